This design comes from an exercise in tuning for small area, a short achievable clock period and few clock cycles on the open sky130 flow, not from production work.
At most, simulation tests tie the RTL to the original design; equivalence was not proved.
Order is by start time. A run may have started before the one above it ended, and the first run may already hold edits.
The series may have gaps, and a smaller design here may also do less where the tests do not look.
Function not checked in runs 2 to 9 and 11: the RTL went through the layout flow alone.

$ cat design.v
module strobe_energy (
    input  wire        clk,
    input  wire        rst,
    input  wire        tbl_we,
    input  wire [2:0]  tbl_sel,
    input  wire [3:0]  tbl_idx,
    input  wire [31:0] tbl_data,
    input  wire        step_start,
    input  wire [15:0] step_theta,
    input  wire [10:0] step_density,
    input  wire        step_boost,
    input  wire [2:0]  step_pclass,
    input  wire [1:0]  step_nsub,
    input  wire        step_clamp,
    input  wire        dot_valid,
    output wire        dot_ready,
    input  wire [1:0]  dot_value,
    input  wire [3:0]  dot_hist,
    output wire        res_valid,
    input  wire        res_ready,
    output wire [22:0] res_energy,
    output wire [3:0]  res_mask
);
    localparam TBL_HI     = 3'd1;
    localparam TBL_LO     = 3'd2;
    localparam TBL_TARGET = 3'd3;
    localparam TBL_TEMP   = 3'd4;
    localparam TBL_SUB    = 3'd5;
    localparam TBL_BOOST  = 3'd6;
    reg [11:0] energy_hi [0:15];
    reg [11:0] energy_lo [0:15];
    reg [15:0] energy_target [0:1];
    reg [15:0] temp_pt [0:15];
    reg [11:0] temp_scale [0:15];
    reg [10:0] sub_share [0:3];
    reg [11:0] boost_tbl [0:7];
    always @(posedge clk) begin
        if (tbl_we) begin
            case (tbl_sel)
                TBL_HI:     energy_hi[tbl_idx] <= tbl_data[11:0];
                TBL_LO:     energy_lo[tbl_idx] <= tbl_data[11:0];
                TBL_TARGET: energy_target[tbl_idx[0]] <= tbl_data[15:0];
                TBL_TEMP: begin
                    temp_pt[tbl_idx]    <= tbl_data[31:16];
                    temp_scale[tbl_idx] <= tbl_data[11:0];
                end
                TBL_SUB:    sub_share[tbl_idx[1:0]] <= tbl_data[10:0];
                TBL_BOOST:  boost_tbl[tbl_idx[2:0]] <= tbl_data[11:0];
                default: ;
            endcase
        end
    end
    localparam ST_IDLE = 3'd0;
    localparam ST_SEG  = 3'd1;
    localparam ST_DIV  = 3'd2;
    localparam ST_FIX  = 3'd3;
    localparam ST_UNIT = 3'd4;
    localparam ST_EK   = 3'd5;
    localparam ST_RUN  = 3'd6;
    reg [2:0]  state;
    reg signed [15:0] theta;
    reg [10:0] density;
    reg        boost_on;
    reg [2:0]  pclass;
    reg [1:0]  nsub;
    reg        clamp_on;
    reg [11:0] scale;           
    reg [11:0] boost;           
    reg [20:0] unit_e;          
    reg [20:0] sub_e [0:3];     
    reg [15:0] clamp_e;         
    reg        below;
    reg        above;
    reg [3:0]  seg;
    integer    i;
    always @(*) begin
        below = ($signed(theta) <= $signed(temp_pt[0]));
        above = ($signed(theta) >= $signed(temp_pt[15]));
        seg = 4'd0;
        for (i = 0; i < 15; i = i + 1) begin
            if ($signed(theta) >= $signed(temp_pt[i]) && $signed(theta) < $signed(temp_pt[i+1]))
                seg = i[3:0];
        end
    end
    wire signed [16:0] dtheta_w = $signed({theta[15], theta}) - $signed({temp_pt[seg][15], temp_pt[seg]});
    wire signed [16:0] span_w   = $signed({temp_pt[seg+4'd1][15], temp_pt[seg+4'd1]}) -
                                  $signed({temp_pt[seg][15], temp_pt[seg]});
    wire signed [12:0] dscale_w = $signed({1'b0, temp_scale[seg+4'd1]}) - $signed({1'b0, temp_scale[seg]});
    wire signed [30:0] num_w    = dscale_w * dtheta_w;
    reg [29:0] div_num;
    reg [15:0] div_den;
    reg [29:0] div_quo;
    reg [16:0] div_rem;
    reg [4:0]  div_cnt;
    reg        div_neg;
    reg [11:0] base_scale;
    wire [16:0] rem_shift = {div_rem[15:0], div_num[29]};
    wire [16:0] rem_sub   = rem_shift - {1'b0, div_den};
    wire        rem_ge    = (rem_shift >= {1'b0, div_den});
    wire [12:0] quo_mag   = div_quo[12:0] + {12'd0, (div_neg && div_rem != 17'd0)};
    wire [11:0] scale_fix = div_neg ? (base_scale - quo_mag[11:0]) : (base_scale + div_quo[11:0]);
    wire [11:0] boost_sel = (boost_tbl[pclass] == 12'd0) ? 12'd1024 : boost_tbl[pclass];
    wire [27:0] u_p1 = energy_target[0] * scale;
    wire [17:0] u_1  = u_p1[27:10];
    wire [28:0] u_p2 = u_1 * density;
    wire [18:0] u_2  = u_p2[28:10];
    wire [30:0] u_p3 = u_2 * boost;
    wire [20:0] u_3  = u_p3[30:10];
    wire [25:0] clamp_p = energy_target[0] * 10'd614;
    wire [31:0] ek_p [0:3];
    genvar g;
    generate
        for (g = 0; g < 4; g = g + 1) begin : g_ek
            assign ek_p[g] = unit_e * sub_share[g];
        end
    endgenerate
    integer k;
    always @(posedge clk) begin
        if (rst) begin
            state <= ST_IDLE;
        end else begin
            case (state)
                ST_IDLE, ST_RUN: begin
                    if (step_start) begin
                        theta    <= step_theta;
                        density  <= step_density;
                        boost_on <= step_boost;
                        pclass   <= step_pclass;
                        nsub     <= step_nsub;
                        clamp_on <= step_clamp;
                        state    <= ST_SEG;
                    end
                end
                ST_SEG: begin
                    boost <= boost_on ? boost_sel : 12'd1024;
                    if (below) begin
                        scale <= temp_scale[0];
                        state <= ST_UNIT;
                    end else if (above) begin
                        scale <= temp_scale[15];
                        state <= ST_UNIT;
                    end else begin
                        base_scale <= temp_scale[seg];
                        div_neg    <= num_w[30];
                        div_num    <= num_w[30] ? (~num_w[29:0] + 30'd1) : num_w[29:0];
                        div_den    <= span_w[15:0];
                        div_rem    <= 17'd0;
                        div_quo    <= 30'd0;
                        div_cnt    <= 5'd0;
                        state      <= ST_DIV;
                    end
                end
                ST_DIV: begin
                    div_rem <= rem_ge ? rem_sub : rem_shift;
                    div_quo <= {div_quo[28:0], rem_ge};
                    div_num <= {div_num[28:0], 1'b0};
                    div_cnt <= div_cnt + 5'd1;
                    if (div_cnt == 5'd29)
                        state <= ST_FIX;
                end
                ST_FIX: begin
                    scale <= scale_fix;
                    state <= ST_UNIT;
                end
                ST_UNIT: begin
                    unit_e  <= u_3;
                    clamp_e <= clamp_p[25:10];
                    state   <= ST_EK;
                end
                ST_EK: begin
                    for (k = 0; k < 4; k = k + 1)
                        sub_e[k] <= (k <= nsub) ? ek_p[k][30:10] : 21'd0;
                    state <= ST_RUN;
                end
                default: state <= ST_IDLE;
            endcase
        end
    end
    reg        out_valid;
    reg [22:0] out_energy;
    reg [3:0]  out_mask;
    assign dot_ready  = (state == ST_RUN) && (!out_valid || res_ready);
    assign res_valid  = out_valid;
    assign res_energy = out_energy;
    assign res_mask   = out_mask;
    wire        cls_lo  = (dot_value == 2'b01);
    wire [15:0] d_tgt   = cls_lo ? energy_target[1] : energy_target[0];
    wire [11:0] d_mult  = cls_lo ? energy_lo[dot_hist] : energy_hi[dot_hist];
    wire [27:0] d_p1 = d_tgt * d_mult;
    wire [17:0] d_1  = d_p1[27:10];
    wire [29:0] d_p2 = d_1 * scale;
    wire [19:0] d_2  = d_p2[29:10];
    wire [30:0] d_p3 = d_2 * density;
    wire [20:0] d_3  = d_p3[30:10];
    wire [32:0] d_p4 = d_3 * boost;
    wire [22:0] d_4  = d_p4[32:10];
    wire [22:0] d_energy = (dot_value == 2'b00) ? 23'd0 :
                           (clamp_on && d_4 > {7'd0, clamp_e}) ? {7'd0, clamp_e} : d_4;
    reg [25:0] acc;
    reg [3:0]  d_mask;
    integer    j;
    always @(*) begin
        acc    = 26'd0;
        d_mask = 4'd0;
        for (j = 0; j < 4; j = j + 1) begin
            if (j <= nsub && dot_value != 2'b00 &&
                ({acc[24:0], 1'b0} + {5'd0, sub_e[j]} <= {2'd0, d_energy, 1'b0})) begin
                d_mask[j] = 1'b1;
                acc = acc + {5'd0, sub_e[j]};
            end
        end
    end
    always @(posedge clk) begin
        if (rst) begin
            out_valid <= 1'b0;
        end else begin
            if (res_ready)
                out_valid <= 1'b0;
            if (dot_valid && dot_ready) begin
                out_valid  <= 1'b1;
                out_energy <= d_energy;
                out_mask   <= d_mask;
            end
        end
    end
endmodule
$ cat run.sh
#!/bin/bash
# synth_recipe.tcl (not shown) runs the flow's synth.tcl, then flattens the netlist and writes it again
# the make line also repeats each setting of config.mk as NAME=value (left out here)
make -C /OpenROAD-flow-scripts/flow DESIGN_CONFIG=/design/flow/config.mk WORK_HOME=/design/flow/orfs CLKGATE_MAP_FILE= SYNTH_SCRIPT=/design/flow/synth_recipe.tcl finish
$ cat config.mk
export PLATFORM = sky130hd
export DESIGN_NAME = strobe_energy
export DESIGN_NICKNAME = strobe_energy
export VERILOG_FILES = /design/flow/design.v
export SDC_FILE = /design/flow/constraint.sdc
export NUM_CORES = 4
export LEC_CHECK = 0
export CAP_MARGIN = 20
export CORE_MARGIN = 2
export CORE_UTILIZATION = 40
export PLACE_DENSITY = 0.6
export SLEW_MARGIN = 20
$ cat constraint.sdc
create_clock -name core_clock -period 52.0 [get_ports {clk}]
set_input_delay 10.4000 -clock core_clock [delete_from_list [all_inputs] [get_ports {clk}]]
set_output_delay 10.4000 -clock core_clock [all_outputs]
set_load 0.01 [all_outputs]
==> flow_summary.html, run 1 <==
<table>
<tr><th>Metric</th><th>Value</th></tr>
<tr><th colspan="2">Finish</th></tr>
<tr><td>Total non-filler cell area in the finished layout</td><td>167000 um2</td></tr>
<tr><td>Number of fill cells in the layout</td><td>35.4k</td></tr>
<tr><td>Final nets</td><td>18.3k</td></tr>
<tr><td>Finished Layout Cells</td><td>19.9k</td></tr>
<tr><td>Commonest cells after routing, fill and taps aside</td><td>2393 x sky130_fd_sc_hd__inv_1, 2021 x sky130_fd_sc_hd__fa_1, 1879 x sky130_fd_sc_hd__nand2_1, 1393 x sky130_fd_sc_hd__ha_1, 1303 x sky130_fd_sc_hd__edfxtp_1</td></tr>
<tr><td>Area grow syn2layout</td><td>10.8%</td></tr>
<tr><td>Fraction of final layout cells with drive strength greater than 1</td><td>0.0982</td></tr>
<tr><td>Most frequent standard cell in the layout excluding fill and tap cells</td><td>sky130_fd_sc_hd__inv_1</td></tr>
<tr><th colspan="2">Critical path</th></tr>
<tr><td>Startpoint kind of the worst setup timing path</td><td>input pin</td></tr>
<tr><td>Data required time of the critical path</td><td>52.68 ns</td></tr>
<tr><td>Crit path capture type</td><td>flip-flop</td></tr>
<tr><td>Data arrival time of the worst path</td><td>50.52 ns</td></tr>
<tr><td>Critical path start-end classification</td><td>input pin to flip-flop</td></tr>
<tr><td>Master of the slowest instance on the critical path</td><td>sky130_fd_sc_hd__fa_1</td></tr>
<tr><td>Start of the worst register-to-register path</td><td>energy_hi[11][4]</td></tr>
<tr><td>Crit-path leading delay family</td><td>compound AO/OA/AOI/OAI gates</td></tr>
<tr><td>Worst setup startpoint</td><td>dot_hist[0]</td></tr>
<tr><td>Bufs and invs on worst path</td><td>23</td></tr>
<tr><td>Most used cell along the critical path</td><td>sky130_fd_sc_hd__a21o_1</td></tr>
<tr><td>Largest fanout on the critical path</td><td>10</td></tr>
<tr><td>Worst stage delay on the critical path</td><td>0.56 ns</td></tr>
<tr><th colspan="2">Die</th></tr>
<tr><td>Number of cell rows</td><td>225</td></tr>
<tr><td>Die Y-Extent</td><td>618 um</td></tr>
<tr><td>I/O pin cnt</td><td>114</td></tr>
<tr><td>Area of the die</td><td>382000 um2</td></tr>
<tr><td>Floorplan core area</td><td>376000 um2</td></tr>
<tr><td>Effective utilization at floorplan</td><td>0.402</td></tr>
<tr><td>Die extent in x</td><td>618 um</td></tr>
<tr><th colspan="2">Yosys</th></tr>
<tr><td>Number of distinct library cell variants in the gate-level netlist after synthesis</td><td>101</td></tr>
<tr><td>Synth Net Count</td><td>18.0k</td></tr>
<tr><td>Post-synth top flop</td><td>sky130_fd_sc_hd__edfxtp_1</td></tr>
<tr><td>Ys async rst share</td><td>0</td></tr>
<tr><td>Number of synthesized register bits</td><td>1310</td></tr>
<tr><td>Synth warnings</td><td>2</td></tr>
<tr><td>Number of flops mapped to enable cells by yosys</td><td>1303</td></tr>
<tr><td>Netlist area before placement</td><td>151000 um2</td></tr>
<tr><td>Synthesized instance count</td><td>14.5k</td></tr>
<tr><td>Share of the yosys chip area belonging to registers</td><td>0.260</td></tr>
<tr><td>Mapped Avg Cell Area</td><td>10.4 um2</td></tr>
<tr><th colspan="2">Routing</th></tr>
<tr><td>Sum of routed wire length over all layers</td><td>423000 um</td></tr>
<tr><td>Post-route DRC</td><td>0</td></tr>
<tr><td>Number of design-rule violations left by the first detailed-router iteration</td><td>7632</td></tr>
<tr><td>Drt pass-1 iters</td><td>6</td></tr>
<tr><td>Residual antenna-violating net count after detailed routing</td><td>0</td></tr>
<tr><td>Total number of vias</td><td>105k</td></tr>
<tr><td>Wire length per cell after detailed routing</td><td>21.3 um</td></tr>
<tr><td>DR vias/cell</td><td>5.27</td></tr>
<tr><th colspan="2">Global route</th></tr>
<tr><td>GRT Overall Usage</td><td>0.222</td></tr>
<tr><td>Initial antenna violation count</td><td>26</td></tr>
<tr><td>Largest net degree at the start of global routing</td><td>131</td></tr>
<tr><td>Global-route wire length before repair</td><td>654000 um</td></tr>
<tr><td>Number of global-route vias before repair</td><td>109k</td></tr>
<tr><td>Remaining global-route overflow</td><td>0</td></tr>
<tr><th colspan="2">Placed design</th></tr>
<tr><td>Total placed instance area</td><td>161000 um2</td></tr>
<tr><td>Cell count after placement</td><td>19.5k</td></tr>
<tr><td>HPWL after detailed placement</td><td>316000 um</td></tr>
<tr><td>Weighted congestion at the end of routability-driven global placement</td><td>0.916</td></tr>
<tr><td>Buffers added on ports</td><td>113</td></tr>
<tr><th colspan="2">Clock network</th></tr>
<tr><td>Number of H-tree levels</td><td>4</td></tr>
<tr><td>Clock transition at the registers of the reported paths</td><td>0.07 ns</td></tr>
<tr><td>Largest buffer count on any clock path</td><td>4</td></tr>
<tr><td>Count of hold buffers inserted by post-cts repair</td><td>0</td></tr>
<tr><td>Number of buffers created by CTS</td><td>159</td></tr>
<tr><td>CTS Root Cell</td><td>sky130_fd_sc_hd__clkbuf_16</td></tr>
<tr><td>Insertion delay to the later sink of the worst-skew pair</td><td>0.95 ns</td></tr>
<tr><td>TritonCTS clock tree</td><td>done</td></tr>
<tr><td>Number of sinks handled by clock tree synthesis</td><td>1310</td></tr>
<tr><th colspan="2">STA</th></tr>
<tr><td>Number of pins with negative max-slew slack in the final report</td><td>0</td></tr>
<tr><td>Relative slew slack</td><td>0.254</td></tr>
<tr><td>Final critical-path required period</td><td>49.84 ns</td></tr>
<tr><td>Final Hold Viols</td><td>0</td></tr>
<tr><td>Final Cycle Share</td><td>0.958</td></tr>
<tr><td>Worst hold margin</td><td>0.463 ns</td></tr>
<tr><td>Final setup violating endpoints</td><td>0</td></tr>
<tr><td>Slew of the pin with the lowest slew margin</td><td>1.12 ns</td></tr>
<tr><td>Achievable frequency</td><td>20.1 MHz</td></tr>
<tr><td>Clock tree skew after final layout</td><td>0.127 ns</td></tr>
<tr><th colspan="2">Status</th></tr>
<tr><td>Outcome</td><td>complete, no violations</td></tr>
<tr><th colspan="2">Hold path</th></tr>
<tr><td>Worst Min Path Start</td><td>pclass[1]</td></tr>
<tr><td>Worst min path class</td><td>flip-flop to flip-flop</td></tr>
<tr><th colspan="2">Job</th></tr>
<tr><td>Maximum Capacitance Violations</td><td>0</td></tr>
</table>
## stage by stage
stage | util | setup slack, ns | setup TNS [ns]
3_5_place_dp | 0.428 | 0.0433 | 0
4_1_cts | 0.442 | 0.807 | 0
6_report | 0.445 | 2.16 | 0
2_1_floorplan | - | 1.06 | 0
3_3_place_gp | 0.428 | 0.486 | 0
5_1_grt | 0.445 | -0.160 | -0.160
## routing by layer
layer / global-route usage / part of all wire
met5: 0 / 0.00015
met4: 0.0567 / 0.027
met3: 0.0334 / 0.068
met2: 0.366 / 0.47
met1: 0.307 / 0.44
## layout make-up
cell class                 instances  area, um2  share of cell area
antenna                            8       20.0            0.000120
multi-input combinational      10100     101000               0.604
clock inverter                   100       1150             0.00686
clock buffer                     184       4160              0.0249
inverter                        2397       9000              0.0538
tap                             4994       6250              0.0374
sequential                      1310      39300               0.235
timing repair buffer             783       6370              0.0381
## timing repair
| action | 4_1_cts | 5_1_grt |
|---|---|---|
| resized for setup | 0 | 160 |
| setup buffers | 0 | 53 |
| setup endpoints to repair | 0 | 1 |
| endpoints found under the hold margin | 0 | 0 |
## path summary, 6_finish.rpt
path                      end  slack (ns)  cells past startpoint
setup / recovery  out_mask[3]        2.16                    202
hold / removal      flip-flop        0.46                      2
setup reg to reg  out_mask[3]       11.71                    199
hold reg to reg     flip-flop        0.46                      2
## logic make-up (layout without fill, tap and decap cells)
kind of cell             count (synthesis)  after routing  share of synthesized area
AND/OR/NAND/NOR                       4246           4246                      0.134
adder cells (fa/ha/maj)               3425           3425                      0.384
buffers and inverters                 3079           3464                     0.0771
AO/OA/AOI/OAI                         1514           1514                     0.0655
flip-flops                            1310           1310                      0.260
multiplexers                           483            483                     0.0543
XOR/XNOR                               429            429                     0.0249
other                                    0              8                          0
## registers in the layout (all words and copies together) (netlist names), 17 cells and up, named ones only
signal,count
temp_pt,256
energy_hi,192
energy_lo,192
temp_scale,192
boost_tbl,96
sub_e,84
sub_share,44
energy_target,32
div_num,30
out_energy,23
unit_e,21
div_rem,17
## worst min-delay path: cells and delay by family (launching register included)
family           cells  cell delay, ns
DFF                  1            0.32
and+or+nand+nor      2            0.11
## cell usage after synthesis, drive strengths merged, types with 45 or more instances
cell    number  area [um2]
fa        2024       40500
a211oi      62         475
a21o       214        1610
o21bai      58         439
nand4      103         644
nand3       99         495
nor2       608        2280
o221ai      45         394
nand2b     114         713
mux2        46         518
nor3       129         646
o21a       179        1340
mux2i      173        1730
nand2     1893        7110
buf         52         283
and3        51         319
clkbuf     630        2360
xnor2      267        2340
and2       924        5780
o21ai      244        1230
inv       2396        8990
a21oi      465        2350
xor2       162        1420
ha        1401       17500
nor2b      163        1020
edfxtp    1303       39100
mux4       264        5950
Testbench counts, summed over its fixed seeds: cycles 21,868.
Power of run 1 is left out: the tool's default activity adds up to more than one toggle a clock period on the data nets, which glitch-free logic cannot reach.
==> run 2: changes to the inputs <==
==> design.v (replaced) <==
module strobe_energy (
    input  wire        clk,
    input  wire        rst,
    input  wire        tbl_we,
    input  wire [2:0]  tbl_sel,
    input  wire [3:0]  tbl_idx,
    input  wire [31:0] tbl_data,
    input  wire        step_start,
    input  wire [15:0] step_theta,
    input  wire [10:0] step_density,
    input  wire        step_boost,
    input  wire [2:0]  step_pclass,
    input  wire [1:0]  step_nsub,
    input  wire        step_clamp,
    input  wire        dot_valid,
    output wire        dot_ready,
    input  wire [1:0]  dot_value,
    input  wire [3:0]  dot_hist,
    output wire        res_valid,
    input  wire        res_ready,
    output wire [22:0] res_energy,
    output wire [3:0]  res_mask
);
    localparam TBL_HI     = 3'd1;
    localparam TBL_LO     = 3'd2;
    localparam TBL_TARGET = 3'd3;
    localparam TBL_TEMP   = 3'd4;
    localparam TBL_SUB    = 3'd5;
    localparam TBL_BOOST  = 3'd6;
    localparam DIV_STEPS  = 3;           
    reg [11:0] energy_hi [0:15];
    reg [11:0] energy_lo [0:15];
    reg [15:0] energy_target [0:1];
    reg [15:0] temp_pt [0:15];
    reg [11:0] temp_scale [0:15];
    reg [9:0]  sub_share [0:3];          
    reg [11:0] boost_tbl [0:7];
    always @(posedge clk) begin
        if (tbl_we) begin
            case (tbl_sel)
                TBL_HI:     energy_hi[tbl_idx] <= tbl_data[11:0];
                TBL_LO:     energy_lo[tbl_idx] <= tbl_data[11:0];
                TBL_TARGET: energy_target[tbl_idx[0]] <= tbl_data[15:0];
                TBL_TEMP: begin
                    temp_pt[tbl_idx]    <= tbl_data[31:16];
                    temp_scale[tbl_idx] <= tbl_data[11:0];
                end
                TBL_SUB:    sub_share[tbl_idx[1:0]] <= tbl_data[9:0];
                TBL_BOOST:  boost_tbl[tbl_idx[2:0]] <= tbl_data[11:0];
                default: ;
            endcase
        end
    end
    localparam ST_IDLE = 4'd0;
    localparam ST_RDLO = 4'd1;
    localparam ST_RDHI = 4'd2;
    localparam ST_MUL  = 4'd3;
    localparam ST_DIV  = 4'd4;
    localparam ST_FIX  = 4'd5;
    localparam ST_UPS  = 4'd6;
    localparam ST_UP2  = 4'd7;
    localparam ST_EK   = 4'd8;
    localparam ST_RUN  = 4'd9;
    reg [3:0]  state;
    reg [1:0]  cnt;
    reg [15:0] theta;        
    reg [15:0] span;         
    reg [11:0] scale;        
    reg [27:0] dv;           
    reg        neg;
    reg        interp;
    reg [10:0] density;      
    reg [11:0] boost;        
    reg [15:0] clamp_e;      
    reg [1:0]  nsub;
    reg        clamp_on;
    reg [20:0] sub_e [0:3];  
    reg [15:0] ge;
    integer i;
    always @(*) begin
        for (i = 0; i < 16; i = i + 1)
            ge[i] = ($signed(theta) >= $signed(temp_pt[i]));
    end
    wire [16:0] gl = {1'b0, ge[15:1], 1'b1};
    wire [15:0] sel_lo = gl[15:0] & ~gl[16:1];
    wire [15:0] sel_hi = {sel_lo[14:0], 1'b0};
    wire [15:0] rsel = (state == ST_RDHI) ? sel_hi : sel_lo;
    reg [15:0] rd_pt;
    reg [11:0] rd_sc;
    always @(*) begin
        rd_pt = 16'd0;
        rd_sc = 12'd0;
        for (i = 0; i < 16; i = i + 1) begin
            rd_pt = rd_pt | (temp_pt[i] & {16{rsel[i]}});
            rd_sc = rd_sc | (temp_scale[i] & {12{rsel[i]}});
        end
    end
    wire [12:0] dscale = {1'b0, rd_sc} - {1'b0, scale};
    wire [11:0] dscale_abs = dscale[12] ? (~dscale[11:0] + 12'd1) : dscale[11:0];
    reg [27:0] dv_next;
    reg [16:0] r17;
    always @(*) begin
        dv_next = dv;
        for (i = 0; i < DIV_STEPS; i = i + 1) begin
            r17 = {dv_next[27:12], dv_next[11]};
            if (r17 >= {1'b0, span})
                dv_next = {r17[15:0] - span, dv_next[10:0], 1'b1};
            else
                dv_next = {r17[15:0], dv_next[10:0], 1'b0};
        end
    end
    wire [11:0] scale_fix = neg ? (scale - dv[11:0] - {11'd0, (dv[27:12] != 16'd0)})
                                : (scale + dv[11:0]);
    wire [11:0] boost_rd  = boost_tbl[boost[2:0]];
    wire [11:0] boost_sel = (boost[3] && boost_rd != 12'd0) ? boost_rd : 12'd1024;
    reg        in0_v, in1_v;
    reg [1:0]  in0_val, in1_val;
    reg [3:0]  in0_h, in1_h;
    reg        p1_v, p1_z;
    reg [19:0] p1_x;
    reg        p2_v, p2_z;
    reg [22:0] p2_x;
    reg        out_v;
    reg [22:0] out_energy;
    reg [3:0]  out_mask;
    assign dot_ready  = !in1_v;
    assign res_valid  = out_v;
    assign res_energy = out_energy;
    assign res_mask   = out_mask;
    wire out_free = !out_v || res_ready;
    wire p2_go    = p2_v && out_free;
    wire p2_free  = !p2_v || out_free;
    wire p1_go    = (state == ST_RUN) && p1_v && p2_free;
    wire p1_free  = !p1_v || p1_go;
    wire s1_dots  = (state == ST_UP2) || (state == ST_EK) || (state == ST_RUN);
    wire in_go    = s1_dots && in0_v && p1_free;
    wire dot_acc  = dot_valid && !in1_v;
    wire        cls_lo = (in0_val == 2'b01);
    reg  [15:0] m1_a;
    reg  [11:0] m1_b;
    always @(*) begin
        case (state)
            ST_RDLO: begin m1_a = energy_target[0]; m1_b = 12'd614; end
            ST_MUL:  begin m1_a = theta;            m1_b = dv[11:0]; end
            ST_UPS:  begin m1_a = energy_target[0]; m1_b = 12'd1024; end
            default: begin
                m1_a = cls_lo ? energy_target[1] : energy_target[0];
                m1_b = cls_lo ? energy_lo[in0_h] : energy_hi[in0_h];
            end
        endcase
    end
    wire [27:0] m1_p = m1_a * m1_b;
    wire [17:0] x1   = m1_p[27:10];
    wire [29:0] m2_p = x1 * scale;
    wire [19:0] x2   = m2_p[29:10];
    wire        ek_mode = (state == ST_EK);
    wire [9:0]  w_rd    = sub_share[cnt];
    wire [10:0] w_k     = {(w_rd == 10'd0), w_rd};
    wire [30:0] m3_p = p1_x * density;
    wire [20:0] x3   = m3_p[30:10];
    wire [20:0] m4_a = ek_mode ? sub_e[3] : x3;
    wire [11:0] m4_b = ek_mode ? {1'b0, w_k} : boost;
    wire [32:0] m4_p = m4_a * m4_b;
    wire [22:0] x4   = m4_p[32:10];
    wire [22:0] d_energy = p2_z ? 23'd0 :
                           (clamp_on && p2_x > {7'd0, clamp_e}) ? {7'd0, clamp_e} : p2_x;
    reg [25:0] acc;
    reg [3:0]  d_mask;
    integer    j;
    always @(*) begin
        acc    = 26'd0;
        d_mask = 4'd0;
        for (j = 0; j < 4; j = j + 1) begin
            if (j <= nsub && !p2_z &&
                ({acc[24:0], 1'b0} + {5'd0, sub_e[j]} <= {2'd0, d_energy, 1'b0})) begin
                d_mask[j] = 1'b1;
                acc = acc + {5'd0, sub_e[j]};
            end
        end
    end
    always @(posedge clk) begin
        if (rst) begin
            state <= ST_IDLE;
            in0_v <= 1'b0;
            in1_v <= 1'b0;
            p1_v  <= 1'b0;
            p2_v  <= 1'b0;
            out_v <= 1'b0;
        end else begin
            if (in_go) begin
                in0_v   <= in1_v || dot_acc;
                in0_val <= in1_v ? in1_val : dot_value;
                in0_h   <= in1_v ? in1_h : dot_hist;
                in1_v   <= in1_v && dot_acc;
                if (dot_acc) begin
                    in1_val <= dot_value;
                    in1_h   <= dot_hist;
                end
            end else if (dot_acc) begin
                if (in0_v) begin
                    in1_v   <= 1'b1;
                    in1_val <= dot_value;
                    in1_h   <= dot_hist;
                end else begin
                    in0_v   <= 1'b1;
                    in0_val <= dot_value;
                    in0_h   <= dot_hist;
                end
            end
            if (p1_free) begin
                p1_v <= in_go;
                if (in_go) begin
                    p1_z <= (in0_val == 2'b00);
                    p1_x <= x2;
                end
            end
            if (state == ST_UPS)
                p1_x <= x2;
            if (p2_free) begin
                p2_v <= p1_go;
                if (p1_go) begin
                    p2_z <= p1_z;
                    p2_x <= x4;
                end
            end
            if (out_free) begin
                out_v <= p2_go;
                if (p2_go) begin
                    out_energy <= d_energy;
                    out_mask   <= d_mask;
                end
            end
            case (state)
                ST_IDLE, ST_RUN: begin
                    if (step_start) begin
                        theta    <= step_theta;
                        density  <= step_density;
                        boost    <= {8'd0, step_boost, step_pclass};
                        nsub     <= step_nsub;
                        clamp_on <= step_clamp;
                        state    <= ST_RDLO;
                    end
                end
                ST_RDLO: begin
                    span    <= rd_pt;
                    scale   <= rd_sc;
                    interp  <= ge[0] && !ge[15];
                    boost   <= boost_sel;
                    clamp_e <= m1_p[25:10];
                    state   <= ST_RDHI;
                end
                ST_RDHI: begin
                    theta <= theta - span;
                    span  <= rd_pt - span;
                    neg   <= dscale[12];
                    dv    <= {16'd0, dscale_abs};
                    if (interp) begin
                        state <= ST_MUL;
                    end else begin
                        dv    <= 28'd0;
                        neg   <= 1'b0;
                        state <= ST_FIX;
                    end
                end
                ST_MUL: begin
                    dv    <= m1_p;
                    cnt   <= 2'd0;
                    state <= ST_DIV;
                end
                ST_DIV: begin
                    dv  <= dv_next;
                    cnt <= cnt + 2'd1;
                    if (cnt == 2'd3)
                        state <= ST_FIX;
                end
                ST_FIX: begin
                    scale <= scale_fix;
                    state <= ST_UPS;
                end
                ST_UPS: begin
                    state <= ST_UP2;
                end
                ST_UP2: begin
                    sub_e[3] <= x4[20:0];
                    cnt      <= 2'd0;
                    state    <= ST_EK;
                end
                ST_EK: begin
                    sub_e[cnt] <= x4[20:0];
                    cnt <= cnt + 2'd1;
                    if (cnt == nsub)
                        state <= ST_RUN;
                end
                default: state <= ST_IDLE;
            endcase
        end
    end
endmodule
==> flow_summary.html, run 2 <==
<table>
<tr><th>Metric</th><th>Value</th></tr>
<tr><th colspan="2">Status</th></tr>
<tr><td>Outcome</td><td>complete, no violations (unchanged)</td></tr>
<tr><th colspan="2">Finish</th></tr>
<tr><td>Total non-filler cell area in the finished layout</td><td>104000 um2 (was 167000 um2)</td></tr>
<tr><td>Finished Layout Cells</td><td>11.5k (was 19.9k)</td></tr>
<tr><td>Number of fill cells in the layout</td><td>21.2k (was 35.4k)</td></tr>
<tr><td>Final nets</td><td>9819 (was 18.3k)</td></tr>
<tr><td>Number of flip-flops in the largest register</td><td>256 (unchanged)</td></tr>
<tr><td>Most frequent standard cell in the layout excluding fill and tap cells</td><td>sky130_fd_sc_hd__edfxtp_1 (was sky130_fd_sc_hd__inv_1)</td></tr>
<tr><td>Commonest cells after routing, fill and taps aside</td><td>1286 x sky130_fd_sc_hd__edfxtp_1, 1064 x sky130_fd_sc_hd__inv_1, 911 x sky130_fd_sc_hd__nand2_1, 851 x sky130_fd_sc_hd__ha_1, 662 x sky130_fd_sc_hd__fa_1 (was 2393 x sky130_fd_sc_hd__inv_1, 2021 x sky130_fd_sc_hd__fa_1, 1879 x sky130_fd_sc_hd__nand2_1, 1393 x sky130_fd_sc_hd__ha_1, 1303 x sky130_fd_sc_hd__edfxtp_1)</td></tr>
<tr><td>Multi-input gate area in the final layout</td><td>50200 um2 (was 101000 um2)</td></tr>
<tr><td>Fraction of final layout cells with drive strength greater than 1</td><td>0.0924 (was 0.0982)</td></tr>
<tr><td>Register cell area after layout</td><td>39000 um2 (was 39300 um2)</td></tr>
<tr><td>Top reg by flops</td><td>temp_pt (unchanged)</td></tr>
<tr><td>Area grow syn2layout</td><td>11.3% (was 10.8%)</td></tr>
<tr><th colspan="2">Yosys</th></tr>
<tr><td>Library cell with the highest instance count after synthesis</td><td>sky130_fd_sc_hd__edfxtp_1 (was sky130_fd_sc_hd__inv_1)</td></tr>
<tr><td>Synthesized instance count</td><td>8067 (was 14.5k)</td></tr>
<tr><td>Xor and xnor fraction of the mapped netlist area</td><td>0.0231 (was 0.0249)</td></tr>
<tr><td>Synthesized-area fraction occupied by ao, oa, aoi and oai cells</td><td>0.0946 (was 0.0655)</td></tr>
<tr><td>Synth warnings</td><td>1 (was 2)</td></tr>
<tr><td>Mapped Avg Cell Area</td><td>11.6 um2 (was 10.4 um2)</td></tr>
<tr><td>Number of flops mapped to enable cells by yosys</td><td>1286 (was 1303)</td></tr>
<tr><td>Combinational family with the most area after synthesis</td><td>adder cells (unchanged)</td></tr>
<tr><td>Area share of the largest cell type after synthesis</td><td>0.412 (was 0.268)</td></tr>
<tr><td>Number of distinct library cell variants in the gate-level netlist after synthesis</td><td>105 (was 101)</td></tr>
<tr><td>Post-synth top flop</td><td>sky130_fd_sc_hd__edfxtp_1 (unchanged)</td></tr>
<tr><td>Synthesized-area fraction occupied by and/or/nand/nor cells</td><td>0.105 (was 0.134)</td></tr>
<tr><td>Synth area leader</td><td>sky130_fd_sc_hd__edfxtp_1 (was sky130_fd_sc_hd__fa_1)</td></tr>
<tr><td>Number of synthesized register bits</td><td>1304 (was 1310)</td></tr>
<tr><td>Synth Net Count</td><td>9665 (was 18.0k)</td></tr>
<tr><td>Synth top area cells</td><td>sky130_fd_sc_hd__edfxtp_1 41%, sky130_fd_sc_hd__fa_1 14%, sky130_fd_sc_hd__ha_1 11%, sky130_fd_sc_hd__inv_1 4.3%, sky130_fd_sc_hd__mux4_2 3.7% (was sky130_fd_sc_hd__fa_1 27%, sky130_fd_sc_hd__edfxtp_1 26%, sky130_fd_sc_hd__ha_1 12%, sky130_fd_sc_hd__inv_1 6.0%, sky130_fd_sc_hd__nand2_1 4.7%)</td></tr>
<tr><td>Share of cell area taken by muxes after synthesis</td><td>0.0520 (was 0.0543)</td></tr>
<tr><td>Most instantiated cells after synthesis</td><td>1286 x sky130_fd_sc_hd__edfxtp_1, 1064 x sky130_fd_sc_hd__inv_1, 911 x sky130_fd_sc_hd__nand2_1 (was 2395 x sky130_fd_sc_hd__inv_1, 2024 x sky130_fd_sc_hd__fa_1, 1893 x sky130_fd_sc_hd__nand2_1)</td></tr>
<tr><td>Ys async rst share</td><td>0 (unchanged)</td></tr>
<tr><td>Netlist area before placement</td><td>93800 um2 (was 151000 um2)</td></tr>
<tr><td>Adder-Cell Fraction of Synth Area</td><td>0.255 (was 0.384)</td></tr>
<tr><td>Share of the yosys chip area belonging to registers</td><td>0.416 (was 0.260)</td></tr>
<tr><th colspan="2">Placed design</th></tr>
<tr><td>Buffers added on ports</td><td>113 (unchanged)</td></tr>
<tr><td>Weighted congestion at the end of routability-driven global placement</td><td>0.924 (was 0.916)</td></tr>
<tr><td>Total placed instance area</td><td>99300 um2 (was 161000 um2)</td></tr>
<tr><td>Cell count after placement</td><td>11.2k (was 19.5k)</td></tr>
<tr><td>HPWL after detailed placement</td><td>195000 um (was 316000 um)</td></tr>
<tr><th colspan="2">Job</th></tr>
<tr><td>Maximum Capacitance Violations</td><td>0 (unchanged)</td></tr>
<tr><th colspan="2">Critical path</th></tr>
<tr><td>Setup slack on the worst flop-to-flop path</td><td>31.03 ns (was 11.71 ns)</td></tr>
<tr><td>R2R cell count</td><td>88 (was 199)</td></tr>
<tr><td>Worst setup startpoint</td><td>p2_x[13] (was dot_hist[0])</td></tr>
<tr><td>Capture point of the worst path</td><td>out_mask[3] (unchanged)</td></tr>
<tr><td>Worst stage delay on the critical path</td><td>0.67 ns (was 0.56 ns)</td></tr>
<tr><td>Largest fanout on the critical path</td><td>34 (was 10)</td></tr>
<tr><td>Start of the worst register-to-register path</td><td>p2_x[13] (was energy_hi[11][4])</td></tr>
<tr><td>Data arrival time of the worst path</td><td>21.65 ns (was 50.52 ns)</td></tr>
<tr><td>Critical path start-end classification</td><td>flip-flop to flip-flop (was input pin to flip-flop)</td></tr>
<tr><td>Crit path capture type</td><td>flip-flop (unchanged)</td></tr>
<tr><td>Startpoint kind of the worst setup timing path</td><td>flip-flop (was input pin)</td></tr>
<tr><td>Master of the slowest instance on the critical path</td><td>sky130_fd_sc_hd__a2111oi_0 (was sky130_fd_sc_hd__fa_1)</td></tr>
<tr><td>Critical R2R Capture</td><td>out_mask[3] (unchanged)</td></tr>
<tr><td>Most used cell along the critical path</td><td>sky130_fd_sc_hd__o21ai_0 (was sky130_fd_sc_hd__a21o_1)</td></tr>
<tr><td>Data required time of the critical path</td><td>52.68 ns (about the same)</td></tr>
<tr><th colspan="2">Clock network</th></tr>
<tr><td>CTS Root Cell</td><td>sky130_fd_sc_hd__clkbuf_16 (unchanged)</td></tr>
<tr><td>TritonCTS clock tree</td><td>done (unchanged)</td></tr>
<tr><td>Number of sinks handled by clock tree synthesis</td><td>1304 (was 1310)</td></tr>
<tr><td>Insertion delay to the later sink of the worst-skew pair</td><td>0.84 ns (was 0.95 ns)</td></tr>
<tr><td>Number of buffers created by CTS</td><td>148 (was 159)</td></tr>
<tr><td>Clock transition at the registers of the reported paths</td><td>0.06 ns (was 0.07 ns)</td></tr>
<tr><td>Largest buffer count on any clock path</td><td>3 (was 4)</td></tr>
<tr><td>Number of resized instances in the post-cts repair step</td><td>0 (unchanged)</td></tr>
<tr><td>Count of hold buffers inserted by post-cts repair</td><td>0 (unchanged)</td></tr>
<tr><td>Post-CTS repair timing setup buffer count</td><td>0 (unchanged)</td></tr>
<tr><td>Number of H-tree levels</td><td>4 (unchanged)</td></tr>
<tr><th colspan="2">Routing</th></tr>
<tr><td>Number of design-rule violations left by the first detailed-router iteration</td><td>5614 (was 7632)</td></tr>
<tr><td>Wire length per cell after detailed routing</td><td>22.7 um (was 21.3 um)</td></tr>
<tr><td>Drt pass-1 iters</td><td>10 (was 6)</td></tr>
<tr><td>Post-route DRC</td><td>0 (unchanged)</td></tr>
<tr><td>Residual antenna-violating net count after detailed routing</td><td>0 (unchanged)</td></tr>
<tr><td>DR vias/cell</td><td>5.50 (was 5.27)</td></tr>
<tr><td>Sum of routed wire length over all layers</td><td>260000 um (was 423000 um)</td></tr>
<tr><td>Total number of vias</td><td>63.2k (was 105k)</td></tr>
<tr><th colspan="2">Die</th></tr>
<tr><td>Die Y-Extent</td><td>488 um (was 618 um)</td></tr>
<tr><td>Die extent in x</td><td>488 um (was 618 um)</td></tr>
<tr><td>I/O pin cnt</td><td>114 (unchanged)</td></tr>
<tr><td>Effective utilization at floorplan</td><td>0.403 (was 0.402)</td></tr>
<tr><td>Number of cell rows</td><td>177 (was 225)</td></tr>
<tr><td>Floorplan core area</td><td>233000 um2 (was 376000 um2)</td></tr>
<tr><td>Area of the die</td><td>238000 um2 (was 382000 um2)</td></tr>
<tr><th colspan="2">Global route</th></tr>
<tr><td>Largest net degree at the start of global routing</td><td>66 (was 131)</td></tr>
<tr><td>GRT Overall Usage</td><td>0.219 (was 0.222)</td></tr>
<tr><td>Initial antenna violation count</td><td>14 (was 26)</td></tr>
<tr><td>Global-route wire length before repair</td><td>399000 um (was 654000 um)</td></tr>
<tr><td>Number of global-route vias before repair</td><td>65.8k (was 109k)</td></tr>
<tr><td>Remaining global-route overflow</td><td>0 (unchanged)</td></tr>
<tr><th colspan="2">STA</th></tr>
<tr><td>Relative slew slack</td><td>0.224 (was 0.254)</td></tr>
<tr><td>Final setup violating endpoints</td><td>0 (unchanged)</td></tr>
<tr><td>Aggregate negative setup slack</td><td>0 ns (unchanged)</td></tr>
<tr><td>Setup repair after global routing missed its margin</td><td>false</td></tr>
<tr><td>Clock tree skew after final layout</td><td>0.0651 ns (was 0.127 ns)</td></tr>
<tr><td>Final critical-path required period</td><td>20.97 ns (was 49.84 ns)</td></tr>
<tr><td>Number of pins with negative max-slew slack in the final report</td><td>0 (unchanged)</td></tr>
<tr><td>Slew of the pin with the lowest slew margin</td><td>1.16 ns (was 1.12 ns)</td></tr>
<tr><td>Final Cycle Share</td><td>0.403 (was 0.958)</td></tr>
<tr><td>Achievable frequency</td><td>47.7 MHz (was 20.1 MHz)</td></tr>
<tr><td>Final Hold Viols</td><td>0 (unchanged)</td></tr>
<tr><th colspan="2">Hold path</th></tr>
<tr><td>Worst Min Path Start</td><td>in0_h[0] (was pclass[1])</td></tr>
<tr><td>Worst min path class</td><td>flip-flop to flip-flop (unchanged)</td></tr>
</table>
## run 2: cell type report
type	count	share of cell area
clock inverters	83	0.0104
clock buffers	182	0.0373
multi-input cells	5430	0.481
repair buffers	273	0.0223
diodes	5	0.000120
flip-flops and latches	1304	0.374
well taps	3132	0.0375
inverters	1064	0.0383
## run 2: cells by family after synthesis
| group | count (synthesis) |
|---|---|
| AND/OR/NAND/NOR | 2104 |
| AO/OA/AOI/OAI | 1283 |
| buffers and inverters | 1333 |
| flip-flops | 1304 |
| XOR/XNOR | 247 |
| multiplexers | 283 |
| adder cells (fa/ha/maj) | 1513 |
## run 2: worst min-delay path by stage
stage / endpoint / depth (start not counted)
finish: flip-flop / 1
global route: flip-flop / 1
CTS: flip-flop / 1
detailed placement: flip-flop / 1
global placement: flip-flop / 1
floorplan: p2_z / 0
## run 2: per-layer routing
layer  GRT usage  wire length [um]  vias up
met5           0                63        -
met4      0.0576              6820       10
met3      0.0368             17900      350
met2       0.365            123000     2053
met1       0.296            112000    32000
li1            -                 -    28800
## run 2: per-stage QoR
step	worst slack, ns	hold slack [ns]	utilization
floorplan	34.05	0.400	-
global placement	30.98	0.469	0.426
detailed placement	30.84	0.461	0.427
CTS	30.81	0.492	0.448
global route	29.08	0.519	0.448
finish	31.03	0.481	0.448
## run 2: worst max-delay path: cells and delay by family, from the launching register on
kind	cells	cell delay, ns
AND/OR/NAND/NOR	18	3.18
adder cells (fa/ha/maj)	10	3.05
multiplexers	2	0.54
buffers and inverters	3	1.09
flip-flops	1	0.41
AO/OA/AOI/OAI	52	12.04
XOR/XNOR	3	0.47
Power of run 2 is left out for the same reason.
==> run 3: changes to the inputs <==
==> design.v (replaced) <==
module strobe_energy (
    input  wire        clk,
    input  wire        rst,
    input  wire        tbl_we,
    input  wire [2:0]  tbl_sel,
    input  wire [3:0]  tbl_idx,
    input  wire [31:0] tbl_data,
    input  wire        step_start,
    input  wire [15:0] step_theta,
    input  wire [10:0] step_density,
    input  wire        step_boost,
    input  wire [2:0]  step_pclass,
    input  wire [1:0]  step_nsub,
    input  wire        step_clamp,
    input  wire        dot_valid,
    output wire        dot_ready,
    input  wire [1:0]  dot_value,
    input  wire [3:0]  dot_hist,
    output wire        res_valid,
    input  wire        res_ready,
    output wire [22:0] res_energy,
    output wire [3:0]  res_mask
);
    localparam TBL_HI     = 3'd1;
    localparam TBL_LO     = 3'd2;
    localparam TBL_TARGET = 3'd3;
    localparam TBL_TEMP   = 3'd4;
    localparam TBL_SUB    = 3'd5;
    localparam TBL_BOOST  = 3'd6;
    localparam DIV_STEPS  = 3;           
    localparam DIV_CYC    = 12 / DIV_STEPS;
    reg [11:0] energy_hi [0:15];
    reg [11:0] energy_lo [0:15];
    reg [15:0] energy_target [0:1];
    reg [15:0] temp_pt [0:15];
    reg [11:0] temp_scale [0:15];
    reg [9:0]  sub_share [0:3];          
    reg [11:0] boost_tbl [0:7];
    reg        wr_we;
    reg [2:0]  wr_sel;
    reg [3:0]  wr_idx;
    reg [31:0] wr_data;
    always @(posedge clk) begin
        wr_we   <= tbl_we;
        wr_sel  <= tbl_sel;
        wr_idx  <= tbl_idx;
        wr_data <= tbl_data;
        if (wr_we) begin
            case (wr_sel)
                TBL_HI:     energy_hi[wr_idx] <= wr_data[11:0];
                TBL_LO:     energy_lo[wr_idx] <= wr_data[11:0];
                TBL_TARGET: energy_target[wr_idx[0]] <= wr_data[15:0];
                TBL_TEMP: begin
                    temp_pt[wr_idx]    <= wr_data[31:16];
                    temp_scale[wr_idx] <= wr_data[11:0];
                end
                TBL_SUB:    sub_share[wr_idx[1:0]] <= wr_data[9:0];
                TBL_BOOST:  boost_tbl[wr_idx[2:0]] <= wr_data[11:0];
                default: ;
            endcase
        end
    end
    localparam ST_IDLE = 4'd0;
    localparam ST_RDLO = 4'd1;
    localparam ST_RDHI = 4'd2;
    localparam ST_MUL  = 4'd3;
    localparam ST_DIV  = 4'd4;
    localparam ST_UPS  = 4'd5;
    localparam ST_UP2  = 4'd6;
    localparam ST_EK   = 4'd7;
    localparam ST_RUN  = 4'd8;
    reg [3:0]  state;
    reg [1:0]  cnt;
    reg        mc_mode;      
    reg [15:0] theta;        
    reg [15:0] span;         
    reg [11:0] scale;        
    reg [27:0] dv;           
    reg [10:0] density;      
    reg [11:0] boost;        
    reg [15:0] clamp_e;      
    reg [3:0]  clamp_m;      
    reg [1:0]  nsub;
    reg        clamp_on;
    reg [20:0] sub_e [0:3];  
    reg [15:0] ge;
    integer i;
    always @(*) begin
        for (i = 0; i < 16; i = i + 1)
            ge[i] = ($signed(theta) >= $signed(temp_pt[i]));
    end
    wire [16:0] gl = {1'b0, ge[15:1], 1'b1};
    wire [15:0] sel_lo = gl[15:0] & ~gl[16:1];
    wire [15:0] sel_hi = {sel_lo[14:0], 1'b0};
    wire [15:0] rsel = (state == ST_RDHI) ? sel_hi : sel_lo;
    wire        interp = ge[0] && !ge[15];
    reg [15:0] rd_pt;
    reg [11:0] rd_sc;
    always @(*) begin
        rd_pt = 16'd0;
        rd_sc = 12'd0;
        for (i = 0; i < 16; i = i + 1) begin
            rd_pt = rd_pt | (temp_pt[i] & {16{rsel[i]}});
            rd_sc = rd_sc | (temp_scale[i] & {12{rsel[i]}});
        end
    end
    wire [12:0] ds_up  = {1'b0, rd_sc} - {1'b0, scale};
    wire [11:0] ds_dn  = scale - rd_sc;
    wire        down   = ds_up[12];
    wire [15:0] dt_up  = theta - span;
    wire [15:0] dt_dn  = rd_pt - theta;
    wire [11:0] ip_ds  = down ? ds_dn : ds_up[11:0];
    wire [15:0] ip_dt  = down ? dt_dn : dt_up;
    reg [27:0] dv_next;
    reg [16:0] r17;
    always @(*) begin
        dv_next = dv;
        for (i = 0; i < DIV_STEPS; i = i + 1) begin
            r17 = {dv_next[27:12], dv_next[11]};
            if (r17 >= {1'b0, span})
                dv_next = {r17[15:0] - span, dv_next[10:0], 1'b1};
            else
                dv_next = {r17[15:0], dv_next[10:0], 1'b0};
        end
    end
    wire [11:0] boost_rd  = boost_tbl[boost[2:0]];
    wire [11:0] boost_sel = (boost[3] && boost_rd != 12'd0) ? boost_rd : 12'd1024;
    reg        in0_v, in1_v;
    reg [1:0]  in0_val, in1_val;
    reg [3:0]  in0_h, in1_h;
    reg        p1_v, p1_z;
    reg [19:0] p1_x;
    reg        p2_v, p2_z;
    reg [22:0] p2_x;
    reg        out_v;
    reg [22:0] out_energy;
    reg [3:0]  out_mask;
    assign dot_ready  = !in1_v;
    assign res_valid  = out_v;
    assign res_energy = out_energy;
    assign res_mask   = out_mask;
    wire out_free = !out_v || res_ready;
    wire p2_go    = p2_v && out_free;
    wire p2_free  = !p2_v || out_free;
    wire p1_go    = (state == ST_RUN) && p1_v && p2_free;
    wire p1_free  = !p1_v || p1_go;
    wire s1_dots  = (state == ST_UP2) || (state == ST_EK) || (state == ST_RUN);
    wire in_go    = s1_dots && in0_v && p1_free;
    wire dot_acc  = dot_valid && !in1_v;
    wire        cls_lo = (in0_val == 2'b01);
    reg  [15:0] m1_a;
    reg  [11:0] m1_b;
    always @(*) begin
        case (state)
            ST_RDLO: begin m1_a = energy_target[0]; m1_b = 12'd614; end
            ST_MUL:  begin m1_a = theta;            m1_b = dv[11:0]; end
            ST_UPS:  begin m1_a = energy_target[0]; m1_b = 12'd1024; end
            default: begin
                m1_a = cls_lo ? energy_target[1] : energy_target[0];
                m1_b = cls_lo ? energy_lo[in0_h] : energy_hi[in0_h];
            end
        endcase
    end
    wire [27:0] m1_p = m1_a * m1_b;
    wire [17:0] x1   = m1_p[27:10];
    wire [29:0] m2_p = x1 * scale;
    wire [19:0] x2   = m2_p[29:10];
    wire        ek_mode = (state == ST_EK);
    wire [9:0]  w_rd    = sub_share[cnt];
    wire [10:0] w_k     = {(w_rd == 10'd0), w_rd};
    wire [30:0] m3_p = p1_x * density;
    wire [20:0] x3   = m3_p[30:10];
    wire [20:0] m4_a = ek_mode ? sub_e[3] : x3;
    wire [11:0] m4_b = ek_mode ? {1'b0, w_k} : boost;
    wire [32:0] m4_p = m4_a * m4_b;
    wire [22:0] x4   = m4_p[32:10];
    wire [22:0] s3_e = mc_mode ? {7'd0, clamp_e} : p2_x;
    reg  [24:0] rr;
    reg  [24:0] r_ge, r_nx;
    reg  [3:0]  s3_m;
    integer     j;
    always @(*) begin
        rr   = {1'b0, s3_e, 1'b0};
        s3_m = 4'd0;
        for (j = 0; j < 4; j = j + 1) begin
            r_ge = rr - {4'd0, sub_e[j]};
            r_nx = rr - {3'd0, sub_e[j], 1'b0};
            if (j <= nsub && !r_ge[24]) begin
                s3_m[j] = 1'b1;
                rr = r_nx;
            end
        end
    end
    wire        over     = clamp_on && (p2_x > {7'd0, clamp_e});
    wire [22:0] d_energy = p2_z ? 23'd0 : over ? {7'd0, clamp_e} : p2_x;
    wire [3:0]  d_mask   = p2_z ? 4'd0  : over ? clamp_m : s3_m;
    always @(posedge clk) begin
        if (rst) begin
            state   <= ST_IDLE;
            mc_mode <= 1'b0;
            in0_v   <= 1'b0;
            in1_v   <= 1'b0;
            p1_v    <= 1'b0;
            p2_v    <= 1'b0;
            out_v   <= 1'b0;
        end else begin
            if (in_go) begin
                in0_v <= in1_v || dot_acc;
                in1_v <= 1'b0;
            end else begin
                in0_v <= in0_v || dot_acc;
                in1_v <= in1_v || (in0_v && dot_acc);
            end
            if (p1_free)
                p1_v <= in_go;
            if (p2_free)
                p2_v <= p1_go;
            if (out_free)
                out_v <= p2_go;
            mc_mode <= 1'b0;
            case (state)
                ST_IDLE, ST_RUN:
                    if (step_start)
                        state <= ST_RDLO;
                ST_RDLO: state <= ST_RDHI;
                ST_RDHI: state <= interp ? ST_MUL : ST_UPS;
                ST_MUL:  state <= ST_DIV;
                ST_DIV:
                    if (cnt == DIV_CYC - 1)
                        state <= ST_UPS;
                ST_UPS:  state <= ST_UP2;
                ST_UP2:  state <= ST_EK;
                ST_EK:
                    if (cnt == nsub) begin
                        mc_mode <= 1'b1;
                        state   <= ST_RUN;
                    end
                default: state <= ST_IDLE;
            endcase
        end
    end
    always @(posedge clk) begin
        if (!in1_v) begin
            in1_val <= dot_value;
            in1_h   <= dot_hist;
        end
        if (in_go || !in0_v) begin
            in0_val <= in1_v ? in1_val : dot_value;
            in0_h   <= in1_v ? in1_h : dot_hist;
        end
        if (p1_free) begin
            p1_z <= (in0_val == 2'b00);
            p1_x <= x2;
        end
        if (p2_free) begin
            p2_z <= p1_z;
            p2_x <= x4;
        end
        if (out_free) begin
            out_energy <= d_energy;
            out_mask   <= d_mask;
        end
        if (mc_mode)
            clamp_m <= s3_m;
        case (state)
            ST_IDLE, ST_RUN: begin
                theta <= step_theta;
                if (step_start) begin
                    density  <= step_density;
                    boost    <= {8'd0, step_boost, step_pclass};
                    nsub     <= step_nsub;
                    clamp_on <= step_clamp;
                end
            end
            ST_RDLO: begin
                span    <= rd_pt;
                scale   <= rd_sc;
                boost   <= boost_sel;
                clamp_e <= m1_p[25:10];
            end
            ST_RDHI: begin
                span  <= rd_pt - span;
                cnt   <= 2'd0;
                theta <= ip_dt;
                dv    <= {16'd0, ip_ds};
                if (interp && down)
                    scale <= rd_sc;
            end
            ST_MUL: begin
                dv <= m1_p;
            end
            ST_DIV: begin
                dv  <= dv_next;
                cnt <= cnt + 2'd1;
                if (cnt == DIV_CYC - 1)
                    scale <= scale + dv_next[11:0];
            end
            ST_UP2: begin
                sub_e[3] <= x4[20:0];
                cnt      <= 2'd0;
            end
            ST_EK: begin
                sub_e[cnt] <= x4[20:0];
                cnt <= cnt + 2'd1;
            end
            default: ;
        endcase
    end
endmodule
==> flow_summary.html, run 3 <==
<table>
<tr><th>Metric</th><th>Value</th></tr>
<tr><th colspan="2">Global route</th></tr>
<tr><td>Largest net degree at the start of global routing</td><td>86 (was 66)</td></tr>
<tr><td>Global-route wire length before repair</td><td>408000 um (was 399000 um)</td></tr>
<tr><td>Remaining global-route overflow</td><td>0 (unchanged)</td></tr>
<tr><td>Number of global-route vias before repair</td><td>66.4k (was 65.8k)</td></tr>
<tr><td>Initial antenna violation count</td><td>8 (was 14)</td></tr>
<tr><td>GRT Overall Usage</td><td>0.224 (was 0.219)</td></tr>
<tr><th colspan="2">Finish</th></tr>
<tr><td>Number of flip-flops in the largest register</td><td>256 (unchanged)</td></tr>
<tr><td>Area grow syn2layout</td><td>11.7% (was 11.3%)</td></tr>
<tr><td>Final nets</td><td>9870 (was 9819)</td></tr>
<tr><td>Commonest cells after routing, fill and taps aside</td><td>1282 x sky130_fd_sc_hd__edfxtp_1, 1140 x sky130_fd_sc_hd__inv_1, 900 x sky130_fd_sc_hd__nand2_1, 806 x sky130_fd_sc_hd__ha_1, 660 x sky130_fd_sc_hd__fa_1 (was 1286 x sky130_fd_sc_hd__edfxtp_1, 1064 x sky130_fd_sc_hd__inv_1, 911 x sky130_fd_sc_hd__nand2_1, 851 x sky130_fd_sc_hd__ha_1, 662 x sky130_fd_sc_hd__fa_1)</td></tr>
<tr><td>Fraction of final layout cells with drive strength greater than 1</td><td>0.0893 (was 0.0924)</td></tr>
<tr><td>Top reg by flops</td><td>temp_pt (unchanged)</td></tr>
<tr><td>Most frequent standard cell in the layout excluding fill and tap cells</td><td>sky130_fd_sc_hd__edfxtp_1 (unchanged)</td></tr>
<tr><th colspan="2">Critical path</th></tr>
<tr><td>Data required time of the critical path</td><td>52.52 ns (was 52.68 ns)</td></tr>
<tr><td>Data arrival time of the worst path</td><td>15.20 ns (was 21.65 ns)</td></tr>
<tr><td>Master of the slowest instance on the critical path</td><td>sky130_fd_sc_hd__dfxtp_4 (was sky130_fd_sc_hd__a2111oi_0)</td></tr>
<tr><td>Startpoint kind of the worst setup timing path</td><td>flip-flop (unchanged)</td></tr>
<tr><td>Most used cell along the critical path</td><td>sky130_fd_sc_hd__fa_1 (was sky130_fd_sc_hd__o21ai_0)</td></tr>
<tr><td>Worst stage delay on the critical path</td><td>0.84 ns (was 0.67 ns)</td></tr>
<tr><td>Crit path capture type</td><td>flip-flop (unchanged)</td></tr>
<tr><td>Largest fanout on the critical path</td><td>37 (was 34)</td></tr>
<tr><td>Critical path start-end classification</td><td>flip-flop to flip-flop (unchanged)</td></tr>
<tr><th colspan="2">Yosys</th></tr>
<tr><td>Synth area leader</td><td>sky130_fd_sc_hd__edfxtp_1 (unchanged)</td></tr>
<tr><td>Share of the yosys chip area belonging to registers</td><td>0.422 (was 0.416)</td></tr>
<tr><td>Mapped Avg Cell Area</td><td>11.5 um2 (was 11.6 um2)</td></tr>
<tr><td>Number of distinct library cell variants in the gate-level netlist after synthesis</td><td>107 (was 105)</td></tr>
<tr><td>Number of flops mapped to enable cells by yosys</td><td>1282 (was 1286)</td></tr>
<tr><td>Synthesized instance count</td><td>8175 (was 8067)</td></tr>
<tr><td>Post-synth top flop</td><td>sky130_fd_sc_hd__edfxtp_1 (unchanged)</td></tr>
<tr><td>Synth Net Count</td><td>9726 (was 9665)</td></tr>
<tr><td>Area share of the largest cell type after synthesis</td><td>0.408 (was 0.412)</td></tr>
<tr><td>Number of synthesized register bits</td><td>1347 (was 1304)</td></tr>
<tr><td>Netlist area before placement</td><td>94300 um2 (was 93800 um2)</td></tr>
<tr><td>Most instantiated cells after synthesis</td><td>1282 x sky130_fd_sc_hd__edfxtp_1, 1141 x sky130_fd_sc_hd__inv_1, 902 x sky130_fd_sc_hd__nand2_1 (was 1286 x sky130_fd_sc_hd__edfxtp_1, 1064 x sky130_fd_sc_hd__inv_1, 911 x sky130_fd_sc_hd__nand2_1)</td></tr>
<tr><td>Ys async rst share</td><td>0 (unchanged)</td></tr>
<tr><td>Synth warnings</td><td>1 (unchanged)</td></tr>
<tr><td>Library cell with the highest instance count after synthesis</td><td>sky130_fd_sc_hd__edfxtp_1 (unchanged)</td></tr>
<tr><td>Synth top area cells</td><td>sky130_fd_sc_hd__edfxtp_1 41%, sky130_fd_sc_hd__fa_1 14%, sky130_fd_sc_hd__ha_1 11%, sky130_fd_sc_hd__inv_1 4.5%, sky130_fd_sc_hd__mux4_2 3.7% (was sky130_fd_sc_hd__edfxtp_1 41%, sky130_fd_sc_hd__fa_1 14%, sky130_fd_sc_hd__ha_1 11%, sky130_fd_sc_hd__inv_1 4.3%, sky130_fd_sc_hd__mux4_2 3.7%)</td></tr>
<tr><th colspan="2">Routing</th></tr>
<tr><td>Residual antenna-violating net count after detailed routing</td><td>0 (unchanged)</td></tr>
<tr><td>DR vias/cell</td><td>5.54 (was 5.50)</td></tr>
<tr><td>Total number of vias</td><td>64.3k (was 63.2k)</td></tr>
<tr><td>Sum of routed wire length over all layers</td><td>266000 um (was 260000 um)</td></tr>
<tr><td>Post-route DRC</td><td>0 (unchanged)</td></tr>
<tr><td>Number of design-rule violations left by the first detailed-router iteration</td><td>6064 (was 5614)</td></tr>
<tr><td>Wire length per cell after detailed routing</td><td>23.0 um (was 22.7 um)</td></tr>
<tr><td>Drt pass-1 iters</td><td>6 (was 10)</td></tr>
<tr><th colspan="2">STA</th></tr>
<tr><td>Relative slew slack</td><td>0.261 (was 0.224)</td></tr>
<tr><td>Final Hold Viols</td><td>0 (unchanged)</td></tr>
<tr><td>Final setup violating endpoints</td><td>0 (unchanged)</td></tr>
<tr><td>Achievable frequency</td><td>68.1 MHz (was 47.7 MHz)</td></tr>
<tr><td>Clock tree skew after final layout</td><td>0.0690 ns (was 0.0651 ns)</td></tr>
<tr><td>Final critical-path required period</td><td>14.68 ns (was 20.97 ns)</td></tr>
<tr><td>Slew of the pin with the lowest slew margin</td><td>1.10 ns (was 1.16 ns)</td></tr>
<tr><td>Number of pins with negative max-slew slack in the final report</td><td>0 (unchanged)</td></tr>
<tr><td>Aggregate negative setup slack</td><td>0 ns (unchanged)</td></tr>
<tr><td>Setup repair after global routing missed its margin</td><td>false (unchanged)</td></tr>
<tr><td>Final Cycle Share</td><td>0.282 (was 0.403)</td></tr>
<tr><th colspan="2">Clock network</th></tr>
<tr><td>Number of resized instances in the post-cts repair step</td><td>0 (unchanged)</td></tr>
<tr><td>Insertion delay to the later sink of the worst-skew pair</td><td>0.83 ns (was 0.84 ns)</td></tr>
<tr><td>Number of sinks handled by clock tree synthesis</td><td>1347 (was 1304)</td></tr>
<tr><td>Number of buffers created by CTS</td><td>153 (was 148)</td></tr>
<tr><td>Post-CTS repair timing setup buffer count</td><td>0 (unchanged)</td></tr>
<tr><td>Count of hold buffers inserted by post-cts repair</td><td>0 (unchanged)</td></tr>
<tr><td>Number of H-tree levels</td><td>4 (unchanged)</td></tr>
<tr><td>TritonCTS clock tree</td><td>done (unchanged)</td></tr>
<tr><td>Largest buffer count on any clock path</td><td>3 (unchanged)</td></tr>
<tr><td>CTS Root Cell</td><td>sky130_fd_sc_hd__clkbuf_16 (unchanged)</td></tr>
<tr><td>Clock transition at the registers of the reported paths</td><td>0.06 ns (about the same)</td></tr>
<tr><th colspan="2">Hold path</th></tr>
<tr><td>Worst min path class</td><td>flip-flop to flip-flop (unchanged)</td></tr>
<tr><td>Worst Min Path Start</td><td>wr_data[15] (was in0_h[0])</td></tr>
<tr><th colspan="2">Die</th></tr>
<tr><td>Die Y-Extent</td><td>489 um (was 488 um)</td></tr>
<tr><td>I/O pin cnt</td><td>114 (unchanged)</td></tr>
<tr><td>Floorplan core area</td><td>235000 um2 (was 233000 um2)</td></tr>
<tr><td>Number of cell rows</td><td>178 (was 177)</td></tr>
<tr><td>Die extent in x</td><td>489 um (was 488 um)</td></tr>
<tr><td>Effective utilization at floorplan</td><td>0.402 (was 0.403)</td></tr>
<tr><td>Area of the die</td><td>240000 um2 (was 238000 um2)</td></tr>
<tr><th colspan="2">Status</th></tr>
<tr><td>Outcome</td><td>complete, no violations (unchanged)</td></tr>
<tr><th colspan="2">Placed design</th></tr>
<tr><td>HPWL after detailed placement</td><td>194000 um (was 195000 um)</td></tr>
<tr><td>Weighted congestion at the end of routability-driven global placement</td><td>0.906 (was 0.924)</td></tr>
<tr><td>Buffers added on ports</td><td>113 (unchanged)</td></tr>
<tr><th colspan="2">Job</th></tr>
<tr><td>Maximum Capacitance Violations</td><td>0 (unchanged)</td></tr>
</table>
## run 3: layer usage
layer  up-vias  share of wire  GRT usage
met5         -        0.00018          0
li1      29000              -          -
met1     32700           0.44      0.311
met4         6          0.030     0.0659
met3       368          0.066     0.0299
met2      2236           0.47      0.366
## run 3: through the flow
step | instance area [um2] | hold slack (ns) | util | worst slack (ns) | std cells
6_report | 105000 | 0.432 | 0.448 | 37.32 | 11600
5_1_grt | 105000 | 0.446 | 0.448 | 36.27 | 11600
4_1_cts | 105000 | 0.430 | 0.448 | 37.14 | 11600
3_5_place_dp | 99800 | 0.416 | 0.425 | 37.20 | 11300
3_3_place_gp | 99800 | 0.419 | 0.425 | 37.36 | 11300
2_1_floorplan | 94300 | 0.400 | - | 38.71 | 8175
## run 3: worst paths after layout
kind	endpoint	slack (ns)	cells past startpoint
hold reg to reg	energy_target[0][15]	0.43	0
setup reg to reg	p1_x[18]	37.32	44
hold / removal	energy_target[0][15]	0.43	0
setup / recovery	p1_x[18]	37.32	44
## run 3: cell type report
cell class,count,area (um2)
antenna,1,2.50
clock buffer,181,3960
clock inverter,102,1360
fill,21600,129000
inverter,1144,4290
multi-input combinational,5399,49500
sequential,1347,39800
tap,3150,3940
timing repair buffer,274,2400
## run 3: critical path: cells and delay by family, from the launching register on
kind / cells / cell delay, ns
compound gates: 18 / 5.08
xor+xnor: 1 / 0.08
fa+ha+maj: 12 / 5.31
buf+inv: 8 / 1.30
flops: 1 / 0.84
mux: 3 / 1.40
simple gates: 2 / 0.27
## run 3: cells by family after synthesis
| kind of cell | count (synthesis) | share of synthesized area |
|---|---|---|
| AO/OA/AOI/OAI | 1276 | 0.0934 |
| XOR/XNOR | 207 | 0.0195 |
| adder cells (fa/ha/maj) | 1466 | 0.247 |
| buffers and inverters | 1429 | 0.0570 |
| flip-flops | 1347 | 0.422 |
| multiplexers | 308 | 0.0542 |
| AND/OR/NAND/NOR | 2142 | 0.107 |
Power of run 3 is left out for the same reason.
==> run 4: changes to the inputs <==
--- a/config.mk
+++ b/config.mk
@@ -6,4 +6,5 @@
 export NUM_CORES = 4
 export LEC_CHECK = 0
+export ABC_AREA = 1
 export CAP_MARGIN = 20
 export CORE_MARGIN = 2
==> flow_summary.html, run 4 <==
<table>
<tr><th>Metric</th><th>Value</th></tr>
<tr><th colspan="2">Finish</th></tr>
<tr><td>Top reg by flops</td><td>temp_pt (unchanged)</td></tr>
<tr><td>Area grow syn2layout</td><td>11.0% (was 11.7%)</td></tr>
<tr><td>Final nets</td><td>11.8k (was 9870)</td></tr>
<tr><td>Commonest cells after routing, fill and taps aside</td><td>1951 x sky130_fd_sc_hd__nand2_1, 1653 x sky130_fd_sc_hd__inv_1, 1282 x sky130_fd_sc_hd__edfxtp_1, 926 x sky130_fd_sc_hd__nor2_1, 806 x sky130_fd_sc_hd__ha_1 (was 1282 x sky130_fd_sc_hd__edfxtp_1, 1140 x sky130_fd_sc_hd__inv_1, 900 x sky130_fd_sc_hd__nand2_1, 806 x sky130_fd_sc_hd__ha_1, 660 x sky130_fd_sc_hd__fa_1)</td></tr>
<tr><td>Most frequent standard cell in the layout excluding fill and tap cells</td><td>sky130_fd_sc_hd__nand2_1 (was sky130_fd_sc_hd__edfxtp_1)</td></tr>
<tr><td>Finished Layout Cells</td><td>13.6k (was 11.6k)</td></tr>
<tr><td>Number of flip-flops in the largest register</td><td>256 (unchanged)</td></tr>
<tr><td>Fraction of final layout cells with drive strength greater than 1</td><td>0.0535 (was 0.0893)</td></tr>
<tr><th colspan="2">Critical path</th></tr>
<tr><td>Setup slack on the worst flop-to-flop path</td><td>38.65 ns (was 37.32 ns)</td></tr>
<tr><td>Critical path start-end classification</td><td>flip-flop to flip-flop (unchanged)</td></tr>
<tr><td>Crit path capture type</td><td>flip-flop (unchanged)</td></tr>
<tr><td>Worst stage delay on the critical path</td><td>0.76 ns (was 0.84 ns)</td></tr>
<tr><td>R2R cell count</td><td>43 (was 44)</td></tr>
<tr><td>Data required time of the critical path</td><td>52.54 ns (was 52.52 ns)</td></tr>
<tr><td>Startpoint kind of the worst setup timing path</td><td>flip-flop (unchanged)</td></tr>
<tr><td>Master of the slowest instance on the critical path</td><td>sky130_fd_sc_hd__xor2_1 (was sky130_fd_sc_hd__dfxtp_4)</td></tr>
<tr><td>Data arrival time of the worst path</td><td>13.89 ns (was 15.20 ns)</td></tr>
<tr><td>Largest fanout on the critical path</td><td>74 (was 37)</td></tr>
<tr><td>Most used cell along the critical path</td><td>sky130_fd_sc_hd__fa_1 (unchanged)</td></tr>
<tr><td>Critical R2R Capture</td><td>p1_x[18] (unchanged)</td></tr>
<tr><td>Capture point of the worst path</td><td>p1_x[18] (unchanged)</td></tr>
<tr><th colspan="2">Yosys</th></tr>
<tr><td>Ys async rst share</td><td>0 (unchanged)</td></tr>
<tr><td>Number of flops mapped to enable cells by yosys</td><td>1282 (unchanged)</td></tr>
<tr><td>Share of the yosys chip area belonging to registers</td><td>0.413 (was 0.422)</td></tr>
<tr><td>Netlist area before placement</td><td>96400 um2 (was 94300 um2)</td></tr>
<tr><td>Number of synthesized register bits</td><td>1347 (unchanged)</td></tr>
<tr><td>Most instantiated cells after synthesis</td><td>1952 x sky130_fd_sc_hd__nand2_1, 1657 x sky130_fd_sc_hd__inv_1, 1282 x sky130_fd_sc_hd__edfxtp_1 (was 1282 x sky130_fd_sc_hd__edfxtp_1, 1141 x sky130_fd_sc_hd__inv_1, 902 x sky130_fd_sc_hd__nand2_1)</td></tr>
<tr><td>Library cell with the highest instance count after synthesis</td><td>sky130_fd_sc_hd__nand2_1 (was sky130_fd_sc_hd__edfxtp_1)</td></tr>
<tr><td>Mapped Avg Cell Area</td><td>9.48 um2 (was 11.5 um2)</td></tr>
<tr><td>Area share of the largest cell type after synthesis</td><td>0.399 (was 0.408)</td></tr>
<tr><td>Synth warnings</td><td>1 (unchanged)</td></tr>
<tr><td>Synth Net Count</td><td>11.7k (was 9726)</td></tr>
<tr><td>Synth top area cells</td><td>sky130_fd_sc_hd__edfxtp_1 40%, sky130_fd_sc_hd__fa_1 14%, sky130_fd_sc_hd__ha_1 10%, sky130_fd_sc_hd__nand2_1 7.6%, sky130_fd_sc_hd__inv_1 6.4% (was sky130_fd_sc_hd__edfxtp_1 41%, sky130_fd_sc_hd__fa_1 14%, sky130_fd_sc_hd__ha_1 11%, sky130_fd_sc_hd__inv_1 4.5%, sky130_fd_sc_hd__mux4_2 3.7%)</td></tr>
<tr><td>Post-synth top flop</td><td>sky130_fd_sc_hd__edfxtp_1 (unchanged)</td></tr>
<tr><td>Synthesized instance count</td><td>10.2k (was 8175)</td></tr>
<tr><td>Synth area leader</td><td>sky130_fd_sc_hd__edfxtp_1 (unchanged)</td></tr>
<tr><td>Number of distinct library cell variants in the gate-level netlist after synthesis</td><td>77 (was 107)</td></tr>
<tr><th colspan="2">STA</th></tr>
<tr><td>Final Hold Viols</td><td>0 (unchanged)</td></tr>
<tr><td>Slew of the pin with the lowest slew margin</td><td>1.22 ns (was 1.10 ns)</td></tr>
<tr><td>Final critical-path required period</td><td>13.35 ns (was 14.68 ns)</td></tr>
<tr><td>Clock tree skew after final layout</td><td>0.0904 ns (was 0.0690 ns)</td></tr>
<tr><td>Relative slew slack</td><td>0.178 (was 0.261)</td></tr>
<tr><td>Achievable frequency</td><td>74.9 MHz (was 68.1 MHz)</td></tr>
<tr><td>Setup repair after global routing missed its margin</td><td>false (unchanged)</td></tr>
<tr><td>Final setup violating endpoints</td><td>0 (unchanged)</td></tr>
<tr><td>Number of pins with negative max-slew slack in the final report</td><td>0 (unchanged)</td></tr>
<tr><td>Aggregate negative setup slack</td><td>0 ns (unchanged)</td></tr>
<tr><td>Final Cycle Share</td><td>0.257 (was 0.282)</td></tr>
<tr><th colspan="2">Clock network</th></tr>
<tr><td>CTS Root Cell</td><td>sky130_fd_sc_hd__clkbuf_16 (unchanged)</td></tr>
<tr><td>Count of hold buffers inserted by post-cts repair</td><td>0 (unchanged)</td></tr>
<tr><td>Largest buffer count on any clock path</td><td>3 (unchanged)</td></tr>
<tr><td>Clock transition at the registers of the reported paths</td><td>0.06 ns (about the same)</td></tr>
<tr><td>Insertion delay to the later sink of the worst-skew pair</td><td>0.85 ns (was 0.83 ns)</td></tr>
<tr><td>Number of buffers created by CTS</td><td>157 (was 153)</td></tr>
<tr><td>Post-CTS repair timing setup buffer count</td><td>0 (unchanged)</td></tr>
<tr><td>Number of resized instances in the post-cts repair step</td><td>0 (unchanged)</td></tr>
<tr><td>Number of sinks handled by clock tree synthesis</td><td>1347 (unchanged)</td></tr>
<tr><td>Number of H-tree levels</td><td>4 (unchanged)</td></tr>
<tr><td>TritonCTS clock tree</td><td>done (unchanged)</td></tr>
<tr><th colspan="2">Die</th></tr>
<tr><td>Effective utilization at floorplan</td><td>0.402 (about the same)</td></tr>
<tr><td>Die extent in x</td><td>495 um (was 489 um)</td></tr>
<tr><td>Die Y-Extent</td><td>495 um (was 489 um)</td></tr>
<tr><td>Floorplan core area</td><td>240000 um2 (was 235000 um2)</td></tr>
<tr><td>Number of cell rows</td><td>180 (was 178)</td></tr>
<tr><td>I/O pin cnt</td><td>114 (unchanged)</td></tr>
<tr><td>Area of the die</td><td>245000 um2 (was 240000 um2)</td></tr>
<tr><th colspan="2">Routing</th></tr>
<tr><td>Residual antenna-violating net count after detailed routing</td><td>0 (unchanged)</td></tr>
<tr><td>Total number of vias</td><td>74.0k (was 64.3k)</td></tr>
<tr><td>DR vias/cell</td><td>5.43 (was 5.54)</td></tr>
<tr><td>Wire length per cell after detailed routing</td><td>22.0 um (was 23.0 um)</td></tr>
<tr><td>Drt pass-1 iters</td><td>7 (was 6)</td></tr>
<tr><td>Post-route DRC</td><td>0 (unchanged)</td></tr>
<tr><td>Sum of routed wire length over all layers</td><td>299000 um (was 266000 um)</td></tr>
<tr><td>Number of design-rule violations left by the first detailed-router iteration</td><td>7227 (was 6064)</td></tr>
<tr><th colspan="2">Placed design</th></tr>
<tr><td>Buffers added on ports</td><td>113 (unchanged)</td></tr>
<tr><td>HPWL after detailed placement</td><td>222000 um (was 194000 um)</td></tr>
<tr><td>Weighted congestion at the end of routability-driven global placement</td><td>0.968 (was 0.906)</td></tr>
<tr><td>Cell count after placement</td><td>13.3k (was 11.3k)</td></tr>
<tr><th colspan="2">Global route</th></tr>
<tr><td>GRT Overall Usage</td><td>0.242 (was 0.224)</td></tr>
<tr><td>Global-route wire length before repair</td><td>453000 um (was 408000 um)</td></tr>
<tr><td>Remaining global-route overflow</td><td>0 (unchanged)</td></tr>
<tr><td>Number of global-route vias before repair</td><td>74.3k (was 66.4k)</td></tr>
<tr><td>Largest net degree at the start of global routing</td><td>111 (was 86)</td></tr>
<tr><td>Initial antenna violation count</td><td>1 (was 8)</td></tr>
<tr><th colspan="2">Status</th></tr>
<tr><td>Outcome</td><td>complete, no violations (unchanged)</td></tr>
<tr><th colspan="2">Job</th></tr>
<tr><td>Maximum Capacitance Violations</td><td>0 (unchanged)</td></tr>
<tr><th colspan="2">Hold path</th></tr>
<tr><td>Worst min path class</td><td>flip-flop to flip-flop (unchanged)</td></tr>
</table>
-- run 4: changes by cell type in the layout (fill, tap and decap cells not counted), sizes merged, moves of 154 or more --
cell / before / now
inv: 1152 / 1671
o22ai: 9 / 201
mux4: 154 / 0
a21oi: 275 / 526
o21ai: 266 / 675
nor2: 404 / 966
nand3: 75 / 257
nand2: 902 / 1971
and2: 268 / 0
-- run 4: critical path, delay by kind of cell, from the launching register on --
kind            cells  cell delay (ns)
compound gates     10             2.37
simple gates        9             1.54
buf+inv            10             2.12
xor+xnor            2             0.90
fa+ha+maj          12             5.70
flops               1             0.31
-- run 4: cells by family (layout without fill, tap and decap cells) --
| kind of cell | count (synthesis) | count (layout) | synth area share |
|---|---|---|---|
| adders and majority gates | 1466 | 1466 | 0.242 |
| xor gates and xnor gates | 205 | 205 | 0.0189 |
| DFF | 1347 | 1347 | 0.413 |
| and+or+nand+nor | 3438 | 3438 | 0.145 |
| other | 0 | 2 | 0 |
| muxes | 8 | 8 | 0.000869 |
| AOI/OAI and AO/OA | 1719 | 1719 | 0.103 |
| buffers and inverters | 1990 | 2245 | 0.0784 |
-- run 4: worst min path at each step --
stage,startpoint,end,slack (ns),cells past startpoint
floorplan,p1_z,p2_z,0.40,0
finish,in1_val[0],in1_val[0],0.45,2
global route,in1_val[1],in1_val[1],0.50,2
CTS,in1_val[0],in1_val[0],0.45,2
global placement,in1_val[0],in1_val[0],0.43,2
detailed placement,in1_val[0],in1_val[0],0.44,2
-- run 4: per-layer routing --
metal / up-vias / global-route usage / routed length (um) / part of all wire
li1: 34100 / - / - / -
met5: - / 0 / 0 / 0
met2: 2877 / 0.398 / 140000 / 0.47
met3: 529 / 0.0338 / 22000 / 0.074
met1: 36500 / 0.330 / 128000 / 0.43
met4: 0 / 0.0784 / 9990 / 0.033
-- run 4: layout make-up --
type	instances	area, um2
diodes	2	5.00
clock buffers	207	4250
clock inverters	85	1030
fillers	23000	133000
inverters	1689	6350
multi-input cells	6836	49300
flip-flops and latches	1347	39800
well taps	3185	3990
repair buffers	264	2320
-- run 4: stage by stage --
step                area (um2)  hold slack (ns)  setup WS [ns]   util
floorplan                96400            0.400          37.99      -
global placement        102000            0.435          38.56  0.423
detailed placement      102000            0.437          38.34  0.424
CTS                     107000            0.451          38.29  0.446
global route            107000            0.496          37.86  0.446
finish                  107000            0.452          38.65  0.446
Power of run 4 is left out for the same reason.
==> run 5: changes to the inputs <==
--- a/design.v
+++ b/design.v
@@ -68,9 +68,9 @@
     localparam ST_UPS  = 4'd5;
     localparam ST_UP2  = 4'd6;
-    localparam ST_EK   = 4'd7;
-    localparam ST_RUN  = 4'd8;
+    localparam ST_UP3  = 4'd7;
+    localparam ST_EK   = 4'd8;
+    localparam ST_RUN  = 4'd9;
     reg [3:0]  state;
     reg [1:0]  cnt;
-    reg        mc_mode;      
     reg [15:0] theta;        
     reg [15:0] span;         
@@ -80,5 +80,4 @@
     reg [11:0] boost;        
     reg [15:0] clamp_e;      
-    reg [3:0]  clamp_m;      
     reg [1:0]  nsub;
     reg        clamp_on;
@@ -129,8 +128,12 @@
     reg [1:0]  in0_val, in1_val;
     reg [3:0]  in0_h, in1_h;
-    reg        p1_v, p1_z;
-    reg [19:0] p1_x;
-    reg        p2_v, p2_z;
-    reg [22:0] p2_x;
+    reg        q1_v, q1_z;
+    reg [17:0] q1_x;
+    reg        q2_v, q2_z;
+    reg [19:0] q2_x;
+    reg        q3_v, q3_z;
+    reg [20:0] q3_x;
+    reg        q4_v, q4_z;
+    reg [22:0] q4_x;
     reg        out_v;
     reg [22:0] out_energy;
@@ -140,11 +143,18 @@
     assign res_energy = out_energy;
     assign res_mask   = out_mask;
-    wire out_free = !out_v || res_ready;
-    wire p2_go    = p2_v && out_free;
-    wire p2_free  = !p2_v || out_free;
-    wire p1_go    = (state == ST_RUN) && p1_v && p2_free;
-    wire p1_free  = !p1_v || p1_go;
-    wire s1_dots  = (state == ST_UP2) || (state == ST_EK) || (state == ST_RUN);
-    wire in_go    = s1_dots && in0_v && p1_free;
+    wire run      = (state == ST_RUN);
+    wire adv      = !out_v || res_ready;
+    wire ok2      = (state == ST_UP2) || (state == ST_UP3) || (state == ST_EK);
+    wire ok3      = (state == ST_UP3) || (state == ST_EK);
+    wire ok1      = (state == ST_UPS) || ok2;
+    wire su_q3    = !q3_v;                           
+    wire su_q2    = !q2_v || (ok3 && su_q3);
+    wire su_q1    = !q1_v || (ok2 && su_q2);
+    wire su_in    = ok1 && su_q1;
+    wire q4_en    = run ? adv : 1'b1;
+    wire q3_en    = run ? adv : su_q3;
+    wire q2_en    = run ? adv : su_q2;
+    wire q1_en    = run ? adv : su_q1;
+    wire in_go    = in0_v && (run ? adv : su_in);
     wire dot_acc  = dot_valid && !in1_v;
     wire        cls_lo = (in0_val == 2'b01);
@@ -155,5 +165,4 @@
             ST_RDLO: begin m1_a = energy_target[0]; m1_b = 12'd614; end
             ST_MUL:  begin m1_a = theta;            m1_b = dv[11:0]; end
-            ST_UPS:  begin m1_a = energy_target[0]; m1_b = 12'd1024; end
             default: begin
                 m1_a = cls_lo ? energy_target[1] : energy_target[0];
@@ -163,44 +172,42 @@
     end
     wire [27:0] m1_p = m1_a * m1_b;
-    wire [17:0] x1   = m1_p[27:10];
-    wire [29:0] m2_p = x1 * scale;
-    wire [19:0] x2   = m2_p[29:10];
+    wire [29:0] m2_p = q1_x * scale;
+    wire [30:0] m3_p = q2_x * density;
     wire        ek_mode = (state == ST_EK);
     wire [9:0]  w_rd    = sub_share[cnt];
     wire [10:0] w_k     = {(w_rd == 10'd0), w_rd};
-    wire [30:0] m3_p = p1_x * density;
-    wire [20:0] x3   = m3_p[30:10];
-    wire [20:0] m4_a = ek_mode ? sub_e[3] : x3;
+    wire [20:0] m4_a = ek_mode ? sub_e[3] : q3_x;
     wire [11:0] m4_b = ek_mode ? {1'b0, w_k} : boost;
     wire [32:0] m4_p = m4_a * m4_b;
     wire [22:0] x4   = m4_p[32:10];
-    wire [22:0] s3_e = mc_mode ? {7'd0, clamp_e} : p2_x;
+    wire        over = clamp_on && (x4 > {7'd0, clamp_e});
+    wire [22:0] s4_e = over ? {7'd0, clamp_e} : x4;
     reg  [24:0] rr;
     reg  [24:0] r_ge, r_nx;
-    reg  [3:0]  s3_m;
+    reg  [3:0]  s5_m;
     integer     j;
     always @(*) begin
-        rr   = {1'b0, s3_e, 1'b0};
-        s3_m = 4'd0;
+        rr   = {1'b0, q4_x, 1'b0};
+        s5_m = 4'd0;
         for (j = 0; j < 4; j = j + 1) begin
             r_ge = rr - {4'd0, sub_e[j]};
             r_nx = rr - {3'd0, sub_e[j], 1'b0};
             if (j <= nsub && !r_ge[24]) begin
-                s3_m[j] = 1'b1;
+                s5_m[j] = 1'b1;
                 rr = r_nx;
             end
         end
     end
-    wire        over     = clamp_on && (p2_x > {7'd0, clamp_e});
-    wire [22:0] d_energy = p2_z ? 23'd0 : over ? {7'd0, clamp_e} : p2_x;
-    wire [3:0]  d_mask   = p2_z ? 4'd0  : over ? clamp_m : s3_m;
+    wire [22:0] d_energy = q4_z ? 23'd0 : q4_x;
+    wire [3:0]  d_mask   = q4_z ? 4'd0  : s5_m;
     always @(posedge clk) begin
         if (rst) begin
             state   <= ST_IDLE;
-            mc_mode <= 1'b0;
             in0_v   <= 1'b0;
             in1_v   <= 1'b0;
-            p1_v    <= 1'b0;
-            p2_v    <= 1'b0;
+            q1_v    <= 1'b0;
+            q2_v    <= 1'b0;
+            q3_v    <= 1'b0;
+            q4_v    <= 1'b0;
             out_v   <= 1'b0;
         end else begin
@@ -212,11 +219,14 @@
                 in1_v <= in1_v || (in0_v && dot_acc);
             end
-            if (p1_free)
-                p1_v <= in_go;
-            if (p2_free)
-                p2_v <= p1_go;
-            if (out_free)
-                out_v <= p2_go;
-            mc_mode <= 1'b0;
+            if (q1_en)
+                q1_v <= in_go;
+            if (q2_en)
+                q2_v <= q1_v && (run || ok2);
+            if (q3_en)
+                q3_v <= q2_v && (run || ok3);
+            if (q4_en)
+                q4_v <= q3_v && run;
+            if (adv)
+                out_v <= q4_v;
             case (state)
                 ST_IDLE, ST_RUN:
@@ -230,10 +240,9 @@
                         state <= ST_UPS;
                 ST_UPS:  state <= ST_UP2;
-                ST_UP2:  state <= ST_EK;
+                ST_UP2:  state <= ST_UP3;
+                ST_UP3:  state <= ST_EK;
                 ST_EK:
-                    if (cnt == nsub) begin
-                        mc_mode <= 1'b1;
-                        state   <= ST_RUN;
-                    end
+                    if (cnt == nsub)
+                        state <= ST_RUN;
                 default: state <= ST_IDLE;
             endcase
@@ -249,18 +258,24 @@
             in0_h   <= in1_v ? in1_h : dot_hist;
         end
-        if (p1_free) begin
-            p1_z <= (in0_val == 2'b00);
-            p1_x <= x2;
-        end
-        if (p2_free) begin
-            p2_z <= p1_z;
-            p2_x <= x4;
+        if (q1_en) begin
+            q1_z <= (in0_val == 2'b00);
+            q1_x <= m1_p[27:10];
         end
-        if (out_free) begin
+        if (q2_en) begin
+            q2_z <= q1_z;
+            q2_x <= m2_p[29:10];
+        end
+        if (q3_en) begin
+            q3_z <= q2_z;
+            q3_x <= m3_p[30:10];
+        end
+        if (q4_en) begin
+            q4_z <= q3_z;
+            q4_x <= s4_e;
+        end
+        if (adv) begin
             out_energy <= d_energy;
             out_mask   <= d_mask;
         end
-        if (mc_mode)
-            clamp_m <= s3_m;
         case (state)
             ST_IDLE, ST_RUN: begin
@@ -286,4 +301,6 @@
                 if (interp && down)
                     scale <= rd_sc;
+                if (!interp)
+                    q1_x <= {2'd0, energy_target[0]};
             end
             ST_MUL: begin
@@ -293,13 +310,15 @@
                 dv  <= dv_next;
                 cnt <= cnt + 2'd1;
-                if (cnt == DIV_CYC - 1)
+                if (cnt == DIV_CYC - 1) begin
                     scale <= scale + dv_next[11:0];
+                    q1_x  <= {2'd0, energy_target[0]};
+                end
             end
-            ST_UP2: begin
-                sub_e[3] <= x4[20:0];
+            ST_UP3: begin
+                sub_e[3] <= m4_p[30:10];
                 cnt      <= 2'd0;
             end
             ST_EK: begin
-                sub_e[cnt] <= x4[20:0];
+                sub_e[cnt] <= m4_p[30:10];
                 cnt <= cnt + 2'd1;
             end
--- a/config.mk
+++ b/config.mk
@@ -6,5 +6,4 @@
 export NUM_CORES = 4
 export LEC_CHECK = 0
-export ABC_AREA = 1
 export CAP_MARGIN = 20
 export CORE_MARGIN = 2
==> flow_summary.html, run 5 <==
<table>
<tr><th>Metric</th><th>Value</th></tr>
<tr><th colspan="2">Yosys</th></tr>
<tr><td>Number of distinct library cell variants in the gate-level netlist after synthesis</td><td>87 (was 77)</td></tr>
<tr><td>Number of flops mapped to enable cells by yosys</td><td>1301 (was 1282)</td></tr>
<tr><td>Netlist area before placement</td><td>94800 um2 (was 96400 um2)</td></tr>
<tr><td>Synthesized instance count</td><td>8193 (was 10.2k)</td></tr>
<tr><td>Synth warnings</td><td>1 (unchanged)</td></tr>
<tr><td>Share of the yosys chip area belonging to registers</td><td>0.430 (was 0.413)</td></tr>
<tr><td>Synth area leader</td><td>sky130_fd_sc_hd__edfxtp_1 (unchanged)</td></tr>
<tr><td>Library cell with the highest instance count after synthesis</td><td>sky130_fd_sc_hd__edfxtp_1 (was sky130_fd_sc_hd__nand2_1)</td></tr>
<tr><td>Mapped Avg Cell Area</td><td>11.6 um2 (was 9.48 um2)</td></tr>
<tr><td>Ys async rst share</td><td>0 (unchanged)</td></tr>
<tr><td>Most instantiated cells after synthesis</td><td>1301 x sky130_fd_sc_hd__edfxtp_1, 1152 x sky130_fd_sc_hd__inv_1, 913 x sky130_fd_sc_hd__nand2_1 (was 1952 x sky130_fd_sc_hd__nand2_1, 1657 x sky130_fd_sc_hd__inv_1, 1282 x sky130_fd_sc_hd__edfxtp_1)</td></tr>
<tr><td>Post-synth top flop</td><td>sky130_fd_sc_hd__edfxtp_1 (unchanged)</td></tr>
<tr><td>Number of synthesized register bits</td><td>1385 (was 1347)</td></tr>
<tr><td>Area share of the largest cell type after synthesis</td><td>0.412 (was 0.399)</td></tr>
<tr><td>Synth top area cells</td><td>sky130_fd_sc_hd__edfxtp_1 41%, sky130_fd_sc_hd__fa_1 14%, sky130_fd_sc_hd__ha_1 11%, sky130_fd_sc_hd__inv_1 4.6%, sky130_fd_sc_hd__mux4_2 3.7% (was sky130_fd_sc_hd__edfxtp_1 40%, sky130_fd_sc_hd__fa_1 14%, sky130_fd_sc_hd__ha_1 10%, sky130_fd_sc_hd__nand2_1 7.6%, sky130_fd_sc_hd__inv_1 6.4%)</td></tr>
<tr><td>Synth Net Count</td><td>9744 (was 11.7k)</td></tr>
<tr><th colspan="2">Critical path</th></tr>
<tr><td>Setup slack on the worst flop-to-flop path</td><td>39.40 ns (was 38.65 ns)</td></tr>
<tr><td>Crit path capture type</td><td>flip-flop (unchanged)</td></tr>
<tr><td>Largest fanout on the critical path</td><td>28 (was 74)</td></tr>
<tr><td>Start of the worst register-to-register path</td><td>span[1]</td></tr>
<tr><td>Critical R2R Capture</td><td>scale[11] (was p1_x[18])</td></tr>
<tr><td>Data arrival time of the worst path</td><td>13.31 ns (was 13.89 ns)</td></tr>
<tr><td>Critical path start-end classification</td><td>input pin to flip-flop (was flip-flop to flip-flop)</td></tr>
<tr><td>Worst setup startpoint</td><td>res_ready</td></tr>
<tr><td>Startpoint kind of the worst setup timing path</td><td>input pin (was flip-flop)</td></tr>
<tr><td>Data required time of the critical path</td><td>52.69 ns (was 52.54 ns)</td></tr>
<tr><td>R2R cell count</td><td>56 (was 43)</td></tr>
<tr><th colspan="2">Global route</th></tr>
<tr><td>Global-route met3 utilization</td><td>0.0276 (was 0.0338)</td></tr>
<tr><td>Initial antenna violation count</td><td>11 (was 1)</td></tr>
<tr><td>GRT Overall Usage</td><td>0.213 (was 0.242)</td></tr>
<tr><td>Largest net degree at the start of global routing</td><td>78 (was 111)</td></tr>
<tr><td>Grt peak-use layer</td><td>met2 (unchanged)</td></tr>
<tr><td>Global Route met2 Usage</td><td>0.351 (was 0.398)</td></tr>
<tr><td>Remaining global-route overflow</td><td>0 (unchanged)</td></tr>
<tr><td>Met1 usage</td><td>0.289 (was 0.330)</td></tr>
<tr><td>Global-route wire length before repair</td><td>396000 um (was 453000 um)</td></tr>
<tr><td>Number of global-route vias before repair</td><td>66.0k (was 74.3k)</td></tr>
<tr><th colspan="2">Routing</th></tr>
<tr><td>Residual antenna-violating net count after detailed routing</td><td>0 (unchanged)</td></tr>
<tr><td>Total number of vias</td><td>63.7k (was 74.0k)</td></tr>
<tr><td>Number of design-rule violations left by the first detailed-router iteration</td><td>5738 (was 7227)</td></tr>
<tr><td>Sum of routed wire length over all layers</td><td>256000 um (was 299000 um)</td></tr>
<tr><td>DR vias/cell</td><td>5.48 (was 5.43)</td></tr>
<tr><td>Wire length per cell after detailed routing</td><td>22.0 um (about the same)</td></tr>
<tr><td>Drt pass-1 iters</td><td>7 (unchanged)</td></tr>
<tr><td>Post-route DRC</td><td>0 (unchanged)</td></tr>
<tr><th colspan="2">Clock network</th></tr>
<tr><td>CTS Root Cell</td><td>sky130_fd_sc_hd__clkbuf_16 (unchanged)</td></tr>
<tr><td>Post-CTS repair timing setup buffer count</td><td>0 (unchanged)</td></tr>
<tr><td>Count of hold buffers inserted by post-cts repair</td><td>0 (unchanged)</td></tr>
<tr><td>TritonCTS clock tree</td><td>done (unchanged)</td></tr>
<tr><td>Number of sinks handled by clock tree synthesis</td><td>1385 (was 1347)</td></tr>
<tr><td>Number of H-tree levels</td><td>4 (unchanged)</td></tr>
<tr><td>Number of buffers created by CTS</td><td>158 (was 157)</td></tr>
<tr><td>Insertion delay to the later sink of the worst-skew pair</td><td>0.84 ns (was 0.85 ns)</td></tr>
<tr><td>Number of resized instances in the post-cts repair step</td><td>0 (unchanged)</td></tr>
<tr><td>Clock transition at the registers of the reported paths</td><td>0.06 ns (about the same)</td></tr>
<tr><td>Largest buffer count on any clock path</td><td>3 (unchanged)</td></tr>
<tr><th colspan="2">Placed design</th></tr>
<tr><td>Buffers added on ports</td><td>113 (unchanged)</td></tr>
<tr><td>Weighted congestion at the end of routability-driven global placement</td><td>0.898 (was 0.968)</td></tr>
<tr><td>HPWL after detailed placement</td><td>188000 um (was 222000 um)</td></tr>
<tr><td>Dpl ws</td><td>38.53 ns (was 38.34 ns)</td></tr>
<tr><th colspan="2">STA</th></tr>
<tr><td>Final critical-path required period</td><td>12.63 ns (was 13.35 ns)</td></tr>
<tr><td>Final setup slack of the worst path</td><td>39.38 ns (was 38.65 ns)</td></tr>
<tr><td>Relative slew slack</td><td>0.133 (was 0.178)</td></tr>
<tr><td>Slew of the pin with the lowest slew margin</td><td>1.29 ns (was 1.22 ns)</td></tr>
<tr><td>Achievable frequency</td><td>79.2 MHz (was 74.9 MHz)</td></tr>
<tr><td>Setup repair after global routing missed its margin</td><td>false (unchanged)</td></tr>
<tr><td>Final Cycle Share</td><td>0.243 (was 0.257)</td></tr>
<tr><td>Final setup violating endpoints</td><td>0 (unchanged)</td></tr>
<tr><td>Aggregate negative setup slack</td><td>0 ns (unchanged)</td></tr>
<tr><td>Final Hold Viols</td><td>0 (unchanged)</td></tr>
<tr><td>Number of pins with negative max-slew slack in the final report</td><td>0 (unchanged)</td></tr>
<tr><td>Clock tree skew after final layout</td><td>0.100 ns (was 0.0904 ns)</td></tr>
<tr><th colspan="2">Finish</th></tr>
<tr><td>Final nets</td><td>9893 (was 11.8k)</td></tr>
<tr><td>Final cell utilization of the core</td><td>0.449 (was 0.446)</td></tr>
<tr><td>Area grow syn2layout</td><td>11.5% (was 11.0%)</td></tr>
<tr><td>Commonest cells after routing, fill and taps aside</td><td>1301 x sky130_fd_sc_hd__edfxtp_1, 1152 x sky130_fd_sc_hd__inv_1, 911 x sky130_fd_sc_hd__nand2_1, 806 x sky130_fd_sc_hd__ha_1, 660 x sky130_fd_sc_hd__fa_1 (was 1951 x sky130_fd_sc_hd__nand2_1, 1653 x sky130_fd_sc_hd__inv_1, 1282 x sky130_fd_sc_hd__edfxtp_1, 926 x sky130_fd_sc_hd__nor2_1, 806 x sky130_fd_sc_hd__ha_1)</td></tr>
<tr><td>Fraction of final layout cells with drive strength greater than 1</td><td>0.0887 (was 0.0535)</td></tr>
<tr><td>Most frequent standard cell in the layout excluding fill and tap cells</td><td>sky130_fd_sc_hd__edfxtp_1 (was sky130_fd_sc_hd__nand2_1)</td></tr>
<tr><td>Number of fill cells in the layout</td><td>21.6k (was 23.0k)</td></tr>
<tr><td>Top reg by flops</td><td>temp_pt (unchanged)</td></tr>
<tr><td>Number of flip-flops in the largest register</td><td>256 (unchanged)</td></tr>
<tr><th colspan="2">Die</th></tr>
<tr><td>Die Y-Extent</td><td>491 um (was 495 um)</td></tr>
<tr><td>Effective utilization at floorplan</td><td>0.403 (was 0.402)</td></tr>
<tr><td>Die extent in x</td><td>491 um (was 495 um)</td></tr>
<tr><td>Area of the die</td><td>241000 um2 (was 245000 um2)</td></tr>
<tr><td>I/O pin cnt</td><td>114 (unchanged)</td></tr>
<tr><td>Floorplan core area</td><td>235000 um2 (was 240000 um2)</td></tr>
<tr><td>Number of cell rows</td><td>178 (was 180)</td></tr>
<tr><th colspan="2">Hold path</th></tr>
<tr><td>Worst min path class</td><td>flip-flop to flip-flop (unchanged)</td></tr>
<tr><th colspan="2">Job</th></tr>
<tr><td>Maximum Capacitance Violations</td><td>0 (unchanged)</td></tr>
<tr><th colspan="2">Status</th></tr>
<tr><td>Outcome</td><td>complete, no violations (unchanged)</td></tr>
</table>
[run 5: cell types whose count changed after synthesis, moves of 72 or more]
cell,before,now
sky130_fd_sc_hd__a21o_1,23,149
sky130_fd_sc_hd__a21oi_1,521,300
sky130_fd_sc_hd__and2_1,0,195
sky130_fd_sc_hd__inv_1,1657,1152
sky130_fd_sc_hd__mux2_2,3,75
sky130_fd_sc_hd__mux4_2,0,154
sky130_fd_sc_hd__nand2_1,1952,913
sky130_fd_sc_hd__nand3_1,249,94
sky130_fd_sc_hd__nor2_1,957,425
sky130_fd_sc_hd__nor2b_1,0,105
sky130_fd_sc_hd__o21ai_0,601,266
sky130_fd_sc_hd__o22ai_1,201,7
[run 5: how the worst min path moves through the flow]
stage | startpoint | to | slack, ns | cells past startpoint
6_report | q3_z | q4_z | 0.38 | 0
4_1_cts | q3_z | q4_z | 0.38 | 0
2_1_floorplan | q1_z | q2_z | 0.40 | 0
3_5_place_dp | q2_z | q3_z | 0.43 | 0
3_3_place_gp | q2_z | q3_z | 0.43 | 0
5_1_grt | q3_z | q4_z | 0.40 | 0
[run 5: area by class of cell]
cell class / instances / area [um2] / area share
repair buffers: 277 / 2400 / 0.0227
clock inverters: 103 / 1150 / 0.0109
flip-flops and latches: 1385 / 40800 / 0.386
well taps: 3150 / 3940 / 0.0373
inverters: 1154 / 4330 / 0.0410
diodes: 3 / 7.51 / 0.0000710
multi-input cells: 5366 / 48900 / 0.463
clock buffers: 185 / 4170 / 0.0394
[run 5: worst max-delay path, cell delays in order]
cell,delay (ns)
sky130_fd_sc_hd__clkdlybuf4s50_1,0.39
sky130_fd_sc_hd__nor2b_1,0.43
sky130_fd_sc_hd__inv_1,0.10
sky130_fd_sc_hd__buf_4,0.28
sky130_fd_sc_hd__nor2_1,0.36
sky130_fd_sc_hd__or2_2,0.48
sky130_fd_sc_hd__a21o_1,0.16
sky130_fd_sc_hd__nand2_1,0.29
sky130_fd_sc_hd__mux2_2,0.39
[run 5: metrics by stage]
stage | instance area, um2 | std cells | hold WS, ns
2_1_floorplan | 94800 | 8193 | 0.400
3_3_place_gp | 100000 | 11300 | 0.434
3_5_place_dp | 100000 | 11300 | 0.429
4_1_cts | 106000 | 11600 | 0.381
5_1_grt | 106000 | 11600 | 0.399
6_report | 106000 | 11600 | 0.385
[run 5: cell families after synthesis]
| logic type | Yosys count | share of synthesized area |
|---|---|---|
| flip-flops | 1385 | 0.430 |
| adder cells (fa/ha/maj) | 1466 | 0.246 |
| buffers and inverters | 1442 | 0.0573 |
| AO/OA/AOI/OAI | 1313 | 0.0939 |
| multiplexers | 301 | 0.0531 |
| AND/OR/NAND/NOR | 2088 | 0.102 |
| XOR/XNOR | 198 | 0.0183 |
[run 5: routing by layer]
layer  routed length (um)  up-vias  part of all wire
met5                   41        -           0.00016
met4                 8420        6             0.033
met3                16000      402             0.063
met2               121000     2021              0.47
met1               110000    32200              0.43
li1                     -    29000                 -
Power of run 5 is left out for the same reason.
==> run 6: changes to the inputs <==
--- a/config.mk
+++ b/config.mk
@@ -6,4 +6,5 @@
 export NUM_CORES = 4
 export LEC_CHECK = 0
+export ABC_AREA = 1
 export CAP_MARGIN = 20
 export CORE_MARGIN = 2
==> flow_summary.html, run 6 <==
<table>
<tr><th>Metric</th><th>Value</th></tr>
<tr><th colspan="2">Status</th></tr>
<tr><td>Outcome</td><td>complete, no violations (unchanged)</td></tr>
<tr><th colspan="2">Global route</th></tr>
<tr><td>GRT Overall Usage</td><td>0.237 (was 0.213)</td></tr>
<tr><td>Number of global-route vias before repair</td><td>74.7k (was 66.0k)</td></tr>
<tr><td>Remaining global-route overflow</td><td>0 (unchanged)</td></tr>
<tr><td>Initial antenna violation count</td><td>8 (was 11)</td></tr>
<tr><td>Largest net degree at the start of global routing</td><td>82 (was 78)</td></tr>
<tr><td>Global-route wire length before repair</td><td>453000 um (was 396000 um)</td></tr>
<tr><th colspan="2">Routing</th></tr>
<tr><td>DR vias/cell</td><td>5.37 (was 5.48)</td></tr>
<tr><td>Sum of routed wire length over all layers</td><td>300000 um (was 256000 um)</td></tr>
<tr><td>Residual antenna-violating net count after detailed routing</td><td>0 (unchanged)</td></tr>
<tr><td>Drt pass-1 iters</td><td>8 (was 7)</td></tr>
<tr><td>Total number of vias</td><td>75.1k (was 63.7k)</td></tr>
<tr><td>Wire length per cell after detailed routing</td><td>21.4 um (was 22.0 um)</td></tr>
<tr><td>Post-route DRC</td><td>0 (unchanged)</td></tr>
<tr><td>Number of design-rule violations left by the first detailed-router iteration</td><td>7060 (was 5738)</td></tr>
<tr><th colspan="2">Yosys</th></tr>
<tr><td>Mapped Avg Cell Area</td><td>9.32 um2 (was 11.6 um2)</td></tr>
<tr><td>Library cell with the highest instance count after synthesis</td><td>sky130_fd_sc_hd__nand2_1 (was sky130_fd_sc_hd__edfxtp_1)</td></tr>
<tr><td>Number of synthesized register bits</td><td>1385 (unchanged)</td></tr>
<tr><td>Synthesized instance count</td><td>10.6k (was 8193)</td></tr>
<tr><td>Post-synth top flop</td><td>sky130_fd_sc_hd__edfxtp_1 (unchanged)</td></tr>
<tr><td>Number of flops mapped to enable cells by yosys</td><td>1301 (unchanged)</td></tr>
<tr><td>Synth area leader</td><td>sky130_fd_sc_hd__edfxtp_1 (unchanged)</td></tr>
<tr><td>Most instantiated cells after synthesis</td><td>2281 x sky130_fd_sc_hd__nand2_1, 1759 x sky130_fd_sc_hd__inv_1, 1301 x sky130_fd_sc_hd__edfxtp_1 (was 1301 x sky130_fd_sc_hd__edfxtp_1, 1152 x sky130_fd_sc_hd__inv_1, 913 x sky130_fd_sc_hd__nand2_1)</td></tr>
<tr><td>Synth warnings</td><td>1 (unchanged)</td></tr>
<tr><td>Share of the yosys chip area belonging to registers</td><td>0.415 (was 0.430)</td></tr>
<tr><td>Synth Net Count</td><td>12.1k (was 9744)</td></tr>
<tr><td>Ys async rst share</td><td>0 (unchanged)</td></tr>
<tr><td>Netlist area before placement</td><td>98300 um2 (was 94800 um2)</td></tr>
<tr><td>Area share of the largest cell type after synthesis</td><td>0.397 (was 0.412)</td></tr>
<tr><td>Number of distinct library cell variants in the gate-level netlist after synthesis</td><td>74 (was 87)</td></tr>
<tr><td>Synth top area cells</td><td>sky130_fd_sc_hd__edfxtp_1 40%, sky130_fd_sc_hd__fa_1 13%, sky130_fd_sc_hd__ha_1 10%, sky130_fd_sc_hd__nand2_1 8.7%, sky130_fd_sc_hd__inv_1 6.7% (was sky130_fd_sc_hd__edfxtp_1 41%, sky130_fd_sc_hd__fa_1 14%, sky130_fd_sc_hd__ha_1 11%, sky130_fd_sc_hd__inv_1 4.6%, sky130_fd_sc_hd__mux4_2 3.7%)</td></tr>
<tr><th colspan="2">Finish</th></tr>
<tr><td>Number of fill cells in the layout</td><td>23.2k (was 21.6k)</td></tr>
<tr><td>Fraction of final layout cells with drive strength greater than 1</td><td>0.0495 (was 0.0887)</td></tr>
<tr><td>Number of flip-flops in the largest register</td><td>256 (unchanged)</td></tr>
<tr><td>Total non-filler cell area in the finished layout</td><td>109000 um2 (was 106000 um2)</td></tr>
<tr><td>Top reg by flops</td><td>temp_pt (unchanged)</td></tr>
<tr><td>Most frequent standard cell in the layout excluding fill and tap cells</td><td>sky130_fd_sc_hd__nand2_1 (was sky130_fd_sc_hd__edfxtp_1)</td></tr>
<tr><td>Final nets</td><td>12.2k (was 9893)</td></tr>
<tr><td>Commonest cells after routing, fill and taps aside</td><td>2281 x sky130_fd_sc_hd__nand2_1, 1755 x sky130_fd_sc_hd__inv_1, 1301 x sky130_fd_sc_hd__edfxtp_1, 842 x sky130_fd_sc_hd__nor2_1, 806 x sky130_fd_sc_hd__ha_1 (was 1301 x sky130_fd_sc_hd__edfxtp_1, 1152 x sky130_fd_sc_hd__inv_1, 911 x sky130_fd_sc_hd__nand2_1, 806 x sky130_fd_sc_hd__ha_1, 660 x sky130_fd_sc_hd__fa_1)</td></tr>
<tr><td>Area grow syn2layout</td><td>11.0% (was 11.5%)</td></tr>
<tr><th colspan="2">STA</th></tr>
<tr><td>Number of pins with negative max-slew slack in the final report</td><td>0 (unchanged)</td></tr>
<tr><td>Final critical-path required period</td><td>13.20 ns (was 12.63 ns)</td></tr>
<tr><td>Setup repair after global routing missed its margin</td><td>false (unchanged)</td></tr>
<tr><td>Achievable frequency</td><td>75.8 MHz (was 79.2 MHz)</td></tr>
<tr><td>Worst hold margin</td><td>0.435 ns (was 0.385 ns)</td></tr>
<tr><td>Slew of the pin with the lowest slew margin</td><td>1.14 ns (was 1.29 ns)</td></tr>
<tr><td>Clock tree skew after final layout</td><td>0.0724 ns (was 0.100 ns)</td></tr>
<tr><td>Relative slew slack</td><td>0.236 (was 0.133)</td></tr>
<tr><td>Final setup slack of the worst path</td><td>38.80 ns (was 39.38 ns)</td></tr>
<tr><td>Aggregate negative setup slack</td><td>0 ns (unchanged)</td></tr>
<tr><td>Final setup violating endpoints</td><td>0 (unchanged)</td></tr>
<tr><td>Final Cycle Share</td><td>0.254 (was 0.243)</td></tr>
<tr><td>Final Hold Viols</td><td>0 (unchanged)</td></tr>
<tr><th colspan="2">Die</th></tr>
<tr><td>Area of the die</td><td>250000 um2 (was 241000 um2)</td></tr>
<tr><td>Floorplan core area</td><td>244000 um2 (was 235000 um2)</td></tr>
<tr><td>Die extent in x</td><td>500 um (was 491 um)</td></tr>
<tr><td>Number of cell rows</td><td>181 (was 178)</td></tr>
<tr><td>Die Y-Extent</td><td>500 um (was 491 um)</td></tr>
<tr><td>I/O pin cnt</td><td>114 (unchanged)</td></tr>
<tr><td>Effective utilization at floorplan</td><td>0.403 (about the same)</td></tr>
<tr><th colspan="2">Clock network</th></tr>
<tr><td>Clock transition at the registers of the reported paths</td><td>0.06 ns (about the same)</td></tr>
<tr><td>Count of hold buffers inserted by post-cts repair</td><td>0 (unchanged)</td></tr>
<tr><td>Largest buffer count on any clock path</td><td>3 (unchanged)</td></tr>
<tr><td>CTS Root Cell</td><td>sky130_fd_sc_hd__clkbuf_16 (unchanged)</td></tr>
<tr><td>Number of H-tree levels</td><td>4 (unchanged)</td></tr>
<tr><td>Number of resized instances in the post-cts repair step</td><td>0 (unchanged)</td></tr>
<tr><td>TritonCTS clock tree</td><td>done (unchanged)</td></tr>
<tr><td>Post-CTS repair timing setup buffer count</td><td>0 (unchanged)</td></tr>
<tr><td>Number of buffers created by CTS</td><td>157 (was 158)</td></tr>
<tr><td>Number of sinks handled by clock tree synthesis</td><td>1385 (unchanged)</td></tr>
<tr><td>Insertion delay to the later sink of the worst-skew pair</td><td>0.84 ns (about the same)</td></tr>
<tr><th colspan="2">Placed design</th></tr>
<tr><td>Buffers added on ports</td><td>113 (unchanged)</td></tr>
<tr><td>HPWL after detailed placement</td><td>222000 um (was 188000 um)</td></tr>
<tr><td>Dpl ws</td><td>37.90 ns (was 38.53 ns)</td></tr>
<tr><td>Total placed instance area</td><td>104000 um2 (was 100000 um2)</td></tr>
<tr><td>Weighted congestion at the end of routability-driven global placement</td><td>0.939 (was 0.898)</td></tr>
<tr><th colspan="2">Critical path</th></tr>
<tr><td>Critical path start-end classification</td><td>flip-flop to output pin (was input pin to flip-flop)</td></tr>
<tr><td>Data required time of the critical path</td><td>41.60 ns (was 52.69 ns)</td></tr>
<tr><td>Crit path capture type</td><td>output pin (was flip-flop)</td></tr>
<tr><td>Data arrival time of the worst path</td><td>2.80 ns (was 13.31 ns)</td></tr>
<tr><td>Startpoint kind of the worst setup timing path</td><td>flip-flop (was input pin)</td></tr>
<tr><td>Largest fanout on the critical path</td><td>9 (was 28)</td></tr>
<tr><th colspan="2">Job</th></tr>
<tr><td>Maximum Capacitance Violations</td><td>0 (unchanged)</td></tr>
<tr><th colspan="2">Hold path</th></tr>
<tr><td>Worst min path class</td><td>flip-flop to flip-flop (unchanged)</td></tr>
</table>
-- run 6: cell families (layout without fill, tap and decap cells) --
logic type / count (synthesis) / after routing / share of synthesized area
and+or+nand+nor: 3710 / 3710 / 0.152
muxes: 2 / 2 / 0.000216
DFF: 1385 / 1385 / 0.415
xor gates and xnor gates: 216 / 216 / 0.0192
AOI/OAI and AO/OA: 1658 / 1658 / 0.0958
adders and majority gates: 1466 / 1466 / 0.237
other: 0 / 3 / 0
buffers and inverters: 2113 / 2349 / 0.0813
-- run 6: critical path, stage by stage (launching register included) --
cell                              delay, ns
sky130_fd_sc_hd__dfxtp_1               0.70
sky130_fd_sc_hd__clkinv_1              0.66
sky130_fd_sc_hd__clkdlybuf4s50_1       0.65
-- run 6: cell type report --
class | instances | area (um2) | area share
Timing Repair Buffer | 273 | 2380 | 0.0218
Tap cell | 3202 | 4010 | 0.0367
Inverter | 1788 | 6720 | 0.0616
Antenna cell | 3 | 7.51 | 0.0000688
Sequential cell | 1385 | 40800 | 0.374
Clock inverter | 100 | 1260 | 0.0115
Multi-Input combinational cell | 7052 | 49800 | 0.457
Clock buffer | 188 | 4120 | 0.0378
-- run 6: worst paths after layout --
check / start / endpoint / slack, ns / cells past startpoint
setup / recovery: in1_v / dot_ready / 38.80 / 2
hold / removal: q1_z / q2_z / 0.44 / 0
setup reg to reg: flip-flop / dv[16] / 41.95 / 32
hold reg to reg: q1_z / q2_z / 0.44 / 0
-- run 6: metrics by stage --
step	instances	utilization
detailed placement	13700	0.425
global placement	13700	0.425
CTS	14000	0.447
floorplan	10600	-
finish	14000	0.448
global route	14000	0.448
-- run 6: metal layers --
metal / routed length, um / track usage
met2: 141000 / 0.391
met3: 21200 / 0.0347
met1: 126000 / 0.317
met5: 25 / 0
met4: 12000 / 0.0880
Power of run 6 is left out for the same reason.
==> run 7: changes to the inputs <==
--- a/design.v
+++ b/design.v
@@ -113,10 +113,12 @@
     reg [27:0] dv_next;
     reg [16:0] r17;
+    reg [17:0] r_sub;
     always @(*) begin
         dv_next = dv;
         for (i = 0; i < DIV_STEPS; i = i + 1) begin
-            r17 = {dv_next[27:12], dv_next[11]};
-            if (r17 >= {1'b0, span})
-                dv_next = {r17[15:0] - span, dv_next[10:0], 1'b1};
+            r17   = {dv_next[27:12], dv_next[11]};
+            r_sub = {1'b0, r17} - {2'b00, span};
+            if (!r_sub[17])
+                dv_next = {r_sub[15:0], dv_next[10:0], 1'b1};
             else
                 dv_next = {r17[15:0], dv_next[10:0], 1'b0};
@@ -126,4 +128,5 @@
     wire [11:0] boost_sel = (boost[3] && boost_rd != 12'd0) ? boost_rd : 12'd1024;
     reg        in0_v, in1_v;
+    reg        rdy;          
     reg [1:0]  in0_val, in1_val;
     reg [3:0]  in0_h, in1_h;
@@ -139,10 +142,15 @@
     reg [22:0] out_energy;
     reg [3:0]  out_mask;
-    assign dot_ready  = !in1_v;
+    reg        sk_v;         
+    reg [22:0] sk_energy;    
+    reg [3:0]  sk_mask;
+    assign dot_ready  = rdy;
     assign res_valid  = out_v;
     assign res_energy = out_energy;
     assign res_mask   = out_mask;
     wire run      = (state == ST_RUN);
-    wire adv      = !out_v || res_ready;
+    wire adv      = !sk_v;
+    wire push     = adv && q4_v;
+    wire pop      = out_v && res_ready;
     wire ok2      = (state == ST_UP2) || (state == ST_UP3) || (state == ST_EK);
     wire ok3      = (state == ST_UP3) || (state == ST_EK);
@@ -157,5 +165,5 @@
     wire q1_en    = run ? adv : su_q1;
     wire in_go    = in0_v && (run ? adv : su_in);
-    wire dot_acc  = dot_valid && !in1_v;
+    wire dot_acc  = dot_valid && rdy;
     wire        cls_lo = (in0_val == 2'b01);
     reg  [15:0] m1_a;
@@ -206,4 +214,5 @@
             in0_v   <= 1'b0;
             in1_v   <= 1'b0;
+            rdy     <= 1'b1;
             q1_v    <= 1'b0;
             q2_v    <= 1'b0;
@@ -211,11 +220,14 @@
             q4_v    <= 1'b0;
             out_v   <= 1'b0;
+            sk_v    <= 1'b0;
         end else begin
             if (in_go) begin
                 in0_v <= in1_v || dot_acc;
                 in1_v <= 1'b0;
+                rdy   <= 1'b1;
             end else begin
                 in0_v <= in0_v || dot_acc;
                 in1_v <= in1_v || (in0_v && dot_acc);
+                rdy   <= !(in1_v || (in0_v && dot_acc));
             end
             if (q1_en)
@@ -227,6 +239,7 @@
             if (q4_en)
                 q4_v <= q3_v && run;
-            if (adv)
-                out_v <= q4_v;
+            if (!out_v || res_ready)
+                out_v <= sk_v || push;
+            sk_v <= sk_v ? !pop : (push && out_v && !res_ready);
             case (state)
                 ST_IDLE, ST_RUN:
@@ -274,7 +287,11 @@
             q4_x <= s4_e;
         end
-        if (adv) begin
-            out_energy <= d_energy;
-            out_mask   <= d_mask;
+        if (!out_v || res_ready) begin
+            out_energy <= sk_v ? sk_energy : d_energy;
+            out_mask   <= sk_v ? sk_mask : d_mask;
+        end
+        if (!sk_v) begin
+            sk_energy <= d_energy;
+            sk_mask   <= d_mask;
         end
         case (state)
==> flow/run.sh (new file) <==
#!/bin/bash
# The standard layout, except that the input and output ports are buffered
# with buf_4 cells instead of the delay buffers buffer_ports picks by default.
# make's full output (which holds every tool's output) goes to flow_make.log;
# ORFS also keeps each step's log under orfs/logs/.
set -o pipefail
bash standard.sh "BUFFER_PORTS_ARGS=-buffer_cell sky130_fd_sc_hd__buf_4" finish > flow_make.log 2>&1
==> standard.sh (new file) <==
#!/bin/bash
# synth_recipe.tcl (not shown) runs the flow's synth.tcl, then flattens the netlist and writes it again
# the make line also repeats each setting of config.mk as NAME=value (left out here)
make -C /OpenROAD-flow-scripts/flow DESIGN_CONFIG=/design/flow/config.mk WORK_HOME=/design/flow/orfs CLKGATE_MAP_FILE= SYNTH_SCRIPT=/design/flow/synth_recipe.tcl "${@:-finish}"
--- a/config.mk
+++ b/config.mk
@@ -6,5 +6,4 @@
 export NUM_CORES = 4
 export LEC_CHECK = 0
-export ABC_AREA = 1
 export CAP_MARGIN = 20
 export CORE_MARGIN = 2
removed: run.sh
==> flow_summary.html, run 7 <==
<table>
<tr><th>Metric</th><th>Value</th></tr>
<tr><th colspan="2">Status</th></tr>
<tr><td>Outcome</td><td>complete, no violations (unchanged)</td></tr>
<tr><th colspan="2">Placed design</th></tr>
<tr><td>HPWL after detailed placement</td><td>197000 um (was 222000 um)</td></tr>
<tr><td>Buffers added on ports</td><td>113 (unchanged)</td></tr>
<tr><td>Cell count after placement</td><td>11.4k (was 13.7k)</td></tr>
<tr><td>Weighted congestion at the end of routability-driven global placement</td><td>0.935 (was 0.939)</td></tr>
<tr><th colspan="2">STA</th></tr>
<tr><td>Clock tree skew after final layout</td><td>0.0585 ns (was 0.0724 ns)</td></tr>
<tr><td>Achievable frequency</td><td>80.2 MHz (was 75.8 MHz)</td></tr>
<tr><td>Aggregate negative setup slack</td><td>0 ns (unchanged)</td></tr>
<tr><td>Final setup violating endpoints</td><td>0 (unchanged)</td></tr>
<tr><td>Slew of the pin with the lowest slew margin</td><td>1.21 ns (was 1.14 ns)</td></tr>
<tr><td>Number of pins with negative max-slew slack in the final report</td><td>0 (unchanged)</td></tr>
<tr><td>Final Hold Viols</td><td>0 (unchanged)</td></tr>
<tr><td>Setup repair after global routing missed its margin</td><td>false (unchanged)</td></tr>
<tr><td>Final Cycle Share</td><td>0.240 (was 0.254)</td></tr>
<tr><td>Final critical-path required period</td><td>12.48 ns (was 13.20 ns)</td></tr>
<tr><td>Relative slew slack</td><td>0.188 (was 0.236)</td></tr>
<tr><th colspan="2">Hold path</th></tr>
<tr><td>Worst Min Path Start</td><td>q3_z (was q1_z)</td></tr>
<tr><td>Worst min path class</td><td>flip-flop to flip-flop (unchanged)</td></tr>
<tr><td>WHS Endpoint</td><td>q4_z (was q2_z)</td></tr>
<tr><td>Cell depth of the worst min-delay path</td><td>0 (unchanged)</td></tr>
<tr><th colspan="2">Clock network</th></tr>
<tr><td>Number of H-tree levels</td><td>4 (unchanged)</td></tr>
<tr><td>Post-CTS repair timing setup buffer count</td><td>0 (unchanged)</td></tr>
<tr><td>Number of buffers created by CTS</td><td>158 (was 157)</td></tr>
<tr><td>Number of resized instances in the post-cts repair step</td><td>0 (unchanged)</td></tr>
<tr><td>Clock transition at the registers of the reported paths</td><td>0.06 ns (about the same)</td></tr>
<tr><td>Largest buffer count on any clock path</td><td>3 (unchanged)</td></tr>
<tr><td>Insertion delay to the later sink of the worst-skew pair</td><td>0.82 ns (was 0.84 ns)</td></tr>
<tr><td>Count of hold buffers inserted by post-cts repair</td><td>0 (unchanged)</td></tr>
<tr><td>Number of sinks handled by clock tree synthesis</td><td>1414 (was 1385)</td></tr>
<tr><td>TritonCTS clock tree</td><td>done (unchanged)</td></tr>
<tr><td>CTS Root Cell</td><td>sky130_fd_sc_hd__clkbuf_16 (unchanged)</td></tr>
<tr><th colspan="2">Finish</th></tr>
<tr><td>Commonest cells after routing, fill and taps aside</td><td>1301 x sky130_fd_sc_hd__edfxtp_1, 1130 x sky130_fd_sc_hd__inv_1, 963 x sky130_fd_sc_hd__nand2_1, 806 x sky130_fd_sc_hd__ha_1, 660 x sky130_fd_sc_hd__fa_1 (was 2281 x sky130_fd_sc_hd__nand2_1, 1755 x sky130_fd_sc_hd__inv_1, 1301 x sky130_fd_sc_hd__edfxtp_1, 842 x sky130_fd_sc_hd__nor2_1, 806 x sky130_fd_sc_hd__ha_1)</td></tr>
<tr><td>Number of fill cells in the layout</td><td>21.7k (was 23.2k)</td></tr>
<tr><td>Number of flip-flops in the largest register</td><td>256 (unchanged)</td></tr>
<tr><td>Most frequent standard cell in the layout excluding fill and tap cells</td><td>sky130_fd_sc_hd__edfxtp_1 (was sky130_fd_sc_hd__nand2_1)</td></tr>
<tr><td>Area grow syn2layout</td><td>11.0% (about the same)</td></tr>
<tr><td>Fraction of final layout cells with drive strength greater than 1</td><td>0.107 (was 0.0495)</td></tr>
<tr><td>Multi-input gate area in the final layout</td><td>49500 um2 (was 49800 um2)</td></tr>
<tr><td>Finished Layout Cells</td><td>11.7k (was 14.0k)</td></tr>
<tr><td>Register cell area after layout</td><td>41400 um2 (was 40800 um2)</td></tr>
<tr><td>Top reg by flops</td><td>temp_pt (unchanged)</td></tr>
<tr><td>Final nets</td><td>9942 (was 12.2k)</td></tr>
<tr><th colspan="2">Yosys</th></tr>
<tr><td>Number of distinct library cell variants in the gate-level netlist after synthesis</td><td>108 (was 74)</td></tr>
<tr><td>Mapped Avg Cell Area</td><td>11.6 um2 (was 9.32 um2)</td></tr>
<tr><td>Share of the yosys chip area belonging to registers</td><td>0.431 (was 0.415)</td></tr>
<tr><td>Synth area leader</td><td>sky130_fd_sc_hd__edfxtp_1 (unchanged)</td></tr>
<tr><td>Number of flops mapped to enable cells by yosys</td><td>1301 (unchanged)</td></tr>
<tr><td>Ys async rst share</td><td>0 (unchanged)</td></tr>
<tr><td>Post-synth top flop</td><td>sky130_fd_sc_hd__edfxtp_1 (unchanged)</td></tr>
<tr><td>Synthesized instance count</td><td>8273 (was 10.6k)</td></tr>
<tr><td>Library cell with the highest instance count after synthesis</td><td>sky130_fd_sc_hd__edfxtp_1 (was sky130_fd_sc_hd__nand2_1)</td></tr>
<tr><td>Most instantiated cells after synthesis</td><td>1301 x sky130_fd_sc_hd__edfxtp_1, 1130 x sky130_fd_sc_hd__inv_1, 965 x sky130_fd_sc_hd__nand2_1 (was 2281 x sky130_fd_sc_hd__nand2_1, 1759 x sky130_fd_sc_hd__inv_1, 1301 x sky130_fd_sc_hd__edfxtp_1)</td></tr>
<tr><td>Synth warnings</td><td>1 (unchanged)</td></tr>
<tr><td>Netlist area before placement</td><td>95900 um2 (was 98300 um2)</td></tr>
<tr><td>Synth Net Count</td><td>9824 (was 12.1k)</td></tr>
<tr><td>Synth top area cells</td><td>sky130_fd_sc_hd__edfxtp_1 41%, sky130_fd_sc_hd__fa_1 14%, sky130_fd_sc_hd__ha_1 11%, sky130_fd_sc_hd__inv_1 4.4%, sky130_fd_sc_hd__nand2_1 3.8% (was sky130_fd_sc_hd__edfxtp_1 40%, sky130_fd_sc_hd__fa_1 13%, sky130_fd_sc_hd__ha_1 10%, sky130_fd_sc_hd__nand2_1 8.7%, sky130_fd_sc_hd__inv_1 6.7%)</td></tr>
<tr><td>Area share of the largest cell type after synthesis</td><td>0.407 (was 0.397)</td></tr>
<tr><td>Number of synthesized register bits</td><td>1414 (was 1385)</td></tr>
<tr><th colspan="2">Routing</th></tr>
<tr><td>Residual antenna-violating net count after detailed routing</td><td>0 (unchanged)</td></tr>
<tr><td>Post-route DRC</td><td>0 (unchanged)</td></tr>
<tr><td>Wire length per cell after detailed routing</td><td>22.6 um (was 21.4 um)</td></tr>
<tr><td>Number of design-rule violations left by the first detailed-router iteration</td><td>5577 (was 7060)</td></tr>
<tr><td>Total number of vias</td><td>64.5k (was 75.1k)</td></tr>
<tr><td>Sum of routed wire length over all layers</td><td>265000 um (was 300000 um)</td></tr>
<tr><td>Drt pass-1 iters</td><td>9 (was 8)</td></tr>
<tr><td>DR vias/cell</td><td>5.51 (was 5.37)</td></tr>
<tr><th colspan="2">Critical path</th></tr>
<tr><td>Critical R2R Capture</td><td>scale[10] (was dv[16])</td></tr>
<tr><td>Most used cell along the critical path</td><td>sky130_fd_sc_hd__a21oi_1</td></tr>
<tr><td>Data required time of the critical path</td><td>52.50 ns (was 41.60 ns)</td></tr>
<tr><td>Start of the worst register-to-register path</td><td>span[1]</td></tr>
<tr><td>Worst stage delay on the critical path</td><td>0.58 ns (was 0.70 ns)</td></tr>
<tr><td>Data arrival time of the worst path</td><td>12.98 ns (was 2.80 ns)</td></tr>
<tr><td>Critical path start-end classification</td><td>flip-flop to flip-flop (was flip-flop to output pin)</td></tr>
<tr><td>Worst setup startpoint</td><td>span[1] (was in1_v)</td></tr>
<tr><td>R2R cell count</td><td>47 (was 32)</td></tr>
<tr><td>Setup slack on the worst flop-to-flop path</td><td>39.52 ns (was 41.95 ns)</td></tr>
<tr><td>Startpoint kind of the worst setup timing path</td><td>flip-flop (unchanged)</td></tr>
<tr><td>Crit path capture type</td><td>flip-flop (was output pin)</td></tr>
<tr><td>Largest fanout on the critical path</td><td>22 (was 9)</td></tr>
<tr><td>Master of the slowest instance on the critical path</td><td>sky130_fd_sc_hd__nand2_1 (was sky130_fd_sc_hd__dfxtp_1)</td></tr>
<tr><th colspan="2">Job</th></tr>
<tr><td>Maximum Capacitance Violations</td><td>0 (unchanged)</td></tr>
<tr><th colspan="2">Die</th></tr>
<tr><td>Number of cell rows</td><td>179 (was 181)</td></tr>
<tr><td>Floorplan core area</td><td>238000 um2 (was 244000 um2)</td></tr>
<tr><td>Die extent in x</td><td>494 um (was 500 um)</td></tr>
<tr><td>Effective utilization at floorplan</td><td>0.403 (about the same)</td></tr>
<tr><td>I/O pin cnt</td><td>114 (unchanged)</td></tr>
<tr><td>Die Y-Extent</td><td>494 um (was 500 um)</td></tr>
<tr><td>Area of the die</td><td>244000 um2 (was 250000 um2)</td></tr>
<tr><th colspan="2">Global route</th></tr>
<tr><td>Largest net degree at the start of global routing</td><td>63 (was 82)</td></tr>
<tr><td>Global-route wire length before repair</td><td>401000 um (was 453000 um)</td></tr>
<tr><td>Initial antenna violation count</td><td>4 (was 8)</td></tr>
<tr><td>Number of global-route vias before repair</td><td>66.3k (was 74.7k)</td></tr>
<tr><td>Remaining global-route overflow</td><td>0 (unchanged)</td></tr>
<tr><td>GRT Overall Usage</td><td>0.216 (was 0.237)</td></tr>
</table>
[run 7: changes by cell type after synthesis, sizes merged, moves of 84 or more]
| cell | before | now |
|---|---|---|
| a21oi | 496 | 319 |
| nand3 | 295 | 93 |
| mux4 | 0 | 154 |
| nand2 | 2294 | 965 |
| o22ai | 176 | 17 |
| and2 | 1 | 171 |
| inv | 1763 | 1130 |
| mux2 | 1 | 94 |
| a21o | 28 | 112 |
| a222oi | 0 | 106 |
| nor2 | 880 | 422 |
| o21ai | 675 | 242 |
[run 7: cell type report]
type,instances,share of cell area
Clock buffer,187,0.0395
Tap cell,3167,0.0372
Antenna cell,3,0.0000705
Inverter,1131,0.0399
Clock inverter,107,0.0113
Sequential cell,1414,0.388
Multi-Input combinational cell,5426,0.465
Timing Repair Buffer,260,0.0186
[run 7: kinds of logic (layout without fill, tap and decap cells)]
kind of cell | count (synthesis) | after routing | synth area share
simple gates | 2131 | 2131 | 0.102
fa+ha+maj | 1466 | 1466 | 0.243
buf+inv | 1433 | 1685 | 0.0568
flops | 1414 | 1414 | 0.431
compound gates | 1318 | 1318 | 0.0951
mux | 305 | 305 | 0.0535
xor+xnor | 206 | 206 | 0.0191
other cells | 0 | 3 | 0
[run 7: per-stage QoR]
| stage | hold WS [ns] | worst slack (ns) | area [um2] | utilization |
|---|---|---|---|---|
| 6_report | 0.396 | 39.52 | 106000 | 0.447 |
| 5_1_grt | 0.413 | 38.72 | 106000 | 0.447 |
| 4_1_cts | 0.400 | 39.55 | 106000 | 0.447 |
| 3_5_place_dp | 0.412 | 39.56 | 101000 | 0.424 |
| 3_3_place_gp | 0.408 | 39.69 | 101000 | 0.424 |
| 2_1_floorplan | 0.400 | 40.00 | 95900 | - |
[run 7: metal layers]
metal	GRT usage	routed length [um]
met5	0	0
met4	0.0904	11400
met3	0.0287	15500
met2	0.358	126000
met1	0.284	112000
[run 7: how the worst max path moves through the flow]
stage	end	cells after the start
after CTS	scale[10]	47
after floorplan	flip-flop	5
final	scale[10]	47
after detailed placement	scale[10]	47
after global routing	scale[10]	47
after global placement	scale[10]	47
[run 7: critical path: cells and delay by family, from the launching register on]
kind	cells	cell delay [ns]
xor gates and xnor gates	1	0.08
adders and majority gates	5	1.53
muxes	2	0.78
and+or+nand+nor	7	1.30
buffers and inverters	3	0.74
DFF	1	0.51
AOI/OAI and AO/OA	29	7.19
Power of run 7 is left out for the same reason.
==> run 8: changes to the inputs <==
--- a/design.v
+++ b/design.v
@@ -73,8 +73,5 @@
     reg [3:0]  state;
     reg [1:0]  cnt;
-    reg [15:0] theta;        
-    reg [15:0] span;         
     reg [11:0] scale;        
-    reg [27:0] dv;           
     reg [10:0] density;      
     reg [11:0] boost;        
@@ -82,10 +79,45 @@
     reg [1:0]  nsub;
     reg        clamp_on;
-    reg [20:0] sub_e [0:3];  
+    reg [20:0] e0, e1, e2, e3;
+    wire [15:0] theta = e0[15:0];    
+    wire [15:0] span  = e1[15:0];    
+    wire [27:0] dv    = {e3[6:0], e2};
+    wire [20:0] sub_e [0:3];
+    assign sub_e[0] = e0;
+    assign sub_e[1] = e1;
+    assign sub_e[2] = e2;
+    assign sub_e[3] = e3;
+    function ge16s;
+        input [15:0] a, b;
+        reg [15:0] ua, ub, g, l;
+        reg [7:0]  g1, l1;
+        reg [3:0]  g2, l2;
+        reg [1:0]  g3, l3;
+        integer    k;
+        begin
+            ua = {~a[15], a[14:0]};
+            ub = {~b[15], b[14:0]};
+            g  = ua & ~ub;
+            l  = ~ua & ub;
+            for (k = 0; k < 8; k = k + 1) begin
+                g1[k] = g[2*k+1] | (~l[2*k+1] & g[2*k]);
+                l1[k] = l[2*k+1] | (~g[2*k+1] & l[2*k]);
+            end
+            for (k = 0; k < 4; k = k + 1) begin
+                g2[k] = g1[2*k+1] | (~l1[2*k+1] & g1[2*k]);
+                l2[k] = l1[2*k+1] | (~g1[2*k+1] & l1[2*k]);
+            end
+            for (k = 0; k < 2; k = k + 1) begin
+                g3[k] = g2[2*k+1] | (~l2[2*k+1] & g2[2*k]);
+                l3[k] = l2[2*k+1] | (~g2[2*k+1] & l2[2*k]);
+            end
+            ge16s = ~(l3[1] | (~g3[1] & l3[0]));
+        end
+    endfunction
     reg [15:0] ge;
     integer i;
     always @(*) begin
         for (i = 0; i < 16; i = i + 1)
-            ge[i] = ($signed(theta) >= $signed(temp_pt[i]));
+            ge[i] = ge16s(theta, temp_pt[i]);
     end
     wire [16:0] gl = {1'b0, ge[15:1], 1'b1};
@@ -125,4 +157,9 @@
         end
     end
+    wire [11:0] part_lo = scale + {dv[11-DIV_STEPS:0], {DIV_STEPS{1'b0}}};
+    wire [11-DIV_STEPS:0] part_hi1 = part_lo[11:DIV_STEPS] + 1'b1;
+    wire [DIV_STEPS:0] low_sum = {1'b0, part_lo[DIV_STEPS-1:0]} + {1'b0, dv_next[DIV_STEPS-1:0]};
+    wire [11:0] scale_fix = {low_sum[DIV_STEPS] ? part_hi1 : part_lo[11:DIV_STEPS],
+                             low_sum[DIV_STEPS-1:0]};
     wire [11:0] boost_rd  = boost_tbl[boost[2:0]];
     wire [11:0] boost_sel = (boost[3] && boost_rd != 12'd0) ? boost_rd : 12'd1024;
@@ -297,6 +334,6 @@
         case (state)
             ST_IDLE, ST_RUN: begin
-                theta <= step_theta;
                 if (step_start) begin
+                    e0       <= {5'd0, step_theta};
                     density  <= step_density;
                     boost    <= {8'd0, step_boost, step_pclass};
@@ -306,5 +343,5 @@
             end
             ST_RDLO: begin
-                span    <= rd_pt;
+                e1      <= {5'd0, rd_pt};
                 scale   <= rd_sc;
                 boost   <= boost_sel;
@@ -312,8 +349,9 @@
             end
             ST_RDHI: begin
-                span  <= rd_pt - span;
+                e1    <= {5'd0, rd_pt - span};
                 cnt   <= 2'd0;
-                theta <= ip_dt;
-                dv    <= {16'd0, ip_ds};
+                e0    <= {5'd0, ip_dt};
+                e2    <= {9'd0, ip_ds};
+                e3    <= 21'd0;
                 if (interp && down)
                     scale <= rd_sc;
@@ -322,20 +360,27 @@
             end
             ST_MUL: begin
-                dv <= m1_p;
+                e2 <= m1_p[20:0];
+                e3 <= {14'd0, m1_p[27:21]};
             end
             ST_DIV: begin
-                dv  <= dv_next;
+                e2  <= dv_next[20:0];
+                e3  <= {14'd0, dv_next[27:21]};
                 cnt <= cnt + 2'd1;
                 if (cnt == DIV_CYC - 1) begin
-                    scale <= scale + dv_next[11:0];
+                    scale <= scale_fix;
                     q1_x  <= {2'd0, energy_target[0]};
                 end
             end
             ST_UP3: begin
-                sub_e[3] <= m4_p[30:10];
+                e3       <= m4_p[30:10];
                 cnt      <= 2'd0;
             end
             ST_EK: begin
-                sub_e[cnt] <= m4_p[30:10];
+                case (cnt)
+                    2'd0: e0 <= m4_p[30:10];
+                    2'd1: e1 <= m4_p[30:10];
+                    2'd2: e2 <= m4_p[30:10];
+                    default: e3 <= m4_p[30:10];
+                endcase
                 cnt <= cnt + 2'd1;
             end
--- a/config.mk
+++ b/config.mk
@@ -8,5 +8,5 @@
 export CAP_MARGIN = 20
 export CORE_MARGIN = 2
-export CORE_UTILIZATION = 40
-export PLACE_DENSITY = 0.6
+export CORE_UTILIZATION = 65
+export PLACE_DENSITY = 0.72
 export SLEW_MARGIN = 20
==> flow_summary.html, run 8 <==
<table>
<tr><th>Metric</th><th>Value</th></tr>
<tr><th colspan="2">Hold path</th></tr>
<tr><td>Cell depth of the worst min-delay path</td><td>0 (unchanged)</td></tr>
<tr><td>Worst min path class</td><td>flip-flop to flip-flop (unchanged)</td></tr>
<tr><th colspan="2">Clock network</th></tr>
<tr><td>TritonCTS clock tree</td><td>done (unchanged)</td></tr>
<tr><td>CTS Root Cell</td><td>sky130_fd_sc_hd__clkbuf_16 (unchanged)</td></tr>
<tr><td>Post-CTS repair timing setup buffer count</td><td>0 (unchanged)</td></tr>
<tr><td>Number of resized instances in the post-cts repair step</td><td>0 (unchanged)</td></tr>
<tr><td>Number of buffers created by CTS</td><td>143 (was 158)</td></tr>
<tr><td>Insertion delay to the later sink of the worst-skew pair</td><td>0.83 ns (was 0.82 ns)</td></tr>
<tr><td>Count of hold buffers inserted by post-cts repair</td><td>0 (unchanged)</td></tr>
<tr><td>Clock transition at the registers of the reported paths</td><td>0.06 ns (about the same)</td></tr>
<tr><td>Number of sinks handled by clock tree synthesis</td><td>1354 (was 1414)</td></tr>
<tr><td>Largest buffer count on any clock path</td><td>3 (unchanged)</td></tr>
<tr><td>Number of H-tree levels</td><td>4 (unchanged)</td></tr>
<tr><th colspan="2">STA</th></tr>
<tr><td>Number of pins with negative max-slew slack in the final report</td><td>0 (unchanged)</td></tr>
<tr><td>Final setup violating endpoints</td><td>0 (unchanged)</td></tr>
<tr><td>Relative slew slack</td><td>0.158 (was 0.188)</td></tr>
<tr><td>Clock tree skew after final layout</td><td>0.0676 ns (was 0.0585 ns)</td></tr>
<tr><td>Final Hold Viols</td><td>0 (unchanged)</td></tr>
<tr><td>Setup repair after global routing missed its margin</td><td>false (unchanged)</td></tr>
<tr><td>Achievable frequency</td><td>83.2 MHz (was 80.2 MHz)</td></tr>
<tr><td>Slew of the pin with the lowest slew margin</td><td>1.25 ns (was 1.21 ns)</td></tr>
<tr><td>Aggregate negative setup slack</td><td>0 ns (unchanged)</td></tr>
<tr><td>Final Cycle Share</td><td>0.231 (was 0.240)</td></tr>
<tr><td>Final critical-path required period</td><td>12.01 ns (was 12.48 ns)</td></tr>
<tr><th colspan="2">Finish</th></tr>
<tr><td>Final cell utilization of the core</td><td>0.713 (was 0.447)</td></tr>
<tr><td>Number of fill cells in the layout</td><td>10.0k (was 21.7k)</td></tr>
<tr><td>Fraction of final layout cells with drive strength greater than 1</td><td>0.104 (was 0.107)</td></tr>
<tr><td>Diode count</td><td>0 (was 3)</td></tr>
<tr><td>Most frequent standard cell in the layout excluding fill and tap cells</td><td>sky130_fd_sc_hd__edfxtp_1 (unchanged)</td></tr>
<tr><td>Finished Layout Cells</td><td>10.1k (was 11.7k)</td></tr>
<tr><td>Number of flip-flops in the largest register</td><td>256 (unchanged)</td></tr>
<tr><td>Total non-filler cell area in the finished layout</td><td>101000 um2 (was 106000 um2)</td></tr>
<tr><td>Commonest cells after routing, fill and taps aside</td><td>1241 x sky130_fd_sc_hd__edfxtp_1, 907 x sky130_fd_sc_hd__nand2_1, 900 x sky130_fd_sc_hd__inv_1, 661 x sky130_fd_sc_hd__fa_1, 554 x sky130_fd_sc_hd__ha_1 (was 1301 x sky130_fd_sc_hd__edfxtp_1, 1130 x sky130_fd_sc_hd__inv_1, 963 x sky130_fd_sc_hd__nand2_1, 806 x sky130_fd_sc_hd__ha_1, 660 x sky130_fd_sc_hd__fa_1)</td></tr>
<tr><td>Final nets</td><td>9374 (was 9942)</td></tr>
<tr><td>Top reg by flops</td><td>temp_pt (unchanged)</td></tr>
<tr><td>Area grow syn2layout</td><td>9.25% (was 11.0%)</td></tr>
<tr><th colspan="2">Yosys</th></tr>
<tr><td>Synth Net Count</td><td>9294 (was 9824)</td></tr>
<tr><td>Post-synth top flop</td><td>sky130_fd_sc_hd__edfxtp_1 (unchanged)</td></tr>
<tr><td>Synth area leader</td><td>sky130_fd_sc_hd__edfxtp_1 (unchanged)</td></tr>
<tr><td>Share of the yosys chip area belonging to registers</td><td>0.429 (was 0.431)</td></tr>
<tr><td>Ys async rst share</td><td>0 (unchanged)</td></tr>
<tr><td>Number of flops mapped to enable cells by yosys</td><td>1241 (was 1301)</td></tr>
<tr><td>Netlist area before placement</td><td>92100 um2 (was 95900 um2)</td></tr>
<tr><td>Number of distinct library cell variants in the gate-level netlist after synthesis</td><td>107 (was 108)</td></tr>
<tr><td>Library cell with the highest instance count after synthesis</td><td>sky130_fd_sc_hd__edfxtp_1 (unchanged)</td></tr>
<tr><td>Most instantiated cells after synthesis</td><td>1241 x sky130_fd_sc_hd__edfxtp_1, 908 x sky130_fd_sc_hd__nand2_1, 900 x sky130_fd_sc_hd__inv_1 (was 1301 x sky130_fd_sc_hd__edfxtp_1, 1130 x sky130_fd_sc_hd__inv_1, 965 x sky130_fd_sc_hd__nand2_1)</td></tr>
<tr><td>Synth top area cells</td><td>sky130_fd_sc_hd__edfxtp_1 40%, sky130_fd_sc_hd__fa_1 14%, sky130_fd_sc_hd__ha_1 7.5%, sky130_fd_sc_hd__mux4_2 3.8%, sky130_fd_sc_hd__nand2_1 3.7% (was sky130_fd_sc_hd__edfxtp_1 41%, sky130_fd_sc_hd__fa_1 14%, sky130_fd_sc_hd__ha_1 11%, sky130_fd_sc_hd__inv_1 4.4%, sky130_fd_sc_hd__nand2_1 3.8%)</td></tr>
<tr><td>Synth warnings</td><td>1 (unchanged)</td></tr>
<tr><td>Area share of the largest cell type after synthesis</td><td>0.405 (was 0.407)</td></tr>
<tr><td>Number of synthesized register bits</td><td>1354 (was 1414)</td></tr>
<tr><td>Mapped Avg Cell Area</td><td>11.5 um2 (was 11.6 um2)</td></tr>
<tr><td>Synthesized instance count</td><td>7994 (was 8273)</td></tr>
<tr><th colspan="2">Placed design</th></tr>
<tr><td>HPWL after detailed placement</td><td>189000 um (was 197000 um)</td></tr>
<tr><td>Cell count after placement</td><td>9815 (was 11.4k)</td></tr>
<tr><td>Total placed instance area</td><td>95500 um2 (was 101000 um2)</td></tr>
<tr><td>Buffers added on ports</td><td>113 (unchanged)</td></tr>
<tr><td>Weighted congestion at the end of routability-driven global placement</td><td>0.963 (was 0.935)</td></tr>
<tr><th colspan="2">Die</th></tr>
<tr><td>I/O pin cnt</td><td>114 (unchanged)</td></tr>
<tr><td>Floorplan core area</td><td>141000 um2 (was 238000 um2)</td></tr>
<tr><td>Effective utilization at floorplan</td><td>0.653 (was 0.403)</td></tr>
<tr><td>Number of cell rows</td><td>138 (was 179)</td></tr>
<tr><td>Die extent in x</td><td>380 um (was 494 um)</td></tr>
<tr><td>Area of the die</td><td>145000 um2 (was 244000 um2)</td></tr>
<tr><td>Die Y-Extent</td><td>380 um (was 494 um)</td></tr>
<tr><th colspan="2">Critical path</th></tr>
<tr><td>Largest fanout on the critical path</td><td>26 (was 22)</td></tr>
<tr><td>Critical path start-end classification</td><td>flip-flop to flip-flop (unchanged)</td></tr>
<tr><td>Startpoint kind of the worst setup timing path</td><td>flip-flop (unchanged)</td></tr>
<tr><td>Crit path capture type</td><td>flip-flop (unchanged)</td></tr>
<tr><td>Most used cell along the critical path</td><td>sky130_fd_sc_hd__a21oi_1 (unchanged)</td></tr>
<tr><td>Data required time of the critical path</td><td>52.56 ns (was 52.50 ns)</td></tr>
<tr><td>Worst stage delay on the critical path</td><td>0.79 ns (was 0.58 ns)</td></tr>
<tr><td>R2R cell count</td><td>53 (was 47)</td></tr>
<tr><td>Data arrival time of the worst path</td><td>12.58 ns (was 12.98 ns)</td></tr>
<tr><td>Master of the slowest instance on the critical path</td><td>sky130_fd_sc_hd__edfxtp_1 (was sky130_fd_sc_hd__nand2_1)</td></tr>
<tr><td>Setup slack on the worst flop-to-flop path</td><td>39.99 ns (was 39.52 ns)</td></tr>
<tr><th colspan="2">Global route</th></tr>
<tr><td>Remaining global-route overflow</td><td>0 (unchanged)</td></tr>
<tr><td>Largest net degree at the start of global routing</td><td>75 (was 63)</td></tr>
<tr><td>Number of global-route vias before repair</td><td>64.8k (was 66.3k)</td></tr>
<tr><td>Initial antenna violation count</td><td>6 (was 4)</td></tr>
<tr><td>GRT Overall Usage</td><td>0.360 (was 0.216)</td></tr>
<tr><td>Global-route wire length before repair</td><td>394000 um (was 401000 um)</td></tr>
<tr><th colspan="2">Routing</th></tr>
<tr><td>Wire length per cell after detailed routing</td><td>25.6 um (was 22.6 um)</td></tr>
<tr><td>Sum of routed wire length over all layers</td><td>259000 um (was 265000 um)</td></tr>
<tr><td>Drt pass-1 iters</td><td>10 (was 9)</td></tr>
<tr><td>DR vias/cell</td><td>6.42 (was 5.51)</td></tr>
<tr><td>Post-route DRC</td><td>0 (unchanged)</td></tr>
<tr><td>Total number of vias</td><td>64.8k (was 64.5k)</td></tr>
<tr><td>Number of design-rule violations left by the first detailed-router iteration</td><td>7353 (was 5577)</td></tr>
<tr><td>Residual antenna-violating net count after detailed routing</td><td>0 (unchanged)</td></tr>
<tr><th colspan="2">Job</th></tr>
<tr><td>Maximum Capacitance Violations</td><td>0 (unchanged)</td></tr>
<tr><th colspan="2">Status</th></tr>
<tr><td>Outcome</td><td>complete, no violations (unchanged)</td></tr>
</table>
==> run 8: cell type report <==
type / count / area [um2] / share of cell area
clock inverter: 84 / 1040 / 0.0104
multi-input combinational: 5388 / 48200 / 0.479
tap: 1890 / 2360 / 0.0235
sequential: 1354 / 39600 / 0.393
clock buffer: 182 / 3910 / 0.0389
inverter: 907 / 3400 / 0.0338
timing repair buffer: 280 / 2110 / 0.0210
==> run 8: stage by stage <==
step                      worst slack [ns]  hold WS, ns
after detailed placement             40.12        0.431
after CTS                            40.17        0.445
after floorplan                      39.65        0.400
after global routing                 38.97        0.461
after global placement               40.13        0.431
final                                39.99        0.441
==> run 8: path summary, 6_finish.rpt <==
kind	startpoint	to
max	e0[1]	out_mask[3]
min reg2reg	q2_z	q3_z
min	q2_z	q3_z
max reg2reg	e0[1]	out_mask[3]
==> run 8: worst max-delay path, delay by kind of cell, from the launching register on <==
kind                       cells  cell delay (ns)
AOI/OAI and AO/OA             31             6.53
buffers and inverters          5             1.48
xor gates and xnor gates       1             0.09
muxes                          3             0.87
and+or+nand+nor                9             0.79
adders and majority gates      4             1.21
DFF                            1             0.79
==> run 8: logic make-up (layout without fill, tap and decap cells) <==
| kind of cell | Yosys count | in the layout | synth area share |
|---|---|---|---|
| and+or+nand+nor | 2203 | 2203 | 0.112 |
| AOI/OAI and AO/OA | 1367 | 1367 | 0.104 |
| DFF | 1354 | 1354 | 0.429 |
| adders and majority gates | 1306 | 1306 | 0.229 |
| buffers and inverters | 1252 | 1453 | 0.0517 |
| muxes | 290 | 290 | 0.0535 |
| xor gates and xnor gates | 222 | 222 | 0.0212 |
==> run 8: layer usage <==
metal	global-route usage	vias to the layer above	wire (um)
met5	0	-	39
met4	0.160	6	13200
met3	0.0643	579	24600
met2	0.560	3445	119000
met1	0.499	32300	102000
li1	-	28400	-
Power of run 8 is left out for the same reason.
==> run 9: too many edits to list; what changed since run 8 <==
design.v: 390 -> 2703 lines; modules unchanged: 0
  strobe_energy: edited, 390 -> 385 lines
  se_mul16x12: new, 506 lines
  se_mul18x12: new, 570 lines, not shown
  se_mul20x11: new, 576 lines, not shown
  se_mul21x12: new, 666 lines, shown in part
==> module strobe_energy, changes in run 9 <==
@@ -88,31 +88,23 @@
     assign sub_e[2] = e2;
     assign sub_e[3] = e3;
-    function ge16s;
-        input [15:0] a, b;
-        reg [15:0] ua, ub, g, l;
-        reg [7:0]  g1, l1;
-        reg [3:0]  g2, l2;
-        reg [1:0]  g3, l3;
-        integer    k;
+    function uge32;
+        input [31:0] a, b;
+        reg   [31:0] g, l;
+        integer      k, w;
         begin
-            ua = {~a[15], a[14:0]};
-            ub = {~b[15], b[14:0]};
-            g  = ua & ~ub;
-            l  = ~ua & ub;
-            for (k = 0; k < 8; k = k + 1) begin
-                g1[k] = g[2*k+1] | (~l[2*k+1] & g[2*k]);
-                l1[k] = l[2*k+1] | (~g[2*k+1] & l[2*k]);
-            end
-            for (k = 0; k < 4; k = k + 1) begin
-                g2[k] = g1[2*k+1] | (~l1[2*k+1] & g1[2*k]);
-                l2[k] = l1[2*k+1] | (~g1[2*k+1] & l1[2*k]);
-            end
-            for (k = 0; k < 2; k = k + 1) begin
-                g3[k] = g2[2*k+1] | (~l2[2*k+1] & g2[2*k]);
-                l3[k] = l2[2*k+1] | (~g2[2*k+1] & l2[2*k]);
-            end
-            ge16s = ~(l3[1] | (~g3[1] & l3[0]));
+            g = a & ~b;
+            l = ~a & b;
+            for (w = 16; w >= 1; w = w / 2)
+                for (k = 0; k < w; k = k + 1) begin
+                    g[k] = g[2*k+1] | (~l[2*k+1] & g[2*k]);
+                    l[k] = l[2*k+1] | (~g[2*k+1] & l[2*k]);
+                end
+            uge32 = ~l[0];
         end
     endfunction
+    function ge16s;
+        input [15:0] a, b;
+        ge16s = uge32({16'd0, ~a[15], a[14:0]}, {16'd0, ~b[15], b[14:0]});
+    endfunction
     reg [15:0] ge;
     integer i;
@@ -216,7 +208,10 @@
         endcase
     end
-    wire [27:0] m1_p = m1_a * m1_b;
-    wire [29:0] m2_p = q1_x * scale;
-    wire [30:0] m3_p = q2_x * density;
+    wire [27:0] m1_p;
+    se_mul16x12 u_m1 (.a(m1_a), .b(m1_b), .y(m1_p));
+    wire [19:0] x2;
+    se_mul18x12 u_m2 (.a(q1_x), .b(scale), .y(x2));
+    wire [20:0] x3;
+    se_mul20x11 u_m3 (.a(q2_x), .b(density), .y(x3));
     wire        ek_mode = (state == ST_EK);
     wire [9:0]  w_rd    = sub_share[cnt];
@@ -224,10 +219,11 @@
     wire [20:0] m4_a = ek_mode ? sub_e[3] : q3_x;
     wire [11:0] m4_b = ek_mode ? {1'b0, w_k} : boost;
-    wire [32:0] m4_p = m4_a * m4_b;
-    wire [22:0] x4   = m4_p[32:10];
-    wire        over = clamp_on && (x4 > {7'd0, clamp_e});
+    wire [22:0] m4_y;
+    se_mul21x12 u_m4 (.a(m4_a), .b(m4_b), .y(m4_y));
+    wire [22:0] x4   = m4_y;
+    wire        over = clamp_on && !uge32({16'd0, clamp_e}, {9'd0, x4});
     wire [22:0] s4_e = over ? {7'd0, clamp_e} : x4;
     reg  [24:0] rr;
-    reg  [24:0] r_ge, r_nx;
+    reg  [24:0] r_nx;
     reg  [3:0]  s5_m;
     integer     j;
@@ -236,7 +232,6 @@
         s5_m = 4'd0;
         for (j = 0; j < 4; j = j + 1) begin
-            r_ge = rr - {4'd0, sub_e[j]};
             r_nx = rr - {3'd0, sub_e[j], 1'b0};
-            if (j <= nsub && !r_ge[24]) begin
+            if (j <= nsub && !rr[24] && uge32({8'd0, rr[23:0]}, {11'd0, sub_e[j]})) begin
                 s5_m[j] = 1'b1;
                 rr = r_nx;
@@ -314,9 +309,9 @@
         if (q2_en) begin
             q2_z <= q1_z;
-            q2_x <= m2_p[29:10];
+            q2_x <= x2;
         end
         if (q3_en) begin
             q3_z <= q2_z;
-            q3_x <= m3_p[30:10];
+            q3_x <= x3;
         end
         if (q4_en) begin
@@ -373,13 +368,13 @@
             end
             ST_UP3: begin
-                e3       <= m4_p[30:10];
+                e3       <= m4_y[20:0];
                 cnt      <= 2'd0;
             end
             ST_EK: begin
                 case (cnt)
-                    2'd0: e0 <= m4_p[30:10];
-                    2'd1: e1 <= m4_p[30:10];
-                    2'd2: e2 <= m4_p[30:10];
-                    default: e3 <= m4_p[30:10];
+                    2'd0: e0 <= m4_y[20:0];
+                    2'd1: e1 <= m4_y[20:0];
+                    2'd2: e2 <= m4_y[20:0];
+                    default: e3 <= m4_y[20:0];
                 endcase
                 cnt <= cnt + 2'd1;
==> module se_mul16x12 as of run 9 <==
module se_mul16x12 (input wire [15:0] a, input wire [11:0] b, output wire [27:0] y);
    wire pp0_0 = a[0] & b[0];
    wire pp0_1 = a[0] & b[1];
    wire pp0_2 = a[0] & b[2];
    wire pp0_3 = a[0] & b[3];
    wire pp0_4 = a[0] & b[4];
    wire pp0_5 = a[0] & b[5];
    wire pp0_6 = a[0] & b[6];
    wire pp0_7 = a[0] & b[7];
    wire pp0_8 = a[0] & b[8];
    wire pp0_9 = a[0] & b[9];
    wire pp0_10 = a[0] & b[10];
    wire pp0_11 = a[0] & b[11];
    wire pp1_0 = a[1] & b[0];
    wire pp1_1 = a[1] & b[1];
    wire pp1_2 = a[1] & b[2];
    wire pp1_3 = a[1] & b[3];
    wire pp1_4 = a[1] & b[4];
    wire pp1_5 = a[1] & b[5];
    wire pp1_6 = a[1] & b[6];
    wire pp1_7 = a[1] & b[7];
    wire pp1_8 = a[1] & b[8];
    wire pp1_9 = a[1] & b[9];
    wire pp1_10 = a[1] & b[10];
    wire pp1_11 = a[1] & b[11];
    wire pp2_0 = a[2] & b[0];
    wire pp2_1 = a[2] & b[1];
    wire pp2_2 = a[2] & b[2];
    wire pp2_3 = a[2] & b[3];
    wire pp2_4 = a[2] & b[4];
    wire pp2_5 = a[2] & b[5];
    wire pp2_6 = a[2] & b[6];
    wire pp2_7 = a[2] & b[7];
    wire pp2_8 = a[2] & b[8];
    wire pp2_9 = a[2] & b[9];
    wire pp2_10 = a[2] & b[10];
    wire pp2_11 = a[2] & b[11];
    wire pp3_0 = a[3] & b[0];
    wire pp3_1 = a[3] & b[1];
    wire pp3_2 = a[3] & b[2];
    wire pp3_3 = a[3] & b[3];
    wire pp3_4 = a[3] & b[4];
    wire pp3_5 = a[3] & b[5];
    wire pp3_6 = a[3] & b[6];
    wire pp3_7 = a[3] & b[7];
    wire pp3_8 = a[3] & b[8];
    wire pp3_9 = a[3] & b[9];
    wire pp3_10 = a[3] & b[10];
    wire pp3_11 = a[3] & b[11];
    wire pp4_0 = a[4] & b[0];
    wire pp4_1 = a[4] & b[1];
    wire pp4_2 = a[4] & b[2];
    wire pp4_3 = a[4] & b[3];
    wire pp4_4 = a[4] & b[4];
    wire pp4_5 = a[4] & b[5];
    wire pp4_6 = a[4] & b[6];
    wire pp4_7 = a[4] & b[7];
    wire pp4_8 = a[4] & b[8];
    wire pp4_9 = a[4] & b[9];
    wire pp4_10 = a[4] & b[10];
    wire pp4_11 = a[4] & b[11];
    wire pp5_0 = a[5] & b[0];
    wire pp5_1 = a[5] & b[1];
    wire pp5_2 = a[5] & b[2];
    wire pp5_3 = a[5] & b[3];
    wire pp5_4 = a[5] & b[4];
    wire pp5_5 = a[5] & b[5];
    wire pp5_6 = a[5] & b[6];
    wire pp5_7 = a[5] & b[7];
    wire pp5_8 = a[5] & b[8];
    wire pp5_9 = a[5] & b[9];
    wire pp5_10 = a[5] & b[10];
    wire pp5_11 = a[5] & b[11];
    wire pp6_0 = a[6] & b[0];
    wire pp6_1 = a[6] & b[1];
    wire pp6_2 = a[6] & b[2];
    wire pp6_3 = a[6] & b[3];
    wire pp6_4 = a[6] & b[4];
    wire pp6_5 = a[6] & b[5];
    wire pp6_6 = a[6] & b[6];
    wire pp6_7 = a[6] & b[7];
    wire pp6_8 = a[6] & b[8];
    wire pp6_9 = a[6] & b[9];
    wire pp6_10 = a[6] & b[10];
    wire pp6_11 = a[6] & b[11];
    wire pp7_0 = a[7] & b[0];
    wire pp7_1 = a[7] & b[1];
    wire pp7_2 = a[7] & b[2];
    wire pp7_3 = a[7] & b[3];
    wire pp7_4 = a[7] & b[4];
    wire pp7_5 = a[7] & b[5];
    wire pp7_6 = a[7] & b[6];
    wire pp7_7 = a[7] & b[7];
    wire pp7_8 = a[7] & b[8];
    wire pp7_9 = a[7] & b[9];
    wire pp7_10 = a[7] & b[10];
    wire pp7_11 = a[7] & b[11];
    wire pp8_0 = a[8] & b[0];
    wire pp8_1 = a[8] & b[1];
    wire pp8_2 = a[8] & b[2];
    wire pp8_3 = a[8] & b[3];
    wire pp8_4 = a[8] & b[4];
    wire pp8_5 = a[8] & b[5];
    wire pp8_6 = a[8] & b[6];
    wire pp8_7 = a[8] & b[7];
    wire pp8_8 = a[8] & b[8];
    wire pp8_9 = a[8] & b[9];
    wire pp8_10 = a[8] & b[10];
    wire pp8_11 = a[8] & b[11];
    wire pp9_0 = a[9] & b[0];
    wire pp9_1 = a[9] & b[1];
    wire pp9_2 = a[9] & b[2];
    wire pp9_3 = a[9] & b[3];
    wire pp9_4 = a[9] & b[4];
    wire pp9_5 = a[9] & b[5];
    wire pp9_6 = a[9] & b[6];
    wire pp9_7 = a[9] & b[7];
    wire pp9_8 = a[9] & b[8];
    wire pp9_9 = a[9] & b[9];
    wire pp9_10 = a[9] & b[10];
    wire pp9_11 = a[9] & b[11];
    wire pp10_0 = a[10] & b[0];
    wire pp10_1 = a[10] & b[1];
    wire pp10_2 = a[10] & b[2];
    wire pp10_3 = a[10] & b[3];
    wire pp10_4 = a[10] & b[4];
    wire pp10_5 = a[10] & b[5];
    wire pp10_6 = a[10] & b[6];
    wire pp10_7 = a[10] & b[7];
    wire pp10_8 = a[10] & b[8];
    wire pp10_9 = a[10] & b[9];
    wire pp10_10 = a[10] & b[10];
    wire pp10_11 = a[10] & b[11];
    wire pp11_0 = a[11] & b[0];
    wire pp11_1 = a[11] & b[1];
    wire pp11_2 = a[11] & b[2];
    wire pp11_3 = a[11] & b[3];
    wire pp11_4 = a[11] & b[4];
    wire pp11_5 = a[11] & b[5];
    wire pp11_6 = a[11] & b[6];
    wire pp11_7 = a[11] & b[7];
    wire pp11_8 = a[11] & b[8];
    wire pp11_9 = a[11] & b[9];
    wire pp11_10 = a[11] & b[10];
    wire pp11_11 = a[11] & b[11];
    wire pp12_0 = a[12] & b[0];
    wire pp12_1 = a[12] & b[1];
    wire pp12_2 = a[12] & b[2];
    wire pp12_3 = a[12] & b[3];
    wire pp12_4 = a[12] & b[4];
    wire pp12_5 = a[12] & b[5];
    wire pp12_6 = a[12] & b[6];
    wire pp12_7 = a[12] & b[7];
    wire pp12_8 = a[12] & b[8];
    wire pp12_9 = a[12] & b[9];
    wire pp12_10 = a[12] & b[10];
    wire pp12_11 = a[12] & b[11];
    wire pp13_0 = a[13] & b[0];
    wire pp13_1 = a[13] & b[1];
    wire pp13_2 = a[13] & b[2];
    wire pp13_3 = a[13] & b[3];
    wire pp13_4 = a[13] & b[4];
    wire pp13_5 = a[13] & b[5];
    wire pp13_6 = a[13] & b[6];
    wire pp13_7 = a[13] & b[7];
    wire pp13_8 = a[13] & b[8];
    wire pp13_9 = a[13] & b[9];
    wire pp13_10 = a[13] & b[10];
    wire pp13_11 = a[13] & b[11];
    wire pp14_0 = a[14] & b[0];
    wire pp14_1 = a[14] & b[1];
    wire pp14_2 = a[14] & b[2];
    wire pp14_3 = a[14] & b[3];
    wire pp14_4 = a[14] & b[4];
    wire pp14_5 = a[14] & b[5];
    wire pp14_6 = a[14] & b[6];
    wire pp14_7 = a[14] & b[7];
    wire pp14_8 = a[14] & b[8];
    wire pp14_9 = a[14] & b[9];
    wire pp14_10 = a[14] & b[10];
    wire pp14_11 = a[14] & b[11];
    wire pp15_0 = a[15] & b[0];
    wire pp15_1 = a[15] & b[1];
    wire pp15_2 = a[15] & b[2];
    wire pp15_3 = a[15] & b[3];
    wire pp15_4 = a[15] & b[4];
    wire pp15_5 = a[15] & b[5];
    wire pp15_6 = a[15] & b[6];
    wire pp15_7 = a[15] & b[7];
    wire pp15_8 = a[15] & b[8];
    wire pp15_9 = a[15] & b[9];
    wire pp15_10 = a[15] & b[10];
    wire pp15_11 = a[15] & b[11];
    wire t1 = pp0_9 ^ pp1_8;
    wire t2 = pp0_9 & pp1_8;
    wire t3 = pp0_10 ^ pp1_9 ^ pp2_8;
    wire t4 = (pp0_10 & pp1_9) | (pp0_10 & pp2_8) | (pp1_9 & pp2_8);
    wire t5 = pp3_7 ^ pp4_6;
    wire t6 = pp3_7 & pp4_6;
    wire t7 = pp0_11 ^ pp1_10 ^ pp2_9;
    wire t8 = (pp0_11 & pp1_10) | (pp0_11 & pp2_9) | (pp1_10 & pp2_9);
    wire t9 = pp3_8 ^ pp4_7 ^ pp5_6;
    wire t10 = (pp3_8 & pp4_7) | (pp3_8 & pp5_6) | (pp4_7 & pp5_6);
    wire t11 = pp6_5 ^ pp7_4;
    wire t12 = pp6_5 & pp7_4;
    wire t13 = pp1_11 ^ pp2_10 ^ pp3_9;
    wire t14 = (pp1_11 & pp2_10) | (pp1_11 & pp3_9) | (pp2_10 & pp3_9);
    wire t15 = pp4_8 ^ pp5_7 ^ pp6_6;
    wire t16 = (pp4_8 & pp5_7) | (pp4_8 & pp6_6) | (pp5_7 & pp6_6);
    wire t17 = pp7_5 ^ pp8_4 ^ pp9_3;
    wire t18 = (pp7_5 & pp8_4) | (pp7_5 & pp9_3) | (pp8_4 & pp9_3);
    wire t19 = pp2_11 ^ pp3_10 ^ pp4_9;
    wire t20 = (pp2_11 & pp3_10) | (pp2_11 & pp4_9) | (pp3_10 & pp4_9);
    wire t21 = pp5_8 ^ pp6_7 ^ pp7_6;
    wire t22 = (pp5_8 & pp6_7) | (pp5_8 & pp7_6) | (pp6_7 & pp7_6);
    wire t23 = pp8_5 ^ pp9_4 ^ pp10_3;
    wire t24 = (pp8_5 & pp9_4) | (pp8_5 & pp10_3) | (pp9_4 & pp10_3);
    wire t25 = pp3_11 ^ pp4_10 ^ pp5_9;
    wire t26 = (pp3_11 & pp4_10) | (pp3_11 & pp5_9) | (pp4_10 & pp5_9);
    wire t27 = pp6_8 ^ pp7_7 ^ pp8_6;
    wire t28 = (pp6_8 & pp7_7) | (pp6_8 & pp8_6) | (pp7_7 & pp8_6);
    wire t29 = pp9_5 ^ pp10_4 ^ pp11_3;
    wire t30 = (pp9_5 & pp10_4) | (pp9_5 & pp11_3) | (pp10_4 & pp11_3);
    wire t31 = pp4_11 ^ pp5_10 ^ pp6_9;
    wire t32 = (pp4_11 & pp5_10) | (pp4_11 & pp6_9) | (pp5_10 & pp6_9);
    wire t33 = pp7_8 ^ pp8_7 ^ pp9_6;
    wire t34 = (pp7_8 & pp8_7) | (pp7_8 & pp9_6) | (pp8_7 & pp9_6);
    wire t35 = pp10_5 ^ pp11_4 ^ pp12_3;
    wire t36 = (pp10_5 & pp11_4) | (pp10_5 & pp12_3) | (pp11_4 & pp12_3);
    wire t37 = pp5_11 ^ pp6_10 ^ pp7_9;
    wire t38 = (pp5_11 & pp6_10) | (pp5_11 & pp7_9) | (pp6_10 & pp7_9);
    wire t39 = pp8_8 ^ pp9_7 ^ pp10_6;
    wire t40 = (pp8_8 & pp9_7) | (pp8_8 & pp10_6) | (pp9_7 & pp10_6);
    wire t41 = pp11_5 ^ pp12_4;
    wire t42 = pp11_5 & pp12_4;
    wire t43 = pp6_11 ^ pp7_10 ^ pp8_9;
    wire t44 = (pp6_11 & pp7_10) | (pp6_11 & pp8_9) | (pp7_10 & pp8_9);
    wire t45 = pp9_8 ^ pp10_7 ^ pp11_6;
    wire t46 = (pp9_8 & pp10_7) | (pp9_8 & pp11_6) | (pp10_7 & pp11_6);
    wire t47 = pp7_11 ^ pp8_10 ^ pp9_9;
    wire t48 = (pp7_11 & pp8_10) | (pp7_11 & pp9_9) | (pp8_10 & pp9_9);
    wire t49 = pp0_6 ^ pp1_5;
    wire t50 = pp0_6 & pp1_5;
    wire t51 = pp0_7 ^ pp1_6 ^ pp2_5;
    wire t52 = (pp0_7 & pp1_6) | (pp0_7 & pp2_5) | (pp1_6 & pp2_5);
    wire t53 = pp3_4 ^ pp4_3;
    wire t54 = pp3_4 & pp4_3;
    wire t55 = pp0_8 ^ pp1_7 ^ pp2_6;
    wire t56 = (pp0_8 & pp1_7) | (pp0_8 & pp2_6) | (pp1_7 & pp2_6);
    wire t57 = pp3_5 ^ pp4_4 ^ pp5_3;
    wire t58 = (pp3_5 & pp4_4) | (pp3_5 & pp5_3) | (pp4_4 & pp5_3);
    wire t59 = pp6_2 ^ pp7_1;
    wire t60 = pp6_2 & pp7_1;
    wire t61 = t1 ^ pp2_7 ^ pp3_6;
    wire t62 = (t1 & pp2_7) | (t1 & pp3_6) | (pp2_7 & pp3_6);
    wire t63 = pp4_5 ^ pp5_4 ^ pp6_3;
    wire t64 = (pp4_5 & pp5_4) | (pp4_5 & pp6_3) | (pp5_4 & pp6_3);
    wire t65 = pp7_2 ^ pp8_1 ^ pp9_0;
    wire t66 = (pp7_2 & pp8_1) | (pp7_2 & pp9_0) | (pp8_1 & pp9_0);
    wire t67 = t2 ^ t3 ^ t5;
    wire t68 = (t2 & t3) | (t2 & t5) | (t3 & t5);
    wire t69 = pp5_5 ^ pp6_4 ^ pp7_3;
    wire t70 = (pp5_5 & pp6_4) | (pp5_5 & pp7_3) | (pp6_4 & pp7_3);
    wire t71 = pp8_2 ^ pp9_1 ^ pp10_0;
    wire t72 = (pp8_2 & pp9_1) | (pp8_2 & pp10_0) | (pp9_1 & pp10_0);
    wire t73 = t4 ^ t6 ^ t7;
    wire t74 = (t4 & t6) | (t4 & t7) | (t6 & t7);
    wire t75 = t9 ^ t11 ^ pp8_3;
    wire t76 = (t9 & t11) | (t9 & pp8_3) | (t11 & pp8_3);
    wire t77 = pp9_2 ^ pp10_1 ^ pp11_0;
    wire t78 = (pp9_2 & pp10_1) | (pp9_2 & pp11_0) | (pp10_1 & pp11_0);
    wire t79 = t8 ^ t10 ^ t12;
    wire t80 = (t8 & t10) | (t8 & t12) | (t10 & t12);
    wire t81 = t13 ^ t15 ^ t17;
    wire t82 = (t13 & t15) | (t13 & t17) | (t15 & t17);
    wire t83 = pp10_2 ^ pp11_1 ^ pp12_0;
    wire t84 = (pp10_2 & pp11_1) | (pp10_2 & pp12_0) | (pp11_1 & pp12_0);
    wire t85 = t14 ^ t16 ^ t18;
    wire t86 = (t14 & t16) | (t14 & t18) | (t16 & t18);
    wire t87 = t19 ^ t21 ^ t23;
    wire t88 = (t19 & t21) | (t19 & t23) | (t21 & t23);
    wire t89 = pp11_2 ^ pp12_1 ^ pp13_0;
    wire t90 = (pp11_2 & pp12_1) | (pp11_2 & pp13_0) | (pp12_1 & pp13_0);
    wire t91 = t20 ^ t22 ^ t24;
    wire t92 = (t20 & t22) | (t20 & t24) | (t22 & t24);
    wire t93 = t25 ^ t27 ^ t29;
    wire t94 = (t25 & t27) | (t25 & t29) | (t27 & t29);
    wire t95 = pp12_2 ^ pp13_1 ^ pp14_0;
    wire t96 = (pp12_2 & pp13_1) | (pp12_2 & pp14_0) | (pp13_1 & pp14_0);
    wire t97 = t26 ^ t28 ^ t30;
    wire t98 = (t26 & t28) | (t26 & t30) | (t28 & t30);
    wire t99 = t31 ^ t33 ^ t35;
    wire t100 = (t31 & t33) | (t31 & t35) | (t33 & t35);
    wire t101 = pp13_2 ^ pp14_1 ^ pp15_0;
    wire t102 = (pp13_2 & pp14_1) | (pp13_2 & pp15_0) | (pp14_1 & pp15_0);
    wire t103 = t32 ^ t34 ^ t36;
    wire t104 = (t32 & t34) | (t32 & t36) | (t34 & t36);
    wire t105 = t37 ^ t39 ^ t41;
    wire t106 = (t37 & t39) | (t37 & t41) | (t39 & t41);
    wire t107 = pp13_3 ^ pp14_2 ^ pp15_1;
    wire t108 = (pp13_3 & pp14_2) | (pp13_3 & pp15_1) | (pp14_2 & pp15_1);
    wire t109 = t38 ^ t40 ^ t42;
    wire t110 = (t38 & t40) | (t38 & t42) | (t40 & t42);
    wire t111 = t43 ^ t45 ^ pp12_5;
    wire t112 = (t43 & t45) | (t43 & pp12_5) | (t45 & pp12_5);
    wire t113 = pp13_4 ^ pp14_3 ^ pp15_2;
    wire t114 = (pp13_4 & pp14_3) | (pp13_4 & pp15_2) | (pp14_3 & pp15_2);
    wire t115 = t44 ^ t46 ^ t47;
    wire t116 = (t44 & t46) | (t44 & t47) | (t46 & t47);
    wire t117 = pp10_8 ^ pp11_7 ^ pp12_6;
    wire t118 = (pp10_8 & pp11_7) | (pp10_8 & pp12_6) | (pp11_7 & pp12_6);
    wire t119 = pp13_5 ^ pp14_4 ^ pp15_3;
    wire t120 = (pp13_5 & pp14_4) | (pp13_5 & pp15_3) | (pp14_4 & pp15_3);
    wire t121 = t48 ^ pp8_11 ^ pp9_10;
    wire t122 = (t48 & pp8_11) | (t48 & pp9_10) | (pp8_11 & pp9_10);
    wire t123 = pp10_9 ^ pp11_8 ^ pp12_7;
    wire t124 = (pp10_9 & pp11_8) | (pp10_9 & pp12_7) | (pp11_8 & pp12_7);
    wire t125 = pp13_6 ^ pp14_5 ^ pp15_4;
    wire t126 = (pp13_6 & pp14_5) | (pp13_6 & pp15_4) | (pp14_5 & pp15_4);
    wire t127 = pp9_11 ^ pp10_10 ^ pp11_9;
    wire t128 = (pp9_11 & pp10_10) | (pp9_11 & pp11_9) | (pp10_10 & pp11_9);
    wire t129 = pp12_8 ^ pp13_7 ^ pp14_6;
    wire t130 = (pp12_8 & pp13_7) | (pp12_8 & pp14_6) | (pp13_7 & pp14_6);
    wire t131 = pp10_11 ^ pp11_10 ^ pp12_9;
    wire t132 = (pp10_11 & pp11_10) | (pp10_11 & pp12_9) | (pp11_10 & pp12_9);
    wire t133 = pp0_4 ^ pp1_3;
    wire t134 = pp0_4 & pp1_3;
    wire t135 = pp0_5 ^ pp1_4 ^ pp2_3;
    wire t136 = (pp0_5 & pp1_4) | (pp0_5 & pp2_3) | (pp1_4 & pp2_3);
    wire t137 = pp3_2 ^ pp4_1;
    wire t138 = pp3_2 & pp4_1;
    wire t139 = t49 ^ pp2_4 ^ pp3_3;
    wire t140 = (t49 & pp2_4) | (t49 & pp3_3) | (pp2_4 & pp3_3);
    wire t141 = pp4_2 ^ pp5_1 ^ pp6_0;
    wire t142 = (pp4_2 & pp5_1) | (pp4_2 & pp6_0) | (pp5_1 & pp6_0);
    wire t143 = t50 ^ t51 ^ t53;
    wire t144 = (t50 & t51) | (t50 & t53) | (t51 & t53);
    wire t145 = pp5_2 ^ pp6_1 ^ pp7_0;
    wire t146 = (pp5_2 & pp6_1) | (pp5_2 & pp7_0) | (pp6_1 & pp7_0);
    wire t147 = t52 ^ t54 ^ t55;
    wire t148 = (t52 & t54) | (t52 & t55) | (t54 & t55);
    wire t149 = t57 ^ t59 ^ pp8_0;
    wire t150 = (t57 & t59) | (t57 & pp8_0) | (t59 & pp8_0);
    wire t151 = t56 ^ t58 ^ t60;
    wire t152 = (t56 & t58) | (t56 & t60) | (t58 & t60);
    wire t153 = t61 ^ t63 ^ t65;
    wire t154 = (t61 & t63) | (t61 & t65) | (t63 & t65);
    wire t155 = t62 ^ t64 ^ t66;
    wire t156 = (t62 & t64) | (t62 & t66) | (t64 & t66);
    wire t157 = t67 ^ t69 ^ t71;
    wire t158 = (t67 & t69) | (t67 & t71) | (t69 & t71);
    wire t159 = t68 ^ t70 ^ t72;
    wire t160 = (t68 & t70) | (t68 & t72) | (t70 & t72);
    wire t161 = t73 ^ t75 ^ t77;
    wire t162 = (t73 & t75) | (t73 & t77) | (t75 & t77);
    wire t163 = t74 ^ t76 ^ t78;
    wire t164 = (t74 & t76) | (t74 & t78) | (t76 & t78);
    wire t165 = t79 ^ t81 ^ t83;
    wire t166 = (t79 & t81) | (t79 & t83) | (t81 & t83);
    wire t167 = t80 ^ t82 ^ t84;
    wire t168 = (t80 & t82) | (t80 & t84) | (t82 & t84);
    wire t169 = t85 ^ t87 ^ t89;
    wire t170 = (t85 & t87) | (t85 & t89) | (t87 & t89);
    wire t171 = t86 ^ t88 ^ t90;
    wire t172 = (t86 & t88) | (t86 & t90) | (t88 & t90);
    wire t173 = t91 ^ t93 ^ t95;
    wire t174 = (t91 & t93) | (t91 & t95) | (t93 & t95);
    wire t175 = t92 ^ t94 ^ t96;
    wire t176 = (t92 & t94) | (t92 & t96) | (t94 & t96);
    wire t177 = t97 ^ t99 ^ t101;
    wire t178 = (t97 & t99) | (t97 & t101) | (t99 & t101);
    wire t179 = t98 ^ t100 ^ t102;
    wire t180 = (t98 & t100) | (t98 & t102) | (t100 & t102);
    wire t181 = t103 ^ t105 ^ t107;
    wire t182 = (t103 & t105) | (t103 & t107) | (t105 & t107);
    wire t183 = t104 ^ t106 ^ t108;
    wire t184 = (t104 & t106) | (t104 & t108) | (t106 & t108);
    wire t185 = t109 ^ t111 ^ t113;
    wire t186 = (t109 & t111) | (t109 & t113) | (t111 & t113);
    wire t187 = t110 ^ t112 ^ t114;
    wire t188 = (t110 & t112) | (t110 & t114) | (t112 & t114);
    wire t189 = t115 ^ t117 ^ t119;
    wire t190 = (t115 & t117) | (t115 & t119) | (t117 & t119);
    wire t191 = t116 ^ t118 ^ t120;
    wire t192 = (t116 & t118) | (t116 & t120) | (t118 & t120);
    wire t193 = t121 ^ t123 ^ t125;
    wire t194 = (t121 & t123) | (t121 & t125) | (t123 & t125);
    wire t195 = t122 ^ t124 ^ t126;
    wire t196 = (t122 & t124) | (t122 & t126) | (t124 & t126);
    wire t197 = t127 ^ t129 ^ pp15_5;
    wire t198 = (t127 & t129) | (t127 & pp15_5) | (t129 & pp15_5);
    wire t199 = t128 ^ t130 ^ t131;
    wire t200 = (t128 & t130) | (t128 & t131) | (t130 & t131);
    wire t201 = pp13_8 ^ pp14_7 ^ pp15_6;
    wire t202 = (pp13_8 & pp14_7) | (pp13_8 & pp15_6) | (pp14_7 & pp15_6);
    wire t203 = t132 ^ pp11_11 ^ pp12_10;
    wire t204 = (t132 & pp11_11) | (t132 & pp12_10) | (pp11_11 & pp12_10);
    wire t205 = pp13_9 ^ pp14_8 ^ pp15_7;
    wire t206 = (pp13_9 & pp14_8) | (pp13_9 & pp15_7) | (pp14_8 & pp15_7);
    wire t207 = pp12_11 ^ pp13_10 ^ pp14_9;
    wire t208 = (pp12_11 & pp13_10) | (pp12_11 & pp14_9) | (pp13_10 & pp14_9);
    wire t209 = pp0_3 ^ pp1_2;
    wire t210 = pp0_3 & pp1_2;
    wire t211 = t133 ^ pp2_2 ^ pp3_1;
    wire t212 = (t133 & pp2_2) | (t133 & pp3_1) | (pp2_2 & pp3_1);
    wire t213 = t134 ^ t135 ^ t137;
    wire t214 = (t134 & t135) | (t134 & t137) | (t135 & t137);
    wire t215 = t136 ^ t138 ^ t139;
    wire t216 = (t136 & t138) | (t136 & t139) | (t138 & t139);
    wire t217 = t140 ^ t142 ^ t143;
    wire t218 = (t140 & t142) | (t140 & t143) | (t142 & t143);
    wire t219 = t144 ^ t146 ^ t147;
    wire t220 = (t144 & t146) | (t144 & t147) | (t146 & t147);
    wire t221 = t148 ^ t150 ^ t151;
    wire t222 = (t148 & t150) | (t148 & t151) | (t150 & t151);
    wire t223 = t152 ^ t154 ^ t155;
    wire t224 = (t152 & t154) | (t152 & t155) | (t154 & t155);
    wire t225 = t156 ^ t158 ^ t159;
    wire t226 = (t156 & t158) | (t156 & t159) | (t158 & t159);
    wire t227 = t160 ^ t162 ^ t163;
    wire t228 = (t160 & t162) | (t160 & t163) | (t162 & t163);
    wire t229 = t164 ^ t166 ^ t167;
    wire t230 = (t164 & t166) | (t164 & t167) | (t166 & t167);
    wire t231 = t168 ^ t170 ^ t171;
    wire t232 = (t168 & t170) | (t168 & t171) | (t170 & t171);
    wire t233 = t172 ^ t174 ^ t175;
    wire t234 = (t172 & t174) | (t172 & t175) | (t174 & t175);
    wire t235 = t176 ^ t178 ^ t179;
    wire t236 = (t176 & t178) | (t176 & t179) | (t178 & t179);
    wire t237 = t180 ^ t182 ^ t183;
    wire t238 = (t180 & t182) | (t180 & t183) | (t182 & t183);
    wire t239 = t184 ^ t186 ^ t187;
    wire t240 = (t184 & t186) | (t184 & t187) | (t186 & t187);
    wire t241 = t188 ^ t190 ^ t191;
    wire t242 = (t188 & t190) | (t188 & t191) | (t190 & t191);
    wire t243 = t192 ^ t194 ^ t195;
    wire t244 = (t192 & t194) | (t192 & t195) | (t194 & t195);
    wire t245 = t196 ^ t198 ^ t199;
    wire t246 = (t196 & t198) | (t196 & t199) | (t198 & t199);
    wire t247 = t200 ^ t202 ^ t203;
    wire t248 = (t200 & t202) | (t200 & t203) | (t202 & t203);
    wire t249 = t204 ^ t206 ^ t207;
    wire t250 = (t204 & t206) | (t204 & t207) | (t206 & t207);
    wire t251 = t208 ^ pp13_11 ^ pp14_10;
    wire t252 = (t208 & pp13_11) | (t208 & pp14_10) | (pp13_11 & pp14_10);
    wire t253 = pp0_2 ^ pp1_1;
    wire t254 = pp0_2 & pp1_1;
    wire t255 = t209 ^ pp2_1 ^ pp3_0;
    wire t256 = (t209 & pp2_1) | (t209 & pp3_0) | (pp2_1 & pp3_0);
    wire t257 = t210 ^ t211 ^ pp4_0;
    wire t258 = (t210 & t211) | (t210 & pp4_0) | (t211 & pp4_0);
    wire t259 = t212 ^ t213 ^ pp5_0;
    wire t260 = (t212 & t213) | (t212 & pp5_0) | (t213 & pp5_0);
    wire t261 = t214 ^ t215 ^ t141;
    wire t262 = (t214 & t215) | (t214 & t141) | (t215 & t141);
    wire t263 = t216 ^ t217 ^ t145;
    wire t264 = (t216 & t217) | (t216 & t145) | (t217 & t145);
    wire t265 = t218 ^ t219 ^ t149;
    wire t266 = (t218 & t219) | (t218 & t149) | (t219 & t149);
    wire t267 = t220 ^ t221 ^ t153;
    wire t268 = (t220 & t221) | (t220 & t153) | (t221 & t153);
    wire t269 = t222 ^ t223 ^ t157;
    wire t270 = (t222 & t223) | (t222 & t157) | (t223 & t157);
    wire t271 = t224 ^ t225 ^ t161;
    wire t272 = (t224 & t225) | (t224 & t161) | (t225 & t161);
    wire t273 = t226 ^ t227 ^ t165;
    wire t274 = (t226 & t227) | (t226 & t165) | (t227 & t165);
    wire t275 = t228 ^ t229 ^ t169;
    wire t276 = (t228 & t229) | (t228 & t169) | (t229 & t169);
    wire t277 = t230 ^ t231 ^ t173;
    wire t278 = (t230 & t231) | (t230 & t173) | (t231 & t173);
    wire t279 = t232 ^ t233 ^ t177;
    wire t280 = (t232 & t233) | (t232 & t177) | (t233 & t177);
    wire t281 = t234 ^ t235 ^ t181;
    wire t282 = (t234 & t235) | (t234 & t181) | (t235 & t181);
    wire t283 = t236 ^ t237 ^ t185;
    wire t284 = (t236 & t237) | (t236 & t185) | (t237 & t185);
    wire t285 = t238 ^ t239 ^ t189;
    wire t286 = (t238 & t239) | (t238 & t189) | (t239 & t189);
    wire t287 = t240 ^ t241 ^ t193;
    wire t288 = (t240 & t241) | (t240 & t193) | (t241 & t193);
    wire t289 = t242 ^ t243 ^ t197;
    wire t290 = (t242 & t243) | (t242 & t197) | (t243 & t197);
    wire t291 = t244 ^ t245 ^ t201;
    wire t292 = (t244 & t245) | (t244 & t201) | (t245 & t201);
    wire t293 = t246 ^ t247 ^ t205;
    wire t294 = (t246 & t247) | (t246 & t205) | (t247 & t205);
    wire t295 = t248 ^ t249 ^ pp15_8;
    wire t296 = (t248 & t249) | (t248 & pp15_8) | (t249 & pp15_8);
    wire t297 = t250 ^ t251 ^ pp15_9;
    wire t298 = (t250 & t251) | (t250 & pp15_9) | (t251 & pp15_9);
    wire t299 = t252 ^ pp14_11 ^ pp15_10;
    wire t300 = (t252 & pp14_11) | (t252 & pp15_10) | (pp14_11 & pp15_10);
    wire [27:0] r0 = {1'b0, t300, t298, t296, t294, t292, t290, t288, t286, t284, t282, t280, t278, t276, t274, t272, t270, t268, t266, t264, t262, t260, t258, t256, t254, t253, pp0_1, pp0_0};
    wire [27:0] r1 = {1'b0, pp15_11, t299, t297, t295, t293, t291, t289, t287, t285, t283, t281, t279, t277, t275, t273, t271, t269, t267, t265, t263, t261, t259, t257, t255, pp2_0, pp1_0, 1'b0};
    wire [12:0] rc;
    wire [27:0] p;
    assign rc[0] = 1'b0;
    genvar gi;
    generate for (gi = 0; gi < 12; gi = gi + 1) begin : g_rc
        assign p[gi] = r0[gi] ^ r1[gi] ^ rc[gi];
        assign rc[gi+1] = (r0[gi] & r1[gi]) | (r0[gi] & rc[gi]) | (r1[gi] & rc[gi]);
    end endgenerate
    assign p[27:12] = r0[27:12] + r1[27:12] + rc[12];
    assign y = p[27:0];
endmodule
==> module se_mul21x12 as of run 9, first 57 of 666 lines <==
module se_mul21x12 (input wire [20:0] a, input wire [11:0] b, output wire [22:0] y);
    wire pp0_0 = a[0] & b[0];
    wire pp0_1 = a[0] & b[1];
    wire pp0_2 = a[0] & b[2];
    wire pp0_3 = a[0] & b[3];
    wire pp0_4 = a[0] & b[4];
    wire pp0_5 = a[0] & b[5];
    wire pp0_6 = a[0] & b[6];
    wire pp0_7 = a[0] & b[7];
    wire pp0_8 = a[0] & b[8];
    wire pp0_9 = a[0] & b[9];
    wire pp0_10 = a[0] & b[10];
    wire pp0_11 = a[0] & b[11];
    wire pp1_0 = a[1] & b[0];
    wire pp1_1 = a[1] & b[1];
    wire pp1_2 = a[1] & b[2];
    wire pp1_3 = a[1] & b[3];
    wire pp1_4 = a[1] & b[4];
    wire pp1_5 = a[1] & b[5];
    wire pp1_6 = a[1] & b[6];
    wire pp1_7 = a[1] & b[7];
    wire pp1_8 = a[1] & b[8];
    wire pp1_9 = a[1] & b[9];
    wire pp1_10 = a[1] & b[10];
    wire pp1_11 = a[1] & b[11];
    wire pp2_0 = a[2] & b[0];
    wire pp2_1 = a[2] & b[1];
    wire pp2_2 = a[2] & b[2];
    wire pp2_3 = a[2] & b[3];
    wire pp2_4 = a[2] & b[4];
    wire pp2_5 = a[2] & b[5];
    wire pp2_6 = a[2] & b[6];
    wire pp2_7 = a[2] & b[7];
    wire pp2_8 = a[2] & b[8];
    wire pp2_9 = a[2] & b[9];
    wire pp2_10 = a[2] & b[10];
    wire pp2_11 = a[2] & b[11];
    wire pp3_0 = a[3] & b[0];
    wire pp3_1 = a[3] & b[1];
    wire pp3_2 = a[3] & b[2];
    wire pp3_3 = a[3] & b[3];
    wire pp3_4 = a[3] & b[4];
    wire pp3_5 = a[3] & b[5];
    wire pp3_6 = a[3] & b[6];
    wire pp3_7 = a[3] & b[7];
    wire pp3_8 = a[3] & b[8];
    wire pp3_9 = a[3] & b[9];
    wire pp3_10 = a[3] & b[10];
    wire pp3_11 = a[3] & b[11];
    wire pp4_0 = a[4] & b[0];
    wire pp4_1 = a[4] & b[1];
    wire pp4_2 = a[4] & b[2];
    wire pp4_3 = a[4] & b[3];
    wire pp4_4 = a[4] & b[4];
    wire pp4_5 = a[4] & b[5];
    wire pp4_6 = a[4] & b[6];
    wire pp4_7 = a[4] & b[7];
--- a/config.mk
+++ b/config.mk
@@ -8,5 +8,5 @@
 export CAP_MARGIN = 20
 export CORE_MARGIN = 2
-export CORE_UTILIZATION = 65
-export PLACE_DENSITY = 0.72
+export CORE_UTILIZATION = 40
+export PLACE_DENSITY = 0.6
 export SLEW_MARGIN = 20
==> flow_summary.html, run 9 <==
<table>
<tr><th>Metric</th><th>Value</th></tr>
<tr><th colspan="2">Die</th></tr>
<tr><td>I/O pin cnt</td><td>114 (unchanged)</td></tr>
<tr><td>Floorplan core area</td><td>224000 um2 (was 141000 um2)</td></tr>
<tr><td>Die Y-Extent</td><td>478 um (was 380 um)</td></tr>
<tr><td>Number of cell rows</td><td>174 (was 138)</td></tr>
<tr><td>Die extent in x</td><td>478 um (was 380 um)</td></tr>
<tr><td>Area of the die</td><td>229000 um2 (was 145000 um2)</td></tr>
<tr><td>Effective utilization at floorplan</td><td>0.402 (was 0.653)</td></tr>
<tr><th colspan="2">Clock network</th></tr>
<tr><td>Clock transition at the registers of the reported paths</td><td>0.06 ns (about the same)</td></tr>
<tr><td>Number of buffers created by CTS</td><td>150 (was 143)</td></tr>
<tr><td>TritonCTS clock tree</td><td>done (unchanged)</td></tr>
<tr><td>Largest buffer count on any clock path</td><td>3 (unchanged)</td></tr>
<tr><td>Insertion delay to the later sink of the worst-skew pair</td><td>0.87 ns (was 0.83 ns)</td></tr>
<tr><td>Count of hold buffers inserted by post-cts repair</td><td>0 (unchanged)</td></tr>
<tr><td>CTS Root Cell</td><td>sky130_fd_sc_hd__clkbuf_16 (unchanged)</td></tr>
<tr><td>Number of H-tree levels</td><td>4 (unchanged)</td></tr>
<tr><td>Post-CTS repair timing setup buffer count</td><td>0 (unchanged)</td></tr>
<tr><td>Number of resized instances in the post-cts repair step</td><td>0 (unchanged)</td></tr>
<tr><td>Number of sinks handled by clock tree synthesis</td><td>1354 (unchanged)</td></tr>
<tr><th colspan="2">Finish</th></tr>
<tr><td>Finished Layout Cells</td><td>11.0k (was 10.1k)</td></tr>
<tr><td>Register cell area after layout</td><td>39600 um2 (about the same)</td></tr>
<tr><td>Total non-filler cell area in the finished layout</td><td>101000 um2 (about the same)</td></tr>
<tr><td>Number of fill cells in the layout</td><td>20.6k (was 10.0k)</td></tr>
<tr><td>Commonest cells after routing, fill and taps aside</td><td>1241 x sky130_fd_sc_hd__edfxtp_1, 1053 x sky130_fd_sc_hd__inv_1, 689 x sky130_fd_sc_hd__fa_1, 531 x sky130_fd_sc_hd__nor2_1, 530 x sky130_fd_sc_hd__nand2_1 (was 1241 x sky130_fd_sc_hd__edfxtp_1, 907 x sky130_fd_sc_hd__nand2_1, 900 x sky130_fd_sc_hd__inv_1, 661 x sky130_fd_sc_hd__fa_1, 554 x sky130_fd_sc_hd__ha_1)</td></tr>
<tr><td>Final cell utilization of the core</td><td>0.448 (was 0.713)</td></tr>
<tr><td>Most frequent standard cell in the layout excluding fill and tap cells</td><td>sky130_fd_sc_hd__edfxtp_1 (unchanged)</td></tr>
<tr><td>Top reg by flops</td><td>temp_pt (unchanged)</td></tr>
<tr><td>Number of flip-flops in the largest register</td><td>256 (unchanged)</td></tr>
<tr><td>Final nets</td><td>8915 (was 9374)</td></tr>
<tr><td>Multi-input gate area in the final layout</td><td>45600 um2 (was 48200 um2)</td></tr>
<tr><td>Fraction of final layout cells with drive strength greater than 1</td><td>0.124 (was 0.104)</td></tr>
<tr><td>Area grow syn2layout</td><td>11.6% (was 9.25%)</td></tr>
<tr><th colspan="2">Yosys</th></tr>
<tr><td>Synth Net Count</td><td>8770 (was 9294)</td></tr>
<tr><td>Number of distinct library cell variants in the gate-level netlist after synthesis</td><td>105 (was 107)</td></tr>
<tr><td>Post-synth top flop</td><td>sky130_fd_sc_hd__edfxtp_1 (unchanged)</td></tr>
<tr><td>Synth top area cells</td><td>sky130_fd_sc_hd__edfxtp_1 41%, sky130_fd_sc_hd__fa_1 15%, sky130_fd_sc_hd__inv_1 4.4%, sky130_fd_sc_hd__ha_1 4.2%, sky130_fd_sc_hd__mux4_2 3.9% (was sky130_fd_sc_hd__edfxtp_1 40%, sky130_fd_sc_hd__fa_1 14%, sky130_fd_sc_hd__ha_1 7.5%, sky130_fd_sc_hd__mux4_2 3.8%, sky130_fd_sc_hd__nand2_1 3.7%)</td></tr>
<tr><td>Mapped Avg Cell Area</td><td>11.7 um2 (was 11.5 um2)</td></tr>
<tr><td>Number of flops mapped to enable cells by yosys</td><td>1241 (unchanged)</td></tr>
<tr><td>Synth warnings</td><td>1 (unchanged)</td></tr>
<tr><td>Number of synthesized register bits</td><td>1354 (unchanged)</td></tr>
<tr><td>Area share of the largest cell type after synthesis</td><td>0.414 (was 0.405)</td></tr>
<tr><td>Synth area leader</td><td>sky130_fd_sc_hd__edfxtp_1 (unchanged)</td></tr>
<tr><td>Share of the yosys chip area belonging to registers</td><td>0.439 (was 0.429)</td></tr>
<tr><td>Ys async rst share</td><td>0 (unchanged)</td></tr>
<tr><td>Netlist area before placement</td><td>90000 um2 (was 92100 um2)</td></tr>
<tr><td>Most instantiated cells after synthesis</td><td>1241 x sky130_fd_sc_hd__edfxtp_1, 1053 x sky130_fd_sc_hd__inv_1, 689 x sky130_fd_sc_hd__fa_1 (was 1241 x sky130_fd_sc_hd__edfxtp_1, 908 x sky130_fd_sc_hd__nand2_1, 900 x sky130_fd_sc_hd__inv_1)</td></tr>
<tr><td>Synthesized instance count</td><td>7694 (was 7994)</td></tr>
<tr><td>Library cell with the highest instance count after synthesis</td><td>sky130_fd_sc_hd__edfxtp_1 (unchanged)</td></tr>
<tr><th colspan="2">Critical path</th></tr>
<tr><td>Crit path capture type</td><td>flip-flop (unchanged)</td></tr>
<tr><td>Largest fanout on the critical path</td><td>31 (was 26)</td></tr>
<tr><td>Start of the worst register-to-register path</td><td>e1[1] (was e0[1])</td></tr>
<tr><td>Master of the slowest instance on the critical path</td><td>sky130_fd_sc_hd__edfxtp_1 (unchanged)</td></tr>
<tr><td>Worst setup startpoint</td><td>e1[1] (was e0[1])</td></tr>
<tr><td>R2R cell count</td><td>68 (was 53)</td></tr>
<tr><td>Setup slack on the worst flop-to-flop path</td><td>37.86 ns (was 39.99 ns)</td></tr>
<tr><td>Data arrival time of the worst path</td><td>14.66 ns (was 12.58 ns)</td></tr>
<tr><td>Data required time of the critical path</td><td>52.52 ns (was 52.56 ns)</td></tr>
<tr><td>Most used cell along the critical path</td><td>sky130_fd_sc_hd__o21ai_0 (was sky130_fd_sc_hd__a21oi_1)</td></tr>
<tr><td>Worst stage delay on the critical path</td><td>0.53 ns (was 0.79 ns)</td></tr>
<tr><td>Startpoint kind of the worst setup timing path</td><td>flip-flop (unchanged)</td></tr>
<tr><td>Critical R2R Capture</td><td>scale[6] (was out_mask[3])</td></tr>
<tr><td>Critical path start-end classification</td><td>flip-flop to flip-flop (unchanged)</td></tr>
<tr><th colspan="2">Hold path</th></tr>
<tr><td>Worst min path class</td><td>flip-flop to flip-flop (unchanged)</td></tr>
<tr><td>WHS Endpoint</td><td>q2_z (was q3_z)</td></tr>
<tr><td>Worst Min Path Start</td><td>q1_z (was q2_z)</td></tr>
<tr><td>Cell depth of the worst min-delay path</td><td>0 (unchanged)</td></tr>
<tr><th colspan="2">Status</th></tr>
<tr><td>Outcome</td><td>complete, no violations (unchanged)</td></tr>
<tr><th colspan="2">STA</th></tr>
<tr><td>Final setup violating endpoints</td><td>0 (unchanged)</td></tr>
<tr><td>Slew of the pin with the lowest slew margin</td><td>1.12 ns (was 1.25 ns)</td></tr>
<tr><td>Setup repair after global routing missed its margin</td><td>false (unchanged)</td></tr>
<tr><td>Aggregate negative setup slack</td><td>0 ns (unchanged)</td></tr>
<tr><td>Achievable frequency</td><td>70.7 MHz (was 83.2 MHz)</td></tr>
<tr><td>Final critical-path required period</td><td>14.14 ns (was 12.01 ns)</td></tr>
<tr><td>Relative slew slack</td><td>0.250 (was 0.158)</td></tr>
<tr><td>Number of pins with negative max-slew slack in the final report</td><td>0 (unchanged)</td></tr>
<tr><td>Final Cycle Share</td><td>0.272 (was 0.231)</td></tr>
<tr><td>Clock tree skew after final layout</td><td>0.0866 ns (was 0.0676 ns)</td></tr>
<tr><td>Final Hold Viols</td><td>0 (unchanged)</td></tr>
<tr><th colspan="2">Routing</th></tr>
<tr><td>Post-route DRC</td><td>0 (unchanged)</td></tr>
<tr><td>Sum of routed wire length over all layers</td><td>272000 um (was 259000 um)</td></tr>
<tr><td>Number of design-rule violations left by the first detailed-router iteration</td><td>5977 (was 7353)</td></tr>
<tr><td>Total number of vias</td><td>61.5k (was 64.8k)</td></tr>
<tr><td>DR vias/cell</td><td>5.61 (was 6.42)</td></tr>
<tr><td>Wire length per cell after detailed routing</td><td>24.8 um (was 25.6 um)</td></tr>
<tr><td>Drt pass-1 iters</td><td>8 (was 10)</td></tr>
<tr><td>Residual antenna-violating net count after detailed routing</td><td>0 (unchanged)</td></tr>
<tr><th colspan="2">Placed design</th></tr>
<tr><td>Cell count after placement</td><td>10.7k (was 9815)</td></tr>
<tr><td>Total placed instance area</td><td>95300 um2 (was 95500 um2)</td></tr>
<tr><td>Buffers added on ports</td><td>113 (unchanged)</td></tr>
<tr><td>Weighted congestion at the end of routability-driven global placement</td><td>0.933 (was 0.963)</td></tr>
<tr><td>HPWL after detailed placement</td><td>196000 um (was 189000 um)</td></tr>
<tr><th colspan="2">Global route</th></tr>
<tr><td>GRT Overall Usage</td><td>0.236 (was 0.360)</td></tr>
<tr><td>Largest net degree at the start of global routing</td><td>69 (was 75)</td></tr>
<tr><td>Remaining global-route overflow</td><td>0 (unchanged)</td></tr>
<tr><td>Initial antenna violation count</td><td>2 (was 6)</td></tr>
<tr><td>Number of global-route vias before repair</td><td>62.8k (was 64.8k)</td></tr>
<tr><td>Global-route wire length before repair</td><td>404000 um (was 394000 um)</td></tr>
<tr><th colspan="2">Job</th></tr>
<tr><td>Maximum Capacitance Violations</td><td>0 (unchanged)</td></tr>
</table>
-- run 9: critical path: cells and delay by family, from the launching register on --
kind	cells	cell delay, ns
buf+inv	5	1.36
simple gates	10	1.35
xor+xnor	1	0.17
flops	1	0.53
compound gates	48	9.26
fa+ha+maj	4	1.10
-- run 9: layer usage --
layer / wire (um) / global-route usage
met1: 113000 / 0.319
met2: 128000 / 0.380
met3: 20300 / 0.0392
met4: 10700 / 0.0879
met5: 0 / 0
-- run 9: worst max path at each step --
stage	endpoint	slack, ns	cells after the start
6_report	scale[6]	37.86	68
5_1_grt	scale[6]	36.53	68
4_1_cts	scale[6]	37.99	68
3_5_place_dp	scale[6]	38.13	68
3_3_place_gp	scale[6]	38.21	68
2_1_floorplan	e0[0]	39.60	2
-- run 9: area by class of cell --
class / instances / share of cell area
Multi-Input combinational cell: 4945 / 0.453
Sequential cell: 1354 / 0.394
Clock buffer: 200 / 0.0410
Inverter: 1063 / 0.0397
Tap cell: 2992 / 0.0372
Timing Repair Buffer: 325 / 0.0246
Clock inverter: 76 / 0.0104
Antenna cell: 1 / 0.0000249
-- run 9: kinds of logic after synthesis --
logic type | share of synthesized area
xor+xnor | 0.0196
mux | 0.0583
simple gates | 0.102
flops | 0.439
compound gates | 0.102
buf+inv | 0.0592
fa+ha+maj | 0.221
-- run 9: through the flow --
step	setup WS (ns)	hold WS [ns]
2_1_floorplan	39.60	0.400
3_3_place_gp	38.21	0.412
3_5_place_dp	38.13	0.415
4_1_cts	37.99	0.425
5_1_grt	36.53	0.433
6_report	37.86	0.421
Power of run 9 is left out for the same reason.
==> run 10: changes to the inputs <==
--- a/design.v
+++ b/design.v
@@ -149,9 +149,6 @@
         end
     end
-    wire [11:0] part_lo = scale + {dv[11-DIV_STEPS:0], {DIV_STEPS{1'b0}}};
-    wire [11-DIV_STEPS:0] part_hi1 = part_lo[11:DIV_STEPS] + 1'b1;
-    wire [DIV_STEPS:0] low_sum = {1'b0, part_lo[DIV_STEPS-1:0]} + {1'b0, dv_next[DIV_STEPS-1:0]};
-    wire [11:0] scale_fix = {low_sum[DIV_STEPS] ? part_hi1 : part_lo[11:DIV_STEPS],
-                             low_sum[DIV_STEPS-1:0]};
+    wire [11:0] part_hi = scale + {dv[11-DIV_STEPS:0], {DIV_STEPS{1'b0}}};
+    wire [11:0] s_op    = scale + ((state == ST_UPS) ? {{(12-DIV_STEPS){1'b0}}, dv[DIV_STEPS-1:0]} : 12'd0);
     wire [11:0] boost_rd  = boost_tbl[boost[2:0]];
     wire [11:0] boost_sel = (boost[3] && boost_rd != 12'd0) ? boost_rd : 12'd1024;
@@ -211,5 +208,5 @@
     se_mul16x12 u_m1 (.a(m1_a), .b(m1_b), .y(m1_p));
     wire [19:0] x2;
-    se_mul18x12 u_m2 (.a(q1_x), .b(scale), .y(x2));
+    se_mul18x12 u_m2 (.a(q1_x), .b(s_op), .y(x2));
     wire [20:0] x3;
     se_mul20x11 u_m3 (.a(q2_x), .b(density), .y(x3));
@@ -347,5 +344,5 @@
                 cnt   <= 2'd0;
                 e0    <= {5'd0, ip_dt};
-                e2    <= {9'd0, ip_ds};
+                e2    <= interp ? {9'd0, ip_ds} : 21'd0;
                 e3    <= 21'd0;
                 if (interp && down)
@@ -363,8 +360,11 @@
                 cnt <= cnt + 2'd1;
                 if (cnt == DIV_CYC - 1) begin
-                    scale <= scale_fix;
+                    scale <= part_hi;
                     q1_x  <= {2'd0, energy_target[0]};
                 end
             end
+            ST_UPS: begin
+                scale <= s_op;
+            end
             ST_UP3: begin
                 e3       <= m4_y[20:0];
==> flow_summary.html, run 10 <==
<table>
<tr><th>Metric</th><th>Value</th></tr>
<tr><th colspan="2">Critical path</th></tr>
<tr><td>Worst stage delay on the critical path</td><td>0.55 ns (was 0.53 ns)</td></tr>
<tr><td>R2R cell count</td><td>64 (was 68)</td></tr>
<tr><td>Data required time of the critical path</td><td>52.56 ns (was 52.52 ns)</td></tr>
<tr><td>Most used cell along the critical path</td><td>sky130_fd_sc_hd__o21ai_0 (unchanged)</td></tr>
<tr><td>Critical path start-end classification</td><td>flip-flop to flip-flop (unchanged)</td></tr>
<tr><td>Largest fanout on the critical path</td><td>28 (was 31)</td></tr>
<tr><td>Master of the slowest instance on the critical path</td><td>sky130_fd_sc_hd__edfxtp_1 (unchanged)</td></tr>
<tr><td>Crit path capture type</td><td>flip-flop (unchanged)</td></tr>
<tr><td>Startpoint kind of the worst setup timing path</td><td>flip-flop (unchanged)</td></tr>
<tr><td>Data arrival time of the worst path</td><td>13.52 ns (was 14.66 ns)</td></tr>
<tr><th colspan="2">Clock network</th></tr>
<tr><td>Post-CTS repair timing setup buffer count</td><td>0 (unchanged)</td></tr>
<tr><td>Number of buffers created by CTS</td><td>154 (was 150)</td></tr>
<tr><td>Clock transition at the registers of the reported paths</td><td>0.06 ns (about the same)</td></tr>
<tr><td>Number of resized instances in the post-cts repair step</td><td>0 (unchanged)</td></tr>
<tr><td>Largest buffer count on any clock path</td><td>3 (unchanged)</td></tr>
<tr><td>Count of hold buffers inserted by post-cts repair</td><td>0 (unchanged)</td></tr>
<tr><td>Number of sinks handled by clock tree synthesis</td><td>1354 (unchanged)</td></tr>
<tr><td>CTS Root Cell</td><td>sky130_fd_sc_hd__clkbuf_16 (unchanged)</td></tr>
<tr><td>TritonCTS clock tree</td><td>done (unchanged)</td></tr>
<tr><td>Insertion delay to the later sink of the worst-skew pair</td><td>0.85 ns (was 0.87 ns)</td></tr>
<tr><td>Number of H-tree levels</td><td>4 (unchanged)</td></tr>
<tr><th colspan="2">Yosys</th></tr>
<tr><td>Number of distinct library cell variants in the gate-level netlist after synthesis</td><td>90 (was 105)</td></tr>
<tr><td>Synth Net Count</td><td>8605 (was 8770)</td></tr>
<tr><td>Synth top area cells</td><td>sky130_fd_sc_hd__edfxtp_1 42%, sky130_fd_sc_hd__fa_1 15%, sky130_fd_sc_hd__inv_1 4.3%, sky130_fd_sc_hd__ha_1 4.2%, sky130_fd_sc_hd__mux4_2 3.9% (was sky130_fd_sc_hd__edfxtp_1 41%, sky130_fd_sc_hd__fa_1 15%, sky130_fd_sc_hd__inv_1 4.4%, sky130_fd_sc_hd__ha_1 4.2%, sky130_fd_sc_hd__mux4_2 3.9%)</td></tr>
<tr><td>Combinational family with the most area after synthesis</td><td>adder cells (unchanged)</td></tr>
<tr><td>Adder-Cell Fraction of Synth Area</td><td>0.229 (was 0.221)</td></tr>
<tr><td>Synthesized instance count</td><td>7530 (was 7694)</td></tr>
<tr><td>Synth warnings</td><td>1 (unchanged)</td></tr>
<tr><td>Mapped Avg Cell Area</td><td>11.8 um2 (was 11.7 um2)</td></tr>
<tr><td>Number of synthesized register bits</td><td>1354 (unchanged)</td></tr>
<tr><td>Netlist area before placement</td><td>89100 um2 (was 90000 um2)</td></tr>
<tr><td>Post-synth top flop</td><td>sky130_fd_sc_hd__edfxtp_1 (unchanged)</td></tr>
<tr><td>Synthesized-area fraction occupied by ao, oa, aoi and oai cells</td><td>0.0904 (was 0.102)</td></tr>
<tr><td>Most instantiated cells after synthesis</td><td>1241 x sky130_fd_sc_hd__edfxtp_1, 1021 x sky130_fd_sc_hd__inv_1, 689 x sky130_fd_sc_hd__fa_1 (was 1241 x sky130_fd_sc_hd__edfxtp_1, 1053 x sky130_fd_sc_hd__inv_1, 689 x sky130_fd_sc_hd__fa_1)</td></tr>
<tr><td>Share of the yosys chip area belonging to registers</td><td>0.444 (was 0.439)</td></tr>
<tr><td>Ys async rst share</td><td>0 (unchanged)</td></tr>
<tr><td>Library cell with the highest instance count after synthesis</td><td>sky130_fd_sc_hd__edfxtp_1 (unchanged)</td></tr>
<tr><td>Share of cell area taken by muxes after synthesis</td><td>0.0580 (was 0.0583)</td></tr>
<tr><td>Synth area leader</td><td>sky130_fd_sc_hd__edfxtp_1 (unchanged)</td></tr>
<tr><td>Area share of the largest cell type after synthesis</td><td>0.418 (was 0.414)</td></tr>
<tr><td>Synthesized-area fraction occupied by and/or/nand/nor cells</td><td>0.0999 (was 0.102)</td></tr>
<tr><td>Number of flops mapped to enable cells by yosys</td><td>1241 (unchanged)</td></tr>
<tr><td>Xor and xnor fraction of the mapped netlist area</td><td>0.0201 (was 0.0196)</td></tr>
<tr><th colspan="2">Global route</th></tr>
<tr><td>Global-route wire length before repair</td><td>407000 um (was 404000 um)</td></tr>
<tr><td>GRT Overall Usage</td><td>0.242 (was 0.236)</td></tr>
<tr><td>Remaining global-route overflow</td><td>0 (unchanged)</td></tr>
<tr><td>Number of global-route vias before repair</td><td>62.6k (was 62.8k)</td></tr>
<tr><td>Initial antenna violation count</td><td>18 (was 2)</td></tr>
<tr><td>Largest net degree at the start of global routing</td><td>63 (was 69)</td></tr>
<tr><th colspan="2">Die</th></tr>
<tr><td>I/O pin cnt</td><td>114 (unchanged)</td></tr>
<tr><td>Effective utilization at floorplan</td><td>0.402 (about the same)</td></tr>
<tr><td>Die extent in x</td><td>476 um (was 478 um)</td></tr>
<tr><td>Die Y-Extent</td><td>476 um (was 478 um)</td></tr>
<tr><td>Floorplan core area</td><td>222000 um2 (was 224000 um2)</td></tr>
<tr><td>Area of the die</td><td>227000 um2 (was 229000 um2)</td></tr>
<tr><td>Number of cell rows</td><td>173 (was 174)</td></tr>
<tr><th colspan="2">STA</th></tr>
<tr><td>Slew of the pin with the lowest slew margin</td><td>1.24 ns (was 1.12 ns)</td></tr>
<tr><td>Aggregate negative setup slack</td><td>0 ns (unchanged)</td></tr>
<tr><td>Final Hold Viols</td><td>0 (unchanged)</td></tr>
<tr><td>Final Cycle Share</td><td>0.249 (was 0.272)</td></tr>
<tr><td>Relative slew slack</td><td>0.169 (was 0.250)</td></tr>
<tr><td>Number of pins with negative max-slew slack in the final report</td><td>0 (unchanged)</td></tr>
<tr><td>Final critical-path required period</td><td>12.96 ns (was 14.14 ns)</td></tr>
<tr><td>Achievable frequency</td><td>77.2 MHz (was 70.7 MHz)</td></tr>
<tr><td>Clock tree skew after final layout</td><td>0.0826 ns (was 0.0866 ns)</td></tr>
<tr><td>Final setup violating endpoints</td><td>0 (unchanged)</td></tr>
<tr><td>Setup repair after global routing missed its margin</td><td>false (unchanged)</td></tr>
<tr><td>Worst hold margin</td><td>0.449 ns (was 0.421 ns)</td></tr>
<tr><th colspan="2">Finish</th></tr>
<tr><td>Number of flip-flops in the largest register</td><td>256 (unchanged)</td></tr>
<tr><td>Finished Layout Cells</td><td>10.8k (was 11.0k)</td></tr>
<tr><td>Final nets</td><td>8742 (was 8915)</td></tr>
<tr><td>Area grow syn2layout</td><td>11.9% (was 11.6%)</td></tr>
<tr><td>Fraction of final layout cells with drive strength greater than 1</td><td>0.123 (was 0.124)</td></tr>
<tr><td>Commonest cells after routing, fill and taps aside</td><td>1241 x sky130_fd_sc_hd__edfxtp_1, 1021 x sky130_fd_sc_hd__inv_1, 689 x sky130_fd_sc_hd__fa_1, 518 x sky130_fd_sc_hd__nor2_1, 471 x sky130_fd_sc_hd__nand2_1 (was 1241 x sky130_fd_sc_hd__edfxtp_1, 1053 x sky130_fd_sc_hd__inv_1, 689 x sky130_fd_sc_hd__fa_1, 531 x sky130_fd_sc_hd__nor2_1, 530 x sky130_fd_sc_hd__nand2_1)</td></tr>
<tr><td>Most frequent standard cell in the layout excluding fill and tap cells</td><td>sky130_fd_sc_hd__edfxtp_1 (unchanged)</td></tr>
<tr><td>Top reg by flops</td><td>temp_pt (unchanged)</td></tr>
<tr><th colspan="2">Hold path</th></tr>
<tr><td>Worst min path class</td><td>flip-flop to flip-flop (unchanged)</td></tr>
<tr><td>Cell depth of the worst min-delay path</td><td>0 (unchanged)</td></tr>
<tr><th colspan="2">Status</th></tr>
<tr><td>Outcome</td><td>complete, no violations (unchanged)</td></tr>
<tr><th colspan="2">Routing</th></tr>
<tr><td>Drt pass-1 iters</td><td>6 (was 8)</td></tr>
<tr><td>Sum of routed wire length over all layers</td><td>273000 um (was 272000 um)</td></tr>
<tr><td>Post-route DRC</td><td>0 (unchanged)</td></tr>
<tr><td>DR vias/cell</td><td>5.62 (was 5.61)</td></tr>
<tr><td>Total number of vias</td><td>60.5k (was 61.5k)</td></tr>
<tr><td>Number of design-rule violations left by the first detailed-router iteration</td><td>6465 (was 5977)</td></tr>
<tr><td>Residual antenna-violating net count after detailed routing</td><td>0 (unchanged)</td></tr>
<tr><td>Wire length per cell after detailed routing</td><td>25.3 um (was 24.8 um)</td></tr>
<tr><th colspan="2">Placed design</th></tr>
<tr><td>Buffers added on ports</td><td>113 (unchanged)</td></tr>
<tr><td>Weighted congestion at the end of routability-driven global placement</td><td>0.956 (was 0.933)</td></tr>
<tr><td>HPWL after detailed placement</td><td>195000 um (was 196000 um)</td></tr>
<tr><td>Cell count after placement</td><td>10.5k (was 10.7k)</td></tr>
<tr><th colspan="2">Job</th></tr>
<tr><td>Maximum Capacitance Violations</td><td>0 (unchanged)</td></tr>
</table>
run 10: kinds of logic (layout without fill, tap and decap cells):
| kind of cell | Yosys count | in the layout |
|---|---|---|
| DFF | 1354 | 1354 |
| other | 0 | 5 |
| buffers and inverters | 1360 | 1628 |
| xor gates and xnor gates | 205 | 205 |
| and+or+nand+nor | 1858 | 1858 |
| AOI/OAI and AO/OA | 1164 | 1164 |
| adders and majority gates | 1271 | 1271 |
| muxes | 318 | 318 |
run 10: worst paths after layout:
kind	endpoint	start	slack, ns
worst max-delay path	e2[16]	e1[1]	39.04
worst min-delay path	q4_z	q3_z	0.45
worst max register to register	e2[16]	e1[1]	39.04
worst min register to register	q4_z	q3_z	0.45
run 10: area by class of cell:
type                    instances  area (um2)
diodes                          5        12.5
flip-flops and latches       1354       39600
well taps                    2975        3720
inverters                    1033        3880
clock inverters                82        1160
fillers                     20100      122000
repair buffers                308        2380
clock buffers                 205        4230
multi-input cells            4816       44800
run 10: through the flow:
| stage | utilization | setup WS, ns | instance area (um2) |
|---|---|---|---|
| 6_report | 0.450 | 39.04 | 99700 |
| 5_1_grt | 0.450 | 37.81 | 99700 |
| 4_1_cts | 0.449 | 39.12 | 99600 |
| 3_5_place_dp | 0.425 | 39.13 | 94300 |
| 3_3_place_gp | 0.425 | 39.30 | 94200 |
| 2_1_floorplan | - | 39.64 | 89100 |
run 10: critical path: cells and delay by family, from the launching register on:
family | cells | cell delay, ns
AOI/OAI and AO/OA | 43 | 8.16
adders and majority gates | 3 | 0.87
DFF | 1 | 0.55
buffers and inverters | 4 | 1.18
and+or+nand+nor | 13 | 1.58
muxes | 1 | 0.36
run 10: layer usage:
layer / vias to the layer above / track usage / wire (um) / share of wire
met1: 31000 / 0.325 / 113000 / 0.41
li1: 26400 / - / - / -
met2: 2516 / 0.390 / 127000 / 0.47
met5: - / 0 / 58 / 0.00021
met4: 10 / 0.0944 / 11400 / 0.042
met3: 534 / 0.0433 / 21400 / 0.078
Testbench counts for the RTL of run 10, summed over its fixed seeds: cycles 19,900.
Power of run 10 is left out for the same reason.
==> run 11: changes to the inputs <==
--- a/design.v
+++ b/design.v
@@ -28,5 +28,5 @@
     localparam TBL_SUB    = 3'd5;
     localparam TBL_BOOST  = 3'd6;
-    localparam DIV_STEPS  = 3;           
+    localparam DIV_STEPS  = 2;           
     localparam DIV_CYC    = 12 / DIV_STEPS;
     reg [11:0] energy_hi [0:15];
@@ -72,5 +72,5 @@
     localparam ST_RUN  = 4'd9;
     reg [3:0]  state;
-    reg [1:0]  cnt;
+    reg [2:0]  cnt;
     reg [11:0] scale;        
     reg [10:0] density;      
@@ -193,4 +193,13 @@
     wire dot_acc  = dot_valid && rdy;
     wire        cls_lo = (in0_val == 2'b01);
+    reg  [11:0] m_rd;
+    integer     mi;
+    always @(*) begin
+        m_rd = 12'd0;
+        for (mi = 0; mi < 16; mi = mi + 1) begin
+            m_rd = m_rd | (energy_hi[mi] & {12{!cls_lo && in0_h == mi}})
+                        | (energy_lo[mi] & {12{ cls_lo && in0_h == mi}});
+        end
+    end
     reg  [15:0] m1_a;
     reg  [11:0] m1_b;
@@ -201,10 +210,9 @@
             default: begin
                 m1_a = cls_lo ? energy_target[1] : energy_target[0];
-                m1_b = cls_lo ? energy_lo[in0_h] : energy_hi[in0_h];
+                m1_b = m_rd;
             end
         endcase
     end
-    wire [27:0] m1_p;
-    se_mul16x12 u_m1 (.a(m1_a), .b(m1_b), .y(m1_p));
+    wire [27:0] m1_p = m1_a * m1_b;
     wire [19:0] x2;
     se_mul18x12 u_m2 (.a(q1_x), .b(s_op), .y(x2));
@@ -212,5 +220,5 @@
     se_mul20x11 u_m3 (.a(q2_x), .b(density), .y(x3));
     wire        ek_mode = (state == ST_EK);
-    wire [9:0]  w_rd    = sub_share[cnt];
+    wire [9:0]  w_rd    = sub_share[cnt[1:0]];
     wire [10:0] w_k     = {(w_rd == 10'd0), w_rd};
     wire [20:0] m4_a = ek_mode ? sub_e[3] : q3_x;
@@ -285,5 +293,5 @@
                 ST_UP3:  state <= ST_EK;
                 ST_EK:
-                    if (cnt == nsub)
+                    if (cnt[1:0] == nsub)
                         state <= ST_RUN;
                 default: state <= ST_IDLE;
@@ -342,5 +350,5 @@
             ST_RDHI: begin
                 e1    <= {5'd0, rd_pt - span};
-                cnt   <= 2'd0;
+                cnt   <= 3'd0;
                 e0    <= {5'd0, ip_dt};
                 e2    <= interp ? {9'd0, ip_ds} : 21'd0;
@@ -358,5 +366,5 @@
                 e2  <= dv_next[20:0];
                 e3  <= {14'd0, dv_next[27:21]};
-                cnt <= cnt + 2'd1;
+                cnt <= cnt + 3'd1;
                 if (cnt == DIV_CYC - 1) begin
                     scale <= part_hi;
@@ -369,8 +377,8 @@
             ST_UP3: begin
                 e3       <= m4_y[20:0];
-                cnt      <= 2'd0;
+                cnt      <= 3'd0;
             end
             ST_EK: begin
-                case (cnt)
+                case (cnt[1:0])
                     2'd0: e0 <= m4_y[20:0];
                     2'd1: e1 <= m4_y[20:0];
@@ -378,5 +386,5 @@
                     default: e3 <= m4_y[20:0];
                 endcase
-                cnt <= cnt + 2'd1;
+                cnt <= cnt + 3'd1;
             end
             default: ;
@@ -384,510 +392,4 @@
     end
 endmodule
-module se_mul16x12 (input wire [15:0] a, input wire [11:0] b, output wire [27:0] y);
-    wire pp0_0 = a[0] & b[0];
-    wire pp0_1 = a[0] & b[1];
-    wire pp0_2 = a[0] & b[2];
-    wire pp0_3 = a[0] & b[3];
-    wire pp0_4 = a[0] & b[4];
-    wire pp0_5 = a[0] & b[5];
-    wire pp0_6 = a[0] & b[6];
-    wire pp0_7 = a[0] & b[7];
-    wire pp0_8 = a[0] & b[8];
-    wire pp0_9 = a[0] & b[9];
-    wire pp0_10 = a[0] & b[10];
-    wire pp0_11 = a[0] & b[11];
-    wire pp1_0 = a[1] & b[0];
-    wire pp1_1 = a[1] & b[1];
-    wire pp1_2 = a[1] & b[2];
-    wire pp1_3 = a[1] & b[3];
-    wire pp1_4 = a[1] & b[4];
-    wire pp1_5 = a[1] & b[5];
-    wire pp1_6 = a[1] & b[6];
-    wire pp1_7 = a[1] & b[7];
-    wire pp1_8 = a[1] & b[8];
-    wire pp1_9 = a[1] & b[9];
-    wire pp1_10 = a[1] & b[10];
-    wire pp1_11 = a[1] & b[11];
-    wire pp2_0 = a[2] & b[0];
-    wire pp2_1 = a[2] & b[1];
-    wire pp2_2 = a[2] & b[2];
-    wire pp2_3 = a[2] & b[3];
-    wire pp2_4 = a[2] & b[4];
-    wire pp2_5 = a[2] & b[5];
-    wire pp2_6 = a[2] & b[6];
-    wire pp2_7 = a[2] & b[7];
-    wire pp2_8 = a[2] & b[8];
-    wire pp2_9 = a[2] & b[9];
-    wire pp2_10 = a[2] & b[10];
-    wire pp2_11 = a[2] & b[11];
-    wire pp3_0 = a[3] & b[0];
-    wire pp3_1 = a[3] & b[1];
-    wire pp3_2 = a[3] & b[2];
-    wire pp3_3 = a[3] & b[3];
-    wire pp3_4 = a[3] & b[4];
-    wire pp3_5 = a[3] & b[5];
-    wire pp3_6 = a[3] & b[6];
-    wire pp3_7 = a[3] & b[7];
-    wire pp3_8 = a[3] & b[8];
-    wire pp3_9 = a[3] & b[9];
-    wire pp3_10 = a[3] & b[10];
-    wire pp3_11 = a[3] & b[11];
-    wire pp4_0 = a[4] & b[0];
-    wire pp4_1 = a[4] & b[1];
-    wire pp4_2 = a[4] & b[2];
-    wire pp4_3 = a[4] & b[3];
-    wire pp4_4 = a[4] & b[4];
-    wire pp4_5 = a[4] & b[5];
-    wire pp4_6 = a[4] & b[6];
-    wire pp4_7 = a[4] & b[7];
-    wire pp4_8 = a[4] & b[8];
-    wire pp4_9 = a[4] & b[9];
-    wire pp4_10 = a[4] & b[10];
-    wire pp4_11 = a[4] & b[11];
-    wire pp5_0 = a[5] & b[0];
-    wire pp5_1 = a[5] & b[1];
-    wire pp5_2 = a[5] & b[2];
-    wire pp5_3 = a[5] & b[3];
-    wire pp5_4 = a[5] & b[4];
-    wire pp5_5 = a[5] & b[5];
-    wire pp5_6 = a[5] & b[6];
-    wire pp5_7 = a[5] & b[7];
-    wire pp5_8 = a[5] & b[8];
-    wire pp5_9 = a[5] & b[9];
-    wire pp5_10 = a[5] & b[10];
-    wire pp5_11 = a[5] & b[11];
-    wire pp6_0 = a[6] & b[0];
-    wire pp6_1 = a[6] & b[1];
-    wire pp6_2 = a[6] & b[2];
-    wire pp6_3 = a[6] & b[3];
-    wire pp6_4 = a[6] & b[4];
-    wire pp6_5 = a[6] & b[5];
-    wire pp6_6 = a[6] & b[6];
-    wire pp6_7 = a[6] & b[7];
-    wire pp6_8 = a[6] & b[8];
-    wire pp6_9 = a[6] & b[9];
-    wire pp6_10 = a[6] & b[10];
-    wire pp6_11 = a[6] & b[11];
-    wire pp7_0 = a[7] & b[0];
-    wire pp7_1 = a[7] & b[1];
-    wire pp7_2 = a[7] & b[2];
-    wire pp7_3 = a[7] & b[3];
-    wire pp7_4 = a[7] & b[4];
-    wire pp7_5 = a[7] & b[5];
-    wire pp7_6 = a[7] & b[6];
-    wire pp7_7 = a[7] & b[7];
-    wire pp7_8 = a[7] & b[8];
-    wire pp7_9 = a[7] & b[9];
-    wire pp7_10 = a[7] & b[10];
-    wire pp7_11 = a[7] & b[11];
-    wire pp8_0 = a[8] & b[0];
-    wire pp8_1 = a[8] & b[1];
-    wire pp8_2 = a[8] & b[2];
-    wire pp8_3 = a[8] & b[3];
-    wire pp8_4 = a[8] & b[4];
-    wire pp8_5 = a[8] & b[5];
-    wire pp8_6 = a[8] & b[6];
-    wire pp8_7 = a[8] & b[7];
-    wire pp8_8 = a[8] & b[8];
-    wire pp8_9 = a[8] & b[9];
-    wire pp8_10 = a[8] & b[10];
-    wire pp8_11 = a[8] & b[11];
-    wire pp9_0 = a[9] & b[0];
-    wire pp9_1 = a[9] & b[1];
-    wire pp9_2 = a[9] & b[2];
-    wire pp9_3 = a[9] & b[3];
-    wire pp9_4 = a[9] & b[4];
-    wire pp9_5 = a[9] & b[5];
-    wire pp9_6 = a[9] & b[6];
-    wire pp9_7 = a[9] & b[7];
-    wire pp9_8 = a[9] & b[8];
-    wire pp9_9 = a[9] & b[9];
-    wire pp9_10 = a[9] & b[10];
-    wire pp9_11 = a[9] & b[11];
-    wire pp10_0 = a[10] & b[0];
-    wire pp10_1 = a[10] & b[1];
-    wire pp10_2 = a[10] & b[2];
-    wire pp10_3 = a[10] & b[3];
-    wire pp10_4 = a[10] & b[4];
-    wire pp10_5 = a[10] & b[5];
-    wire pp10_6 = a[10] & b[6];
-    wire pp10_7 = a[10] & b[7];
-    wire pp10_8 = a[10] & b[8];
-    wire pp10_9 = a[10] & b[9];
-    wire pp10_10 = a[10] & b[10];
-    wire pp10_11 = a[10] & b[11];
-    wire pp11_0 = a[11] & b[0];
-    wire pp11_1 = a[11] & b[1];
-    wire pp11_2 = a[11] & b[2];
-    wire pp11_3 = a[11] & b[3];
-    wire pp11_4 = a[11] & b[4];
-    wire pp11_5 = a[11] & b[5];
-    wire pp11_6 = a[11] & b[6];
-    wire pp11_7 = a[11] & b[7];
-    wire pp11_8 = a[11] & b[8];
-    wire pp11_9 = a[11] & b[9];
-    wire pp11_10 = a[11] & b[10];
-    wire pp11_11 = a[11] & b[11];
-    wire pp12_0 = a[12] & b[0];
-    wire pp12_1 = a[12] & b[1];
-    wire pp12_2 = a[12] & b[2];
-    wire pp12_3 = a[12] & b[3];
-    wire pp12_4 = a[12] & b[4];
-    wire pp12_5 = a[12] & b[5];
-    wire pp12_6 = a[12] & b[6];
-    wire pp12_7 = a[12] & b[7];
-    wire pp12_8 = a[12] & b[8];
-    wire pp12_9 = a[12] & b[9];
-    wire pp12_10 = a[12] & b[10];
-    wire pp12_11 = a[12] & b[11];
-    wire pp13_0 = a[13] & b[0];
-    wire pp13_1 = a[13] & b[1];
-    wire pp13_2 = a[13] & b[2];
-    wire pp13_3 = a[13] & b[3];
-    wire pp13_4 = a[13] & b[4];
-    wire pp13_5 = a[13] & b[5];
-    wire pp13_6 = a[13] & b[6];
-    wire pp13_7 = a[13] & b[7];
-    wire pp13_8 = a[13] & b[8];
-    wire pp13_9 = a[13] & b[9];
-    wire pp13_10 = a[13] & b[10];
-    wire pp13_11 = a[13] & b[11];
-    wire pp14_0 = a[14] & b[0];
-    wire pp14_1 = a[14] & b[1];
-    wire pp14_2 = a[14] & b[2];
-    wire pp14_3 = a[14] & b[3];
-    wire pp14_4 = a[14] & b[4];
-    wire pp14_5 = a[14] & b[5];
-    wire pp14_6 = a[14] & b[6];
-    wire pp14_7 = a[14] & b[7];
-    wire pp14_8 = a[14] & b[8];
-    wire pp14_9 = a[14] & b[9];
-    wire pp14_10 = a[14] & b[10];
-    wire pp14_11 = a[14] & b[11];
-    wire pp15_0 = a[15] & b[0];
-    wire pp15_1 = a[15] & b[1];
-    wire pp15_2 = a[15] & b[2];
-    wire pp15_3 = a[15] & b[3];
-    wire pp15_4 = a[15] & b[4];
-    wire pp15_5 = a[15] & b[5];
-    wire pp15_6 = a[15] & b[6];
-    wire pp15_7 = a[15] & b[7];
-    wire pp15_8 = a[15] & b[8];
-    wire pp15_9 = a[15] & b[9];
-    wire pp15_10 = a[15] & b[10];
-    wire pp15_11 = a[15] & b[11];
-    wire t1 = pp0_9 ^ pp1_8;
-    wire t2 = pp0_9 & pp1_8;
-    wire t3 = pp0_10 ^ pp1_9 ^ pp2_8;
-    wire t4 = (pp0_10 & pp1_9) | (pp0_10 & pp2_8) | (pp1_9 & pp2_8);
-    wire t5 = pp3_7 ^ pp4_6;
-    wire t6 = pp3_7 & pp4_6;
-    wire t7 = pp0_11 ^ pp1_10 ^ pp2_9;
-    wire t8 = (pp0_11 & pp1_10) | (pp0_11 & pp2_9) | (pp1_10 & pp2_9);
-    wire t9 = pp3_8 ^ pp4_7 ^ pp5_6;
-    wire t10 = (pp3_8 & pp4_7) | (pp3_8 & pp5_6) | (pp4_7 & pp5_6);
-    wire t11 = pp6_5 ^ pp7_4;
-    wire t12 = pp6_5 & pp7_4;
-    wire t13 = pp1_11 ^ pp2_10 ^ pp3_9;
-    wire t14 = (pp1_11 & pp2_10) | (pp1_11 & pp3_9) | (pp2_10 & pp3_9);
-    wire t15 = pp4_8 ^ pp5_7 ^ pp6_6;
-    wire t16 = (pp4_8 & pp5_7) | (pp4_8 & pp6_6) | (pp5_7 & pp6_6);
-    wire t17 = pp7_5 ^ pp8_4 ^ pp9_3;
-    wire t18 = (pp7_5 & pp8_4) | (pp7_5 & pp9_3) | (pp8_4 & pp9_3);
-    wire t19 = pp2_11 ^ pp3_10 ^ pp4_9;
-    wire t20 = (pp2_11 & pp3_10) | (pp2_11 & pp4_9) | (pp3_10 & pp4_9);
-    wire t21 = pp5_8 ^ pp6_7 ^ pp7_6;
-    wire t22 = (pp5_8 & pp6_7) | (pp5_8 & pp7_6) | (pp6_7 & pp7_6);
-    wire t23 = pp8_5 ^ pp9_4 ^ pp10_3;
-    wire t24 = (pp8_5 & pp9_4) | (pp8_5 & pp10_3) | (pp9_4 & pp10_3);
-    wire t25 = pp3_11 ^ pp4_10 ^ pp5_9;
-    wire t26 = (pp3_11 & pp4_10) | (pp3_11 & pp5_9) | (pp4_10 & pp5_9);
-    wire t27 = pp6_8 ^ pp7_7 ^ pp8_6;
-    wire t28 = (pp6_8 & pp7_7) | (pp6_8 & pp8_6) | (pp7_7 & pp8_6);
-    wire t29 = pp9_5 ^ pp10_4 ^ pp11_3;
-    wire t30 = (pp9_5 & pp10_4) | (pp9_5 & pp11_3) | (pp10_4 & pp11_3);
-    wire t31 = pp4_11 ^ pp5_10 ^ pp6_9;
-    wire t32 = (pp4_11 & pp5_10) | (pp4_11 & pp6_9) | (pp5_10 & pp6_9);
-    wire t33 = pp7_8 ^ pp8_7 ^ pp9_6;
-    wire t34 = (pp7_8 & pp8_7) | (pp7_8 & pp9_6) | (pp8_7 & pp9_6);
-    wire t35 = pp10_5 ^ pp11_4 ^ pp12_3;
-    wire t36 = (pp10_5 & pp11_4) | (pp10_5 & pp12_3) | (pp11_4 & pp12_3);
-    wire t37 = pp5_11 ^ pp6_10 ^ pp7_9;
-    wire t38 = (pp5_11 & pp6_10) | (pp5_11 & pp7_9) | (pp6_10 & pp7_9);
-    wire t39 = pp8_8 ^ pp9_7 ^ pp10_6;
-    wire t40 = (pp8_8 & pp9_7) | (pp8_8 & pp10_6) | (pp9_7 & pp10_6);
-    wire t41 = pp11_5 ^ pp12_4;
-    wire t42 = pp11_5 & pp12_4;
-    wire t43 = pp6_11 ^ pp7_10 ^ pp8_9;
-    wire t44 = (pp6_11 & pp7_10) | (pp6_11 & pp8_9) | (pp7_10 & pp8_9);
-    wire t45 = pp9_8 ^ pp10_7 ^ pp11_6;
-    wire t46 = (pp9_8 & pp10_7) | (pp9_8 & pp11_6) | (pp10_7 & pp11_6);
-    wire t47 = pp7_11 ^ pp8_10 ^ pp9_9;
-    wire t48 = (pp7_11 & pp8_10) | (pp7_11 & pp9_9) | (pp8_10 & pp9_9);
-    wire t49 = pp0_6 ^ pp1_5;
-    wire t50 = pp0_6 & pp1_5;
-    wire t51 = pp0_7 ^ pp1_6 ^ pp2_5;
-    wire t52 = (pp0_7 & pp1_6) | (pp0_7 & pp2_5) | (pp1_6 & pp2_5);
-    wire t53 = pp3_4 ^ pp4_3;
-    wire t54 = pp3_4 & pp4_3;
-    wire t55 = pp0_8 ^ pp1_7 ^ pp2_6;
-    wire t56 = (pp0_8 & pp1_7) | (pp0_8 & pp2_6) | (pp1_7 & pp2_6);
-    wire t57 = pp3_5 ^ pp4_4 ^ pp5_3;
-    wire t58 = (pp3_5 & pp4_4) | (pp3_5 & pp5_3) | (pp4_4 & pp5_3);
-    wire t59 = pp6_2 ^ pp7_1;
-    wire t60 = pp6_2 & pp7_1;
-    wire t61 = t1 ^ pp2_7 ^ pp3_6;
-    wire t62 = (t1 & pp2_7) | (t1 & pp3_6) | (pp2_7 & pp3_6);
-    wire t63 = pp4_5 ^ pp5_4 ^ pp6_3;
-    wire t64 = (pp4_5 & pp5_4) | (pp4_5 & pp6_3) | (pp5_4 & pp6_3);
-    wire t65 = pp7_2 ^ pp8_1 ^ pp9_0;
-    wire t66 = (pp7_2 & pp8_1) | (pp7_2 & pp9_0) | (pp8_1 & pp9_0);
-    wire t67 = t2 ^ t3 ^ t5;
-    wire t68 = (t2 & t3) | (t2 & t5) | (t3 & t5);
-    wire t69 = pp5_5 ^ pp6_4 ^ pp7_3;
-    wire t70 = (pp5_5 & pp6_4) | (pp5_5 & pp7_3) | (pp6_4 & pp7_3);
-    wire t71 = pp8_2 ^ pp9_1 ^ pp10_0;
-    wire t72 = (pp8_2 & pp9_1) | (pp8_2 & pp10_0) | (pp9_1 & pp10_0);
-    wire t73 = t4 ^ t6 ^ t7;
-    wire t74 = (t4 & t6) | (t4 & t7) | (t6 & t7);
-    wire t75 = t9 ^ t11 ^ pp8_3;
-    wire t76 = (t9 & t11) | (t9 & pp8_3) | (t11 & pp8_3);
-    wire t77 = pp9_2 ^ pp10_1 ^ pp11_0;
-    wire t78 = (pp9_2 & pp10_1) | (pp9_2 & pp11_0) | (pp10_1 & pp11_0);
-    wire t79 = t8 ^ t10 ^ t12;
-    wire t80 = (t8 & t10) | (t8 & t12) | (t10 & t12);
-    wire t81 = t13 ^ t15 ^ t17;
-    wire t82 = (t13 & t15) | (t13 & t17) | (t15 & t17);
-    wire t83 = pp10_2 ^ pp11_1 ^ pp12_0;
-    wire t84 = (pp10_2 & pp11_1) | (pp10_2 & pp12_0) | (pp11_1 & pp12_0);
-    wire t85 = t14 ^ t16 ^ t18;
-    wire t86 = (t14 & t16) | (t14 & t18) | (t16 & t18);
-    wire t87 = t19 ^ t21 ^ t23;
-    wire t88 = (t19 & t21) | (t19 & t23) | (t21 & t23);
-    wire t89 = pp11_2 ^ pp12_1 ^ pp13_0;
-    wire t90 = (pp11_2 & pp12_1) | (pp11_2 & pp13_0) | (pp12_1 & pp13_0);
-    wire t91 = t20 ^ t22 ^ t24;
-    wire t92 = (t20 & t22) | (t20 & t24) | (t22 & t24);
-    wire t93 = t25 ^ t27 ^ t29;
-    wire t94 = (t25 & t27) | (t25 & t29) | (t27 & t29);
-    wire t95 = pp12_2 ^ pp13_1 ^ pp14_0;
-    wire t96 = (pp12_2 & pp13_1) | (pp12_2 & pp14_0) | (pp13_1 & pp14_0);
-    wire t97 = t26 ^ t28 ^ t30;
-    wire t98 = (t26 & t28) | (t26 & t30) | (t28 & t30);
-    wire t99 = t31 ^ t33 ^ t35;
-    wire t100 = (t31 & t33) | (t31 & t35) | (t33 & t35);
-    wire t101 = pp13_2 ^ pp14_1 ^ pp15_0;
-    wire t102 = (pp13_2 & pp14_1) | (pp13_2 & pp15_0) | (pp14_1 & pp15_0);
-    wire t103 = t32 ^ t34 ^ t36;
-    wire t104 = (t32 & t34) | (t32 & t36) | (t34 & t36);
-    wire t105 = t37 ^ t39 ^ t41;
-    wire t106 = (t37 & t39) | (t37 & t41) | (t39 & t41);
-    wire t107 = pp13_3 ^ pp14_2 ^ pp15_1;
-    wire t108 = (pp13_3 & pp14_2) | (pp13_3 & pp15_1) | (pp14_2 & pp15_1);
-    wire t109 = t38 ^ t40 ^ t42;
-    wire t110 = (t38 & t40) | (t38 & t42) | (t40 & t42);
-    wire t111 = t43 ^ t45 ^ pp12_5;
-    wire t112 = (t43 & t45) | (t43 & pp12_5) | (t45 & pp12_5);
-    wire t113 = pp13_4 ^ pp14_3 ^ pp15_2;
-    wire t114 = (pp13_4 & pp14_3) | (pp13_4 & pp15_2) | (pp14_3 & pp15_2);
-    wire t115 = t44 ^ t46 ^ t47;
-    wire t116 = (t44 & t46) | (t44 & t47) | (t46 & t47);
-    wire t117 = pp10_8 ^ pp11_7 ^ pp12_6;
-    wire t118 = (pp10_8 & pp11_7) | (pp10_8 & pp12_6) | (pp11_7 & pp12_6);
-    wire t119 = pp13_5 ^ pp14_4 ^ pp15_3;
-    wire t120 = (pp13_5 & pp14_4) | (pp13_5 & pp15_3) | (pp14_4 & pp15_3);
-    wire t121 = t48 ^ pp8_11 ^ pp9_10;
-    wire t122 = (t48 & pp8_11) | (t48 & pp9_10) | (pp8_11 & pp9_10);
-    wire t123 = pp10_9 ^ pp11_8 ^ pp12_7;
-    wire t124 = (pp10_9 & pp11_8) | (pp10_9 & pp12_7) | (pp11_8 & pp12_7);
-    wire t125 = pp13_6 ^ pp14_5 ^ pp15_4;
-    wire t126 = (pp13_6 & pp14_5) | (pp13_6 & pp15_4) | (pp14_5 & pp15_4);
-    wire t127 = pp9_11 ^ pp10_10 ^ pp11_9;
-    wire t128 = (pp9_11 & pp10_10) | (pp9_11 & pp11_9) | (pp10_10 & pp11_9);
-    wire t129 = pp12_8 ^ pp13_7 ^ pp14_6;
-    wire t130 = (pp12_8 & pp13_7) | (pp12_8 & pp14_6) | (pp13_7 & pp14_6);
-    wire t131 = pp10_11 ^ pp11_10 ^ pp12_9;
-    wire t132 = (pp10_11 & pp11_10) | (pp10_11 & pp12_9) | (pp11_10 & pp12_9);
-    wire t133 = pp0_4 ^ pp1_3;
-    wire t134 = pp0_4 & pp1_3;
-    wire t135 = pp0_5 ^ pp1_4 ^ pp2_3;
-    wire t136 = (pp0_5 & pp1_4) | (pp0_5 & pp2_3) | (pp1_4 & pp2_3);
-    wire t137 = pp3_2 ^ pp4_1;
-    wire t138 = pp3_2 & pp4_1;
-    wire t139 = t49 ^ pp2_4 ^ pp3_3;
-    wire t140 = (t49 & pp2_4) | (t49 & pp3_3) | (pp2_4 & pp3_3);
-    wire t141 = pp4_2 ^ pp5_1 ^ pp6_0;
-    wire t142 = (pp4_2 & pp5_1) | (pp4_2 & pp6_0) | (pp5_1 & pp6_0);
-    wire t143 = t50 ^ t51 ^ t53;
-    wire t144 = (t50 & t51) | (t50 & t53) | (t51 & t53);
-    wire t145 = pp5_2 ^ pp6_1 ^ pp7_0;
-    wire t146 = (pp5_2 & pp6_1) | (pp5_2 & pp7_0) | (pp6_1 & pp7_0);
-    wire t147 = t52 ^ t54 ^ t55;
-    wire t148 = (t52 & t54) | (t52 & t55) | (t54 & t55);
-    wire t149 = t57 ^ t59 ^ pp8_0;
-    wire t150 = (t57 & t59) | (t57 & pp8_0) | (t59 & pp8_0);
-    wire t151 = t56 ^ t58 ^ t60;
-    wire t152 = (t56 & t58) | (t56 & t60) | (t58 & t60);
-    wire t153 = t61 ^ t63 ^ t65;
-    wire t154 = (t61 & t63) | (t61 & t65) | (t63 & t65);
-    wire t155 = t62 ^ t64 ^ t66;
-    wire t156 = (t62 & t64) | (t62 & t66) | (t64 & t66);
-    wire t157 = t67 ^ t69 ^ t71;
-    wire t158 = (t67 & t69) | (t67 & t71) | (t69 & t71);
-    wire t159 = t68 ^ t70 ^ t72;
-    wire t160 = (t68 & t70) | (t68 & t72) | (t70 & t72);
-    wire t161 = t73 ^ t75 ^ t77;
-    wire t162 = (t73 & t75) | (t73 & t77) | (t75 & t77);
-    wire t163 = t74 ^ t76 ^ t78;
-    wire t164 = (t74 & t76) | (t74 & t78) | (t76 & t78);
-    wire t165 = t79 ^ t81 ^ t83;
-    wire t166 = (t79 & t81) | (t79 & t83) | (t81 & t83);
-    wire t167 = t80 ^ t82 ^ t84;
-    wire t168 = (t80 & t82) | (t80 & t84) | (t82 & t84);
-    wire t169 = t85 ^ t87 ^ t89;
-    wire t170 = (t85 & t87) | (t85 & t89) | (t87 & t89);
-    wire t171 = t86 ^ t88 ^ t90;
-    wire t172 = (t86 & t88) | (t86 & t90) | (t88 & t90);
-    wire t173 = t91 ^ t93 ^ t95;
-    wire t174 = (t91 & t93) | (t91 & t95) | (t93 & t95);
-    wire t175 = t92 ^ t94 ^ t96;
-    wire t176 = (t92 & t94) | (t92 & t96) | (t94 & t96);
-    wire t177 = t97 ^ t99 ^ t101;
-    wire t178 = (t97 & t99) | (t97 & t101) | (t99 & t101);
-    wire t179 = t98 ^ t100 ^ t102;
-    wire t180 = (t98 & t100) | (t98 & t102) | (t100 & t102);
-    wire t181 = t103 ^ t105 ^ t107;
-    wire t182 = (t103 & t105) | (t103 & t107) | (t105 & t107);
-    wire t183 = t104 ^ t106 ^ t108;
-    wire t184 = (t104 & t106) | (t104 & t108) | (t106 & t108);
-    wire t185 = t109 ^ t111 ^ t113;
-    wire t186 = (t109 & t111) | (t109 & t113) | (t111 & t113);
-    wire t187 = t110 ^ t112 ^ t114;
-    wire t188 = (t110 & t112) | (t110 & t114) | (t112 & t114);
-    wire t189 = t115 ^ t117 ^ t119;
-    wire t190 = (t115 & t117) | (t115 & t119) | (t117 & t119);
-    wire t191 = t116 ^ t118 ^ t120;
-    wire t192 = (t116 & t118) | (t116 & t120) | (t118 & t120);
-    wire t193 = t121 ^ t123 ^ t125;
-    wire t194 = (t121 & t123) | (t121 & t125) | (t123 & t125);
-    wire t195 = t122 ^ t124 ^ t126;
-    wire t196 = (t122 & t124) | (t122 & t126) | (t124 & t126);
-    wire t197 = t127 ^ t129 ^ pp15_5;
-    wire t198 = (t127 & t129) | (t127 & pp15_5) | (t129 & pp15_5);
-    wire t199 = t128 ^ t130 ^ t131;
-    wire t200 = (t128 & t130) | (t128 & t131) | (t130 & t131);
-    wire t201 = pp13_8 ^ pp14_7 ^ pp15_6;
-    wire t202 = (pp13_8 & pp14_7) | (pp13_8 & pp15_6) | (pp14_7 & pp15_6);
-    wire t203 = t132 ^ pp11_11 ^ pp12_10;
-    wire t204 = (t132 & pp11_11) | (t132 & pp12_10) | (pp11_11 & pp12_10);
-    wire t205 = pp13_9 ^ pp14_8 ^ pp15_7;
-    wire t206 = (pp13_9 & pp14_8) | (pp13_9 & pp15_7) | (pp14_8 & pp15_7);
-    wire t207 = pp12_11 ^ pp13_10 ^ pp14_9;
-    wire t208 = (pp12_11 & pp13_10) | (pp12_11 & pp14_9) | (pp13_10 & pp14_9);
-    wire t209 = pp0_3 ^ pp1_2;
-    wire t210 = pp0_3 & pp1_2;
-    wire t211 = t133 ^ pp2_2 ^ pp3_1;
-    wire t212 = (t133 & pp2_2) | (t133 & pp3_1) | (pp2_2 & pp3_1);
-    wire t213 = t134 ^ t135 ^ t137;
-    wire t214 = (t134 & t135) | (t134 & t137) | (t135 & t137);
-    wire t215 = t136 ^ t138 ^ t139;
-    wire t216 = (t136 & t138) | (t136 & t139) | (t138 & t139);
-    wire t217 = t140 ^ t142 ^ t143;
-    wire t218 = (t140 & t142) | (t140 & t143) | (t142 & t143);
-    wire t219 = t144 ^ t146 ^ t147;
-    wire t220 = (t144 & t146) | (t144 & t147) | (t146 & t147);
-    wire t221 = t148 ^ t150 ^ t151;
-    wire t222 = (t148 & t150) | (t148 & t151) | (t150 & t151);
-    wire t223 = t152 ^ t154 ^ t155;
-    wire t224 = (t152 & t154) | (t152 & t155) | (t154 & t155);
-    wire t225 = t156 ^ t158 ^ t159;
-    wire t226 = (t156 & t158) | (t156 & t159) | (t158 & t159);
-    wire t227 = t160 ^ t162 ^ t163;
-    wire t228 = (t160 & t162) | (t160 & t163) | (t162 & t163);
-    wire t229 = t164 ^ t166 ^ t167;
-    wire t230 = (t164 & t166) | (t164 & t167) | (t166 & t167);
-    wire t231 = t168 ^ t170 ^ t171;
-    wire t232 = (t168 & t170) | (t168 & t171) | (t170 & t171);
-    wire t233 = t172 ^ t174 ^ t175;
-    wire t234 = (t172 & t174) | (t172 & t175) | (t174 & t175);
-    wire t235 = t176 ^ t178 ^ t179;
-    wire t236 = (t176 & t178) | (t176 & t179) | (t178 & t179);
-    wire t237 = t180 ^ t182 ^ t183;
-    wire t238 = (t180 & t182) | (t180 & t183) | (t182 & t183);
-    wire t239 = t184 ^ t186 ^ t187;
-    wire t240 = (t184 & t186) | (t184 & t187) | (t186 & t187);
-    wire t241 = t188 ^ t190 ^ t191;
-    wire t242 = (t188 & t190) | (t188 & t191) | (t190 & t191);
-    wire t243 = t192 ^ t194 ^ t195;
-    wire t244 = (t192 & t194) | (t192 & t195) | (t194 & t195);
-    wire t245 = t196 ^ t198 ^ t199;
-    wire t246 = (t196 & t198) | (t196 & t199) | (t198 & t199);
-    wire t247 = t200 ^ t202 ^ t203;
-    wire t248 = (t200 & t202) | (t200 & t203) | (t202 & t203);
-    wire t249 = t204 ^ t206 ^ t207;
-    wire t250 = (t204 & t206) | (t204 & t207) | (t206 & t207);
-    wire t251 = t208 ^ pp13_11 ^ pp14_10;
-    wire t252 = (t208 & pp13_11) | (t208 & pp14_10) | (pp13_11 & pp14_10);
-    wire t253 = pp0_2 ^ pp1_1;
-    wire t254 = pp0_2 & pp1_1;
-    wire t255 = t209 ^ pp2_1 ^ pp3_0;
-    wire t256 = (t209 & pp2_1) | (t209 & pp3_0) | (pp2_1 & pp3_0);
-    wire t257 = t210 ^ t211 ^ pp4_0;
-    wire t258 = (t210 & t211) | (t210 & pp4_0) | (t211 & pp4_0);
-    wire t259 = t212 ^ t213 ^ pp5_0;
-    wire t260 = (t212 & t213) | (t212 & pp5_0) | (t213 & pp5_0);
-    wire t261 = t214 ^ t215 ^ t141;
-    wire t262 = (t214 & t215) | (t214 & t141) | (t215 & t141);
-    wire t263 = t216 ^ t217 ^ t145;
-    wire t264 = (t216 & t217) | (t216 & t145) | (t217 & t145);
-    wire t265 = t218 ^ t219 ^ t149;
-    wire t266 = (t218 & t219) | (t218 & t149) | (t219 & t149);
-    wire t267 = t220 ^ t221 ^ t153;
-    wire t268 = (t220 & t221) | (t220 & t153) | (t221 & t153);
-    wire t269 = t222 ^ t223 ^ t157;
-    wire t270 = (t222 & t223) | (t222 & t157) | (t223 & t157);
-    wire t271 = t224 ^ t225 ^ t161;
-    wire t272 = (t224 & t225) | (t224 & t161) | (t225 & t161);
-    wire t273 = t226 ^ t227 ^ t165;
-    wire t274 = (t226 & t227) | (t226 & t165) | (t227 & t165);
-    wire t275 = t228 ^ t229 ^ t169;
-    wire t276 = (t228 & t229) | (t228 & t169) | (t229 & t169);
-    wire t277 = t230 ^ t231 ^ t173;
-    wire t278 = (t230 & t231) | (t230 & t173) | (t231 & t173);
-    wire t279 = t232 ^ t233 ^ t177;
-    wire t280 = (t232 & t233) | (t232 & t177) | (t233 & t177);
-    wire t281 = t234 ^ t235 ^ t181;
-    wire t282 = (t234 & t235) | (t234 & t181) | (t235 & t181);
-    wire t283 = t236 ^ t237 ^ t185;
-    wire t284 = (t236 & t237) | (t236 & t185) | (t237 & t185);
-    wire t285 = t238 ^ t239 ^ t189;
-    wire t286 = (t238 & t239) | (t238 & t189) | (t239 & t189);
-    wire t287 = t240 ^ t241 ^ t193;
-    wire t288 = (t240 & t241) | (t240 & t193) | (t241 & t193);
-    wire t289 = t242 ^ t243 ^ t197;
-    wire t290 = (t242 & t243) | (t242 & t197) | (t243 & t197);
-    wire t291 = t244 ^ t245 ^ t201;
-    wire t292 = (t244 & t245) | (t244 & t201) | (t245 & t201);
-    wire t293 = t246 ^ t247 ^ t205;
-    wire t294 = (t246 & t247) | (t246 & t205) | (t247 & t205);
-    wire t295 = t248 ^ t249 ^ pp15_8;
-    wire t296 = (t248 & t249) | (t248 & pp15_8) | (t249 & pp15_8);
-    wire t297 = t250 ^ t251 ^ pp15_9;
-    wire t298 = (t250 & t251) | (t250 & pp15_9) | (t251 & pp15_9);
-    wire t299 = t252 ^ pp14_11 ^ pp15_10;
-    wire t300 = (t252 & pp14_11) | (t252 & pp15_10) | (pp14_11 & pp15_10);
-    wire [27:0] r0 = {1'b0, t300, t298, t296, t294, t292, t290, t288, t286, t284, t282, t280, t278, t276, t274, t272, t270, t268, t266, t264, t262, t260, t258, t256, t254, t253, pp0_1, pp0_0};
-    wire [27:0] r1 = {1'b0, pp15_11, t299, t297, t295, t293, t291, t289, t287, t285, t283, t281, t279, t277, t275, t273, t271, t269, t267, t265, t263, t261, t259, t257, t255, pp2_0, pp1_0, 1'b0};
-    wire [12:0] rc;
-    wire [27:0] p;
-    assign rc[0] = 1'b0;
-    genvar gi;
-    generate for (gi = 0; gi < 12; gi = gi + 1) begin : g_rc
-        assign p[gi] = r0[gi] ^ r1[gi] ^ rc[gi];
-        assign rc[gi+1] = (r0[gi] & r1[gi]) | (r0[gi] & rc[gi]) | (r1[gi] & rc[gi]);
-    end endgenerate
-    assign p[27:12] = r0[27:12] + r1[27:12] + rc[12];
-    assign y = p[27:0];
-endmodule
 module se_mul18x12 (input wire [17:0] a, input wire [11:0] b, output wire [19:0] y);
     wire pp0_0 = a[0] & b[0];
==> flow_summary.html, run 11 <==
<table>
<tr><th>Metric</th><th>Value</th></tr>
<tr><th colspan="2">Critical path</th></tr>
<tr><td>Most used cell along the critical path</td><td>sky130_fd_sc_hd__fa_1 (was sky130_fd_sc_hd__o21ai_0)</td></tr>
<tr><td>Worst setup startpoint</td><td>state[1] (was e1[1])</td></tr>
<tr><td>Critical path start-end classification</td><td>flip-flop to flip-flop (unchanged)</td></tr>
<tr><td>Worst stage delay on the critical path</td><td>0.91 ns (was 0.55 ns)</td></tr>
<tr><td>Master of the slowest instance on the critical path</td><td>sky130_fd_sc_hd__dfxtp_1 (was sky130_fd_sc_hd__edfxtp_1)</td></tr>
<tr><td>Largest fanout on the critical path</td><td>23 (was 28)</td></tr>
<tr><td>Setup slack on the worst flop-to-flop path</td><td>39.73 ns (was 39.04 ns)</td></tr>
<tr><td>Crit path capture type</td><td>flip-flop (unchanged)</td></tr>
<tr><td>Data arrival time of the worst path</td><td>12.81 ns (was 13.52 ns)</td></tr>
<tr><td>Data required time of the critical path</td><td>52.54 ns (was 52.56 ns)</td></tr>
<tr><td>Startpoint kind of the worst setup timing path</td><td>flip-flop (unchanged)</td></tr>
<tr><td>Start of the worst register-to-register path</td><td>state[1] (was e1[1])</td></tr>
<tr><th colspan="2">Global route</th></tr>
<tr><td>GRT Overall Usage</td><td>0.248 (was 0.242)</td></tr>
<tr><td>Initial antenna violation count</td><td>16 (was 18)</td></tr>
<tr><td>Global-route wire length before repair</td><td>416000 um (was 407000 um)</td></tr>
<tr><td>Remaining global-route overflow</td><td>0 (unchanged)</td></tr>
<tr><td>Number of global-route vias before repair</td><td>63.1k (was 62.6k)</td></tr>
<tr><td>Largest net degree at the start of global routing</td><td>63 (unchanged)</td></tr>
<tr><th colspan="2">Clock network</th></tr>
<tr><td>Number of sinks handled by clock tree synthesis</td><td>1351 (was 1354)</td></tr>
<tr><td>Largest buffer count on any clock path</td><td>3 (unchanged)</td></tr>
<tr><td>TritonCTS clock tree</td><td>done (unchanged)</td></tr>
<tr><td>Number of buffers created by CTS</td><td>152 (was 154)</td></tr>
<tr><td>Count of hold buffers inserted by post-cts repair</td><td>0 (unchanged)</td></tr>
<tr><td>Post-CTS repair timing setup buffer count</td><td>0 (unchanged)</td></tr>
<tr><td>Insertion delay to the later sink of the worst-skew pair</td><td>0.89 ns (was 0.85 ns)</td></tr>
<tr><td>Clock transition at the registers of the reported paths</td><td>0.06 ns (about the same)</td></tr>
<tr><td>Number of H-tree levels</td><td>4 (unchanged)</td></tr>
<tr><td>CTS Root Cell</td><td>sky130_fd_sc_hd__clkbuf_16 (unchanged)</td></tr>
<tr><td>Number of resized instances in the post-cts repair step</td><td>0 (unchanged)</td></tr>
<tr><th colspan="2">Die</th></tr>
<tr><td>Die extent in x</td><td>476 um (about the same)</td></tr>
<tr><td>Effective utilization at floorplan</td><td>0.401 (was 0.402)</td></tr>
<tr><td>I/O pin cnt</td><td>114 (unchanged)</td></tr>
<tr><td>Floorplan core area</td><td>222000 um2 (about the same)</td></tr>
<tr><td>Area of the die</td><td>226000 um2 (was 227000 um2)</td></tr>
<tr><td>Number of cell rows</td><td>173 (unchanged)</td></tr>
<tr><td>Die Y-Extent</td><td>476 um (about the same)</td></tr>
<tr><th colspan="2">Routing</th></tr>
<tr><td>Wire length per cell after detailed routing</td><td>25.5 um (was 25.3 um)</td></tr>
<tr><td>DRT met1 WL</td><td>118000 um (was 113000 um)</td></tr>
<tr><td>Post-route DRC</td><td>0 (unchanged)</td></tr>
<tr><td>Detailed-routed wire length on met2</td><td>128000 um (was 127000 um)</td></tr>
<tr><td>Residual antenna-violating net count after detailed routing</td><td>0 (unchanged)</td></tr>
<tr><td>Drt pass-1 iters</td><td>8 (was 6)</td></tr>
<tr><td>Number of design-rule violations left by the first detailed-router iteration</td><td>6616 (was 6465)</td></tr>
<tr><td>Total number of vias</td><td>62.4k (was 60.5k)</td></tr>
<tr><td>WL met3</td><td>23200 um (was 21400 um)</td></tr>
<tr><td>Sum of routed wire length over all layers</td><td>281000 um (was 273000 um)</td></tr>
<tr><td>Highest metal layer with signal wires</td><td>met5 (unchanged)</td></tr>
<tr><td>DR vias/cell</td><td>5.67 (was 5.62)</td></tr>
<tr><th colspan="2">Yosys</th></tr>
<tr><td>Synth Net Count</td><td>8829 (was 8605)</td></tr>
<tr><td>Area share of the largest cell type after synthesis</td><td>0.419 (was 0.418)</td></tr>
<tr><td>Synth warnings</td><td>1 (unchanged)</td></tr>
<tr><td>Mapped Avg Cell Area</td><td>11.5 um2 (was 11.8 um2)</td></tr>
<tr><td>Number of synthesized register bits</td><td>1351 (was 1354)</td></tr>
<tr><td>Share of the yosys chip area belonging to registers</td><td>0.444 (about the same)</td></tr>
<tr><td>Number of flops mapped to enable cells by yosys</td><td>1242 (was 1241)</td></tr>
<tr><td>Most instantiated cells after synthesis</td><td>1242 x sky130_fd_sc_hd__edfxtp_1, 1083 x sky130_fd_sc_hd__inv_1, 677 x sky130_fd_sc_hd__fa_1 (was 1241 x sky130_fd_sc_hd__edfxtp_1, 1021 x sky130_fd_sc_hd__inv_1, 689 x sky130_fd_sc_hd__fa_1)</td></tr>
<tr><td>Ys async rst share</td><td>0 (unchanged)</td></tr>
<tr><td>Synthesized instance count</td><td>7742 (was 7530)</td></tr>
<tr><td>Synth top area cells</td><td>sky130_fd_sc_hd__edfxtp_1 42%, sky130_fd_sc_hd__fa_1 15%, sky130_fd_sc_hd__ha_1 4.6%, sky130_fd_sc_hd__inv_1 4.6%, sky130_fd_sc_hd__dfxtp_1 2.5% (was sky130_fd_sc_hd__edfxtp_1 42%, sky130_fd_sc_hd__fa_1 15%, sky130_fd_sc_hd__inv_1 4.3%, sky130_fd_sc_hd__ha_1 4.2%, sky130_fd_sc_hd__mux4_2 3.9%)</td></tr>
<tr><td>Post-synth top flop</td><td>sky130_fd_sc_hd__edfxtp_1 (unchanged)</td></tr>
<tr><td>Synth area leader</td><td>sky130_fd_sc_hd__edfxtp_1 (unchanged)</td></tr>
<tr><td>Number of distinct library cell variants in the gate-level netlist after synthesis</td><td>104 (was 90)</td></tr>
<tr><td>Library cell with the highest instance count after synthesis</td><td>sky130_fd_sc_hd__edfxtp_1 (unchanged)</td></tr>
<tr><td>Netlist area before placement</td><td>89000 um2 (was 89100 um2)</td></tr>
<tr><th colspan="2">STA</th></tr>
<tr><td>Setup repair after global routing missed its margin</td><td>false (unchanged)</td></tr>
<tr><td>Achievable frequency</td><td>81.5 MHz (was 77.2 MHz)</td></tr>
<tr><td>Final Cycle Share</td><td>0.236 (was 0.249)</td></tr>
<tr><td>Relative slew slack</td><td>0.221 (was 0.169)</td></tr>
<tr><td>Clock tree skew after final layout</td><td>0.106 ns (was 0.0826 ns)</td></tr>
<tr><td>Aggregate negative setup slack</td><td>0 ns (unchanged)</td></tr>
<tr><td>Final setup violating endpoints</td><td>0 (unchanged)</td></tr>
<tr><td>Final Hold Viols</td><td>0 (unchanged)</td></tr>
<tr><td>Slew of the pin with the lowest slew margin</td><td>1.17 ns (was 1.24 ns)</td></tr>
<tr><td>Number of pins with negative max-slew slack in the final report</td><td>0 (unchanged)</td></tr>
<tr><td>Final critical-path required period</td><td>12.27 ns (was 12.96 ns)</td></tr>
<tr><th colspan="2">Job</th></tr>
<tr><td>Maximum Capacitance Violations</td><td>0 (unchanged)</td></tr>
<tr><th colspan="2">Placed design</th></tr>
<tr><td>Buffers added on ports</td><td>113 (unchanged)</td></tr>
<tr><td>HPWL after detailed placement</td><td>201000 um (was 195000 um)</td></tr>
<tr><td>Weighted congestion at the end of routability-driven global placement</td><td>0.942 (was 0.956)</td></tr>
<tr><th colspan="2">Finish</th></tr>
<tr><td>Final nets</td><td>8987 (was 8742)</td></tr>
<tr><td>Final cell utilization of the core</td><td>0.450 (about the same)</td></tr>
<tr><td>Top reg by flops</td><td>temp_pt (unchanged)</td></tr>
<tr><td>Area grow syn2layout</td><td>12.0% (was 11.9%)</td></tr>
<tr><td>Fraction of final layout cells with drive strength greater than 1</td><td>0.129 (was 0.123)</td></tr>
<tr><td>Number of flip-flops in the largest register</td><td>256 (unchanged)</td></tr>
<tr><td>Commonest cells after routing, fill and taps aside</td><td>1242 x sky130_fd_sc_hd__edfxtp_1, 1083 x sky130_fd_sc_hd__inv_1, 677 x sky130_fd_sc_hd__fa_1, 506 x sky130_fd_sc_hd__nor2_1, 389 x sky130_fd_sc_hd__nand2_1 (was 1241 x sky130_fd_sc_hd__edfxtp_1, 1021 x sky130_fd_sc_hd__inv_1, 689 x sky130_fd_sc_hd__fa_1, 518 x sky130_fd_sc_hd__nor2_1, 471 x sky130_fd_sc_hd__nand2_1)</td></tr>
<tr><td>Most frequent standard cell in the layout excluding fill and tap cells</td><td>sky130_fd_sc_hd__edfxtp_1 (unchanged)</td></tr>
<tr><th colspan="2">Hold path</th></tr>
<tr><td>Worst min path class</td><td>flip-flop to flip-flop (unchanged)</td></tr>
<tr><td>Worst Min Path Start</td><td>q3_z (unchanged)</td></tr>
<tr><th colspan="2">Status</th></tr>
<tr><td>Outcome</td><td>complete, no violations (unchanged)</td></tr>
</table>
## run 11: changes by cell type after synthesis, sizes merged, moves of 22 or more
cell    before   now
a221oi      99   125
a22o       119   147
a22oi       61   197
ha         301   325
inv       1023  1088
mux4       154    34
nand2      473   391
nand2b      75   153
o21a        17    43
or2         46    68
xor2        93    63
## run 11: path summary, 6_finish.rpt
kind | endpoint | cells after the start
setup reg to reg | q2_x[18] | 38
setup / recovery | q2_x[18] | 38
hold / removal | q4_z | 0
hold reg to reg | q4_z | 0
## run 11: logic make-up after synthesis
logic type               Yosys count  share of synthesized area
AO/OA/AOI/OAI                   1420                      0.113
multiplexers                     173                     0.0251
AND/OR/NAND/NOR                 1914                      0.106
XOR/XNOR                         191                     0.0189
adder cells (fa/ha/maj)         1271                      0.230
buffers and inverters           1422                     0.0630
flip-flops                      1351                      0.444
## run 11: metrics by stage
step / hold WS [ns] / instances / setup WS (ns) / area, um2
after floorplan: 0.400 / 7742 / 39.44 / 89000
after global placement: 0.443 / 10700 / 39.80 / 94100
after detailed placement: 0.450 / 10700 / 39.70 / 94300
after CTS: 0.471 / 11000 / 39.68 / 99600
after global routing: 0.483 / 11000 / 38.98 / 99600
final: 0.465 / 11000 / 39.73 / 99600
## run 11: worst max-delay path: cells and delay by family, from the launching register on
| kind | cells | cell delay, ns |
|---|---|---|
| and+or+nand+nor | 8 | 1.35 |
| adders and majority gates | 16 | 7.26 |
| buffers and inverters | 2 | 0.10 |
| AOI/OAI and AO/OA | 10 | 1.45 |
| DFF | 1 | 0.91 |
| xor gates and xnor gates | 2 | 0.92 |
## run 11: per-layer routing
metal	track usage	vias up
li1	-	27300
met1	0.342	31700
met2	0.392	2802
met3	0.0418	529
met4	0.0946	16
met5	0	-
## run 11: area by class of cell
class / count / area [um2]
antenna: 4 / 10.0
clock buffer: 185 / 4130
clock inverter: 96 / 1180
fill: 20500 / 122000
inverter: 1092 / 4100
multi-input combinational: 4969 / 44400
sequential: 1351 / 39500
tap: 2975 / 3720
timing repair buffer: 334 / 2580
Power of run 11 is left out for the same reason.
==> run 12: changes to the inputs <==
--- a/design.v
+++ b/design.v
@@ -115,7 +115,11 @@
     wire [16:0] gl = {1'b0, ge[15:1], 1'b1};
     wire [15:0] sel_lo = gl[15:0] & ~gl[16:1];
-    wire [15:0] sel_hi = {sel_lo[14:0], 1'b0};
-    wire [15:0] rsel = (state == ST_RDHI) ? sel_hi : sel_lo;
-    wire        interp = ge[0] && !ge[15];
+    reg  [14:0] sel_q;
+    reg         interp;
+    wire [15:0] rsel = (state == ST_RDHI) ? {sel_q, 1'b0} : sel_lo;
+    always @(posedge clk) begin
+        sel_q  <= sel_lo[14:0];
+        interp <= ge[0] && !ge[15];
+    end
     reg [15:0] rd_pt;
     reg [11:0] rd_sc;
@@ -350,7 +354,15 @@
             ST_RDHI: begin
                 e1    <= {5'd0, rd_pt - span};
-                cnt   <= 3'd0;
+                cnt   <= (ip_ds[11:4] == 8'd0) ? 3'd4 :
+                         (ip_ds[11:8] == 4'd0) ? 3'd2 : 3'd0;
                 e0    <= {5'd0, ip_dt};
-                e2    <= interp ? {9'd0, ip_ds} : 21'd0;
+                if (!interp)
+                    e2 <= 21'd0;
+                else if (ip_ds[11:4] == 8'd0)
+                    e2 <= {9'd0, ip_ds[3:0], 8'd0};
+                else if (ip_ds[11:8] == 4'd0)
+                    e2 <= {9'd0, ip_ds[7:0], 4'd0};
+                else
+                    e2 <= {9'd0, ip_ds};
                 e3    <= 21'd0;
                 if (interp && down)
@@ -951,13 +963,13 @@
     wire [29:0] r0 = {1'b0, t340, t338, t336, t334, t332, t330, t328, t326, t324, t322, t320, t318, t316, t314, t312, t310, t308, t306, t304, t302, t300, t298, t296, t294, t292, t290, t289, pp0_1, pp0_0};
     wire [29:0] r1 = {1'b0, pp17_11, t339, t337, t335, t333, t331, t329, t327, t325, t323, t321, t319, t317, t315, t313, t311, t309, t307, t305, t303, t301, t299, t297, t295, t293, t291, pp2_0, pp1_0, 1'b0};
-    wire [16:0] rc;
+    wire [8:0] rc;
     wire [29:0] p;
     assign rc[0] = 1'b0;
     genvar gi;
-    generate for (gi = 0; gi < 16; gi = gi + 1) begin : g_rc
+    generate for (gi = 0; gi < 8; gi = gi + 1) begin : g_rc
         assign p[gi] = r0[gi] ^ r1[gi] ^ rc[gi];
         assign rc[gi+1] = (r0[gi] & r1[gi]) | (r0[gi] & rc[gi]) | (r1[gi] & rc[gi]);
     end endgenerate
-    assign p[29:16] = r0[29:16] + r1[29:16] + rc[16];
+    assign p[29:8] = r0[29:8] + r1[29:8] + rc[8];
     assign y = p[29:10];
 endmodule
@@ -1527,13 +1539,13 @@
     wire [30:0] r0 = {1'b0, t342, t340, t338, t336, t334, t332, t330, t328, t326, t324, t322, t320, t318, t316, t314, t312, t310, t308, t306, t304, t302, t300, t298, t296, t294, t292, t290, t289, pp0_1, pp0_0};
     wire [30:0] r1 = {1'b0, pp19_10, t341, t339, t337, t335, t333, t331, t329, t327, t325, t323, t321, t319, t317, t315, t313, t311, t309, t307, t305, t303, t301, t299, t297, t295, t293, t291, pp2_0, pp1_0, 1'b0};
-    wire [16:0] rc;
+    wire [8:0] rc;
     wire [30:0] p;
     assign rc[0] = 1'b0;
     genvar gi;
-    generate for (gi = 0; gi < 16; gi = gi + 1) begin : g_rc
+    generate for (gi = 0; gi < 8; gi = gi + 1) begin : g_rc
         assign p[gi] = r0[gi] ^ r1[gi] ^ rc[gi];
         assign rc[gi+1] = (r0[gi] & r1[gi]) | (r0[gi] & rc[gi]) | (r1[gi] & rc[gi]);
     end endgenerate
-    assign p[30:16] = r0[30:16] + r1[30:16] + rc[16];
+    assign p[30:8] = r0[30:8] + r1[30:8] + rc[8];
     assign y = p[30:10];
 endmodule
--- a/config.mk
+++ b/config.mk
@@ -9,4 +9,6 @@
 export CORE_MARGIN = 2
 export CORE_UTILIZATION = 40
+export CTS_CLUSTER_DIAMETER = 150
+export CTS_CLUSTER_SIZE = 20
 export PLACE_DENSITY = 0.6
 export SLEW_MARGIN = 20
==> flow_summary.html, run 12 <==
<table>
<tr><th>Metric</th><th>Value</th></tr>
<tr><th colspan="2">Global route</th></tr>
<tr><td>Initial antenna violation count</td><td>15 (was 16)</td></tr>
<tr><td>Global-route wire length before repair</td><td>434000 um (was 416000 um)</td></tr>
<tr><td>Number of global-route vias before repair</td><td>64.2k (was 63.1k)</td></tr>
<tr><td>Largest net degree at the start of global routing</td><td>63 (unchanged)</td></tr>
<tr><td>Remaining global-route overflow</td><td>0 (unchanged)</td></tr>
<tr><td>GRT Overall Usage</td><td>0.254 (was 0.248)</td></tr>
<tr><th colspan="2">Placed design</th></tr>
<tr><td>Cell count after placement</td><td>11.0k (was 10.7k)</td></tr>
<tr><td>Weighted congestion at the end of routability-driven global placement</td><td>0.953 (was 0.942)</td></tr>
<tr><td>Buffers added on ports</td><td>113 (unchanged)</td></tr>
<tr><td>HPWL after detailed placement</td><td>214000 um (was 201000 um)</td></tr>
<tr><th colspan="2">Die</th></tr>
<tr><td>Effective utilization at floorplan</td><td>0.403 (was 0.401)</td></tr>
<tr><td>Number of cell rows</td><td>174 (was 173)</td></tr>
<tr><td>Die extent in x</td><td>481 um (was 476 um)</td></tr>
<tr><td>Floorplan core area</td><td>225000 um2 (was 222000 um2)</td></tr>
<tr><td>I/O pin cnt</td><td>114 (unchanged)</td></tr>
<tr><td>Area of the die</td><td>231000 um2 (was 226000 um2)</td></tr>
<tr><td>Die Y-Extent</td><td>481 um (was 476 um)</td></tr>
<tr><th colspan="2">STA</th></tr>
<tr><td>Relative slew slack</td><td>0.181 (was 0.221)</td></tr>
<tr><td>Achievable frequency</td><td>77.7 MHz (was 81.5 MHz)</td></tr>
<tr><td>Number of pins with negative max-slew slack in the final report</td><td>0 (unchanged)</td></tr>
<tr><td>Setup repair after global routing missed its margin</td><td>false (unchanged)</td></tr>
<tr><td>Slew of the pin with the lowest slew margin</td><td>1.23 ns (was 1.17 ns)</td></tr>
<tr><td>Clock tree skew after final layout</td><td>0.0572 ns (was 0.106 ns)</td></tr>
<tr><td>Final Hold Viols</td><td>0 (unchanged)</td></tr>
<tr><td>Final Cycle Share</td><td>0.248 (was 0.236)</td></tr>
<tr><td>Final setup violating endpoints</td><td>0 (unchanged)</td></tr>
<tr><td>Final critical-path required period</td><td>12.87 ns (was 12.27 ns)</td></tr>
<tr><td>Aggregate negative setup slack</td><td>0 ns (unchanged)</td></tr>
<tr><th colspan="2">Yosys</th></tr>
<tr><td>Library cell with the highest instance count after synthesis</td><td>sky130_fd_sc_hd__edfxtp_1 (unchanged)</td></tr>
<tr><td>Synth top area cells</td><td>sky130_fd_sc_hd__edfxtp_1 41%, sky130_fd_sc_hd__fa_1 15%, sky130_fd_sc_hd__ha_1 4.7%, sky130_fd_sc_hd__inv_1 4.6%, sky130_fd_sc_hd__dfxtp_1 2.8% (was sky130_fd_sc_hd__edfxtp_1 42%, sky130_fd_sc_hd__fa_1 15%, sky130_fd_sc_hd__ha_1 4.6%, sky130_fd_sc_hd__inv_1 4.6%, sky130_fd_sc_hd__dfxtp_1 2.5%)</td></tr>
<tr><td>Most instantiated cells after synthesis</td><td>1242 x sky130_fd_sc_hd__edfxtp_1, 1119 x sky130_fd_sc_hd__inv_1, 661 x sky130_fd_sc_hd__fa_1 (was 1242 x sky130_fd_sc_hd__edfxtp_1, 1083 x sky130_fd_sc_hd__inv_1, 677 x sky130_fd_sc_hd__fa_1)</td></tr>
<tr><td>Ys async rst share</td><td>0 (unchanged)</td></tr>
<tr><td>Number of flops mapped to enable cells by yosys</td><td>1242 (unchanged)</td></tr>
<tr><td>Number of distinct library cell variants in the gate-level netlist after synthesis</td><td>106 (was 104)</td></tr>
<tr><td>Number of synthesized register bits</td><td>1367 (was 1351)</td></tr>
<tr><td>Post-synth top flop</td><td>sky130_fd_sc_hd__edfxtp_1 (unchanged)</td></tr>
<tr><td>Area share of the largest cell type after synthesis</td><td>0.410 (was 0.419)</td></tr>
<tr><td>Synth warnings</td><td>1 (unchanged)</td></tr>
<tr><td>Synth area leader</td><td>sky130_fd_sc_hd__edfxtp_1 (unchanged)</td></tr>
<tr><td>Netlist area before placement</td><td>90900 um2 (was 89000 um2)</td></tr>
<tr><td>Mapped Avg Cell Area</td><td>11.3 um2 (was 11.5 um2)</td></tr>
<tr><td>Share of the yosys chip area belonging to registers</td><td>0.438 (was 0.444)</td></tr>
<tr><td>Synthesized instance count</td><td>8016 (was 7742)</td></tr>
<tr><td>Synth Net Count</td><td>9105 (was 8829)</td></tr>
<tr><th colspan="2">Finish</th></tr>
<tr><td>Number of fill cells in the layout</td><td>20.8k (was 20.5k)</td></tr>
<tr><td>Commonest cells after routing, fill and taps aside</td><td>1242 x sky130_fd_sc_hd__edfxtp_1, 1119 x sky130_fd_sc_hd__inv_1, 661 x sky130_fd_sc_hd__fa_1, 568 x sky130_fd_sc_hd__nor2_1, 417 x sky130_fd_sc_hd__nand2_1 (was 1242 x sky130_fd_sc_hd__edfxtp_1, 1083 x sky130_fd_sc_hd__inv_1, 677 x sky130_fd_sc_hd__fa_1, 506 x sky130_fd_sc_hd__nor2_1, 389 x sky130_fd_sc_hd__nand2_1)</td></tr>
<tr><td>Number of flip-flops in the largest register</td><td>256 (unchanged)</td></tr>
<tr><td>Final cell utilization of the core</td><td>0.437 (was 0.450)</td></tr>
<tr><td>Top reg by flops</td><td>temp_pt (unchanged)</td></tr>
<tr><td>Finished Layout Cells</td><td>11.2k (was 11.0k)</td></tr>
<tr><td>Most frequent standard cell in the layout excluding fill and tap cells</td><td>sky130_fd_sc_hd__edfxtp_1 (unchanged)</td></tr>
<tr><td>Fraction of final layout cells with drive strength greater than 1</td><td>0.113 (was 0.129)</td></tr>
<tr><td>Area grow syn2layout</td><td>8.40% (was 12.0%)</td></tr>
<tr><td>Final nets</td><td>9182 (was 8987)</td></tr>
<tr><th colspan="2">Clock network</th></tr>
<tr><td>Clock transition at the registers of the reported paths</td><td>0.11 ns (was 0.06 ns)</td></tr>
<tr><td>Number of buffers created by CTS</td><td>81 (was 152)</td></tr>
<tr><td>Number of sinks handled by clock tree synthesis</td><td>1367 (was 1351)</td></tr>
<tr><td>Count of hold buffers inserted by post-cts repair</td><td>0 (unchanged)</td></tr>
<tr><td>Insertion delay to the later sink of the worst-skew pair</td><td>0.78 ns (was 0.89 ns)</td></tr>
<tr><td>Post-CTS repair timing setup buffer count</td><td>0 (unchanged)</td></tr>
<tr><td>Number of resized instances in the post-cts repair step</td><td>0 (unchanged)</td></tr>
<tr><td>Number of H-tree levels</td><td>3 (was 4)</td></tr>
<tr><td>TritonCTS clock tree</td><td>done (unchanged)</td></tr>
<tr><td>Largest buffer count on any clock path</td><td>3 (unchanged)</td></tr>
<tr><td>CTS Root Cell</td><td>sky130_fd_sc_hd__clkbuf_16 (unchanged)</td></tr>
<tr><th colspan="2">Critical path</th></tr>
<tr><td>Most used cell along the critical path</td><td>sky130_fd_sc_hd__maj3_2 (was sky130_fd_sc_hd__fa_1)</td></tr>
<tr><td>Largest fanout on the critical path</td><td>28 (was 23)</td></tr>
<tr><td>Master of the slowest instance on the critical path</td><td>sky130_fd_sc_hd__edfxtp_1 (was sky130_fd_sc_hd__dfxtp_1)</td></tr>
<tr><td>Worst stage delay on the critical path</td><td>0.96 ns (was 0.91 ns)</td></tr>
<tr><td>Setup slack on the worst flop-to-flop path</td><td>39.13 ns (was 39.73 ns)</td></tr>
<tr><td>Crit-path leading delay family</td><td>adder cells (unchanged)</td></tr>
<tr><td>Crit path capture type</td><td>flip-flop (unchanged)</td></tr>
<tr><td>Data arrival time of the worst path</td><td>13.60 ns (was 12.81 ns)</td></tr>
<tr><td>Startpoint kind of the worst setup timing path</td><td>flip-flop (unchanged)</td></tr>
<tr><td>Critical path start-end classification</td><td>flip-flop to flip-flop (unchanged)</td></tr>
<tr><td>Data required time of the critical path</td><td>52.73 ns (was 52.54 ns)</td></tr>
<tr><td>Bufs and invs on worst path</td><td>3 (was 2)</td></tr>
<tr><th colspan="2">Routing</th></tr>
<tr><td>Drt pass-1 iters</td><td>8 (unchanged)</td></tr>
<tr><td>Post-route DRC</td><td>0 (unchanged)</td></tr>
<tr><td>Number of design-rule violations left by the first detailed-router iteration</td><td>7489 (was 6616)</td></tr>
<tr><td>Residual antenna-violating net count after detailed routing</td><td>0 (unchanged)</td></tr>
<tr><td>Sum of routed wire length over all layers</td><td>296000 um (was 281000 um)</td></tr>
<tr><td>DR vias/cell</td><td>5.78 (was 5.67)</td></tr>
<tr><td>Total number of vias</td><td>64.4k (was 62.4k)</td></tr>
<tr><td>Wire length per cell after detailed routing</td><td>26.6 um (was 25.5 um)</td></tr>
<tr><th colspan="2">Status</th></tr>
<tr><td>Outcome</td><td>complete, no violations (unchanged)</td></tr>
<tr><th colspan="2">Job</th></tr>
<tr><td>Maximum Capacitance Violations</td><td>0 (unchanged)</td></tr>
<tr><th colspan="2">Hold path</th></tr>
<tr><td>Worst min path class</td><td>flip-flop to flip-flop (unchanged)</td></tr>
</table>
## run 12: cell families after synthesis
group                    share of synthesized area
AND/OR/NAND/NOR                              0.113
multiplexers                                0.0247
AO/OA/AOI/OAI                                0.115
XOR/XNOR                                    0.0199
adder cells (fa/ha/maj)                      0.223
buffers and inverters                       0.0662
flip-flops                                   0.438
## run 12: area by class of cell
| class | count | area, um2 | area share |
|---|---|---|---|
| Antenna cell | 4 | 10.0 | 0.000102 |
| Clock buffer | 138 | 2280 | 0.0232 |
| Sequential cell | 1367 | 39800 | 0.404 |
| Inverter | 1129 | 4240 | 0.0430 |
| Tap cell | 2992 | 3740 | 0.0380 |
| Multi-Input combinational cell | 5175 | 45700 | 0.464 |
| Clock inverter | 11 | 208 | 0.00211 |
| Timing Repair Buffer | 339 | 2550 | 0.0259 |
## run 12: metrics by stage
| step | setup slack, ns | hold WS (ns) | instance area, um2 |
|---|---|---|---|
| final | 39.13 | 0.433 | 98500 |
| after global routing | 38.18 | 0.457 | 98500 |
| after CTS | 39.26 | 0.450 | 98500 |
| after detailed placement | 39.33 | 0.447 | 96000 |
| after global placement | 39.32 | 0.440 | 96000 |
| after floorplan | 39.08 | 0.400 | 90900 |
## run 12: final timing paths
| path | from | to | cells past startpoint |
|---|---|---|---|
| worst min register to register | q1_z | q2_z | 0 |
| worst max-delay path | e0[0] | flip-flop | 46 |
| worst min-delay path | q1_z | q2_z | 0 |
| worst max register to register | e0[0] | flip-flop | 46 |
## run 12: worst register-to-register path: cells and delay by family, from the launching register on
family	cells	cell delay, ns
AO/OA/AOI/OAI	17	3.87
multiplexers	3	0.87
adder cells (fa/ha/maj)	16	5.07
buffers and inverters	3	0.46
AND/OR/NAND/NOR	7	1.59
flip-flops	1	0.96
## run 12: layer usage
metal	vias up	GRT usage	routed length (um)
met5	-	0.00290	138
met2	3160	0.401	134000
met1	32700	0.353	124000
li1	28000	-	-
met4	12	0.0812	10500
met3	495	0.0473	27300
Testbench counts for the RTL of run 12, summed over its fixed seeds: cycles 19,886.
Power of run 12 is left out for the same reason.
==> run 13: changes to the inputs <==
--- a/design.v
+++ b/design.v
@@ -62,4 +62,5 @@
     end
     localparam ST_IDLE = 4'd0;
+    localparam ST_CMP  = 4'd10;
     localparam ST_RDLO = 4'd1;
     localparam ST_RDHI = 4'd2;
@@ -115,9 +116,9 @@
     wire [16:0] gl = {1'b0, ge[15:1], 1'b1};
     wire [15:0] sel_lo = gl[15:0] & ~gl[16:1];
-    reg  [14:0] sel_q;
+    reg  [15:0] sel_q;
     reg         interp;
-    wire [15:0] rsel = (state == ST_RDHI) ? {sel_q, 1'b0} : sel_lo;
+    wire [15:0] rsel = (state == ST_RDHI) ? {sel_q[14:0], 1'b0} : sel_q;
     always @(posedge clk) begin
-        sel_q  <= sel_lo[14:0];
+        sel_q  <= sel_lo;
         interp <= ge[0] && !ge[15];
     end
@@ -210,5 +211,5 @@
     always @(*) begin
         case (state)
-            ST_RDLO: begin m1_a = energy_target[0]; m1_b = 12'd614; end
+            ST_CMP:  begin m1_a = energy_target[0]; m1_b = 12'd614; end
             ST_MUL:  begin m1_a = theta;            m1_b = dv[11:0]; end
             default: begin
@@ -286,5 +287,6 @@
                 ST_IDLE, ST_RUN:
                     if (step_start)
-                        state <= ST_RDLO;
+                        state <= ST_CMP;
+                ST_CMP:  state <= ST_RDLO;
                 ST_RDLO: state <= ST_RDHI;
                 ST_RDHI: state <= interp ? ST_MUL : ST_UPS;
@@ -346,9 +348,11 @@
                 end
             end
+            ST_CMP: begin
+                boost   <= boost_sel;
+                clamp_e <= m1_p[25:10];
+            end
             ST_RDLO: begin
                 e1      <= {5'd0, rd_pt};
                 scale   <= rd_sc;
-                boost   <= boost_sel;
-                clamp_e <= m1_p[25:10];
             end
             ST_RDHI: begin
==> flow_summary.html, run 13 <==
<table>
<tr><th>Metric</th><th>Value</th></tr>
<tr><th colspan="2">Global route</th></tr>
<tr><td>Initial antenna violation count</td><td>15 (unchanged)</td></tr>
<tr><td>Largest net degree at the start of global routing</td><td>63 (unchanged)</td></tr>
<tr><td>Remaining global-route overflow</td><td>0 (unchanged)</td></tr>
<tr><td>GRT Overall Usage</td><td>0.241 (was 0.254)</td></tr>
<tr><td>Global-route wire length before repair</td><td>410000 um (was 434000 um)</td></tr>
<tr><td>Number of global-route vias before repair</td><td>62.2k (was 64.2k)</td></tr>
<tr><th colspan="2">Yosys</th></tr>
<tr><td>Synth area leader</td><td>sky130_fd_sc_hd__edfxtp_1 (unchanged)</td></tr>
<tr><td>Number of flops mapped to enable cells by yosys</td><td>1242 (unchanged)</td></tr>
<tr><td>Xor and xnor fraction of the mapped netlist area</td><td>0.0193 (was 0.0199)</td></tr>
<tr><td>Share of the yosys chip area belonging to registers</td><td>0.447 (was 0.438)</td></tr>
<tr><td>Mapped Avg Cell Area</td><td>11.4 um2 (was 11.3 um2)</td></tr>
<tr><td>Ys async rst share</td><td>0 (unchanged)</td></tr>
<tr><td>Synthesized instance count</td><td>7840 (was 8016)</td></tr>
<tr><td>Number of distinct library cell variants in the gate-level netlist after synthesis</td><td>93 (was 106)</td></tr>
<tr><td>Share of cell area taken by muxes after synthesis</td><td>0.0272 (was 0.0247)</td></tr>
<tr><td>Netlist area before placement</td><td>89200 um2 (was 90900 um2)</td></tr>
<tr><td>Library cell with the highest instance count after synthesis</td><td>sky130_fd_sc_hd__edfxtp_1 (unchanged)</td></tr>
<tr><td>Most instantiated cells after synthesis</td><td>1242 x sky130_fd_sc_hd__edfxtp_1, 1110 x sky130_fd_sc_hd__inv_1, 661 x sky130_fd_sc_hd__fa_1 (was 1242 x sky130_fd_sc_hd__edfxtp_1, 1119 x sky130_fd_sc_hd__inv_1, 661 x sky130_fd_sc_hd__fa_1)</td></tr>
<tr><td>Adder-Cell Fraction of Synth Area</td><td>0.225 (was 0.223)</td></tr>
<tr><td>Synth top area cells</td><td>sky130_fd_sc_hd__edfxtp_1 42%, sky130_fd_sc_hd__fa_1 15%, sky130_fd_sc_hd__ha_1 4.8%, sky130_fd_sc_hd__inv_1 4.7%, sky130_fd_sc_hd__dfxtp_1 2.8% (was sky130_fd_sc_hd__edfxtp_1 41%, sky130_fd_sc_hd__fa_1 15%, sky130_fd_sc_hd__ha_1 4.7%, sky130_fd_sc_hd__inv_1 4.6%, sky130_fd_sc_hd__dfxtp_1 2.8%)</td></tr>
<tr><td>Area share of the largest cell type after synthesis</td><td>0.418 (was 0.410)</td></tr>
<tr><td>Synthesized-area fraction occupied by ao, oa, aoi and oai cells</td><td>0.108 (was 0.115)</td></tr>
<tr><td>Post-synth top flop</td><td>sky130_fd_sc_hd__edfxtp_1 (unchanged)</td></tr>
<tr><td>Synth Net Count</td><td>8929 (was 9105)</td></tr>
<tr><td>Number of synthesized register bits</td><td>1368 (was 1367)</td></tr>
<tr><td>Combinational family with the most area after synthesis</td><td>adder cells (unchanged)</td></tr>
<tr><td>Synthesized-area fraction occupied by and/or/nand/nor cells</td><td>0.111 (was 0.113)</td></tr>
<tr><td>Synth warnings</td><td>1 (unchanged)</td></tr>
<tr><th colspan="2">Routing</th></tr>
<tr><td>Number of design-rule violations left by the first detailed-router iteration</td><td>7186 (was 7489)</td></tr>
<tr><td>Wire length per cell after detailed routing</td><td>25.4 um (was 26.6 um)</td></tr>
<tr><td>Residual antenna-violating net count after detailed routing</td><td>0 (unchanged)</td></tr>
<tr><td>Sum of routed wire length over all layers</td><td>278000 um (was 296000 um)</td></tr>
<tr><td>Total number of vias</td><td>62.0k (was 64.4k)</td></tr>
<tr><td>Drt pass-1 iters</td><td>8 (unchanged)</td></tr>
<tr><td>Post-route DRC</td><td>0 (unchanged)</td></tr>
<tr><td>DR vias/cell</td><td>5.66 (was 5.78)</td></tr>
<tr><th colspan="2">Critical path</th></tr>
<tr><td>Setup slack on the worst flop-to-flop path</td><td>40.27 ns (was 39.13 ns)</td></tr>
<tr><td>Startpoint kind of the worst setup timing path</td><td>flip-flop (unchanged)</td></tr>
<tr><td>Data arrival time of the worst path</td><td>12.25 ns (was 13.60 ns)</td></tr>
<tr><td>Data required time of the critical path</td><td>52.52 ns (was 52.73 ns)</td></tr>
<tr><td>Most used cell along the critical path</td><td>sky130_fd_sc_hd__o21ai_0 (was sky130_fd_sc_hd__maj3_2)</td></tr>
<tr><td>Largest fanout on the critical path</td><td>45 (was 28)</td></tr>
<tr><td>Crit path capture type</td><td>flip-flop (unchanged)</td></tr>
<tr><td>Master of the slowest instance on the critical path</td><td>sky130_fd_sc_hd__a2111oi_0 (was sky130_fd_sc_hd__edfxtp_1)</td></tr>
<tr><td>Critical path start-end classification</td><td>flip-flop to flip-flop (unchanged)</td></tr>
<tr><td>R2R cell count</td><td>44 (was 46)</td></tr>
<tr><td>Worst stage delay on the critical path</td><td>0.90 ns (was 0.96 ns)</td></tr>
<tr><td>Critical R2R Capture</td><td>out_mask[3]</td></tr>
<tr><td>Start of the worst register-to-register path</td><td>e0[1] (was e0[0])</td></tr>
<tr><th colspan="2">Placed design</th></tr>
<tr><td>HPWL after detailed placement</td><td>198000 um (was 214000 um)</td></tr>
<tr><td>Weighted congestion at the end of routability-driven global placement</td><td>0.915 (was 0.953)</td></tr>
<tr><td>Buffers added on ports</td><td>113 (unchanged)</td></tr>
<tr><th colspan="2">Status</th></tr>
<tr><td>Outcome</td><td>complete, no violations (unchanged)</td></tr>
<tr><th colspan="2">Clock network</th></tr>
<tr><td>Post-CTS repair timing setup buffer count</td><td>0 (unchanged)</td></tr>
<tr><td>Number of sinks handled by clock tree synthesis</td><td>1368 (was 1367)</td></tr>
<tr><td>Number of buffers created by CTS</td><td>81 (unchanged)</td></tr>
<tr><td>Largest buffer count on any clock path</td><td>3 (unchanged)</td></tr>
<tr><td>Insertion delay to the later sink of the worst-skew pair</td><td>0.80 ns (was 0.78 ns)</td></tr>
<tr><td>CTS Root Cell</td><td>sky130_fd_sc_hd__clkbuf_16 (unchanged)</td></tr>
<tr><td>TritonCTS clock tree</td><td>done (unchanged)</td></tr>
<tr><td>Number of H-tree levels</td><td>3 (unchanged)</td></tr>
<tr><td>Number of resized instances in the post-cts repair step</td><td>0 (unchanged)</td></tr>
<tr><td>Clock transition at the registers of the reported paths</td><td>0.10 ns (was 0.11 ns)</td></tr>
<tr><td>Count of hold buffers inserted by post-cts repair</td><td>0 (unchanged)</td></tr>
<tr><th colspan="2">Hold path</th></tr>
<tr><td>Worst min path class</td><td>flip-flop to flip-flop (unchanged)</td></tr>
<tr><td>Worst Min Path Start</td><td>q1_z (unchanged)</td></tr>
<tr><td>WHS Endpoint</td><td>q2_z (unchanged)</td></tr>
<tr><td>Cell depth of the worst min-delay path</td><td>0 (unchanged)</td></tr>
<tr><th colspan="2">STA</th></tr>
<tr><td>Setup repair after global routing missed its margin</td><td>false (unchanged)</td></tr>
<tr><td>Aggregate negative setup slack</td><td>0 ns (unchanged)</td></tr>
<tr><td>Final Cycle Share</td><td>0.226 (was 0.248)</td></tr>
<tr><td>Slew of the pin with the lowest slew margin</td><td>1.19 ns (was 1.23 ns)</td></tr>
<tr><td>Achievable frequency</td><td>85.2 MHz (was 77.7 MHz)</td></tr>
<tr><td>Final critical-path required period</td><td>11.73 ns (was 12.87 ns)</td></tr>
<tr><td>Relative slew slack</td><td>0.205 (was 0.181)</td></tr>
<tr><td>Number of pins with negative max-slew slack in the final report</td><td>0 (unchanged)</td></tr>
<tr><td>Final Hold Viols</td><td>0 (unchanged)</td></tr>
<tr><td>Final setup violating endpoints</td><td>0 (unchanged)</td></tr>
<tr><td>Clock tree skew after final layout</td><td>0.116 ns (was 0.0572 ns)</td></tr>
<tr><th colspan="2">Finish</th></tr>
<tr><td>Final nets</td><td>8998 (was 9182)</td></tr>
<tr><td>Top reg by flops</td><td>temp_pt (unchanged)</td></tr>
<tr><td>Area grow syn2layout</td><td>8.96% (was 8.40%)</td></tr>
<tr><td>Final cell utilization of the core</td><td>0.438 (was 0.437)</td></tr>
<tr><td>Number of flip-flops in the largest register</td><td>256 (unchanged)</td></tr>
<tr><td>Most frequent standard cell in the layout excluding fill and tap cells</td><td>sky130_fd_sc_hd__edfxtp_1 (unchanged)</td></tr>
<tr><td>Fraction of final layout cells with drive strength greater than 1</td><td>0.101 (was 0.113)</td></tr>
<tr><td>Commonest cells after routing, fill and taps aside</td><td>1242 x sky130_fd_sc_hd__edfxtp_1, 1110 x sky130_fd_sc_hd__inv_1, 661 x sky130_fd_sc_hd__fa_1, 571 x sky130_fd_sc_hd__nor2_1, 425 x sky130_fd_sc_hd__nand2_1 (was 1242 x sky130_fd_sc_hd__edfxtp_1, 1119 x sky130_fd_sc_hd__inv_1, 661 x sky130_fd_sc_hd__fa_1, 568 x sky130_fd_sc_hd__nor2_1, 417 x sky130_fd_sc_hd__nand2_1)</td></tr>
<tr><th colspan="2">Die</th></tr>
<tr><td>I/O pin cnt</td><td>114 (unchanged)</td></tr>
<tr><td>Area of the die</td><td>227000 um2 (was 231000 um2)</td></tr>
<tr><td>Die extent in x</td><td>476 um (was 481 um)</td></tr>
<tr><td>Number of cell rows</td><td>173 (was 174)</td></tr>
<tr><td>Effective utilization at floorplan</td><td>0.402 (was 0.403)</td></tr>
<tr><td>Die Y-Extent</td><td>476 um (was 481 um)</td></tr>
<tr><td>Floorplan core area</td><td>222000 um2 (was 225000 um2)</td></tr>
<tr><th colspan="2">Job</th></tr>
<tr><td>Maximum Capacitance Violations</td><td>0 (unchanged)</td></tr>
</table>
run 13: cell count changes in the layout (fill, tap and decap cells not counted), moves of 21 or more:
cell / before / now
sky130_fd_sc_hd__maj3_1: 169 / 244
sky130_fd_sc_hd__a22oi_1: 205 / 255
sky130_fd_sc_hd__or2_2: 148 / 170
sky130_fd_sc_hd__buf_4: 338 / 317
sky130_fd_sc_hd__a21oi_1: 228 / 177
sky130_fd_sc_hd__nand2b_1: 100 / 63
sky130_fd_sc_hd__maj3_2: 94 / 10
sky130_fd_sc_hd__a211oi_1: 33 / 12
run 13: stage by stage:
step	instance area [um2]	worst slack, ns	hold slack [ns]	instances
final	97100	40.27	0.419	11000
after global routing	97100	39.16	0.435	10900
after CTS	97000	40.21	0.427	10900
after detailed placement	94500	39.86	0.420	10800
after global placement	94500	39.87	0.409	10800
after floorplan	89200	39.58	0.400	7840
run 13: metal layers:
| metal | up-vias | part of all wire | global-route usage |
|---|---|---|---|
| li1 | 27300 | - | - |
| met1 | 31500 | 0.41 | 0.330 |
| met2 | 2779 | 0.47 | 0.393 |
| met3 | 445 | 0.085 | 0.0360 |
| met4 | 8 | 0.034 | 0.0809 |
| met5 | - | 0.00018 | 0 |
run 13: worst max-delay path, delay by kind of cell (launching register included):
kind            cells  cell delay [ns]
fa+ha+maj           2             0.96
flops               1             0.70
buf+inv             3             1.37
mux                 1             0.45
compound gates     31             6.43
simple gates        7             1.51
run 13: worst max path at each step:
stage                            from          end  slack [ns]
after global placement     step_start    flip-flop       39.87
after detailed placement   step_start    flip-flop       39.86
final                           e0[1]  out_mask[3]       40.27
after global routing            e0[1]  out_mask[3]       39.16
after CTS                 out_mask[3]  res_mask[3]       40.21
after floorplan            step_start    flip-flop       39.58
run 13: final cells by class:
| type | count | area (um2) |
|---|---|---|
| fill | 20500 | 125000 |
| timing repair buffer | 324 | 2480 |
| tap | 2975 | 3720 |
| clock inverter | 12 | 244 |
| inverter | 1126 | 4230 |
| sequential | 1368 | 39800 |
| clock buffer | 135 | 2270 |
| antenna | 5 | 12.5 |
| multi-input combinational | 5008 | 44400 |
run 13: kinds of logic (layout without fill, tap and decap cells):
kind of cell / Yosys count / after routing
XOR/XNOR: 196 / 196
other: 0 / 5
multiplexers: 194 / 194
adder cells (fa/ha/maj): 1258 / 1258
buffers and inverters: 1464 / 1597
AND/OR/NAND/NOR: 2029 / 2029
flip-flops: 1368 / 1368
AO/OA/AOI/OAI: 1331 / 1331
Testbench counts for the RTL of run 13, summed over its fixed seeds: cycles 19,982.
Power of run 13 is left out for the same reason.
==> run 14: changes to the inputs <==
--- a/design.v
+++ b/design.v
@@ -81,7 +81,7 @@
     reg        clamp_on;
     reg [20:0] e0, e1, e2, e3;
-    wire [15:0] theta = e0[15:0];    
-    wire [15:0] span  = e1[15:0];    
-    wire [27:0] dv    = {e3[6:0], e2};
+    wire [15:0] theta = e3[15:0];    
+    wire [15:0] span  = e2[15:0];    
+    wire [27:0] dv    = {e1[6:0], e0};
     wire [20:0] sub_e [0:3];
     assign sub_e[0] = e0;
@@ -341,5 +341,5 @@
             ST_IDLE, ST_RUN: begin
                 if (step_start) begin
-                    e0       <= {5'd0, step_theta};
+                    e3       <= {5'd0, step_theta};
                     density  <= step_density;
                     boost    <= {8'd0, step_boost, step_pclass};
@@ -353,21 +353,21 @@
             end
             ST_RDLO: begin
-                e1      <= {5'd0, rd_pt};
+                e2      <= {5'd0, rd_pt};
                 scale   <= rd_sc;
             end
             ST_RDHI: begin
-                e1    <= {5'd0, rd_pt - span};
+                e2    <= {5'd0, rd_pt - span};
                 cnt   <= (ip_ds[11:4] == 8'd0) ? 3'd4 :
                          (ip_ds[11:8] == 4'd0) ? 3'd2 : 3'd0;
-                e0    <= {5'd0, ip_dt};
+                e3    <= {5'd0, ip_dt};
                 if (!interp)
-                    e2 <= 21'd0;
+                    e0 <= 21'd0;
                 else if (ip_ds[11:4] == 8'd0)
-                    e2 <= {9'd0, ip_ds[3:0], 8'd0};
+                    e0 <= {9'd0, ip_ds[3:0], 8'd0};
                 else if (ip_ds[11:8] == 4'd0)
-                    e2 <= {9'd0, ip_ds[7:0], 4'd0};
+                    e0 <= {9'd0, ip_ds[7:0], 4'd0};
                 else
-                    e2 <= {9'd0, ip_ds};
-                e3    <= 21'd0;
+                    e0 <= {9'd0, ip_ds};
+                e1    <= 21'd0;
                 if (interp && down)
                     scale <= rd_sc;
@@ -376,10 +376,10 @@
             end
             ST_MUL: begin
-                e2 <= m1_p[20:0];
-                e3 <= {14'd0, m1_p[27:21]};
+                e0 <= m1_p[20:0];
+                e1 <= {14'd0, m1_p[27:21]};
             end
             ST_DIV: begin
-                e2  <= dv_next[20:0];
-                e3  <= {14'd0, dv_next[27:21]};
+                e0  <= dv_next[20:0];
+                e1  <= {14'd0, dv_next[27:21]};
                 cnt <= cnt + 3'd1;
                 if (cnt == DIV_CYC - 1) begin
==> flow_summary.html, run 14 <==
<table>
<tr><th>Metric</th><th>Value</th></tr>
<tr><th colspan="2">Status</th></tr>
<tr><td>Outcome</td><td>complete, no violations (unchanged)</td></tr>
<tr><th colspan="2">Yosys</th></tr>
<tr><td>Synth warnings</td><td>1 (unchanged)</td></tr>
<tr><td>Synth area leader</td><td>sky130_fd_sc_hd__edfxtp_1 (unchanged)</td></tr>
<tr><td>Number of distinct library cell variants in the gate-level netlist after synthesis</td><td>90 (was 93)</td></tr>
<tr><td>Mapped Avg Cell Area</td><td>11.3 um2 (was 11.4 um2)</td></tr>
<tr><td>Most instantiated cells after synthesis</td><td>1242 x sky130_fd_sc_hd__edfxtp_1, 1137 x sky130_fd_sc_hd__inv_1, 661 x sky130_fd_sc_hd__fa_1 (was 1242 x sky130_fd_sc_hd__edfxtp_1, 1110 x sky130_fd_sc_hd__inv_1, 661 x sky130_fd_sc_hd__fa_1)</td></tr>
<tr><td>Share of the yosys chip area belonging to registers</td><td>0.445 (was 0.447)</td></tr>
<tr><td>Synthesized instance count</td><td>7903 (was 7840)</td></tr>
<tr><td>Post-synth top flop</td><td>sky130_fd_sc_hd__edfxtp_1 (unchanged)</td></tr>
<tr><td>Synth Net Count</td><td>8992 (was 8929)</td></tr>
<tr><td>Number of synthesized register bits</td><td>1368 (unchanged)</td></tr>
<tr><td>Netlist area before placement</td><td>89400 um2 (was 89200 um2)</td></tr>
<tr><td>Number of flops mapped to enable cells by yosys</td><td>1242 (unchanged)</td></tr>
<tr><td>Ys async rst share</td><td>0 (unchanged)</td></tr>
<tr><td>Area share of the largest cell type after synthesis</td><td>0.417 (was 0.418)</td></tr>
<tr><td>Library cell with the highest instance count after synthesis</td><td>sky130_fd_sc_hd__edfxtp_1 (unchanged)</td></tr>
<tr><td>Synth top area cells</td><td>sky130_fd_sc_hd__edfxtp_1 42%, sky130_fd_sc_hd__fa_1 15%, sky130_fd_sc_hd__ha_1 4.8%, sky130_fd_sc_hd__inv_1 4.8%, sky130_fd_sc_hd__dfxtp_1 2.8% (was sky130_fd_sc_hd__edfxtp_1 42%, sky130_fd_sc_hd__fa_1 15%, sky130_fd_sc_hd__ha_1 4.8%, sky130_fd_sc_hd__inv_1 4.7%, sky130_fd_sc_hd__dfxtp_1 2.8%)</td></tr>
<tr><th colspan="2">Finish</th></tr>
<tr><td>Most frequent standard cell in the layout excluding fill and tap cells</td><td>sky130_fd_sc_hd__edfxtp_1 (unchanged)</td></tr>
<tr><td>Top reg by flops</td><td>temp_pt (unchanged)</td></tr>
<tr><td>Commonest cells after routing, fill and taps aside</td><td>1242 x sky130_fd_sc_hd__edfxtp_1, 1137 x sky130_fd_sc_hd__inv_1, 661 x sky130_fd_sc_hd__fa_1, 569 x sky130_fd_sc_hd__nor2_1, 378 x sky130_fd_sc_hd__nand2_1 (was 1242 x sky130_fd_sc_hd__edfxtp_1, 1110 x sky130_fd_sc_hd__inv_1, 661 x sky130_fd_sc_hd__fa_1, 571 x sky130_fd_sc_hd__nor2_1, 425 x sky130_fd_sc_hd__nand2_1)</td></tr>
<tr><td>Fraction of final layout cells with drive strength greater than 1</td><td>0.0996 (was 0.101)</td></tr>
<tr><td>Number of fill cells in the layout</td><td>20.7k (was 20.5k)</td></tr>
<tr><td>Final nets</td><td>9076 (was 8998)</td></tr>
<tr><td>Multi-input gate area in the final layout</td><td>44500 um2 (was 44400 um2)</td></tr>
<tr><td>Area grow syn2layout</td><td>9.04% (was 8.96%)</td></tr>
<tr><td>Number of flip-flops in the largest register</td><td>256 (unchanged)</td></tr>
<tr><td>Register cell area after layout</td><td>39800 um2 (about the same)</td></tr>
<tr><th colspan="2">Die</th></tr>
<tr><td>Number of cell rows</td><td>173 (unchanged)</td></tr>
<tr><td>Floorplan core area</td><td>222000 um2 (about the same)</td></tr>
<tr><td>Effective utilization at floorplan</td><td>0.402 (about the same)</td></tr>
<tr><td>Die extent in x</td><td>477 um (was 476 um)</td></tr>
<tr><td>I/O pin cnt</td><td>114 (unchanged)</td></tr>
<tr><td>Area of the die</td><td>227000 um2 (about the same)</td></tr>
<tr><td>Die Y-Extent</td><td>477 um (was 476 um)</td></tr>
<tr><th colspan="2">Critical path</th></tr>
<tr><td>R2R cell count</td><td>33 (was 44)</td></tr>
<tr><td>Start of the worst register-to-register path</td><td>state[2] (was e0[1])</td></tr>
<tr><td>Master of the slowest instance on the critical path</td><td>sky130_fd_sc_hd__edfxtp_1 (was sky130_fd_sc_hd__a2111oi_0)</td></tr>
<tr><td>Critical path start-end classification</td><td>flip-flop to output pin (was flip-flop to flip-flop)</td></tr>
<tr><td>Cell breakdown of the critical path</td><td>buf_4</td></tr>
<tr><td>Logic depth of the worst path, buffers included</td><td>1 (was 44)</td></tr>
<tr><td>Data required time of the critical path</td><td>41.60 ns (was 52.52 ns)</td></tr>
<tr><td>Data arrival time of the worst path</td><td>1.32 ns (was 12.25 ns)</td></tr>
<tr><td>Worst setup startpoint</td><td>out_energy[2] (was e0[1])</td></tr>
<tr><td>Crit path capture type</td><td>output pin (was flip-flop)</td></tr>
<tr><td>Largest fanout on the critical path</td><td>1 (was 45)</td></tr>
<tr><td>Bufs and invs on worst path</td><td>1 (was 3)</td></tr>
<tr><td>Startpoint kind of the worst setup timing path</td><td>flip-flop (unchanged)</td></tr>
<tr><td>Crit-path leading delay family</td><td>flip-flops (was compound AO/OA/AOI/OAI gates)</td></tr>
<tr><td>Worst stage delay on the critical path</td><td>0.38 ns (was 0.90 ns)</td></tr>
<tr><th colspan="2">Clock network</th></tr>
<tr><td>Number of sinks handled by clock tree synthesis</td><td>1368 (unchanged)</td></tr>
<tr><td>Largest buffer count on any clock path</td><td>3 (unchanged)</td></tr>
<tr><td>Number of buffers created by CTS</td><td>82 (was 81)</td></tr>
<tr><td>Count of hold buffers inserted by post-cts repair</td><td>0 (unchanged)</td></tr>
<tr><td>Clock transition at the registers of the reported paths</td><td>0.08 ns (was 0.10 ns)</td></tr>
<tr><td>TritonCTS clock tree</td><td>done (unchanged)</td></tr>
<tr><td>Number of H-tree levels</td><td>3 (unchanged)</td></tr>
<tr><td>Insertion delay to the later sink of the worst-skew pair</td><td>0.82 ns (was 0.80 ns)</td></tr>
<tr><td>CTS Root Cell</td><td>sky130_fd_sc_hd__clkbuf_16 (unchanged)</td></tr>
<tr><td>Post-CTS repair timing setup buffer count</td><td>0 (unchanged)</td></tr>
<tr><td>Number of resized instances in the post-cts repair step</td><td>0 (unchanged)</td></tr>
<tr><th colspan="2">Routing</th></tr>
<tr><td>Wire length per cell after detailed routing</td><td>25.6 um (was 25.4 um)</td></tr>
<tr><td>Residual antenna-violating net count after detailed routing</td><td>0 (unchanged)</td></tr>
<tr><td>Number of design-rule violations left by the first detailed-router iteration</td><td>6766 (was 7186)</td></tr>
<tr><td>Sum of routed wire length over all layers</td><td>283000 um (was 278000 um)</td></tr>
<tr><td>Post-route DRC</td><td>0 (unchanged)</td></tr>
<tr><td>Total number of vias</td><td>62.9k (was 62.0k)</td></tr>
<tr><td>Drt pass-1 iters</td><td>9 (was 8)</td></tr>
<tr><td>DR vias/cell</td><td>5.69 (was 5.66)</td></tr>
<tr><th colspan="2">Placed design</th></tr>
<tr><td>Weighted congestion at the end of routability-driven global placement</td><td>0.937 (was 0.915)</td></tr>
<tr><td>HPWL after detailed placement</td><td>201000 um (was 198000 um)</td></tr>
<tr><td>Buffers added on ports</td><td>113 (unchanged)</td></tr>
<tr><th colspan="2">Global route</th></tr>
<tr><td>Number of global-route vias before repair</td><td>63.0k (was 62.2k)</td></tr>
<tr><td>GRT Overall Usage</td><td>0.245 (was 0.241)</td></tr>
<tr><td>Initial antenna violation count</td><td>17 (was 15)</td></tr>
<tr><td>Largest net degree at the start of global routing</td><td>63 (unchanged)</td></tr>
<tr><td>Remaining global-route overflow</td><td>0 (unchanged)</td></tr>
<tr><td>Global-route wire length before repair</td><td>416000 um (was 410000 um)</td></tr>
<tr><th colspan="2">STA</th></tr>
<tr><td>Final setup violating endpoints</td><td>0 (unchanged)</td></tr>
<tr><td>Aggregate negative setup slack</td><td>0 ns (unchanged)</td></tr>
<tr><td>Slew of the pin with the lowest slew margin</td><td>1.16 ns (was 1.19 ns)</td></tr>
<tr><td>Setup repair after global routing missed its margin</td><td>false (unchanged)</td></tr>
<tr><td>Achievable frequency</td><td>85.3 MHz (was 85.2 MHz)</td></tr>
<tr><td>Number of pins with negative max-slew slack in the final report</td><td>0 (unchanged)</td></tr>
<tr><td>Clock tree skew after final layout</td><td>0.0885 ns (was 0.116 ns)</td></tr>
<tr><td>Final Cycle Share</td><td>0.225 (was 0.226)</td></tr>
<tr><td>Relative slew slack</td><td>0.222 (was 0.205)</td></tr>
<tr><td>Final Hold Viols</td><td>0 (unchanged)</td></tr>
<tr><td>Final critical-path required period</td><td>11.72 ns (was 11.73 ns)</td></tr>
<tr><th colspan="2">Hold path</th></tr>
<tr><td>Worst Min Path Start</td><td>q3_z (was q1_z)</td></tr>
<tr><td>Worst min path class</td><td>flip-flop to flip-flop (unchanged)</td></tr>
<tr><td>Cell depth of the worst min-delay path</td><td>0 (unchanged)</td></tr>
<tr><th colspan="2">Job</th></tr>
<tr><td>Maximum Capacitance Violations</td><td>0 (unchanged)</td></tr>
</table>
run 14: cell count changes in the layout (fill, tap and decap cells not counted), sizes merged, moves of 20 or more:
cell and delta:
a211oi +20, a21oi +64, inv +26, nand2 -47, o21ai +20, xor2 -23
run 14: cell families after synthesis:
logic type / Yosys count / synth area share
simple gates: 2010 / 0.111
mux: 171 / 0.0246
flops: 1368 / 0.445
xor+xnor: 191 / 0.0187
buf+inv: 1480 / 0.0626
compound gates: 1425 / 0.113
fa+ha+maj: 1258 / 0.225
run 14: through the flow:
step	cells	utilization	hold WS, ns	instance area, um2	worst slack, ns
finish	11000	0.439	0.443	97500	40.28
global route	11000	0.439	0.454	97400	40.22
CTS	11000	0.439	0.446	97400	40.21
detailed placement	10900	0.427	0.426	94800	39.79
global placement	10900	0.427	0.432	94800	39.80
floorplan	7903	-	0.400	89400	39.32
run 14: worst paths after layout:
path | to | slack [ns]
max | res_energy[2] | 40.28
min | q4_z | 0.44
max reg2reg | q4_x[15] | 40.75
min reg2reg | q4_z | 0.44
run 14: routing by layer:
layer  wire (um)  up-vias  part of all wire  GRT usage
met4       13200       10             0.047      0.109
met2      129000     2807              0.46      0.384
met5          88        -           0.00031          0
met1      117000    31900              0.41      0.336
met3       23500      492             0.083     0.0360
li1            -    27600                 -          -
run 14: final cells by class:
class	instances	area share
antenna	9	0.000231
clock inverter	16	0.00307
inverter	1150	0.0443
sequential	1368	0.409
timing repair buffer	330	0.0255
multi-input combinational	5055	0.457
clock buffer	136	0.0231
tap	2975	0.0382
Testbench counts for the RTL of run 14, summed over its fixed seeds: cycles 19,982.
Power of run 14 is left out for the same reason.
==> run 15: changes to the inputs <==
--- a/design.v
+++ b/design.v
@@ -77,4 +77,6 @@
     reg [10:0] density;      
     reg [11:0] boost;        
+    reg [3:0]  bsel;         
+    reg        st_wait;      
     reg [15:0] clamp_e;      
     reg [1:0]  nsub;
@@ -156,6 +158,7 @@
     wire [11:0] part_hi = scale + {dv[11-DIV_STEPS:0], {DIV_STEPS{1'b0}}};
     wire [11:0] s_op    = scale + ((state == ST_UPS) ? {{(12-DIV_STEPS){1'b0}}, dv[DIV_STEPS-1:0]} : 12'd0);
-    wire [11:0] boost_rd  = boost_tbl[boost[2:0]];
-    wire [11:0] boost_sel = (boost[3] && boost_rd != 12'd0) ? boost_rd : 12'd1024;
+    wire [11:0] boost_rd  = boost_tbl[bsel[2:0]];
+    wire [11:0] boost_sel = (bsel[3] && boost_rd != 12'd0) ? boost_rd : 12'd1024;
+    wire        ld_step   = st_wait && step_start;
     reg        in0_v, in1_v;
     reg        rdy;          
@@ -254,4 +257,5 @@
         if (rst) begin
             state   <= ST_IDLE;
+            st_wait <= 1'b1;
             in0_v   <= 1'b0;
             in1_v   <= 1'b0;
@@ -286,6 +290,8 @@
             case (state)
                 ST_IDLE, ST_RUN:
-                    if (step_start)
-                        state <= ST_CMP;
+                    if (step_start) begin
+                        state   <= ST_CMP;
+                        st_wait <= 1'b0;
+                    end
                 ST_CMP:  state <= ST_RDLO;
                 ST_RDLO: state <= ST_RDHI;
@@ -299,7 +305,12 @@
                 ST_UP3:  state <= ST_EK;
                 ST_EK:
-                    if (cnt[1:0] == nsub)
-                        state <= ST_RUN;
-                default: state <= ST_IDLE;
+                    if (cnt[1:0] == nsub) begin
+                        state   <= ST_RUN;
+                        st_wait <= 1'b1;
+                    end
+                default: begin
+                    state   <= ST_IDLE;
+                    st_wait <= 1'b1;
+                end
             endcase
         end
@@ -338,13 +349,14 @@
             sk_mask   <= d_mask;
         end
+        if (ld_step) begin
+            density  <= step_density;
+            bsel     <= {step_boost, step_pclass};
+            nsub     <= step_nsub;
+            clamp_on <= step_clamp;
+        end
         case (state)
             ST_IDLE, ST_RUN: begin
-                if (step_start) begin
-                    e3       <= {5'd0, step_theta};
-                    density  <= step_density;
-                    boost    <= {8'd0, step_boost, step_pclass};
-                    nsub     <= step_nsub;
-                    clamp_on <= step_clamp;
-                end
+                if (ld_step)
+                    e3 <= {5'd0, step_theta};
             end
             ST_CMP: begin
@@ -359,4 +371,5 @@
                 e2    <= {5'd0, rd_pt - span};
                 cnt   <= (ip_ds[11:4] == 8'd0) ? 3'd4 :
+                         (ip_ds[11:6] == 6'd0) ? 3'd3 :
                          (ip_ds[11:8] == 4'd0) ? 3'd2 : 3'd0;
                 e3    <= {5'd0, ip_dt};
@@ -365,4 +378,6 @@
                 else if (ip_ds[11:4] == 8'd0)
                     e0 <= {9'd0, ip_ds[3:0], 8'd0};
+                else if (ip_ds[11:6] == 6'd0)
+                    e0 <= {9'd0, ip_ds[5:0], 6'd0};
                 else if (ip_ds[11:8] == 4'd0)
                     e0 <= {9'd0, ip_ds[7:0], 4'd0};
==> flow_summary.html, run 15 <==
<table>
<tr><th>Metric</th><th>Value</th></tr>
<tr><th colspan="2">Clock network</th></tr>
<tr><td>TritonCTS clock tree</td><td>done (unchanged)</td></tr>
<tr><td>Number of buffers created by CTS</td><td>81 (was 82)</td></tr>
<tr><td>Post-CTS repair timing setup buffer count</td><td>0 (unchanged)</td></tr>
<tr><td>CTS Root Cell</td><td>sky130_fd_sc_hd__clkbuf_16 (unchanged)</td></tr>
<tr><td>Number of sinks handled by clock tree synthesis</td><td>1373 (was 1368)</td></tr>
<tr><td>Insertion delay to the later sink of the worst-skew pair</td><td>0.77 ns (was 0.82 ns)</td></tr>
<tr><td>Number of resized instances in the post-cts repair step</td><td>0 (unchanged)</td></tr>
<tr><td>Count of hold buffers inserted by post-cts repair</td><td>0 (unchanged)</td></tr>
<tr><td>Number of H-tree levels</td><td>3 (unchanged)</td></tr>
<tr><td>Clock transition at the registers of the reported paths</td><td>0.10 ns (was 0.08 ns)</td></tr>
<tr><td>Largest buffer count on any clock path</td><td>3 (unchanged)</td></tr>
<tr><th colspan="2">Yosys</th></tr>
<tr><td>Number of distinct library cell variants in the gate-level netlist after synthesis</td><td>106 (was 90)</td></tr>
<tr><td>Share of cell area taken by muxes after synthesis</td><td>0.0241 (was 0.0246)</td></tr>
<tr><td>Synth Net Count</td><td>9074 (was 8992)</td></tr>
<tr><td>Synth top area cells</td><td>sky130_fd_sc_hd__edfxtp_1 42%, sky130_fd_sc_hd__fa_1 15%, sky130_fd_sc_hd__ha_1 4.8%, sky130_fd_sc_hd__inv_1 4.7%, sky130_fd_sc_hd__maj3_1 2.9% (was sky130_fd_sc_hd__edfxtp_1 42%, sky130_fd_sc_hd__fa_1 15%, sky130_fd_sc_hd__ha_1 4.8%, sky130_fd_sc_hd__inv_1 4.8%, sky130_fd_sc_hd__dfxtp_1 2.8%)</td></tr>
<tr><td>Number of synthesized register bits</td><td>1373 (was 1368)</td></tr>
<tr><td>Area share of the largest cell type after synthesis</td><td>0.416 (was 0.417)</td></tr>
<tr><td>Synthesized-area fraction occupied by and/or/nand/nor cells</td><td>0.115 (was 0.111)</td></tr>
<tr><td>Netlist area before placement</td><td>90000 um2 (was 89400 um2)</td></tr>
<tr><td>Synthesized instance count</td><td>7985 (was 7903)</td></tr>
<tr><td>Xor and xnor fraction of the mapped netlist area</td><td>0.0176 (was 0.0187)</td></tr>
<tr><td>Synth area leader</td><td>sky130_fd_sc_hd__edfxtp_1 (unchanged)</td></tr>
<tr><td>Adder-Cell Fraction of Synth Area</td><td>0.225 (about the same)</td></tr>
<tr><td>Share of the yosys chip area belonging to registers</td><td>0.444 (was 0.445)</td></tr>
<tr><td>Most instantiated cells after synthesis</td><td>1246 x sky130_fd_sc_hd__edfxtp_1, 1125 x sky130_fd_sc_hd__inv_1, 661 x sky130_fd_sc_hd__fa_1 (was 1242 x sky130_fd_sc_hd__edfxtp_1, 1137 x sky130_fd_sc_hd__inv_1, 661 x sky130_fd_sc_hd__fa_1)</td></tr>
<tr><td>Mapped Avg Cell Area</td><td>11.3 um2 (about the same)</td></tr>
<tr><td>Combinational family with the most area after synthesis</td><td>adder cells (unchanged)</td></tr>
<tr><td>Number of flops mapped to enable cells by yosys</td><td>1246 (was 1242)</td></tr>
<tr><td>Synth warnings</td><td>1 (unchanged)</td></tr>
<tr><td>Library cell with the highest instance count after synthesis</td><td>sky130_fd_sc_hd__edfxtp_1 (unchanged)</td></tr>
<tr><td>Post-synth top flop</td><td>sky130_fd_sc_hd__edfxtp_1 (unchanged)</td></tr>
<tr><td>Ys async rst share</td><td>0 (unchanged)</td></tr>
<tr><td>Synthesized-area fraction occupied by ao, oa, aoi and oai cells</td><td>0.113 (about the same)</td></tr>
<tr><th colspan="2">Routing</th></tr>
<tr><td>Wire length per cell after detailed routing</td><td>26.2 um (was 25.6 um)</td></tr>
<tr><td>Number of design-rule violations left by the first detailed-router iteration</td><td>7140 (was 6766)</td></tr>
<tr><td>Residual antenna-violating net count after detailed routing</td><td>0 (unchanged)</td></tr>
<tr><td>Total number of vias</td><td>63.7k (was 62.9k)</td></tr>
<tr><td>Drt pass-1 iters</td><td>8 (was 9)</td></tr>
<tr><td>Sum of routed wire length over all layers</td><td>291000 um (was 283000 um)</td></tr>
<tr><td>DR vias/cell</td><td>5.74 (was 5.69)</td></tr>
<tr><td>Post-route DRC</td><td>0 (unchanged)</td></tr>
<tr><th colspan="2">Placed design</th></tr>
<tr><td>Buffers added on ports</td><td>113 (unchanged)</td></tr>
<tr><td>HPWL after detailed placement</td><td>209000 um (was 201000 um)</td></tr>
<tr><td>Weighted congestion at the end of routability-driven global placement</td><td>0.937 (about the same)</td></tr>
<tr><td>Dpl ws</td><td>39.52 ns (was 39.79 ns)</td></tr>
<tr><th colspan="2">Die</th></tr>
<tr><td>Area of the die</td><td>229000 um2 (was 227000 um2)</td></tr>
<tr><td>Effective utilization at floorplan</td><td>0.402 (about the same)</td></tr>
<tr><td>I/O pin cnt</td><td>114 (unchanged)</td></tr>
<tr><td>Floorplan core area</td><td>224000 um2 (was 222000 um2)</td></tr>
<tr><td>Number of cell rows</td><td>174 (was 173)</td></tr>
<tr><td>Die extent in x</td><td>478 um (was 477 um)</td></tr>
<tr><td>Die Y-Extent</td><td>478 um (was 477 um)</td></tr>
<tr><th colspan="2">Global route</th></tr>
<tr><td>Largest net degree at the start of global routing</td><td>63 (unchanged)</td></tr>
<tr><td>GRT Overall Usage</td><td>0.251 (was 0.245)</td></tr>
<tr><td>Remaining global-route overflow</td><td>0 (unchanged)</td></tr>
<tr><td>Initial antenna violation count</td><td>8 (was 17)</td></tr>
<tr><td>Number of global-route vias before repair</td><td>63.7k (was 63.0k)</td></tr>
<tr><td>Global-route wire length before repair</td><td>427000 um (was 416000 um)</td></tr>
<tr><th colspan="2">Critical path</th></tr>
<tr><td>Bufs and invs on worst path</td><td>6 (was 1)</td></tr>
<tr><td>Master of the slowest instance on the critical path</td><td>sky130_fd_sc_hd__dfxtp_1 (was sky130_fd_sc_hd__edfxtp_1)</td></tr>
<tr><td>Start of the worst register-to-register path</td><td>state[2] (unchanged)</td></tr>
<tr><td>Crit-path leading delay family</td><td>adder cells (was flip-flops)</td></tr>
<tr><td>Worst setup startpoint</td><td>state[2] (was out_energy[2])</td></tr>
<tr><td>Data required time of the critical path</td><td>52.51 ns (was 41.60 ns)</td></tr>
<tr><td>Crit path capture type</td><td>flip-flop (was output pin)</td></tr>
<tr><td>Data arrival time of the worst path</td><td>12.23 ns (was 1.32 ns)</td></tr>
<tr><td>Most used cell along the critical path</td><td>sky130_fd_sc_hd__maj3_1</td></tr>
<tr><td>Critical path start-end classification</td><td>flip-flop to flip-flop (was flip-flop to output pin)</td></tr>
<tr><td>Worst stage delay on the critical path</td><td>0.84 ns (was 0.38 ns)</td></tr>
<tr><td>Largest fanout on the critical path</td><td>34 (was 1)</td></tr>
<tr><td>Startpoint kind of the worst setup timing path</td><td>flip-flop (unchanged)</td></tr>
<tr><th colspan="2">Hold path</th></tr>
<tr><td>Worst min path class</td><td>flip-flop to flip-flop (unchanged)</td></tr>
<tr><td>Worst Min Path Start</td><td>q3_z (unchanged)</td></tr>
<tr><th colspan="2">STA</th></tr>
<tr><td>Aggregate negative setup slack</td><td>0 ns (unchanged)</td></tr>
<tr><td>Final setup slack of the worst path</td><td>40.27 ns (was 40.28 ns)</td></tr>
<tr><td>Number of pins with negative max-slew slack in the final report</td><td>0 (unchanged)</td></tr>
<tr><td>Final setup violating endpoints</td><td>0 (unchanged)</td></tr>
<tr><td>Achievable frequency</td><td>85.3 MHz (about the same)</td></tr>
<tr><td>Clock tree skew after final layout</td><td>0.0359 ns (was 0.0885 ns)</td></tr>
<tr><td>Setup repair after global routing missed its margin</td><td>false (unchanged)</td></tr>
<tr><td>Slew of the pin with the lowest slew margin</td><td>1.23 ns (was 1.16 ns)</td></tr>
<tr><td>Final Hold Viols</td><td>0 (unchanged)</td></tr>
<tr><td>Relative slew slack</td><td>0.176 (was 0.222)</td></tr>
<tr><td>Final Cycle Share</td><td>0.226 (was 0.225)</td></tr>
<tr><td>Final critical-path required period</td><td>11.73 ns (was 11.72 ns)</td></tr>
<tr><th colspan="2">Finish</th></tr>
<tr><td>Number of flip-flops in the largest register</td><td>256 (unchanged)</td></tr>
<tr><td>Number of fill cells in the layout</td><td>20.9k (was 20.7k)</td></tr>
<tr><td>Top reg by flops</td><td>temp_pt (unchanged)</td></tr>
<tr><td>Final nets</td><td>9132 (was 9076)</td></tr>
<tr><td>Commonest cells after routing, fill and taps aside</td><td>1246 x sky130_fd_sc_hd__edfxtp_1, 1125 x sky130_fd_sc_hd__inv_1, 661 x sky130_fd_sc_hd__fa_1, 559 x sky130_fd_sc_hd__nor2_1, 378 x sky130_fd_sc_hd__nand2_1 (was 1242 x sky130_fd_sc_hd__edfxtp_1, 1137 x sky130_fd_sc_hd__inv_1, 661 x sky130_fd_sc_hd__fa_1, 569 x sky130_fd_sc_hd__nor2_1, 378 x sky130_fd_sc_hd__nand2_1)</td></tr>
<tr><td>Fraction of final layout cells with drive strength greater than 1</td><td>0.100 (was 0.0996)</td></tr>
<tr><td>Most frequent standard cell in the layout excluding fill and tap cells</td><td>sky130_fd_sc_hd__edfxtp_1 (unchanged)</td></tr>
<tr><td>Area grow syn2layout</td><td>8.81% (was 9.04%)</td></tr>
<tr><th colspan="2">Job</th></tr>
<tr><td>Maximum Capacitance Violations</td><td>0 (unchanged)</td></tr>
<tr><th colspan="2">Status</th></tr>
<tr><td>Outcome</td><td>complete, no violations (unchanged)</td></tr>
</table>
run 15: cell types whose count changed in the layout (fill, tap and decap cells not counted), moves of 11 or more:
cell | previous run | this run
sky130_fd_sc_hd__o31ai_1 | 22 | 11
sky130_fd_sc_hd__xnor2_1 | 118 | 103
sky130_fd_sc_hd__a22oi_1 | 274 | 241
sky130_fd_sc_hd__o21ai_1 | 14 | 25
sky130_fd_sc_hd__nor3_1 | 87 | 123
sky130_fd_sc_hd__a21oi_1 | 237 | 216
sky130_fd_sc_hd__a22o_1 | 107 | 123
sky130_fd_sc_hd__inv_1 | 1137 | 1125
sky130_fd_sc_hd__and2_1 | 234 | 246
sky130_fd_sc_hd__a221oi_1 | 86 | 98
sky130_fd_sc_hd__maj3_1 | 249 | 263
sky130_fd_sc_hd__nand3_1 | 95 | 107
run 15: cell type report:
class | count | area, um2 | area share
multi-input cells | 5124 | 45100 | 0.460
inverters | 1138 | 4270 | 0.0436
clock buffers | 137 | 2270 | 0.0232
repair buffers | 325 | 2440 | 0.0249
diodes | 6 | 15.0 | 0.000153
well taps | 2992 | 3740 | 0.0382
clock inverters | 15 | 201 | 0.00206
flip-flops and latches | 1373 | 40000 | 0.408
run 15: stage by stage:
stage | utilization | instance area (um2) | cells | hold WS, ns
floorplan | - | 90000 | 7985 | 0.400
global placement | 0.426 | 95400 | 11000 | 0.411
detailed placement | 0.426 | 95500 | 11000 | 0.429
CTS | 0.437 | 97900 | 11100 | 0.460
global route | 0.437 | 98000 | 11100 | 0.462
finish | 0.437 | 98000 | 11100 | 0.465
run 15: logic make-up after synthesis:
group | after synthesis
muxes | 170
xor gates and xnor gates | 181
buffers and inverters | 1488
and+or+nand+nor | 2083
adders and majority gates | 1273
AOI/OAI and AO/OA | 1417
DFF | 1373
run 15: worst paths after layout:
check	endpoint	cells past startpoint	slack (ns)
max	q4_x[6]	35	40.27
max reg2reg	q4_x[6]	35	40.27
min reg2reg	q4_z	0	0.46
min	q4_z	0	0.46
run 15: metal layers:
| layer | vias up | wire length [um] | GRT usage |
|---|---|---|---|
| li1 | 27900 | - | - |
| met3 | 517 | 22900 | 0.0342 |
| met2 | 2820 | 134000 | 0.402 |
| met5 | - | 66 | 0 |
| met4 | 10 | 12300 | 0.0964 |
| met1 | 32500 | 122000 | 0.346 |
Testbench counts for the RTL of run 15, summed over its fixed seeds: cycles 19,911.
Power of run 15 is left out for the same reason.
==> run 16: changes to the inputs <==
--- a/config.mk
+++ b/config.mk
@@ -6,5 +6,5 @@
 export NUM_CORES = 4
 export LEC_CHECK = 0
-export CAP_MARGIN = 20
+export CAP_MARGIN = 0
 export CORE_MARGIN = 2
 export CORE_UTILIZATION = 40
@@ -12,3 +12,3 @@
 export CTS_CLUSTER_SIZE = 20
 export PLACE_DENSITY = 0.6
-export SLEW_MARGIN = 20
+export SLEW_MARGIN = 0
==> flow_summary.html, run 16 <==
<table>
<tr><th>Metric</th><th>Value</th></tr>
<tr><th colspan="2">Routing</th></tr>
<tr><td>Drt pass-1 iters</td><td>7 (was 8)</td></tr>
<tr><td>Post-route DRC</td><td>0 (unchanged)</td></tr>
<tr><td>Total number of vias</td><td>63.5k (was 63.7k)</td></tr>
<tr><td>Sum of routed wire length over all layers</td><td>290000 um (was 291000 um)</td></tr>
<tr><td>Wire length per cell after detailed routing</td><td>26.1 um (was 26.2 um)</td></tr>
<tr><td>DR vias/cell</td><td>5.72 (was 5.74)</td></tr>
<tr><td>Residual antenna-violating net count after detailed routing</td><td>0 (unchanged)</td></tr>
<tr><td>Number of design-rule violations left by the first detailed-router iteration</td><td>7095 (was 7140)</td></tr>
<tr><th colspan="2">Finish</th></tr>
<tr><td>Commonest cells after routing, fill and taps aside</td><td>1246 x sky130_fd_sc_hd__edfxtp_1, 1125 x sky130_fd_sc_hd__inv_1, 661 x sky130_fd_sc_hd__fa_1, 568 x sky130_fd_sc_hd__nor2_1, 378 x sky130_fd_sc_hd__nand2_1 (was 1246 x sky130_fd_sc_hd__edfxtp_1, 1125 x sky130_fd_sc_hd__inv_1, 661 x sky130_fd_sc_hd__fa_1, 559 x sky130_fd_sc_hd__nor2_1, 378 x sky130_fd_sc_hd__nand2_1)</td></tr>
<tr><td>Fraction of final layout cells with drive strength greater than 1</td><td>0.0979 (was 0.100)</td></tr>
<tr><td>Top reg by flops</td><td>temp_pt (unchanged)</td></tr>
<tr><td>Most frequent standard cell in the layout excluding fill and tap cells</td><td>sky130_fd_sc_hd__edfxtp_1 (unchanged)</td></tr>
<tr><td>Number of fill cells in the layout</td><td>20.9k (about the same)</td></tr>
<tr><td>Number of flip-flops in the largest register</td><td>256 (unchanged)</td></tr>
<tr><td>Area grow syn2layout</td><td>8.68% (was 8.81%)</td></tr>
<tr><td>Final nets</td><td>9132 (unchanged)</td></tr>
<tr><th colspan="2">Yosys</th></tr>
<tr><td>Synth top area cells</td><td>sky130_fd_sc_hd__edfxtp_1 42%, sky130_fd_sc_hd__fa_1 15%, sky130_fd_sc_hd__ha_1 4.8%, sky130_fd_sc_hd__inv_1 4.7%, sky130_fd_sc_hd__maj3_1 2.9% (unchanged)</td></tr>
<tr><td>Synth warnings</td><td>1 (unchanged)</td></tr>
<tr><td>Share of the yosys chip area belonging to registers</td><td>0.444 (unchanged)</td></tr>
<tr><td>Synthesized instance count</td><td>7985 (unchanged)</td></tr>
<tr><td>Area share of the largest cell type after synthesis</td><td>0.416 (unchanged)</td></tr>
<tr><td>Number of flops mapped to enable cells by yosys</td><td>1246 (unchanged)</td></tr>
<tr><td>Synth Net Count</td><td>9074 (unchanged)</td></tr>
<tr><td>Number of synthesized register bits</td><td>1373 (unchanged)</td></tr>
<tr><td>Ys async rst share</td><td>0 (unchanged)</td></tr>
<tr><td>Most instantiated cells after synthesis</td><td>1246 x sky130_fd_sc_hd__edfxtp_1, 1125 x sky130_fd_sc_hd__inv_1, 661 x sky130_fd_sc_hd__fa_1 (unchanged)</td></tr>
<tr><td>Synth area leader</td><td>sky130_fd_sc_hd__edfxtp_1 (unchanged)</td></tr>
<tr><td>Netlist area before placement</td><td>90000 um2 (unchanged)</td></tr>
<tr><td>Library cell with the highest instance count after synthesis</td><td>sky130_fd_sc_hd__edfxtp_1 (unchanged)</td></tr>
<tr><td>Post-synth top flop</td><td>sky130_fd_sc_hd__edfxtp_1 (unchanged)</td></tr>
<tr><td>Number of distinct library cell variants in the gate-level netlist after synthesis</td><td>106 (unchanged)</td></tr>
<tr><td>Mapped Avg Cell Area</td><td>11.3 um2 (unchanged)</td></tr>
<tr><th colspan="2">Critical path</th></tr>
<tr><td>Crit path capture type</td><td>flip-flop (unchanged)</td></tr>
<tr><td>Data arrival time of the worst path</td><td>12.47 ns (was 12.23 ns)</td></tr>
<tr><td>Most used cell along the critical path</td><td>sky130_fd_sc_hd__inv_1 (was sky130_fd_sc_hd__maj3_1)</td></tr>
<tr><td>Capture point of the worst path</td><td>q4_x[3] (was q4_x[6])</td></tr>
<tr><td>R2R cell count</td><td>34 (was 35)</td></tr>
<tr><td>Setup slack on the worst flop-to-flop path</td><td>40.03 ns (was 40.27 ns)</td></tr>
<tr><td>Master of the slowest instance on the critical path</td><td>sky130_fd_sc_hd__xor2_1 (was sky130_fd_sc_hd__dfxtp_1)</td></tr>
<tr><td>Critical R2R Capture</td><td>q4_x[3] (was q4_x[6])</td></tr>
<tr><td>Worst stage delay on the critical path</td><td>1.02 ns (was 0.84 ns)</td></tr>
<tr><td>Critical path start-end classification</td><td>flip-flop to flip-flop (unchanged)</td></tr>
<tr><td>Worst setup startpoint</td><td>state[2] (unchanged)</td></tr>
<tr><td>Start of the worst register-to-register path</td><td>state[2] (unchanged)</td></tr>
<tr><td>Startpoint kind of the worst setup timing path</td><td>flip-flop (unchanged)</td></tr>
<tr><td>Data required time of the critical path</td><td>52.51 ns (about the same)</td></tr>
<tr><td>Largest fanout on the critical path</td><td>34 (unchanged)</td></tr>
<tr><th colspan="2">Hold path</th></tr>
<tr><td>Worst min path class</td><td>flip-flop to flip-flop (unchanged)</td></tr>
<tr><td>Cell depth of the worst min-delay path</td><td>0 (unchanged)</td></tr>
<tr><th colspan="2">Global route</th></tr>
<tr><td>Remaining global-route overflow</td><td>0 (unchanged)</td></tr>
<tr><td>Largest net degree at the start of global routing</td><td>63 (unchanged)</td></tr>
<tr><td>Number of global-route vias before repair</td><td>63.7k (about the same)</td></tr>
<tr><td>Global-route wire length before repair</td><td>427000 um (about the same)</td></tr>
<tr><td>GRT Overall Usage</td><td>0.251 (about the same)</td></tr>
<tr><td>Initial antenna violation count</td><td>11 (was 8)</td></tr>
<tr><th colspan="2">Die</th></tr>
<tr><td>Die Y-Extent</td><td>478 um (unchanged)</td></tr>
<tr><td>Floorplan core area</td><td>224000 um2 (unchanged)</td></tr>
<tr><td>Die extent in x</td><td>478 um (unchanged)</td></tr>
<tr><td>Number of cell rows</td><td>174 (unchanged)</td></tr>
<tr><td>I/O pin cnt</td><td>114 (unchanged)</td></tr>
<tr><td>Effective utilization at floorplan</td><td>0.402 (unchanged)</td></tr>
<tr><td>Area of the die</td><td>229000 um2 (unchanged)</td></tr>
<tr><th colspan="2">Clock network</th></tr>
<tr><td>TritonCTS clock tree</td><td>done (unchanged)</td></tr>
<tr><td>Largest buffer count on any clock path</td><td>3 (unchanged)</td></tr>
<tr><td>Post-CTS repair timing setup buffer count</td><td>0 (unchanged)</td></tr>
<tr><td>CTS Root Cell</td><td>sky130_fd_sc_hd__clkbuf_16 (unchanged)</td></tr>
<tr><td>Number of sinks handled by clock tree synthesis</td><td>1373 (unchanged)</td></tr>
<tr><td>Count of hold buffers inserted by post-cts repair</td><td>0 (unchanged)</td></tr>
<tr><td>Number of buffers created by CTS</td><td>81 (unchanged)</td></tr>
<tr><td>Insertion delay to the later sink of the worst-skew pair</td><td>0.75 ns (was 0.77 ns)</td></tr>
<tr><td>Number of H-tree levels</td><td>3 (unchanged)</td></tr>
<tr><td>Clock transition at the registers of the reported paths</td><td>0.09 ns (was 0.10 ns)</td></tr>
<tr><td>Number of resized instances in the post-cts repair step</td><td>0 (unchanged)</td></tr>
<tr><th colspan="2">STA</th></tr>
<tr><td>Slew of the pin with the lowest slew margin</td><td>1.29 ns (was 1.23 ns)</td></tr>
<tr><td>Aggregate negative setup slack</td><td>0 ns (unchanged)</td></tr>
<tr><td>Achievable frequency</td><td>83.6 MHz (was 85.3 MHz)</td></tr>
<tr><td>Relative slew slack</td><td>0.116 (was 0.176)</td></tr>
<tr><td>Final Cycle Share</td><td>0.230 (was 0.226)</td></tr>
<tr><td>Final Hold Viols</td><td>0 (unchanged)</td></tr>
<tr><td>Setup repair after global routing missed its margin</td><td>false (unchanged)</td></tr>
<tr><td>Number of pins with negative max-slew slack in the final report</td><td>0 (unchanged)</td></tr>
<tr><td>Final setup violating endpoints</td><td>0 (unchanged)</td></tr>
<tr><td>Clock tree skew after final layout</td><td>0.0349 ns (was 0.0359 ns)</td></tr>
<tr><td>Final critical-path required period</td><td>11.97 ns (was 11.73 ns)</td></tr>
<tr><th colspan="2">Placed design</th></tr>
<tr><td>HPWL after detailed placement</td><td>209000 um (about the same)</td></tr>
<tr><td>Buffers added on ports</td><td>113 (unchanged)</td></tr>
<tr><td>Weighted congestion at the end of routability-driven global placement</td><td>0.937 (unchanged)</td></tr>
<tr><th colspan="2">Job</th></tr>
<tr><td>Maximum Capacitance Violations</td><td>0 (unchanged)</td></tr>
<tr><th colspan="2">Status</th></tr>
<tr><td>Outcome</td><td>complete, no violations (unchanged)</td></tr>
</table>
## run 16: cell counts after synthesis
Identical to the previous run, type by type.
## run 16: layout make-up
class | instances | area (um2) | area share
Clock buffer | 137 | 2280 | 0.0233
Tap cell | 2992 | 3740 | 0.0383
Sequential cell | 1373 | 40000 | 0.408
Clock inverter | 13 | 155 | 0.00159
Multi-Input combinational cell | 5124 | 45000 | 0.460
Timing Repair Buffer | 325 | 2440 | 0.0249
Inverter | 1138 | 4270 | 0.0436
Antenna cell | 6 | 15.0 | 0.000153
## run 16: per-stage QoR
stage	area (um2)	hold WS (ns)	utilization	std cells	worst slack, ns
after CTS	97900	0.457	0.436	11100	40.20
after global placement	95400	0.411	0.426	11000	39.50
after global routing	97900	0.460	0.436	11100	39.54
final	97900	0.461	0.436	11100	40.03
after detailed placement	95400	0.429	0.426	11000	39.50
after floorplan	90000	0.400	-	7985	38.53
## run 16: critical path, delay by kind of cell, from the launching register on
| kind | cells | cell delay, ns |
|---|---|---|
| adder cells (fa/ha/maj) | 5 | 2.45 |
| AO/OA/AOI/OAI | 14 | 3.81 |
| flip-flops | 1 | 0.83 |
| buffers and inverters | 6 | 0.91 |
| multiplexers | 1 | 0.40 |
| XOR/XNOR | 1 | 1.02 |
| AND/OR/NAND/NOR | 7 | 2.29 |
## run 16: worst min-delay path by stage
stage | startpoint | to | slack, ns
final | q3_z | q4_z | 0.46
after global routing | q3_z | q4_z | 0.46
after CTS | q3_z | q4_z | 0.46
after detailed placement | q3_z | q4_z | 0.43
after global placement | q1_z | q2_z | 0.41
after floorplan | q1_z | q2_z | 0.40
## run 16: routing by layer
layer  share of wire  global-route usage  routed length, um
met5         0.00019                   0                 55
met2            0.46               0.403             134000
met1            0.42               0.345             121000
met4           0.041              0.0924              12000
met3           0.080              0.0356              23300
## run 16: logic make-up (layout without fill, tap and decap cells)
kind of cell	Yosys count	in the layout	share of synthesized area
flops	1373	1373	0.444
mux	170	170	0.0241
buf+inv	1488	1613	0.0624
xor+xnor	181	181	0.0176
other cells	0	6	0
fa+ha+maj	1273	1273	0.225
compound gates	1417	1417	0.113
simple gates	2083	2083	0.115
Power of run 16 is left out for the same reason.
==> run 17: changes to the inputs <==
--- a/design.v
+++ b/design.v
@@ -35,5 +35,5 @@
     reg [15:0] temp_pt [0:15];
     reg [11:0] temp_scale [0:15];
-    reg [9:0]  sub_share [0:3];          
+    reg [10:0] sub_share [0:3];
     reg [11:0] boost_tbl [0:7];
     reg        wr_we;
@@ -55,5 +55,5 @@
                     temp_scale[wr_idx] <= wr_data[11:0];
                 end
-                TBL_SUB:    sub_share[wr_idx[1:0]] <= wr_data[9:0];
+                TBL_SUB:    sub_share[wr_idx[1:0]] <= wr_data[10:0];
                 TBL_BOOST:  boost_tbl[wr_idx[2:0]] <= wr_data[11:0];
                 default: ;
@@ -79,4 +79,6 @@
     reg [3:0]  bsel;         
     reg        st_wait;      
+    reg        mc_mode;      
+    reg [3:0]  clamp_m;      
     reg [15:0] clamp_e;      
     reg [1:0]  nsub;
@@ -228,13 +230,11 @@
     se_mul20x11 u_m3 (.a(q2_x), .b(density), .y(x3));
     wire        ek_mode = (state == ST_EK);
-    wire [9:0]  w_rd    = sub_share[cnt[1:0]];
-    wire [10:0] w_k     = {(w_rd == 10'd0), w_rd};
+    wire [10:0] w_k     = sub_share[cnt[1:0]];
     wire [20:0] m4_a = ek_mode ? sub_e[3] : q3_x;
     wire [11:0] m4_b = ek_mode ? {1'b0, w_k} : boost;
     wire [22:0] m4_y;
     se_mul21x12 u_m4 (.a(m4_a), .b(m4_b), .y(m4_y));
-    wire [22:0] x4   = m4_y;
-    wire        over = clamp_on && !uge32({16'd0, clamp_e}, {9'd0, x4});
-    wire [22:0] s4_e = over ? {7'd0, clamp_e} : x4;
+    wire        ek_last = ek_mode && (cnt[1:0] == nsub);
+    wire [22:0] s4_e = ek_last ? {7'd0, clamp_e} : m4_y;
     reg  [24:0] rr;
     reg  [24:0] r_nx;
@@ -252,10 +252,12 @@
         end
     end
-    wire [22:0] d_energy = q4_z ? 23'd0 : q4_x;
-    wire [3:0]  d_mask   = q4_z ? 4'd0  : s5_m;
+    wire        over     = clamp_on && !uge32({16'd0, clamp_e}, {9'd0, q4_x});
+    wire [22:0] d_energy = q4_z ? 23'd0 : over ? {7'd0, clamp_e} : q4_x;
+    wire [3:0]  d_mask   = q4_z ? 4'd0  : over ? clamp_m : s5_m;
     always @(posedge clk) begin
         if (rst) begin
             state   <= ST_IDLE;
             st_wait <= 1'b1;
+            mc_mode <= 1'b0;
             in0_v   <= 1'b0;
             in1_v   <= 1'b0;
@@ -288,4 +290,5 @@
                 out_v <= sk_v || push;
             sk_v <= sk_v ? !pop : (push && out_v && !res_ready);
+            mc_mode <= 1'b0;
             case (state)
                 ST_IDLE, ST_RUN:
@@ -308,4 +311,5 @@
                         state   <= ST_RUN;
                         st_wait <= 1'b1;
+                        mc_mode <= 1'b1;
                     end
                 default: begin
@@ -349,4 +353,6 @@
             sk_mask   <= d_mask;
         end
+        if (mc_mode)
+            clamp_m <= s5_m;
         if (ld_step) begin
             density  <= step_density;
--- a/config.mk
+++ b/config.mk
@@ -6,5 +6,5 @@
 export NUM_CORES = 4
 export LEC_CHECK = 0
-export CAP_MARGIN = 0
+export CAP_MARGIN = 20
 export CORE_MARGIN = 2
 export CORE_UTILIZATION = 40
@@ -12,3 +12,3 @@
 export CTS_CLUSTER_SIZE = 20
 export PLACE_DENSITY = 0.6
-export SLEW_MARGIN = 0
+export SLEW_MARGIN = 20
==> flow_summary.html, run 17 <==
<table>
<tr><th>Metric</th><th>Value</th></tr>
<tr><th colspan="2">Status</th></tr>
<tr><td>Outcome</td><td>complete, no violations (unchanged)</td></tr>
<tr><th colspan="2">Routing</th></tr>
<tr><td>Sum of routed wire length over all layers</td><td>288000 um (was 290000 um)</td></tr>
<tr><td>Wire length per cell after detailed routing</td><td>25.9 um (was 26.1 um)</td></tr>
<tr><td>Total number of vias</td><td>63.5k (about the same)</td></tr>
<tr><td>DR vias/cell</td><td>5.69 (was 5.72)</td></tr>
<tr><td>Number of design-rule violations left by the first detailed-router iteration</td><td>6906 (was 7095)</td></tr>
<tr><td>Drt pass-1 iters</td><td>6 (was 7)</td></tr>
<tr><td>Post-route DRC</td><td>0 (unchanged)</td></tr>
<tr><td>Residual antenna-violating net count after detailed routing</td><td>0 (unchanged)</td></tr>
<tr><th colspan="2">Yosys</th></tr>
<tr><td>Library cell with the highest instance count after synthesis</td><td>sky130_fd_sc_hd__edfxtp_1 (unchanged)</td></tr>
<tr><td>Synth area leader</td><td>sky130_fd_sc_hd__edfxtp_1 (unchanged)</td></tr>
<tr><td>Synth Net Count</td><td>9106 (was 9074)</td></tr>
<tr><td>Number of distinct library cell variants in the gate-level netlist after synthesis</td><td>96 (was 106)</td></tr>
<tr><td>Most instantiated cells after synthesis</td><td>1254 x sky130_fd_sc_hd__edfxtp_1, 1116 x sky130_fd_sc_hd__inv_1, 661 x sky130_fd_sc_hd__fa_1 (was 1246 x sky130_fd_sc_hd__edfxtp_1, 1125 x sky130_fd_sc_hd__inv_1, 661 x sky130_fd_sc_hd__fa_1)</td></tr>
<tr><td>Post-synth top flop</td><td>sky130_fd_sc_hd__edfxtp_1 (unchanged)</td></tr>
<tr><td>Share of the yosys chip area belonging to registers</td><td>0.446 (was 0.444)</td></tr>
<tr><td>Synth top area cells</td><td>sky130_fd_sc_hd__edfxtp_1 42%, sky130_fd_sc_hd__fa_1 15%, sky130_fd_sc_hd__ha_1 4.8%, sky130_fd_sc_hd__inv_1 4.6%, sky130_fd_sc_hd__dfxtp_1 2.8% (was sky130_fd_sc_hd__edfxtp_1 42%, sky130_fd_sc_hd__fa_1 15%, sky130_fd_sc_hd__ha_1 4.8%, sky130_fd_sc_hd__inv_1 4.7%, sky130_fd_sc_hd__maj3_1 2.9%)</td></tr>
<tr><td>Number of synthesized register bits</td><td>1382 (was 1373)</td></tr>
<tr><td>Synthesized instance count</td><td>8017 (was 7985)</td></tr>
<tr><td>Mapped Avg Cell Area</td><td>11.3 um2 (about the same)</td></tr>
<tr><td>Netlist area before placement</td><td>90300 um2 (was 90000 um2)</td></tr>
<tr><td>Number of flops mapped to enable cells by yosys</td><td>1254 (was 1246)</td></tr>
<tr><td>Ys async rst share</td><td>0 (unchanged)</td></tr>
<tr><td>Synth warnings</td><td>1 (unchanged)</td></tr>
<tr><td>Area share of the largest cell type after synthesis</td><td>0.417 (was 0.416)</td></tr>
<tr><th colspan="2">STA</th></tr>
<tr><td>Setup repair after global routing missed its margin</td><td>false (unchanged)</td></tr>
<tr><td>Clock tree skew after final layout</td><td>0.0672 ns (was 0.0349 ns)</td></tr>
<tr><td>Final setup violating endpoints</td><td>0 (unchanged)</td></tr>
<tr><td>Relative slew slack</td><td>0.0988 (was 0.116)</td></tr>
<tr><td>Final Hold Viols</td><td>0 (unchanged)</td></tr>
<tr><td>Number of pins with negative max-slew slack in the final report</td><td>0 (unchanged)</td></tr>
<tr><td>Final critical-path required period</td><td>12.00 ns (was 11.97 ns)</td></tr>
<tr><td>Final Cycle Share</td><td>0.231 (was 0.230)</td></tr>
<tr><td>Achievable frequency</td><td>83.3 MHz (was 83.6 MHz)</td></tr>
<tr><td>Aggregate negative setup slack</td><td>0 ns (unchanged)</td></tr>
<tr><td>Slew of the pin with the lowest slew margin</td><td>1.34 ns (was 1.29 ns)</td></tr>
<tr><th colspan="2">Finish</th></tr>
<tr><td>Number of flip-flops in the largest register</td><td>256 (unchanged)</td></tr>
<tr><td>Commonest cells after routing, fill and taps aside</td><td>1254 x sky130_fd_sc_hd__edfxtp_1, 1116 x sky130_fd_sc_hd__inv_1, 661 x sky130_fd_sc_hd__fa_1, 576 x sky130_fd_sc_hd__nor2_1, 420 x sky130_fd_sc_hd__nand2_1 (was 1246 x sky130_fd_sc_hd__edfxtp_1, 1125 x sky130_fd_sc_hd__inv_1, 661 x sky130_fd_sc_hd__fa_1, 568 x sky130_fd_sc_hd__nor2_1, 378 x sky130_fd_sc_hd__nand2_1)</td></tr>
<tr><td>Area grow syn2layout</td><td>8.88% (was 8.68%)</td></tr>
<tr><td>Finished Layout Cells</td><td>11.1k (about the same)</td></tr>
<tr><td>Number of fill cells in the layout</td><td>21.0k (was 20.9k)</td></tr>
<tr><td>Most frequent standard cell in the layout excluding fill and tap cells</td><td>sky130_fd_sc_hd__edfxtp_1 (unchanged)</td></tr>
<tr><td>Top reg by flops</td><td>temp_pt (unchanged)</td></tr>
<tr><td>Final nets</td><td>9172 (was 9132)</td></tr>
<tr><td>Fraction of final layout cells with drive strength greater than 1</td><td>0.102 (was 0.0979)</td></tr>
<tr><th colspan="2">Placed design</th></tr>
<tr><td>Weighted congestion at the end of routability-driven global placement</td><td>0.932 (was 0.937)</td></tr>
<tr><td>Buffers added on ports</td><td>113 (unchanged)</td></tr>
<tr><td>HPWL after detailed placement</td><td>206000 um (was 209000 um)</td></tr>
<tr><td>Cell count after placement</td><td>11.0k (about the same)</td></tr>
<tr><th colspan="2">Die</th></tr>
<tr><td>Floorplan core area</td><td>225000 um2 (was 224000 um2)</td></tr>
<tr><td>Die Y-Extent</td><td>479 um (was 478 um)</td></tr>
<tr><td>Die extent in x</td><td>479 um (was 478 um)</td></tr>
<tr><td>Effective utilization at floorplan</td><td>0.402 (about the same)</td></tr>
<tr><td>I/O pin cnt</td><td>114 (unchanged)</td></tr>
<tr><td>Number of cell rows</td><td>174 (unchanged)</td></tr>
<tr><td>Area of the die</td><td>230000 um2 (was 229000 um2)</td></tr>
<tr><th colspan="2">Job</th></tr>
<tr><td>Maximum Capacitance Violations</td><td>0 (unchanged)</td></tr>
<tr><th colspan="2">Global route</th></tr>
<tr><td>Global-route wire length before repair</td><td>425000 um (was 427000 um)</td></tr>
<tr><td>Remaining global-route overflow</td><td>0 (unchanged)</td></tr>
<tr><td>Number of global-route vias before repair</td><td>64.0k (was 63.7k)</td></tr>
<tr><td>Largest net degree at the start of global routing</td><td>63 (unchanged)</td></tr>
<tr><td>Initial antenna violation count</td><td>12 (was 11)</td></tr>
<tr><td>GRT Overall Usage</td><td>0.249 (was 0.251)</td></tr>
<tr><th colspan="2">Critical path</th></tr>
<tr><td>Startpoint kind of the worst setup timing path</td><td>input pin (was flip-flop)</td></tr>
<tr><td>Critical path start-end classification</td><td>input pin to flip-flop (was flip-flop to flip-flop)</td></tr>
<tr><td>Most used cell along the critical path</td><td>sky130_fd_sc_hd__buf_4 (was sky130_fd_sc_hd__inv_1)</td></tr>
<tr><td>Master of the slowest instance on the critical path</td><td>sky130_fd_sc_hd__and2_2 (was sky130_fd_sc_hd__xor2_1)</td></tr>
<tr><td>R2R cell count</td><td>45 (was 34)</td></tr>
<tr><td>Cell breakdown of the critical path</td><td>buf_4 -&gt; and2_2 -&gt; mux2_2 -&gt; a31oi_1 -&gt; o21ai_2 -&gt; buf_4</td></tr>
<tr><td>Data arrival time of the worst path</td><td>12.40 ns (was 12.47 ns)</td></tr>
<tr><td>Start of the worst register-to-register path</td><td>e0[9] (was state[2])</td></tr>
<tr><td>Worst setup startpoint</td><td>step_start (was state[2])</td></tr>
<tr><td>Crit path capture type</td><td>flip-flop (unchanged)</td></tr>
<tr><td>Logic depth of the worst path, buffers included</td><td>6 (was 34)</td></tr>
<tr><td>Crit-path leading delay family</td><td>simple AND/OR/NAND/NOR gates (was compound AO/OA/AOI/OAI gates)</td></tr>
<tr><td>Largest fanout on the critical path</td><td>23 (was 34)</td></tr>
<tr><td>Capture point of the worst path</td><td>e3[17] (was q4_x[3])</td></tr>
<tr><td>Setup slack on the worst flop-to-flop path</td><td>40.14 ns (was 40.03 ns)</td></tr>
<tr><td>Critical R2R Capture</td><td>out_mask[3] (was q4_x[3])</td></tr>
<tr><td>Data required time of the critical path</td><td>52.41 ns (was 52.51 ns)</td></tr>
<tr><td>Bufs and invs on worst path</td><td>2 (was 6)</td></tr>
<tr><td>Worst stage delay on the critical path</td><td>0.87 ns (was 1.02 ns)</td></tr>
<tr><th colspan="2">Clock network</th></tr>
<tr><td>Number of H-tree levels</td><td>3 (unchanged)</td></tr>
<tr><td>Largest buffer count on any clock path</td><td>3 (unchanged)</td></tr>
<tr><td>Number of sinks handled by clock tree synthesis</td><td>1382 (was 1373)</td></tr>
<tr><td>CTS Root Cell</td><td>sky130_fd_sc_hd__clkbuf_16 (unchanged)</td></tr>
<tr><td>Insertion delay to the later sink of the worst-skew pair</td><td>0.78 ns (was 0.75 ns)</td></tr>
<tr><td>Number of buffers created by CTS</td><td>81 (unchanged)</td></tr>
<tr><td>TritonCTS clock tree</td><td>done (unchanged)</td></tr>
<tr><td>Clock transition at the registers of the reported paths</td><td>0.09 ns (about the same)</td></tr>
<tr><td>Count of hold buffers inserted by post-cts repair</td><td>0 (unchanged)</td></tr>
<tr><td>Post-CTS repair timing setup buffer count</td><td>0 (unchanged)</td></tr>
<tr><td>Number of resized instances in the post-cts repair step</td><td>0 (unchanged)</td></tr>
<tr><th colspan="2">Hold path</th></tr>
<tr><td>Cell depth of the worst min-delay path</td><td>0 (unchanged)</td></tr>
<tr><td>Worst min path class</td><td>flip-flop to flip-flop (unchanged)</td></tr>
</table>
-- run 17: changes by cell type after synthesis, sizes merged, moves of 17 or more --
cell   change
a22oi     +19
o21ai     +26
nor3      -36
nand2     +41
nand3     -18
nor2      +19
a22o      -23
nand4     -17
mux2i     +21
-- run 17: layout make-up --
| type | instances | area, um2 | area share |
|---|---|---|---|
| tap | 2992 | 3740 | 0.0381 |
| antenna | 4 | 10.0 | 0.000102 |
| clock inverter | 10 | 186 | 0.00190 |
| clock buffer | 142 | 2310 | 0.0235 |
| timing repair buffer | 336 | 2550 | 0.0259 |
| sequential | 1382 | 40200 | 0.409 |
| inverter | 1129 | 4240 | 0.0431 |
| multi-input combinational | 5153 | 45000 | 0.458 |
-- run 17: cell families after synthesis --
group,after synthesis,synth area share
buffers and inverters,1482,0.0621
DFF,1382,0.446
xor gates and xnor gates,187,0.0181
and+or+nand+nor,2072,0.112
adders and majority gates,1260,0.223
muxes,198,0.0274
AOI/OAI and AO/OA,1436,0.112
-- run 17: metal layers --
metal / global-route usage / wire [um] / vias to the layer above
met5: 0 / 46 / -
met4: 0.0928 / 12100 / 6
met3: 0.0367 / 23400 / 465
met2: 0.401 / 134000 / 2787
met1: 0.340 / 119000 / 32300
li1: - / - / 28000
-- run 17: worst min path at each step --
stage / to / startpoint / slack (ns)
floorplan: q2_z / q1_z / 0.40
global placement: q2_z / q1_z / 0.41
detailed placement: q2_z / q1_z / 0.41
CTS: q2_z / q1_z / 0.43
global route: q2_z / q1_z / 0.43
finish: q2_z / q1_z / 0.43
-- run 17: stage by stage --
stage | hold WS (ns) | cell area [um2] | setup slack, ns | utilization
finish | 0.425 | 98300 | 40.00 | 0.437
global route | 0.432 | 98300 | 39.00 | 0.437
CTS | 0.429 | 98200 | 40.01 | 0.437
detailed placement | 0.408 | 95700 | 39.21 | 0.426
global placement | 0.408 | 95700 | 39.21 | 0.426
floorplan | 0.400 | 90300 | 38.51 | -
Testbench counts for the RTL of run 17, summed over its fixed seeds: cycles 19,911.
Power of run 17 is left out for the same reason.
## Run 18: large edit since run 17, in outline
design.v: 2242 -> 2248 lines; modules unchanged: 0
  strobe_energy: edited, 430 -> 430 lines
  se_mul18x12: edited, 570 -> 572 lines, not shown
  se_mul20x11: edited, 576 -> 578 lines, not shown
  se_mul21x12: edited, 666 -> 668 lines, shown in part
==> module strobe_energy, changes in run 18 <==
@@ -158,6 +158,9 @@
         end
     end
-    wire [11:0] part_hi = scale + {dv[11-DIV_STEPS:0], {DIV_STEPS{1'b0}}};
-    wire [11:0] s_op    = scale + ((state == ST_UPS) ? {{(12-DIV_STEPS){1'b0}}, dv[DIV_STEPS-1:0]} : 12'd0);
+    wire [11:0] part_lo = scale + {dv[11-DIV_STEPS:0], {DIV_STEPS{1'b0}}};
+    wire [11-DIV_STEPS:0] part_hi1 = part_lo[11:DIV_STEPS] + 1'b1;
+    wire [DIV_STEPS:0] low_sum = {1'b0, part_lo[DIV_STEPS-1:0]} + {1'b0, dv_next[DIV_STEPS-1:0]};
+    wire [11:0] scale_fix = {low_sum[DIV_STEPS] ? part_hi1 : part_lo[11:DIV_STEPS],
+                             low_sum[DIV_STEPS-1:0]};
     wire [11:0] boost_rd  = boost_tbl[bsel[2:0]];
     wire [11:0] boost_sel = (bsel[3] && boost_rd != 12'd0) ? boost_rd : 12'd1024;
@@ -226,5 +229,5 @@
     wire [27:0] m1_p = m1_a * m1_b;
     wire [19:0] x2;
-    se_mul18x12 u_m2 (.a(q1_x), .b(s_op), .y(x2));
+    se_mul18x12 u_m2 (.a(q1_x), .b(scale), .y(x2));
     wire [20:0] x3;
     se_mul20x11 u_m3 (.a(q2_x), .b(density), .y(x3));
@@ -405,11 +408,8 @@
                 cnt <= cnt + 3'd1;
                 if (cnt == DIV_CYC - 1) begin
-                    scale <= part_hi;
+                    scale <= scale_fix;
                     q1_x  <= {2'd0, energy_target[0]};
                 end
             end
-            ST_UPS: begin
-                scale <= s_op;
-            end
             ST_UP3: begin
                 e3       <= m4_y[20:0];
==> module se_mul21x12 as of run 18, first 52 of 668 lines <==
module se_mul21x12 (input wire [20:0] a, input wire [11:0] b, output wire [22:0] y);
    wire pn0_0 = ~(a[0] & b[0]);
    wire pn0_1 = ~(a[0] & b[1]);
    wire pn0_2 = ~(a[0] & b[2]);
    wire pn0_3 = ~(a[0] & b[3]);
    wire pn0_4 = ~(a[0] & b[4]);
    wire pn0_5 = ~(a[0] & b[5]);
    wire pn0_6 = ~(a[0] & b[6]);
    wire pn0_7 = ~(a[0] & b[7]);
    wire pn0_8 = ~(a[0] & b[8]);
    wire pn0_9 = ~(a[0] & b[9]);
    wire pn0_10 = ~(a[0] & b[10]);
    wire pn0_11 = ~(a[0] & b[11]);
    wire pn1_0 = ~(a[1] & b[0]);
    wire pn1_1 = ~(a[1] & b[1]);
    wire pn1_2 = ~(a[1] & b[2]);
    wire pn1_3 = ~(a[1] & b[3]);
    wire pn1_4 = ~(a[1] & b[4]);
    wire pn1_5 = ~(a[1] & b[5]);
    wire pn1_6 = ~(a[1] & b[6]);
    wire pn1_7 = ~(a[1] & b[7]);
    wire pn1_8 = ~(a[1] & b[8]);
    wire pn1_9 = ~(a[1] & b[9]);
    wire pn1_10 = ~(a[1] & b[10]);
    wire pn1_11 = ~(a[1] & b[11]);
    wire pn2_0 = ~(a[2] & b[0]);
    wire pn2_1 = ~(a[2] & b[1]);
    wire pn2_2 = ~(a[2] & b[2]);
    wire pn2_3 = ~(a[2] & b[3]);
    wire pn2_4 = ~(a[2] & b[4]);
    wire pn2_5 = ~(a[2] & b[5]);
    wire pn2_6 = ~(a[2] & b[6]);
    wire pn2_7 = ~(a[2] & b[7]);
    wire pn2_8 = ~(a[2] & b[8]);
    wire pn2_9 = ~(a[2] & b[9]);
    wire pn2_10 = ~(a[2] & b[10]);
    wire pn2_11 = ~(a[2] & b[11]);
    wire pn3_0 = ~(a[3] & b[0]);
    wire pn3_1 = ~(a[3] & b[1]);
    wire pn3_2 = ~(a[3] & b[2]);
    wire pn3_3 = ~(a[3] & b[3]);
    wire pn3_4 = ~(a[3] & b[4]);
    wire pn3_5 = ~(a[3] & b[5]);
    wire pn3_6 = ~(a[3] & b[6]);
    wire pn3_7 = ~(a[3] & b[7]);
    wire pn3_8 = ~(a[3] & b[8]);
    wire pn3_9 = ~(a[3] & b[9]);
    wire pn3_10 = ~(a[3] & b[10]);
    wire pn3_11 = ~(a[3] & b[11]);
    wire pn4_0 = ~(a[4] & b[0]);
    wire pn4_1 = ~(a[4] & b[1]);
    wire pn4_2 = ~(a[4] & b[2]);
==> flow_summary.html, run 18 <==
<table>
<tr><th>Metric</th><th>Value</th></tr>
<tr><th colspan="2">Status</th></tr>
<tr><td>Outcome</td><td>complete, no violations (unchanged)</td></tr>
<tr><th colspan="2">Critical path</th></tr>
<tr><td>Start of the worst register-to-register path</td><td>in0_val[0] (was e0[9])</td></tr>
<tr><td>Master of the slowest instance on the critical path</td><td>sky130_fd_sc_hd__edfxtp_1 (was sky130_fd_sc_hd__and2_2)</td></tr>
<tr><td>Setup slack on the worst flop-to-flop path</td><td>40.93 ns (was 40.14 ns)</td></tr>
<tr><td>Critical path start-end classification</td><td>flip-flop to output pin (was input pin to flip-flop)</td></tr>
<tr><td>Worst setup startpoint</td><td>out_energy[3] (was step_start)</td></tr>
<tr><td>Bufs and invs on worst path</td><td>1 (was 2)</td></tr>
<tr><td>Crit path capture type</td><td>output pin (was flip-flop)</td></tr>
<tr><td>Data required time of the critical path</td><td>41.60 ns (was 52.41 ns)</td></tr>
<tr><td>Startpoint kind of the worst setup timing path</td><td>flip-flop (was input pin)</td></tr>
<tr><td>R2R cell count</td><td>40 (was 45)</td></tr>
<tr><td>Logic depth of the worst path, buffers included</td><td>1 (was 6)</td></tr>
<tr><td>Largest fanout on the critical path</td><td>1 (was 23)</td></tr>
<tr><td>Worst stage delay on the critical path</td><td>0.41 ns (was 0.87 ns)</td></tr>
<tr><td>Crit-path leading delay family</td><td>flip-flops (was simple AND/OR/NAND/NOR gates)</td></tr>
<tr><td>Critical R2R Capture</td><td>e1[6] (was out_mask[3])</td></tr>
<tr><td>Data arrival time of the worst path</td><td>1.30 ns (was 12.40 ns)</td></tr>
<tr><td>Capture point of the worst path</td><td>res_energy[3] (was e3[17])</td></tr>
<tr><td>Cell breakdown of the critical path</td><td>buf_4 (was buf_4 -&gt; and2_2 -&gt; mux2_2 -&gt; a31oi_1 -&gt; o21ai_2 -&gt; buf_4)</td></tr>
<tr><th colspan="2">Yosys</th></tr>
<tr><td>Synth warnings</td><td>1 (unchanged)</td></tr>
<tr><td>Number of distinct library cell variants in the gate-level netlist after synthesis</td><td>99 (was 96)</td></tr>
<tr><td>Area share of the largest cell type after synthesis</td><td>0.429 (was 0.417)</td></tr>
<tr><td>Synthesized instance count</td><td>7361 (was 8017)</td></tr>
<tr><td>Number of flops mapped to enable cells by yosys</td><td>1254 (unchanged)</td></tr>
<tr><td>Share of the yosys chip area belonging to registers</td><td>0.458 (was 0.446)</td></tr>
<tr><td>Most instantiated cells after synthesis</td><td>1254 x sky130_fd_sc_hd__edfxtp_1, 695 x sky130_fd_sc_hd__nor2_1, 661 x sky130_fd_sc_hd__fa_1 (was 1254 x sky130_fd_sc_hd__edfxtp_1, 1116 x sky130_fd_sc_hd__inv_1, 661 x sky130_fd_sc_hd__fa_1)</td></tr>
<tr><td>Netlist area before placement</td><td>87700 um2 (was 90300 um2)</td></tr>
<tr><td>Synth Net Count</td><td>8450 (was 9106)</td></tr>
<tr><td>Synth top area cells</td><td>sky130_fd_sc_hd__edfxtp_1 43%, sky130_fd_sc_hd__fa_1 15%, sky130_fd_sc_hd__ha_1 4.9%, sky130_fd_sc_hd__and2_1 3.1%, sky130_fd_sc_hd__nor2_1 3.0% (was sky130_fd_sc_hd__edfxtp_1 42%, sky130_fd_sc_hd__fa_1 15%, sky130_fd_sc_hd__ha_1 4.8%, sky130_fd_sc_hd__inv_1 4.6%, sky130_fd_sc_hd__dfxtp_1 2.8%)</td></tr>
<tr><td>Number of synthesized register bits</td><td>1382 (unchanged)</td></tr>
<tr><td>Mapped Avg Cell Area</td><td>11.9 um2 (was 11.3 um2)</td></tr>
<tr><td>Library cell with the highest instance count after synthesis</td><td>sky130_fd_sc_hd__edfxtp_1 (unchanged)</td></tr>
<tr><td>Ys async rst share</td><td>0 (unchanged)</td></tr>
<tr><td>Post-synth top flop</td><td>sky130_fd_sc_hd__edfxtp_1 (unchanged)</td></tr>
<tr><td>Synth area leader</td><td>sky130_fd_sc_hd__edfxtp_1 (unchanged)</td></tr>
<tr><th colspan="2">STA</th></tr>
<tr><td>Slew of the pin with the lowest slew margin</td><td>1.30 ns (was 1.34 ns)</td></tr>
<tr><td>Clock tree skew after final layout</td><td>0.0738 ns (was 0.0672 ns)</td></tr>
<tr><td>Number of pins with negative max-slew slack in the final report</td><td>0 (unchanged)</td></tr>
<tr><td>Final setup violating endpoints</td><td>0 (unchanged)</td></tr>
<tr><td>Achievable frequency</td><td>85.5 MHz (was 83.3 MHz)</td></tr>
<tr><td>Final Cycle Share</td><td>0.225 (was 0.231)</td></tr>
<tr><td>Relative slew slack</td><td>0.128 (was 0.0988)</td></tr>
<tr><td>Aggregate negative setup slack</td><td>0 ns (unchanged)</td></tr>
<tr><td>Final critical-path required period</td><td>11.70 ns (was 12.00 ns)</td></tr>
<tr><td>Final setup slack of the worst path</td><td>40.30 ns (was 40.00 ns)</td></tr>
<tr><td>Final Hold Viols</td><td>0 (unchanged)</td></tr>
<tr><td>Setup repair after global routing missed its margin</td><td>false (unchanged)</td></tr>
<tr><th colspan="2">Clock network</th></tr>
<tr><td>Largest buffer count on any clock path</td><td>3 (unchanged)</td></tr>
<tr><td>Number of resized instances in the post-cts repair step</td><td>0 (unchanged)</td></tr>
<tr><td>Post-CTS repair timing setup buffer count</td><td>0 (unchanged)</td></tr>
<tr><td>CTS Root Cell</td><td>sky130_fd_sc_hd__clkbuf_16 (unchanged)</td></tr>
<tr><td>Number of buffers created by CTS</td><td>81 (unchanged)</td></tr>
<tr><td>TritonCTS clock tree</td><td>done (unchanged)</td></tr>
<tr><td>Insertion delay to the later sink of the worst-skew pair</td><td>0.79 ns (was 0.78 ns)</td></tr>
<tr><td>Number of H-tree levels</td><td>3 (unchanged)</td></tr>
<tr><td>Clock transition at the registers of the reported paths</td><td>0.09 ns (about the same)</td></tr>
<tr><td>Count of hold buffers inserted by post-cts repair</td><td>0 (unchanged)</td></tr>
<tr><td>Number of sinks handled by clock tree synthesis</td><td>1382 (unchanged)</td></tr>
<tr><th colspan="2">Finish</th></tr>
<tr><td>Most frequent standard cell in the layout excluding fill and tap cells</td><td>sky130_fd_sc_hd__edfxtp_1 (unchanged)</td></tr>
<tr><td>Register cell area after layout</td><td>40200 um2 (about the same)</td></tr>
<tr><td>Area grow syn2layout</td><td>8.74% (was 8.88%)</td></tr>
<tr><td>Commonest cells after routing, fill and taps aside</td><td>1254 x sky130_fd_sc_hd__edfxtp_1, 661 x sky130_fd_sc_hd__fa_1, 646 x sky130_fd_sc_hd__nor2_1, 572 x sky130_fd_sc_hd__inv_1, 428 x sky130_fd_sc_hd__and2_1 (was 1254 x sky130_fd_sc_hd__edfxtp_1, 1116 x sky130_fd_sc_hd__inv_1, 661 x sky130_fd_sc_hd__fa_1, 576 x sky130_fd_sc_hd__nor2_1, 420 x sky130_fd_sc_hd__nand2_1)</td></tr>
<tr><td>Total non-filler cell area in the finished layout</td><td>95400 um2 (was 98300 um2)</td></tr>
<tr><td>Number of flip-flops in the largest register</td><td>256 (unchanged)</td></tr>
<tr><td>Final cell utilization of the core</td><td>0.438 (was 0.437)</td></tr>
<tr><td>Final nets</td><td>8517 (was 9172)</td></tr>
<tr><td>Number of fill cells in the layout</td><td>20.0k (was 21.0k)</td></tr>
<tr><td>Multi-input gate area in the final layout</td><td>44500 um2 (was 45000 um2)</td></tr>
<tr><td>Fraction of final layout cells with drive strength greater than 1</td><td>0.106 (was 0.102)</td></tr>
<tr><td>Top reg by flops</td><td>temp_pt (unchanged)</td></tr>
<tr><th colspan="2">Die</th></tr>
<tr><td>Area of the die</td><td>223000 um2 (was 230000 um2)</td></tr>
<tr><td>I/O pin cnt</td><td>114 (unchanged)</td></tr>
<tr><td>Floorplan core area</td><td>218000 um2 (was 225000 um2)</td></tr>
<tr><td>Effective utilization at floorplan</td><td>0.403 (was 0.402)</td></tr>
<tr><td>Number of cell rows</td><td>171 (was 174)</td></tr>
<tr><td>Die Y-Extent</td><td>472 um (was 479 um)</td></tr>
<tr><td>Die extent in x</td><td>472 um (was 479 um)</td></tr>
<tr><th colspan="2">Placed design</th></tr>
<tr><td>HPWL after detailed placement</td><td>200000 um (was 206000 um)</td></tr>
<tr><td>Dpl ws</td><td>39.63 ns (was 39.21 ns)</td></tr>
<tr><td>Buffers added on ports</td><td>113 (unchanged)</td></tr>
<tr><td>Weighted congestion at the end of routability-driven global placement</td><td>0.952 (was 0.932)</td></tr>
<tr><td>Total placed instance area</td><td>92900 um2 (was 95700 um2)</td></tr>
<tr><th colspan="2">Global route</th></tr>
<tr><td>GRT Overall Usage</td><td>0.248 (was 0.249)</td></tr>
<tr><td>Largest net degree at the start of global routing</td><td>63 (unchanged)</td></tr>
<tr><td>Global-route wire length before repair</td><td>408000 um (was 425000 um)</td></tr>
<tr><td>Remaining global-route overflow</td><td>0 (unchanged)</td></tr>
<tr><td>Number of global-route vias before repair</td><td>60.2k (was 64.0k)</td></tr>
<tr><td>Initial antenna violation count</td><td>9 (was 12)</td></tr>
<tr><th colspan="2">Hold path</th></tr>
<tr><td>Worst min path class</td><td>flip-flop to flip-flop (unchanged)</td></tr>
<tr><td>Worst Min Path Start</td><td>q1_z (unchanged)</td></tr>
<tr><th colspan="2">Routing</th></tr>
<tr><td>Wire length per cell after detailed routing</td><td>27.0 um (was 25.9 um)</td></tr>
<tr><td>Total number of vias</td><td>60.4k (was 63.5k)</td></tr>
<tr><td>DR vias/cell</td><td>5.84 (was 5.69)</td></tr>
<tr><td>Sum of routed wire length over all layers</td><td>280000 um (was 288000 um)</td></tr>
<tr><td>Number of design-rule violations left by the first detailed-router iteration</td><td>6544 (was 6906)</td></tr>
<tr><td>Drt pass-1 iters</td><td>9 (was 6)</td></tr>
<tr><td>Residual antenna-violating net count after detailed routing</td><td>0 (unchanged)</td></tr>
<tr><td>Post-route DRC</td><td>0 (unchanged)</td></tr>
<tr><th colspan="2">Job</th></tr>
<tr><td>Maximum Capacitance Violations</td><td>0 (unchanged)</td></tr>
</table>
[run 18: changes by cell type after synthesis, sizes merged, moves of 20 or more]
cell,previous run,this run
inv,1121,582
nand3,89,69
and2,242,429
nor2b,192,81
nor2,634,695
or2,176,142
nand2,421,313
[run 18: metal layers]
metal  vias up  share of wire  global-route usage
met3       481          0.079              0.0372
met4         0          0.046              0.0975
met2      2695           0.46               0.394
li1      26400              -                   -
met1     30900           0.42               0.341
met5         -              0                   0
[run 18: kinds of logic (layout without fill, tap and decap cells)]
kind of cell	after synthesis	after routing	synth area share
and+or+nand+nor	2039	2039	0.115
DFF	1382	1382	0.458
AOI/OAI and AO/OA	1367	1367	0.111
adders and majority gates	1267	1267	0.230
buffers and inverters	930	1063	0.0402
muxes	200	200	0.0285
xor gates and xnor gates	176	176	0.0176
other	0	6	0
[run 18: cell type report]
type | instances | share of cell area
well taps | 2854 | 0.0374
repair buffers | 328 | 0.0258
clock buffers | 137 | 0.0237
multi-input cells | 5049 | 0.466
flip-flops and latches | 1382 | 0.422
inverters | 586 | 0.0231
clock inverters | 12 | 0.00199
diodes | 6 | 0.000157
[run 18: worst min-delay path by stage]
stage               depth (start not counted)    to
finish                                      0  q2_z
floorplan                                   0  q2_z
CTS                                         0  q2_z
global placement                            0  q2_z
detailed placement                          0  q2_z
global route                                0  q2_z
[run 18: through the flow]
stage,hold WS (ns),std cells
after detailed placement,0.421,10200
final,0.450,10400
after global placement,0.405,10200
after floorplan,0.400,7361
after global routing,0.457,10300
after CTS,0.451,10300
[run 18: worst reg2reg max path, delay by kind of cell (launching register included)]
family,cells,cell delay (ns)
AND/OR/NAND/NOR,11,3.75
flip-flops,1,0.52
adder cells (fa/ha/maj),6,2.67
buffers and inverters,4,0.48
AO/OA/AOI/OAI,18,3.24
XOR/XNOR,1,0.27
Testbench counts for the RTL of run 18, summed over its fixed seeds: cycles 19,911.
Power of run 18 is left out for the same reason.
==> run 19: changes to the inputs <==
--- a/design.v
+++ b/design.v
@@ -79,11 +79,9 @@
     reg [3:0]  bsel;         
     reg        st_wait;      
-    reg        mc_mode;      
-    reg [3:0]  clamp_m;      
     reg [15:0] clamp_e;      
     reg [1:0]  nsub;
     reg        clamp_on;
     reg [20:0] e0, e1, e2, e3;
-    wire [15:0] theta = e3[15:0];    
+    reg  [15:0] theta;               
     wire [15:0] span  = e2[15:0];    
     wire [27:0] dv    = {e1[6:0], e0};
@@ -220,5 +218,5 @@
         case (state)
             ST_CMP:  begin m1_a = energy_target[0]; m1_b = 12'd614; end
-            ST_MUL:  begin m1_a = theta;            m1_b = dv[11:0]; end
+            ST_MUL:  begin m1_a = e3[15:0];         m1_b = dv[11:0]; end
             default: begin
                 m1_a = cls_lo ? energy_target[1] : energy_target[0];
@@ -238,6 +236,7 @@
     wire [22:0] m4_y;
     se_mul21x12 u_m4 (.a(m4_a), .b(m4_b), .y(m4_y));
-    wire        ek_last = ek_mode && (cnt[1:0] == nsub);
-    wire [22:0] s4_e = ek_last ? {7'd0, clamp_e} : m4_y;
+    wire [22:0] x4   = m4_y;
+    wire        over = clamp_on && !uge32({16'd0, clamp_e}, {9'd0, x4});
+    wire [22:0] s4_e = over ? {7'd0, clamp_e} : x4;
     reg  [24:0] rr;
     reg  [24:0] r_nx;
@@ -255,12 +254,10 @@
         end
     end
-    wire        over     = clamp_on && !uge32({16'd0, clamp_e}, {9'd0, q4_x});
-    wire [22:0] d_energy = q4_z ? 23'd0 : over ? {7'd0, clamp_e} : q4_x;
-    wire [3:0]  d_mask   = q4_z ? 4'd0  : over ? clamp_m : s5_m;
+    wire [22:0] d_energy = q4_z ? 23'd0 : q4_x;
+    wire [3:0]  d_mask   = q4_z ? 4'd0  : s5_m;
     always @(posedge clk) begin
         if (rst) begin
             state   <= ST_IDLE;
             st_wait <= 1'b1;
-            mc_mode <= 1'b0;
             in0_v   <= 1'b0;
             in1_v   <= 1'b0;
@@ -293,5 +290,4 @@
                 out_v <= sk_v || push;
             sk_v <= sk_v ? !pop : (push && out_v && !res_ready);
-            mc_mode <= 1'b0;
             case (state)
                 ST_IDLE, ST_RUN:
@@ -314,5 +310,4 @@
                         state   <= ST_RUN;
                         st_wait <= 1'b1;
-                        mc_mode <= 1'b1;
                     end
                 default: begin
@@ -356,6 +351,6 @@
             sk_mask   <= d_mask;
         end
-        if (mc_mode)
-            clamp_m <= s5_m;
+        if (st_wait)
+            theta <= step_theta;
         if (ld_step) begin
             density  <= step_density;
@@ -365,8 +360,4 @@
         end
         case (state)
-            ST_IDLE, ST_RUN: begin
-                if (ld_step)
-                    e3 <= {5'd0, step_theta};
-            end
             ST_CMP: begin
                 boost   <= boost_sel;
@@ -1580,466 +1571,466 @@
 endmodule
 module se_mul21x12 (input wire [20:0] a, input wire [11:0] b, output wire [22:0] y);
-    wire pn0_0 = ~(a[0] & b[0]);
-    wire pn0_1 = ~(a[0] & b[1]);
-    wire pn0_2 = ~(a[0] & b[2]);
-    wire pn0_3 = ~(a[0] & b[3]);
-    wire pn0_4 = ~(a[0] & b[4]);
-    wire pn0_5 = ~(a[0] & b[5]);
-    wire pn0_6 = ~(a[0] & b[6]);
-    wire pn0_7 = ~(a[0] & b[7]);
-    wire pn0_8 = ~(a[0] & b[8]);
-    wire pn0_9 = ~(a[0] & b[9]);
-    wire pn0_10 = ~(a[0] & b[10]);
-    wire pn0_11 = ~(a[0] & b[11]);
-    wire pn1_0 = ~(a[1] & b[0]);
-    wire pn1_1 = ~(a[1] & b[1]);
-    wire pn1_2 = ~(a[1] & b[2]);
-    wire pn1_3 = ~(a[1] & b[3]);
-    wire pn1_4 = ~(a[1] & b[4]);
-    wire pn1_5 = ~(a[1] & b[5]);
-    wire pn1_6 = ~(a[1] & b[6]);
-    wire pn1_7 = ~(a[1] & b[7]);
-    wire pn1_8 = ~(a[1] & b[8]);
-    wire pn1_9 = ~(a[1] & b[9]);
-    wire pn1_10 = ~(a[1] & b[10]);
-    wire pn1_11 = ~(a[1] & b[11]);
-    wire pn2_0 = ~(a[2] & b[0]);
-    wire pn2_1 = ~(a[2] & b[1]);
-    wire pn2_2 = ~(a[2] & b[2]);
-    wire pn2_3 = ~(a[2] & b[3]);
-    wire pn2_4 = ~(a[2] & b[4]);
-    wire pn2_5 = ~(a[2] & b[5]);
-    wire pn2_6 = ~(a[2] & b[6]);
-    wire pn2_7 = ~(a[2] & b[7]);
-    wire pn2_8 = ~(a[2] & b[8]);
-    wire pn2_9 = ~(a[2] & b[9]);
-    wire pn2_10 = ~(a[2] & b[10]);
-    wire pn2_11 = ~(a[2] & b[11]);
-    wire pn3_0 = ~(a[3] & b[0]);
-    wire pn3_1 = ~(a[3] & b[1]);
-    wire pn3_2 = ~(a[3] & b[2]);
-    wire pn3_3 = ~(a[3] & b[3]);
-    wire pn3_4 = ~(a[3] & b[4]);
-    wire pn3_5 = ~(a[3] & b[5]);
-    wire pn3_6 = ~(a[3] & b[6]);
-    wire pn3_7 = ~(a[3] & b[7]);
-    wire pn3_8 = ~(a[3] & b[8]);
-    wire pn3_9 = ~(a[3] & b[9]);
-    wire pn3_10 = ~(a[3] & b[10]);
-    wire pn3_11 = ~(a[3] & b[11]);
-    wire pn4_0 = ~(a[4] & b[0]);
-    wire pn4_1 = ~(a[4] & b[1]);
-    wire pn4_2 = ~(a[4] & b[2]);
-    wire pn4_3 = ~(a[4] & b[3]);
-    wire pn4_4 = ~(a[4] & b[4]);
-    wire pn4_5 = ~(a[4] & b[5]);
-    wire pn4_6 = ~(a[4] & b[6]);
-    wire pn4_7 = ~(a[4] & b[7]);
-    wire pn4_8 = ~(a[4] & b[8]);
-    wire pn4_9 = ~(a[4] & b[9]);
-    wire pn4_10 = ~(a[4] & b[10]);
-    wire pn4_11 = ~(a[4] & b[11]);
-    wire pn5_0 = ~(a[5] & b[0]);
-    wire pn5_1 = ~(a[5] & b[1]);
-    wire pn5_2 = ~(a[5] & b[2]);
-    wire pn5_3 = ~(a[5] & b[3]);
-    wire pn5_4 = ~(a[5] & b[4]);
-    wire pn5_5 = ~(a[5] & b[5]);
-    wire pn5_6 = ~(a[5] & b[6]);
-    wire pn5_7 = ~(a[5] & b[7]);
-    wire pn5_8 = ~(a[5] & b[8]);
-    wire pn5_9 = ~(a[5] & b[9]);
-    wire pn5_10 = ~(a[5] & b[10]);
-    wire pn5_11 = ~(a[5] & b[11]);
-    wire pn6_0 = ~(a[6] & b[0]);
-    wire pn6_1 = ~(a[6] & b[1]);
-    wire pn6_2 = ~(a[6] & b[2]);
-    wire pn6_3 = ~(a[6] & b[3]);
-    wire pn6_4 = ~(a[6] & b[4]);
-    wire pn6_5 = ~(a[6] & b[5]);
-    wire pn6_6 = ~(a[6] & b[6]);
-    wire pn6_7 = ~(a[6] & b[7]);
-    wire pn6_8 = ~(a[6] & b[8]);
-    wire pn6_9 = ~(a[6] & b[9]);
-    wire pn6_10 = ~(a[6] & b[10]);
-    wire pn6_11 = ~(a[6] & b[11]);
-    wire pn7_0 = ~(a[7] & b[0]);
-    wire pn7_1 = ~(a[7] & b[1]);
-    wire pn7_2 = ~(a[7] & b[2]);
-    wire pn7_3 = ~(a[7] & b[3]);
-    wire pn7_4 = ~(a[7] & b[4]);
-    wire pn7_5 = ~(a[7] & b[5]);
-    wire pn7_6 = ~(a[7] & b[6]);
-    wire pn7_7 = ~(a[7] & b[7]);
-    wire pn7_8 = ~(a[7] & b[8]);
-    wire pn7_9 = ~(a[7] & b[9]);
-    wire pn7_10 = ~(a[7] & b[10]);
-    wire pn7_11 = ~(a[7] & b[11]);
-    wire pn8_0 = ~(a[8] & b[0]);
-    wire pn8_1 = ~(a[8] & b[1]);
-    wire pn8_2 = ~(a[8] & b[2]);
-    wire pn8_3 = ~(a[8] & b[3]);
-    wire pn8_4 = ~(a[8] & b[4]);
-    wire pn8_5 = ~(a[8] & b[5]);
-    wire pn8_6 = ~(a[8] & b[6]);
-    wire pn8_7 = ~(a[8] & b[7]);
-    wire pn8_8 = ~(a[8] & b[8]);
-    wire pn8_9 = ~(a[8] & b[9]);
-    wire pn8_10 = ~(a[8] & b[10]);
-    wire pn8_11 = ~(a[8] & b[11]);
-    wire pn9_0 = ~(a[9] & b[0]);
-    wire pn9_1 = ~(a[9] & b[1]);
-    wire pn9_2 = ~(a[9] & b[2]);
-    wire pn9_3 = ~(a[9] & b[3]);
-    wire pn9_4 = ~(a[9] & b[4]);
-    wire pn9_5 = ~(a[9] & b[5]);
-    wire pn9_6 = ~(a[9] & b[6]);
-    wire pn9_7 = ~(a[9] & b[7]);
-    wire pn9_8 = ~(a[9] & b[8]);
-    wire pn9_9 = ~(a[9] & b[9]);
-    wire pn9_10 = ~(a[9] & b[10]);
-    wire pn9_11 = ~(a[9] & b[11]);
-    wire pn10_0 = ~(a[10] & b[0]);
-    wire pn10_1 = ~(a[10] & b[1]);
-    wire pn10_2 = ~(a[10] & b[2]);
-    wire pn10_3 = ~(a[10] & b[3]);
-    wire pn10_4 = ~(a[10] & b[4]);
-    wire pn10_5 = ~(a[10] & b[5]);
-    wire pn10_6 = ~(a[10] & b[6]);
-    wire pn10_7 = ~(a[10] & b[7]);
-    wire pn10_8 = ~(a[10] & b[8]);
-    wire pn10_9 = ~(a[10] & b[9]);
-    wire pn10_10 = ~(a[10] & b[10]);
-    wire pn10_11 = ~(a[10] & b[11]);
-    wire pn11_0 = ~(a[11] & b[0]);
-    wire pn11_1 = ~(a[11] & b[1]);
-    wire pn11_2 = ~(a[11] & b[2]);
-    wire pn11_3 = ~(a[11] & b[3]);
-    wire pn11_4 = ~(a[11] & b[4]);
-    wire pn11_5 = ~(a[11] & b[5]);
-    wire pn11_6 = ~(a[11] & b[6]);
-    wire pn11_7 = ~(a[11] & b[7]);
-    wire pn11_8 = ~(a[11] & b[8]);
-    wire pn11_9 = ~(a[11] & b[9]);
-    wire pn11_10 = ~(a[11] & b[10]);
-    wire pn11_11 = ~(a[11] & b[11]);
-    wire pn12_0 = ~(a[12] & b[0]);
-    wire pn12_1 = ~(a[12] & b[1]);
-    wire pn12_2 = ~(a[12] & b[2]);
-    wire pn12_3 = ~(a[12] & b[3]);
-    wire pn12_4 = ~(a[12] & b[4]);
-    wire pn12_5 = ~(a[12] & b[5]);
-    wire pn12_6 = ~(a[12] & b[6]);
-    wire pn12_7 = ~(a[12] & b[7]);
-    wire pn12_8 = ~(a[12] & b[8]);
-    wire pn12_9 = ~(a[12] & b[9]);
-    wire pn12_10 = ~(a[12] & b[10]);
-    wire pn12_11 = ~(a[12] & b[11]);
-    wire pn13_0 = ~(a[13] & b[0]);
-    wire pn13_1 = ~(a[13] & b[1]);
-    wire pn13_2 = ~(a[13] & b[2]);
-    wire pn13_3 = ~(a[13] & b[3]);
-    wire pn13_4 = ~(a[13] & b[4]);
-    wire pn13_5 = ~(a[13] & b[5]);
-    wire pn13_6 = ~(a[13] & b[6]);
-    wire pn13_7 = ~(a[13] & b[7]);
-    wire pn13_8 = ~(a[13] & b[8]);
-    wire pn13_9 = ~(a[13] & b[9]);
-    wire pn13_10 = ~(a[13] & b[10]);
-    wire pn13_11 = ~(a[13] & b[11]);
-    wire pn14_0 = ~(a[14] & b[0]);
-    wire pn14_1 = ~(a[14] & b[1]);
-    wire pn14_2 = ~(a[14] & b[2]);
-    wire pn14_3 = ~(a[14] & b[3]);
-    wire pn14_4 = ~(a[14] & b[4]);
-    wire pn14_5 = ~(a[14] & b[5]);
-    wire pn14_6 = ~(a[14] & b[6]);
-    wire pn14_7 = ~(a[14] & b[7]);
-    wire pn14_8 = ~(a[14] & b[8]);
-    wire pn14_9 = ~(a[14] & b[9]);
-    wire pn14_10 = ~(a[14] & b[10]);
-    wire pn14_11 = ~(a[14] & b[11]);
-    wire pn15_0 = ~(a[15] & b[0]);
-    wire pn15_1 = ~(a[15] & b[1]);
-    wire pn15_2 = ~(a[15] & b[2]);
-    wire pn15_3 = ~(a[15] & b[3]);
-    wire pn15_4 = ~(a[15] & b[4]);
-    wire pn15_5 = ~(a[15] & b[5]);
-    wire pn15_6 = ~(a[15] & b[6]);
-    wire pn15_7 = ~(a[15] & b[7]);
-    wire pn15_8 = ~(a[15] & b[8]);
-    wire pn15_9 = ~(a[15] & b[9]);
-    wire pn15_10 = ~(a[15] & b[10]);
-    wire pn15_11 = ~(a[15] & b[11]);
-    wire pn16_0 = ~(a[16] & b[0]);
-    wire pn16_1 = ~(a[16] & b[1]);
-    wire pn16_2 = ~(a[16] & b[2]);
-    wire pn16_3 = ~(a[16] & b[3]);
-    wire pn16_4 = ~(a[16] & b[4]);
-    wire pn16_5 = ~(a[16] & b[5]);
-    wire pn16_6 = ~(a[16] & b[6]);
-    wire pn16_7 = ~(a[16] & b[7]);
-    wire pn16_8 = ~(a[16] & b[8]);
-    wire pn16_9 = ~(a[16] & b[9]);
-    wire pn16_10 = ~(a[16] & b[10]);
-    wire pn16_11 = ~(a[16] & b[11]);
-    wire pn17_0 = ~(a[17] & b[0]);
-    wire pn17_1 = ~(a[17] & b[1]);
-    wire pn17_2 = ~(a[17] & b[2]);
-    wire pn17_3 = ~(a[17] & b[3]);
-    wire pn17_4 = ~(a[17] & b[4]);
-    wire pn17_5 = ~(a[17] & b[5]);
-    wire pn17_6 = ~(a[17] & b[6]);
-    wire pn17_7 = ~(a[17] & b[7]);
-    wire pn17_8 = ~(a[17] & b[8]);
-    wire pn17_9 = ~(a[17] & b[9]);
-    wire pn17_10 = ~(a[17] & b[10]);
-    wire pn17_11 = ~(a[17] & b[11]);
-    wire pn18_0 = ~(a[18] & b[0]);
-    wire pn18_1 = ~(a[18] & b[1]);
-    wire pn18_2 = ~(a[18] & b[2]);
-    wire pn18_3 = ~(a[18] & b[3]);
-    wire pn18_4 = ~(a[18] & b[4]);
-    wire pn18_5 = ~(a[18] & b[5]);
-    wire pn18_6 = ~(a[18] & b[6]);
-    wire pn18_7 = ~(a[18] & b[7]);
-    wire pn18_8 = ~(a[18] & b[8]);
-    wire pn18_9 = ~(a[18] & b[9]);
-    wire pn18_10 = ~(a[18] & b[10]);
-    wire pn18_11 = ~(a[18] & b[11]);
-    wire pn19_0 = ~(a[19] & b[0]);
-    wire pn19_1 = ~(a[19] & b[1]);
-    wire pn19_2 = ~(a[19] & b[2]);
-    wire pn19_3 = ~(a[19] & b[3]);
-    wire pn19_4 = ~(a[19] & b[4]);
-    wire pn19_5 = ~(a[19] & b[5]);
-    wire pn19_6 = ~(a[19] & b[6]);
-    wire pn19_7 = ~(a[19] & b[7]);
-    wire pn19_8 = ~(a[19] & b[8]);
-    wire pn19_9 = ~(a[19] & b[9]);
-    wire pn19_10 = ~(a[19] & b[10]);
-    wire pn19_11 = ~(a[19] & b[11]);
-    wire pn20_0 = ~(a[20] & b[0]);
-    wire pn20_1 = ~(a[20] & b[1]);
-    wire pn20_2 = ~(a[20] & b[2]);
-    wire pn20_3 = ~(a[20] & b[3]);
-    wire pn20_4 = ~(a[20] & b[4]);
-    wire pn20_5 = ~(a[20] & b[5]);
-    wire pn20_6 = ~(a[20] & b[6]);
-    wire pn20_7 = ~(a[20] & b[7]);
-    wire pn20_8 = ~(a[20] & b[8]);
-    wire pn20_9 = ~(a[20] & b[9]);
-    wire pn20_10 = ~(a[20] & b[10]);
-    wire pn20_11 = ~(a[20] & b[11]);
-    wire t1 = pn0_9 ^ pn1_8 ^ 1'b1;
-    wire t2 = (pn0_9 & pn1_8) | (pn0_9 & 1'b1) | (pn1_8 & 1'b1);
-    wire t3 = pn0_10 ^ pn1_9 ^ pn2_8;
-    wire t4 = (pn0_10 & pn1_9) | (pn0_10 & pn2_8) | (pn1_9 & pn2_8);
-    wire t5 = pn3_7 ^ pn4_6 ^ 1'b1;
-    wire t6 = (pn3_7 & pn4_6) | (pn3_7 & 1'b1) | (pn4_6 & 1'b1);
-    wire t7 = pn0_11 ^ pn1_10 ^ pn2_9;
-    wire t8 = (pn0_11 & pn1_10) | (pn0_11 & pn2_9) | (pn1_10 & pn2_9);
-    wire t9 = pn3_8 ^ pn4_7 ^ pn5_6;
-    wire t10 = (pn3_8 & pn4_7) | (pn3_8 & pn5_6) | (pn4_7 & pn5_6);
-    wire t11 = pn6_5 ^ pn7_4 ^ 1'b1;
-    wire t12 = (pn6_5 & pn7_4) | (pn6_5 & 1'b1) | (pn7_4 & 1'b1);
-    wire t13 = pn1_11 ^ pn2_10 ^ pn3_9;
-    wire t14 = (pn1_11 & pn2_10) | (pn1_11 & pn3_9) | (pn2_10 & pn3_9);
-    wire t15 = pn4_8 ^ pn5_7 ^ pn6_6;
-    wire t16 = (pn4_8 & pn5_7) | (pn4_8 & pn6_6) | (pn5_7 & pn6_6);
-    wire t17 = pn7_5 ^ pn8_4 ^ pn9_3;
-    wire t18 = (pn7_5 & pn8_4) | (pn7_5 & pn9_3) | (pn8_4 & pn9_3);
-    wire t19 = pn2_11 ^ pn3_10 ^ pn4_9;
-    wire t20 = (pn2_11 & pn3_10) | (pn2_11 & pn4_9) | (pn3_10 & pn4_9);
-    wire t21 = pn5_8 ^ pn6_7 ^ pn7_6;
-    wire t22 = (pn5_8 & pn6_7) | (pn5_8 & pn7_6) | (pn6_7 & pn7_6);
-    wire t23 = pn8_5 ^ pn9_4 ^ pn10_3;
-    wire t24 = (pn8_5 & pn9_4) | (pn8_5 & pn10_3) | (pn9_4 & pn10_3);
-    wire t25 = pn3_11 ^ pn4_10 ^ pn5_9;
-    wire t26 = (pn3_11 & pn4_10) | (pn3_11 & pn5_9) | (pn4_10 & pn5_9);
-    wire t27 = pn6_8 ^ pn7_7 ^ pn8_6;
-    wire t28 = (pn6_8 & pn7_7) | (pn6_8 & pn8_6) | (pn7_7 & pn8_6);
-    wire t29 = pn9_5 ^ pn10_4 ^ pn11_3;
-    wire t30 = (pn9_5 & pn10_4) | (pn9_5 & pn11_3) | (pn10_4 & pn11_3);
-    wire t31 = pn4_11 ^ pn5_10 ^ pn6_9;
-    wire t32 = (pn4_11 & pn5_10) | (pn4_11 & pn6_9) | (pn5_10 & pn6_9);
-    wire t33 = pn7_8 ^ pn8_7 ^ pn9_6;
-    wire t34 = (pn7_8 & pn8_7) | (pn7_8 & pn9_6) | (pn8_7 & pn9_6);
-    wire t35 = pn10_5 ^ pn11_4 ^ pn12_3;
-    wire t36 = (pn10_5 & pn11_4) | (pn10_5 & pn12_3) | (pn11_4 & pn12_3);
-    wire t37 = pn5_11 ^ pn6_10 ^ pn7_9;
-    wire t38 = (pn5_11 & pn6_10) | (pn5_11 & pn7_9) | (pn6_10 & pn7_9);
-    wire t39 = pn8_8 ^ pn9_7 ^ pn10_6;
-    wire t40 = (pn8_8 & pn9_7) | (pn8_8 & pn10_6) | (pn9_7 & pn10_6);
-    wire t41 = pn11_5 ^ pn12_4 ^ pn13_3;
-    wire t42 = (pn11_5 & pn12_4) | (pn11_5 & pn13_3) | (pn12_4 & pn13_3);
-    wire t43 = pn6_11 ^ pn7_10 ^ pn8_9;
-    wire t44 = (pn6_11 & pn7_10) | (pn6_11 & pn8_9) | (pn7_10 & pn8_9);
-    wire t45 = pn9_8 ^ pn10_7 ^ pn11_6;
-    wire t46 = (pn9_8 & pn10_7) | (pn9_8 & pn11_6) | (pn10_7 & pn11_6);
-    wire t47 = pn12_5 ^ pn13_4 ^ pn14_3;
-    wire t48 = (pn12_5 & pn13_4) | (pn12_5 & pn14_3) | (pn13_4 & pn14_3);
-    wire t49 = pn7_11 ^ pn8_10 ^ pn9_9;
-    wire t50 = (pn7_11 & pn8_10) | (pn7_11 & pn9_9) | (pn8_10 & pn9_9);
-    wire t51 = pn10_8 ^ pn11_7 ^ pn12_6;
-    wire t52 = (pn10_8 & pn11_7) | (pn10_8 & pn12_6) | (pn11_7 & pn12_6);
-    wire t53 = pn13_5 ^ pn14_4 ^ pn15_3;
-    wire t54 = (pn13_5 & pn14_4) | (pn13_5 & pn15_3) | (pn14_4 & pn15_3);
-    wire t55 = pn8_11 ^ pn9_10 ^ pn10_9;
-    wire t56 = (pn8_11 & pn9_10) | (pn8_11 & pn10_9) | (pn9_10 & pn10_9);
-    wire t57 = pn11_8 ^ pn12_7 ^ pn13_6;
-    wire t58 = (pn11_8 & pn12_7) | (pn11_8 & pn13_6) | (pn12_7 & pn13_6);
-    wire t59 = pn14_5 ^ pn15_4 ^ pn16_3;
-    wire t60 = (pn14_5 & pn15_4) | (pn14_5 & pn16_3) | (pn15_4 & pn16_3);
-    wire t61 = pn9_11 ^ pn10_10 ^ pn11_9;
-    wire t62 = (pn9_11 & pn10_10) | (pn9_11 & pn11_9) | (pn10_10 & pn11_9);
-    wire t63 = pn12_8 ^ pn13_7 ^ pn14_6;
-    wire t64 = (pn12_8 & pn13_7) | (pn12_8 & pn14_6) | (pn13_7 & pn14_6);
-    wire t65 = pn15_5 ^ pn16_4 ^ pn17_3;
-    wire t66 = (pn15_5 & pn16_4) | (pn15_5 & pn17_3) | (pn16_4 & pn17_3);
-    wire t67 = pn10_11 ^ pn11_10 ^ pn12_9;
-    wire t68 = (pn10_11 & pn11_10) | (pn10_11 & pn12_9) | (pn11_10 & pn12_9);
-    wire t69 = pn13_8 ^ pn14_7 ^ pn15_6;
-    wire t70 = (pn13_8 & pn14_7) | (pn13_8 & pn15_6) | (pn14_7 & pn15_6);
-    wire t71 = pn16_5 ^ pn17_4 ^ 1'b1;
-    wire t72 = (pn16_5 & pn17_4) | (pn16_5 & 1'b1) | (pn17_4 & 1'b1);
-    wire t73 = pn11_11 ^ pn12_10 ^ pn13_9;
-    wire t74 = (pn11_11 & pn12_10) | (pn11_11 & pn13_9) | (pn12_10 & pn13_9);
-    wire t75 = pn14_8 ^ pn15_7 ^ pn16_6;
-    wire t76 = (pn14_8 & pn15_7) | (pn14_8 & pn16_6) | (pn15_7 & pn16_6);
-    wire t77 = pn12_11 ^ pn13_10 ^ pn14_9;
-    wire t78 = (pn12_11 & pn13_10) | (pn12_11 & pn14_9) | (pn13_10 & pn14_9);
-    wire t79 = pn0_6 ^ pn1_5 ^ 1'b1;
-    wire t80 = (pn0_6 & pn1_5) | (pn0_6 & 1'b1) | (pn1_5 & 1'b1);
-    wire t81 = pn0_7 ^ pn1_6 ^ pn2_5;
-    wire t82 = (pn0_7 & pn1_6) | (pn0_7 & pn2_5) | (pn1_6 & pn2_5);
-    wire t83 = pn3_4 ^ pn4_3 ^ 1'b1;
-    wire t84 = (pn3_4 & pn4_3) | (pn3_4 & 1'b1) | (pn4_3 & 1'b1);
-    wire t85 = pn0_8 ^ pn1_7 ^ pn2_6;
-    wire t86 = (pn0_8 & pn1_7) | (pn0_8 & pn2_6) | (pn1_7 & pn2_6);
-    wire t87 = pn3_5 ^ pn4_4 ^ pn5_3;
-    wire t88 = (pn3_5 & pn4_4) | (pn3_5 & pn5_3) | (pn4_4 & pn5_3);
-    wire t89 = pn6_2 ^ pn7_1 ^ 1'b1;
-    wire t90 = (pn6_2 & pn7_1) | (pn6_2 & 1'b1) | (pn7_1 & 1'b1);
-    wire t91 = t1 ^ pn2_7 ^ pn3_6;
-    wire t92 = (t1 & pn2_7) | (t1 & pn3_6) | (pn2_7 & pn3_6);
-    wire t93 = pn4_5 ^ pn5_4 ^ pn6_3;
-    wire t94 = (pn4_5 & pn5_4) | (pn4_5 & pn6_3) | (pn5_4 & pn6_3);
-    wire t95 = pn7_2 ^ pn8_1 ^ pn9_0;
-    wire t96 = (pn7_2 & pn8_1) | (pn7_2 & pn9_0) | (pn8_1 & pn9_0);
+    wire pp0_0 = a[0] & b[0];
+    wire pp0_1 = a[0] & b[1];
+    wire pp0_2 = a[0] & b[2];
+    wire pp0_3 = a[0] & b[3];
+    wire pp0_4 = a[0] & b[4];
+    wire pp0_5 = a[0] & b[5];
+    wire pp0_6 = a[0] & b[6];
+    wire pp0_7 = a[0] & b[7];
+    wire pp0_8 = a[0] & b[8];
+    wire pp0_9 = a[0] & b[9];
+    wire pp0_10 = a[0] & b[10];
+    wire pp0_11 = a[0] & b[11];
+    wire pp1_0 = a[1] & b[0];
+    wire pp1_1 = a[1] & b[1];
+    wire pp1_2 = a[1] & b[2];
+    wire pp1_3 = a[1] & b[3];
+    wire pp1_4 = a[1] & b[4];
+    wire pp1_5 = a[1] & b[5];
+    wire pp1_6 = a[1] & b[6];
+    wire pp1_7 = a[1] & b[7];
+    wire pp1_8 = a[1] & b[8];
+    wire pp1_9 = a[1] & b[9];
+    wire pp1_10 = a[1] & b[10];
+    wire pp1_11 = a[1] & b[11];
+    wire pp2_0 = a[2] & b[0];
+    wire pp2_1 = a[2] & b[1];
+    wire pp2_2 = a[2] & b[2];
+    wire pp2_3 = a[2] & b[3];
+    wire pp2_4 = a[2] & b[4];
+    wire pp2_5 = a[2] & b[5];
+    wire pp2_6 = a[2] & b[6];
+    wire pp2_7 = a[2] & b[7];
+    wire pp2_8 = a[2] & b[8];
+    wire pp2_9 = a[2] & b[9];
+    wire pp2_10 = a[2] & b[10];
+    wire pp2_11 = a[2] & b[11];
+    wire pp3_0 = a[3] & b[0];
+    wire pp3_1 = a[3] & b[1];
+    wire pp3_2 = a[3] & b[2];
+    wire pp3_3 = a[3] & b[3];
+    wire pp3_4 = a[3] & b[4];
+    wire pp3_5 = a[3] & b[5];
+    wire pp3_6 = a[3] & b[6];
+    wire pp3_7 = a[3] & b[7];
+    wire pp3_8 = a[3] & b[8];
+    wire pp3_9 = a[3] & b[9];
+    wire pp3_10 = a[3] & b[10];
+    wire pp3_11 = a[3] & b[11];
+    wire pp4_0 = a[4] & b[0];
+    wire pp4_1 = a[4] & b[1];
+    wire pp4_2 = a[4] & b[2];
+    wire pp4_3 = a[4] & b[3];
+    wire pp4_4 = a[4] & b[4];
+    wire pp4_5 = a[4] & b[5];
+    wire pp4_6 = a[4] & b[6];
+    wire pp4_7 = a[4] & b[7];
+    wire pp4_8 = a[4] & b[8];
+    wire pp4_9 = a[4] & b[9];
+    wire pp4_10 = a[4] & b[10];
+    wire pp4_11 = a[4] & b[11];
+    wire pp5_0 = a[5] & b[0];
+    wire pp5_1 = a[5] & b[1];
+    wire pp5_2 = a[5] & b[2];
+    wire pp5_3 = a[5] & b[3];
+    wire pp5_4 = a[5] & b[4];
+    wire pp5_5 = a[5] & b[5];
+    wire pp5_6 = a[5] & b[6];
+    wire pp5_7 = a[5] & b[7];
+    wire pp5_8 = a[5] & b[8];
+    wire pp5_9 = a[5] & b[9];
+    wire pp5_10 = a[5] & b[10];
+    wire pp5_11 = a[5] & b[11];
+    wire pp6_0 = a[6] & b[0];
+    wire pp6_1 = a[6] & b[1];
+    wire pp6_2 = a[6] & b[2];
+    wire pp6_3 = a[6] & b[3];
+    wire pp6_4 = a[6] & b[4];
+    wire pp6_5 = a[6] & b[5];
+    wire pp6_6 = a[6] & b[6];
+    wire pp6_7 = a[6] & b[7];
+    wire pp6_8 = a[6] & b[8];
+    wire pp6_9 = a[6] & b[9];
+    wire pp6_10 = a[6] & b[10];
+    wire pp6_11 = a[6] & b[11];
+    wire pp7_0 = a[7] & b[0];
+    wire pp7_1 = a[7] & b[1];
+    wire pp7_2 = a[7] & b[2];
+    wire pp7_3 = a[7] & b[3];
+    wire pp7_4 = a[7] & b[4];
+    wire pp7_5 = a[7] & b[5];
+    wire pp7_6 = a[7] & b[6];
+    wire pp7_7 = a[7] & b[7];
+    wire pp7_8 = a[7] & b[8];
+    wire pp7_9 = a[7] & b[9];
+    wire pp7_10 = a[7] & b[10];
+    wire pp7_11 = a[7] & b[11];
+    wire pp8_0 = a[8] & b[0];
+    wire pp8_1 = a[8] & b[1];
+    wire pp8_2 = a[8] & b[2];
+    wire pp8_3 = a[8] & b[3];
+    wire pp8_4 = a[8] & b[4];
+    wire pp8_5 = a[8] & b[5];
+    wire pp8_6 = a[8] & b[6];
+    wire pp8_7 = a[8] & b[7];
+    wire pp8_8 = a[8] & b[8];
+    wire pp8_9 = a[8] & b[9];
+    wire pp8_10 = a[8] & b[10];
+    wire pp8_11 = a[8] & b[11];
+    wire pp9_0 = a[9] & b[0];
+    wire pp9_1 = a[9] & b[1];
+    wire pp9_2 = a[9] & b[2];
+    wire pp9_3 = a[9] & b[3];
+    wire pp9_4 = a[9] & b[4];
+    wire pp9_5 = a[9] & b[5];
+    wire pp9_6 = a[9] & b[6];
+    wire pp9_7 = a[9] & b[7];
+    wire pp9_8 = a[9] & b[8];
+    wire pp9_9 = a[9] & b[9];
+    wire pp9_10 = a[9] & b[10];
+    wire pp9_11 = a[9] & b[11];
+    wire pp10_0 = a[10] & b[0];
+    wire pp10_1 = a[10] & b[1];
+    wire pp10_2 = a[10] & b[2];
+    wire pp10_3 = a[10] & b[3];
+    wire pp10_4 = a[10] & b[4];
+    wire pp10_5 = a[10] & b[5];
+    wire pp10_6 = a[10] & b[6];
+    wire pp10_7 = a[10] & b[7];
+    wire pp10_8 = a[10] & b[8];
+    wire pp10_9 = a[10] & b[9];
+    wire pp10_10 = a[10] & b[10];
+    wire pp10_11 = a[10] & b[11];
+    wire pp11_0 = a[11] & b[0];
+    wire pp11_1 = a[11] & b[1];
+    wire pp11_2 = a[11] & b[2];
+    wire pp11_3 = a[11] & b[3];
+    wire pp11_4 = a[11] & b[4];
+    wire pp11_5 = a[11] & b[5];
+    wire pp11_6 = a[11] & b[6];
+    wire pp11_7 = a[11] & b[7];
+    wire pp11_8 = a[11] & b[8];
+    wire pp11_9 = a[11] & b[9];
+    wire pp11_10 = a[11] & b[10];
+    wire pp11_11 = a[11] & b[11];
+    wire pp12_0 = a[12] & b[0];
+    wire pp12_1 = a[12] & b[1];
+    wire pp12_2 = a[12] & b[2];
+    wire pp12_3 = a[12] & b[3];
+    wire pp12_4 = a[12] & b[4];
+    wire pp12_5 = a[12] & b[5];
+    wire pp12_6 = a[12] & b[6];
+    wire pp12_7 = a[12] & b[7];
+    wire pp12_8 = a[12] & b[8];
+    wire pp12_9 = a[12] & b[9];
+    wire pp12_10 = a[12] & b[10];
+    wire pp12_11 = a[12] & b[11];
+    wire pp13_0 = a[13] & b[0];
+    wire pp13_1 = a[13] & b[1];
+    wire pp13_2 = a[13] & b[2];
+    wire pp13_3 = a[13] & b[3];
+    wire pp13_4 = a[13] & b[4];
+    wire pp13_5 = a[13] & b[5];
+    wire pp13_6 = a[13] & b[6];
+    wire pp13_7 = a[13] & b[7];
+    wire pp13_8 = a[13] & b[8];
+    wire pp13_9 = a[13] & b[9];
+    wire pp13_10 = a[13] & b[10];
+    wire pp13_11 = a[13] & b[11];
+    wire pp14_0 = a[14] & b[0];
+    wire pp14_1 = a[14] & b[1];
+    wire pp14_2 = a[14] & b[2];
+    wire pp14_3 = a[14] & b[3];
+    wire pp14_4 = a[14] & b[4];
+    wire pp14_5 = a[14] & b[5];
+    wire pp14_6 = a[14] & b[6];
+    wire pp14_7 = a[14] & b[7];
+    wire pp14_8 = a[14] & b[8];
+    wire pp14_9 = a[14] & b[9];
+    wire pp14_10 = a[14] & b[10];
+    wire pp14_11 = a[14] & b[11];
+    wire pp15_0 = a[15] & b[0];
+    wire pp15_1 = a[15] & b[1];
+    wire pp15_2 = a[15] & b[2];
+    wire pp15_3 = a[15] & b[3];
+    wire pp15_4 = a[15] & b[4];
+    wire pp15_5 = a[15] & b[5];
+    wire pp15_6 = a[15] & b[6];
+    wire pp15_7 = a[15] & b[7];
+    wire pp15_8 = a[15] & b[8];
+    wire pp15_9 = a[15] & b[9];
+    wire pp15_10 = a[15] & b[10];
+    wire pp15_11 = a[15] & b[11];
+    wire pp16_0 = a[16] & b[0];
+    wire pp16_1 = a[16] & b[1];
+    wire pp16_2 = a[16] & b[2];
+    wire pp16_3 = a[16] & b[3];
+    wire pp16_4 = a[16] & b[4];
+    wire pp16_5 = a[16] & b[5];
+    wire pp16_6 = a[16] & b[6];
+    wire pp16_7 = a[16] & b[7];
+    wire pp16_8 = a[16] & b[8];
+    wire pp16_9 = a[16] & b[9];
+    wire pp16_10 = a[16] & b[10];
+    wire pp16_11 = a[16] & b[11];
+    wire pp17_0 = a[17] & b[0];
+    wire pp17_1 = a[17] & b[1];
+    wire pp17_2 = a[17] & b[2];
+    wire pp17_3 = a[17] & b[3];
+    wire pp17_4 = a[17] & b[4];
+    wire pp17_5 = a[17] & b[5];
+    wire pp17_6 = a[17] & b[6];
+    wire pp17_7 = a[17] & b[7];
+    wire pp17_8 = a[17] & b[8];
+    wire pp17_9 = a[17] & b[9];
+    wire pp17_10 = a[17] & b[10];
+    wire pp17_11 = a[17] & b[11];
+    wire pp18_0 = a[18] & b[0];
+    wire pp18_1 = a[18] & b[1];
+    wire pp18_2 = a[18] & b[2];
+    wire pp18_3 = a[18] & b[3];
+    wire pp18_4 = a[18] & b[4];
+    wire pp18_5 = a[18] & b[5];
+    wire pp18_6 = a[18] & b[6];
+    wire pp18_7 = a[18] & b[7];
+    wire pp18_8 = a[18] & b[8];
+    wire pp18_9 = a[18] & b[9];
+    wire pp18_10 = a[18] & b[10];
+    wire pp18_11 = a[18] & b[11];
+    wire pp19_0 = a[19] & b[0];
+    wire pp19_1 = a[19] & b[1];
+    wire pp19_2 = a[19] & b[2];
+    wire pp19_3 = a[19] & b[3];
+    wire pp19_4 = a[19] & b[4];
+    wire pp19_5 = a[19] & b[5];
+    wire pp19_6 = a[19] & b[6];
+    wire pp19_7 = a[19] & b[7];
+    wire pp19_8 = a[19] & b[8];
+    wire pp19_9 = a[19] & b[9];
+    wire pp19_10 = a[19] & b[10];
+    wire pp19_11 = a[19] & b[11];
+    wire pp20_0 = a[20] & b[0];
+    wire pp20_1 = a[20] & b[1];
+    wire pp20_2 = a[20] & b[2];
+    wire pp20_3 = a[20] & b[3];
+    wire pp20_4 = a[20] & b[4];
+    wire pp20_5 = a[20] & b[5];
+    wire pp20_6 = a[20] & b[6];
+    wire pp20_7 = a[20] & b[7];
+    wire pp20_8 = a[20] & b[8];
+    wire pp20_9 = a[20] & b[9];
+    wire pp20_10 = a[20] & b[10];
+    wire pp20_11 = a[20] & b[11];
+    wire t1 = pp0_9 ^ pp1_8;
+    wire t2 = pp0_9 & pp1_8;
+    wire t3 = pp0_10 ^ pp1_9 ^ pp2_8;
+    wire t4 = (pp0_10 & pp1_9) | (pp0_10 & pp2_8) | (pp1_9 & pp2_8);
+    wire t5 = pp3_7 ^ pp4_6;
+    wire t6 = pp3_7 & pp4_6;
+    wire t7 = pp0_11 ^ pp1_10 ^ pp2_9;
+    wire t8 = (pp0_11 & pp1_10) | (pp0_11 & pp2_9) | (pp1_10 & pp2_9);
+    wire t9 = pp3_8 ^ pp4_7 ^ pp5_6;
+    wire t10 = (pp3_8 & pp4_7) | (pp3_8 & pp5_6) | (pp4_7 & pp5_6);
+    wire t11 = pp6_5 ^ pp7_4;
+    wire t12 = pp6_5 & pp7_4;
+    wire t13 = pp1_11 ^ pp2_10 ^ pp3_9;
+    wire t14 = (pp1_11 & pp2_10) | (pp1_11 & pp3_9) | (pp2_10 & pp3_9);
+    wire t15 = pp4_8 ^ pp5_7 ^ pp6_6;
+    wire t16 = (pp4_8 & pp5_7) | (pp4_8 & pp6_6) | (pp5_7 & pp6_6);
+    wire t17 = pp7_5 ^ pp8_4 ^ pp9_3;
+    wire t18 = (pp7_5 & pp8_4) | (pp7_5 & pp9_3) | (pp8_4 & pp9_3);
+    wire t19 = pp2_11 ^ pp3_10 ^ pp4_9;
+    wire t20 = (pp2_11 & pp3_10) | (pp2_11 & pp4_9) | (pp3_10 & pp4_9);
+    wire t21 = pp5_8 ^ pp6_7 ^ pp7_6;
+    wire t22 = (pp5_8 & pp6_7) | (pp5_8 & pp7_6) | (pp6_7 & pp7_6);
+    wire t23 = pp8_5 ^ pp9_4 ^ pp10_3;
+    wire t24 = (pp8_5 & pp9_4) | (pp8_5 & pp10_3) | (pp9_4 & pp10_3);
+    wire t25 = pp3_11 ^ pp4_10 ^ pp5_9;
+    wire t26 = (pp3_11 & pp4_10) | (pp3_11 & pp5_9) | (pp4_10 & pp5_9);
+    wire t27 = pp6_8 ^ pp7_7 ^ pp8_6;
+    wire t28 = (pp6_8 & pp7_7) | (pp6_8 & pp8_6) | (pp7_7 & pp8_6);
+    wire t29 = pp9_5 ^ pp10_4 ^ pp11_3;
+    wire t30 = (pp9_5 & pp10_4) | (pp9_5 & pp11_3) | (pp10_4 & pp11_3);
+    wire t31 = pp4_11 ^ pp5_10 ^ pp6_9;
+    wire t32 = (pp4_11 & pp5_10) | (pp4_11 & pp6_9) | (pp5_10 & pp6_9);
+    wire t33 = pp7_8 ^ pp8_7 ^ pp9_6;
+    wire t34 = (pp7_8 & pp8_7) | (pp7_8 & pp9_6) | (pp8_7 & pp9_6);
+    wire t35 = pp10_5 ^ pp11_4 ^ pp12_3;
+    wire t36 = (pp10_5 & pp11_4) | (pp10_5 & pp12_3) | (pp11_4 & pp12_3);
+    wire t37 = pp5_11 ^ pp6_10 ^ pp7_9;
+    wire t38 = (pp5_11 & pp6_10) | (pp5_11 & pp7_9) | (pp6_10 & pp7_9);
+    wire t39 = pp8_8 ^ pp9_7 ^ pp10_6;
+    wire t40 = (pp8_8 & pp9_7) | (pp8_8 & pp10_6) | (pp9_7 & pp10_6);
+    wire t41 = pp11_5 ^ pp12_4 ^ pp13_3;
+    wire t42 = (pp11_5 & pp12_4) | (pp11_5 & pp13_3) | (pp12_4 & pp13_3);
+    wire t43 = pp6_11 ^ pp7_10 ^ pp8_9;
+    wire t44 = (pp6_11 & pp7_10) | (pp6_11 & pp8_9) | (pp7_10 & pp8_9);
+    wire t45 = pp9_8 ^ pp10_7 ^ pp11_6;
+    wire t46 = (pp9_8 & pp10_7) | (pp9_8 & pp11_6) | (pp10_7 & pp11_6);
+    wire t47 = pp12_5 ^ pp13_4 ^ pp14_3;
+    wire t48 = (pp12_5 & pp13_4) | (pp12_5 & pp14_3) | (pp13_4 & pp14_3);
+    wire t49 = pp7_11 ^ pp8_10 ^ pp9_9;
+    wire t50 = (pp7_11 & pp8_10) | (pp7_11 & pp9_9) | (pp8_10 & pp9_9);
+    wire t51 = pp10_8 ^ pp11_7 ^ pp12_6;
+    wire t52 = (pp10_8 & pp11_7) | (pp10_8 & pp12_6) | (pp11_7 & pp12_6);
+    wire t53 = pp13_5 ^ pp14_4 ^ pp15_3;
+    wire t54 = (pp13_5 & pp14_4) | (pp13_5 & pp15_3) | (pp14_4 & pp15_3);
+    wire t55 = pp8_11 ^ pp9_10 ^ pp10_9;
+    wire t56 = (pp8_11 & pp9_10) | (pp8_11 & pp10_9) | (pp9_10 & pp10_9);
+    wire t57 = pp11_8 ^ pp12_7 ^ pp13_6;
+    wire t58 = (pp11_8 & pp12_7) | (pp11_8 & pp13_6) | (pp12_7 & pp13_6);
+    wire t59 = pp14_5 ^ pp15_4 ^ pp16_3;
+    wire t60 = (pp14_5 & pp15_4) | (pp14_5 & pp16_3) | (pp15_4 & pp16_3);
+    wire t61 = pp9_11 ^ pp10_10 ^ pp11_9;
+    wire t62 = (pp9_11 & pp10_10) | (pp9_11 & pp11_9) | (pp10_10 & pp11_9);
+    wire t63 = pp12_8 ^ pp13_7 ^ pp14_6;
+    wire t64 = (pp12_8 & pp13_7) | (pp12_8 & pp14_6) | (pp13_7 & pp14_6);
+    wire t65 = pp15_5 ^ pp16_4 ^ pp17_3;
+    wire t66 = (pp15_5 & pp16_4) | (pp15_5 & pp17_3) | (pp16_4 & pp17_3);
+    wire t67 = pp10_11 ^ pp11_10 ^ pp12_9;
+    wire t68 = (pp10_11 & pp11_10) | (pp10_11 & pp12_9) | (pp11_10 & pp12_9);
+    wire t69 = pp13_8 ^ pp14_7 ^ pp15_6;
+    wire t70 = (pp13_8 & pp14_7) | (pp13_8 & pp15_6) | (pp14_7 & pp15_6);
+    wire t71 = pp16_5 ^ pp17_4;
+    wire t72 = pp16_5 & pp17_4;
+    wire t73 = pp11_11 ^ pp12_10 ^ pp13_9;
+    wire t74 = (pp11_11 & pp12_10) | (pp11_11 & pp13_9) | (pp12_10 & pp13_9);
+    wire t75 = pp14_8 ^ pp15_7 ^ pp16_6;
+    wire t76 = (pp14_8 & pp15_7) | (pp14_8 & pp16_6) | (pp15_7 & pp16_6);
+    wire t77 = pp12_11 ^ pp13_10 ^ pp14_9;
+    wire t78 = (pp12_11 & pp13_10) | (pp12_11 & pp14_9) | (pp13_10 & pp14_9);
+    wire t79 = pp0_6 ^ pp1_5;
+    wire t80 = pp0_6 & pp1_5;
+    wire t81 = pp0_7 ^ pp1_6 ^ pp2_5;
+    wire t82 = (pp0_7 & pp1_6) | (pp0_7 & pp2_5) | (pp1_6 & pp2_5);
+    wire t83 = pp3_4 ^ pp4_3;
+    wire t84 = pp3_4 & pp4_3;
+    wire t85 = pp0_8 ^ pp1_7 ^ pp2_6;
+    wire t86 = (pp0_8 & pp1_7) | (pp0_8 & pp2_6) | (pp1_7 & pp2_6);
+    wire t87 = pp3_5 ^ pp4_4 ^ pp5_3;
+    wire t88 = (pp3_5 & pp4_4) | (pp3_5 & pp5_3) | (pp4_4 & pp5_3);
+    wire t89 = pp6_2 ^ pp7_1;
+    wire t90 = pp6_2 & pp7_1;
+    wire t91 = t1 ^ pp2_7 ^ pp3_6;
+    wire t92 = (t1 & pp2_7) | (t1 & pp3_6) | (pp2_7 & pp3_6);
+    wire t93 = pp4_5 ^ pp5_4 ^ pp6_3;
+    wire t94 = (pp4_5 & pp5_4) | (pp4_5 & pp6_3) | (pp5_4 & pp6_3);
+    wire t95 = pp7_2 ^ pp8_1 ^ pp9_0;
+    wire t96 = (pp7_2 & pp8_1) | (pp7_2 & pp9_0) | (pp8_1 & pp9_0);
     wire t97 = t2 ^ t3 ^ t5;
     wire t98 = (t2 & t3) | (t2 & t5) | (t3 & t5);
-    wire t99 = pn5_5 ^ pn6_4 ^ pn7_3;
-    wire t100 = (pn5_5 & pn6_4) | (pn5_5 & pn7_3) | (pn6_4 & pn7_3);
-    wire t101 = pn8_2 ^ pn9_1 ^ pn10_0;
-    wire t102 = (pn8_2 & pn9_1) | (pn8_2 & pn10_0) | (pn9_1 & pn10_0);
+    wire t99 = pp5_5 ^ pp6_4 ^ pp7_3;
+    wire t100 = (pp5_5 & pp6_4) | (pp5_5 & pp7_3) | (pp6_4 & pp7_3);
+    wire t101 = pp8_2 ^ pp9_1 ^ pp10_0;
+    wire t102 = (pp8_2 & pp9_1) | (pp8_2 & pp10_0) | (pp9_1 & pp10_0);
     wire t103 = t4 ^ t6 ^ t7;
     wire t104 = (t4 & t6) | (t4 & t7) | (t6 & t7);
-    wire t105 = t9 ^ t11 ^ pn8_3;
-    wire t106 = (t9 & t11) | (t9 & pn8_3) | (t11 & pn8_3);
-    wire t107 = pn9_2 ^ pn10_1 ^ pn11_0;
-    wire t108 = (pn9_2 & pn10_1) | (pn9_2 & pn11_0) | (pn10_1 & pn11_0);
+    wire t105 = t9 ^ t11 ^ pp8_3;
+    wire t106 = (t9 & t11) | (t9 & pp8_3) | (t11 & pp8_3);
+    wire t107 = pp9_2 ^ pp10_1 ^ pp11_0;
+    wire t108 = (pp9_2 & pp10_1) | (pp9_2 & pp11_0) | (pp10_1 & pp11_0);
     wire t109 = t8 ^ t10 ^ t12;
     wire t110 = (t8 & t10) | (t8 & t12) | (t10 & t12);
     wire t111 = t13 ^ t15 ^ t17;
     wire t112 = (t13 & t15) | (t13 & t17) | (t15 & t17);
-    wire t113 = pn10_2 ^ pn11_1 ^ pn12_0;
-    wire t114 = (pn10_2 & pn11_1) | (pn10_2 & pn12_0) | (pn11_1 & pn12_0);
+    wire t113 = pp10_2 ^ pp11_1 ^ pp12_0;
+    wire t114 = (pp10_2 & pp11_1) | (pp10_2 & pp12_0) | (pp11_1 & pp12_0);
     wire t115 = t14 ^ t16 ^ t18;
     wire t116 = (t14 & t16) | (t14 & t18) | (t16 & t18);
     wire t117 = t19 ^ t21 ^ t23;
     wire t118 = (t19 & t21) | (t19 & t23) | (t21 & t23);
-    wire t119 = pn11_2 ^ pn12_1 ^ pn13_0;
-    wire t120 = (pn11_2 & pn12_1) | (pn11_2 & pn13_0) | (pn12_1 & pn13_0);
+    wire t119 = pp11_2 ^ pp12_1 ^ pp13_0;
+    wire t120 = (pp11_2 & pp12_1) | (pp11_2 & pp13_0) | (pp12_1 & pp13_0);
     wire t121 = t20 ^ t22 ^ t24;
     wire t122 = (t20 & t22) | (t20 & t24) | (t22 & t24);
     wire t123 = t25 ^ t27 ^ t29;
     wire t124 = (t25 & t27) | (t25 & t29) | (t27 & t29);
-    wire t125 = pn12_2 ^ pn13_1 ^ pn14_0;
-    wire t126 = (pn12_2 & pn13_1) | (pn12_2 & pn14_0) | (pn13_1 & pn14_0);
+    wire t125 = pp12_2 ^ pp13_1 ^ pp14_0;
+    wire t126 = (pp12_2 & pp13_1) | (pp12_2 & pp14_0) | (pp13_1 & pp14_0);
     wire t127 = t26 ^ t28 ^ t30;
     wire t128 = (t26 & t28) | (t26 & t30) | (t28 & t30);
     wire t129 = t31 ^ t33 ^ t35;
     wire t130 = (t31 & t33) | (t31 & t35) | (t33 & t35);
-    wire t131 = pn13_2 ^ pn14_1 ^ pn15_0;
-    wire t132 = (pn13_2 & pn14_1) | (pn13_2 & pn15_0) | (pn14_1 & pn15_0);
+    wire t131 = pp13_2 ^ pp14_1 ^ pp15_0;
+    wire t132 = (pp13_2 & pp14_1) | (pp13_2 & pp15_0) | (pp14_1 & pp15_0);
     wire t133 = t32 ^ t34 ^ t36;
     wire t134 = (t32 & t34) | (t32 & t36) | (t34 & t36);
     wire t135 = t37 ^ t39 ^ t41;
     wire t136 = (t37 & t39) | (t37 & t41) | (t39 & t41);
-    wire t137 = pn14_2 ^ pn15_1 ^ pn16_0;
-    wire t138 = (pn14_2 & pn15_1) | (pn14_2 & pn16_0) | (pn15_1 & pn16_0);
+    wire t137 = pp14_2 ^ pp15_1 ^ pp16_0;
+    wire t138 = (pp14_2 & pp15_1) | (pp14_2 & pp16_0) | (pp15_1 & pp16_0);
     wire t139 = t38 ^ t40 ^ t42;
     wire t140 = (t38 & t40) | (t38 & t42) | (t40 & t42);
     wire t141 = t43 ^ t45 ^ t47;
     wire t142 = (t43 & t45) | (t43 & t47) | (t45 & t47);
-    wire t143 = pn15_2 ^ pn16_1 ^ pn17_0;
-    wire t144 = (pn15_2 & pn16_1) | (pn15_2 & pn17_0) | (pn16_1 & pn17_0);
+    wire t143 = pp15_2 ^ pp16_1 ^ pp17_0;
+    wire t144 = (pp15_2 & pp16_1) | (pp15_2 & pp17_0) | (pp16_1 & pp17_0);
     wire t145 = t44 ^ t46 ^ t48;
     wire t146 = (t44 & t46) | (t44 & t48) | (t46 & t48);
     wire t147 = t49 ^ t51 ^ t53;
     wire t148 = (t49 & t51) | (t49 & t53) | (t51 & t53);
-    wire t149 = pn16_2 ^ pn17_1 ^ pn18_0;
-    wire t150 = (pn16_2 & pn17_1) | (pn16_2 & pn18_0) | (pn17_1 & pn18_0);
+    wire t149 = pp16_2 ^ pp17_1 ^ pp18_0;
+    wire t150 = (pp16_2 & pp17_1) | (pp16_2 & pp18_0) | (pp17_1 & pp18_0);
     wire t151 = t50 ^ t52 ^ t54;
     wire t152 = (t50 & t52) | (t50 & t54) | (t52 & t54);
     wire t153 = t55 ^ t57 ^ t59;
     wire t154 = (t55 & t57) | (t55 & t59) | (t57 & t59);
-    wire t155 = pn17_2 ^ pn18_1 ^ pn19_0;
-    wire t156 = (pn17_2 & pn18_1) | (pn17_2 & pn19_0) | (pn18_1 & pn19_0);
+    wire t155 = pp17_2 ^ pp18_1 ^ pp19_0;
+    wire t156 = (pp17_2 & pp18_1) | (pp17_2 & pp19_0) | (pp18_1 & pp19_0);
     wire t157 = t56 ^ t58 ^ t60;
     wire t158 = (t56 & t58) | (t56 & t60) | (t58 & t60);
     wire t159 = t61 ^ t63 ^ t65;
     wire t160 = (t61 & t63) | (t61 & t65) | (t63 & t65);
-    wire t161 = pn18_2 ^ pn19_1 ^ pn20_0;
-    wire t162 = (pn18_2 & pn19_1) | (pn18_2 & pn20_0) | (pn19_1 & pn20_0);
+    wire t161 = pp18_2 ^ pp19_1 ^ pp20_0;
+    wire t162 = (pp18_2 & pp19_1) | (pp18_2 & pp20_0) | (pp19_1 & pp20_0);
     wire t163 = t62 ^ t64 ^ t66;
     wire t164 = (t62 & t64) | (t62 & t66) | (t64 & t66);
     wire t165 = t67 ^ t69 ^ t71;
     wire t166 = (t67 & t69) | (t67 & t71) | (t69 & t71);
-    wire t167 = pn18_3 ^ pn19_2 ^ pn20_1;
-    wire t168 = (pn18_3 & pn19_2) | (pn18_3 & pn20_1) | (pn19_2 & pn20_1);
+    wire t167 = pp18_3 ^ pp19_2 ^ pp20_1;
+    wire t168 = (pp18_3 & pp19_2) | (pp18_3 & pp20_1) | (pp19_2 & pp20_1);
     wire t169 = t68 ^ t70 ^ t72;
     wire t170 = (t68 & t70) | (t68 & t72) | (t70 & t72);
-    wire t171 = t73 ^ t75 ^ pn17_5;
-    wire t172 = (t73 & t75) | (t73 & pn17_5) | (t75 & pn17_5);
-    wire t173 = pn18_4 ^ pn19_3 ^ pn20_2;
-    wire t174 = (pn18_4 & pn19_3) | (pn18_4 & pn20_2) | (pn19_3 & pn20_2);
+    wire t171 = t73 ^ t75 ^ pp17_5;
+    wire t172 = (t73 & t75) | (t73 & pp17_5) | (t75 & pp17_5);
+    wire t173 = pp18_4 ^ pp19_3 ^ pp20_2;
+    wire t174 = (pp18_4 & pp19_3) | (pp18_4 & pp20_2) | (pp19_3 & pp20_2);
     wire t175 = t74 ^ t76 ^ t77;
     wire t176 = (t74 & t76) | (t74 & t77) | (t76 & t77);
-    wire t177 = pn15_8 ^ pn16_7 ^ pn17_6;
-    wire t178 = (pn15_8 & pn16_7) | (pn15_8 & pn17_6) | (pn16_7 & pn17_6);
-    wire t179 = pn18_5 ^ pn19_4 ^ pn20_3;
-    wire t180 = (pn18_5 & pn19_4) | (pn18_5 & pn20_3) | (pn19_4 & pn20_3);
-    wire t181 = t78 ^ pn13_11 ^ pn14_10;
-    wire t182 = (t78 & pn13_11) | (t78 & pn14_10) | (pn13_11 & pn14_10);
-    wire t183 = pn15_9 ^ pn16_8 ^ pn17_7;
-    wire t184 = (pn15_9 & pn16_8) | (pn15_9 & pn17_7) | (pn16_8 & pn17_7);
-    wire t185 = pn18_6 ^ pn19_5 ^ pn20_4;
-    wire t186 = (pn18_6 & pn19_5) | (pn18_6 & pn20_4) | (pn19_5 & pn20_4);
-    wire t187 = pn14_11 ^ pn15_10 ^ pn16_9;
-    wire t188 = (pn14_11 & pn15_10) | (pn14_11 & pn16_9) | (pn15_10 & pn16_9);
-    wire t189 = pn17_8 ^ pn18_7 ^ pn19_6;
-    wire t190 = (pn17_8 & pn18_7) | (pn17_8 & pn19_6) | (pn18_7 & pn19_6);
-    wire t191 = pn15_11 ^ pn16_10 ^ pn17_9;
-    wire t192 = (pn15_11 & pn16_10) | (pn15_11 & pn17_9) | (pn16_10 & pn17_9);
-    wire t193 = pn0_4 ^ pn1_3 ^ 1'b1;
-    wire t194 = (pn0_4 & pn1_3) | (pn0_4 & 1'b1) | (pn1_3 & 1'b1);
-    wire t195 = pn0_5 ^ pn1_4 ^ pn2_3;
-    wire t196 = (pn0_5 & pn1_4) | (pn0_5 & pn2_3) | (pn1_4 & pn2_3);
-    wire t197 = pn3_2 ^ pn4_1 ^ 1'b1;
-    wire t198 = (pn3_2 & pn4_1) | (pn3_2 & 1'b1) | (pn4_1 & 1'b1);
-    wire t199 = t79 ^ pn2_4 ^ pn3_3;
-    wire t200 = (t79 & pn2_4) | (t79 & pn3_3) | (pn2_4 & pn3_3);
-    wire t201 = pn4_2 ^ pn5_1 ^ pn6_0;
-    wire t202 = (pn4_2 & pn5_1) | (pn4_2 & pn6_0) | (pn5_1 & pn6_0);
+    wire t177 = pp15_8 ^ pp16_7 ^ pp17_6;
+    wire t178 = (pp15_8 & pp16_7) | (pp15_8 & pp17_6) | (pp16_7 & pp17_6);
+    wire t179 = pp18_5 ^ pp19_4 ^ pp20_3;
+    wire t180 = (pp18_5 & pp19_4) | (pp18_5 & pp20_3) | (pp19_4 & pp20_3);
+    wire t181 = t78 ^ pp13_11 ^ pp14_10;
+    wire t182 = (t78 & pp13_11) | (t78 & pp14_10) | (pp13_11 & pp14_10);
+    wire t183 = pp15_9 ^ pp16_8 ^ pp17_7;
+    wire t184 = (pp15_9 & pp16_8) | (pp15_9 & pp17_7) | (pp16_8 & pp17_7);
+    wire t185 = pp18_6 ^ pp19_5 ^ pp20_4;
+    wire t186 = (pp18_6 & pp19_5) | (pp18_6 & pp20_4) | (pp19_5 & pp20_4);
+    wire t187 = pp14_11 ^ pp15_10 ^ pp16_9;
+    wire t188 = (pp14_11 & pp15_10) | (pp14_11 & pp16_9) | (pp15_10 & pp16_9);
+    wire t189 = pp17_8 ^ pp18_7 ^ pp19_6;
+    wire t190 = (pp17_8 & pp18_7) | (pp17_8 & pp19_6) | (pp18_7 & pp19_6);
+    wire t191 = pp15_11 ^ pp16_10 ^ pp17_9;
+    wire t192 = (pp15_11 & pp16_10) | (pp15_11 & pp17_9) | (pp16_10 & pp17_9);
+    wire t193 = pp0_4 ^ pp1_3;
+    wire t194 = pp0_4 & pp1_3;
+    wire t195 = pp0_5 ^ pp1_4 ^ pp2_3;
+    wire t196 = (pp0_5 & pp1_4) | (pp0_5 & pp2_3) | (pp1_4 & pp2_3);
+    wire t197 = pp3_2 ^ pp4_1;
+    wire t198 = pp3_2 & pp4_1;
+    wire t199 = t79 ^ pp2_4 ^ pp3_3;
+    wire t200 = (t79 & pp2_4) | (t79 & pp3_3) | (pp2_4 & pp3_3);
+    wire t201 = pp4_2 ^ pp5_1 ^ pp6_0;
+    wire t202 = (pp4_2 & pp5_1) | (pp4_2 & pp6_0) | (pp5_1 & pp6_0);
     wire t203 = t80 ^ t81 ^ t83;
     wire t204 = (t80 & t81) | (t80 & t83) | (t81 & t83);
-    wire t205 = pn5_2 ^ pn6_1 ^ pn7_0;
-    wire t206 = (pn5_2 & pn6_1) | (pn5_2 & pn7_0) | (pn6_1 & pn7_0);
+    wire t205 = pp5_2 ^ pp6_1 ^ pp7_0;
+    wire t206 = (pp5_2 & pp6_1) | (pp5_2 & pp7_0) | (pp6_1 & pp7_0);
     wire t207 = t82 ^ t84 ^ t85;
     wire t208 = (t82 & t84) | (t82 & t85) | (t84 & t85);
-    wire t209 = t87 ^ t89 ^ pn8_0;
-    wire t210 = (t87 & t89) | (t87 & pn8_0) | (t89 & pn8_0);
+    wire t209 = t87 ^ t89 ^ pp8_0;
+    wire t210 = (t87 & t89) | (t87 & pp8_0) | (t89 & pp8_0);
     wire t211 = t86 ^ t88 ^ t90;
     wire t212 = (t86 & t88) | (t86 & t90) | (t88 & t90);
@@ -2108,20 +2099,20 @@
     wire t275 = t182 ^ t184 ^ t186;
     wire t276 = (t182 & t184) | (t182 & t186) | (t184 & t186);
-    wire t277 = t187 ^ t189 ^ pn20_5;
-    wire t278 = (t187 & t189) | (t187 & pn20_5) | (t189 & pn20_5);
+    wire t277 = t187 ^ t189 ^ pp20_5;
+    wire t278 = (t187 & t189) | (t187 & pp20_5) | (t189 & pp20_5);
     wire t279 = t188 ^ t190 ^ t191;
     wire t280 = (t188 & t190) | (t188 & t191) | (t190 & t191);
-    wire t281 = pn18_8 ^ pn19_7 ^ pn20_6;
-    wire t282 = (pn18_8 & pn19_7) | (pn18_8 & pn20_6) | (pn19_7 & pn20_6);
-    wire t283 = t192 ^ pn16_11 ^ pn17_10;
-    wire t284 = (t192 & pn16_11) | (t192 & pn17_10) | (pn16_11 & pn17_10);
-    wire t285 = pn18_9 ^ pn19_8 ^ pn20_7;
-    wire t286 = (pn18_9 & pn19_8) | (pn18_9 & pn20_7) | (pn19_8 & pn20_7);
-    wire t287 = pn17_11 ^ pn18_10 ^ pn19_9;
-    wire t288 = (pn17_11 & pn18_10) | (pn17_11 & pn19_9) | (pn18_10 & pn19_9);
-    wire t289 = pn0_3 ^ pn1_2 ^ 1'b1;
-    wire t290 = (pn0_3 & pn1_2) | (pn0_3 & 1'b1) | (pn1_2 & 1'b1);
-    wire t291 = t193 ^ pn2_2 ^ pn3_1;
-    wire t292 = (t193 & pn2_2) | (t193 & pn3_1) | (pn2_2 & pn3_1);
+    wire t281 = pp18_8 ^ pp19_7 ^ pp20_6;
+    wire t282 = (pp18_8 & pp19_7) | (pp18_8 & pp20_6) | (pp19_7 & pp20_6);
+    wire t283 = t192 ^ pp16_11 ^ pp17_10;
+    wire t284 = (t192 & pp16_11) | (t192 & pp17_10) | (pp16_11 & pp17_10);
+    wire t285 = pp18_9 ^ pp19_8 ^ pp20_7;
+    wire t286 = (pp18_9 & pp19_8) | (pp18_9 & pp20_7) | (pp19_8 & pp20_7);
+    wire t287 = pp17_11 ^ pp18_10 ^ pp19_9;
+    wire t288 = (pp17_11 & pp18_10) | (pp17_11 & pp19_9) | (pp18_10 & pp19_9);
+    wire t289 = pp0_3 ^ pp1_2;
+    wire t290 = pp0_3 & pp1_2;
+    wire t291 = t193 ^ pp2_2 ^ pp3_1;
+    wire t292 = (t193 & pp2_2) | (t193 & pp3_1) | (pp2_2 & pp3_1);
     wire t293 = t194 ^ t195 ^ t197;
     wire t294 = (t194 & t195) | (t194 & t197) | (t195 & t197);
@@ -2172,14 +2163,14 @@
     wire t339 = t284 ^ t286 ^ t287;
     wire t340 = (t284 & t286) | (t284 & t287) | (t286 & t287);
-    wire t341 = t288 ^ pn18_11 ^ pn19_10;
-    wire t342 = (t288 & pn18_11) | (t288 & pn19_10) | (pn18_11 & pn19_10);
-    wire t343 = pn0_2 ^ pn1_1 ^ 1'b1;
-    wire t344 = (pn0_2 & pn1_1) | (pn0_2 & 1'b1) | (pn1_1 & 1'b1);
-    wire t345 = t289 ^ pn2_1 ^ pn3_0;
-    wire t346 = (t289 & pn2_1) | (t289 & pn3_0) | (pn2_1 & pn3_0);
-    wire t347 = t290 ^ t291 ^ pn4_0;
-    wire t348 = (t290 & t291) | (t290 & pn4_0) | (t291 & pn4_0);
-    wire t349 = t292 ^ t293 ^ pn5_0;
-    wire t350 = (t292 & t293) | (t292 & pn5_0) | (t293 & pn5_0);
+    wire t341 = t288 ^ pp18_11 ^ pp19_10;
+    wire t342 = (t288 & pp18_11) | (t288 & pp19_10) | (pp18_11 & pp19_10);
+    wire t343 = pp0_2 ^ pp1_1;
+    wire t344 = pp0_2 & pp1_1;
+    wire t345 = t289 ^ pp2_1 ^ pp3_0;
+    wire t346 = (t289 & pp2_1) | (t289 & pp3_0) | (pp2_1 & pp3_0);
+    wire t347 = t290 ^ t291 ^ pp4_0;
+    wire t348 = (t290 & t291) | (t290 & pp4_0) | (t291 & pp4_0);
+    wire t349 = t292 ^ t293 ^ pp5_0;
+    wire t350 = (t292 & t293) | (t292 & pp5_0) | (t293 & pp5_0);
     wire t351 = t294 ^ t295 ^ t201;
     wire t352 = (t294 & t295) | (t294 & t201) | (t295 & t201);
@@ -2226,23 +2217,21 @@
     wire t393 = t336 ^ t337 ^ t285;
     wire t394 = (t336 & t337) | (t336 & t285) | (t337 & t285);
-    wire t395 = t338 ^ t339 ^ pn20_8;
-    wire t396 = (t338 & t339) | (t338 & pn20_8) | (t339 & pn20_8);
-    wire t397 = t340 ^ t341 ^ pn20_9;
-    wire t398 = (t340 & t341) | (t340 & pn20_9) | (t341 & pn20_9);
-    wire t399 = t342 ^ pn19_11 ^ pn20_10;
-    wire t400 = (t342 & pn19_11) | (t342 & pn20_10) | (pn19_11 & pn20_10);
-    wire [32:0] r0n = {1'b1, t400, t398, t396, t394, t392, t390, t388, t386, t384, t382, t380, t378, t376, t374, t372, t370, t368, t366, t364, t362, t360, t358, t356, t354, t352, t350, t348, t346, t344, t343, pn0_1, pn0_0};
-    wire [32:0] r1n = {1'b1, pn20_11, t399, t397, t395, t393, t391, t389, t387, t385, t383, t381, t379, t377, t375, t373, t371, t369, t367, t365, t363, t361, t359, t357, t355, t353, t351, t349, t347, t345, pn2_0, pn1_0, 1'b1};
-    wire [8:0] cn;
+    wire t395 = t338 ^ t339 ^ pp20_8;
+    wire t396 = (t338 & t339) | (t338 & pp20_8) | (t339 & pp20_8);
+    wire t397 = t340 ^ t341 ^ pp20_9;
+    wire t398 = (t340 & t341) | (t340 & pp20_9) | (t341 & pp20_9);
+    wire t399 = t342 ^ pp19_11 ^ pp20_10;
+    wire t400 = (t342 & pp19_11) | (t342 & pp20_10) | (pp19_11 & pp20_10);
+    wire [32:0] r0 = {1'b0, t400, t398, t396, t394, t392, t390, t388, t386, t384, t382, t380, t378, t376, t374, t372, t370, t368, t366, t364, t362, t360, t358, t356, t354, t352, t350, t348, t346, t344, t343, pp0_1, pp0_0};
+    wire [32:0] r1 = {1'b0, pp20_11, t399, t397, t395, t393, t391, t389, t387, t385, t383, t381, t379, t377, t375, t373, t371, t369, t367, t365, t363, t361, t359, t357, t355, t353, t351, t349, t347, t345, pp2_0, pp1_0, 1'b0};
+    wire [8:0] rc;
     wire [32:0] p;
-    assign cn[0] = 1'b1;
-    wire [7:0] sn;
+    assign rc[0] = 1'b0;
     genvar gi;
     generate for (gi = 0; gi < 8; gi = gi + 1) begin : g_rc
-        assign sn[gi] = r0n[gi] ^ r1n[gi] ^ cn[gi];
-        assign cn[gi+1] = (r0n[gi] & r1n[gi]) | (r0n[gi] & cn[gi]) | (r1n[gi] & cn[gi]);
+        assign p[gi] = r0[gi] ^ r1[gi] ^ rc[gi];
+        assign rc[gi+1] = (r0[gi] & r1[gi]) | (r0[gi] & rc[gi]) | (r1[gi] & rc[gi]);
     end endgenerate
-    assign p[7:0] = ~sn;
-    assign p[32:8] = ~r0n[32:8] + ~r1n[32:8] + {{(24){1'b0}}, ~cn[8]};
+    assign p[32:8] = r0[32:8] + r1[32:8] + rc[8];
     assign y = p[32:10];
 endmodule
==> flow_summary.html, run 19 <==
<table>
<tr><th>Metric</th><th>Value</th></tr>
<tr><th colspan="2">Status</th></tr>
<tr><td>Outcome</td><td>complete, no violations (unchanged)</td></tr>
<tr><th colspan="2">Finish</th></tr>
<tr><td>Multi-input gate area in the final layout</td><td>45300 um2 (was 44500 um2)</td></tr>
<tr><td>Register cell area after layout</td><td>40600 um2 (was 40200 um2)</td></tr>
<tr><td>Top reg by flops</td><td>temp_pt (unchanged)</td></tr>
<tr><td>Commonest cells after routing, fill and taps aside</td><td>1266 x sky130_fd_sc_hd__edfxtp_1, 811 x sky130_fd_sc_hd__inv_1, 661 x sky130_fd_sc_hd__fa_1, 571 x sky130_fd_sc_hd__nor2_1, 421 x sky130_fd_sc_hd__and2_1 (was 1254 x sky130_fd_sc_hd__edfxtp_1, 661 x sky130_fd_sc_hd__fa_1, 646 x sky130_fd_sc_hd__nor2_1, 572 x sky130_fd_sc_hd__inv_1, 428 x sky130_fd_sc_hd__and2_1)</td></tr>
<tr><td>Most frequent standard cell in the layout excluding fill and tap cells</td><td>sky130_fd_sc_hd__edfxtp_1 (unchanged)</td></tr>
<tr><td>Number of fill cells in the layout</td><td>20.5k (was 20.0k)</td></tr>
<tr><td>Number of flip-flops in the largest register</td><td>256 (unchanged)</td></tr>
<tr><td>Area grow syn2layout</td><td>8.83% (was 8.74%)</td></tr>
<tr><td>Final nets</td><td>8886 (was 8517)</td></tr>
<tr><td>Fraction of final layout cells with drive strength greater than 1</td><td>0.105 (was 0.106)</td></tr>
<tr><th colspan="2">Global route</th></tr>
<tr><td>Initial antenna violation count</td><td>8 (was 9)</td></tr>
<tr><td>Global-route wire length before repair</td><td>422000 um (was 408000 um)</td></tr>
<tr><td>Largest net degree at the start of global routing</td><td>63 (unchanged)</td></tr>
<tr><td>Number of global-route vias before repair</td><td>62.3k (was 60.2k)</td></tr>
<tr><td>Remaining global-route overflow</td><td>0 (unchanged)</td></tr>
<tr><td>GRT Overall Usage</td><td>0.249 (was 0.248)</td></tr>
<tr><th colspan="2">Die</th></tr>
<tr><td>Die Y-Extent</td><td>478 um (was 472 um)</td></tr>
<tr><td>I/O pin cnt</td><td>114 (unchanged)</td></tr>
<tr><td>Effective utilization at floorplan</td><td>0.403 (about the same)</td></tr>
<tr><td>Area of the die</td><td>228000 um2 (was 223000 um2)</td></tr>
<tr><td>Floorplan core area</td><td>223000 um2 (was 218000 um2)</td></tr>
<tr><td>Number of cell rows</td><td>173 (was 171)</td></tr>
<tr><td>Die extent in x</td><td>478 um (was 472 um)</td></tr>
<tr><th colspan="2">STA</th></tr>
<tr><td>Final setup violating endpoints</td><td>0 (unchanged)</td></tr>
<tr><td>Slew of the pin with the lowest slew margin</td><td>1.27 ns (was 1.30 ns)</td></tr>
<tr><td>Clock tree skew after final layout</td><td>0.107 ns (was 0.0738 ns)</td></tr>
<tr><td>Final Hold Viols</td><td>0 (unchanged)</td></tr>
<tr><td>Aggregate negative setup slack</td><td>0 ns (unchanged)</td></tr>
<tr><td>Achievable frequency</td><td>85.1 MHz (was 85.5 MHz)</td></tr>
<tr><td>Setup repair after global routing missed its margin</td><td>false (unchanged)</td></tr>
<tr><td>Number of pins with negative max-slew slack in the final report</td><td>0 (unchanged)</td></tr>
<tr><td>Final Cycle Share</td><td>0.226 (was 0.225)</td></tr>
<tr><td>Relative slew slack</td><td>0.150 (was 0.128)</td></tr>
<tr><td>Final critical-path required period</td><td>11.75 ns (was 11.70 ns)</td></tr>
<tr><th colspan="2">Routing</th></tr>
<tr><td>Residual antenna-violating net count after detailed routing</td><td>0 (unchanged)</td></tr>
<tr><td>Sum of routed wire length over all layers</td><td>288000 um (was 280000 um)</td></tr>
<tr><td>DR vias/cell</td><td>5.76 (was 5.84)</td></tr>
<tr><td>WL met3</td><td>25500 um (was 22100 um)</td></tr>
<tr><td>Detailed-routed wire length on met2</td><td>132000 um (was 128000 um)</td></tr>
<tr><td>Total number of vias</td><td>62.5k (was 60.4k)</td></tr>
<tr><td>Number of design-rule violations left by the first detailed-router iteration</td><td>7250 (was 6544)</td></tr>
<tr><td>Wire length per cell after detailed routing</td><td>26.6 um (was 27.0 um)</td></tr>
<tr><td>Highest metal layer with signal wires</td><td>met5 (was met4)</td></tr>
<tr><td>DRT met1 WL</td><td>119000 um (was 116000 um)</td></tr>
<tr><td>Drt pass-1 iters</td><td>9 (unchanged)</td></tr>
<tr><td>Post-route DRC</td><td>0 (unchanged)</td></tr>
<tr><th colspan="2">Placed design</th></tr>
<tr><td>Weighted congestion at the end of routability-driven global placement</td><td>0.947 (was 0.952)</td></tr>
<tr><td>HPWL after detailed placement</td><td>206000 um (was 200000 um)</td></tr>
<tr><td>Buffers added on ports</td><td>113 (unchanged)</td></tr>
<tr><th colspan="2">Yosys</th></tr>
<tr><td>Number of synthesized register bits</td><td>1393 (was 1382)</td></tr>
<tr><td>Library cell with the highest instance count after synthesis</td><td>sky130_fd_sc_hd__edfxtp_1 (unchanged)</td></tr>
<tr><td>Synth top area cells</td><td>sky130_fd_sc_hd__edfxtp_1 42%, sky130_fd_sc_hd__fa_1 15%, sky130_fd_sc_hd__ha_1 4.8%, sky130_fd_sc_hd__inv_1 3.4%, sky130_fd_sc_hd__and2_1 2.9% (was sky130_fd_sc_hd__edfxtp_1 43%, sky130_fd_sc_hd__fa_1 15%, sky130_fd_sc_hd__ha_1 4.9%, sky130_fd_sc_hd__and2_1 3.1%, sky130_fd_sc_hd__nor2_1 3.0%)</td></tr>
<tr><td>Number of flops mapped to enable cells by yosys</td><td>1266 (was 1254)</td></tr>
<tr><td>Post-synth top flop</td><td>sky130_fd_sc_hd__edfxtp_1 (unchanged)</td></tr>
<tr><td>Share of the yosys chip area belonging to registers</td><td>0.452 (was 0.458)</td></tr>
<tr><td>Area share of the largest cell type after synthesis</td><td>0.423 (was 0.429)</td></tr>
<tr><td>Most instantiated cells after synthesis</td><td>1266 x sky130_fd_sc_hd__edfxtp_1, 811 x sky130_fd_sc_hd__inv_1, 661 x sky130_fd_sc_hd__fa_1 (was 1254 x sky130_fd_sc_hd__edfxtp_1, 695 x sky130_fd_sc_hd__nor2_1, 661 x sky130_fd_sc_hd__fa_1)</td></tr>
<tr><td>Synth Net Count</td><td>8811 (was 8450)</td></tr>
<tr><td>Netlist area before placement</td><td>89800 um2 (was 87700 um2)</td></tr>
<tr><td>Number of distinct library cell variants in the gate-level netlist after synthesis</td><td>116 (was 99)</td></tr>
<tr><td>Synthesized instance count</td><td>7722 (was 7361)</td></tr>
<tr><td>Synth area leader</td><td>sky130_fd_sc_hd__edfxtp_1 (unchanged)</td></tr>
<tr><td>Synth warnings</td><td>1 (unchanged)</td></tr>
<tr><td>Mapped Avg Cell Area</td><td>11.6 um2 (was 11.9 um2)</td></tr>
<tr><td>Ys async rst share</td><td>0 (unchanged)</td></tr>
<tr><th colspan="2">Critical path</th></tr>
<tr><td>Worst stage delay on the critical path</td><td>0.39 ns (was 0.41 ns)</td></tr>
<tr><td>Critical R2R Capture</td><td>q4_x[3] (was e1[6])</td></tr>
<tr><td>R2R cell count</td><td>33 (was 40)</td></tr>
<tr><td>Data arrival time of the worst path</td><td>1.35 ns (was 1.30 ns)</td></tr>
<tr><td>Cell breakdown of the critical path</td><td>buf_4 (unchanged)</td></tr>
<tr><td>Startpoint kind of the worst setup timing path</td><td>flip-flop (unchanged)</td></tr>
<tr><td>Master of the slowest instance on the critical path</td><td>sky130_fd_sc_hd__edfxtp_1 (unchanged)</td></tr>
<tr><td>Start of the worst register-to-register path</td><td>state[3] (was in0_val[0])</td></tr>
<tr><td>Bufs and invs on worst path</td><td>1 (unchanged)</td></tr>
<tr><td>Data required time of the critical path</td><td>41.60 ns (about the same)</td></tr>
<tr><td>Crit-path leading delay family</td><td>flip-flops (unchanged)</td></tr>
<tr><td>Setup slack on the worst flop-to-flop path</td><td>41.00 ns (was 40.93 ns)</td></tr>
<tr><td>Crit path capture type</td><td>output pin (unchanged)</td></tr>
<tr><td>Largest fanout on the critical path</td><td>1 (unchanged)</td></tr>
<tr><td>Critical path start-end classification</td><td>flip-flop to output pin (unchanged)</td></tr>
<tr><th colspan="2">Clock network</th></tr>
<tr><td>Number of sinks handled by clock tree synthesis</td><td>1393 (was 1382)</td></tr>
<tr><td>Clock transition at the registers of the reported paths</td><td>0.10 ns (was 0.09 ns)</td></tr>
<tr><td>Insertion delay to the later sink of the worst-skew pair</td><td>0.80 ns (was 0.79 ns)</td></tr>
<tr><td>Number of resized instances in the post-cts repair step</td><td>0 (unchanged)</td></tr>
<tr><td>Number of H-tree levels</td><td>3 (unchanged)</td></tr>
<tr><td>TritonCTS clock tree</td><td>done (unchanged)</td></tr>
<tr><td>Number of buffers created by CTS</td><td>83 (was 81)</td></tr>
<tr><td>Count of hold buffers inserted by post-cts repair</td><td>0 (unchanged)</td></tr>
<tr><td>CTS Root Cell</td><td>sky130_fd_sc_hd__clkbuf_16 (unchanged)</td></tr>
<tr><td>Largest buffer count on any clock path</td><td>3 (unchanged)</td></tr>
<tr><td>Post-CTS repair timing setup buffer count</td><td>0 (unchanged)</td></tr>
<tr><th colspan="2">Hold path</th></tr>
<tr><td>Cell depth of the worst min-delay path</td><td>1 (was 0)</td></tr>
<tr><td>Worst min path class</td><td>flip-flop to flip-flop (unchanged)</td></tr>
<tr><td>Worst Min Path Start</td><td>bsel[1] (was q1_z)</td></tr>
<tr><th colspan="2">Job</th></tr>
<tr><td>Maximum Capacitance Violations</td><td>0 (unchanged)</td></tr>
</table>
-- run 19: cell count changes in the layout (fill, tap and decap cells not counted), sizes merged, moves of 28 or more --
cell / before / now
inv: 586 / 821
nor2: 695 / 623
a21oi: 225 / 271
or2: 142 / 178
a22oi: 259 / 228
o21a: 74 / 44
maj3: 263 / 235
-- run 19: how the worst max path moves through the flow --
stage                             start            end  slack, ns  depth (start not counted)
final                     out_energy[7]  res_energy[7]      40.25                          1
after floorplan               res_ready  out_energy[0]      40.50                          1
after detailed placement     step_start    density[10]      39.80                          4
after global routing      out_energy[7]  res_energy[7]      40.20                          1
after CTS                 out_energy[7]  res_energy[7]      40.19                          1
after global placement       step_start    density[10]      39.87                          4
-- run 19: per-stage QoR --
| step | hold WS, ns | area [um2] | cells | worst slack (ns) | utilization |
|---|---|---|---|---|---|
| 6_report | 0.451 | 97700 | 10800 | 40.25 | 0.439 |
| 3_3_place_gp | 0.451 | 95000 | 10700 | 39.87 | 0.427 |
| 4_1_cts | 0.458 | 97600 | 10800 | 40.19 | 0.438 |
| 2_1_floorplan | 0.400 | 89800 | 7722 | 40.50 | - |
| 5_1_grt | 0.471 | 97700 | 10800 | 40.20 | 0.439 |
| 3_5_place_dp | 0.452 | 95100 | 10700 | 39.80 | 0.427 |
-- run 19: cells by family (layout without fill, tap and decap cells) --
| group | after synthesis | in the layout | share of synthesized area |
|---|---|---|---|
| adder cells (fa/ha/maj) | 1239 | 1239 | 0.221 |
| flip-flops | 1393 | 1393 | 0.452 |
| AO/OA/AOI/OAI | 1479 | 1479 | 0.116 |
| AND/OR/NAND/NOR | 2065 | 2065 | 0.116 |
| buffers and inverters | 1165 | 1304 | 0.0496 |
| other | 0 | 3 | 0 |
| multiplexers | 200 | 200 | 0.0279 |
| XOR/XNOR | 181 | 181 | 0.0177 |
-- run 19: layout make-up --
type	count	area share
Antenna cell	3	0.0000768
Timing Repair Buffer	327	0.0252
Sequential cell	1393	0.415
Multi-Input combinational cell	5164	0.463
Clock buffer	133	0.0232
Clock inverter	16	0.00307
Inverter	828	0.0318
Tap cell	2975	0.0381
-- run 19: layer usage --
metal / vias up / GRT usage
met2: 2779 / 0.395
met5: - / 0
met3: 483 / 0.0411
met4: 6 / 0.0931
li1: 27400 / -
met1: 31800 / 0.343
-- run 19: worst reg2reg max path: cells and delay by family (launching register included) --
family                     cells  cell delay, ns
muxes                          2            0.83
DFF                            1            0.83
AOI/OAI and AO/OA              7            2.23
buffers and inverters          6            1.13
adders and majority gates     11            4.29
xor gates and xnor gates       1            0.32
and+or+nand+nor                6            1.13
Testbench counts for the RTL of run 19, summed over its fixed seeds: cycles 19,911.
Power of run 19 is left out for the same reason.
--- run 20: outline of the changes from run 19 ---
design.v: 2237 -> 2757 lines; modules unchanged: 2
  strobe_energy: edited, 421 -> 431 lines
  se_mul16x12: new, 508 lines
  se_mul21x12: edited, 666 -> 668 lines, shown in part
==> module strobe_energy, changes in run 20 <==
@@ -79,9 +79,11 @@
     reg [3:0]  bsel;         
     reg        st_wait;      
+    reg        mc_mode;      
+    reg [3:0]  clamp_m;      
     reg [15:0] clamp_e;      
     reg [1:0]  nsub;
     reg        clamp_on;
     reg [20:0] e0, e1, e2, e3;
-    reg  [15:0] theta;               
+    wire [15:0] theta = e3[15:0];    
     wire [15:0] span  = e2[15:0];    
     wire [27:0] dv    = {e1[6:0], e0};
@@ -218,5 +220,5 @@
         case (state)
             ST_CMP:  begin m1_a = energy_target[0]; m1_b = 12'd614; end
-            ST_MUL:  begin m1_a = e3[15:0];         m1_b = dv[11:0]; end
+            ST_MUL:  begin m1_a = theta;            m1_b = dv[11:0]; end
             default: begin
                 m1_a = cls_lo ? energy_target[1] : energy_target[0];
@@ -225,5 +227,6 @@
         endcase
     end
-    wire [27:0] m1_p = m1_a * m1_b;
+    wire [27:0] m1_p;
+    se_mul16x12 u_m1 (.a(m1_a), .b(m1_b), .y(m1_p));
     wire [19:0] x2;
     se_mul18x12 u_m2 (.a(q1_x), .b(scale), .y(x2));
@@ -236,7 +239,6 @@
     wire [22:0] m4_y;
     se_mul21x12 u_m4 (.a(m4_a), .b(m4_b), .y(m4_y));
-    wire [22:0] x4   = m4_y;
-    wire        over = clamp_on && !uge32({16'd0, clamp_e}, {9'd0, x4});
-    wire [22:0] s4_e = over ? {7'd0, clamp_e} : x4;
+    wire        ek_last = ek_mode && (cnt[1:0] == nsub);
+    wire [22:0] s4_e = ek_last ? {7'd0, clamp_e} : m4_y;
     reg  [24:0] rr;
     reg  [24:0] r_nx;
@@ -254,10 +256,12 @@
         end
     end
-    wire [22:0] d_energy = q4_z ? 23'd0 : q4_x;
-    wire [3:0]  d_mask   = q4_z ? 4'd0  : s5_m;
+    wire        over     = clamp_on && !uge32({16'd0, clamp_e}, {9'd0, q4_x});
+    wire [22:0] d_energy = q4_z ? 23'd0 : over ? {7'd0, clamp_e} : q4_x;
+    wire [3:0]  d_mask   = q4_z ? 4'd0  : over ? clamp_m : s5_m;
     always @(posedge clk) begin
         if (rst) begin
             state   <= ST_IDLE;
             st_wait <= 1'b1;
+            mc_mode <= 1'b0;
             in0_v   <= 1'b0;
             in1_v   <= 1'b0;
@@ -290,4 +294,5 @@
                 out_v <= sk_v || push;
             sk_v <= sk_v ? !pop : (push && out_v && !res_ready);
+            mc_mode <= 1'b0;
             case (state)
                 ST_IDLE, ST_RUN:
@@ -310,4 +315,5 @@
                         state   <= ST_RUN;
                         st_wait <= 1'b1;
+                        mc_mode <= 1'b1;
                     end
                 default: begin
@@ -351,6 +357,6 @@
             sk_mask   <= d_mask;
         end
-        if (st_wait)
-            theta <= step_theta;
+        if (mc_mode)
+            clamp_m <= s5_m;
         if (ld_step) begin
             density  <= step_density;
@@ -360,4 +366,8 @@
         end
         case (state)
+            ST_IDLE, ST_RUN: begin
+                if (ld_step)
+                    e3 <= {5'd0, step_theta};
+            end
             ST_CMP: begin
                 boost   <= boost_sel;
==> module se_mul16x12 as of run 20 <==
module se_mul16x12 (input wire [15:0] a, input wire [11:0] b, output wire [27:0] y);
    wire pn0_0 = ~(a[0] & b[0]);
    wire pn0_1 = ~(a[0] & b[1]);
    wire pn0_2 = ~(a[0] & b[2]);
    wire pn0_3 = ~(a[0] & b[3]);
    wire pn0_4 = ~(a[0] & b[4]);
    wire pn0_5 = ~(a[0] & b[5]);
    wire pn0_6 = ~(a[0] & b[6]);
    wire pn0_7 = ~(a[0] & b[7]);
    wire pn0_8 = ~(a[0] & b[8]);
    wire pn0_9 = ~(a[0] & b[9]);
    wire pn0_10 = ~(a[0] & b[10]);
    wire pn0_11 = ~(a[0] & b[11]);
    wire pn1_0 = ~(a[1] & b[0]);
    wire pn1_1 = ~(a[1] & b[1]);
    wire pn1_2 = ~(a[1] & b[2]);
    wire pn1_3 = ~(a[1] & b[3]);
    wire pn1_4 = ~(a[1] & b[4]);
    wire pn1_5 = ~(a[1] & b[5]);
    wire pn1_6 = ~(a[1] & b[6]);
    wire pn1_7 = ~(a[1] & b[7]);
    wire pn1_8 = ~(a[1] & b[8]);
    wire pn1_9 = ~(a[1] & b[9]);
    wire pn1_10 = ~(a[1] & b[10]);
    wire pn1_11 = ~(a[1] & b[11]);
    wire pn2_0 = ~(a[2] & b[0]);
    wire pn2_1 = ~(a[2] & b[1]);
    wire pn2_2 = ~(a[2] & b[2]);
    wire pn2_3 = ~(a[2] & b[3]);
    wire pn2_4 = ~(a[2] & b[4]);
    wire pn2_5 = ~(a[2] & b[5]);
    wire pn2_6 = ~(a[2] & b[6]);
    wire pn2_7 = ~(a[2] & b[7]);
    wire pn2_8 = ~(a[2] & b[8]);
    wire pn2_9 = ~(a[2] & b[9]);
    wire pn2_10 = ~(a[2] & b[10]);
    wire pn2_11 = ~(a[2] & b[11]);
    wire pn3_0 = ~(a[3] & b[0]);
    wire pn3_1 = ~(a[3] & b[1]);
    wire pn3_2 = ~(a[3] & b[2]);
    wire pn3_3 = ~(a[3] & b[3]);
    wire pn3_4 = ~(a[3] & b[4]);
    wire pn3_5 = ~(a[3] & b[5]);
    wire pn3_6 = ~(a[3] & b[6]);
    wire pn3_7 = ~(a[3] & b[7]);
    wire pn3_8 = ~(a[3] & b[8]);
    wire pn3_9 = ~(a[3] & b[9]);
    wire pn3_10 = ~(a[3] & b[10]);
    wire pn3_11 = ~(a[3] & b[11]);
    wire pn4_0 = ~(a[4] & b[0]);
    wire pn4_1 = ~(a[4] & b[1]);
    wire pn4_2 = ~(a[4] & b[2]);
    wire pn4_3 = ~(a[4] & b[3]);
    wire pn4_4 = ~(a[4] & b[4]);
    wire pn4_5 = ~(a[4] & b[5]);
    wire pn4_6 = ~(a[4] & b[6]);
    wire pn4_7 = ~(a[4] & b[7]);
    wire pn4_8 = ~(a[4] & b[8]);
    wire pn4_9 = ~(a[4] & b[9]);
    wire pn4_10 = ~(a[4] & b[10]);
    wire pn4_11 = ~(a[4] & b[11]);
    wire pn5_0 = ~(a[5] & b[0]);
    wire pn5_1 = ~(a[5] & b[1]);
    wire pn5_2 = ~(a[5] & b[2]);
    wire pn5_3 = ~(a[5] & b[3]);
    wire pn5_4 = ~(a[5] & b[4]);
    wire pn5_5 = ~(a[5] & b[5]);
    wire pn5_6 = ~(a[5] & b[6]);
    wire pn5_7 = ~(a[5] & b[7]);
    wire pn5_8 = ~(a[5] & b[8]);
    wire pn5_9 = ~(a[5] & b[9]);
    wire pn5_10 = ~(a[5] & b[10]);
    wire pn5_11 = ~(a[5] & b[11]);
    wire pn6_0 = ~(a[6] & b[0]);
    wire pn6_1 = ~(a[6] & b[1]);
    wire pn6_2 = ~(a[6] & b[2]);
    wire pn6_3 = ~(a[6] & b[3]);
    wire pn6_4 = ~(a[6] & b[4]);
    wire pn6_5 = ~(a[6] & b[5]);
    wire pn6_6 = ~(a[6] & b[6]);
    wire pn6_7 = ~(a[6] & b[7]);
    wire pn6_8 = ~(a[6] & b[8]);
    wire pn6_9 = ~(a[6] & b[9]);
    wire pn6_10 = ~(a[6] & b[10]);
    wire pn6_11 = ~(a[6] & b[11]);
    wire pn7_0 = ~(a[7] & b[0]);
    wire pn7_1 = ~(a[7] & b[1]);
    wire pn7_2 = ~(a[7] & b[2]);
    wire pn7_3 = ~(a[7] & b[3]);
    wire pn7_4 = ~(a[7] & b[4]);
    wire pn7_5 = ~(a[7] & b[5]);
    wire pn7_6 = ~(a[7] & b[6]);
    wire pn7_7 = ~(a[7] & b[7]);
    wire pn7_8 = ~(a[7] & b[8]);
    wire pn7_9 = ~(a[7] & b[9]);
    wire pn7_10 = ~(a[7] & b[10]);
    wire pn7_11 = ~(a[7] & b[11]);
    wire pn8_0 = ~(a[8] & b[0]);
    wire pn8_1 = ~(a[8] & b[1]);
    wire pn8_2 = ~(a[8] & b[2]);
    wire pn8_3 = ~(a[8] & b[3]);
    wire pn8_4 = ~(a[8] & b[4]);
    wire pn8_5 = ~(a[8] & b[5]);
    wire pn8_6 = ~(a[8] & b[6]);
    wire pn8_7 = ~(a[8] & b[7]);
    wire pn8_8 = ~(a[8] & b[8]);
    wire pn8_9 = ~(a[8] & b[9]);
    wire pn8_10 = ~(a[8] & b[10]);
    wire pn8_11 = ~(a[8] & b[11]);
    wire pn9_0 = ~(a[9] & b[0]);
    wire pn9_1 = ~(a[9] & b[1]);
    wire pn9_2 = ~(a[9] & b[2]);
    wire pn9_3 = ~(a[9] & b[3]);
    wire pn9_4 = ~(a[9] & b[4]);
    wire pn9_5 = ~(a[9] & b[5]);
    wire pn9_6 = ~(a[9] & b[6]);
    wire pn9_7 = ~(a[9] & b[7]);
    wire pn9_8 = ~(a[9] & b[8]);
    wire pn9_9 = ~(a[9] & b[9]);
    wire pn9_10 = ~(a[9] & b[10]);
    wire pn9_11 = ~(a[9] & b[11]);
    wire pn10_0 = ~(a[10] & b[0]);
    wire pn10_1 = ~(a[10] & b[1]);
    wire pn10_2 = ~(a[10] & b[2]);
    wire pn10_3 = ~(a[10] & b[3]);
    wire pn10_4 = ~(a[10] & b[4]);
    wire pn10_5 = ~(a[10] & b[5]);
    wire pn10_6 = ~(a[10] & b[6]);
    wire pn10_7 = ~(a[10] & b[7]);
    wire pn10_8 = ~(a[10] & b[8]);
    wire pn10_9 = ~(a[10] & b[9]);
    wire pn10_10 = ~(a[10] & b[10]);
    wire pn10_11 = ~(a[10] & b[11]);
    wire pn11_0 = ~(a[11] & b[0]);
    wire pn11_1 = ~(a[11] & b[1]);
    wire pn11_2 = ~(a[11] & b[2]);
    wire pn11_3 = ~(a[11] & b[3]);
    wire pn11_4 = ~(a[11] & b[4]);
    wire pn11_5 = ~(a[11] & b[5]);
    wire pn11_6 = ~(a[11] & b[6]);
    wire pn11_7 = ~(a[11] & b[7]);
    wire pn11_8 = ~(a[11] & b[8]);
    wire pn11_9 = ~(a[11] & b[9]);
    wire pn11_10 = ~(a[11] & b[10]);
    wire pn11_11 = ~(a[11] & b[11]);
    wire pn12_0 = ~(a[12] & b[0]);
    wire pn12_1 = ~(a[12] & b[1]);
    wire pn12_2 = ~(a[12] & b[2]);
    wire pn12_3 = ~(a[12] & b[3]);
    wire pn12_4 = ~(a[12] & b[4]);
    wire pn12_5 = ~(a[12] & b[5]);
    wire pn12_6 = ~(a[12] & b[6]);
    wire pn12_7 = ~(a[12] & b[7]);
    wire pn12_8 = ~(a[12] & b[8]);
    wire pn12_9 = ~(a[12] & b[9]);
    wire pn12_10 = ~(a[12] & b[10]);
    wire pn12_11 = ~(a[12] & b[11]);
    wire pn13_0 = ~(a[13] & b[0]);
    wire pn13_1 = ~(a[13] & b[1]);
    wire pn13_2 = ~(a[13] & b[2]);
    wire pn13_3 = ~(a[13] & b[3]);
    wire pn13_4 = ~(a[13] & b[4]);
    wire pn13_5 = ~(a[13] & b[5]);
    wire pn13_6 = ~(a[13] & b[6]);
    wire pn13_7 = ~(a[13] & b[7]);
    wire pn13_8 = ~(a[13] & b[8]);
    wire pn13_9 = ~(a[13] & b[9]);
    wire pn13_10 = ~(a[13] & b[10]);
    wire pn13_11 = ~(a[13] & b[11]);
    wire pn14_0 = ~(a[14] & b[0]);
    wire pn14_1 = ~(a[14] & b[1]);
    wire pn14_2 = ~(a[14] & b[2]);
    wire pn14_3 = ~(a[14] & b[3]);
    wire pn14_4 = ~(a[14] & b[4]);
    wire pn14_5 = ~(a[14] & b[5]);
    wire pn14_6 = ~(a[14] & b[6]);
    wire pn14_7 = ~(a[14] & b[7]);
    wire pn14_8 = ~(a[14] & b[8]);
    wire pn14_9 = ~(a[14] & b[9]);
    wire pn14_10 = ~(a[14] & b[10]);
    wire pn14_11 = ~(a[14] & b[11]);
    wire pn15_0 = ~(a[15] & b[0]);
    wire pn15_1 = ~(a[15] & b[1]);
    wire pn15_2 = ~(a[15] & b[2]);
    wire pn15_3 = ~(a[15] & b[3]);
    wire pn15_4 = ~(a[15] & b[4]);
    wire pn15_5 = ~(a[15] & b[5]);
    wire pn15_6 = ~(a[15] & b[6]);
    wire pn15_7 = ~(a[15] & b[7]);
    wire pn15_8 = ~(a[15] & b[8]);
    wire pn15_9 = ~(a[15] & b[9]);
    wire pn15_10 = ~(a[15] & b[10]);
    wire pn15_11 = ~(a[15] & b[11]);
    wire t1 = pn0_9 ^ pn1_8 ^ 1'b1;
    wire t2 = (pn0_9 & pn1_8) | (pn0_9 & 1'b1) | (pn1_8 & 1'b1);
    wire t3 = pn0_10 ^ pn1_9 ^ pn2_8;
    wire t4 = (pn0_10 & pn1_9) | (pn0_10 & pn2_8) | (pn1_9 & pn2_8);
    wire t5 = pn3_7 ^ pn4_6 ^ 1'b1;
    wire t6 = (pn3_7 & pn4_6) | (pn3_7 & 1'b1) | (pn4_6 & 1'b1);
    wire t7 = pn0_11 ^ pn1_10 ^ pn2_9;
    wire t8 = (pn0_11 & pn1_10) | (pn0_11 & pn2_9) | (pn1_10 & pn2_9);
    wire t9 = pn3_8 ^ pn4_7 ^ pn5_6;
    wire t10 = (pn3_8 & pn4_7) | (pn3_8 & pn5_6) | (pn4_7 & pn5_6);
    wire t11 = pn6_5 ^ pn7_4 ^ 1'b1;
    wire t12 = (pn6_5 & pn7_4) | (pn6_5 & 1'b1) | (pn7_4 & 1'b1);
    wire t13 = pn1_11 ^ pn2_10 ^ pn3_9;
    wire t14 = (pn1_11 & pn2_10) | (pn1_11 & pn3_9) | (pn2_10 & pn3_9);
    wire t15 = pn4_8 ^ pn5_7 ^ pn6_6;
    wire t16 = (pn4_8 & pn5_7) | (pn4_8 & pn6_6) | (pn5_7 & pn6_6);
    wire t17 = pn7_5 ^ pn8_4 ^ pn9_3;
    wire t18 = (pn7_5 & pn8_4) | (pn7_5 & pn9_3) | (pn8_4 & pn9_3);
    wire t19 = pn2_11 ^ pn3_10 ^ pn4_9;
    wire t20 = (pn2_11 & pn3_10) | (pn2_11 & pn4_9) | (pn3_10 & pn4_9);
    wire t21 = pn5_8 ^ pn6_7 ^ pn7_6;
    wire t22 = (pn5_8 & pn6_7) | (pn5_8 & pn7_6) | (pn6_7 & pn7_6);
    wire t23 = pn8_5 ^ pn9_4 ^ pn10_3;
    wire t24 = (pn8_5 & pn9_4) | (pn8_5 & pn10_3) | (pn9_4 & pn10_3);
    wire t25 = pn3_11 ^ pn4_10 ^ pn5_9;
    wire t26 = (pn3_11 & pn4_10) | (pn3_11 & pn5_9) | (pn4_10 & pn5_9);
    wire t27 = pn6_8 ^ pn7_7 ^ pn8_6;
    wire t28 = (pn6_8 & pn7_7) | (pn6_8 & pn8_6) | (pn7_7 & pn8_6);
    wire t29 = pn9_5 ^ pn10_4 ^ pn11_3;
    wire t30 = (pn9_5 & pn10_4) | (pn9_5 & pn11_3) | (pn10_4 & pn11_3);
    wire t31 = pn4_11 ^ pn5_10 ^ pn6_9;
    wire t32 = (pn4_11 & pn5_10) | (pn4_11 & pn6_9) | (pn5_10 & pn6_9);
    wire t33 = pn7_8 ^ pn8_7 ^ pn9_6;
    wire t34 = (pn7_8 & pn8_7) | (pn7_8 & pn9_6) | (pn8_7 & pn9_6);
    wire t35 = pn10_5 ^ pn11_4 ^ pn12_3;
    wire t36 = (pn10_5 & pn11_4) | (pn10_5 & pn12_3) | (pn11_4 & pn12_3);
    wire t37 = pn5_11 ^ pn6_10 ^ pn7_9;
    wire t38 = (pn5_11 & pn6_10) | (pn5_11 & pn7_9) | (pn6_10 & pn7_9);
    wire t39 = pn8_8 ^ pn9_7 ^ pn10_6;
    wire t40 = (pn8_8 & pn9_7) | (pn8_8 & pn10_6) | (pn9_7 & pn10_6);
    wire t41 = pn11_5 ^ pn12_4 ^ 1'b1;
    wire t42 = (pn11_5 & pn12_4) | (pn11_5 & 1'b1) | (pn12_4 & 1'b1);
    wire t43 = pn6_11 ^ pn7_10 ^ pn8_9;
    wire t44 = (pn6_11 & pn7_10) | (pn6_11 & pn8_9) | (pn7_10 & pn8_9);
    wire t45 = pn9_8 ^ pn10_7 ^ pn11_6;
    wire t46 = (pn9_8 & pn10_7) | (pn9_8 & pn11_6) | (pn10_7 & pn11_6);
    wire t47 = pn7_11 ^ pn8_10 ^ pn9_9;
    wire t48 = (pn7_11 & pn8_10) | (pn7_11 & pn9_9) | (pn8_10 & pn9_9);
    wire t49 = pn0_6 ^ pn1_5 ^ 1'b1;
    wire t50 = (pn0_6 & pn1_5) | (pn0_6 & 1'b1) | (pn1_5 & 1'b1);
    wire t51 = pn0_7 ^ pn1_6 ^ pn2_5;
    wire t52 = (pn0_7 & pn1_6) | (pn0_7 & pn2_5) | (pn1_6 & pn2_5);
    wire t53 = pn3_4 ^ pn4_3 ^ 1'b1;
    wire t54 = (pn3_4 & pn4_3) | (pn3_4 & 1'b1) | (pn4_3 & 1'b1);
    wire t55 = pn0_8 ^ pn1_7 ^ pn2_6;
    wire t56 = (pn0_8 & pn1_7) | (pn0_8 & pn2_6) | (pn1_7 & pn2_6);
    wire t57 = pn3_5 ^ pn4_4 ^ pn5_3;
    wire t58 = (pn3_5 & pn4_4) | (pn3_5 & pn5_3) | (pn4_4 & pn5_3);
    wire t59 = pn6_2 ^ pn7_1 ^ 1'b1;
    wire t60 = (pn6_2 & pn7_1) | (pn6_2 & 1'b1) | (pn7_1 & 1'b1);
    wire t61 = t1 ^ pn2_7 ^ pn3_6;
    wire t62 = (t1 & pn2_7) | (t1 & pn3_6) | (pn2_7 & pn3_6);
    wire t63 = pn4_5 ^ pn5_4 ^ pn6_3;
    wire t64 = (pn4_5 & pn5_4) | (pn4_5 & pn6_3) | (pn5_4 & pn6_3);
    wire t65 = pn7_2 ^ pn8_1 ^ pn9_0;
    wire t66 = (pn7_2 & pn8_1) | (pn7_2 & pn9_0) | (pn8_1 & pn9_0);
    wire t67 = t2 ^ t3 ^ t5;
    wire t68 = (t2 & t3) | (t2 & t5) | (t3 & t5);
    wire t69 = pn5_5 ^ pn6_4 ^ pn7_3;
    wire t70 = (pn5_5 & pn6_4) | (pn5_5 & pn7_3) | (pn6_4 & pn7_3);
    wire t71 = pn8_2 ^ pn9_1 ^ pn10_0;
    wire t72 = (pn8_2 & pn9_1) | (pn8_2 & pn10_0) | (pn9_1 & pn10_0);
    wire t73 = t4 ^ t6 ^ t7;
    wire t74 = (t4 & t6) | (t4 & t7) | (t6 & t7);
    wire t75 = t9 ^ t11 ^ pn8_3;
    wire t76 = (t9 & t11) | (t9 & pn8_3) | (t11 & pn8_3);
    wire t77 = pn9_2 ^ pn10_1 ^ pn11_0;
    wire t78 = (pn9_2 & pn10_1) | (pn9_2 & pn11_0) | (pn10_1 & pn11_0);
    wire t79 = t8 ^ t10 ^ t12;
    wire t80 = (t8 & t10) | (t8 & t12) | (t10 & t12);
    wire t81 = t13 ^ t15 ^ t17;
    wire t82 = (t13 & t15) | (t13 & t17) | (t15 & t17);
    wire t83 = pn10_2 ^ pn11_1 ^ pn12_0;
    wire t84 = (pn10_2 & pn11_1) | (pn10_2 & pn12_0) | (pn11_1 & pn12_0);
    wire t85 = t14 ^ t16 ^ t18;
    wire t86 = (t14 & t16) | (t14 & t18) | (t16 & t18);
    wire t87 = t19 ^ t21 ^ t23;
    wire t88 = (t19 & t21) | (t19 & t23) | (t21 & t23);
    wire t89 = pn11_2 ^ pn12_1 ^ pn13_0;
    wire t90 = (pn11_2 & pn12_1) | (pn11_2 & pn13_0) | (pn12_1 & pn13_0);
    wire t91 = t20 ^ t22 ^ t24;
    wire t92 = (t20 & t22) | (t20 & t24) | (t22 & t24);
    wire t93 = t25 ^ t27 ^ t29;
    wire t94 = (t25 & t27) | (t25 & t29) | (t27 & t29);
    wire t95 = pn12_2 ^ pn13_1 ^ pn14_0;
    wire t96 = (pn12_2 & pn13_1) | (pn12_2 & pn14_0) | (pn13_1 & pn14_0);
    wire t97 = t26 ^ t28 ^ t30;
    wire t98 = (t26 & t28) | (t26 & t30) | (t28 & t30);
    wire t99 = t31 ^ t33 ^ t35;
    wire t100 = (t31 & t33) | (t31 & t35) | (t33 & t35);
    wire t101 = pn13_2 ^ pn14_1 ^ pn15_0;
    wire t102 = (pn13_2 & pn14_1) | (pn13_2 & pn15_0) | (pn14_1 & pn15_0);
    wire t103 = t32 ^ t34 ^ t36;
    wire t104 = (t32 & t34) | (t32 & t36) | (t34 & t36);
    wire t105 = t37 ^ t39 ^ t41;
    wire t106 = (t37 & t39) | (t37 & t41) | (t39 & t41);
    wire t107 = pn13_3 ^ pn14_2 ^ pn15_1;
    wire t108 = (pn13_3 & pn14_2) | (pn13_3 & pn15_1) | (pn14_2 & pn15_1);
    wire t109 = t38 ^ t40 ^ t42;
    wire t110 = (t38 & t40) | (t38 & t42) | (t40 & t42);
    wire t111 = t43 ^ t45 ^ pn12_5;
    wire t112 = (t43 & t45) | (t43 & pn12_5) | (t45 & pn12_5);
    wire t113 = pn13_4 ^ pn14_3 ^ pn15_2;
    wire t114 = (pn13_4 & pn14_3) | (pn13_4 & pn15_2) | (pn14_3 & pn15_2);
    wire t115 = t44 ^ t46 ^ t47;
    wire t116 = (t44 & t46) | (t44 & t47) | (t46 & t47);
    wire t117 = pn10_8 ^ pn11_7 ^ pn12_6;
    wire t118 = (pn10_8 & pn11_7) | (pn10_8 & pn12_6) | (pn11_7 & pn12_6);
    wire t119 = pn13_5 ^ pn14_4 ^ pn15_3;
    wire t120 = (pn13_5 & pn14_4) | (pn13_5 & pn15_3) | (pn14_4 & pn15_3);
    wire t121 = t48 ^ pn8_11 ^ pn9_10;
    wire t122 = (t48 & pn8_11) | (t48 & pn9_10) | (pn8_11 & pn9_10);
    wire t123 = pn10_9 ^ pn11_8 ^ pn12_7;
    wire t124 = (pn10_9 & pn11_8) | (pn10_9 & pn12_7) | (pn11_8 & pn12_7);
    wire t125 = pn13_6 ^ pn14_5 ^ pn15_4;
    wire t126 = (pn13_6 & pn14_5) | (pn13_6 & pn15_4) | (pn14_5 & pn15_4);
    wire t127 = pn9_11 ^ pn10_10 ^ pn11_9;
    wire t128 = (pn9_11 & pn10_10) | (pn9_11 & pn11_9) | (pn10_10 & pn11_9);
    wire t129 = pn12_8 ^ pn13_7 ^ pn14_6;
    wire t130 = (pn12_8 & pn13_7) | (pn12_8 & pn14_6) | (pn13_7 & pn14_6);
    wire t131 = pn10_11 ^ pn11_10 ^ pn12_9;
    wire t132 = (pn10_11 & pn11_10) | (pn10_11 & pn12_9) | (pn11_10 & pn12_9);
    wire t133 = pn0_4 ^ pn1_3 ^ 1'b1;
    wire t134 = (pn0_4 & pn1_3) | (pn0_4 & 1'b1) | (pn1_3 & 1'b1);
    wire t135 = pn0_5 ^ pn1_4 ^ pn2_3;
    wire t136 = (pn0_5 & pn1_4) | (pn0_5 & pn2_3) | (pn1_4 & pn2_3);
    wire t137 = pn3_2 ^ pn4_1 ^ 1'b1;
    wire t138 = (pn3_2 & pn4_1) | (pn3_2 & 1'b1) | (pn4_1 & 1'b1);
    wire t139 = t49 ^ pn2_4 ^ pn3_3;
    wire t140 = (t49 & pn2_4) | (t49 & pn3_3) | (pn2_4 & pn3_3);
    wire t141 = pn4_2 ^ pn5_1 ^ pn6_0;
    wire t142 = (pn4_2 & pn5_1) | (pn4_2 & pn6_0) | (pn5_1 & pn6_0);
    wire t143 = t50 ^ t51 ^ t53;
    wire t144 = (t50 & t51) | (t50 & t53) | (t51 & t53);
    wire t145 = pn5_2 ^ pn6_1 ^ pn7_0;
    wire t146 = (pn5_2 & pn6_1) | (pn5_2 & pn7_0) | (pn6_1 & pn7_0);
    wire t147 = t52 ^ t54 ^ t55;
    wire t148 = (t52 & t54) | (t52 & t55) | (t54 & t55);
    wire t149 = t57 ^ t59 ^ pn8_0;
    wire t150 = (t57 & t59) | (t57 & pn8_0) | (t59 & pn8_0);
    wire t151 = t56 ^ t58 ^ t60;
    wire t152 = (t56 & t58) | (t56 & t60) | (t58 & t60);
    wire t153 = t61 ^ t63 ^ t65;
    wire t154 = (t61 & t63) | (t61 & t65) | (t63 & t65);
    wire t155 = t62 ^ t64 ^ t66;
    wire t156 = (t62 & t64) | (t62 & t66) | (t64 & t66);
    wire t157 = t67 ^ t69 ^ t71;
    wire t158 = (t67 & t69) | (t67 & t71) | (t69 & t71);
    wire t159 = t68 ^ t70 ^ t72;
    wire t160 = (t68 & t70) | (t68 & t72) | (t70 & t72);
    wire t161 = t73 ^ t75 ^ t77;
    wire t162 = (t73 & t75) | (t73 & t77) | (t75 & t77);
    wire t163 = t74 ^ t76 ^ t78;
    wire t164 = (t74 & t76) | (t74 & t78) | (t76 & t78);
    wire t165 = t79 ^ t81 ^ t83;
    wire t166 = (t79 & t81) | (t79 & t83) | (t81 & t83);
    wire t167 = t80 ^ t82 ^ t84;
    wire t168 = (t80 & t82) | (t80 & t84) | (t82 & t84);
    wire t169 = t85 ^ t87 ^ t89;
    wire t170 = (t85 & t87) | (t85 & t89) | (t87 & t89);
    wire t171 = t86 ^ t88 ^ t90;
    wire t172 = (t86 & t88) | (t86 & t90) | (t88 & t90);
    wire t173 = t91 ^ t93 ^ t95;
    wire t174 = (t91 & t93) | (t91 & t95) | (t93 & t95);
    wire t175 = t92 ^ t94 ^ t96;
    wire t176 = (t92 & t94) | (t92 & t96) | (t94 & t96);
    wire t177 = t97 ^ t99 ^ t101;
    wire t178 = (t97 & t99) | (t97 & t101) | (t99 & t101);
    wire t179 = t98 ^ t100 ^ t102;
    wire t180 = (t98 & t100) | (t98 & t102) | (t100 & t102);
    wire t181 = t103 ^ t105 ^ t107;
    wire t182 = (t103 & t105) | (t103 & t107) | (t105 & t107);
    wire t183 = t104 ^ t106 ^ t108;
    wire t184 = (t104 & t106) | (t104 & t108) | (t106 & t108);
    wire t185 = t109 ^ t111 ^ t113;
    wire t186 = (t109 & t111) | (t109 & t113) | (t111 & t113);
    wire t187 = t110 ^ t112 ^ t114;
    wire t188 = (t110 & t112) | (t110 & t114) | (t112 & t114);
    wire t189 = t115 ^ t117 ^ t119;
    wire t190 = (t115 & t117) | (t115 & t119) | (t117 & t119);
    wire t191 = t116 ^ t118 ^ t120;
    wire t192 = (t116 & t118) | (t116 & t120) | (t118 & t120);
    wire t193 = t121 ^ t123 ^ t125;
    wire t194 = (t121 & t123) | (t121 & t125) | (t123 & t125);
    wire t195 = t122 ^ t124 ^ t126;
    wire t196 = (t122 & t124) | (t122 & t126) | (t124 & t126);
    wire t197 = t127 ^ t129 ^ pn15_5;
    wire t198 = (t127 & t129) | (t127 & pn15_5) | (t129 & pn15_5);
    wire t199 = t128 ^ t130 ^ t131;
    wire t200 = (t128 & t130) | (t128 & t131) | (t130 & t131);
    wire t201 = pn13_8 ^ pn14_7 ^ pn15_6;
    wire t202 = (pn13_8 & pn14_7) | (pn13_8 & pn15_6) | (pn14_7 & pn15_6);
    wire t203 = t132 ^ pn11_11 ^ pn12_10;
    wire t204 = (t132 & pn11_11) | (t132 & pn12_10) | (pn11_11 & pn12_10);
    wire t205 = pn13_9 ^ pn14_8 ^ pn15_7;
    wire t206 = (pn13_9 & pn14_8) | (pn13_9 & pn15_7) | (pn14_8 & pn15_7);
    wire t207 = pn12_11 ^ pn13_10 ^ pn14_9;
    wire t208 = (pn12_11 & pn13_10) | (pn12_11 & pn14_9) | (pn13_10 & pn14_9);
    wire t209 = pn0_3 ^ pn1_2 ^ 1'b1;
    wire t210 = (pn0_3 & pn1_2) | (pn0_3 & 1'b1) | (pn1_2 & 1'b1);
    wire t211 = t133 ^ pn2_2 ^ pn3_1;
    wire t212 = (t133 & pn2_2) | (t133 & pn3_1) | (pn2_2 & pn3_1);
    wire t213 = t134 ^ t135 ^ t137;
    wire t214 = (t134 & t135) | (t134 & t137) | (t135 & t137);
    wire t215 = t136 ^ t138 ^ t139;
    wire t216 = (t136 & t138) | (t136 & t139) | (t138 & t139);
    wire t217 = t140 ^ t142 ^ t143;
    wire t218 = (t140 & t142) | (t140 & t143) | (t142 & t143);
    wire t219 = t144 ^ t146 ^ t147;
    wire t220 = (t144 & t146) | (t144 & t147) | (t146 & t147);
    wire t221 = t148 ^ t150 ^ t151;
    wire t222 = (t148 & t150) | (t148 & t151) | (t150 & t151);
    wire t223 = t152 ^ t154 ^ t155;
    wire t224 = (t152 & t154) | (t152 & t155) | (t154 & t155);
    wire t225 = t156 ^ t158 ^ t159;
    wire t226 = (t156 & t158) | (t156 & t159) | (t158 & t159);
    wire t227 = t160 ^ t162 ^ t163;
    wire t228 = (t160 & t162) | (t160 & t163) | (t162 & t163);
    wire t229 = t164 ^ t166 ^ t167;
    wire t230 = (t164 & t166) | (t164 & t167) | (t166 & t167);
    wire t231 = t168 ^ t170 ^ t171;
    wire t232 = (t168 & t170) | (t168 & t171) | (t170 & t171);
    wire t233 = t172 ^ t174 ^ t175;
    wire t234 = (t172 & t174) | (t172 & t175) | (t174 & t175);
    wire t235 = t176 ^ t178 ^ t179;
    wire t236 = (t176 & t178) | (t176 & t179) | (t178 & t179);
    wire t237 = t180 ^ t182 ^ t183;
    wire t238 = (t180 & t182) | (t180 & t183) | (t182 & t183);
    wire t239 = t184 ^ t186 ^ t187;
    wire t240 = (t184 & t186) | (t184 & t187) | (t186 & t187);
    wire t241 = t188 ^ t190 ^ t191;
    wire t242 = (t188 & t190) | (t188 & t191) | (t190 & t191);
    wire t243 = t192 ^ t194 ^ t195;
    wire t244 = (t192 & t194) | (t192 & t195) | (t194 & t195);
    wire t245 = t196 ^ t198 ^ t199;
    wire t246 = (t196 & t198) | (t196 & t199) | (t198 & t199);
    wire t247 = t200 ^ t202 ^ t203;
    wire t248 = (t200 & t202) | (t200 & t203) | (t202 & t203);
    wire t249 = t204 ^ t206 ^ t207;
    wire t250 = (t204 & t206) | (t204 & t207) | (t206 & t207);
    wire t251 = t208 ^ pn13_11 ^ pn14_10;
    wire t252 = (t208 & pn13_11) | (t208 & pn14_10) | (pn13_11 & pn14_10);
    wire t253 = pn0_2 ^ pn1_1 ^ 1'b1;
    wire t254 = (pn0_2 & pn1_1) | (pn0_2 & 1'b1) | (pn1_1 & 1'b1);
    wire t255 = t209 ^ pn2_1 ^ pn3_0;
    wire t256 = (t209 & pn2_1) | (t209 & pn3_0) | (pn2_1 & pn3_0);
    wire t257 = t210 ^ t211 ^ pn4_0;
    wire t258 = (t210 & t211) | (t210 & pn4_0) | (t211 & pn4_0);
    wire t259 = t212 ^ t213 ^ pn5_0;
    wire t260 = (t212 & t213) | (t212 & pn5_0) | (t213 & pn5_0);
    wire t261 = t214 ^ t215 ^ t141;
    wire t262 = (t214 & t215) | (t214 & t141) | (t215 & t141);
    wire t263 = t216 ^ t217 ^ t145;
    wire t264 = (t216 & t217) | (t216 & t145) | (t217 & t145);
    wire t265 = t218 ^ t219 ^ t149;
    wire t266 = (t218 & t219) | (t218 & t149) | (t219 & t149);
    wire t267 = t220 ^ t221 ^ t153;
    wire t268 = (t220 & t221) | (t220 & t153) | (t221 & t153);
    wire t269 = t222 ^ t223 ^ t157;
    wire t270 = (t222 & t223) | (t222 & t157) | (t223 & t157);
    wire t271 = t224 ^ t225 ^ t161;
    wire t272 = (t224 & t225) | (t224 & t161) | (t225 & t161);
    wire t273 = t226 ^ t227 ^ t165;
    wire t274 = (t226 & t227) | (t226 & t165) | (t227 & t165);
    wire t275 = t228 ^ t229 ^ t169;
    wire t276 = (t228 & t229) | (t228 & t169) | (t229 & t169);
    wire t277 = t230 ^ t231 ^ t173;
    wire t278 = (t230 & t231) | (t230 & t173) | (t231 & t173);
    wire t279 = t232 ^ t233 ^ t177;
    wire t280 = (t232 & t233) | (t232 & t177) | (t233 & t177);
    wire t281 = t234 ^ t235 ^ t181;
    wire t282 = (t234 & t235) | (t234 & t181) | (t235 & t181);
    wire t283 = t236 ^ t237 ^ t185;
    wire t284 = (t236 & t237) | (t236 & t185) | (t237 & t185);
    wire t285 = t238 ^ t239 ^ t189;
    wire t286 = (t238 & t239) | (t238 & t189) | (t239 & t189);
    wire t287 = t240 ^ t241 ^ t193;
    wire t288 = (t240 & t241) | (t240 & t193) | (t241 & t193);
    wire t289 = t242 ^ t243 ^ t197;
    wire t290 = (t242 & t243) | (t242 & t197) | (t243 & t197);
    wire t291 = t244 ^ t245 ^ t201;
    wire t292 = (t244 & t245) | (t244 & t201) | (t245 & t201);
    wire t293 = t246 ^ t247 ^ t205;
    wire t294 = (t246 & t247) | (t246 & t205) | (t247 & t205);
    wire t295 = t248 ^ t249 ^ pn15_8;
    wire t296 = (t248 & t249) | (t248 & pn15_8) | (t249 & pn15_8);
    wire t297 = t250 ^ t251 ^ pn15_9;
    wire t298 = (t250 & t251) | (t250 & pn15_9) | (t251 & pn15_9);
    wire t299 = t252 ^ pn14_11 ^ pn15_10;
    wire t300 = (t252 & pn14_11) | (t252 & pn15_10) | (pn14_11 & pn15_10);
    wire [27:0] r0n = {1'b1, t300, t298, t296, t294, t292, t290, t288, t286, t284, t282, t280, t278, t276, t274, t272, t270, t268, t266, t264, t262, t260, t258, t256, t254, t253, pn0_1, pn0_0};
    wire [27:0] r1n = {1'b1, pn15_11, t299, t297, t295, t293, t291, t289, t287, t285, t283, t281, t279, t277, t275, t273, t271, t269, t267, t265, t263, t261, t259, t257, t255, pn2_0, pn1_0, 1'b1};
    wire [8:0] cn;
    wire [27:0] p;
    assign cn[0] = 1'b1;
    wire [7:0] sn;
    genvar gi;
    generate for (gi = 0; gi < 8; gi = gi + 1) begin : g_rc
        assign sn[gi] = r0n[gi] ^ r1n[gi] ^ cn[gi];
        assign cn[gi+1] = (r0n[gi] & r1n[gi]) | (r0n[gi] & cn[gi]) | (r1n[gi] & cn[gi]);
    end endgenerate
    assign p[7:0] = ~sn;
    assign p[27:8] = ~r0n[27:8] + ~r1n[27:8] + {{(19){1'b0}}, ~cn[8]};
    assign y = p[27:0];
endmodule
==> module se_mul21x12 as of run 20, first 52 of 668 lines <==
module se_mul21x12 (input wire [20:0] a, input wire [11:0] b, output wire [22:0] y);
    wire pn0_0 = ~(a[0] & b[0]);
    wire pn0_1 = ~(a[0] & b[1]);
    wire pn0_2 = ~(a[0] & b[2]);
    wire pn0_3 = ~(a[0] & b[3]);
    wire pn0_4 = ~(a[0] & b[4]);
    wire pn0_5 = ~(a[0] & b[5]);
    wire pn0_6 = ~(a[0] & b[6]);
    wire pn0_7 = ~(a[0] & b[7]);
    wire pn0_8 = ~(a[0] & b[8]);
    wire pn0_9 = ~(a[0] & b[9]);
    wire pn0_10 = ~(a[0] & b[10]);
    wire pn0_11 = ~(a[0] & b[11]);
    wire pn1_0 = ~(a[1] & b[0]);
    wire pn1_1 = ~(a[1] & b[1]);
    wire pn1_2 = ~(a[1] & b[2]);
    wire pn1_3 = ~(a[1] & b[3]);
    wire pn1_4 = ~(a[1] & b[4]);
    wire pn1_5 = ~(a[1] & b[5]);
    wire pn1_6 = ~(a[1] & b[6]);
    wire pn1_7 = ~(a[1] & b[7]);
    wire pn1_8 = ~(a[1] & b[8]);
    wire pn1_9 = ~(a[1] & b[9]);
    wire pn1_10 = ~(a[1] & b[10]);
    wire pn1_11 = ~(a[1] & b[11]);
    wire pn2_0 = ~(a[2] & b[0]);
    wire pn2_1 = ~(a[2] & b[1]);
    wire pn2_2 = ~(a[2] & b[2]);
    wire pn2_3 = ~(a[2] & b[3]);
    wire pn2_4 = ~(a[2] & b[4]);
    wire pn2_5 = ~(a[2] & b[5]);
    wire pn2_6 = ~(a[2] & b[6]);
    wire pn2_7 = ~(a[2] & b[7]);
    wire pn2_8 = ~(a[2] & b[8]);
    wire pn2_9 = ~(a[2] & b[9]);
    wire pn2_10 = ~(a[2] & b[10]);
    wire pn2_11 = ~(a[2] & b[11]);
    wire pn3_0 = ~(a[3] & b[0]);
    wire pn3_1 = ~(a[3] & b[1]);
    wire pn3_2 = ~(a[3] & b[2]);
    wire pn3_3 = ~(a[3] & b[3]);
    wire pn3_4 = ~(a[3] & b[4]);
    wire pn3_5 = ~(a[3] & b[5]);
    wire pn3_6 = ~(a[3] & b[6]);
    wire pn3_7 = ~(a[3] & b[7]);
    wire pn3_8 = ~(a[3] & b[8]);
    wire pn3_9 = ~(a[3] & b[9]);
    wire pn3_10 = ~(a[3] & b[10]);
    wire pn3_11 = ~(a[3] & b[11]);
    wire pn4_0 = ~(a[4] & b[0]);
    wire pn4_1 = ~(a[4] & b[1]);
    wire pn4_2 = ~(a[4] & b[2]);
==> flow_summary.html, run 20 <==
<table>
<tr><th>Metric</th><th>Value</th></tr>
<tr><th colspan="2">Yosys</th></tr>
<tr><td>Number of flops mapped to enable cells by yosys</td><td>1254 (was 1266)</td></tr>
<tr><td>Most instantiated cells after synthesis</td><td>1254 x sky130_fd_sc_hd__edfxtp_1, 671 x sky130_fd_sc_hd__nor2_1, 668 x sky130_fd_sc_hd__fa_1 (was 1266 x sky130_fd_sc_hd__edfxtp_1, 811 x sky130_fd_sc_hd__inv_1, 661 x sky130_fd_sc_hd__fa_1)</td></tr>
<tr><td>Synth top area cells</td><td>sky130_fd_sc_hd__edfxtp_1 43%, sky130_fd_sc_hd__fa_1 15%, sky130_fd_sc_hd__ha_1 4.4%, sky130_fd_sc_hd__and2_1 3.1%, sky130_fd_sc_hd__maj3_1 3.0% (was sky130_fd_sc_hd__edfxtp_1 42%, sky130_fd_sc_hd__fa_1 15%, sky130_fd_sc_hd__ha_1 4.8%, sky130_fd_sc_hd__inv_1 3.4%, sky130_fd_sc_hd__and2_1 2.9%)</td></tr>
<tr><td>Mapped Avg Cell Area</td><td>11.8 um2 (was 11.6 um2)</td></tr>
<tr><td>Synth Net Count</td><td>8466 (was 8811)</td></tr>
<tr><td>Share of the yosys chip area belonging to registers</td><td>0.459 (was 0.452)</td></tr>
<tr><td>Synth warnings</td><td>1 (unchanged)</td></tr>
<tr><td>Area share of the largest cell type after synthesis</td><td>0.429 (was 0.423)</td></tr>
<tr><td>Library cell with the highest instance count after synthesis</td><td>sky130_fd_sc_hd__edfxtp_1 (unchanged)</td></tr>
<tr><td>Netlist area before placement</td><td>87700 um2 (was 89800 um2)</td></tr>
<tr><td>Number of distinct library cell variants in the gate-level netlist after synthesis</td><td>95 (was 116)</td></tr>
<tr><td>Number of synthesized register bits</td><td>1382 (was 1393)</td></tr>
<tr><td>Ys async rst share</td><td>0 (unchanged)</td></tr>
<tr><td>Synth area leader</td><td>sky130_fd_sc_hd__edfxtp_1 (unchanged)</td></tr>
<tr><td>Post-synth top flop</td><td>sky130_fd_sc_hd__edfxtp_1 (unchanged)</td></tr>
<tr><td>Synthesized instance count</td><td>7406 (was 7722)</td></tr>
<tr><th colspan="2">Placed design</th></tr>
<tr><td>Buffers added on ports</td><td>113 (unchanged)</td></tr>
<tr><td>Cell count after placement</td><td>10.2k (was 10.7k)</td></tr>
<tr><td>HPWL after detailed placement</td><td>201000 um (was 206000 um)</td></tr>
<tr><td>Weighted congestion at the end of routability-driven global placement</td><td>0.931 (was 0.947)</td></tr>
<tr><th colspan="2">Global route</th></tr>
<tr><td>Global-route wire length before repair</td><td>413000 um (was 422000 um)</td></tr>
<tr><td>Remaining global-route overflow</td><td>0 (unchanged)</td></tr>
<tr><td>Largest net degree at the start of global routing</td><td>79 (was 63)</td></tr>
<tr><td>Initial antenna violation count</td><td>11 (was 8)</td></tr>
<tr><td>GRT Overall Usage</td><td>0.251 (was 0.249)</td></tr>
<tr><td>Number of global-route vias before repair</td><td>60.9k (was 62.3k)</td></tr>
<tr><th colspan="2">Routing</th></tr>
<tr><td>Number of design-rule violations left by the first detailed-router iteration</td><td>6736 (was 7250)</td></tr>
<tr><td>Total number of vias</td><td>60.8k (was 62.5k)</td></tr>
<tr><td>Sum of routed wire length over all layers</td><td>283000 um (was 288000 um)</td></tr>
<tr><td>Residual antenna-violating net count after detailed routing</td><td>0 (unchanged)</td></tr>
<tr><td>Post-route DRC</td><td>0 (unchanged)</td></tr>
<tr><td>DR vias/cell</td><td>5.85 (was 5.76)</td></tr>
<tr><td>Wire length per cell after detailed routing</td><td>27.2 um (was 26.6 um)</td></tr>
<tr><td>Drt pass-1 iters</td><td>6 (was 9)</td></tr>
<tr><th colspan="2">STA</th></tr>
<tr><td>Final critical-path required period</td><td>11.70 ns (was 11.75 ns)</td></tr>
<tr><td>Achievable frequency</td><td>85.5 MHz (was 85.1 MHz)</td></tr>
<tr><td>Final setup violating endpoints</td><td>0 (unchanged)</td></tr>
<tr><td>Final Cycle Share</td><td>0.225 (was 0.226)</td></tr>
<tr><td>Slew of the pin with the lowest slew margin</td><td>1.16 ns (was 1.27 ns)</td></tr>
<tr><td>Final Hold Viols</td><td>0 (unchanged)</td></tr>
<tr><td>Number of pins with negative max-slew slack in the final report</td><td>0 (unchanged)</td></tr>
<tr><td>Relative slew slack</td><td>0.226 (was 0.150)</td></tr>
<tr><td>Aggregate negative setup slack</td><td>0 ns (unchanged)</td></tr>
<tr><td>Clock tree skew after final layout</td><td>0.0631 ns (was 0.107 ns)</td></tr>
<tr><td>Setup repair after global routing missed its margin</td><td>false (unchanged)</td></tr>
<tr><th colspan="2">Status</th></tr>
<tr><td>Outcome</td><td>complete, no violations (unchanged)</td></tr>
<tr><th colspan="2">Critical path</th></tr>
<tr><td>Data required time of the critical path</td><td>41.60 ns (about the same)</td></tr>
<tr><td>Critical path start-end classification</td><td>flip-flop to output pin (unchanged)</td></tr>
<tr><td>Crit path capture type</td><td>output pin (unchanged)</td></tr>
<tr><td>Master of the slowest instance on the critical path</td><td>sky130_fd_sc_hd__edfxtp_1 (unchanged)</td></tr>
<tr><td>R2R cell count</td><td>40 (was 33)</td></tr>
<tr><td>Startpoint kind of the worst setup timing path</td><td>flip-flop (unchanged)</td></tr>
<tr><td>Worst stage delay on the critical path</td><td>0.37 ns (was 0.39 ns)</td></tr>
<tr><td>Bufs and invs on worst path</td><td>1 (unchanged)</td></tr>
<tr><td>Crit-path leading delay family</td><td>flip-flops (unchanged)</td></tr>
<tr><td>Critical R2R Capture</td><td>out_mask[3] (was q4_x[3])</td></tr>
<tr><td>Start of the worst register-to-register path</td><td>e0[9] (was state[3])</td></tr>
<tr><td>Setup slack on the worst flop-to-flop path</td><td>40.58 ns (was 41.00 ns)</td></tr>
<tr><td>Largest fanout on the critical path</td><td>1 (unchanged)</td></tr>
<tr><td>Data arrival time of the worst path</td><td>1.30 ns (was 1.35 ns)</td></tr>
<tr><td>Cell breakdown of the critical path</td><td>buf_4 (unchanged)</td></tr>
<tr><th colspan="2">Finish</th></tr>
<tr><td>Area grow syn2layout</td><td>8.80% (was 8.83%)</td></tr>
<tr><td>Number of flip-flops in the largest register</td><td>256 (unchanged)</td></tr>
<tr><td>Commonest cells after routing, fill and taps aside</td><td>1254 x sky130_fd_sc_hd__edfxtp_1, 668 x sky130_fd_sc_hd__fa_1, 637 x sky130_fd_sc_hd__inv_1, 622 x sky130_fd_sc_hd__nor2_1, 427 x sky130_fd_sc_hd__and2_1 (was 1266 x sky130_fd_sc_hd__edfxtp_1, 811 x sky130_fd_sc_hd__inv_1, 661 x sky130_fd_sc_hd__fa_1, 571 x sky130_fd_sc_hd__nor2_1, 421 x sky130_fd_sc_hd__and2_1)</td></tr>
<tr><td>Finished Layout Cells</td><td>10.4k (was 10.8k)</td></tr>
<tr><td>Top reg by flops</td><td>temp_pt (unchanged)</td></tr>
<tr><td>Final nets</td><td>8530 (was 8886)</td></tr>
<tr><td>Most frequent standard cell in the layout excluding fill and tap cells</td><td>sky130_fd_sc_hd__edfxtp_1 (unchanged)</td></tr>
<tr><td>Fraction of final layout cells with drive strength greater than 1</td><td>0.101 (was 0.105)</td></tr>
<tr><th colspan="2">Hold path</th></tr>
<tr><td>Worst Min Path Start</td><td>q3_z (was bsel[1])</td></tr>
<tr><td>WHS Endpoint</td><td>q4_z</td></tr>
<tr><td>Cell depth of the worst min-delay path</td><td>0 (was 1)</td></tr>
<tr><td>Worst min path class</td><td>flip-flop to flip-flop (unchanged)</td></tr>
<tr><th colspan="2">Job</th></tr>
<tr><td>Maximum Capacitance Violations</td><td>0 (unchanged)</td></tr>
<tr><th colspan="2">Die</th></tr>
<tr><td>Area of the die</td><td>223000 um2 (was 228000 um2)</td></tr>
<tr><td>Die Y-Extent</td><td>472 um (was 478 um)</td></tr>
<tr><td>Number of cell rows</td><td>171 (was 173)</td></tr>
<tr><td>Die extent in x</td><td>472 um (was 478 um)</td></tr>
<tr><td>Floorplan core area</td><td>218000 um2 (was 223000 um2)</td></tr>
<tr><td>Effective utilization at floorplan</td><td>0.403 (about the same)</td></tr>
<tr><td>I/O pin cnt</td><td>114 (unchanged)</td></tr>
<tr><th colspan="2">Clock network</th></tr>
<tr><td>Post-CTS repair timing setup buffer count</td><td>0 (unchanged)</td></tr>
<tr><td>CTS Root Cell</td><td>sky130_fd_sc_hd__clkbuf_16 (unchanged)</td></tr>
<tr><td>Number of sinks handled by clock tree synthesis</td><td>1382 (was 1393)</td></tr>
<tr><td>Count of hold buffers inserted by post-cts repair</td><td>0 (unchanged)</td></tr>
<tr><td>TritonCTS clock tree</td><td>done (unchanged)</td></tr>
<tr><td>Clock transition at the registers of the reported paths</td><td>0.10 ns (about the same)</td></tr>
<tr><td>Largest buffer count on any clock path</td><td>3 (unchanged)</td></tr>
<tr><td>Insertion delay to the later sink of the worst-skew pair</td><td>0.79 ns (was 0.80 ns)</td></tr>
<tr><td>Number of buffers created by CTS</td><td>80 (was 83)</td></tr>
<tr><td>Number of resized instances in the post-cts repair step</td><td>0 (unchanged)</td></tr>
<tr><td>Number of H-tree levels</td><td>3 (unchanged)</td></tr>
</table>
[run 20: worst max-delay path by stage]
stage | from | end | slack [ns] | cells past startpoint
floorplan | step_start | e3[0] | 39.42 | 4
detailed placement | step_start | e3[12] | 39.25 | 7
global route | e0[9] | out_mask[3] | 39.87 | 40
CTS | step_start | e3[2] | 40.07 | 7
finish | out_energy[18] | res_energy[18] | 40.30 | 1
global placement | step_start | e3[12] | 39.26 | 7
[run 20: cell type report]
type / instances / area, um2
diodes: 2 / 5.00
flip-flops and latches: 1382 / 40200
inverters: 650 / 2440
clock buffers: 141 / 2270
repair buffers: 330 / 2540
clock inverters: 9 / 163
multi-input cells: 5026 / 44200
well taps: 2854 / 3570
fillers: 20000 / 122000
[run 20: cell families (layout without fill, tap and decap cells)]
logic type	Yosys count	count (layout)	synth area share
and+or+nand+nor	2014	2014	0.114
AOI/OAI and AO/OA	1418	1418	0.114
DFF	1382	1382	0.459
adders and majority gates	1242	1242	0.227
buffers and inverters	998	1130	0.0432
xor gates and xnor gates	181	181	0.0181
muxes	171	171	0.0252
other	0	2	0
[run 20: metrics by stage]
stage	instance area (um2)	utilization	hold slack, ns	worst slack [ns]
6_report	95400	0.438	0.439	40.30
5_1_grt	95400	0.438	0.453	39.87
4_1_cts	95300	0.438	0.443	40.07
3_5_place_dp	92800	0.427	0.422	39.25
3_3_place_gp	92800	0.426	0.414	39.26
2_1_floorplan	87700	-	0.400	39.42
[run 20: metal layers]
layer,wire (um),GRT usage,share of wire
met5,24,0,0.000085
met4,12400,0.0973,0.044
met3,21600,0.0345,0.076
met2,132000,0.408,0.47
met1,117000,0.340,0.41
Testbench counts for the RTL of run 20, summed over its fixed seeds: cycles 19,911.
Power of run 20 is left out for the same reason.

[re-timing with driven ports]
In the flow no input, the clock included, has a driving cell. The finished layouts below were timed again as built, in two steps.
Step 1 sets driving cells, clkbuf_16 on the clock port and buf_2 on the other inputs (assumed; they add their load-dependent delay and slew).
Step 2, shift: input delay + t, output delay - t, t = (earliest + latest rising clock arrival at the registers) / 2. This alone moves slack from input paths to output paths.
a / b / c = no drivers / after step 1 / after step 2; a / b = the first two.
run | t, ns | setup slack, ns | hold WS [ns] | worst setup path after step 2
run 1 | 0.981 | 2.163 / 2.182 / 1.201 | 0.463 / 0.463 / 0.463 | input to register
run 2 | 0.901 | 31.027 / 31.027 / 31.027 | 0.481 / 0.481 / 0.481 | register to register
run 3 | 0.889 | 37.324 / 37.324 / 37.324 | 0.432 / 0.432 / 0.432 | register to register
run 4 | 0.903 | 38.653 / 38.653 / 38.653 | 0.452 / 0.452 / 0.452 | register to register
run 5 | 0.883 | 39.375 / 39.402 / 38.561 | 0.385 / 0.385 / 0.385 | input to register
run 6 | 0.889 | 38.804 / 38.709 / 38.378 | 0.435 / 0.435 / 0.435 | input to register
run 7 | 0.881 | 39.524 / 39.524 / 39.524 | 0.396 / 0.396 / 0.396 | register to register
run 8 | 0.885 | 39.986 / 39.986 / 39.986 | 0.441 / 0.441 / 0.441 | register to register
run 9 | 0.911 | 37.858 / 37.858 / 37.858 | 0.421 / 0.421 / 0.421 | register to register
run 10 | 0.899 | 39.044 / 39.044 / 39.044 | 0.449 / 0.449 / 0.449 | register to register
run 11 | 0.920 | 39.728 / 39.728 / 39.541 | 0.465 / 0.465 / 0.465 | input to register
run 12 | 0.840 | 39.126 / 39.126 / 39.126 | 0.433 / 0.433 / 0.433 | register to register
run 13 | 0.828 | 40.266 / 40.200 / 39.728 | 0.419 / 0.419 / 0.419 | input to register
run 14 | 0.856 | 40.281 / 40.193 / 39.596 | 0.443 / 0.443 / 0.443 | input to register
run 15 | 0.839 | 40.273 / 40.221 / 39.439 | 0.465 / 0.465 / 0.465 | input to register
run 16 | 0.831 | 40.034 / 40.034 / 39.452 | 0.461 / 0.461 / 0.461 | input to register
run 17 | 0.837 | 40.002 / 39.879 / 39.042 | 0.425 / 0.425 / 0.425 | input to register
run 18 | 0.838 | 40.302 / 40.219 / 39.506 | 0.450 / 0.450 / 0.450 | input to register
run 19 | 0.827 | 40.253 / 40.170 / 39.697 | 0.451 / 0.451 / 0.451 | input to register
run 20 | 0.846 | 40.303 / 40.218 / 39.487 | 0.439 / 0.439 / 0.439 | input to register
After both steps every run listed still meets setup and hold. The setup slack of run 1, which loses most, moves by +0.019 ns with the drivers and by -0.962 ns with both steps.
